Context: an optimization exercise on an open-source flow, tuned for small area. The choices shown serve that exercise and are no tape-out recipe. Function was checked by simulation only, so behaviour that the tests miss may differ from the original. Order is by start time. A run may have started before the one above it ended, and the first run may already hold edits. The series may have gaps, and a smaller design here may also do less where the tests do not look. No activity file was given, so power comes from the tool's default toggle rates.

<file path="flow/config.mk">
export PLATFORM = sky130hd
export DESIGN_NAME = tally_block
export DESIGN_NICKNAME = tally_block
export VERILOG_FILES = /design/flow/design.v
export SDC_FILE = /design/flow/constraint.sdc
export NUM_CORES = 8
export LEC_CHECK = 0
export CAP_MARGIN = 20
export CORE_MARGIN = 2
export CORE_UTILIZATION = 40
export PLACE_DENSITY = 0.6
export SLEW_MARGIN = 20
</file>
<file path="flow/constraint.sdc">
create_clock -name core_clock -period 25.0 [get_ports {clk}]
set_input_delay 5.0000 -clock core_clock [delete_from_list [all_inputs] [get_ports {clk}]]
set_output_delay 5.0000 -clock core_clock [all_outputs]
set_load 0.01 [all_outputs]
</file>
<file path="flow/design.v">
module tally_timer #(
    parameter integer IDX = 0,       
    parameter integer NT  = 4        
) (
    input  wire          clk,
    input  wire          rst,
    input  wire          wr,
    input  wire [3:0]    woff,       
    input  wire [31:0]   wdata,
    input  wire [3:0]    roff,
    output reg  [31:0]   rdata,
    input  wire [7:0]    tb_evt,     
    input  wire [31:0]   car_evt,    
    input  wire          grid_evt,   
    input  wire [NT-1:0] zero_q,     
    output reg           out,
    output reg           zero_evt,   
    output reg           trig,       
    output wire          late_set,
    output wire          slip_set
);
    reg         en, mode;
    reg  [1:0]  tsrc;
    reg  [2:0]  tbsel;
    reg  [15:0] presc;
    reg  [31:0] rld;         
    reg  [31:0] rld_stg;     
    reg         pend;
    reg  [31:0] cmp [0:3];
    reg  [7:0]  act;
    reg  [1:0]  zact;
    reg  [7:0]  edg;
    reg  [2:0]  trigsel;
    reg         outinit;
    reg  [7:0]  syncsrc;
    reg         once, once_done;
    reg  [32:0] ph;          
    reg  [15:0] pc;          
    reg  [1:0]  arm [0:3];   
    wire wr_cfg  = wr && woff == 4'h0;
    wire wr_rld  = wr && woff == 4'h1;
    wire wr_act  = wr && woff == 4'h8;
    wire wr_sync = wr && woff == 4'h9;
    wire [3:0] wr_cmp;
    assign wr_cmp[0] = wr && woff == 4'h4;
    assign wr_cmp[1] = wr && woff == 4'h5;
    assign wr_cmp[2] = wr && woff == 4'h6;
    assign wr_cmp[3] = wr && woff == 4'h7;
    wire cfg_bad = (wdata[3:2] == 2'd3) ||
                   (IDX == 0 && wdata[3:2] == 2'd2) ||
                   (en && (wdata[1] != mode || wdata[3:2] != tsrc ||
                           wdata[6:4] != tbsel || wdata[31:16] != presc));
    wire cfg_ok  = wr_cfg && !cfg_bad;
    wire sync_ok = wr_sync && wdata[7:0] < 8'h62 && wdata[7:0] != IDX + 1;
    wire        mode_n    = cfg_ok ? wdata[1]     : mode;
    wire [1:0]  tsrc_n    = cfg_ok ? wdata[3:2]   : tsrc;
    wire [2:0]  tbsel_n   = cfg_ok ? wdata[6:4]   : tbsel;
    wire [15:0] presc_n   = cfg_ok ? wdata[31:16] : presc;
    wire [7:0]  act_n     = wr_act ? wdata[7:0]   : act;
    wire [1:0]  zact_n    = wr_act ? wdata[9:8]   : zact;
    wire [7:0]  edg_n     = wr_act ? wdata[17:10] : edg;
    wire [2:0]  trigsel_n = wr_act ? wdata[20:18] : trigsel;
    wire [7:0]  syncsrc_n = sync_ok ? wdata[7:0]  : syncsrc;
    wire        once_n    = sync_ok ? wdata[8]    : once;
    wire        once_done_pre = sync_ok ? 1'b0 : once_done;
    wire start   = cfg_ok && wdata[0] && !en;
    wire stop    = cfg_ok && !wdata[0];
    wire en_eff  = en && !stop;           
    wire en_next = start || en_eff;
    reg src_ev;
    always @(*) begin
        case (tsrc_n)
            2'd0:    src_ev = 1'b1;
            2'd1:    src_ev = tb_evt[tbsel_n];
            2'd2:    src_ev = (IDX > 0) ? zero_q[(IDX > 0) ? IDX - 1 : 0] : 1'b0;
            default: src_ev = 1'b0;
        endcase
    end
    wire srcev = en_eff && src_ev;
    wire tick  = srcev && pc == presc_n;
    reg sync_hit;
    always @(*) begin
        sync_hit = 1'b0;
        if (syncsrc_n >= 8'h01 && syncsrc_n <= 8'h40) begin
            if (syncsrc_n - 8'h01 < NT)
                sync_hit = zero_q[syncsrc_n - 8'h01];
        end else if (syncsrc_n >= 8'h41 && syncsrc_n <= 8'h60) begin
            sync_hit = car_evt[syncsrc_n - 8'h41];
        end else if (syncsrc_n == 8'h61) begin
            sync_hit = grid_evt;
        end
    end
    wire syncev = en_eff && sync_hit && !(once_n && once_done_pre);
    wire [32:0] len     = mode_n ? {rld, 1'b0} : {1'b0, rld} + 33'd1;
    wire        wrap    = tick && ph == len - 33'd1;
    wire        zero    = syncev || wrap;
    assign      slip_set = syncev && ph != 33'd0 && !wrap;
    wire        reload  = (zero || start) && pend;
    wire        restart = syncev || start || (wrap && pend);
    wire [31:0] rld_n   = reload ? rld_stg : rld;
    wire [32:0] len_n   = mode_n ? {rld_n, 1'b0} : {1'b0, rld_n} + 33'd1;
    wire [32:0] half_n  = mode_n ? {2'b0, rld_n[31:1]} : ({1'b0, rld_n} + 33'd1) >> 1;
    wire [32:0] ph_n    = (zero || start) ? 33'd0 : tick ? ph + 33'd1 : ph;
    wire        evalt   = tick || zero || start;    
    reg  [31:0] cmp_n  [0:3];
    reg  [3:0]  fire;
    reg  [1:0]  arm_n  [0:3];
    reg         late_any;
    reg  [32:0] pt, d;
    reg         exists, inwin, armp, ev;
    integer k, u;
    always @(*) begin
        fire     = 4'b0;
        late_any = 1'b0;
        pt = 33'd0; d = 33'd0; exists = 1'b0; inwin = 1'b0; armp = 1'b0; ev = 1'b0;
        for (k = 0; k < 4; k = k + 1) begin
            cmp_n[k] = wr_cmp[k] ? wdata : cmp[k];
            for (u = 0; u < 2; u = u + 1) begin
                if (u == 0)
                    pt = {1'b0, cmp_n[k]};
                else
                    pt = len_n - {1'b0, cmp_n[k]};
                if (cmp_n[k] > rld_n)
                    exists = 1'b0;
                else if (!mode_n)
                    exists = (u == 0) && edg_n[2*k +: 2] != 2'd0;
                else if (cmp_n[k] == 32'd0 || cmp_n[k] == rld_n)
                    exists = (u == 0) && edg_n[2*k +: 2] != 2'd0;
                else
                    exists = edg_n[2*k + u];
                if (ph_n >= pt)
                    d = ph_n - pt;
                else
                    d = ph_n + len_n - pt;
                inwin = d < half_n;
                armp = arm[k][u];
                if (restart)
                    armp = (d == 33'd0) || !inwin;
                if (wr_cmp[k] || wr_act)
                    armp = 1'b1;
                ev = en_next && (evalt || wr_cmp[k] || wr_act);
                arm_n[k][u] = armp;
                if (ev && exists) begin
                    if (armp && inwin) begin
                        fire[k] = 1'b1;
                        arm_n[k][u] = 1'b0;
                        if ((wr_cmp[k] || wr_act) && d != 33'd0)
                            late_any = 1'b1;
                    end else if (!inwin) begin
                        arm_n[k][u] = 1'b1;
                    end
                end
            end
        end
    end
    assign late_set = late_any;
    reg act_set, act_clr, act_tog;
    reg out_n;
    integer j;
    always @(*) begin
        act_set = 1'b0; act_clr = 1'b0; act_tog = 1'b0;
        if (zero) begin
            act_set = zact_n == 2'd1;
            act_clr = zact_n == 2'd2;
            act_tog = zact_n == 2'd3;
        end
        for (j = 0; j < 4; j = j + 1) begin
            if (fire[j]) begin
                if (act_n[2*j +: 2] == 2'd1) act_set = 1'b1;
                if (act_n[2*j +: 2] == 2'd2) act_clr = 1'b1;
                if (act_n[2*j +: 2] == 2'd3) act_tog = 1'b1;
            end
        end
        out_n = start ? (wr_act ? wdata[21] : outinit) : out;
        if (act_clr)      out_n = 1'b0;
        else if (act_set) out_n = 1'b1;
        else if (act_tog) out_n = !out_n;
    end
    reg trig_n;
    always @(*) begin
        case (trigsel_n)
            3'd1:    trig_n = zero;
            3'd2:    trig_n = fire[0];
            3'd3:    trig_n = fire[1];
            3'd4:    trig_n = fire[2];
            3'd5:    trig_n = fire[3];
            default: trig_n = 1'b0;
        endcase
    end
    integer m;
    always @(posedge clk) begin
        if (rst) begin
            en <= 1'b0; mode <= 1'b0; tsrc <= 2'd0; tbsel <= 3'd0; presc <= 16'd0;
            rld <= 32'hFFFF_FFFF; rld_stg <= 32'hFFFF_FFFF; pend <= 1'b0;
            for (m = 0; m < 4; m = m + 1) begin
                cmp[m] <= 32'hFFFF_FFFF;
                arm[m] <= 2'b00;
            end
            act <= 8'd0; zact <= 2'd0; edg <= 8'd0; trigsel <= 3'd0; outinit <= 1'b0;
            syncsrc <= 8'd0; once <= 1'b0; once_done <= 1'b0;
            ph <= 33'd0; pc <= 16'd0; out <= 1'b0; zero_evt <= 1'b0; trig <= 1'b0;
        end else begin
            en <= en_next;
            mode <= mode_n; tsrc <= tsrc_n; tbsel <= tbsel_n; presc <= presc_n;
            act <= act_n; zact <= zact_n; edg <= edg_n; trigsel <= trigsel_n;
            if (wr_act) outinit <= wdata[21];
            syncsrc <= syncsrc_n; once <= once_n;
            once_done <= once_done_pre || (syncev && once_n);
            for (m = 0; m < 4; m = m + 1) begin
                cmp[m] <= cmp_n[m];
                arm[m] <= arm_n[m];
            end
            rld <= rld_n;
            if (wr_rld) begin
                rld_stg <= (wdata < 32'd2) ? 32'd2 : wdata;
                pend    <= 1'b1;
            end else if (reload) begin
                pend    <= 1'b0;
            end
            ph <= ph_n;
            if (start || syncev)
                pc <= 16'd0;
            else if (srcev)
                pc <= (pc == presc_n) ? 16'd0 : pc + 16'd1;
            out      <= out_n;
            zero_evt <= zero;
            trig     <= trig_n;
        end
    end
    wire [32:0] len_c = mode ? {rld, 1'b0} : {1'b0, rld} + 33'd1;
    wire        dir   = mode && ph > {1'b0, rld};
    wire [32:0] cnt   = dir ? len_c - ph : ph;
    always @(*) begin
        case (roff)
            4'h0:    rdata = {presc, 9'd0, tbsel, tsrc, mode, en};
            4'h1:    rdata = pend ? rld_stg : rld;
            4'h2:    rdata = cnt[31:0];
            4'h3:    rdata = {28'd0, once_done, pend, out, dir};
            4'h4:    rdata = cmp[0];
            4'h5:    rdata = cmp[1];
            4'h6:    rdata = cmp[2];
            4'h7:    rdata = cmp[3];
            4'h8:    rdata = {10'd0, outinit, trigsel, edg, zact, act};
            4'h9:    rdata = {23'd0, once, syncsrc};
            default: rdata = 32'd0;
        endcase
    end
endmodule
module tally_block #(
    parameter integer NT = 2,
    parameter integer NP = 4
) (
    input  wire          clk,
    input  wire          rst,
    input  wire          we,
    input  wire          re,
    input  wire [11:0]   addr,
    input  wire [31:0]   wdata,
    output reg  [31:0]   rdata,
    input  wire [7:0]    tb_evt,
    input  wire [31:0]   car_evt,
    input  wire          grid_evt,
    output wire [NP-1:0] tal_pin,
    output wire [NP-1:0] tal_oe,
    output wire [NT-1:0] trig
);
    wire [NT-1:0] out, zero_q, late_set, slip_set;
    wire [31:0]   t_rdata [0:NT-1];
    genvar t;
    generate
        for (t = 0; t < NT; t = t + 1) begin : g_tim
            tally_timer #(.IDX(t), .NT(NT)) u_tim (
                .clk      (clk),
                .rst      (rst),
                .wr       (we && addr[11:10] == 2'b00 && addr[9:6] == t),
                .woff     (addr[5:2]),
                .wdata    (wdata),
                .roff     (addr[5:2]),
                .rdata    (t_rdata[t]),
                .tb_evt   (tb_evt),
                .car_evt  (car_evt),
                .grid_evt (grid_evt),
                .zero_q   (zero_q),
                .out      (out[t]),
                .zero_evt (zero_q[t]),
                .trig     (trig[t]),
                .late_set (late_set[t]),
                .slip_set (slip_set[t])
            );
        end
    endgenerate
    reg [5:0] pin_sel [0:NP-1];
    reg       pin_inv [0:NP-1];
    reg       pin_oe  [0:NP-1];
    genvar p;
    generate
        for (p = 0; p < NP; p = p + 1) begin : g_pin
            assign tal_pin[p] = out[pin_sel[p]] ^ pin_inv[p];
            assign tal_oe[p]  = pin_oe[p];
        end
    endgenerate
    reg [NT-1:0] late, slip;
    wire wr_late = we && addr == 12'hF00;
    wire wr_slip = we && addr == 12'hF08;
    integer i;
    always @(posedge clk) begin
        if (rst) begin
            late <= {NT{1'b0}};
            slip <= {NT{1'b0}};
            for (i = 0; i < NP; i = i + 1) begin
                pin_sel[i] <= 6'd0;
                pin_inv[i] <= 1'b0;
                pin_oe[i]  <= 1'b0;
            end
        end else begin
            late <= (late & ~(wr_late ? wdata[NT-1:0] : {NT{1'b0}})) | late_set;
            slip <= (slip & ~(wr_slip ? wdata[NT-1:0] : {NT{1'b0}})) | slip_set;
            for (i = 0; i < NP; i = i + 1) begin
                if (we && addr == 12'h800 + 4 * i) begin
                    pin_sel[i] <= (wdata[5:0] > NT - 1) ? NT - 1 : wdata[5:0];
                    pin_inv[i] <= wdata[6];
                    pin_oe[i]  <= wdata[7];
                end
            end
        end
    end
    reg [31:0] rd_n;
    always @(*) begin
        rd_n = 32'd0;
        if (addr[11:10] == 2'b00 && addr[9:6] < NT)
            rd_n = t_rdata[addr[9:6]];
        for (i = 0; i < NP; i = i + 1)
            if (addr == 12'h800 + 4 * i)
                rd_n = {24'd0, pin_oe[i], pin_inv[i], pin_sel[i]};
        if (addr == 12'hF00) rd_n = {{(32 - NT){1'b0}}, late};
        if (addr == 12'hF08) rd_n = {{(32 - NT){1'b0}}, slip};
    end
    always @(posedge clk) begin
        if (rst)
            rdata <= 32'd0;
        else if (re)
            rdata <= rd_n;
    end
endmodule
</file>
<file path="flow/run.sh">
#!/bin/bash
# synth_recipe.tcl (not shown) runs the flow's synth.tcl, then flattens the netlist and writes it again
# the make line also repeats each setting of config.mk as NAME=value (left out here)
make -C /OpenROAD-flow-scripts/flow DESIGN_CONFIG=/design/flow/config.mk WORK_HOME=/design/flow/orfs CLKGATE_MAP_FILE= SYNTH_SCRIPT=/design/flow/synth_recipe.tcl finish
</file>
==> results of run 1 <==
==> critical path: cells and delay by family <==
kind                       cells  cell delay (ns)
AOI/OAI and AO/OA             42             9.79
and+or+nand+nor               21             4.90
buffers and inverters          9             2.72
adders and majority gates      5             1.71
xor gates and xnor gates       2             0.31
muxes                          1             0.30
==> cell usage after synthesis (all sizes together) (61+ instances only) <==
library cell,n,area share [%]
or4,96,0.53
o21bai,127,0.70
o31ai,105,0.58
a221oi,83,0.53
o21ai,1166,4.3
a211oi,149,0.83
nor4,247,1.2
nor2,1435,3.9
or2,121,0.55
nand3,533,2.0
a31oi,200,0.92
a21o,505,2.8
xor2,548,3.5
and2,113,0.52
nand3b,61,0.33
nor2b,353,1.6
mux2,174,1.4
inv,938,2.6
and3,177,0.81
mux2i,547,4.0
dfxtp,684,10
a21boi,119,0.66
ha,2224,20
a21oi,1673,6.1
nand4,453,2.1
buf,163,0.62
clkbuf,474,1.3
nand2b,358,1.6
or3,189,0.87
xnor2,977,6.3
o211ai,149,0.83
o21a,225,1.2
nand2,1972,5.4
nor3,552,2.0
==> final timing paths <==
check,startpoint,end,cells after the start
worst max-delay path,wdata[4],g_tim[1].u_tim.out$_SDFF_PP0_,80
worst min-delay path,pin_sel[3][5]$_SDFFE_PP0P_,pin_sel[3][5]$_SDFFE_PP0P_,1
worst max register to register,g_tim[1].u_tim.rld[6]$_SDFF_PP1_,g_tim[1].u_tim.out$_SDFF_PP0_,73
worst min register to register,pin_sel[3][5]$_SDFFE_PP0P_,pin_sel[3][5]$_SDFFE_PP0P_,1
==> power by group through the flow <==
| stage | clock network, mW | logic (mW) | registers, mW |
|---|---|---|---|
| floorplan | 0 | 0.114 | 1.12 |
| global placement | 0 | 0.239 | 1.12 |
| detailed placement | 0 | 0.239 | 1.12 |
| CTS | 1.22 | 0.240 | 1.09 |
| global route | 1.26 | 0.254 | 1.09 |
| finish | 1.22 | 0.254 | 1.09 |
==> cell families after synthesis <==
kind of cell	count (synthesis)	share of synthesized area, %
AO/OA/AOI/OAI	5229	24.3
AND/OR/NAND/NOR	6857	24.8
buffers and inverters	1599	4.55
XOR/XNOR	1529	9.85
adder cells (fa/ha/maj)	2276	21.0
multiplexers	728	5.54
flip-flops	684	9.99
==> state kept, by name, indices dropped and copies added (netlist names), 4 cells and up <==
signal               cells
g_tim.u_tim.tsrc         4
g_tim.u_tim.act         16
pin_sel                 24
g_tim.u_tim.arm         16
g_tim.u_tim.zact         4
g_tim.u_tim.syncsrc     16
pin_inv                  4
g_tim.u_tim.cmp        256
g_tim.u_tim.trigsel      6
rdata                   32
g_tim.u_tim.tbsel        6
g_tim.u_tim.edg         16
g_tim.u_tim.ph          66
g_tim.u_tim.presc       32
g_tim.u_tim.rld_stg     64
g_tim.u_tim.rld         64
g_tim.u_tim.pc          32
pin_oe                   4
==> routing by layer <==
metal | up-vias | GRT usage [%] | routed length, µm
met5 | - | 0 | 400
li1 | 70600 | - | -
met3 | 2347 | 16.2 | 124000
met4 | 58 | 28.4 | 61700
met2 | 11200 | 59.6 | 303000
met1 | 76000 | 59.3 | 324000
==> layout make-up <==
type,instances,share of cell area (%)
tap,4536,3.75
sequential,684,9.05
clock inverter,34,0.330
clock buffer,103,1.37
antenna,77,0.127
timing repair buffer,972,5.02
inverter,962,2.39
multi-input combinational,16600,78.0
==> placed cells by master (no fill, tap or decap), types with 101 or more instances in the layout <==
master,Yosys,routed
nand4_1,449,449
nor2b_1,352,351
a21boi_0,115,115
buf_4,20,838
o21ai_0,1147,1138
nand2b_1,356,355
xnor2_1,974,960
o31ai_1,103,101
a31oi_1,199,198
or3_1,186,185
and3_1,176,175
ha_1,2224,2224
nand2_1,1970,1957
inv_1,931,929
dfxtp_1,684,680
nor3_1,549,542
nand3_1,532,530
clkdlybuf4s50_1,0,116
xor2_1,547,536
nor2_1,1433,1421
o21a_1,225,225
a211oi_1,144,143
a21oi_1,1668,1657
o211ai_1,147,147
mux2_2,173,173
or2_2,116,115
a21o_1,505,505
and2_1,110,110
o21bai_1,127,127
nor4_1,233,222
mux2i_1,546,526
==> metrics.md, run 1 <==
| Metric | Value |
|---|---|
| Status | `no timing/DRC/antenna violations` |
| Startpoint Class | `input port` |
| Max FO, Critical Path | `20` |
| Avg Cell Area, Syn | `7.25 µm²` |
| Reg power frac | `42.5%` |
| Fin. max-slew vios | `0` |
| Fin crit share | `96.6%` |
| Num Clock Sinks | `684` |
| CTS buffer count | `75` |
| Reg area | `13700 µm²` |
| Asr flop ratio synth | `0%` |
| Core area | `341000 µm²` |
| Final instance area | `151000 µm²` |
| Initial Util | `40.3%` |
| H-tree depth | `3` |
| Synth Register Bits | `684` |
| First-pass GRT wire length | `1110000 µm` |
| Wire per inst | `33.9 µm` |
| Flop2flop setup slack | `4.95 ns` |
| WHS | `0.464 ns` |
| Setup WS pre-CTS | `0.555 ns` |
| Crit path kind | `input port to register` |
| Clock-pin transition on the worst setup and hold timing paths | `0.07 ns` |
| Maximum VDD drop | `47.2 µV` |
| Int Pwr | `1.82 mW` |
| Cts repair resizes | `0` |
| Routed vias | `160000` |
| Synth warnings | `17` |
| Largest net degree at the start of global routing | `201` |
| Syn nets | `21300` |
| Worst Slack Setup Final | `0.840 ns` |
| Fin crit period | `24.16 ns` |
| Most frequent CP cell | `a21oi_1` |
| Number of max-cap violations | `0` |
| Latest clock arrival within the worst-skew pair | `0.73 ns` |
| Multi-input gate area | `118000 µm²` |
| Die H | `589 µm` |
| Placed insts | `23800` |
| Final Core Density | `44.5%` |
| Drt pass-1 iters | `10` |
| Layout Area Growth over Synthesis | `10.4%` |
| Filler instances | `35200` |
| Hold buffer count at CTS | `0` |
| Clock share of power | `47.7%` |
| Postcts setup bufs | `0` |
| Initial antenna violation count | `136` |
| Global placement routability congestion | `1.13` |
| DRC | `0` |
| Design Power | `2.57 mW` |
| Register area share after synthesis | `9.99%` |
| Hold Vio Cnt, Final | `0` |
| RSZ-0062 raised after global routing | `no` |
| Final nets | `21700` |
| Yosys cell types | `138` |
| I/O Buffers | `130` |
| Vias in the first global route | `143000` |
| DP Wirelength | `657000 µm` |
| Antenna Violating Nets Remaining | `0` |
| Vias per inst | `6.68` |
| Number of synthesized flops with an enable pin | `0` |
| CP Capture Type | `register` |
| Fraction of layout cells with a size suffix above 1 | `8.03%` |
| Most used flip-flop cell after synthesis | `dfxtp_1` |
| Initial DRC count | `25100` |
| WP data arrival | `24.79 ns` |
| Skew final | `0.0641 ns` |
| Io pins | `131` |
| CTS max path bufs | `3` |
| Area after DPL | `149000 µm²` |
| TritonCTS clock tree | `built` |
| Pwr dens | `17.0 nW/µm²` |
| Setup violators final | `0` |
| Max stage delay on crit path | `0.68 ns` |
| Die Area | `347000 µm²` |
| Total Routing Usage GR | `44.5%` |
| Normalized max-slew margin | `5.33%` |
| Grt ovf | `0` |
| Die W | `589 µm` |
| Syn Inst Count | `18900` |
| Final wirelength | `813000 µm` |
| Hold crit path type | `register to register` |
| Switching share of power | `29.3%` |
| Worst-margin pin slew | `1.42 ns` |
| Critical Path RT | `25.63 ns` |
| Final std cells w/o fill | `24000` |
| Setup TNS | `0 ns` |
| NetSw | `0.753 mW` |
| Clock root buffer master | `clkbuf_16` |
| Standard-cell row count | `214` |
| Crit-path slowest cell | `or4_1` |
| Maximum clock rate | `41.4 MHz` |
| Static Leakage | `72.0 nW` |
| Gate power share | `9.9%` |
| Mapped Area | `137000 µm²` |
==> run 2, diff against run 1 <==
--- a/flow/design.v
+++ b/flow/design.v
@@ -1,5 +1,5 @@
 module tally_timer #(
     parameter integer IDX = 0,       
-    parameter integer NT  = 4        
+    parameter integer NT  = 2        
 ) (
     input  wire          clk,
@@ -20,6 +20,27 @@
     output wire          slip_set
 );
+    function automatic lt_chain(input [31:0] a, input [31:0] b, input cin);
+        integer i;
+        reg c;
+        begin
+            c = cin;
+            for (i = 0; i < 32; i = i + 1)
+                c = (~a[i] & b[i]) | (~a[i] & c) | (b[i] & c);
+            lt_chain = c;
+        end
+    endfunction
+    function automatic [33:0] add34(input [33:0] a, input [33:0] b, input cin);
+        integer i;
+        reg c;
+        begin
+            c = cin;
+            for (i = 0; i < 34; i = i + 1) begin
+                add34[i] = a[i] ^ b[i] ^ c;
+                c = (a[i] & b[i]) | (c & (a[i] ^ b[i]));
+            end
+        end
+    endfunction
     reg         en, mode;
-    reg  [1:0]  tsrc;
+    reg  [1:0]  tsrc_r;
     reg  [2:0]  tbsel;
     reg  [15:0] presc;
@@ -33,9 +54,10 @@
     reg  [2:0]  trigsel;
     reg         outinit;
-    reg  [7:0]  syncsrc;
+    reg  [6:0]  syncsrc;     
     reg         once, once_done;
-    reg  [32:0] ph;          
+    reg  [32:0] c;           
+    reg         dir;
     reg  [15:0] pc;          
-    reg  [1:0]  arm [0:3];   
+    wire [1:0]  tsrc = (IDX == 0) ? {1'b0, tsrc_r[0]} : tsrc_r;
     wire wr_cfg  = wr && woff == 4'h0;
     wire wr_rld  = wr && woff == 4'h1;
@@ -52,5 +74,6 @@
                            wdata[6:4] != tbsel || wdata[31:16] != presc));
     wire cfg_ok  = wr_cfg && !cfg_bad;
-    wire sync_ok = wr_sync && wdata[7:0] < 8'h62 && wdata[7:0] != IDX + 1;
+    wire sync_ok = wr_sync && !wdata[7] && !(wdata[6] && wdata[5] && |wdata[4:1]) &&
+                   wdata[7:0] != IDX + 1;
     wire        mode_n    = cfg_ok ? wdata[1]     : mode;
     wire [1:0]  tsrc_n    = cfg_ok ? wdata[3:2]   : tsrc;
@@ -61,10 +84,10 @@
     wire [7:0]  edg_n     = wr_act ? wdata[17:10] : edg;
     wire [2:0]  trigsel_n = wr_act ? wdata[20:18] : trigsel;
-    wire [7:0]  syncsrc_n = sync_ok ? wdata[7:0]  : syncsrc;
+    wire [6:0]  syncsrc_n = sync_ok ? wdata[6:0]  : syncsrc;
     wire        once_n    = sync_ok ? wdata[8]    : once;
     wire        once_done_pre = sync_ok ? 1'b0 : once_done;
     wire start   = cfg_ok && wdata[0] && !en;
     wire stop    = cfg_ok && !wdata[0];
-    wire en_eff  = en && !stop;           
+    wire en_eff  = en && !stop;
     wire en_next = start || en_eff;
     reg src_ev;
@@ -78,78 +101,125 @@
     end
     wire srcev = en_eff && src_ev;
+    reg  [15:0] pc_inc;
+    reg         pcc;
+    integer q;
+    always @(*) begin
+        pcc = 1'b1;
+        for (q = 0; q < 16; q = q + 1) begin
+            pc_inc[q] = pc[q] ^ pcc;
+            pcc = pcc & pc[q];
+        end
+    end
     wire tick  = srcev && pc == presc_n;
     reg sync_hit;
     always @(*) begin
         sync_hit = 1'b0;
-        if (syncsrc_n >= 8'h01 && syncsrc_n <= 8'h40) begin
-            if (syncsrc_n - 8'h01 < NT)
-                sync_hit = zero_q[syncsrc_n - 8'h01];
-        end else if (syncsrc_n >= 8'h41 && syncsrc_n <= 8'h60) begin
-            sync_hit = car_evt[syncsrc_n - 8'h41];
-        end else if (syncsrc_n == 8'h61) begin
+        if (!syncsrc_n[6]) begin
+            if (syncsrc_n[5:0] == 6'd1)      sync_hit = zero_q[0];
+            else if (syncsrc_n[5:0] == 6'd2) sync_hit = zero_q[1];
+        end else if (syncsrc_n[5:0] == 6'd33) begin
             sync_hit = grid_evt;
+        end else if (syncsrc_n[5:0] != 6'd0) begin
+            sync_hit = car_evt[syncsrc_n[4:0] - 5'd1];
         end
     end
     wire syncev = en_eff && sync_hit && !(once_n && once_done_pre);
-    wire [32:0] len     = mode_n ? {rld, 1'b0} : {1'b0, rld} + 33'd1;
-    wire        wrap    = tick && ph == len - 33'd1;
+    wire        c_is_r  = c[31:0] == rld;
+    wire        wrap    = tick && (mode ? (dir && c[31:0] == 32'd1) : c_is_r);
+    wire        turn    = tick && mode && !dir && c_is_r;
     wire        zero    = syncev || wrap;
-    assign      slip_set = syncev && ph != 33'd0 && !wrap;
+    wire        c_nz    = c[31:0] != 32'd0;
+    assign      slip_set = syncev && c_nz && !wrap;
     wire        reload  = (zero || start) && pend;
-    wire        restart = syncev || start || (wrap && pend);
+    wire        restart = zero || start;      
     wire [31:0] rld_n   = reload ? rld_stg : rld;
-    wire [32:0] len_n   = mode_n ? {rld_n, 1'b0} : {1'b0, rld_n} + 33'd1;
-    wire [32:0] half_n  = mode_n ? {2'b0, rld_n[31:1]} : ({1'b0, rld_n} + 33'd1) >> 1;
-    wire [32:0] ph_n    = (zero || start) ? 33'd0 : tick ? ph + 33'd1 : ph;
-    wire        evalt   = tick || zero || start;    
+    wire        down    = dir || turn;
+    reg  [31:0] c_step;
+    reg         stc;
+    integer b;
+    always @(*) begin
+        stc = 1'b1;
+        for (b = 0; b < 32; b = b + 1) begin
+            c_step[b] = c[b] ^ stc;
+            stc = stc & (c[b] ^ down);
+        end
+    end
+    wire [31:0] cn      = restart ? 32'd0 : tick ? c_step : c[31:0];
+    wire        dn      = restart ? 1'b0 : (dir || turn);
+    wire [33:0] c_ref   = add34({1'b0, rld, 1'b0}, ~{1'b0, c}, 1'b1);
+    wire        c_gt_r  = c[32] | lt_chain(rld, c[31:0], 1'b0);
+    wire        conv    = cfg_ok && !start && (wdata[1] != mode) &&
+                          (mode ? dir : c_gt_r);
+    wire        updn    = mode_n;
+    wire [33:0] dlo     = add34({2'b0, cn}, ~{3'b0, rld_n[31:1]}, !(!updn & rld_n[0]));   
+    wire        cn_lt_h = dlo[33];
+    wire [33:0] esum    = add34({2'b0, cn}, {3'b0, rld_n[31:1]}, !updn);
+    wire [33:0] tup     = add34({1'b0, rld_n, 1'b0}, ~esum, 1'b1);                    
+    wire        flag    = tup[33] || (!tup[32] && lt_chain(tup[31:0], rld_n, 1'b0));   
+    reg  [31:0] t2;
+    reg         cin2, pol2, frc2, frcv2;
+    reg  [31:0] t3;
+    reg         cin3, pol3, frc3, frcv3;
+    always @(*) begin
+        t2 = dlo[31:0]; cin2 = 1'b1; pol2 = 1'b0; frc2 = 1'b0; frcv2 = 1'b0;
+        t3 = ~dlo[31:0]; cin3 = 1'b1; pol3 = 1'b1; frc3 = 1'b0; frcv3 = 1'b0;
+        if (!updn) begin
+            if (cn_lt_h) begin
+                t2 = rld_n;       cin2 = 1'b1; pol2 = 1'b1;
+                t3 = esum[31:0];  cin3 = 1'b1; pol3 = 1'b0;
+            end else begin
+                t2 = dlo[31:0];   cin2 = 1'b1; pol2 = 1'b0;
+            end
+        end else if (!dn) begin
+            t2 = dlo[31:0];       cin2 = 1'b1; pol2 = 1'b0; frc2 = cn_lt_h; frcv2 = 1'b1;
+            t3 = ~dlo[31:0];      cin3 = 1'b1; pol3 = 1'b1; frc3 = !cn_lt_h; frcv3 = 1'b0;
+        end else begin
+            t2 = tup[31:0];       cin2 = 1'b1; pol2 = 1'b0; frc2 = tup[33] | tup[32]; frcv2 = 1'b0;
+            if (flag) begin
+                t3 = rld_n;       cin3 = 1'b1; pol3 = 1'b1;
+            end else begin
+                t3 = esum[31:0];  cin3 = 1'b0; pol3 = 1'b1;
+            end
+        end
+    end
+    wire cn_is_r = cn == rld_n;
+    wire cn_is_0 = cn == 32'd0;
     reg  [31:0] cmp_n  [0:3];
     reg  [3:0]  fire;
-    reg  [1:0]  arm_n  [0:3];
     reg         late_any;
-    reg  [32:0] pt, d;
-    reg         exists, inwin, armp, ev;
-    integer k, u;
+    reg         k1eq, k1r, k2r, k3r, k2, k3, zc, in_u, in_d, d0_u, d0_d, any, up_en, wrk, fu, fd;
+    integer k;
     always @(*) begin
-        fire     = 4'b0;
+        fire = 4'b0;
         late_any = 1'b0;
-        pt = 33'd0; d = 33'd0; exists = 1'b0; inwin = 1'b0; armp = 1'b0; ev = 1'b0;
         for (k = 0; k < 4; k = k + 1) begin
             cmp_n[k] = wr_cmp[k] ? wdata : cmp[k];
-            for (u = 0; u < 2; u = u + 1) begin
-                if (u == 0)
-                    pt = {1'b0, cmp_n[k]};
-                else
-                    pt = len_n - {1'b0, cmp_n[k]};
-                if (cmp_n[k] > rld_n)
-                    exists = 1'b0;
-                else if (!mode_n)
-                    exists = (u == 0) && edg_n[2*k +: 2] != 2'd0;
-                else if (cmp_n[k] == 32'd0 || cmp_n[k] == rld_n)
-                    exists = (u == 0) && edg_n[2*k +: 2] != 2'd0;
-                else
-                    exists = edg_n[2*k + u];
-                if (ph_n >= pt)
-                    d = ph_n - pt;
-                else
-                    d = ph_n + len_n - pt;
-                inwin = d < half_n;
-                armp = arm[k][u];
-                if (restart)
-                    armp = (d == 33'd0) || !inwin;
-                if (wr_cmp[k] || wr_act)
-                    armp = 1'b1;
-                ev = en_next && (evalt || wr_cmp[k] || wr_act);
-                arm_n[k][u] = armp;
-                if (ev && exists) begin
-                    if (armp && inwin) begin
-                        fire[k] = 1'b1;
-                        arm_n[k][u] = 1'b0;
-                        if ((wr_cmp[k] || wr_act) && d != 33'd0)
-                            late_any = 1'b1;
-                    end else if (!inwin) begin
-                        arm_n[k][u] = 1'b1;
-                    end
-                end
+            k1eq = cmp_n[k] == cn;
+            k1r  = lt_chain(cmp_n[k], cn, !dn);           
+            k2r  = lt_chain(cmp_n[k], t2, cin2);
+            k3r  = lt_chain(cmp_n[k], t3, cin3);
+            k2   = frc2 ? frcv2 : (pol2 ? k2r : !k2r);
+            k3   = frc3 ? frcv3 : (pol3 ? k3r : !k3r);
+            zc   = cmp_n[k] == 32'd0;
+            if (!updn) begin
+                in_u = cn_lt_h ? (k1r || (k2 && k3)) : (k1r && k2);
+                in_d = 1'b0;
+            end else if (!dn) begin
+                in_u = k1r && k2;
+                in_d = !zc && k3;
+            end else begin
+                in_u = flag && k2 && k3;
+                in_d = !k1r && k3;
             end
+            d0_u = !dn && k1eq;
+            d0_d = dn && k1eq;
+            any  = !updn || zc || (!dn && k1eq && cn_is_r);
+            up_en = edg_n[2*k] || (any && edg_n[2*k+1]);
+            wrk  = wr_cmp[k] || wr_act;
+            fu   = up_en && (wrk ? in_u : d0_u);
+            fd   = edg_n[2*k+1] && (wrk ? in_d : d0_d);
+            fire[k] = en_next && (wrk || restart || tick) && (fu || fd);
+            if (en_next && wrk && ((fu && !d0_u) || (fd && !d0_d)))
+                late_any = 1'b1;
         end
     end
@@ -172,5 +242,5 @@
             end
         end
-        out_n = start ? (wr_act ? wdata[21] : outinit) : out;
+        out_n = start ? outinit : out;
         if (act_clr)      out_n = 1'b0;
         else if (act_set) out_n = 1'b1;
@@ -191,36 +261,38 @@
     always @(posedge clk) begin
         if (rst) begin
-            en <= 1'b0; mode <= 1'b0; tsrc <= 2'd0; tbsel <= 3'd0; presc <= 16'd0;
+            en <= 1'b0; mode <= 1'b0; tsrc_r <= 2'd0; tbsel <= 3'd0; presc <= 16'd0;
             rld <= 32'hFFFF_FFFF; rld_stg <= 32'hFFFF_FFFF; pend <= 1'b0;
-            for (m = 0; m < 4; m = m + 1) begin
+            for (m = 0; m < 4; m = m + 1)
                 cmp[m] <= 32'hFFFF_FFFF;
-                arm[m] <= 2'b00;
-            end
             act <= 8'd0; zact <= 2'd0; edg <= 8'd0; trigsel <= 3'd0; outinit <= 1'b0;
-            syncsrc <= 8'd0; once <= 1'b0; once_done <= 1'b0;
-            ph <= 33'd0; pc <= 16'd0; out <= 1'b0; zero_evt <= 1'b0; trig <= 1'b0;
+            syncsrc <= 7'd0; once <= 1'b0; once_done <= 1'b0;
+            c <= 33'd0; dir <= 1'b0; pc <= 16'd0; out <= 1'b0; zero_evt <= 1'b0; trig <= 1'b0;
         end else begin
             en <= en_next;
-            mode <= mode_n; tsrc <= tsrc_n; tbsel <= tbsel_n; presc <= presc_n;
+            mode <= mode_n; tsrc_r <= tsrc_n; tbsel <= tbsel_n; presc <= presc_n;
             act <= act_n; zact <= zact_n; edg <= edg_n; trigsel <= trigsel_n;
             if (wr_act) outinit <= wdata[21];
             syncsrc <= syncsrc_n; once <= once_n;
             once_done <= once_done_pre || (syncev && once_n);
-            for (m = 0; m < 4; m = m + 1) begin
+            for (m = 0; m < 4; m = m + 1)
                 cmp[m] <= cmp_n[m];
-                arm[m] <= arm_n[m];
-            end
             rld <= rld_n;
             if (wr_rld) begin
-                rld_stg <= (wdata < 32'd2) ? 32'd2 : wdata;
+                rld_stg <= (wdata[31:1] == 31'd0) ? 32'd2 : wdata;
                 pend    <= 1'b1;
             end else if (reload) begin
                 pend    <= 1'b0;
             end
-            ph <= ph_n;
+            if (conv) begin
+                c   <= c_ref[32:0];
+                dir <= !mode;
+            end else begin
+                c   <= {(en_next ? 1'b0 : c[32]), cn};
+                dir <= dn;
+            end
             if (start || syncev)
                 pc <= 16'd0;
             else if (srcev)
-                pc <= (pc == presc_n) ? 16'd0 : pc + 16'd1;
+                pc <= (pc == presc_n) ? 16'd0 : pc_inc;
             out      <= out_n;
             zero_evt <= zero;
@@ -228,12 +300,9 @@
         end
     end
-    wire [32:0] len_c = mode ? {rld, 1'b0} : {1'b0, rld} + 33'd1;
-    wire        dir   = mode && ph > {1'b0, rld};
-    wire [32:0] cnt   = dir ? len_c - ph : ph;
     always @(*) begin
         case (roff)
             4'h0:    rdata = {presc, 9'd0, tbsel, tsrc, mode, en};
             4'h1:    rdata = pend ? rld_stg : rld;
-            4'h2:    rdata = cnt[31:0];
+            4'h2:    rdata = c[31:0];
             4'h3:    rdata = {28'd0, once_done, pend, out, dir};
             4'h4:    rdata = cmp[0];
@@ -242,5 +311,5 @@
             4'h7:    rdata = cmp[3];
             4'h8:    rdata = {10'd0, outinit, trigsel, edg, zact, act};
-            4'h9:    rdata = {23'd0, once, syncsrc};
+            4'h9:    rdata = {23'd0, once, 1'b0, syncsrc};
             default: rdata = 32'd0;
         endcase
@@ -290,5 +359,5 @@
         end
     endgenerate
-    reg [5:0] pin_sel [0:NP-1];
+    reg       pin_sel [0:NP-1];
     reg       pin_inv [0:NP-1];
     reg       pin_oe  [0:NP-1];
@@ -309,5 +378,5 @@
             slip <= {NT{1'b0}};
             for (i = 0; i < NP; i = i + 1) begin
-                pin_sel[i] <= 6'd0;
+                pin_sel[i] <= 1'b0;
                 pin_inv[i] <= 1'b0;
                 pin_oe[i]  <= 1'b0;
@@ -318,5 +387,5 @@
             for (i = 0; i < NP; i = i + 1) begin
                 if (we && addr == 12'h800 + 4 * i) begin
-                    pin_sel[i] <= (wdata[5:0] > NT - 1) ? NT - 1 : wdata[5:0];
+                    pin_sel[i] <= |wdata[5:0];
                     pin_inv[i] <= wdata[6];
                     pin_oe[i]  <= wdata[7];
@@ -332,5 +401,5 @@
         for (i = 0; i < NP; i = i + 1)
             if (addr == 12'h800 + 4 * i)
-                rd_n = {24'd0, pin_oe[i], pin_inv[i], pin_sel[i]};
+                rd_n = {24'd0, pin_oe[i], pin_inv[i], 5'd0, pin_sel[i]};
         if (addr == 12'hF00) rd_n = {{(32 - NT){1'b0}}, late};
         if (addr == 12'hF08) rd_n = {{(32 - NT){1'b0}}, slip};
==> flow/flow/run.sh (new file) <==
#!/bin/bash
# Own layout flow: the standard flow, except that the synthesis maps the
# logic with an area-oriented ABC script (flow/area.script) in place of the
# one ORFS picks. Everything else (the Yosys passes before ABC, the register
# names, floorplan, power grid, placement, CTS and routing) is the standard flow.
set -euo pipefail
W=$PWD
# synthesis script: ORFS's synth.tcl with only the ABC script replaced
sed 's|log_cmd abc {\*}$abc_args|log_cmd abc {*}[lreplace $abc_args 1 1 $::env(MY_ABC_SCRIPT)]|' \
    "$FLOW_HOME/scripts/synth.tcl" > "$W/own_synth_core.tcl"
grep -q MY_ABC_SCRIPT "$W/own_synth_core.tcl"
sed "s|source \$::env(SCRIPTS_DIR)/synth.tcl|source $W/own_synth_core.tcl|" \
    "$W/synth_recipe.tcl" > "$W/own_synth.tcl"
grep -q own_synth_core "$W/own_synth.tcl"
sed "s|SYNTH_SCRIPT=[^ ]*|SYNTH_SCRIPT=$W/own_synth.tcl|" "$W/standard.sh" > "$W/own_standard.sh"
grep -q own_synth.tcl "$W/own_standard.sh"
export MY_ABC_SCRIPT="$W/flow/area.script"
bash "$W/own_standard.sh" finish > "$W/own_flow_make.log" 2>&1
test -f "$W/out/final.def"
==> flow/flow/area.script (new file) <==
strash
ifraig
scorr
dc2
strash
&get -n
&st
&syn2
&dch
&nf -a
&put
==> flow/standard.sh (new file) <==
#!/bin/bash
# synth_recipe.tcl (not shown) runs the flow's synth.tcl, then flattens the netlist and writes it again
# the make line also repeats each setting of config.mk as NAME=value (left out here)
make -C /OpenROAD-flow-scripts/flow DESIGN_CONFIG=/design/flow/config.mk WORK_HOME=/design/flow/orfs CLKGATE_MAP_FILE= SYNTH_SCRIPT=/design/flow/synth_recipe.tcl "${@:-finish}"
--- a/flow/config.mk
+++ b/flow/config.mk
@@ -6,4 +6,5 @@
 export NUM_CORES = 8
 export LEC_CHECK = 0
+export ABC_AREA = 1
 export CAP_MARGIN = 20
 export CORE_MARGIN = 2
removed: flow/run.sh
==> metrics.md, run 2 <==
| Metric | Value |
|---|---|
| Status | `failed layout checks` |
| Violated checks | `negative setup slack` |
| Fin crit period | `28.18 ns` |
| Hold Crit Start | `g_tim[0].u_tim.rld_stg[23]$_SDFFE_PP1P_` |
| Hold Vio Cnt, Final | `0` |
| Initial Util | `40.4%` |
| Pwr dens | `33.9 nW/µm²` |
| NetSw | `0.675 mW` |
| Most common cell after layout, fill and taps aside | `buf_4` |
| CTS buffer count | `83` |
| Crit-path slowest cell | `fa_2` |
| I/O Buffers | `130` |
| Latest clock arrival within the worst-skew pair | `0.73 ns` |
| Num Clock Sinks | `647` |
| Total Routing Usage GR | `41.5%` |
| Area after DPL | `68800 µm²` |
| Crit path kind | `input port to register` |
| Crit Reg-Reg Startpoint | `g_tim[1].u_tim.tsrc_r[1]$_SDFF_PP0_` |
| Final instance area | `73900 µm²` |
| Filler instances | `13000` |
| Number of max-cap violations | `0` |
| CTS max path bufs | `3` |
| H-tree depth | `3` |
| Syn Inst Count | `6662` |
| Most frequent CP cell | `fa_2` |
| Largest net degree at the start of global routing | `88` |
| First-pass GRT wire length | `435000 µm` |
| Startpoint Class | `input port` |
| Drt pass-1 iters | `10` |
| Worst-margin pin slew | `1.29 ns` |
| Skew final | `0.0436 ns` |
| Largest Register | `g_tim.u_tim.cmp` |
| Max FO, Critical Path | `8` |
| Register area share after synthesis | `23.3%` |
| Vias in the first global route | `60900` |
| DP Wirelength | `235000 µm` |
| Antenna Violating Nets Remaining | `0` |
| RSZ-0062 raised after global routing | `yes` |
| Io pins | `131` |
| Die Area | `142000 µm²` |
| Fin crit share | `113%` |
| Hold crit path type | `register to register` |
| WP data arrival | `28.81 ns` |
| Setup violators final | `6` |
| Synth top area cells | `dfxtp_1 (23%), fa_1 (9.0%), ha_1 (8.1%), mux2i_1 (7.2%), a21oi_1 (4.4%)` |
| Worst Slack Setup Final | `-3.18 ns` |
| Clock-pin transition on the worst setup and hold timing paths | `0.06 ns` |
| Die H | `377 µm` |
| Syn nets | `7359` |
| Mapped Area | `55600 µm²` |
| Critical Path RT | `25.64 ns` |
| Yosys cell types | `71` |
| Vias per inst | `6.60` |
| TritonCTS clock tree | `built` |
| Reg power frac | `41.2%` |
| Initial DRC count | `10300` |
| Most frequent cell after synthesis | `dfxtp_1` |
| Core area | `138000 µm²` |
| CP Capture Type | `register` |
| Gate power share | `7.0%` |
| DRC | `0` |
| Worst path buffer plus inverter count | `15` |
| Flop2flop setup slack | `1.23 ns` |
| Number of synthesized flops with an enable pin | `0` |
| Clock root buffer master | `clkbuf_16` |
| Maximum clock rate | `35.5 MHz` |
| Layout Area Growth over Synthesis | `32.8%` |
| Die W | `377 µm` |
| Maximum VDD drop | `54.0 µV` |
| Global placement routability congestion | `1.07` |
| Most frequent cells in the layout | `buf_4 (1163), dfxtp_1 (645), nor2_1 (589)` |
| Switching share of power | `26.9%` |
| Final nets | `8787` |
| Dominant cell type by area after synthesis | `dfxtp_1` |
| Synth warnings | `13` |
| Fraction of layout cells with a size suffix above 1 | `22.8%` |
| Clock share of power | `51.8%` |
| Normalized max-slew margin | `11.2%` |
| Hold Path Cell Cnt | `2` |
| Initial antenna violation count | `13` |
| Asr flop ratio synth | `0%` |
| Int Pwr | `1.83 mW` |
| Fin. max-slew vios | `0` |
| Static Leakage | `31.0 nW` |
| Routed vias | `65700` |
| Wire per inst | `30.8 µm` |
| Worst path depth | `89` |
| Avg Cell Area, Syn | `8.35 µm²` |
| FF-to-FF End | `g_tim[1].u_tim.out$_SDFF_PP0_` |
| Worst setup startpoint | `wdata[23]` |
| Most used flip-flop cell after synthesis | `dfxtp_1` |
| Standard-cell row count | `136` |
| Final wirelength | `306000 µm` |
| Cell count of the worst reg-to-reg path | `86` |
| Synth Register Bits | `647` |
| Top flop regs | `g_tim.u_tim.cmp (256), g_tim.u_tim.c (66)` |
| Top cell type's share of synthesized area | `23.3%` |
| WHS | `0.453 ns` |
| Setup crit end | `g_tim[1].u_tim.out$_SDFF_PP0_` |
| Grt ovf | `0` |
| Max stage delay on crit path | `0.56 ns` |
| Cell family with most CP delay | `adder cells` |
| Top post-synthesis cells by count | `dfxtp_1 (647), nor2_1 (608), nand2_1 (595), a21oi_1 (493), clkinv_1 (410)` |
| Max reg flops | `256` |
## run 2: cell count changes in the layout (fill, tap and decap cells not counted), moves of 856 or more
cell / before / now
xnor2_1: 960 / 104
a21oi_1: 1657 / 444
o21ai_0: 1138 / 259
inv_1: 929 / 0
ha_1: 2224 / 354
nand2_1: 1957 / 586
## run 2: metrics by stage
step                setup slack [ns]  total power, mW  setup TNS, ns  std cells  util [%]
CTS                            -2.86             2.50         -12.84       9926      52.9
finish                         -3.18             2.51         -13.25       9953      53.6
global placement               -4.24             1.22         -24.20       9737      49.9
floorplan                      -2.55             1.10         -13.49       6662         -
global route                   -3.75             2.55         -17.20       9950      53.6
detailed placement             -4.65             1.22         -26.08       9738      49.9
## run 2: cell families (layout without fill, tap and decap cells)
| group | Yosys count | in the layout | share of synthesized area, % |
|---|---|---|---|
| adder cells (fa/ha/maj) | 615 | 615 | 17.2 |
| buffers and inverters | 416 | 1906 | 2.85 |
| flip-flops | 647 | 647 | 23.3 |
| AND/OR/NAND/NOR | 2099 | 2102 | 17.9 |
| AO/OA/AOI/OAI | 2288 | 2288 | 28.4 |
| XOR/XNOR | 170 | 170 | 2.68 |
| multiplexers | 427 | 427 | 7.75 |
| other | 0 | 4 | 0 |
## run 2: per-layer routing
metal | wire length, µm | vias to the layer above | global-route usage (%)
met5 | 53 | - | 0
met4 | 15100 | 8 | 17.8
met3 | 40900 | 712 | 11.4
met2 | 123000 | 4486 | 58.8
met1 | 127000 | 31800 | 58.6
li1 | - | 28600 | -
## run 2: power by group through the flow
stage	clock, mW	sequential (mW)	combinational [mW]
finish	1.30	1.03	0.177
global route	1.34	1.03	0.177
CTS	1.30	1.03	0.167
detailed placement	0	1.06	0.164
global placement	0	1.06	0.164
floorplan	0	1.05	0.0476
## run 2: timing repair
item,in CTS,in global routing
gates resized for setup,320,192
pin swaps,127,134
hold buffers,0,0
setup buffers,37,19
gates cloned,3,2
endpoints found under the setup margin,6,6
## run 2: area by class of cell
cell class                 instances  area, µm²  share of cell area (%)
clock inverter                    33        418                   0.565
multi-input combinational       5602      43400                    58.8
sequential                       647      13000                    17.5
tap                             1794       2240                    3.04
inverter                         410       1610                    2.18
timing repair buffer            1346      10800                    14.6
antenna                            4       10.0                  0.0135
clock buffer                     117       2410                    3.27
## run 2: worst reg2reg max path, delay by kind of cell (launching register included)
family / cells / cell delay, ns
buffers and inverters: 12 / 1.62
multiplexers: 2 / 0.51
XOR/XNOR: 2 / 0.37
flip-flops: 1 / 0.40
adder cells (fa/ha/maj): 34 / 12.32
AO/OA/AOI/OAI: 25 / 6.35
AND/OR/NAND/NOR: 11 / 2.14
## run 2: worst min path at each step
stage | endpoint | slack, ns
final | g_tim[0].u_tim.rld_stg[23]$_SDFFE_PP1P_ | 0.45
after floorplan | g_tim[0].u_tim.rld_stg[2]$_SDFFE_PP1P_ | 0.43
after global routing | g_tim[1].u_tim.rld_stg[24]$_SDFFE_PP1P_ | 0.47
after CTS | g_tim[0].u_tim.rld_stg[23]$_SDFFE_PP1P_ | 0.45
after detailed placement | g_tim[0].u_tim.rld_stg[23]$_SDFFE_PP1P_ | 0.45
after global placement | g_tim[0].u_tim.rld_stg[18]$_SDFFE_PP1P_ | 0.44
==> run 3, diff against run 2 <==
--- a/flow/design.v
+++ b/flow/design.v
@@ -20,25 +20,4 @@
     output wire          slip_set
 );
-    function automatic lt_chain(input [31:0] a, input [31:0] b, input cin);
-        integer i;
-        reg c;
-        begin
-            c = cin;
-            for (i = 0; i < 32; i = i + 1)
-                c = (~a[i] & b[i]) | (~a[i] & c) | (b[i] & c);
-            lt_chain = c;
-        end
-    endfunction
-    function automatic [33:0] add34(input [33:0] a, input [33:0] b, input cin);
-        integer i;
-        reg c;
-        begin
-            c = cin;
-            for (i = 0; i < 34; i = i + 1) begin
-                add34[i] = a[i] ^ b[i] ^ c;
-                c = (a[i] & b[i]) | (c & (a[i] ^ b[i]));
-            end
-        end
-    endfunction
     reg         en, mode;
     reg  [1:0]  tsrc_r;
@@ -147,82 +126,43 @@
     wire [31:0] cn      = restart ? 32'd0 : tick ? c_step : c[31:0];
     wire        dn      = restart ? 1'b0 : (dir || turn);
-    wire [33:0] c_ref   = add34({1'b0, rld, 1'b0}, ~{1'b0, c}, 1'b1);
-    wire        c_gt_r  = c[32] | lt_chain(rld, c[31:0], 1'b0);
-    wire        conv    = cfg_ok && !start && (wdata[1] != mode) &&
-                          (mode ? dir : c_gt_r);
     wire        updn    = mode_n;
-    wire [33:0] dlo     = add34({2'b0, cn}, ~{3'b0, rld_n[31:1]}, !(!updn & rld_n[0]));   
-    wire        cn_lt_h = dlo[33];
-    wire [33:0] esum    = add34({2'b0, cn}, {3'b0, rld_n[31:1]}, !updn);
-    wire [33:0] tup     = add34({1'b0, rld_n, 1'b0}, ~esum, 1'b1);                    
-    wire        flag    = tup[33] || (!tup[32] && lt_chain(tup[31:0], rld_n, 1'b0));   
-    reg  [31:0] t2;
-    reg         cin2, pol2, frc2, frcv2;
-    reg  [31:0] t3;
-    reg         cin3, pol3, frc3, frcv3;
-    always @(*) begin
-        t2 = dlo[31:0]; cin2 = 1'b1; pol2 = 1'b0; frc2 = 1'b0; frcv2 = 1'b0;
-        t3 = ~dlo[31:0]; cin3 = 1'b1; pol3 = 1'b1; frc3 = 1'b0; frcv3 = 1'b0;
-        if (!updn) begin
-            if (cn_lt_h) begin
-                t2 = rld_n;       cin2 = 1'b1; pol2 = 1'b1;
-                t3 = esum[31:0];  cin3 = 1'b1; pol3 = 1'b0;
-            end else begin
-                t2 = dlo[31:0];   cin2 = 1'b1; pol2 = 1'b0;
-            end
-        end else if (!dn) begin
-            t2 = dlo[31:0];       cin2 = 1'b1; pol2 = 1'b0; frc2 = cn_lt_h; frcv2 = 1'b1;
-            t3 = ~dlo[31:0];      cin3 = 1'b1; pol3 = 1'b1; frc3 = !cn_lt_h; frcv3 = 1'b0;
-        end else begin
-            t2 = tup[31:0];       cin2 = 1'b1; pol2 = 1'b0; frc2 = tup[33] | tup[32]; frcv2 = 1'b0;
-            if (flag) begin
-                t3 = rld_n;       cin3 = 1'b1; pol3 = 1'b1;
-            end else begin
-                t3 = esum[31:0];  cin3 = 1'b0; pol3 = 1'b1;
-            end
-        end
+    wire [31:0] t2, t3;
+    wire        cin2, pol2, frc2, frcv2, cin3, pol3, frc3, frcv3;
+    wire [33:0] tup;
+    reg         lth0_q, lth1_q, fl0_q, fl1_q;
+    wire        lth0, lth1, fl0, fl1;
+    wire        cn_lt_h = restart || (tick ? lth1_q : lth0_q);             
+    wire        flag    = tick ? (turn ? |rld[31:2] : fl1_q) : fl0_q;      
+    tally_bounds u_bnd (
+        .a({!en_next & c[32], cn}), .hsel(en_next), .rr(rld_n), .updn(updn), .dn(dn),
+        .flag(flag), .cn_lt_h(cn_lt_h),
+        .t2(t2), .cin2(cin2), .pol2(pol2), .frc2(frc2), .frcv2(frcv2),
+        .t3(t3), .cin3(cin3), .pol3(pol3), .frc3(frc3), .frcv3(frcv3),
+        .lth0(lth0), .lth1(lth1), .fl0(fl0), .fl1(fl1), .tup(tup)
+    );
+    always @(posedge clk) begin
+        lth0_q <= lth0; lth1_q <= lth1; fl0_q <= fl0; fl1_q <= fl1;
     end
-    wire cn_is_r = cn == rld_n;
-    wire cn_is_0 = cn == 32'd0;
+    wire        conv    = cfg_ok && !start && (wdata[1] != mode) &&
+                          (mode ? dir : fl0);
+    wire        cn_is_r = cn == rld_n;
     reg  [31:0] cmp_n  [0:3];
-    reg  [3:0]  fire;
-    reg         late_any;
-    reg         k1eq, k1r, k2r, k3r, k2, k3, zc, in_u, in_d, d0_u, d0_d, any, up_en, wrk, fu, fd;
-    integer k;
-    always @(*) begin
-        fire = 4'b0;
-        late_any = 1'b0;
-        for (k = 0; k < 4; k = k + 1) begin
-            cmp_n[k] = wr_cmp[k] ? wdata : cmp[k];
-            k1eq = cmp_n[k] == cn;
-            k1r  = lt_chain(cmp_n[k], cn, !dn);           
-            k2r  = lt_chain(cmp_n[k], t2, cin2);
-            k3r  = lt_chain(cmp_n[k], t3, cin3);
-            k2   = frc2 ? frcv2 : (pol2 ? k2r : !k2r);
-            k3   = frc3 ? frcv3 : (pol3 ? k3r : !k3r);
-            zc   = cmp_n[k] == 32'd0;
-            if (!updn) begin
-                in_u = cn_lt_h ? (k1r || (k2 && k3)) : (k1r && k2);
-                in_d = 1'b0;
-            end else if (!dn) begin
-                in_u = k1r && k2;
-                in_d = !zc && k3;
-            end else begin
-                in_u = flag && k2 && k3;
-                in_d = !k1r && k3;
-            end
-            d0_u = !dn && k1eq;
-            d0_d = dn && k1eq;
-            any  = !updn || zc || (!dn && k1eq && cn_is_r);
-            up_en = edg_n[2*k] || (any && edg_n[2*k+1]);
-            wrk  = wr_cmp[k] || wr_act;
-            fu   = up_en && (wrk ? in_u : d0_u);
-            fd   = edg_n[2*k+1] && (wrk ? in_d : d0_d);
-            fire[k] = en_next && (wrk || restart || tick) && (fu || fd);
-            if (en_next && wrk && ((fu && !d0_u) || (fd && !d0_d)))
-                late_any = 1'b1;
+    wire [3:0]  fu, fd, lt;
+    genvar g;
+    generate
+        for (g = 0; g < 4; g = g + 1) begin : g_pt
+            always @(*) cmp_n[g] = wr_cmp[g] ? wdata : cmp[g];
+            tally_point u_pt (
+                .cc(cmp_n[g]), .cn(cn), .dn(dn), .updn(updn), .edg(edg_n[2*g +: 2]),
+                .wrk(wr_cmp[g] || wr_act), .cn_is_r(cn_is_r), .cn_lt_h(cn_lt_h), .flag(flag),
+                .t2(t2), .cin2(cin2), .pol2(pol2), .frc2(frc2), .frcv2(frcv2),
+                .t3(t3), .cin3(cin3), .pol3(pol3), .frc3(frc3), .frcv3(frcv3),
+                .fu(fu[g]), .fd(fd[g]), .late(lt[g])
+            );
         end
-    end
-    assign late_set = late_any;
+    endgenerate
+    wire [3:0] fire = {4{en_next && (wr_act || restart || tick)}} & (fu | fd) |
+                      {4{en_next}} & wr_cmp & (fu | fd);
+    assign late_set = en_next && |lt;
     reg act_set, act_clr, act_tog;
     reg out_n;
@@ -285,5 +225,5 @@
             end
             if (conv) begin
-                c   <= c_ref[32:0];
+                c   <= tup[32:0];
                 dir <= !mode;
             end else begin
@@ -316,4 +256,124 @@
     end
 endmodule
+module tally_bounds #(
+    parameter integer W = 32
+) (
+    input  wire [W:0]   a,
+    input  wire         hsel,
+    input  wire [W-1:0] rr,
+    input  wire         updn,
+    input  wire         dn,
+    input  wire         flag,       
+    input  wire         cn_lt_h,    
+    output reg  [W-1:0] t2,
+    output reg          cin2, pol2, frc2, frcv2,
+    output reg  [W-1:0] t3,
+    output reg          cin3, pol3, frc3, frcv3,
+    output wire         lth0,       
+    output wire         lth1,       
+    output wire         fl0,        
+    output wire         fl1,        
+    output wire [W+1:0] tup
+);
+    function automatic [W+1:0] add34(input [W+1:0] a, input [W+1:0] b, input cin);
+        integer i;
+        reg c;
+        begin
+            c = cin;
+            for (i = 0; i < W+2; i = i + 1) begin
+                add34[i] = a[i] ^ b[i] ^ c;
+                c = (a[i] & b[i]) | (c & (a[i] ^ b[i]));
+            end
+        end
+    endfunction
+    wire [W+1:0] dlo  = add34({2'b0, a[W-1:0]}, ~{3'b0, rr[W-1:1]}, !(!updn & rr[0]));   
+    assign lth0       = dlo[W+1];
+    assign lth1       = dlo[W+1] && !(&dlo[W:0]);
+    wire [W+1:0] esum = add34({1'b0, a}, {3'b0, rr[W-1:1] & {(W-1){hsel}}}, hsel & !updn);
+    wire [W+1:0] ex   = add34(esum, ~{2'b0, rr}, 1'b0);                                
+    assign fl0        = !ex[W+1];
+    assign fl1        = !ex[W+1] && (|ex[W:0]);
+    assign tup        = add34({2'b0, rr}, ~ex, 1'b0);                                  
+    always @(*) begin
+        t2 = dlo[W-1:0]; cin2 = 1'b1; pol2 = 1'b0; frc2 = 1'b0; frcv2 = 1'b0;
+        t3 = ~dlo[W-1:0]; cin3 = 1'b1; pol3 = 1'b1; frc3 = 1'b0; frcv3 = 1'b0;
+        if (!updn) begin
+            if (cn_lt_h) begin
+                t2 = rr;          cin2 = 1'b1; pol2 = 1'b1;
+                t3 = esum[W-1:0]; cin3 = 1'b1; pol3 = 1'b0;
+            end else begin
+                t2 = dlo[W-1:0];  cin2 = 1'b1; pol2 = 1'b0;
+            end
+        end else if (!dn) begin
+            t2 = dlo[W-1:0];      cin2 = 1'b1; pol2 = 1'b0; frc2 = cn_lt_h; frcv2 = 1'b1;
+            t3 = ~dlo[W-1:0];     cin3 = 1'b1; pol3 = 1'b1; frc3 = !cn_lt_h; frcv3 = 1'b0;
+        end else begin
+            t2 = tup[W-1:0];      cin2 = 1'b1; pol2 = 1'b0; frc2 = tup[W+1] | tup[W]; frcv2 = 1'b0;
+            if (flag) begin
+                t3 = rr;          cin3 = 1'b1; pol3 = 1'b1;
+            end else begin
+                t3 = esum[W-1:0]; cin3 = 1'b0; pol3 = 1'b1;
+            end
+        end
+    end
+endmodule
+module tally_point #(
+    parameter integer W = 32
+) (
+    input  wire [W-1:0] cc,
+    input  wire [W-1:0] cn,
+    input  wire        dn,
+    input  wire        updn,
+    input  wire [1:0]  edg,
+    input  wire        wrk,
+    input  wire        cn_is_r,
+    input  wire        cn_lt_h,
+    input  wire        flag,
+    input  wire [W-1:0] t2,
+    input  wire        cin2, pol2, frc2, frcv2,
+    input  wire [W-1:0] t3,
+    input  wire        cin3, pol3, frc3, frcv3,
+    output wire        fu,
+    output wire        fd,
+    output wire        late
+);
+    function automatic lt_chain(input [W-1:0] a, input [W-1:0] b, input cin);
+        integer i;
+        reg c;
+        begin
+            c = cin;
+            for (i = 0; i < W; i = i + 1)
+                c = (~a[i] & b[i]) | (~a[i] & c) | (b[i] & c);
+            lt_chain = c;
+        end
+    endfunction
+    wire k1eq = cc == cn;
+    wire k1r  = lt_chain(cc, cn, !dn);            
+    wire k2r  = lt_chain(cc, t2, cin2);
+    wire k3r  = lt_chain(cc, t3, cin3);
+    wire k2   = frc2 ? frcv2 : (pol2 ? k2r : !k2r);
+    wire k3   = frc3 ? frcv3 : (pol3 ? k3r : !k3r);
+    wire zc   = cc == {W{1'b0}};
+    reg  in_u, in_d;
+    always @(*) begin
+        if (!updn) begin
+            in_u = cn_lt_h ? (k1r || (k2 && k3)) : (k1r && k2);
+            in_d = 1'b0;
+        end else if (!dn) begin
+            in_u = k1r && k2;
+            in_d = !zc && k3;
+        end else begin
+            in_u = flag && k2 && k3;
+            in_d = !k1r && k3;
+        end
+    end
+    wire d0_u  = !dn && k1eq;
+    wire d0_d  = dn && k1eq;
+    wire any   = !updn || zc || (!dn && k1eq && cn_is_r);
+    wire up_en = edg[0] || (any && edg[1]);
+    assign fu   = up_en && (wrk ? in_u : d0_u);
+    assign fd   = edg[1] && (wrk ? in_d : d0_d);
+    assign late = wrk && ((fu && !d0_u) || (fd && !d0_d));
+endmodule
 module tally_block #(
     parameter integer NT = 2,
==> flow/run.sh (new file) <==
#!/bin/bash
# synth_recipe.tcl (not shown) runs the flow's synth.tcl, then flattens the netlist and writes it again
# the make line also repeats each setting of config.mk as NAME=value (left out here)
make -C /OpenROAD-flow-scripts/flow DESIGN_CONFIG=/design/flow/config.mk WORK_HOME=/design/flow/orfs CLKGATE_MAP_FILE= SYNTH_SCRIPT=/design/flow/synth_recipe.tcl finish
removed: flow/flow/run.sh
removed: flow/flow/area.script
removed: flow/standard.sh
==> metrics.md, run 3 <==
| Metric | Value |
|---|---|
| Routed vias | `77200` |
| Crit Reg-Reg Startpoint | `g_tim[1].u_tim.c[21]$_SDFF_PP0_` |
| Initial DRC count | `11700` |
| Filler instances | `16400` |
| Setup WS pre-CTS | `-0.405 ns` |
| Core area | `156000 µm²` |
| Antenna Violating Nets Remaining | `0` |
| Final nets | `11200` |
| Fin. max-slew vios | `0` |
| Most common cell after layout, fill and taps aside | `nand2_1` |
| Number of max-cap violations | `0` |
| TritonCTS clock tree | `built` |
| Wire per inst | `30.4 µm` |
| Maximum VDD drop | `49.4 µV` |
| DP Wirelength | `306000 µm` |
| Static Leakage | `36.6 nW` |
| Initial antenna violation count | `34` |
| Io pins | `131` |
| Most used flip-flop cell after synthesis | `dfxtp_1` |
| Crit-path slowest cell | `clkdlybuf4s50_1` |
| Vias per inst | `6.05` |
| Startpoint Class | `input port` |
| Hold crit path type | `register to register` |
| Synth Register Bits | `655` |
| FF-to-FF End | `late[1]$_SDFF_PP0_` |
| Number of synthesized flops with an enable pin | `0` |
| Die Area | `160000 µm²` |
| Top cell type's share of synthesized area | `20.9%` |
| Setup violators final | `0` |
| Fraction of layout cells with a size suffix above 1 | `10.7%` |
| Register area share after synthesis | `20.9%` |
| DRC | `0` |
| WHS | `0.464 ns` |
| Die W | `400 µm` |
| Drt pass-1 iters | `7` |
| Final wirelength | `388000 µm` |
| Syn Inst Count | `10100` |
| Most frequent cells in the layout | `nand2_1 (2992), inv_1 (1717), buf_4 (662)` |
| WP data arrival | `25.00 ns` |
| Fin crit share | `97.5%` |
| Largest Register | `g_tim.u_tim.cmp` |
| Synth warnings | `19` |
| Dominant cell type by area after synthesis | `dfxtp_1` |
| Standard-cell row count | `145` |
| Global placement routability congestion | `1.11` |
| Hold Crit Start | `rdata[20]$_SDFFE_PP0P_` |
| Grt ovf | `0` |
| Pwr dens | `35.0 nW/µm²` |
| Most frequent cell after synthesis | `nand2_1` |
| CP Capture Type | `register` |
| Layout Area Growth over Synthesis | `17.3%` |
| Max reg flops | `256` |
| Maximum clock rate | `41.0 MHz` |
| Hold Vio Cnt, Final | `0` |
| Top post-synthesis cells by count | `nand2_1 (3006), inv_1 (1726), dfxtp_1 (655), o21ai_0 (583), a21oi_1 (475)` |
| RSZ-0062 raised after global routing | `no` |
| Most frequent CP cell | `fa_1` |
| Crit path kind | `input port to register` |
| Worst path buffer plus inverter count | `14` |
| Synth top area cells | `dfxtp_1 (21%), nand2_1 (18%), inv_1 (10%), fa_1 (7.9%), ha_1 (6.1%)` |
| Asr flop ratio synth | `0%` |
| Hold worst-path end | `rdata[20]$_SDFFE_PP0P_` |
| Worst Slack Setup Final | `0.617 ns` |
| Final Core Density | `47.2%` |
| Hold Path Cell Cnt | `2` |
| Flop2flop setup slack | `5.05 ns` |
| First-pass GRT wire length | `536000 µm` |
| Cell count of the worst reg-to-reg path | `68` |
| Yosys cell types | `70` |
| Max stage delay on crit path | `0.59 ns` |
| Cell family with most CP delay | `adder cells` |
| Vias in the first global route | `71200` |
| Largest net degree at the start of global routing | `147` |
| Avg Cell Area, Syn | `6.22 µm²` |
| H-tree depth | `3` |
| Die H | `400 µm` |
| Num Clock Sinks | `655` |
| I/O Buffers | `130` |
| Top flop regs | `g_tim.u_tim.cmp (256), g_tim.u_tim.c (66)` |
| Initial Util | `40.2%` |
| CTS max path bufs | `3` |
| Clock-pin transition on the worst setup and hold timing paths | `0.06 ns` |
| Clock root buffer master | `clkbuf_16` |
| Latest clock arrival within the worst-skew pair | `0.78 ns` |
| Status | `no timing/DRC/antenna violations` |
| Syn nets | `10700` |
| Worst-margin pin slew | `1.34 ns` |
| CTS buffer count | `86` |
| Skew final | `0.0657 ns` |
| Normalized max-slew margin | `9.82%` |
| Fin crit period | `24.38 ns` |
| Mapped Area | `62900 µm²` |
| Max FO, Critical Path | `12` |
| Critical Path RT | `25.61 ns` |
| Total Routing Usage GR | `46.5%` |
-- run 3: repair_timing --
| action | CTS | global route |
|---|---|---|
| hold buffers | 0 | 0 |
| gates resized for setup | 0 | 38 |
| setup endpoints to repair | 0 | 6 |
| setup buffers | 0 | 1 |
-- run 3: layer usage --
metal  up-vias  global-route usage, %  share of wire [%]
li1      34100                      -                  -
met1     36200                   56.5                 37
met2      5486                   68.6                 41
met3      1418                   12.2                 12
met4        26                   39.3                 10
met5         -                      0              0.047
-- run 3: stage by stage --
step	std cells	power, mW	setup TNS [ns]	instance area [µm²]
finish	12800	2.58	0	73800
global route	12700	2.61	0	73700
CTS	12700	2.57	0	73600
detailed placement	12600	1.25	-1.52	70600
global placement	12600	1.25	-0.633	70600
floorplan	10100	1.14	0	62900
-- run 3: worst max-delay path by stage --
stage / start / to / slack, ns / cells after the start
3_5_place_dp: wdata[3] / late[0]$_SDFF_PP0_ / -0.40 / 82
4_1_cts: wdata[3] / late[0]$_SDFF_PP0_ / 0.33 / 82
6_report: wdata[19] / late[1]$_SDFF_PP0_ / 0.62 / 76
2_1_floorplan: wdata[3] / g_tim[0].u_tim.out$_SDFF_PP0_ / 1.60 / 88
5_1_grt: wdata[1] / g_tim[1].u_tim.out$_SDFF_PP0_ / 0.01 / 88
3_3_place_gp: wdata[3] / late[0]$_SDFF_PP0_ / -0.26 / 82
-- run 3: cells by family (layout without fill, tap and decap cells) --
logic type | after synthesis | in the layout | synth area share, %
compound gates | 2199 | 2199 | 20.6
other cells | 0 | 24 | 0
buf+inv | 2209 | 2778 | 13.4
fa+ha+maj | 552 | 552 | 13.9
xor+xnor | 108 | 108 | 1.52
flops | 655 | 655 | 20.9
simple gates | 4382 | 4382 | 29.6
-- run 3: worst register-to-register path, delay by kind of cell, from the launching register on --
family                     cells  cell delay [ns]
adders and majority gates     35            13.80
and+or+nand+nor               16             3.24
AOI/OAI and AO/OA              5             0.83
buffers and inverters         11             1.36
xor gates and xnor gates       1             0.15
DFF                            1             0.44
-- run 3: power by group --
part	total, mW	switching (mW)	internal [mW]	leakage (nW)
combinational	0.190	0.138	0.0514	29.9
sequential	1.04	0.000358	1.04	5.29
clock	1.35	0.595	0.753	1.43
total	2.58	0.734	1.85	36.6
-- run 3: area by class of cell --
type                    count  area (µm²)  area share [%]
diodes                     24        60.1          0.0814
clock buffers             115        2420            3.28
clock inverters            43         538           0.729
inverters                1804        6790            9.20
multi-input cells        7241       41500            56.3
flip-flops and latches    655       13100            17.8
well taps                2058        2570            3.49
repair buffers            816        6710            9.10
==> run 4, diff against run 3 <==
==> flow/flow/run.sh (new file) <==
#!/bin/bash
# Own layout flow: the standard flow, except that the synthesis maps the
# logic with an area-oriented ABC script (flow/area.script) in place of the
# one ORFS picks. Everything else (the Yosys passes before ABC, the register
# names, floorplan, power grid, placement, CTS and routing) is the standard flow.
set -euo pipefail
W=$PWD
# synthesis script: ORFS's synth.tcl with only the ABC script replaced
sed 's|log_cmd abc {\*}$abc_args|log_cmd abc {*}[lreplace $abc_args 1 1 $::env(MY_ABC_SCRIPT)]|' \
    "$FLOW_HOME/scripts/synth.tcl" > "$W/own_synth_core.tcl"
grep -q MY_ABC_SCRIPT "$W/own_synth_core.tcl"
sed "s|source \$::env(SCRIPTS_DIR)/synth.tcl|source $W/own_synth_core.tcl|" \
    "$W/synth_recipe.tcl" > "$W/own_synth.tcl"
grep -q own_synth_core "$W/own_synth.tcl"
sed "s|SYNTH_SCRIPT=[^ ]*|SYNTH_SCRIPT=$W/own_synth.tcl|" "$W/standard.sh" > "$W/own_standard.sh"
grep -q own_synth.tcl "$W/own_standard.sh"
export MY_ABC_SCRIPT="$W/flow/area.script"
bash "$W/own_standard.sh" finish > "$W/own_flow_make.log" 2>&1
test -f "$W/out/final.def"
==> flow/flow/area.script (new file) <==
strash
ifraig
scorr
dc2
strash
&get -n
&st
&syn2
&dch
&nf -a
&put
==> flow/standard.sh (new file) <==
#!/bin/bash
# synth_recipe.tcl (not shown) runs the flow's synth.tcl, then flattens the netlist and writes it again
# the make line also repeats each setting of config.mk as NAME=value (left out here)
make -C /OpenROAD-flow-scripts/flow DESIGN_CONFIG=/design/flow/config.mk WORK_HOME=/design/flow/orfs CLKGATE_MAP_FILE= SYNTH_SCRIPT=/design/flow/synth_recipe.tcl "${@:-finish}"
removed: flow/run.sh
==> metrics.md, run 4 <==
| Metric | Value |
|---|---|
| Critical Path RT | `25.62 ns` |
| CTS max path bufs | `3` |
| Most used flip-flop cell after synthesis | `dfxtp_1` |
| Final Core Density | `50.3%` |
| Initial DRC count | `8896` |
| Mapped Area | `54800 µm²` |
| Latest clock arrival within the worst-skew pair | `0.75 ns` |
| Worst Slack Setup Final | `0.354 ns` |
| Crit path kind | `input port to register` |
| Total Routing Usage GR | `43.3%` |
| Final instance area | `68300 µm²` |
| First-pass GRT wire length | `440000 µm` |
| Core area | `136000 µm²` |
| Dominant cell type by area after synthesis | `dfxtp_1` |
| Hold Crit Start | `g_tim[0].u_tim.rld_stg[10]$_SDFFE_PP1P_` |
| Top post-synthesis cells by count | `nand2_1 (800), nor2_1 (665), dfxtp_1 (655), a21oi_1 (466), mux2i_1 (420)` |
| Global placement routability congestion | `1.10` |
| Maximum clock rate | `40.6 MHz` |
| Io pins | `131` |
| Gate power share | `6.8%` |
| Clock root buffer master | `clkbuf_16` |
| Hold Vio Cnt, Final | `0` |
| Setup violators final | `0` |
| FF-to-FF End | `g_tim[0].u_tim.out$_SDFF_PP0_` |
| Die H | `374 µm` |
| Fin. max-slew vios | `0` |
| Layout Area Growth over Synthesis | `24.7%` |
| Initial Util | `40.4%` |
| Cell count of the worst reg-to-reg path | `77` |
| H-tree depth | `3` |
| Routed vias | `63300` |
| Yosys cell types | `73` |
| Top cell type's share of synthesized area | `23.9%` |
| RSZ-0062 raised after global routing | `yes` |
| Hold Path Cell Cnt | `2` |
| Synth Register Bits | `655` |
| Final nets | `8213` |
| Startpoint Class | `input port` |
| Standard-cell row count | `135` |
| DRC | `0` |
| Hold crit path type | `register to register` |
| Number of synthesized flops with an enable pin | `0` |
| Design Power | `2.53 mW` |
| Register area share after synthesis | `23.9%` |
| Most frequent CP cell | `fa_1` |
| Int Pwr | `1.83 mW` |
| Vias in the first global route | `59900` |
| NetSw | `0.695 mW` |
| CP Capture Type | `register` |
| Static Leakage | `24.9 nW` |
| Fin crit share | `98.6%` |
| Final wirelength | `315000 µm` |
| Max FO, Critical Path | `12` |
| Clock share of power | `51.9%` |
| Die Area | `140000 µm²` |
| Setup WS pre-CTS | `-1.19 ns` |
| WP data arrival | `25.26 ns` |
| Normalized max-slew margin | `16.7%` |
| Num Clock Sinks | `655` |
| Filler instances | `13200` |
| Largest Register | `g_tim.u_tim.cmp` |
| Worst-margin pin slew | `1.25 ns` |
| Fraction of layout cells with a size suffix above 1 | `15.7%` |
| Most frequent cell after synthesis | `nand2_1` |
| Syn Inst Count | `6606` |
| Skew final | `0.0469 ns` |
| Most frequent cells in the layout | `nand2_1 (790), buf_4 (725), dfxtp_1 (653)` |
| Synth warnings | `19` |
| Hold worst-path end | `g_tim[0].u_tim.rld_stg[10]$_SDFFE_PP1P_` |
| Synth top area cells | `dfxtp_1 (24%), fa_1 (9.1%), mux2i_1 (7.7%), ha_1 (6.9%), nand2_1 (5.5%)` |
| Largest net degree at the start of global routing | `164` |
| Top flop regs | `g_tim.u_tim.cmp (256), g_tim.u_tim.c (66)` |
| Max stage delay on crit path | `0.48 ns` |
| Area after DPL | `64600 µm²` |
| Status | `no timing/DRC/antenna violations` |
| Crit Reg-Reg Startpoint | `g_tim[0].u_tim.mode$_SDFF_PP0_` |
| Reg power frac | `41.4%` |
| CTS buffer count | `84` |
| Maximum VDD drop | `48.1 µV` |
| Wire per inst | `33.4 µm` |
| Pwr dens | `37.0 nW/µm²` |
| Syn nets | `7247` |
| Grt ovf | `0` |
| Switching share of power | `27.5%` |
| Reg area | `13100 µm²` |
| Clock-pin transition on the worst setup and hold timing paths | `0.06 ns` |
| Hold buffer count at CTS | `0` |
| Max reg flops | `256` |
| Die W | `374 µm` |
| Multi-input gate area | `41500 µm²` |
| Asr flop ratio synth | `0%` |
| Number of max-cap violations | `0` |
| Drt pass-1 iters | `7` |
| DP Wirelength | `245000 µm` |
| TritonCTS clock tree | `built` |
| Flop2flop setup slack | `4.82 ns` |
| Most common cell after layout, fill and taps aside | `nand2_1` |
| Antenna Violating Nets Remaining | `0` |
| Avg Cell Area, Syn | `8.29 µm²` |
| Vias per inst | `6.72` |
| Crit-path slowest cell | `clkdlybuf4s50_1` |
| I/O Buffers | `130` |
| Initial antenna violation count | `16` |
| Fin crit period | `24.65 ns` |
[run 4: power by group through the flow]
stage / registers [mW] / logic (mW) / clock network, mW
5_1_grt: 1.04 / 0.171 / 1.35
6_report: 1.04 / 0.171 / 1.31
3_3_place_gp: 1.07 / 0.160 / 0
2_1_floorplan: 1.07 / 0.0488 / 0
4_1_cts: 1.04 / 0.161 / 1.31
3_5_place_dp: 1.07 / 0.161 / 0
[run 4: routing by layer]
metal  vias to the layer above  wire (µm)  GRT usage [%]
met2                      4083     137000           67.0
met4                        18      29100           32.7
met1                     31000     117000           53.1
li1                      27200          -              -
met5                         -        111              0
met3                      1041      32100           8.76
[run 4: timing repair]
item / 4_1_cts / 5_1_grt
setup buffers: 3 / 7
endpoints found under the hold margin: 0 / 0
resized for setup: 35 / 149
pin swaps: 12 / 47
endpoints found under the setup margin: 6 / 6
[run 4: stage by stage]
| step | std cells | setup TNS, ns | hold slack [ns] |
|---|---|---|---|
| floorplan | 6606 | 0 | 0.426 |
| global placement | 9246 | -5.02 | 0.434 |
| detailed placement | 9250 | -6.41 | 0.445 |
| CTS | 9408 | 0 | 0.453 |
| global route | 9422 | -0.153 | 0.475 |
| finish | 9428 | 0 | 0.452 |
[run 4: cells by family (layout without fill, tap and decap cells)]
logic type               Yosys count  count (layout)  synth area share (%)
AND/OR/NAND/NOR                 2307            2307                  19.3
AO/OA/AOI/OAI                   1977            1977                  24.7
flip-flops                       655             655                  23.9
adder cells (fa/ha/maj)          564             564                  16.2
multiplexers                     513             513                  9.59
buffers and inverters            349            1384                  2.43
XOR/XNOR                         241             241                  3.85
other                              0               6                     0
[run 4: critical path, delay by kind of cell]
kind / cells / cell delay (ns)
AO/OA/AOI/OAI: 18 / 3.03
XOR/XNOR: 1 / 0.27
adder cells (fa/ha/maj): 31 / 12.14
buffers and inverters: 13 / 2.16
multiplexers: 1 / 0.24
AND/OR/NAND/NOR: 12 / 2.34
[run 4: final cells by class]
class	instances	area share, %
inverter	343	1.91
sequential	655	19.2
tap	1781	3.26
clock buffer	111	3.39
timing repair buffer	886	10.6
clock inverter	44	0.818
antenna	6	0.0220
multi-input combinational	5602	60.8
[run 4: how the worst max path moves through the flow]
stage,endpoint,cells after the start,start
2_1_floorplan,late[0]$_SDFF_PP0_,73,wdata[4]
3_3_place_gp,late[0]$_SDFF_PP0_,74,addr[10]
3_5_place_dp,late[0]$_SDFF_PP0_,77,wdata[4]
4_1_cts,g_tim[1].u_tim.trig$_SDFF_PP0_,78,wdata[3]
5_1_grt,late[0]$_SDFF_PP0_,73,wdata[2]
6_report,g_tim[1].u_tim.trig$_SDFF_PP0_,76,wdata[4]
==> run 5, diff against run 4 <==
--- a/flow/design.v
+++ b/flow/design.v
@@ -72,7 +72,7 @@
     reg src_ev;
     always @(*) begin
-        case (tsrc_n)
+        case (tsrc)
             2'd0:    src_ev = 1'b1;
-            2'd1:    src_ev = tb_evt[tbsel_n];
+            2'd1:    src_ev = tb_evt[tbsel];
             2'd2:    src_ev = (IDX > 0) ? zero_q[(IDX > 0) ? IDX - 1 : 0] : 1'b0;
             default: src_ev = 1'b0;
@@ -90,5 +90,6 @@
         end
     end
-    wire tick  = srcev && pc == presc_n;
+    wire pc_end = pc == presc;
+    wire tick  = srcev && pc_end;
     reg sync_hit;
     always @(*) begin
@@ -113,5 +114,5 @@
     wire        restart = zero || start;      
     wire [31:0] rld_n   = reload ? rld_stg : rld;
-    wire        down    = dir || turn;
+    wire        down    = dir || (mode && c_is_r);
     reg  [31:0] c_step;
     reg         stc;
@@ -130,21 +131,22 @@
     wire        cin2, pol2, frc2, frcv2, cin3, pol3, frc3, frcv3;
     wire [33:0] tup;
-    reg         lth0_q, lth1_q, fl0_q, fl1_q;
-    wire        lth0, lth1, fl0, fl1;
+    reg         lth0_q, lth1_q, fl0_q, fl1_q, big0_q, big1_q;
+    wire        lth0, lth1, fl0, fl1, big0, big1;
     wire        cn_lt_h = restart || (tick ? lth1_q : lth0_q);             
     wire        flag    = tick ? (turn ? |rld[31:2] : fl1_q) : fl0_q;      
+    wire        big     = tick ? (!turn && big1_q) : big0_q;              
     tally_bounds u_bnd (
         .a({!en_next & c[32], cn}), .hsel(en_next), .rr(rld_n), .updn(updn), .dn(dn),
-        .flag(flag), .cn_lt_h(cn_lt_h),
+        .flag(flag), .cn_lt_h(cn_lt_h), .big(big),
         .t2(t2), .cin2(cin2), .pol2(pol2), .frc2(frc2), .frcv2(frcv2),
         .t3(t3), .cin3(cin3), .pol3(pol3), .frc3(frc3), .frcv3(frcv3),
-        .lth0(lth0), .lth1(lth1), .fl0(fl0), .fl1(fl1), .tup(tup)
+        .lth0(lth0), .lth1(lth1), .fl0(fl0), .fl1(fl1), .big0(big0), .big1(big1), .tup(tup)
     );
     always @(posedge clk) begin
         lth0_q <= lth0; lth1_q <= lth1; fl0_q <= fl0; fl1_q <= fl1;
+        big0_q <= big0; big1_q <= big1;
     end
     wire        conv    = cfg_ok && !start && (wdata[1] != mode) &&
                           (mode ? dir : fl0);
-    wire        cn_is_r = cn == rld_n;
     reg  [31:0] cmp_n  [0:3];
     wire [3:0]  fu, fd, lt;
@@ -155,5 +157,5 @@
             tally_point u_pt (
                 .cc(cmp_n[g]), .cn(cn), .dn(dn), .updn(updn), .edg(edg_n[2*g +: 2]),
-                .wrk(wr_cmp[g] || wr_act), .cn_is_r(cn_is_r), .cn_lt_h(cn_lt_h), .flag(flag),
+                .wrk(wr_cmp[g] || wr_act), .cn_lt_h(cn_lt_h), .flag(flag),
                 .t2(t2), .cin2(cin2), .pol2(pol2), .frc2(frc2), .frcv2(frcv2),
                 .t3(t3), .cin3(cin3), .pol3(pol3), .frc3(frc3), .frcv3(frcv3),
@@ -234,5 +236,5 @@
                 pc <= 16'd0;
             else if (srcev)
-                pc <= (pc == presc_n) ? 16'd0 : pc_inc;
+                pc <= pc_end ? 16'd0 : pc_inc;
             out      <= out_n;
             zero_evt <= zero;
@@ -266,4 +268,5 @@
     input  wire         flag,       
     input  wire         cn_lt_h,    
+    input  wire         big,        
     output reg  [W-1:0] t2,
     output reg          cin2, pol2, frc2, frcv2,
@@ -274,4 +277,6 @@
     output wire         fl0,        
     output wire         fl1,        
+    output wire         big0,       
+    output wire         big1,       
     output wire [W+1:0] tup
 );
@@ -295,4 +300,6 @@
     assign fl1        = !ex[W+1] && (|ex[W:0]);
     assign tup        = add34({2'b0, rr}, ~ex, 1'b0);                                  
+    assign big0       = tup[W+1] | tup[W];
+    assign big1       = big0 | (&tup[W-1:0]);
     always @(*) begin
         t2 = dlo[W-1:0]; cin2 = 1'b1; pol2 = 1'b0; frc2 = 1'b0; frcv2 = 1'b0;
@@ -307,7 +314,11 @@
         end else if (!dn) begin
             t2 = dlo[W-1:0];      cin2 = 1'b1; pol2 = 1'b0; frc2 = cn_lt_h; frcv2 = 1'b1;
-            t3 = ~dlo[W-1:0];     cin3 = 1'b1; pol3 = 1'b1; frc3 = !cn_lt_h; frcv3 = 1'b0;
+            if (cn_lt_h) begin
+                t3 = ~dlo[W-1:0]; cin3 = 1'b1; pol3 = 1'b1;
+            end else begin
+                t3 = rr;          cin3 = 1'b0; pol3 = 1'b0;
+            end
         end else begin
-            t2 = tup[W-1:0];      cin2 = 1'b1; pol2 = 1'b0; frc2 = tup[W+1] | tup[W]; frcv2 = 1'b0;
+            t2 = tup[W-1:0];      cin2 = 1'b1; pol2 = 1'b0; frc2 = big; frcv2 = 1'b0;
             if (flag) begin
                 t3 = rr;          cin3 = 1'b1; pol3 = 1'b1;
@@ -327,5 +338,4 @@
     input  wire [1:0]  edg,
     input  wire        wrk,
-    input  wire        cn_is_r,
     input  wire        cn_lt_h,
     input  wire        flag,
@@ -362,5 +372,5 @@
         end else if (!dn) begin
             in_u = k1r && k2;
-            in_d = !zc && k3;
+            in_d = cn_lt_h && !zc && k3;
         end else begin
             in_u = flag && k2 && k3;
@@ -370,5 +380,6 @@
     wire d0_u  = !dn && k1eq;
     wire d0_d  = dn && k1eq;
-    wire any   = !updn || zc || (!dn && k1eq && cn_is_r);
+    wire top   = updn && !dn && !cn_lt_h && k3 && k1r;       
+    wire any   = !updn || zc || top;
     wire up_en = edg[0] || (any && edg[1]);
     assign fu   = up_en && (wrk ? in_u : d0_u);
==> flow/flow/area.script (replaced) <==
strash
ifraig
scorr
dc2
strash
&get -n
&st
&syn2
&dch
&nf -a
&put
strash
dc2
&get -n
&st
&dch
&nf -a
&put
--- a/flow/config.mk
+++ b/flow/config.mk
@@ -10,4 +10,5 @@
 export CORE_MARGIN = 2
 export CORE_UTILIZATION = 40
+export CTS_BUF_LIST = sky130_fd_sc_hd__clkbuf_4 sky130_fd_sc_hd__clkbuf_8
 export PLACE_DENSITY = 0.6
 export SLEW_MARGIN = 20
==> metrics.md, run 5 <==
| Metric | Value |
|---|---|
| Status | `no timing/DRC/antenna violations` |
| Number of synthesized flops with an enable pin | `0` |
| Setup violators final | `0` |
| Syn Inst Count | `6403` |
| Normalized max-slew margin | `16.0%` |
| Register area share after synthesis | `24.4%` |
| Skew final | `0.0606 ns` |
| Adder-cell area share of the yosys netlist | `16.2%` |
| Dominant cell type by area after synthesis | `dfxtp_1` |
| Design Power | `2.52 mW` |
| Asr flop ratio synth | `0%` |
| Most frequent CP cell | `fa_2` |
| Core area | `134000 µm²` |
| Layout Area Growth over Synthesis | `23.5%` |
| Setup TNS | `0 ns` |
| Antenna Violating Nets Remaining | `0` |
| Number of max-cap violations | `0` |
| Xor/xnor cell area share of the yosys netlist | `3.59%` |
| CTS max path bufs | `3` |
| Fin crit share | `97.8%` |
| Complex-gate fraction of the synthesized area | `27.5%` |
| Global placement routability congestion | `1.11` |
| Max stage delay on crit path | `0.59 ns` |
| Fraction of layout cells with a size suffix above 1 | `16.2%` |
| Die Area | `138000 µm²` |
| H-tree depth | `4` |
| Wire per inst | `34.8 µm` |
| Yosys cell types | `71` |
| Synth top area cells | `dfxtp_1 (24%), fa_1 (9.2%), ha_1 (6.9%), mux2i_1 (5.5%), nor2_1 (4.7%)` |
| Largest net degree at the start of global routing | `112` |
| Standard-cell row count | `134` |
| Maximum VDD drop | `32.3 µV` |
| Clock-pin transition on the worst setup and hold timing paths | `0.06 ns` |
| Total Routing Usage GR | `44.9%` |
| Die W | `372 µm` |
| Hold buffer count at CTS | `0` |
| Final nets | `7971` |
| WHS | `0.451 ns` |
| Pwr dens | `37.7 nW/µm²` |
| Clock root buffer master | `clkbuf_8` |
| CTS buffer count | `134` |
| Grt ovf | `0` |
| Die H | `372 µm` |
| Final std cells w/o fill | `9209` |
| DRC | `0` |
| Crit path kind | `input port to register` |
| Static Leakage | `27.6 nW` |
| Hold Vio Cnt, Final | `0` |
| Max reg flops | `256` |
| Crit-path slowest cell | `fa_2` |
| Most frequent cells in the layout | `nor2_1 (666), buf_4 (661), dfxtp_1 (657)` |
| Initial Util | `40.4%` |
| Top post-synthesis cells by count | `nor2_1 (684), dfxtp_1 (659), a21oi_1 (483), nand2_1 (415), nand2b_1 (355)` |
| Final wirelength | `320000 µm` |
| Fin. max-slew vios | `0` |
| Synth Register Bits | `659` |
| Routed vias | `63100` |
| TritonCTS clock tree | `built` |
| Area fraction in and, or, nand and nor cells after synthesis | `19.5%` |
| Cell count of the worst reg-to-reg path | `63` |
| CP Capture Type | `register` |
| Initial DRC count | `10400` |
| Latest clock arrival within the worst-skew pair | `0.93 ns` |
| Maximum clock rate | `40.9 MHz` |
| Critical Path RT | `25.75 ns` |
| Mux cell area share after synthesis | `6.55%` |
| Startpoint Class | `input port` |
| Largest family of logic cells by synthesized area | `compound AO/OA/AOI/OAI gates` |
| Most used flip-flop cell after synthesis | `dfxtp_1` |
| Fin crit period | `24.44 ns` |
| WP data arrival | `25.19 ns` |
| Flop2flop setup slack | `4.96 ns` |
| Vias per inst | `6.85` |
| Largest Register | `g_tim.u_tim.cmp` |
| Mapped Area | `54100 µm²` |
| First-pass GRT wire length | `443000 µm` |
| Top cell type's share of synthesized area | `24.4%` |
| Worst-margin pin slew | `1.24 ns` |
| DP Wirelength | `245000 µm` |
| Initial antenna violation count | `19` |
| Hold Path Cell Cnt | `2` |
| Max FO, Critical Path | `6` |
| Synth warnings | `19` |
| Most common cell after layout, fill and taps aside | `nor2_1` |
| Area after DPL | `63300 µm²` |
| Num Clock Sinks | `659` |
| Most frequent cell after synthesis | `nor2_1` |
| I/O Buffers | `130` |
| Hold crit path type | `register to register` |
| Placed insts | `8949` |
| Top flop regs | `g_tim.u_tim.cmp (256), g_tim.u_tim.c (66)` |
| Vias in the first global route | `57600` |
| Final instance area | `66900 µm²` |
| Io pins | `131` |
| Syn nets | `7040` |
| Avg Cell Area, Syn | `8.45 µm²` |
| Drt pass-1 iters | `7` |
## run 5: cell types whose count changed after synthesis, sizes merged, moves of 59 or more
cell,change
o221ai,+99
mux2,-59
nand2b,+307
nand2,-385
mux2i,-122
o21bai,-85
o22a,+154
## run 5: where the power goes
group	leakage (nW)	total, mW	switching (mW)	internal (mW)
combinational	20.8	0.161	0.109	0.0522
sequential	5.32	1.05	0.000631	1.05
clock	1.55	1.30	0.577	0.728
total	27.6	2.52	0.686	1.83
## run 5: cell families (layout without fill, tap and decap cells)
kind of cell,count (synthesis),after routing
simple gates,2159,2159
compound gates,2147,2147
flops,659,659
fa+ha+maj,551,551
mux,340,340
buf+inv,325,1353
xor+xnor,222,222
other cells,0,10
## run 5: critical path, delay by kind of cell
kind | cells | cell delay (ns)
muxes | 3 | 1.08
and+or+nand+nor | 12 | 1.98
AOI/OAI and AO/OA | 13 | 2.93
adders and majority gates | 34 | 12.81
xor gates and xnor gates | 2 | 0.42
buffers and inverters | 5 | 0.92
## run 5: routing by layer
layer	routed length, µm	up-vias	GRT usage [%]
li1	-	26700	-
met1	128000	30800	61.5
met2	125000	4803	61.2
met3	48400	823	17.0
met4	18400	12	22.0
met5	68	-	0
## run 5: final cells by class
class                   count  area, µm²
inverters                 319       1210
flip-flops and latches    659      13200
repair buffers            801       6440
diodes                     10       25.0
clock buffers             198       2510
fillers                 13000      67100
multi-input cells        5419      40800
clock inverters            35        452
well taps                1768       2210
## run 5: final timing paths
kind / from / to
setup / recovery: addr[4] / g_tim[0].u_tim.out$_SDFF_PP0_
hold / removal: g_tim[1].u_tim.rld_stg[23]$_SDFFE_PP1P_ / g_tim[1].u_tim.rld_stg[23]$_SDFFE_PP1P_
setup reg to reg: g_tim[1].u_tim.c[1]$_SDFF_PP0_ / g_tim[1].u_tim.out$_SDFF_PP0_
hold reg to reg: g_tim[1].u_tim.rld_stg[23]$_SDFFE_PP1P_ / g_tim[1].u_tim.rld_stg[23]$_SDFFE_PP1P_
## run 5: per-stage QoR
stage	setup WS (ns)	util, %
after global routing	-0.00184	49.9
after global placement	-0.812	47.2
after detailed placement	-0.968	47.2
after floorplan	0.0104	-
final	0.560	49.9
after CTS	0.0400	49.5
## run 5: repair_timing
item,4_1_cts,5_1_grt
hold endpoints to repair,0,0
setup buffers,0,14
pin swaps,2,69
gates cloned,0,0
gates resized for setup,4,127
endpoints found under the setup margin,3,6
==> run 6, diff against run 5 <==
--- a/flow/design.v
+++ b/flow/design.v
@@ -150,5 +150,11 @@
                           (mode ? dir : fl0);
     reg  [31:0] cmp_n  [0:3];
-    wire [3:0]  fu, fd, lt;
+    wire [3:0]  fu, fd, lt, inu, ind, d0u, d0d;
+    reg  [3:0]  su_q, sd_q, zu_q, zd_q;
+    wire        eqw = wdata == cn;
+    wire        mv  = tick && !restart;
+    always @(posedge clk) begin
+        su_q <= inu; sd_q <= ind; zu_q <= d0u; zd_q <= d0d;
+    end
     genvar g;
     generate
@@ -157,8 +163,11 @@
             tally_point u_pt (
                 .cc(cmp_n[g]), .cn(cn), .dn(dn), .updn(updn), .edg(edg_n[2*g +: 2]),
-                .wrk(wr_cmp[g] || wr_act), .cn_lt_h(cn_lt_h), .flag(flag),
+                .wrk(wr_cmp[g] || wr_act), .wc(wr_cmp[g]), .eqw(eqw), .rsz(restart), .mv(mv),
+                .su(su_q[g]), .sd(sd_q[g]), .zu(zu_q[g]), .zd(zd_q[g]),
+                .cn_lt_h(cn_lt_h), .flag(flag),
                 .t2(t2), .cin2(cin2), .pol2(pol2), .frc2(frc2), .frcv2(frcv2),
                 .t3(t3), .cin3(cin3), .pol3(pol3), .frc3(frc3), .frcv3(frcv3),
-                .fu(fu[g]), .fd(fd[g]), .late(lt[g])
+                .fu(fu[g]), .fd(fd[g]), .late(lt[g]),
+                .in_u(inu[g]), .in_d(ind[g]), .d0_u(d0u[g]), .d0_d(d0d[g])
             );
         end
@@ -337,5 +346,11 @@
     input  wire        updn,
     input  wire [1:0]  edg,
-    input  wire        wrk,
+    input  wire        wrk,        
+    input  wire        wc,         
+    input  wire        eqw,        
+    input  wire        rsz,        
+    input  wire        mv,         
+    input  wire        su, sd,     
+    input  wire        zu, zd,     
     input  wire        cn_lt_h,
     input  wire        flag,
@@ -346,5 +361,9 @@
     output wire        fu,
     output wire        fd,
-    output wire        late
+    output wire        late,
+    output reg         in_u,
+    output reg         in_d,
+    output wire        d0_u,
+    output wire        d0_d
 );
     function automatic lt_chain(input [W-1:0] a, input [W-1:0] b, input cin);
@@ -358,5 +377,4 @@
         end
     endfunction
-    wire k1eq = cc == cn;
     wire k1r  = lt_chain(cc, cn, !dn);            
     wire k2r  = lt_chain(cc, t2, cin2);
@@ -365,5 +383,4 @@
     wire k3   = frc3 ? frcv3 : (pol3 ? k3r : !k3r);
     wire zc   = cc == {W{1'b0}};
-    reg  in_u, in_d;
     always @(*) begin
         if (!updn) begin
@@ -372,5 +389,5 @@
         end else if (!dn) begin
             in_u = k1r && k2;
-            in_d = cn_lt_h && !zc && k3;
+            in_d = cn_lt_h ? (!zc && k3) : (k3 && k1r);    
         end else begin
             in_u = flag && k2 && k3;
@@ -378,7 +395,7 @@
         end
     end
-    wire d0_u  = !dn && k1eq;
-    wire d0_d  = dn && k1eq;
     wire top   = updn && !dn && !cn_lt_h && k3 && k1r;       
+    assign d0_u = rsz ? zc : wc ? (!dn && eqw) : mv ? (in_u && !su) : zu;
+    assign d0_d = rsz ? 1'b0 : wc ? (dn ? eqw : top) : mv ? (in_d && !sd) : zd;
     wire any   = !updn || zc || top;
     wire up_en = edg[0] || (any && edg[1]);
==> flow/flow/area.script (replaced) <==
strash
ifraig
scorr
dc2
strash
&get -n
&st
&syn2
&dch
&nf -R 50
&put
buffer -c
topo
upsize -c
dnsize -c
--- a/flow/config.mk
+++ b/flow/config.mk
@@ -11,4 +11,5 @@
 export CORE_UTILIZATION = 40
 export CTS_BUF_LIST = sky130_fd_sc_hd__clkbuf_4 sky130_fd_sc_hd__clkbuf_8
+export GPL_TIMING_DRIVEN = 0
 export PLACE_DENSITY = 0.6
 export SLEW_MARGIN = 20
==> metrics.md, run 6 <==
| Metric | Value |
|---|---|
| Fin crit share | `101%` |
| Antenna Violating Nets Remaining | `0` |
| Status | `failed layout checks` |
| Die W | `370 µm` |
| Top cell type's share of synthesized area | `25.9%` |
| Max FO, Critical Path | `10` |
| Filler instances | `13300` |
| Max stage delay on crit path | `1.01 ns` |
| Drt pass-1 iters | `11` |
| Setup violators final | `1` |
| Fin. max-slew vios | `0` |
| Die Area | `137000 µm²` |
| Fin crit period | `25.14 ns` |
| Number of max-cap violations | `0` |
| Layout Area Growth over Synthesis | `18.6%` |
| Normalized max-slew margin | `7.97%` |
| Initial antenna violation count | `39` |
| Global placement routability congestion | `1.11` |
| Grt ovf | `0` |
| RSZ-0062 raised after global routing | `yes` |
| TritonCTS clock tree | `built` |
| First-pass GRT wire length | `487000 µm` |
| Violated checks | `negative setup slack` |
| Static Leakage | `21.8 nW` |
| Most common cell after layout, fill and taps aside | `nand2_1` |
| Avg Cell Area, Syn | `8.16 µm²` |
| Reg power frac | `41.9%` |
| Most used flip-flop cell after synthesis | `dfxtp_1` |
| DP Wirelength | `291000 µm` |
| Synth warnings | `19` |
| Syn nets | `6931` |
| Final wirelength | `367000 µm` |
| Final std cells w/o fill | `8886` |
| Switching share of power | `29.4%` |
| Syn Inst Count | `6550` |
| Synth top area cells | `dfxtp_1 (26%), fa_1 (9.3%), mux2i_1 (8.2%), nand2_1 (5.2%), nor2_1 (4.5%)` |
| Largest Register | `g_tim.u_tim.cmp` |
| Worst-margin pin slew | `1.38 ns` |
| CTS max path bufs | `3` |
| Num Clock Sinks | `691` |
| Routed vias | `64100` |
| Maximum VDD drop | `57.4 µV` |
| Latest clock arrival within the worst-skew pair | `0.95 ns` |
| Asr flop ratio synth | `0%` |
| Gate power share | `8.2%` |
| CP Capture Type | `register` |
| Worst Slack Setup Final | `-0.137 ns` |
| Most frequent cell after synthesis | `nand2_1` |
| Critical Path RT | `25.82 ns` |
| Most frequent CP cell | `fa_2` |
| Fraction of layout cells with a size suffix above 1 | `15.8%` |
| Startpoint Class | `input port` |
| Setup TNS | `-0.137 ns` |
| Most frequent cells in the layout | `nand2_1 (735), dfxtp_1 (691), nor2_1 (617)` |
| Total Routing Usage GR | `51.6%` |
| Skew final | `0.0583 ns` |
| I/O Buffers | `111` |
| CTS buffer count | `136` |
| Clock-pin transition on the worst setup and hold timing paths | `0.06 ns` |
| Initial DRC count | `11700` |
| Wire per inst | `41.3 µm` |
| H-tree depth | `4` |
| Max reg flops | `256` |
| Vias in the first global route | `57000` |
| Pwr dens | `41.6 nW/µm²` |
| Yosys cell types | `104` |
| Int Pwr | `1.86 mW` |
| Top post-synthesis cells by count | `nand2_1 (736), dfxtp_1 (691), nor2_1 (642), mux2i_1 (440), clkbuf_1 (389)` |
| Crit path kind | `input port to register` |
| Hold Vio Cnt, Final | `0` |
| Register area share after synthesis | `25.9%` |
| WP data arrival | `25.95 ns` |
| Clock share of power | `49.9%` |
| Crit-path slowest cell | `mux2i_2` |
| Placed insts | `8470` |
| Io pins | `131` |
| Synth Register Bits | `691` |
| Largest net degree at the start of global routing | `17` |
| Initial Util | `40.2%` |
| Clock root buffer master | `clkbuf_8` |
| Top flop regs | `g_tim.u_tim.cmp (256), g_tim.u_tim.c (66)` |
| Final nets | `7364` |
| NetSw | `0.775 mW` |
| Standard-cell row count | `134` |
| Mapped Area | `53400 µm²` |
| DRC | `0` |
| Die H | `370 µm` |
| Core area | `133000 µm²` |
| Number of synthesized flops with an enable pin | `0` |
| Hold crit path type | `register to register` |
| Dominant cell type by area after synthesis | `dfxtp_1` |
| Vias per inst | `7.21` |
| Maximum clock rate | `39.8 MHz` |
## run 6: cells by family after synthesis
family | share of synthesized area [%]
buffers and inverters | 5.55
adders and majority gates | 10.7
muxes | 10.1
xor gates and xnor gates | 4.50
AOI/OAI and AO/OA | 26.6
and+or+nand+nor | 16.6
DFF | 25.9
## run 6: area by class of cell
cell class | instances | area [µm²] | area share (%)
buffer | 474 | 2050 | 3.24
sequential | 691 | 13800 | 21.8
clock buffer | 203 | 2580 | 4.07
tap | 1768 | 2210 | 3.49
timing repair buffer | 299 | 2690 | 4.24
multi-input combinational | 5098 | 38500 | 60.7
clock inverter | 32 | 360 | 0.568
inverter | 283 | 1080 | 1.71
antenna | 38 | 95.1 | 0.150
## run 6: final timing paths
kind / start / to / slack, ns / cells after the start
min: g_tim[1].u_tim.rld_stg[13]$_SDFFE_PP1P_ / g_tim[1].u_tim.rld_stg[13]$_SDFFE_PP1P_ / 0.46 / 2
max reg2reg: g_tim[1].u_tim.presc[9]$_SDFFE_PP0P_ / g_tim[1].u_tim.out$_SDFF_PP0_ / 3.59 / 68
min reg2reg: g_tim[1].u_tim.rld_stg[13]$_SDFFE_PP1P_ / g_tim[1].u_tim.rld_stg[13]$_SDFFE_PP1P_ / 0.46 / 2
max: wdata[25] / g_tim[1].u_tim.out$_SDFF_PP0_ / -0.14 / 69
## run 6: repair_timing
item,CTS,global route
hold endpoints to repair,0,0
hold buffers,0,0
gates cloned,0,1
setup buffers,97,43
pin swaps,113,98
setup endpoints to repair,106,7
gates resized for setup,235,131
## run 6: power groups by stage
stage / sequential [mW] / combinational, mW / clock, mW
floorplan: 1.13 / 0.0744 / 0
detailed placement: 1.13 / 0.188 / 0
CTS: 1.10 / 0.192 / 1.29
global placement: 1.13 / 0.186 / 0
finish: 1.10 / 0.215 / 1.32
global route: 1.10 / 0.205 / 1.34
## run 6: per-layer routing
metal  wire (µm)  part of all wire, %  global-route usage (%)  vias to the layer above
met1      141000                   38                    66.4                    31700
li1            -                    -                       -                    25500
met3       58800                   16                    24.9                     1327
met4       26600                  7.2                    30.1                       28
met2      140000                   38                    68.9                     5545
met5         362                0.099                       0                        -
## run 6: worst max-delay path, delay by kind of cell
kind                       cells  cell delay [ns]
and+or+nand+nor               10             2.56
AOI/OAI and AO/OA             12             2.64
xor gates and xnor gates       3             0.56
buffers and inverters          9             1.84
muxes                          1             1.01
adders and majority gates     34            12.31
## run 6: through the flow
stage / utilization (%) / hold slack (ns) / power (mW) / setup WS, ns / instance area (µm²)
after global routing: 47.6 / 0.467 / 2.65 / -0.344 / 63300
after floorplan: - / 0.424 / 1.20 / -0.00945 / 53700
after CTS: 46.9 / 0.452 / 2.59 / -0.331 / 62400
final: 47.7 / 0.457 / 2.63 / -0.137 / 63400
after detailed placement: 43.5 / 0.445 / 1.32 / -4.50 / 57800
after global placement: 42.9 / 0.438 / 1.31 / -5.93 / 57000
==> run 7, diff against run 6 <==
--- a/flow/config.mk
+++ b/flow/config.mk
@@ -11,5 +11,4 @@
 export CORE_UTILIZATION = 40
 export CTS_BUF_LIST = sky130_fd_sc_hd__clkbuf_4 sky130_fd_sc_hd__clkbuf_8
-export GPL_TIMING_DRIVEN = 0
 export PLACE_DENSITY = 0.6
 export SLEW_MARGIN = 20
==> metrics.md, run 7 <==
| Metric | Value |
|---|---|
| Number of max-cap violations | `0` |
| Synth Register Bits | `691` |
| Final Core Density | `48.7%` |
| Max FO, Critical Path | `14` |
| Most frequent cell after synthesis | `nand2_1` |
| CTS buffer count | `136` |
| Setup crit end | `late[1]$_SDFF_PP0_` |
| Synth top area cells | `dfxtp_1 (26%), fa_1 (9.3%), mux2i_1 (8.2%), nand2_1 (5.2%), nor2_1 (4.5%)` |
| Die W | `370 µm` |
| Dominant cell type by area after synthesis | `dfxtp_1` |
| Status | `no timing/DRC/antenna violations` |
| Wire per inst | `34.9 µm` |
| Most used flip-flop cell after synthesis | `dfxtp_1` |
| Synth warnings | `19` |
| DP Wirelength | `237000 µm` |
| Antenna Violating Nets Remaining | `0` |
| Static Leakage | `23.7 nW` |
| Startpoint Class | `input port` |
| Drt pass-1 iters | `9` |
| CTS max path bufs | `3` |
| Largest Register | `g_tim.u_tim.cmp` |
| Total Routing Usage GR | `44.3%` |
| Num Clock Sinks | `691` |
| Fin crit period | `24.49 ns` |
| Max reg flops | `256` |
| Critical Path RT | `25.80 ns` |
| Hold buffer count at CTS | `0` |
| CP Capture Type | `register` |
| Crit path kind | `input port to register` |
| Reg area | `13800 µm²` |
| Clock root buffer master | `clkbuf_8` |
| Final wirelength | `312000 µm` |
| Grt ovf | `0` |
| Multi-input gate area | `37600 µm²` |
| Top flop regs | `g_tim.u_tim.cmp (256), g_tim.u_tim.c (66)` |
| Setup violators final | `0` |
| FF-to-FF End | `g_tim[0].u_tim.out$_SDFF_PP0_` |
| Placed insts | `8661` |
| Top cell type's share of synthesized area | `25.9%` |
| Layout Area Growth over Synthesis | `21.2%` |
| First-pass GRT wire length | `436000 µm` |
| Hold Vio Cnt, Final | `0` |
| Cell family with most CP delay | `adder cells` |
| Design Power | `2.64 mW` |
| Most frequent cells in the layout | `nand2_1 (729), buf_4 (706), dfxtp_1 (689)` |
| Syn nets | `6931` |
| Asr flop ratio synth | `0%` |
| Initial antenna violation count | `22` |
| Fraction of layout cells with a size suffix above 1 | `19.6%` |
| Clock-pin transition on the worst setup and hold timing paths | `0.06 ns` |
| Crit Reg-Reg Startpoint | `g_tim[0].u_tim.c[10]$_SDFF_PP0_` |
| Worst setup startpoint | `addr[10]` |
| I/O Buffers | `130` |
| Most common cell after layout, fill and taps aside | `nand2_1` |
| Largest net degree at the start of global routing | `153` |
| Final instance area | `64700 µm²` |
| Maximum clock rate | `40.8 MHz` |
| WP data arrival | `25.29 ns` |
| Fin crit share | `98.0%` |
| Final std cells w/o fill | `8943` |
| Core area | `133000 µm²` |
| Syn Inst Count | `6550` |
| Routed vias | `60900` |
| Crit-path slowest cell | `or4_1` |
| Io pins | `131` |
| Standard-cell row count | `134` |
| Skew final | `0.0785 ns` |
| Final nets | `7442` |
| Pwr dens | `40.8 nW/µm²` |
| Mapped Area | `53400 µm²` |
| Global placement routability congestion | `1.09` |
| Cell count of the worst reg-to-reg path | `70` |
| Area after DPL | `60900 µm²` |
| Die H | `370 µm` |
| Die Area | `137000 µm²` |
| Worst-margin pin slew | `1.28 ns` |
| DRC | `0` |
| Top post-synthesis cells by count | `nand2_1 (736), dfxtp_1 (691), nor2_1 (642), mux2i_1 (440), clkbuf_1 (389)` |
| H-tree depth | `4` |
| Worst path buffer plus inverter count | `13` |
| Number of synthesized flops with an enable pin | `0` |
| Hold Crit Start | `g_tim[1].u_tim.rld_stg[15]$_SDFFE_PP1P_` |
| Normalized max-slew margin | `14.4%` |
| Most frequent CP cell | `fa_1` |
| Avg Cell Area, Syn | `8.16 µm²` |
| TritonCTS clock tree | `built` |
| Hold crit path type | `register to register` |
| Worst path depth | `74` |
| Filler instances | `13100` |
| Vias per inst | `6.80` |
| Initial DRC count | `10000` |
| Initial Util | `40.2%` |
| Max stage delay on crit path | `0.53 ns` |
| Maximum VDD drop | `64.2 µV` |
| Latest clock arrival within the worst-skew pair | `0.95 ns` |
| Flop2flop setup slack | `4.64 ns` |
| Vias in the first global route | `56700` |
| Yosys cell types | `104` |
| Fin. max-slew vios | `0` |
| Register area share after synthesis | `25.9%` |
## run 7: changes by cell type in the layout (fill, tap and decap cells not counted), sizes merged, moves of 2 or more
cell,previous run,this run
buf,270,727
bufinv,4,10
clkbuf,600,194
clkdlybuf4s15,3,0
clkdlybuf4s50,96,110
clkinv,25,35
diode,38,9
dlygate4sd2,2,0
dlymetal6s2s,5,13
inv,282,285
## run 7: final cells by class
type / instances / area share, %
Tap cell: 1768 / 3.42
Clock inverter: 50 / 0.933
Clock buffer: 193 / 3.85
Inverter: 283 / 1.66
Sequential cell: 691 / 21.4
Antenna cell: 9 / 0.0348
Multi-Input combinational cell: 5098 / 58.1
Timing Repair Buffer: 851 / 10.6
## run 7: where the power goes
group          switching (mW)  internal, mW  total (mW)
Combinational           0.129        0.0535       0.183
Sequential            0.00103          1.10        1.10
Clock                   0.599         0.756        1.36
## run 7: metrics by stage
stage / TNS, ns / setup slack, ns / hold WS (ns)
2_1_floorplan: -0.00945 / -0.00945 / 0.424
3_3_place_gp: -6.60 / -1.28 / 0.438
3_5_place_dp: -9.51 / -1.63 / 0.445
4_1_cts: 0 / 0.0145 / 0.454
5_1_grt: -0.0707 / -0.0468 / 0.474
6_report: 0 / 0.510 / 0.454
## run 7: routing by layer
layer	vias to the layer above	GRT usage, %	part of all wire [%]
met5	-	0.712	0.093
met4	24	27.9	7.5
met3	1035	14.3	13
met2	4478	64.6	42
met1	29700	56.2	38
li1	25600	-	-
## run 7: logic make-up after synthesis
kind of cell,count (synthesis),share of synthesized area (%)
multiplexers,514,10.1
adder cells (fa/ha/maj),312,10.7
AO/OA/AOI/OAI,2023,26.6
flip-flops,691,25.9
XOR/XNOR,273,4.50
AND/OR/NAND/NOR,1976,16.6
buffers and inverters,761,5.55
## run 7: worst min-delay path by stage
| stage | to | slack (ns) | depth (start not counted) |
|---|---|---|---|
| floorplan | g_tim[0].u_tim.rld_stg[29]$_SDFFE_PP1P_ | 0.42 | 2 |
| global placement | g_tim[0].u_tim.rld_stg[23]$_SDFFE_PP1P_ | 0.44 | 2 |
| detailed placement | g_tim[1].u_tim.rld_stg[14]$_SDFFE_PP1P_ | 0.45 | 2 |
| CTS | g_tim[0].u_tim.rld_stg[6]$_SDFFE_PP1P_ | 0.45 | 2 |
| global route | g_tim[1].u_tim.rld_stg[27]$_SDFFE_PP1P_ | 0.47 | 2 |
| finish | g_tim[1].u_tim.rld_stg[15]$_SDFFE_PP1P_ | 0.45 | 2 |
## run 7: worst register-to-register path: cells and delay by family (launching register included)
family	cells	cell delay, ns
xor gates and xnor gates	1	0.29
and+or+nand+nor	14	3.33
muxes	1	0.27
buffers and inverters	6	0.71
AOI/OAI and AO/OA	14	1.96
adders and majority gates	34	13.03
DFF	1	0.66
## run 7: timing repair
action	4_1_cts	5_1_grt
gates cloned	0	0
setup buffers	6	21
hold endpoints to repair	0	0
setup endpoints to repair	6	6
resized for setup	36	107
pin swaps	19	83
==> run 8, diff against run 7 <==
--- a/flow/flow/run.sh
+++ b/flow/flow/run.sh
@@ -15,4 +15,5 @@
 sed "s|SYNTH_SCRIPT=[^ ]*|SYNTH_SCRIPT=$W/own_synth.tcl|" "$W/standard.sh" > "$W/own_standard.sh"
 grep -q own_synth.tcl "$W/own_standard.sh"
+export CTS_ARGS="-sink_clustering_enable -repair_clock_nets -sink_clustering_size 20 -sink_clustering_max_diameter 60 -buf_list {sky130_fd_sc_hd__clkbuf_8 sky130_fd_sc_hd__clkbuf_16} -dont_use_dummy_load"
 export MY_ABC_SCRIPT="$W/flow/area.script"
 bash "$W/own_standard.sh" finish > "$W/own_flow_make.log" 2>&1
--- a/flow/config.mk
+++ b/flow/config.mk
@@ -10,5 +10,7 @@
 export CORE_MARGIN = 2
 export CORE_UTILIZATION = 40
-export CTS_BUF_LIST = sky130_fd_sc_hd__clkbuf_4 sky130_fd_sc_hd__clkbuf_8
+export CTS_BUF_LIST = sky130_fd_sc_hd__clkbuf_8
+export CTS_CLUSTER_DIAMETER = 80
+export CTS_CLUSTER_SIZE = 30
 export PLACE_DENSITY = 0.6
 export SLEW_MARGIN = 20
==> metrics.md, run 8 <==
| Metric | Value |
|---|---|
| Fin. max-slew vios | `0` |
| Filler instances | `13100` |
| Skew final | `0.0570 ns` |
| Register area share after synthesis | `25.9%` |
| Die Area | `137000 µm²` |
| Most frequent cells in the layout | `nand2_1 (729), buf_4 (711), dfxtp_1 (689)` |
| Total Routing Usage GR | `44.1%` |
| Core area | `133000 µm²` |
| Max stage delay on crit path | `0.58 ns` |
| Fraction of layout cells with a size suffix above 1 | `18.1%` |
| Top post-synthesis cells by count | `nand2_1 (736), dfxtp_1 (691), nor2_1 (642), mux2i_1 (440), clkbuf_1 (389)` |
| Normalized max-slew margin | `12.4%` |
| Number of max-cap violations | `0` |
| Most common cell after layout, fill and taps aside | `nand2_1` |
| DP Wirelength | `237000 µm` |
| Number of synthesized flops with an enable pin | `0` |
| Setup violators final | `0` |
| Synth warnings | `19` |
| Yosys cell types | `104` |
| RSZ-0062 raised after global routing | `yes` |
| Pwr dens | `37.6 nW/µm²` |
| Io pins | `131` |
| WP data arrival | `25.14 ns` |
| Global placement routability congestion | `1.09` |
| Syn nets | `6931` |
| Final nets | `7402` |
| I/O Buffers | `130` |
| Layout Area Growth over Synthesis | `19.8%` |
| TritonCTS clock tree | `built` |
| Avg Cell Area, Syn | `8.16 µm²` |
| Status | `no timing/DRC/antenna violations` |
| Synth Register Bits | `691` |
| Hold Vio Cnt, Final | `0` |
| Most used flip-flop cell after synthesis | `dfxtp_1` |
| Crit path kind | `input port to register` |
| Initial Util | `40.2%` |
| Max reg flops | `256` |
| Num Clock Sinks | `691` |
| CP Capture Type | `register` |
| Top cell type's share of synthesized area | `25.9%` |
| Synth top area cells | `dfxtp_1 (26%), fa_1 (9.3%), mux2i_1 (8.2%), nand2_1 (5.2%), nor2_1 (4.5%)` |
| Clock-pin transition on the worst setup and hold timing paths | `0.06 ns` |
| Standard-cell row count | `134` |
| Hold crit path type | `register to register` |
| Setup TNS | `0 ns` |
| Initial DRC count | `9596` |
| Die W | `370 µm` |
| Asr flop ratio synth | `0%` |
| Crit-path slowest cell | `fa_2` |
| CTS max path bufs | `3` |
| First-pass GRT wire length | `435000 µm` |
| Fin crit period | `24.53 ns` |
| H-tree depth | `3` |
| WHS | `0.452 ns` |
| Startpoint Class | `input port` |
| Vias in the first global route | `56200` |
| CTS buffer count | `89` |
| Latest clock arrival within the worst-skew pair | `0.71 ns` |
| Grt ovf | `0` |
| Static Leakage | `23.2 nW` |
| Routed vias | `60400` |
| Initial antenna violation count | `20` |
| DRC | `0` |
| Most frequent CP cell | `fa_2` |
| Dominant cell type by area after synthesis | `dfxtp_1` |
| Final wirelength | `311000 µm` |
| Top flop regs | `g_tim.u_tim.cmp (256), g_tim.u_tim.c (66)` |
| Clock root buffer master | `clkbuf_16` |
| Largest net degree at the start of global routing | `153` |
| Max FO, Critical Path | `6` |
| Hold buffer count at CTS | `0` |
| Maximum clock rate | `40.8 MHz` |
| Syn Inst Count | `6550` |
| Maximum VDD drop | `49.6 µV` |
| Antenna Violating Nets Remaining | `0` |
| Die H | `370 µm` |
| Vias per inst | `6.86` |
| Largest Register | `g_tim.u_tim.cmp` |
| Mapped Area | `53400 µm²` |
| Most frequent cell after synthesis | `nand2_1` |
| Wire per inst | `35.4 µm` |
| Critical Path RT | `25.62 ns` |
| Worst-margin pin slew | `1.31 ns` |
| Fin crit share | `98.1%` |
| Drt pass-1 iters | `10` |
[run 8: cell counts after synthesis]
Identical to the previous run, type by type.
[run 8: kinds of logic after synthesis]
family | count (synthesis) | share of synthesized area, %
xor gates and xnor gates | 273 | 4.50
buffers and inverters | 761 | 5.55
AOI/OAI and AO/OA | 2023 | 26.6
muxes | 514 | 10.1
and+or+nand+nor | 1976 | 16.6
DFF | 691 | 25.9
adders and majority gates | 312 | 10.7
[run 8: path summary, 6_finish.rpt]
path                                                                end  cells after the start  slack (ns)                                     from
worst min register to register  g_tim[1].u_tim.rld_stg[15]$_SDFFE_PP1P_                      2        0.45  g_tim[1].u_tim.rld_stg[15]$_SDFFE_PP1P_
worst max register to register            g_tim[1].u_tim.out$_SDFF_PP0_                     72        4.77           g_tim[1].u_tim.c[5]$_SDFF_PP0_
worst max-delay path                      g_tim[0].u_tim.out$_SDFF_PP0_                     81        0.47                                 addr[10]
worst min-delay path            g_tim[1].u_tim.rld_stg[15]$_SDFFE_PP1P_                      2        0.45  g_tim[1].u_tim.rld_stg[15]$_SDFFE_PP1P_
[run 8: layout make-up]
| type | instances | area (µm²) | area share [%] |
|---|---|---|---|
| diodes | 8 | 20.0 | 0.0313 |
| clock buffers | 89 | 2230 | 3.48 |
| inverters | 283 | 1080 | 1.68 |
| multi-input cells | 5098 | 37700 | 58.9 |
| flip-flops and latches | 691 | 13800 | 21.6 |
| well taps | 1768 | 2210 | 3.46 |
| repair buffers | 858 | 6910 | 10.8 |
[run 8: stage by stage]
stage / total power, mW / utilization (%) / area, µm² / setup WS (ns) / cells
finish: 2.41 / 48.1 / 64000 / 0.472 / 8795
global route: 2.45 / 48.1 / 64000 / -0.149 / 8787
CTS: 2.40 / 47.7 / 63400 / 0.00795 / 8757
detailed placement: 1.30 / 45.8 / 60900 / -1.63 / 8661
global placement: 1.30 / 45.8 / 60800 / -1.28 / 8659
floorplan: 1.20 / - / 53700 / -0.00945 / 6550
[run 8: critical path, delay by kind of cell]
family	cells	cell delay [ns]
buffers and inverters	10	1.14
AOI/OAI and AO/OA	19	2.84
adders and majority gates	35	13.32
and+or+nand+nor	13	1.69
muxes	4	1.14
[run 8: report_power, final]
part	total [mW]	switching (mW)	internal, mW	leakage, nW
Combinational	0.182	0.129	0.0538	16.5
Sequential	1.10	0.00105	1.10	5.58
Clock	1.12	0.506	0.617	1.10
Total	2.41	0.636	1.77	23.2
[run 8: metal layers]
| metal | wire [µm] | GRT usage (%) | vias up |
|---|---|---|---|
| met5 | 301 | 0 | - |
| met4 | 23700 | 27.9 | 34 |
| met3 | 39600 | 14.0 | 1078 |
| met2 | 128000 | 64.1 | 4253 |
| met1 | 119000 | 56.4 | 29600 |
| li1 | - | - | 25400 |
[run 8: what timing repair did]
action	CTS	global route
resized for setup	60	112
pin swaps	30	96
setup endpoints to repair	6	6
setup buffers	7	27
==> run 9, diff against run 8 <==
--- a/flow/flow/run.sh
+++ b/flow/flow/run.sh
@@ -15,5 +15,5 @@
 sed "s|SYNTH_SCRIPT=[^ ]*|SYNTH_SCRIPT=$W/own_synth.tcl|" "$W/standard.sh" > "$W/own_standard.sh"
 grep -q own_synth.tcl "$W/own_standard.sh"
-export CTS_ARGS="-sink_clustering_enable -repair_clock_nets -sink_clustering_size 20 -sink_clustering_max_diameter 60 -buf_list {sky130_fd_sc_hd__clkbuf_8 sky130_fd_sc_hd__clkbuf_16} -dont_use_dummy_load"
+export CTS_ARGS="-sink_clustering_enable -repair_clock_nets -buf_list {sky130_fd_sc_hd__clkbuf_4 sky130_fd_sc_hd__clkbuf_8} -dont_use_dummy_load"
 export MY_ABC_SCRIPT="$W/flow/area.script"
 bash "$W/own_standard.sh" finish > "$W/own_flow_make.log" 2>&1
==> metrics.md, run 9 <==
| Metric | Value |
|---|---|
| Io pins | `131` |
| Antenna Violating Nets Remaining | `0` |
| Global placement routability congestion | `1.09` |
| Wire per inst | `35.3 µm` |
| Final nets | `7443` |
| Fraction of layout cells with a size suffix above 1 | `18.4%` |
| Initial DRC count | `9670` |
| Fin. max-slew vios | `0` |
| CTS buffer count | `136` |
| Reg area | `13800 µm²` |
| Syn Inst Count | `6550` |
| Maximum clock rate | `40.8 MHz` |
| Initial Util | `40.2%` |
| Latest clock arrival within the worst-skew pair | `0.94 ns` |
| Most used flip-flop cell after synthesis | `dfxtp_1` |
| WHS | `0.455 ns` |
| Skew final | `0.127 ns` |
| Maximum VDD drop | `61.7 µV` |
| Gate power share | `8.0%` |
| TritonCTS clock tree | `built` |
| Critical Path RT | `25.78 ns` |
| Synth warnings | `19` |
| Largest family of logic cells by synthesized area | `compound AO/OA/AOI/OAI gates` |
| Final instance area | `63600 µm²` |
| Die W | `370 µm` |
| Number of max-cap violations | `0` |
| Largest Register | `g_tim.u_tim.cmp` |
| Routed vias | `60700` |
| Max stage delay on crit path | `0.53 ns` |
| Initial antenna violation count | `19` |
| DRC | `0` |
| Most frequent CP cell | `fa_1` |
| Vias per inst | `6.87` |
| Total Routing Usage GR | `44.3%` |
| NetSw | `0.637 mW` |
| I/O Buffers | `130` |
| Mapped Area | `53400 µm²` |
| WP data arrival | `25.29 ns` |
| Die H | `370 µm` |
| Int Pwr | `1.63 mW` |
| Num Clock Sinks | `691` |
| DP Wirelength | `237000 µm` |
| Top cell type's share of synthesized area | `25.9%` |
| Crit-path slowest cell | `or4_1` |
| Xor/xnor cell area share of the yosys netlist | `4.50%` |
| Final Core Density | `47.8%` |
| Setup violators final | `0` |
| Normalized max-slew margin | `12.5%` |
| Drt pass-1 iters | `7` |
| Syn nets | `6931` |
| Fin crit share | `98.0%` |
| Worst-margin pin slew | `1.31 ns` |
| Clock-pin transition on the worst setup and hold timing paths | `0.06 ns` |
| Clock root buffer master | `clkbuf_8` |
| Pwr dens | `35.7 nW/µm²` |
| Synth top area cells | `dfxtp_1 (26%), fa_1 (9.3%), mux2i_1 (8.2%), nand2_1 (5.2%), nor2_1 (4.5%)` |
| Most common cell after layout, fill and taps aside | `nand2_1` |
| Reg power frac | `48.6%` |
| Static Leakage | `23.0 nW` |
| Dominant cell type by area after synthesis | `dfxtp_1` |
| Number of synthesized flops with an enable pin | `0` |
| Largest net degree at the start of global routing | `153` |
| Max reg flops | `256` |
| Most frequent cell after synthesis | `nand2_1` |
| Layout Area Growth over Synthesis | `19.0%` |
| Switching share of power | `28.0%` |
| CTS max path bufs | `3` |
| Startpoint Class | `input port` |
| Grt ovf | `0` |
| Most frequent cells in the layout | `nand2_1 (729), buf_4 (707), dfxtp_1 (689)` |
| Hold crit path type | `register to register` |
| Asr flop ratio synth | `0%` |
| Vias in the first global route | `56600` |
| Adder-cell area share of the yosys netlist | `10.7%` |
| Core area | `133000 µm²` |
| Synth Register Bits | `691` |
| Clock share of power | `43.3%` |
| Status | `no timing/DRC/antenna violations` |
| CP Capture Type | `register` |
| Yosys cell types | `104` |
| Worst path buffer plus inverter count | `13` |
| Register area share after synthesis | `25.9%` |
| Hold Vio Cnt, Final | `0` |
| Top post-synthesis cells by count | `nand2_1 (736), dfxtp_1 (691), nor2_1 (642), mux2i_1 (440), clkbuf_1 (389)` |
| Top flop regs | `g_tim.u_tim.cmp (256), g_tim.u_tim.c (66)` |
| H-tree depth | `4` |
| First-pass GRT wire length | `435000 µm` |
| Max FO, Critical Path | `14` |
| Crit path kind | `input port to register` |
| Multi-input gate area | `37700 µm²` |
| Fin crit period | `24.51 ns` |
| Cell family with most CP delay | `adder cells` |
| Complex-gate fraction of the synthesized area | `26.6%` |
| Area fraction in and, or, nand and nor cells after synthesis | `16.6%` |
| Die Area | `137000 µm²` |
| Avg Cell Area, Syn | `8.16 µm²` |
| Mux cell area share after synthesis | `10.1%` |
| Area after DPL | `60900 µm²` |
| Final wirelength | `312000 µm` |
| Standard-cell row count | `134` |
| Filler instances | `13100` |
==> run 9: cell types whose count changed in the layout (fill, tap and decap cells not counted), sizes merged <==
cell,before,now
buf,735,728
diode,8,13
dlymetal6s2s,10,13
clkbuf,92,137
==> run 9: worst reg2reg max path: cells and delay by family, from the launching register on <==
kind / cells / cell delay, ns
AND/OR/NAND/NOR: 15 / 3.51
buffers and inverters: 7 / 0.85
multiplexers: 1 / 0.28
flip-flops: 1 / 0.65
adder cells (fa/ha/maj): 31 / 12.24
XOR/XNOR: 2 / 0.46
AO/OA/AOI/OAI: 13 / 2.30
==> run 9: layout make-up <==
type | instances | area share, %
timing repair buffer | 852 | 10.8
clock buffer | 136 | 2.94
antenna | 13 | 0.0512
inverter | 283 | 1.69
sequential | 691 | 21.8
tap | 1768 | 3.48
multi-input combinational | 5098 | 59.3
==> run 9: timing repair <==
item	4_1_cts	5_1_grt
endpoints found under the setup margin	6	6
hold buffers	0	0
resized for setup	38	113
pin swaps	20	88
setup buffers	6	24
==> run 9: final timing paths <==
path	start	end	slack [ns]	cells past startpoint
setup / recovery	addr[10]	late[1]$_SDFF_PP0_	0.49	74
hold / removal	g_tim[1].u_tim.rld_stg[15]$_SDFFE_PP1P_	g_tim[1].u_tim.rld_stg[15]$_SDFFE_PP1P_	0.45	2
setup reg to reg	g_tim[0].u_tim.c[10]$_SDFF_PP0_	g_tim[0].u_tim.out$_SDFF_PP0_	4.58	69
hold reg to reg	g_tim[1].u_tim.rld_stg[15]$_SDFFE_PP1P_	g_tim[1].u_tim.rld_stg[15]$_SDFFE_PP1P_	0.45	2
==> run 9: cell families after synthesis <==
logic type / Yosys count
simple gates: 1976
mux: 514
xor+xnor: 273
compound gates: 2023
flops: 691
fa+ha+maj: 312
buf+inv: 761
==> run 9: power groups by stage <==
stage | registers [mW] | logic (mW) | clock network (mW)
after CTS | 1.11 | 0.170 | 0.982
after global routing | 1.10 | 0.181 | 1.02
after floorplan | 1.13 | 0.0744 | 0
after global placement | 1.13 | 0.169 | 0
final | 1.10 | 0.182 | 0.984
after detailed placement | 1.13 | 0.169 | 0
==> run 9: metrics by stage <==
step	setup TNS [ns]	setup WS, ns	instances	total power [mW]
after floorplan	-0.00945	-0.00945	6550	1.20
after global placement	-6.60	-1.28	8659	1.30
after detailed placement	-9.51	-1.63	8661	1.30
after CTS	0	0.00588	8803	2.26
after global routing	-0.0662	-0.0431	8831	2.31
final	0	0.491	8841	2.27
==> run 9: metal layers <==
layer | up-vias | share of wire (%) | GRT usage [%] | wire, µm
met1 | 29700 | 38 | 55.9 | 119000
li1 | 25500 | - | - | -
met2 | 4440 | 42 | 64.6 | 130000
met5 | - | 0.10 | 0.783 | 322
met4 | 28 | 7.3 | 27.7 | 22700
met3 | 1037 | 13 | 14.8 | 39800
==> run 10, diff against run 9 <==
--- a/flow/design.v
+++ b/flow/design.v
@@ -8,4 +8,6 @@
     input  wire [3:0]    woff,       
     input  wire [31:0]   wdata,
+    input  wire [31:0]   wd0,        
+    input  wire [31:0]   wd1,        
     input  wire [3:0]    roff,
     output reg  [31:0]   rdata,
@@ -48,23 +50,27 @@
     assign wr_cmp[2] = wr && woff == 4'h6;
     assign wr_cmp[3] = wr && woff == 4'h7;
-    wire cfg_bad = (wdata[3:2] == 2'd3) ||
-                   (IDX == 0 && wdata[3:2] == 2'd2) ||
+    wire src_bad = (wdata[3:2] == 2'd3) || (IDX == 0 && wdata[3:2] == 2'd2);
+    wire cfg_bad = src_bad ||
                    (en && (wdata[1] != mode || wdata[3:2] != tsrc ||
                            wdata[6:4] != tbsel || wdata[31:16] != presc));
     wire cfg_ok  = wr_cfg && !cfg_bad;
+    wire cfg_ok0 = wr_cfg && !src_bad;       
     wire sync_ok = wr_sync && !wdata[7] && !(wdata[6] && wdata[5] && |wdata[4:1]) &&
                    wdata[7:0] != IDX + 1;
-    wire        mode_n    = cfg_ok ? wdata[1]     : mode;
-    wire [1:0]  tsrc_n    = cfg_ok ? wdata[3:2]   : tsrc;
-    wire [2:0]  tbsel_n   = cfg_ok ? wdata[6:4]   : tbsel;
-    wire [15:0] presc_n   = cfg_ok ? wdata[31:16] : presc;
-    wire [7:0]  act_n     = wr_act ? wdata[7:0]   : act;
-    wire [1:0]  zact_n    = wr_act ? wdata[9:8]   : zact;
-    wire [7:0]  edg_n     = wr_act ? wdata[17:10] : edg;
-    wire [2:0]  trigsel_n = wr_act ? wdata[20:18] : trigsel;
-    wire [6:0]  syncsrc_n = sync_ok ? wdata[6:0]  : syncsrc;
-    wire        once_n    = sync_ok ? wdata[8]    : once;
+    wire        ld_cfg    = cfg_ok || rst;
+    wire        ld_act    = wr_act || rst;
+    wire        ld_sync   = sync_ok || rst;
+    wire        mode_n    = ld_cfg ? wd0[1]     : mode;
+    wire [1:0]  tsrc_n    = ld_cfg ? wd0[3:2]   : tsrc;
+    wire [2:0]  tbsel_n   = ld_cfg ? wd0[6:4]   : tbsel;
+    wire [15:0] presc_n   = ld_cfg ? wd0[31:16] : presc;
+    wire [7:0]  act_n     = ld_act ? wd0[7:0]   : act;
+    wire [1:0]  zact_n    = ld_act ? wd0[9:8]   : zact;
+    wire [7:0]  edg_n     = ld_act ? wd0[17:10] : edg;
+    wire [2:0]  trigsel_n = ld_act ? wd0[20:18] : trigsel;
+    wire [6:0]  syncsrc_n = ld_sync ? wd0[6:0]  : syncsrc;
+    wire        once_n    = ld_sync ? wd0[8]    : once;
     wire        once_done_pre = sync_ok ? 1'b0 : once_done;
-    wire start   = cfg_ok && wdata[0] && !en;
+    wire start   = cfg_ok0 && wdata[0] && !en;
     wire stop    = cfg_ok && !wdata[0];
     wire en_eff  = en && !stop;
@@ -113,4 +119,10 @@
     wire        reload  = (zero || start) && pend;
     wire        restart = zero || start;      
+    wire        tick_f    = en && src_ev && pc_end;
+    wire        syncev_f  = en && sync_hit && !(once_n && once_done_pre);
+    wire        wrap_f    = tick_f && (mode ? (dir && c[31:0] == 32'd1) : c_is_r);
+    wire        turn_f    = tick_f && mode && !dir && c_is_r;
+    wire        restart_f = syncev_f || wrap_f || start;
+    wire [31:0] rld_nf    = (restart_f && pend) ? rld_stg : rld;
     wire [31:0] rld_n   = reload ? rld_stg : rld;
     wire        down    = dir || (mode && c_is_r);
@@ -125,7 +137,7 @@
         end
     end
-    wire [31:0] cn      = restart ? 32'd0 : tick ? c_step : c[31:0];
-    wire        dn      = restart ? 1'b0 : (dir || turn);
-    wire        updn    = mode_n;
+    wire [31:0] cn      = restart_f ? 32'd0 : tick_f ? c_step : c[31:0];
+    wire        dn      = restart_f ? 1'b0 : (dir || turn_f);
+    wire        updn    = en ? mode : ((cfg_ok0 && !rst) ? wdata[1] : mode);    
     wire [31:0] t2, t3;
     wire        cin2, pol2, frc2, frcv2, cin3, pol3, frc3, frcv3;
@@ -133,9 +145,10 @@
     reg         lth0_q, lth1_q, fl0_q, fl1_q, big0_q, big1_q;
     wire        lth0, lth1, fl0, fl1, big0, big1;
-    wire        cn_lt_h = restart || (tick ? lth1_q : lth0_q);             
-    wire        flag    = tick ? (turn ? |rld[31:2] : fl1_q) : fl0_q;      
-    wire        big     = tick ? (!turn && big1_q) : big0_q;              
+    wire        cn_lt_h = restart_f || (tick_f ? lth1_q : lth0_q);         
+    wire        flag    = tick_f ? (turn_f ? |rld[31:2] : fl1_q) : fl0_q;  
+    wire        big     = tick_f ? (!turn_f && big1_q) : big0_q;          
+    wire        hsel    = en || start;
     tally_bounds u_bnd (
-        .a({!en_next & c[32], cn}), .hsel(en_next), .rr(rld_n), .updn(updn), .dn(dn),
+        .a({!hsel & c[32], cn}), .hsel(hsel), .rr(rld_nf), .updn(updn), .dn(dn),
         .flag(flag), .cn_lt_h(cn_lt_h), .big(big),
         .t2(t2), .cin2(cin2), .pol2(pol2), .frc2(frc2), .frcv2(frcv2),
@@ -153,5 +166,5 @@
     reg  [3:0]  su_q, sd_q, zu_q, zd_q;
     wire        eqw = wdata == cn;
-    wire        mv  = tick && !restart;
+    wire        mv  = tick_f && !restart_f;
     always @(posedge clk) begin
         su_q <= inu; sd_q <= ind; zu_q <= d0u; zd_q <= d0d;
@@ -160,8 +173,8 @@
     generate
         for (g = 0; g < 4; g = g + 1) begin : g_pt
-            always @(*) cmp_n[g] = wr_cmp[g] ? wdata : cmp[g];
+            always @(*) cmp_n[g] = (wr_cmp[g] || rst) ? wd1 : cmp[g];
             tally_point u_pt (
                 .cc(cmp_n[g]), .cn(cn), .dn(dn), .updn(updn), .edg(edg_n[2*g +: 2]),
-                .wrk(wr_cmp[g] || wr_act), .wc(wr_cmp[g]), .eqw(eqw), .rsz(restart), .mv(mv),
+                .wrk(wr_cmp[g] || wr_act), .wc(wr_cmp[g]), .eqw(eqw), .rsz(restart_f), .mv(mv),
                 .su(su_q[g]), .sd(sd_q[g]), .zu(zu_q[g]), .zd(zd_q[g]),
                 .cn_lt_h(cn_lt_h), .flag(flag),
@@ -173,5 +186,5 @@
         end
     endgenerate
-    wire [3:0] fire = {4{en_next && (wr_act || restart || tick)}} & (fu | fd) |
+    wire [3:0] fire = {4{en_next && (wr_act || restart_f || tick_f)}} & (fu | fd) |
                       {4{en_next}} & wr_cmp & (fu | fd);
     assign late_set = en_next && |lt;
@@ -212,23 +225,13 @@
     always @(posedge clk) begin
         if (rst) begin
-            en <= 1'b0; mode <= 1'b0; tsrc_r <= 2'd0; tbsel <= 3'd0; presc <= 16'd0;
-            rld <= 32'hFFFF_FFFF; rld_stg <= 32'hFFFF_FFFF; pend <= 1'b0;
-            for (m = 0; m < 4; m = m + 1)
-                cmp[m] <= 32'hFFFF_FFFF;
-            act <= 8'd0; zact <= 2'd0; edg <= 8'd0; trigsel <= 3'd0; outinit <= 1'b0;
-            syncsrc <= 7'd0; once <= 1'b0; once_done <= 1'b0;
+            en <= 1'b0;
+            rld <= 32'hFFFF_FFFF; pend <= 1'b0;
+            once_done <= 1'b0;
             c <= 33'd0; dir <= 1'b0; pc <= 16'd0; out <= 1'b0; zero_evt <= 1'b0; trig <= 1'b0;
         end else begin
             en <= en_next;
-            mode <= mode_n; tsrc_r <= tsrc_n; tbsel <= tbsel_n; presc <= presc_n;
-            act <= act_n; zact <= zact_n; edg <= edg_n; trigsel <= trigsel_n;
-            if (wr_act) outinit <= wdata[21];
-            syncsrc <= syncsrc_n; once <= once_n;
             once_done <= once_done_pre || (syncev && once_n);
-            for (m = 0; m < 4; m = m + 1)
-                cmp[m] <= cmp_n[m];
             rld <= rld_n;
             if (wr_rld) begin
-                rld_stg <= (wdata[31:1] == 31'd0) ? 32'd2 : wdata;
                 pend    <= 1'b1;
             end else if (reload) begin
@@ -239,6 +242,6 @@
                 dir <= !mode;
             end else begin
-                c   <= {(en_next ? 1'b0 : c[32]), cn};
-                dir <= dn;
+                c   <= en_next ? {1'b0, cn} : c;
+                dir <= en_next ? dn : dir;
             end
             if (start || syncev)
@@ -251,4 +254,14 @@
         end
     end
+    always @(posedge clk) begin
+        mode <= mode_n; tsrc_r <= tsrc_n; tbsel <= tbsel_n; presc <= presc_n;
+        act <= act_n; zact <= zact_n; edg <= edg_n; trigsel <= trigsel_n;
+        if (ld_act) outinit <= wd0[21];
+        syncsrc <= syncsrc_n; once <= once_n;
+        for (m = 0; m < 4; m = m + 1)
+            cmp[m] <= cmp_n[m];
+        if (wr_rld || rst)
+            rld_stg <= (wd1[31:1] == 31'd0) ? 32'd2 : wd1;
+    end
     always @(*) begin
         case (roff)
@@ -423,4 +436,6 @@
 );
     wire [NT-1:0] out, zero_q, late_set, slip_set;
+    wire [31:0]   wd0 = wdata & {32{!rst}};
+    wire [31:0]   wd1 = wdata | {32{rst}};
     wire [31:0]   t_rdata [0:NT-1];
     genvar t;
@@ -433,4 +448,6 @@
                 .woff     (addr[5:2]),
                 .wdata    (wdata),
+                .wd0      (wd0),
+                .wd1      (wd1),
                 .roff     (addr[5:2]),
                 .rdata    (t_rdata[t]),
@@ -465,18 +482,15 @@
             late <= {NT{1'b0}};
             slip <= {NT{1'b0}};
-            for (i = 0; i < NP; i = i + 1) begin
-                pin_sel[i] <= 1'b0;
-                pin_inv[i] <= 1'b0;
-                pin_oe[i]  <= 1'b0;
-            end
         end else begin
             late <= (late & ~(wr_late ? wdata[NT-1:0] : {NT{1'b0}})) | late_set;
             slip <= (slip & ~(wr_slip ? wdata[NT-1:0] : {NT{1'b0}})) | slip_set;
-            for (i = 0; i < NP; i = i + 1) begin
-                if (we && addr == 12'h800 + 4 * i) begin
-                    pin_sel[i] <= |wdata[5:0];
-                    pin_inv[i] <= wdata[6];
-                    pin_oe[i]  <= wdata[7];
-                end
+        end
+    end
+    always @(posedge clk) begin
+        for (i = 0; i < NP; i = i + 1) begin
+            if ((we && addr == 12'h800 + 4 * i) || rst) begin
+                pin_sel[i] <= |wd0[5:0];
+                pin_inv[i] <= wd0[6];
+                pin_oe[i]  <= wd0[7];
             end
         end
==> metrics.md, run 10 <==
| Metric | Value |
|---|---|
| Status | `no timing/DRC/antenna violations` |
| Final nets | `7552` |
| Largest net degree at the start of global routing | `146` |
| TritonCTS clock tree | `built` |
| Design Power | `2.58 mW` |
| Total Routing Usage GR | `41.5%` |
| Placed insts | `8771` |
| Normalized max-slew margin | `20.1%` |
| Maximum clock rate | `40.6 MHz` |
| Antenna Violating Nets Remaining | `0` |
| Fin crit share | `98.5%` |
| Routed vias | `61700` |
| Drt pass-1 iters | `9` |
| Max reg flops | `256` |
| I/O Buffers | `130` |
| Synth warnings | `19` |
| Hold Vio Cnt, Final | `0` |
| Syn Inst Count | `6757` |
| Final wirelength | `296000 µm` |
| H-tree depth | `4` |
| Final Core Density | `47.2%` |
| DRC | `0` |
| Fin. max-slew vios | `0` |
| Synth top area cells | `dfxtp_1 (21%), fa_1 (9.2%), edfxtp_1 (6.8%), a21oi_1 (5.1%), nand2_1 (5.1%)` |
| Latest clock arrival within the worst-skew pair | `0.89 ns` |
| Io pins | `131` |
| Standard-cell row count | `134` |
| Top flop regs | `g_tim.u_tim.cmp (256), g_tim.u_tim.c (66)` |
| Number of max-cap violations | `0` |
| Initial DRC count | `11000` |
| Num Clock Sinks | `691` |
| Filler instances | `13300` |
| Die Area | `137000 µm²` |
| Crit path kind | `input port to register` |
| Fraction of layout cells with a size suffix above 1 | `16.5%` |
| Max stage delay on crit path | `0.55 ns` |
| CTS max path bufs | `3` |
| RSZ-0062 raised after global routing | `yes` |
| Largest Register | `g_tim.u_tim.cmp` |
| Clock root buffer master | `clkbuf_8` |
| Die W | `371 µm` |
| Critical Path RT | `25.79 ns` |
| WHS | `0.464 ns` |
| Clock-pin transition on the worst setup and hold timing paths | `0.06 ns` |
| Core area | `133000 µm²` |
| Most frequent cell after synthesis | `nand2_1` |
| Layout Area Growth over Synthesis | `17.1%` |
| Top cell type's share of synthesized area | `21.2%` |
| Pwr dens | `41.0 nW/µm²` |
| Avg Cell Area, Syn | `7.96 µm²` |
| Syn nets | `7138` |
| Worst-margin pin slew | `1.20 ns` |
| WP data arrival | `25.40 ns` |
| Mapped Area | `53800 µm²` |
| Skew final | `0.0858 ns` |
| Hold buffer count at CTS | `0` |
| Register area share after synthesis | `28.0%` |
| Number of synthesized flops with an enable pin | `121` |
| Maximum VDD drop | `45.3 µV` |
| Setup violators final | `0` |
| Yosys cell types | `107` |
| CP Capture Type | `register` |
| Initial antenna violation count | `7` |
| Static Leakage | `22.9 nW` |
| Initial Util | `40.3%` |
| Synth Register Bits | `691` |
| Global placement routability congestion | `1.12` |
| Top post-synthesis cells by count | `nand2_1 (728), nor2_1 (670), dfxtp_1 (570), a21oi_1 (552), inv_1 (419)` |
| Wire per inst | `33.1 µm` |
| Dominant cell type by area after synthesis | `dfxtp_1` |
| Max FO, Critical Path | `5` |
| Most used flip-flop cell after synthesis | `dfxtp_1` |
| Final std cells w/o fill | `8941` |
| First-pass GRT wire length | `414000 µm` |
| Die H | `371 µm` |
| Cell family with most CP delay | `adder cells` |
| Startpoint Class | `input port` |
| Fin crit period | `24.62 ns` |
| CTS buffer count | `133` |
| Worst path buffer plus inverter count | `8` |
| Most common cell after layout, fill and taps aside | `nand2_1` |
| Crit-path slowest cell | `or4_4` |
| DP Wirelength | `223000 µm` |
| Vias per inst | `6.90` |
| Vias in the first global route | `57400` |
| Grt ovf | `0` |
| Most frequent CP cell | `fa_2` |
| Hold crit path type | `register to register` |
| Asr flop ratio synth | `0%` |
| Most frequent cells in the layout | `nand2_1 (723), nor2_1 (659), buf_4 (589)` |
==> run 10: cell types whose count changed after synthesis, sizes merged, moves of 69 or more <==
cell and change:
o21ai +130, edfxtp +121, a221oi -69, mux2i -345, dfxtp -121, inv +148
a21oi +173
==> run 10: path summary, 6_finish.rpt <==
kind                                          from                             to  slack [ns]  cells past startpoint
hold reg to reg             rdata[13]$_SDFFE_PP0P_         rdata[13]$_SDFFE_PP0P_        0.46                      2
hold / removal              rdata[13]$_SDFFE_PP0P_         rdata[13]$_SDFFE_PP0P_        0.46                      2
setup / recovery                          wdata[5]  g_tim[1].u_tim.out$_SDFF_PP0_        0.38                     79
setup reg to reg  g_tim[0].u_tim.c[6]$_SDFFE_PP0P_  g_tim[0].u_tim.out$_SDFF_PP0_        4.67                     68
==> run 10: through the flow <==
stage                TNS, ns  instance area, µm²  worst slack, ns
finish                     0               63000            0.384
floorplan           -0.00663               54000         -0.00663
detailed placement    -10.81               60200            -1.61
CTS                        0               62400           0.0332
global route          -0.359               63000           -0.149
global placement       -7.70               60200            -1.41
==> run 10: worst min-delay path: cells and delay by family (launching register included) <==
kind	cells	cell delay [ns]
AO/OA/AOI/OAI	1	0.05
flip-flops	1	0.30
AND/OR/NAND/NOR	1	0.06
==> run 10: layout make-up <==
type	instances	area [µm²]	share of cell area (%)
tap	1768	2210	3.51
multi-input combinational	5177	36300	57.5
sequential	691	15000	23.9
inverter	432	1620	2.58
clock buffer	133	1830	2.90
timing repair buffer	736	6030	9.57
antenna	4	10.0	0.0159
==> run 10: per-layer routing <==
metal	global-route usage [%]	vias to the layer above	routed length, µm
li1	-	25800	-
met1	54.8	29900	112000
met2	60.5	4966	122000
met3	10.1	997	38700
met4	26.2	4	23000
met5	0	-	21
==> run 10: kinds of logic after synthesis <==
family,share of synthesized area [%]
adder cells (fa/ha/maj),11.1
AND/OR/NAND/NOR,17.8
multiplexers,3.43
buffers and inverters,6.41
AO/OA/AOI/OAI,28.9
XOR/XNOR,4.45
flip-flops,28.0
==> run 10: what timing repair did <==
| action | in CTS | in global routing |
|---|---|---|
| pin swaps | 31 | 78 |
| setup buffers | 12 | 17 |
| endpoints found under the setup margin | 6 | 7 |
| resized for setup | 74 | 119 |
| cloned | 0 | 2 |
==> run 10: report_power, final <==
part	leakage (nW)	switching [mW]	total, mW	internal [mW]
logic	16.1	0.281	0.412	0.131
clock network	0.956	0.501	0.968	0.467
registers	5.81	0.0343	1.20	1.17
total	22.9	0.816	2.58	1.76
==> run 11, diff against run 10 <==
--- a/flow/design.v
+++ b/flow/design.v
@@ -50,10 +50,9 @@
     assign wr_cmp[2] = wr && woff == 4'h6;
     assign wr_cmp[3] = wr && woff == 4'h7;
-    wire src_bad = (wdata[3:2] == 2'd3) || (IDX == 0 && wdata[3:2] == 2'd2);
-    wire cfg_bad = src_bad ||
+    wire cfg_bad = (wdata[3:2] == 2'd3) ||
+                   (IDX == 0 && wdata[3:2] == 2'd2) ||
                    (en && (wdata[1] != mode || wdata[3:2] != tsrc ||
                            wdata[6:4] != tbsel || wdata[31:16] != presc));
     wire cfg_ok  = wr_cfg && !cfg_bad;
-    wire cfg_ok0 = wr_cfg && !src_bad;       
     wire sync_ok = wr_sync && !wdata[7] && !(wdata[6] && wdata[5] && |wdata[4:1]) &&
                    wdata[7:0] != IDX + 1;
@@ -72,5 +71,5 @@
     wire        once_n    = ld_sync ? wd0[8]    : once;
     wire        once_done_pre = sync_ok ? 1'b0 : once_done;
-    wire start   = cfg_ok0 && wdata[0] && !en;
+    wire start   = cfg_ok && wdata[0] && !en;
     wire stop    = cfg_ok && !wdata[0];
     wire en_eff  = en && !stop;
@@ -119,10 +118,4 @@
     wire        reload  = (zero || start) && pend;
     wire        restart = zero || start;      
-    wire        tick_f    = en && src_ev && pc_end;
-    wire        syncev_f  = en && sync_hit && !(once_n && once_done_pre);
-    wire        wrap_f    = tick_f && (mode ? (dir && c[31:0] == 32'd1) : c_is_r);
-    wire        turn_f    = tick_f && mode && !dir && c_is_r;
-    wire        restart_f = syncev_f || wrap_f || start;
-    wire [31:0] rld_nf    = (restart_f && pend) ? rld_stg : rld;
     wire [31:0] rld_n   = reload ? rld_stg : rld;
     wire        down    = dir || (mode && c_is_r);
@@ -137,7 +130,7 @@
         end
     end
-    wire [31:0] cn      = restart_f ? 32'd0 : tick_f ? c_step : c[31:0];
-    wire        dn      = restart_f ? 1'b0 : (dir || turn_f);
-    wire        updn    = en ? mode : ((cfg_ok0 && !rst) ? wdata[1] : mode);    
+    wire [31:0] cn      = restart ? 32'd0 : tick ? c_step : c[31:0];
+    wire        dn      = restart ? 1'b0 : (dir || turn);
+    wire        updn    = mode_n;
     wire [31:0] t2, t3;
     wire        cin2, pol2, frc2, frcv2, cin3, pol3, frc3, frcv3;
@@ -145,10 +138,9 @@
     reg         lth0_q, lth1_q, fl0_q, fl1_q, big0_q, big1_q;
     wire        lth0, lth1, fl0, fl1, big0, big1;
-    wire        cn_lt_h = restart_f || (tick_f ? lth1_q : lth0_q);         
-    wire        flag    = tick_f ? (turn_f ? |rld[31:2] : fl1_q) : fl0_q;  
-    wire        big     = tick_f ? (!turn_f && big1_q) : big0_q;          
-    wire        hsel    = en || start;
+    wire        cn_lt_h = restart || (tick ? lth1_q : lth0_q);             
+    wire        flag    = tick ? (turn ? |rld[31:2] : fl1_q) : fl0_q;      
+    wire        big     = tick ? (!turn && big1_q) : big0_q;              
     tally_bounds u_bnd (
-        .a({!hsel & c[32], cn}), .hsel(hsel), .rr(rld_nf), .updn(updn), .dn(dn),
+        .a({!en_next & c[32], cn}), .hsel(en_next), .rr(rld_n), .updn(updn), .dn(dn),
         .flag(flag), .cn_lt_h(cn_lt_h), .big(big),
         .t2(t2), .cin2(cin2), .pol2(pol2), .frc2(frc2), .frcv2(frcv2),
@@ -166,5 +158,5 @@
     reg  [3:0]  su_q, sd_q, zu_q, zd_q;
     wire        eqw = wdata == cn;
-    wire        mv  = tick_f && !restart_f;
+    wire        mv  = tick && !restart;
     always @(posedge clk) begin
         su_q <= inu; sd_q <= ind; zu_q <= d0u; zd_q <= d0d;
@@ -176,5 +168,5 @@
             tally_point u_pt (
                 .cc(cmp_n[g]), .cn(cn), .dn(dn), .updn(updn), .edg(edg_n[2*g +: 2]),
-                .wrk(wr_cmp[g] || wr_act), .wc(wr_cmp[g]), .eqw(eqw), .rsz(restart_f), .mv(mv),
+                .wrk(wr_cmp[g] || wr_act), .wc(wr_cmp[g]), .eqw(eqw), .rsz(restart), .mv(mv),
                 .su(su_q[g]), .sd(sd_q[g]), .zu(zu_q[g]), .zd(zd_q[g]),
                 .cn_lt_h(cn_lt_h), .flag(flag),
@@ -186,5 +178,5 @@
         end
     endgenerate
-    wire [3:0] fire = {4{en_next && (wr_act || restart_f || tick_f)}} & (fu | fd) |
+    wire [3:0] fire = {4{en_next && (wr_act || restart || tick)}} & (fu | fd) |
                       {4{en_next}} & wr_cmp & (fu | fd);
     assign late_set = en_next && |lt;
@@ -242,6 +234,6 @@
                 dir <= !mode;
             end else begin
-                c   <= en_next ? {1'b0, cn} : c;
-                dir <= en_next ? dn : dir;
+                c   <= {(en_next ? 1'b0 : c[32]), cn};
+                dir <= dn;
             end
             if (start || syncev)
==> metrics.md, run 11 <==
| Metric | Value |
|---|---|
| Status | `no timing/DRC/antenna violations` |
| Global placement routability congestion | `1.06` |
| Layout Area Growth over Synthesis | `16.6%` |
| Cell count of the worst reg-to-reg path | `72` |
| Dominant cell type by area after synthesis | `dfxtp_1` |
| H-tree depth | `4` |
| Skew final | `0.0872 ns` |
| Routed vias | `58000` |
| Pwr dens | `41.3 nW/µm²` |
| Int Pwr | `1.76 mW` |
| Max reg flops | `256` |
| Avg Cell Area, Syn | `8.29 µm²` |
| Most frequent CP cell | `fa_2` |
| Fin crit period | `24.52 ns` |
| Worst-margin pin slew | `1.32 ns` |
| Total Routing Usage GR | `39.5%` |
| Cell family with most CP delay | `adder cells` |
| Max stage delay on crit path | `0.52 ns` |
| Register area share after synthesis | `28.5%` |
| Die W | `367 µm` |
| NetSw | `0.786 mW` |
| Number of max-cap violations | `0` |
| I/O Buffers | `130` |
| Asr flop ratio synth | `0%` |
| Clock root buffer master | `clkbuf_8` |
| Largest Register | `g_tim.u_tim.cmp` |
| Wire per inst | `32.3 µm` |
| Final Core Density | `46.9%` |
| CP Capture Type | `register` |
| Antenna Violating Nets Remaining | `0` |
| Most frequent cells in the layout | `nor2_1 (757), buf_4 (587), dfxtp_1 (570)` |
| Initial DRC count | `9818` |
| Filler instances | `12900` |
| Most frequent cell after synthesis | `nor2_1` |
| Number of synthesized flops with an enable pin | `119` |
| Fin. max-slew vios | `0` |
| Drt pass-1 iters | `9` |
| Clock share of power | `38.9%` |
| Reg area | `15000 µm²` |
| Reg power frac | `46.9%` |
| TritonCTS clock tree | `built` |
| Hold Path Cell Cnt | `2` |
| Critical Path RT | `25.71 ns` |
| Yosys cell types | `132` |
| Core area | `131000 µm²` |
| DP Wirelength | `210000 µm` |
| Startpoint Class | `input port` |
| Latest clock arrival within the worst-skew pair | `0.91 ns` |
| CTS buffer count | `137` |
| Final wirelength | `277000 µm` |
| Static Leakage | `21.7 nW` |
| Fraction of layout cells with a size suffix above 1 | `17.6%` |
| Setup WS pre-CTS | `-1.29 ns` |
| Switching share of power | `30.9%` |
| Final nets | `7176` |
| Multi-input gate area | `35300 µm²` |
| Syn nets | `6748` |
| Normalized max-slew margin | `11.9%` |
| Grt ovf | `0` |
| Die Area | `135000 µm²` |
| Maximum clock rate | `40.8 MHz` |
| Synth warnings | `19` |
| Synth top area cells | `dfxtp_1 (22%), fa_1 (9.4%), edfxtp_1 (6.8%), nor2_1 (5.5%), a21oi_1 (4.6%)` |
| Hold buffer count at CTS | `0` |
| Gate power share | `14.3%` |
| Hold crit path type | `register to register` |
| Crit-path slowest cell | `fa_1` |
| Mapped Area | `52800 µm²` |
| Top cell type's share of synthesized area | `21.7%` |
| Top post-synthesis cells by count | `nor2_1 (770), dfxtp_1 (572), a21oi_1 (487), nand2_1 (404), inv_1 (331)` |
| First-pass GRT wire length | `392000 µm` |
| Vias in the first global route | `54100` |
| DRC | `0` |
| Clock-pin transition on the worst setup and hold timing paths | `0.05 ns` |
| Fin crit share | `98.1%` |
| Most used flip-flop cell after synthesis | `dfxtp_1` |
| Hold Vio Cnt, Final | `0` |
| WHS | `0.462 ns` |
| Most common cell after layout, fill and taps aside | `nor2_1` |
| Max FO, Critical Path | `9` |
| Worst Slack Setup Final | `0.482 ns` |
| RSZ-0062 raised after global routing | `yes` |
| CTS max path bufs | `3` |
| Num Clock Sinks | `691` |
| Worst path depth | `79` |
| Top flop regs | `g_tim.u_tim.cmp (256), g_tim.u_tim.c (66)` |
| Initial Util | `40.2%` |
| Io pins | `131` |
| Setup violators final | `0` |
| Maximum VDD drop | `69.8 µV` |
| Worst path buffer plus inverter count | `11` |
| Die H | `367 µm` |
| WP data arrival | `25.23 ns` |
| Vias per inst | `6.79` |
| Initial antenna violation count | `9` |
| Syn Inst Count | `6367` |
| Crit path kind | `input port to register` |
| Synth Register Bits | `691` |
| Standard-cell row count | `133` |
| Largest net degree at the start of global routing | `71` |
run 11: tightest hold or removal path, delay by kind of cell, from the launching register on:
kind               cells  cell delay, ns
AOI/OAI and AO/OA      1            0.05
DFF                    1            0.30
and+or+nand+nor        1            0.06
run 11: final cells by class:
type,count,share of cell area [%]
multi-input combinational,4896,57.3
sequential,691,24.4
timing repair buffer,730,9.56
tap,1755,3.57
clock buffer,137,3.06
inverter,339,2.09
antenna,4,0.0163
run 11: final timing paths:
path,startpoint,endpoint,slack (ns)
worst max register to register,g_tim[0].u_tim.mode$_DFF_P_,g_tim[0].u_tim.out$_SDFF_PP0_,4.50
worst min register to register,rdata[7]$_SDFFE_PP0P_,rdata[7]$_SDFFE_PP0P_,0.46
worst min-delay path,rdata[7]$_SDFFE_PP0P_,rdata[7]$_SDFFE_PP0P_,0.46
worst max-delay path,addr[8],g_tim[1].u_tim.out$_SDFF_PP0_,0.48
run 11: routing by layer:
layer / GRT usage (%) / share of wire, % / up-vias / wire, µm
met5: 0 / 0.070 / - / 194
met4: 23.3 / 7.1 / 10 / 19800
li1: - / - / 24600 / -
met2: 56.4 / 41 / 4485 / 112000
met1: 51.7 / 38 / 28000 / 106000
met3: 13.1 / 14 / 946 / 38200
run 11: kinds of logic (layout without fill, tap and decap cells):
| kind of cell | after synthesis | after routing | synth area share [%] |
|---|---|---|---|
| AOI/OAI and AO/OA | 2188 | 2188 | 28.6 |
| and+or+nand+nor | 1953 | 1953 | 17.6 |
| buffers and inverters | 780 | 1206 | 6.50 |
| DFF | 691 | 691 | 28.5 |
| adders and majority gates | 317 | 317 | 10.9 |
| xor gates and xnor gates | 274 | 274 | 4.61 |
| muxes | 164 | 164 | 3.29 |
| other | 0 | 4 | 0 |
run 11: what timing repair did:
item / CTS / global route
endpoints found under the setup margin: 5 / 6
pin swaps: 24 / 81
gates resized for setup: 32 / 144
cloned: 0 / 0
setup buffers: 6 / 11
run 11: power groups by stage:
| stage | clock network [mW] | logic, mW | registers (mW) |
|---|---|---|---|
| floorplan | 0 | 0.187 | 1.19 |
| global placement | 0 | 0.340 | 1.21 |
| detailed placement | 0 | 0.340 | 1.21 |
| CTS | 0.987 | 0.343 | 1.19 |
| global route | 1.03 | 0.373 | 1.19 |
| finish | 0.988 | 0.363 | 1.19 |
run 11: stage by stage:
stage / total power [mW] / TNS [ns] / cell area, µm² / instances
6_report: 2.54 / 0 / 61500 / 8552
5_1_grt: 2.59 / -0.147 / 61500 / 8549
4_1_cts: 2.52 / 0 / 60900 / 8534
3_5_place_dp: 1.55 / -6.99 / 58800 / 8391
3_3_place_gp: 1.55 / -4.92 / 58800 / 8391
2_1_floorplan: 1.38 / -0.200 / 53000 / 6367
==> run 12, diff against run 11 <==
--- a/flow/flow/run.sh
+++ b/flow/flow/run.sh
@@ -16,4 +16,5 @@
 grep -q own_synth.tcl "$W/own_standard.sh"
 export CTS_ARGS="-sink_clustering_enable -repair_clock_nets -buf_list {sky130_fd_sc_hd__clkbuf_4 sky130_fd_sc_hd__clkbuf_8} -dont_use_dummy_load"
+export GPL_KEEP_OVERFLOW=0
 export MY_ABC_SCRIPT="$W/flow/area.script"
 bash "$W/own_standard.sh" finish > "$W/own_flow_make.log" 2>&1
--- a/flow/config.mk
+++ b/flow/config.mk
@@ -10,7 +10,5 @@
 export CORE_MARGIN = 2
 export CORE_UTILIZATION = 40
-export CTS_BUF_LIST = sky130_fd_sc_hd__clkbuf_8
-export CTS_CLUSTER_DIAMETER = 80
-export CTS_CLUSTER_SIZE = 30
 export PLACE_DENSITY = 0.6
+export SETUP_SLACK_MARGIN = 0.2
 export SLEW_MARGIN = 20
==> metrics.md, run 12 <==
| Metric | Value |
|---|---|
| DP Wirelength | `210000 µm` |
| Setup violators final | `0` |
| Number of max-cap violations | `0` |
| Mapped Area | `52800 µm²` |
| WP data arrival | `25.43 ns` |
| Worst-margin pin slew | `1.34 ns` |
| Dominant cell type by area after synthesis | `dfxtp_1` |
| Most frequent cell after synthesis | `nor2_1` |
| Top flop regs | `g_tim.u_tim.cmp (256), g_tim.u_tim.c (66)` |
| Asr flop ratio synth | `0%` |
| Synth Register Bits | `691` |
| Final wirelength | `279000 µm` |
| Total Routing Usage GR | `39.7%` |
| Hold buffer count at CTS | `0` |
| Vias in the first global route | `52400` |
| First-pass GRT wire length | `392000 µm` |
| Most frequent cells in the layout | `nor2_1 (742), dfxtp_1 (570), a21oi_1 (465)` |
| Latest clock arrival within the worst-skew pair | `0.90 ns` |
| Antenna Violating Nets Remaining | `0` |
| WHS | `0.460 ns` |
| Layout Area Growth over Synthesis | `14.0%` |
| Initial antenna violation count | `12` |
| Maximum clock rate | `40.6 MHz` |
| Top cell type's share of synthesized area | `21.7%` |
| Die Area | `135000 µm²` |
| Largest family of logic cells by synthesized area | `compound AO/OA/AOI/OAI gates` |
| Num Clock Sinks | `691` |
| Fin. max-slew vios | `0` |
| Normalized max-slew margin | `11.0%` |
| Clock-pin transition on the worst setup and hold timing paths | `0.06 ns` |
| Max stage delay on crit path | `0.64 ns` |
| Critical Path RT | `25.77 ns` |
| Yosys cell types | `132` |
| Status | `no timing/DRC/antenna violations` |
| Io pins | `131` |
| Maximum VDD drop | `53.5 µV` |
| Drt pass-1 iters | `9` |
| Adder-cell area share of the yosys netlist | `10.9%` |
| Clock root buffer master | `clkbuf_8` |
| Synth warnings | `19` |
| I/O Buffers | `130` |
| Fin crit period | `24.66 ns` |
| Startpoint Class | `input port` |
| Static Leakage | `20.4 nW` |
| CP Capture Type | `register` |
| Largest Register | `g_tim.u_tim.cmp` |
| Max FO, Critical Path | `8` |
| Avg Cell Area, Syn | `8.29 µm²` |
| Max reg flops | `256` |
| Crit Reg-Reg Startpoint | `g_tim[0].u_tim.mode$_DFF_P_` |
| Vias per inst | `7.01` |
| Hold Vio Cnt, Final | `0` |
| Worst Slack Setup Final | `0.342 ns` |
| Hold Crit Start | `rdata[6]$_SDFFE_PP0P_` |
| Most common cell after layout, fill and taps aside | `nor2_1` |
| Fin crit share | `98.6%` |
| Complex-gate fraction of the synthesized area | `28.6%` |
| Number of synthesized flops with an enable pin | `119` |
| Final nets | `6785` |
| Wire per inst | `34.2 µm` |
| CTS buffer count | `135` |
| DRC | `0` |
| Most frequent CP cell | `fa_2` |
| Skew final | `0.0951 ns` |
| H-tree depth | `4` |
| Standard-cell row count | `133` |
| Grt ovf | `0` |
| CTS max path bufs | `3` |
| Most used flip-flop cell after synthesis | `dfxtp_1` |
| Largest net degree at the start of global routing | `104` |
| Die W | `367 µm` |
| Area fraction in and, or, nand and nor cells after synthesis | `17.6%` |
| Hold crit path type | `register to register` |
| Core area | `131000 µm²` |
| Synth top area cells | `dfxtp_1 (22%), fa_1 (9.4%), edfxtp_1 (6.8%), nor2_1 (5.5%), a21oi_1 (4.6%)` |
| RSZ-0062 raised after global routing | `yes` |
| Crit-path slowest cell | `fa_2` |
| Setup WS pre-CTS | `-5.15 ns` |
| Initial DRC count | `9641` |
| Die H | `367 µm` |
| Routed vias | `57200` |
| Xor/xnor cell area share of the yosys netlist | `4.61%` |
| TritonCTS clock tree | `built` |
| Global placement routability congestion | `1.01` |
| Fraction of layout cells with a size suffix above 1 | `14.9%` |
| Top post-synthesis cells by count | `nor2_1 (770), dfxtp_1 (572), a21oi_1 (487), nand2_1 (404), inv_1 (331)` |
| Worst setup startpoint | `wdata[25]` |
| Crit path kind | `input port to register` |
| Filler instances | `12800` |
| Pwr dens | `41.8 nW/µm²` |
| Mux cell area share after synthesis | `3.29%` |
| Register area share after synthesis | `28.5%` |
| Syn nets | `6748` |
| Initial Util | `40.2%` |
| Syn Inst Count | `6367` |
## run 12: repair_timing
action,CTS,global route
pin swaps,74,116
setup endpoints to repair,115,7
gates cloned,6,0
resized for setup,195,198
setup buffers,80,38
## run 12: cell type report
cell class / count / area, µm² / area share, %
Sequential cell: 691 / 15000 / 25.0
Antenna cell: 3 / 7.51 / 0.0125
Clock buffer: 135 / 1860 / 3.09
Timing Repair Buffer: 335 / 3560 / 5.92
Inverter: 339 / 1300 / 2.16
Tap cell: 1755 / 2200 / 3.65
Multi-Input combinational cell: 4902 / 36200 / 60.2
## run 12: critical path: cells and delay by family
family / cells / cell delay (ns)
compound gates: 15 / 3.38
fa+ha+maj: 33 / 12.66
buf+inv: 5 / 1.08
mux: 3 / 0.65
simple gates: 11 / 2.53
## run 12: per-layer routing
metal  vias up  share of wire (%)  track usage, %
met5         -              0.028               0
li1      23800                  -               -
met4        12                6.6            21.4
met3       936                 14            12.7
met1     27700                 39            53.1
met2      4696                 41            56.6
## run 12: logic make-up after synthesis
family                     Yosys count
AOI/OAI and AO/OA                 2188
and+or+nand+nor                   1953
buffers and inverters              780
DFF                                691
adders and majority gates          317
xor gates and xnor gates           274
muxes                              164
## run 12: final timing paths
path         cells after the start  slack [ns]               endpoint
min reg2reg                      2        0.46  rdata[6]$_SDFFE_PP0P_
max reg2reg                     66        4.11     late[0]$_SDFF_PP0_
min                              2        0.46  rdata[6]$_SDFFE_PP0P_
max                             67        0.34     late[0]$_SDFF_PP0_
## run 12: power breakdown
| group | total (mW) | switching (mW) | internal (mW) |
|---|---|---|---|
| sequential | 1.19 | 0.0364 | 1.16 |
| clock | 0.970 | 0.496 | 0.474 |
| combinational | 0.355 | 0.249 | 0.107 |
| total | 2.52 | 0.781 | 1.74 |
## run 12: stage by stage
| step | power, mW | setup TNS, ns | instances | area, µm² | util (%) |
|---|---|---|---|---|---|
| 2_1_floorplan | 1.38 | -0.126 | 6367 | 53100 | - |
| 6_report | 2.52 | 0 | 8160 | 60200 | 45.8 |
| 3_5_place_dp | 1.54 | -294.82 | 7895 | 56000 | 42.7 |
| 4_1_cts | 2.49 | 0 | 8116 | 59200 | 45.1 |
| 3_3_place_gp | 1.53 | -1454.17 | 7811 | 54300 | 41.4 |
| 5_1_grt | 2.56 | -0.108 | 8158 | 60200 | 45.8 |
==> run 13, diff against run 12 <==
==> flow/flow/run.sh (replaced) <==
#!/bin/bash
# Own layout flow: the standard flow (standard.sh) with three changes.
#  1. Synthesis: ORFS's synth.tcl with only its ABC script replaced by
#     flow/area.script (area-oriented mapping). The Yosys passes before ABC,
#     and so the register names and cells, are the standard synthesis's.
#  2. Global placement stays timing-driven, but does not keep the resizer's
#     buffering from its timing-driven iterations (GPL_KEEP_OVERFLOW=0).
#  3. CTS without dummy loads, with clkbuf_4 / clkbuf_8 (CTS_ARGS). The tree
#     stays balanced; no register's clock is skewed on purpose.
# Floorplan, power grid, tap cells, port buffers, repair and routing are the
# standard flow's. Tool output: own_flow_make.log and orfs/logs/.
set -euo pipefail
W=$PWD
# synthesis script: ORFS's synth.tcl with only the ABC script replaced
sed 's|log_cmd abc {\*}$abc_args|log_cmd abc {*}[lreplace $abc_args 1 1 $::env(MY_ABC_SCRIPT)]|' \
    "$FLOW_HOME/scripts/synth.tcl" > "$W/own_synth_core.tcl"
grep -q MY_ABC_SCRIPT "$W/own_synth_core.tcl"
sed "s|source \$::env(SCRIPTS_DIR)/synth.tcl|source $W/own_synth_core.tcl|" \
    "$W/synth_recipe.tcl" > "$W/own_synth.tcl"
grep -q own_synth_core "$W/own_synth.tcl"
sed "s|SYNTH_SCRIPT=[^ ]*|SYNTH_SCRIPT=$W/own_synth.tcl|" "$W/standard.sh" > "$W/own_standard.sh"
grep -q own_synth.tcl "$W/own_standard.sh"
export MY_ABC_SCRIPT="$W/flow/area.script"
export GPL_KEEP_OVERFLOW=0
export BUFFER_PORTS_ARGS="-buffer_cell sky130_fd_sc_hd__buf_2"
export CTS_ARGS="-sink_clustering_enable -repair_clock_nets -buf_list {sky130_fd_sc_hd__clkbuf_4 sky130_fd_sc_hd__clkbuf_8} -dont_use_dummy_load"
bash "$W/own_standard.sh" finish > "$W/own_flow_make.log" 2>&1
test -f "$W/out/final.def"
==> metrics.md, run 13 <==
| Metric | Value |
|---|---|
| Status | `no timing/DRC/antenna violations` |
| Largest Register | `g_tim.u_tim.cmp` |
| Hold crit path type | `register to register` |
| Final nets | `6798` |
| Routed vias | `57600` |
| WP data arrival | `25.51 ns` |
| Most frequent cell after synthesis | `nor2_1` |
| Cell count of the worst reg-to-reg path | `68` |
| Hold Vio Cnt, Final | `0` |
| Critical Path RT | `25.77 ns` |
| Hold Crit Start | `rdata[7]$_SDFFE_PP0P_` |
| Dominant cell type by area after synthesis | `dfxtp_1` |
| Hold buffer count at CTS | `0` |
| Number of synthesized flops with an enable pin | `119` |
| Most common cell after layout, fill and taps aside | `nor2_1` |
| Synth warnings | `19` |
| Worst-margin pin slew | `1.37 ns` |
| Final wirelength | `279000 µm` |
| Crit Reg-Reg Startpoint | `g_tim[0].u_tim.presc[9]$_DFFE_PN_` |
| Fin crit share | `99.0%` |
| Asr flop ratio synth | `0%` |
| Layout Area Growth over Synthesis | `12.7%` |
| Avg Cell Area, Syn | `8.29 µm²` |
| Syn Inst Count | `6367` |
| Clock root buffer master | `clkbuf_8` |
| Core area | `131000 µm²` |
| Top cell type's share of synthesized area | `21.7%` |
| Global placement routability congestion | `1.04` |
| Grt ovf | `0` |
| RSZ-0062 raised after global routing | `yes` |
| Hold worst-path end | `rdata[7]$_SDFFE_PP0P_` |
| Total Routing Usage GR | `39.5%` |
| Startpoint Class | `input port` |
| Syn nets | `6748` |
| Clock-pin transition on the worst setup and hold timing paths | `0.05 ns` |
| Die W | `367 µm` |
| Multi-input gate area | `36000 µm²` |
| Number of max-cap violations | `0` |
| Design Power | `2.52 mW` |
| Num Clock Sinks | `691` |
| Static Leakage | `20.3 nW` |
| First-pass GRT wire length | `391000 µm` |
| Die Area | `135000 µm²` |
| Initial Util | `40.2%` |
| Die H | `367 µm` |
| Fin crit period | `24.74 ns` |
| Register area share after synthesis | `28.5%` |
| Crit path kind | `input port to register` |
| FF-to-FF End | `late[0]$_SDFF_PP0_` |
| Maximum VDD drop | `48.3 µV` |
| Vias per inst | `7.04` |
| Top post-synthesis cells by count | `nor2_1 (770), dfxtp_1 (572), a21oi_1 (487), nand2_1 (404), inv_1 (331)` |
| Synth top area cells | `dfxtp_1 (22%), fa_1 (9.4%), edfxtp_1 (6.8%), nor2_1 (5.5%), a21oi_1 (4.6%)` |
| Drt pass-1 iters | `10` |
| Wire per inst | `34.1 µm` |
| Io pins | `131` |
| DP Wirelength | `209000 µm` |
| I/O Buffers | `130` |
| Max stage delay on crit path | `0.80 ns` |
| Max FO, Critical Path | `11` |
| Setup violators final | `0` |
| Synth Register Bits | `691` |
| Flop2flop setup slack | `4.00 ns` |
| TritonCTS clock tree | `built` |
| Largest net degree at the start of global routing | `95` |
| Yosys cell types | `132` |
| Latest clock arrival within the worst-skew pair | `0.87 ns` |
| CTS max path bufs | `3` |
| Filler instances | `12900` |
| Most frequent CP cell | `fa_2` |
| Hold Path Cell Cnt | `2` |
| Standard-cell row count | `133` |
| Crit-path slowest cell | `or4_2` |
| H-tree depth | `4` |
| CTS buffer count | `136` |
| Fin. max-slew vios | `0` |
| Reg area | `15000 µm²` |
| Max reg flops | `256` |
| Normalized max-slew margin | `7.85%` |
| Most used flip-flop cell after synthesis | `dfxtp_1` |
| DRC | `0` |
| CP Capture Type | `register` |
| Setup TNS | `0 ns` |
| Antenna Violating Nets Remaining | `0` |
| Vias in the first global route | `52300` |
| Initial DRC count | `10400` |
| Fraction of layout cells with a size suffix above 1 | `16.4%` |
| Top flop regs | `g_tim.u_tim.cmp (256), g_tim.u_tim.c (66)` |
| Initial antenna violation count | `16` |
| Mapped Area | `52800 µm²` |
| Pwr dens | `42.3 nW/µm²` |
| Skew final | `0.0511 ns` |
| Most frequent cells in the layout | `nor2_1 (743), dfxtp_1 (570), a21oi_1 (470)` |
| Maximum clock rate | `40.4 MHz` |
## run 13: cell counts after synthesis
No cell type changed its count.
## run 13: per-layer routing
layer / global-route usage [%] / part of all wire, %
met3: 13.3 / 14
met4: 20.8 / 6.5
met2: 56.1 / 41
met5: 0 / 0.070
met1: 52.7 / 39
## run 13: worst max path at each step
stage,slack [ns],cells past startpoint,from,end
2_1_floorplan,-0.13,86,rst,g_tim[1].u_tim.out$_SDFF_PP0_
3_3_place_gp,-12.57,62,addr[2],late[0]$_SDFF_PP0_
3_5_place_dp,-4.81,65,wdata[5],g_tim[0].u_tim.out$_SDFF_PP0_
4_1_cts,0.20,77,addr[10],g_tim[0].u_tim.out$_SDFF_PP0_
5_1_grt,-0.09,81,addr[9],g_tim[1].u_tim.out$_SDFF_PP0_
6_report,0.26,67,wdata[5],g_tim[1].u_tim.out$_SDFF_PP0_
## run 13: area by class of cell
type / instances / share of cell area, %
multi-input cells: 4902 / 60.5
flip-flops and latches: 691 / 25.3
repair buffers: 347 / 5.24
well taps: 1755 / 3.69
clock buffers: 136 / 3.14
inverters: 339 / 2.18
diodes: 7 / 0.0294
## run 13: kinds of logic (layout without fill, tap and decap cells)
group | count (synthesis) | in the layout | synth area share (%)
other cells | 0 | 7 | 0
flops | 691 | 691 | 28.5
buf+inv | 780 | 822 | 6.50
fa+ha+maj | 317 | 317 | 10.9
xor+xnor | 274 | 274 | 4.61
compound gates | 2188 | 2188 | 28.6
mux | 164 | 164 | 3.29
simple gates | 1953 | 1959 | 17.6
## run 13: where the power goes
group / internal, mW / leakage (nW) / switching (mW)
sequential: 1.16 / 5.80 / 0.0349
combinational: 0.100 / 13.6 / 0.248
clock: 0.477 / 0.978 / 0.503
total: 1.73 / 20.3 / 0.786
## run 13: worst max-delay path, delay by kind of cell
kind / cells / cell delay (ns)
AOI/OAI and AO/OA: 15 / 3.09
xor gates and xnor gates: 2 / 0.67
adders and majority gates: 34 / 12.84
buffers and inverters: 6 / 0.48
muxes: 1 / 0.25
and+or+nand+nor: 9 / 3.15
## run 13: metrics by stage
| stage | instances | worst slack [ns] | cell area, µm² | utilization [%] | hold WS (ns) |
|---|---|---|---|---|---|
| finish | 8177 | 0.262 | 59500 | 45.3 | 0.462 |
| global route | 8171 | -0.0934 | 59500 | 45.3 | 0.478 |
| CTS | 8118 | 0.204 | 58500 | 44.5 | 0.467 |
| detailed placement | 7899 | -4.81 | 55400 | 42.2 | 0.455 |
| global placement | 7811 | -12.57 | 53700 | 40.9 | 0.451 |
| floorplan | 6367 | -0.126 | 53100 | - | 0.445 |
## run 13: repair_timing
| action | in CTS | in global routing |
|---|---|---|
| pin swaps | 71 | 96 |
| cloned | 6 | 1 |
| gates resized for setup | 136 | 146 |
| setup buffers | 77 | 46 |
| setup endpoints to repair | 113 | 6 |
==> run 14, diff against run 13 <==
--- a/flow/flow/run.sh
+++ b/flow/flow/run.sh
@@ -24,5 +24,5 @@
 export GPL_KEEP_OVERFLOW=0
 export BUFFER_PORTS_ARGS="-buffer_cell sky130_fd_sc_hd__buf_2"
-export CTS_ARGS="-sink_clustering_enable -repair_clock_nets -buf_list {sky130_fd_sc_hd__clkbuf_4 sky130_fd_sc_hd__clkbuf_8} -dont_use_dummy_load"
+export CTS_ARGS="-sink_clustering_enable -repair_clock_nets -buf_list {sky130_fd_sc_hd__clkbuf_2 sky130_fd_sc_hd__clkbuf_4} -dont_use_dummy_load"
 bash "$W/own_standard.sh" finish > "$W/own_flow_make.log" 2>&1
 test -f "$W/out/final.def"
--- a/flow/config.mk
+++ b/flow/config.mk
@@ -7,8 +7,8 @@
 export LEC_CHECK = 0
 export ABC_AREA = 1
-export CAP_MARGIN = 20
+export CAP_MARGIN = 25
 export CORE_MARGIN = 2
 export CORE_UTILIZATION = 40
 export PLACE_DENSITY = 0.6
-export SETUP_SLACK_MARGIN = 0.2
+export SETUP_SLACK_MARGIN = 0.3
 export SLEW_MARGIN = 20
==> metrics.md, run 14 <==
| Metric | Value |
|---|---|
| Most common cell after layout, fill and taps aside | `nor2_1` |
| Most frequent cell after synthesis | `nor2_1` |
| CTS max path bufs | `3` |
| Grt ovf | `0` |
| WP data arrival | `25.61 ns` |
| Total Routing Usage GR | `39.9%` |
| Synth Register Bits | `691` |
| Vias in the first global route | `52700` |
| Startpoint Class | `input port` |
| Pwr dens | `40.3 nW/µm²` |
| Cell count of the worst reg-to-reg path | `69` |
| DRC | `0` |
| Latest clock arrival within the worst-skew pair | `1.27 ns` |
| Most used flip-flop cell after synthesis | `dfxtp_1` |
| Hold worst-path end | `rdata[6]$_SDFFE_PP0P_` |
| Largest net degree at the start of global routing | `108` |
| Setup violators final | `0` |
| Synth warnings | `19` |
| Max FO, Critical Path | `9` |
| Antenna Violating Nets Remaining | `0` |
| Die Area | `135000 µm²` |
| Crit path kind | `input port to register` |
| Filler instances | `13100` |
| Most frequent cells in the layout | `nor2_1 (743), dfxtp_1 (570), a21oi_1 (467)` |
| Global placement routability congestion | `1.03` |
| Crit Reg-Reg Startpoint | `g_tim[0].u_tim.mode$_DFF_P_` |
| Status | `no timing/DRC/antenna violations` |
| Top post-synthesis cells by count | `nor2_1 (770), dfxtp_1 (572), a21oi_1 (487), nand2_1 (404), inv_1 (331)` |
| Dominant cell type by area after synthesis | `dfxtp_1` |
| Core area | `131000 µm²` |
| RSZ-0062 raised after global routing | `yes` |
| Critical Path RT | `26.18 ns` |
| Fraction of layout cells with a size suffix above 1 | `17.0%` |
| Top flop regs | `g_tim.u_tim.cmp (256), g_tim.u_tim.c (66)` |
| Maximum VDD drop | `54.1 µV` |
| Yosys cell types | `132` |
| Final instance area | `59000 µm²` |
| Initial antenna violation count | `18` |
| Synth top area cells | `dfxtp_1 (22%), fa_1 (9.4%), edfxtp_1 (6.8%), nor2_1 (5.5%), a21oi_1 (4.6%)` |
| Normalized max-slew margin | `17.7%` |
| Die H | `367 µm` |
| Routed vias | `58400` |
| Skew final | `0.162 ns` |
| Final wirelength | `282000 µm` |
| Max stage delay on crit path | `0.86 ns` |
| H-tree depth | `4` |
| First-pass GRT wire length | `394000 µm` |
| Fin crit period | `24.43 ns` |
| Drt pass-1 iters | `10` |
| Wire per inst | `34.2 µm` |
| Placed insts | `7899` |
| Layout Area Growth over Synthesis | `11.8%` |
| FF-to-FF End | `g_tim[0].u_tim.out$_SDFF_PP0_` |
| Vias per inst | `7.09` |
| Final nets | `6853` |
| Max reg flops | `256` |
| Worst-margin pin slew | `1.24 ns` |
| Flop2flop setup slack | `3.95 ns` |
| Clock-pin transition on the worst setup and hold timing paths | `0.07 ns` |
| CTS buffer count | `194` |
| Io pins | `131` |
| Initial DRC count | `10300` |
| Top cell type's share of synthesized area | `21.7%` |
| Static Leakage | `20.2 nW` |
| Clock root buffer master | `clkbuf_4` |
| Final std cells w/o fill | `8240` |
| Hold Vio Cnt, Final | `0` |
| Number of max-cap violations | `0` |
| Register area share after synthesis | `28.5%` |
| Hold crit path type | `register to register` |
| Fin crit share | `97.7%` |
| Fin. max-slew vios | `0` |
| Design Power | `2.38 mW` |
| Syn nets | `6748` |
| Maximum clock rate | `40.9 MHz` |
| WHS | `0.463 ns` |
| Initial Util | `40.2%` |
| Hold buffer count at CTS | `0` |
| Hold Crit Start | `rdata[6]$_SDFFE_PP0P_` |
| Asr flop ratio synth | `0%` |
| Mapped Area | `52800 µm²` |
| Crit-path slowest cell | `or4_2` |
| Hold Path Cell Cnt | `2` |
| Avg Cell Area, Syn | `8.29 µm²` |
| TritonCTS clock tree | `built` |
| Area after DPL | `55400 µm²` |
| Most frequent CP cell | `fa_2` |
| Largest Register | `g_tim.u_tim.cmp` |
| Syn Inst Count | `6367` |
| Standard-cell row count | `133` |
| Die W | `367 µm` |
| Number of synthesized flops with an enable pin | `119` |
| CP Capture Type | `register` |
| Num Clock Sinks | `691` |
| DP Wirelength | `211000 µm` |
| I/O Buffers | `130` |
[run 14: worst max-delay path by stage]
stage / cells past startpoint / slack [ns] / from / to
2_1_floorplan: 82 / -0.11 / addr[10] / g_tim[1].u_tim.out$_SDFF_PP0_
3_3_place_gp: 62 / -11.51 / addr[2] / g_tim[0].u_tim.out$_SDFF_PP0_
3_5_place_dp: 67 / -4.24 / wdata[1] / g_tim[0].u_tim.out$_SDFF_PP0_
4_1_cts: 76 / 0.30 / addr[10] / g_tim[0].u_tim.out$_SDFF_PP0_
5_1_grt: 79 / 0.20 / addr[8] / g_tim[1].u_tim.out$_SDFF_PP0_
6_report: 68 / 0.57 / wdata[28] / g_tim[1].u_tim.out$_SDFF_PP0_
[run 14: metrics by stage]
stage	setup WS (ns)	util, %	setup TNS, ns
6_report	0.573	44.9	0
5_1_grt	0.195	44.9	0
4_1_cts	0.301	43.9	0
3_5_place_dp	-4.24	42.2	-229.11
3_3_place_gp	-11.51	40.9	-1011.83
2_1_floorplan	-0.110	-	-0.110
[run 14: layer usage]
| metal | vias up | global-route usage, % | wire [µm] |
|---|---|---|---|
| met3 | 1044 | 12.1 | 39800 |
| li1 | 24100 | - | - |
| met2 | 4973 | 57.1 | 114000 |
| met4 | 16 | 21.8 | 18600 |
| met5 | - | 0 | 181 |
| met1 | 28300 | 53.4 | 109000 |
[run 14: final cells by class]
cell class | instances | area (µm²) | share of cell area [%]
multi-input combinational | 4902 | 35900 | 60.9
sequential | 691 | 15000 | 25.5
timing repair buffer | 344 | 3070 | 5.20
tap | 1755 | 2200 | 3.72
clock buffer | 194 | 1460 | 2.47
inverter | 339 | 1310 | 2.21
antenna | 15 | 37.5 | 0.0636
[run 14: report_power, final]
group	internal, mW	total (mW)	switching, mW
Sequential	1.16	1.19	0.0334
Combinational	0.0999	0.349	0.249
Clock	0.348	0.839	0.491
Total	1.60	2.38	0.773
[run 14: cell families (layout without fill, tap and decap cells)]
| family | count (synthesis) | after routing | synth area share (%) |
|---|---|---|---|
| compound gates | 2188 | 2188 | 28.6 |
| flops | 691 | 691 | 28.5 |
| xor+xnor | 274 | 274 | 4.61 |
| fa+ha+maj | 317 | 317 | 10.9 |
| mux | 164 | 164 | 3.29 |
| other cells | 0 | 15 | 0 |
| buf+inv | 780 | 877 | 6.50 |
| simple gates | 1953 | 1959 | 17.6 |
[run 14: worst max-delay path, delay by kind of cell]
kind / cells / cell delay (ns)
adders and majority gates: 34 / 12.88
muxes: 1 / 0.25
and+or+nand+nor: 10 / 3.28
buffers and inverters: 6 / 0.70
AOI/OAI and AO/OA: 15 / 3.16
xor gates and xnor gates: 2 / 0.28
[run 14: timing repair]
action | in CTS | in global routing
pin swaps | 30 | 128
gates cloned | 5 | 3
endpoints found under the setup margin | 110 | 6
gates resized for setup | 64 | 186
setup buffers | 46 | 64
==> run 15, diff against run 14 <==
--- a/flow/flow/run.sh
+++ b/flow/flow/run.sh
@@ -24,5 +24,5 @@
 export GPL_KEEP_OVERFLOW=0
 export BUFFER_PORTS_ARGS="-buffer_cell sky130_fd_sc_hd__buf_2"
-export CTS_ARGS="-sink_clustering_enable -repair_clock_nets -buf_list {sky130_fd_sc_hd__clkbuf_2 sky130_fd_sc_hd__clkbuf_4} -dont_use_dummy_load"
+export CTS_ARGS="-sink_clustering_enable -repair_clock_nets -buf_list {sky130_fd_sc_hd__clkbuf_4 sky130_fd_sc_hd__clkbuf_8} -dont_use_dummy_load"
 bash "$W/own_standard.sh" finish > "$W/own_flow_make.log" 2>&1
 test -f "$W/out/final.def"
==> metrics.md, run 15 <==
| Metric | Value |
|---|---|
| Initial DRC count | `9888` |
| TritonCTS clock tree | `built` |
| Maximum VDD drop | `56.8 µV` |
| Core area | `131000 µm²` |
| Crit Reg-Reg Startpoint | `g_tim[0].u_tim.mode$_DFF_P_` |
| CP Capture Type | `register` |
| Crit path kind | `input port to register` |
| Design Power | `2.49 mW` |
| Syn nets | `6748` |
| I/O Buffers | `130` |
| Hold worst-path end | `rdata[6]$_SDFFE_PP0P_` |
| Met3 wire len | `39600 µm` |
| RSZ-0062 raised after global routing | `yes` |
| Vias in the first global route | `52200` |
| Worst setup startpoint | `addr[8]` |
| Maximum clock rate | `40.5 MHz` |
| Final wirelength | `281000 µm` |
| First-pass GRT wire length | `395000 µm` |
| Dominant cell type by area after synthesis | `dfxtp_1` |
| FF-to-FF End | `g_tim[0].u_tim.out$_SDFF_PP0_` |
| Most common cell after layout, fill and taps aside | `nor2_1` |
| Hold buffer count at CTS | `0` |
| Startpoint Class | `input port` |
| Asr flop ratio synth | `0%` |
| Register area share after synthesis | `28.5%` |
| Max reg flops | `256` |
| DRC | `0` |
| H-tree depth | `4` |
| Yosys cell types | `132` |
| Synth warnings | `19` |
| Initial antenna violation count | `15` |
| Highest Signal Layer | `met5` |
| Synth top area cells | `dfxtp_1 (22%), fa_1 (9.4%), edfxtp_1 (6.8%), nor2_1 (5.5%), a21oi_1 (4.6%)` |
| Met2 wire len | `114000 µm` |
| Number of max-cap violations | `0` |
| Standard-cell row count | `133` |
| Avg Cell Area, Syn | `8.29 µm²` |
| Clock root buffer master | `clkbuf_8` |
| Reg area | `15000 µm²` |
| Worst Slack Setup Final | `0.319 ns` |
| Most used flip-flop cell after synthesis | `dfxtp_1` |
| Fin crit share | `98.7%` |
| Max FO, Critical Path | `7` |
| DP Wirelength | `211000 µm` |
| Worst-margin pin slew | `1.26 ns` |
| Normalized max-slew margin | `15.4%` |
| Clock-pin transition on the worst setup and hold timing paths | `0.06 ns` |
| Status | `no timing/DRC/antenna violations` |
| Cell family with most CP delay | `adder cells` |
| Die W | `367 µm` |
| CTS buffer count | `131` |
| Met1 wire length | `109000 µm` |
| Top flop regs | `g_tim.u_tim.cmp (256), g_tim.u_tim.c (66)` |
| Total Routing Usage GR | `40.0%` |
| Initial Util | `40.2%` |
| Skew final | `0.0871 ns` |
| Static Leakage | `20.3 nW` |
| Hold Vio Cnt, Final | `0` |
| Hold Crit Start | `rdata[6]$_SDFFE_PP0P_` |
| Die H | `367 µm` |
| Syn Inst Count | `6367` |
| Max stage delay on crit path | `0.55 ns` |
| Final nets | `6791` |
| Grt ovf | `0` |
| Flop2flop setup slack | `4.08 ns` |
| Fraction of layout cells with a size suffix above 1 | `16.5%` |
| Layout Area Growth over Synthesis | `12.6%` |
| Top cell type's share of synthesized area | `21.7%` |
| Hold Path Cell Cnt | `2` |
| Num Clock Sinks | `691` |
| CTS max path bufs | `3` |
| Mapped Area | `52800 µm²` |
| WHS | `0.466 ns` |
| Largest Register | `g_tim.u_tim.cmp` |
| Wire per inst | `34.4 µm` |
| Antenna Violating Nets Remaining | `0` |
| Hold crit path type | `register to register` |
| WP data arrival | `25.49 ns` |
| Most frequent cells in the layout | `nor2_1 (744), dfxtp_1 (570), a21oi_1 (464)` |
| Worst path buffer plus inverter count | `13` |
| Pwr dens | `42.0 nW/µm²` |
| Drt pass-1 iters | `10` |
| Most frequent cell after synthesis | `nor2_1` |
| Fin crit period | `24.68 ns` |
| Multi-input gate area | `36000 µm²` |
| Largest net degree at the start of global routing | `81` |
| Latest clock arrival within the worst-skew pair | `0.90 ns` |
| Crit-path slowest cell | `fa_1` |
| Setup violators final | `0` |
| Io pins | `131` |
| Global placement routability congestion | `1.03` |
| Die Area | `135000 µm²` |
| Most frequent CP cell | `fa_2` |
| Fin. max-slew vios | `0` |
| Critical Path RT | `25.81 ns` |
| Number of synthesized flops with an enable pin | `119` |
| Setup WS pre-CTS | `-4.24 ns` |
| Synth Register Bits | `691` |
| Vias per inst | `7.05` |
| Cell count of the worst reg-to-reg path | `68` |
| Filler instances | `13000` |
| Routed vias | `57600` |
| Top post-synthesis cells by count | `nor2_1 (770), dfxtp_1 (572), a21oi_1 (487), nand2_1 (404), inv_1 (331)` |
run 15: cell counts after synthesis:
No cell type changed its count.
run 15: per-stage QoR:
stage / TNS (ns) / utilization [%] / area, µm² / instances
floorplan: -0.110 / - / 53100 / 6367
global placement: -1011.83 / 40.9 / 53700 / 7811
detailed placement: -229.11 / 42.2 / 55400 / 7899
CTS: 0 / 44.4 / 58300 / 8100
global route: -0.332 / 45.3 / 59400 / 8164
finish: 0 / 45.3 / 59500 / 8168
run 15: metal layers:
layer	track usage, %	vias to the layer above
met3	11.9	952
li1	-	23900
met2	57.2	4701
met4	21.5	13
met1	54.0	28100
met5	0.142	-
run 15: cell type report:
type / instances / area share, %
clock buffer: 131 / 3.03
inverter: 339 / 2.19
multi-input combinational: 4902 / 60.5
timing repair buffer: 345 / 5.25
antenna: 5 / 0.0210
tap: 1755 / 3.69
sequential: 691 / 25.3
run 15: worst reg2reg max path: cells and delay by family (launching register included):
kind,cells,cell delay (ns)
flops,1,0.92
fa+ha+maj,30,11.71
simple gates,13,2.45
compound gates,16,4.13
mux,1,0.38
xor+xnor,2,0.34
buf+inv,6,0.93
run 15: worst max-delay path by stage:
stage	endpoint	slack (ns)	cells after the start
after floorplan	g_tim[1].u_tim.out$_SDFF_PP0_	-0.11	82
after global placement	g_tim[0].u_tim.out$_SDFF_PP0_	-11.51	62
after detailed placement	g_tim[0].u_tim.out$_SDFF_PP0_	-4.24	67
after CTS	g_tim[1].u_tim.out$_SDFF_PP0_	0.30	80
after global routing	g_tim[1].u_tim.out$_SDFF_PP0_	-0.22	81
final	g_tim[1].u_tim.out$_SDFF_PP0_	0.32	82
run 15: cell families after synthesis:
| family | count (synthesis) | synth area share [%] |
|---|---|---|
| AO/OA/AOI/OAI | 2188 | 28.6 |
| flip-flops | 691 | 28.5 |
| AND/OR/NAND/NOR | 1953 | 17.6 |
| adder cells (fa/ha/maj) | 317 | 10.9 |
| buffers and inverters | 780 | 6.50 |
| XOR/XNOR | 274 | 4.61 |
| multiplexers | 164 | 3.29 |
run 15: what timing repair did:
item | 4_1_cts | 5_1_grt
setup buffers | 63 | 47
pin swaps | 49 | 88
cloned | 7 | 1
setup endpoints to repair | 112 | 7
gates resized for setup | 110 | 160
run 15: power breakdown:
| group | total, mW | internal [mW] | switching, mW |
|---|---|---|---|
| registers | 1.19 | 1.16 | 0.0331 |
| clock network | 0.955 | 0.460 | 0.495 |
| logic | 0.349 | 0.101 | 0.248 |
| total | 2.49 | 1.72 | 0.777 |
==> run 16, diff against run 15 <==
--- a/flow/flow/run.sh
+++ b/flow/flow/run.sh
@@ -1,4 +1,4 @@
 #!/bin/bash
-# Own layout flow: the standard flow (standard.sh) with three changes.
+# Own layout flow: the standard flow (standard.sh) with four changes.
 #  1. Synthesis: ORFS's synth.tcl with only its ABC script replaced by
 #     flow/area.script (area-oriented mapping). The Yosys passes before ABC,
@@ -6,6 +6,8 @@
 #  2. Global placement stays timing-driven, but does not keep the resizer's
 #     buffering from its timing-driven iterations (GPL_KEEP_OVERFLOW=0).
-#  3. CTS without dummy loads, with clkbuf_4 / clkbuf_8 (CTS_ARGS). The tree
+#  3. CTS without dummy loads, with clkbuf_2 / clkbuf_4 (CTS_ARGS). The tree
 #     stays balanced; no register's clock is skewed on purpose.
+#  4. Every input and output port still gets its own buffer, a buf_2 in place
+#     of the delay buffer ORFS picks (BUFFER_PORTS_ARGS).
 # Floorplan, power grid, tap cells, port buffers, repair and routing are the
 # standard flow's. Tool output: own_flow_make.log and orfs/logs/.
@@ -24,5 +26,5 @@
 export GPL_KEEP_OVERFLOW=0
 export BUFFER_PORTS_ARGS="-buffer_cell sky130_fd_sc_hd__buf_2"
-export CTS_ARGS="-sink_clustering_enable -repair_clock_nets -buf_list {sky130_fd_sc_hd__clkbuf_4 sky130_fd_sc_hd__clkbuf_8} -dont_use_dummy_load"
+export CTS_ARGS="-sink_clustering_enable -repair_clock_nets -buf_list {sky130_fd_sc_hd__clkbuf_2 sky130_fd_sc_hd__clkbuf_4} -dont_use_dummy_load"
 bash "$W/own_standard.sh" finish > "$W/own_flow_make.log" 2>&1
 test -f "$W/out/final.def"
==> metrics.md, run 16 <==
| Metric | Value |
|---|---|
| Status | `no timing/DRC/antenna violations` |
| Dominant cell type by area after synthesis | `dfxtp_1` |
| Num Clock Sinks | `691` |
| FF-to-FF End | `g_tim[0].u_tim.out$_SDFF_PP0_` |
| Routed vias | `58400` |
| NetSw | `0.773 mW` |
| Maximum clock rate | `40.9 MHz` |
| Final nets | `6853` |
| Gate power share | `14.7%` |
| Top flop regs | `g_tim.u_tim.cmp (256), g_tim.u_tim.c (66)` |
| Skew final | `0.162 ns` |
| Pwr dens | `40.3 nW/µm²` |
| Most common cell after layout, fill and taps aside | `nor2_1` |
| DP Wirelength | `211000 µm` |
| Synth warnings | `19` |
| Antenna Violating Nets Remaining | `0` |
| Top post-synthesis cells by count | `nor2_1 (770), dfxtp_1 (572), a21oi_1 (487), nand2_1 (404), inv_1 (331)` |
| Static Leakage | `20.2 nW` |
| Global placement routability congestion | `1.03` |
| CP Capture Type | `register` |
| Most frequent cell after synthesis | `nor2_1` |
| Vias per inst | `7.09` |
| Mapped Area | `52800 µm²` |
| Syn nets | `6748` |
| Cell count of the worst reg-to-reg path | `69` |
| Area after DPL | `55400 µm²` |
| Fin crit period | `24.43 ns` |
| Critical Path RT | `26.18 ns` |
| Worst setup startpoint | `wdata[28]` |
| Clock-pin transition on the worst setup and hold timing paths | `0.07 ns` |
| Avg Cell Area, Syn | `8.29 µm²` |
| Worst path depth | `68` |
| Yosys cell types | `132` |
| Die W | `367 µm` |
| Hold crit path type | `register to register` |
| Clock share of power | `35.3%` |
| Die H | `367 µm` |
| Vias in the first global route | `52700` |
| Maximum VDD drop | `54.1 µV` |
| I/O Buffers | `130` |
| Area fraction in and, or, nand and nor cells after synthesis | `17.6%` |
| Largest Register | `g_tim.u_tim.cmp` |
| Max FO, Critical Path | `9` |
| Grt ovf | `0` |
| Startpoint Class | `input port` |
| Number of max-cap violations | `0` |
| Max stage delay on crit path | `0.86 ns` |
| Switching share of power | `32.5%` |
| Synth top area cells | `dfxtp_1 (22%), fa_1 (9.4%), edfxtp_1 (6.8%), nor2_1 (5.5%), a21oi_1 (4.6%)` |
| Number of synthesized flops with an enable pin | `119` |
| Total Routing Usage GR | `39.9%` |
| Layout Area Growth over Synthesis | `11.8%` |
| Io pins | `131` |
| Standard-cell row count | `133` |
| Final instance area | `59000 µm²` |
| Initial Util | `40.2%` |
| Most Crowded Layer GR | `met2` |
| H-tree depth | `4` |
| CTS max path bufs | `3` |
| Flop2flop setup slack | `3.95 ns` |
| Die Area | `135000 µm²` |
| Syn Inst Count | `6367` |
| Drt pass-1 iters | `10` |
| Worst-margin pin slew | `1.24 ns` |
| Complex-gate fraction of the synthesized area | `28.6%` |
| Global routing usage on met2 | `57.1%` |
| Latest clock arrival within the worst-skew pair | `1.27 ns` |
| Mux cell area share after synthesis | `3.29%` |
| WP data arrival | `25.61 ns` |
| Clock root buffer master | `clkbuf_4` |
| Final wirelength | `282000 µm` |
| Most used flip-flop cell after synthesis | `dfxtp_1` |
| Crit-path slowest cell | `or4_2` |
| Met1 Use GR | `53.4%` |
| Register area share after synthesis | `28.5%` |
| Global routing usage on met3 | `12.1%` |
| Crit Reg-Reg Startpoint | `g_tim[0].u_tim.mode$_DFF_P_` |
| Asr flop ratio synth | `0%` |
| RSZ-0062 raised after global routing | `yes` |
| TritonCTS clock tree | `built` |
| WHS | `0.463 ns` |
| Fin. max-slew vios | `0` |
| Int Pwr | `1.60 mW` |
| Reg power frac | `50.0%` |
| Cell family with most CP delay | `adder cells` |
| Crit path kind | `input port to register` |
| Core area | `131000 µm²` |
| DRC | `0` |
| Max reg flops | `256` |
| Initial antenna violation count | `18` |
| Top cell type's share of synthesized area | `21.7%` |
| Most frequent cells in the layout | `nor2_1 (743), dfxtp_1 (570), a21oi_1 (467)` |
| Hold Vio Cnt, Final | `0` |
| Setup violators final | `0` |
| Setup crit end | `g_tim[1].u_tim.out$_SDFF_PP0_` |
| Normalized max-slew margin | `17.7%` |
| Adder-cell area share of the yosys netlist | `10.9%` |
| Synth Register Bits | `691` |
| Largest net degree at the start of global routing | `108` |
| Most frequent CP cell | `fa_2` |
| Xor/xnor cell area share of the yosys netlist | `4.61%` |
| Hold buffer count at CTS | `0` |
| Wire per inst | `34.2 µm` |
| Largest family of logic cells by synthesized area | `compound AO/OA/AOI/OAI gates` |
| Fin crit share | `97.7%` |
| Fraction of layout cells with a size suffix above 1 | `17.0%` |
| CTS buffer count | `194` |
| Worst path buffer plus inverter count | `6` |
| Initial DRC count | `10300` |
| First-pass GRT wire length | `394000 µm` |
[run 16: changes by cell type in the layout (fill, tap and decap cells not counted), sizes merged]
cell,previous run,this run
inv,335,334
diode,5,15
clkinvlp,1,3
clkinv,3,2
buf,333,330
clkbuf,142,208
bufbuf,1,0
[run 16: cells by family after synthesis]
kind of cell    after synthesis
xor+xnor                    274
simple gates               1953
buf+inv                     780
compound gates             2188
mux                         164
fa+ha+maj                   317
flops                       691
[run 16: worst register-to-register path, delay by kind of cell, from the launching register on]
| kind | cells | cell delay [ns] |
|---|---|---|
| adder cells (fa/ha/maj) | 30 | 11.76 |
| XOR/XNOR | 2 | 0.33 |
| buffers and inverters | 7 | 1.43 |
| AO/OA/AOI/OAI | 17 | 4.32 |
| flip-flops | 1 | 0.61 |
| multiplexers | 1 | 0.37 |
| AND/OR/NAND/NOR | 12 | 2.12 |
[run 16: power by group through the flow]
stage | Combinational (mW) | Clock (mW) | Sequential, mW
finish | 0.349 | 0.839 | 1.19
global route | 0.355 | 0.885 | 1.19
CTS | 0.320 | 0.836 | 1.19
detailed placement | 0.314 | 0 | 1.21
global placement | 0.305 | 0 | 1.21
floorplan | 0.188 | 0 | 1.19
[run 16: worst min path at each step]
stage	startpoint	slack (ns)	end	cells after the start
after floorplan	g_tim[0].u_tim.c[32]$_SDFFE_PP0P_	0.45	g_tim[0].u_tim.c[32]$_SDFFE_PP0P_	2
after global placement	rdata[12]$_SDFFE_PP0P_	0.45	rdata[12]$_SDFFE_PP0P_	2
after detailed placement	rdata[6]$_SDFFE_PP0P_	0.46	rdata[6]$_SDFFE_PP0P_	2
after CTS	rdata[6]$_SDFFE_PP0P_	0.47	rdata[6]$_SDFFE_PP0P_	2
after global routing	rdata[6]$_SDFFE_PP0P_	0.49	rdata[6]$_SDFFE_PP0P_	2
final	rdata[6]$_SDFFE_PP0P_	0.46	rdata[6]$_SDFFE_PP0P_	2
[run 16: repair_timing]
action / 4_1_cts / 5_1_grt
cloned: 5 / 3
pin swaps: 30 / 128
resized for setup: 64 / 186
hold endpoints to repair: 0 / 0
setup buffers: 46 / 64
setup endpoints to repair: 110 / 6
[run 16: per-stage QoR]
step | instances | util, % | total power [mW] | setup slack [ns] | setup TNS, ns
after floorplan | 6367 | - | 1.38 | -0.110 | -0.110
final | 8240 | 44.9 | 2.38 | 0.573 | 0
after global placement | 7811 | 40.9 | 1.51 | -11.51 | -1011.83
after global routing | 8227 | 44.9 | 2.43 | 0.195 | 0
after CTS | 8144 | 43.9 | 2.34 | 0.301 | 0
after detailed placement | 7899 | 42.2 | 1.52 | -4.24 | -229.11
[run 16: cell type report]
class | instances | area, µm²
multi-input combinational | 4902 | 35900
clock buffer | 194 | 1460
fill | 13100 | 72300
inverter | 339 | 1310
timing repair buffer | 344 | 3070
antenna | 15 | 37.5
sequential | 691 | 15000
tap | 1755 | 2200
[run 16: per-layer routing]
| layer | vias up | routed length (µm) |
|---|---|---|
| met5 | - | 181 |
| met4 | 16 | 18600 |
| met3 | 1044 | 39800 |
| met2 | 4973 | 114000 |
| met1 | 28300 | 109000 |
| li1 | 24100 | - |
==> run 17, diff against run 16 <==
==> flow/flow/area.script (replaced) <==
strash
ifraig
scorr
dc2
strash
&get -n
&st
&syn2
&dch
&nf -a
&put
strash
dc2
&get -n
&st
&dch
&nf -a
&put
==> metrics.md, run 17 <==
| Metric | Value |
|---|---|
| Status | `no timing/DRC/antenna violations` |
| Reg power frac | `49.6%` |
| Drt pass-1 iters | `14` |
| Xor/xnor cell area share of the yosys netlist | `4.14%` |
| Normalized max-slew margin | `7.54%` |
| Hold crit path type | `register to register` |
| Top flop regs | `g_tim.u_tim.cmp (256), g_tim.u_tim.c (66)` |
| Fin crit share | `97.6%` |
| DRC | `0` |
| Dominant cell type by area after synthesis | `dfxtp_1` |
| Setup violators final | `0` |
| Clock root buffer master | `clkbuf_4` |
| Vias per inst | `7.38` |
| Clock share of power | `37.5%` |
| Final nets | `7143` |
| RSZ-0062 raised after global routing | `no` |
| Layout Area Growth over Synthesis | `18.4%` |
| Hold buffer count at CTS | `0` |
| TritonCTS clock tree | `built` |
| Antenna Violating Nets Remaining | `0` |
| Standard-cell row count | `131` |
| Gate power share | `12.9%` |
| Syn nets | `6518` |
| DP Wirelength | `251000 µm` |
| Cell count of the worst reg-to-reg path | `58` |
| Crit-path slowest cell | `fa_2` |
| Number of synthesized flops with an enable pin | `119` |
| Core area | `127000 µm²` |
| Filler instances | `12800` |
| Area fraction in and, or, nand and nor cells after synthesis | `15.0%` |
| H-tree depth | `4` |
| Asr flop ratio synth | `0%` |
| Most frequent cell after synthesis | `clkinv_1` |
| Startpoint Class | `input port` |
| Final wirelength | `328000 µm` |
| Worst-margin pin slew | `1.37 ns` |
| Synth top area cells | `dfxtp_1 (22%), fa_1 (9.7%), edfxtp_1 (7.0%), o22ai_1 (6.5%), clkinv_1 (4.5%)` |
| Hold Vio Cnt, Final | `0` |
| Vias in the first global route | `58700` |
| Flop2flop setup slack | `3.75 ns` |
| Number of max-cap violations | `0` |
| Initial Util | `40.2%` |
| Crit Reg-Reg Startpoint | `g_tim[1].u_tim.c[1]$_SDFF_PP0_` |
| Hold Crit Start | `rdata[24]$_SDFFE_PP0P_` |
| Fin crit period | `24.41 ns` |
| Wire per inst | `38.9 µm` |
| Pwr dens | `39.2 nW/µm²` |
| Max FO, Critical Path | `13` |
| Worst setup startpoint | `wdata[0]` |
| CTS buffer count | `207` |
| Largest Register | `g_tim.u_tim.cmp` |
| Clock-pin transition on the worst setup and hold timing paths | `0.06 ns` |
| Routed vias | `62200` |
| Global routing usage on met3 | `13.9%` |
| Total Routing Usage GR | `48.2%` |
| Most common cell after layout, fill and taps aside | `clkinv_1` |
| Design Power | `2.38 mW` |
| Adder-cell area share of the yosys netlist | `10.8%` |
| Mapped Area | `51200 µm²` |
| Max stage delay on crit path | `0.62 ns` |
| Register area share after synthesis | `29.4%` |
| Syn Inst Count | `6137` |
| Yosys cell types | `76` |
| I/O Buffers | `130` |
| Global routing usage on met2 | `73.3%` |
| CP Capture Type | `register` |
| Initial DRC count | `10100` |
| Most frequent CP cell | `fa_2` |
| Synth Register Bits | `691` |
| Avg Cell Area, Syn | `8.34 µm²` |
| Num Clock Sinks | `691` |
| Hold worst-path end | `rdata[24]$_SDFFE_PP0P_` |
| Largest family of logic cells by synthesized area | `compound AO/OA/AOI/OAI gates` |
| Most frequent cells in the layout | `clkinv_1 (586), nor2_1 (573), dfxtp_1 (570)` |
| Skew final | `0.148 ns` |
| NetSw | `0.768 mW` |
| Die H | `362 µm` |
| Global placement routability congestion | `1.07` |
| Grt ovf | `0` |
| Final Core Density | `47.6%` |
| Final std cells w/o fill | `8437` |
| Met1 Use GR | `58.2%` |
| Switching share of power | `32.3%` |
| WP data arrival | `25.52 ns` |
| Maximum VDD drop | `46.7 µV` |
| Maximum clock rate | `41.0 MHz` |
| Int Pwr | `1.61 mW` |
| Top cell type's share of synthesized area | `22.4%` |
| First-pass GRT wire length | `451000 µm` |
| Io pins | `131` |
| Crit path kind | `input port to register` |
| Critical Path RT | `26.10 ns` |
| Most used flip-flop cell after synthesis | `dfxtp_1` |
| Static Leakage | `19.7 nW` |
| Die W | `362 µm` |
| FF-to-FF End | `g_tim[1].u_tim.out$_SDFF_PP0_` |
| Top post-synthesis cells by count | `clkinv_1 (610), nor2_1 (603), dfxtp_1 (572), o22ai_1 (528), a21oi_1 (440)` |
| Hold Path Cell Cnt | `2` |
| Initial antenna violation count | `22` |
| Area after DPL | `57100 µm²` |
| Most Crowded Layer GR | `met2` |
| Fraction of layout cells with a size suffix above 1 | `15.7%` |
| Complex-gate fraction of the synthesized area | `33.4%` |
| Placed insts | `8110` |
| Mux cell area share after synthesis | `2.71%` |
| Final instance area | `60600 µm²` |
| Max reg flops | `256` |
| Die Area | `131000 µm²` |
| Fin. max-slew vios | `0` |
| CTS max path bufs | `3` |
| Synth warnings | `19` |
| Largest net degree at the start of global routing | `91` |
| Latest clock arrival within the worst-skew pair | `1.30 ns` |
[run 17: cell types whose count changed in the layout (fill, tap and decap cells not counted), sizes merged, moves of 60 or more]
cell / before / now
nor2: 796 / 603
a21oi: 523 / 440
clkinv: 2 / 605
nand2b: 100 / 40
nor4: 169 / 109
o22a: 11 / 72
o21ai: 324 / 392
o22ai: 273 / 528
a221oi: 255 / 157
inv: 334 / 4
o221ai: 180 / 61
a22o: 21 / 92
buf: 330 / 409
[run 17: worst max-delay path, delay by kind of cell]
kind | cells | cell delay, ns
fa+ha+maj | 35 | 13.32
mux | 2 | 0.66
compound gates | 18 | 3.46
simple gates | 5 | 1.07
buf+inv | 11 | 1.99
[run 17: routing by layer]
layer	share of wire [%]	wire length, µm
met5	0.11	374
met4	9.1	29900
met3	12	40300
met2	43	140000
met1	36	118000
[run 17: worst max path at each step]
| stage | cells after the start | end | slack [ns] |
|---|---|---|---|
| after floorplan | 68 | g_tim[1].u_tim.out$_SDFF_PP0_ | -2.33 |
| after global placement | 66 | late[1]$_SDFF_PP0_ | -13.06 |
| after detailed placement | 66 | late[1]$_SDFF_PP0_ | -4.04 |
| after CTS | 76 | late[1]$_SDFF_PP0_ | 0.30 |
| after global routing | 71 | g_tim[0].u_tim.out$_SDFF_PP0_ | 0.27 |
| final | 71 | g_tim[1].u_tim.out$_SDFF_PP0_ | 0.59 |
[run 17: power groups by stage]
stage | sequential (mW) | clock (mW) | combinational [mW]
floorplan | 1.19 | 0 | 0.120
global placement | 1.20 | 0 | 0.255
detailed placement | 1.20 | 0 | 0.270
CTS | 1.18 | 0.884 | 0.281
global route | 1.18 | 0.937 | 0.305
finish | 1.18 | 0.891 | 0.306
[run 17: cells by family after synthesis]
| family | after synthesis |
|---|---|
| flip-flops | 691 |
| buffers and inverters | 616 |
| AND/OR/NAND/NOR | 1649 |
| XOR/XNOR | 242 |
| AO/OA/AOI/OAI | 2517 |
| multiplexers | 128 |
| adder cells (fa/ha/maj) | 294 |
[run 17: cell type report]
cell class	count	area, µm²	area share (%)
Sequential cell	691	15000	24.8
Multi-Input combinational cell	4832	35900	59.2
Antenna cell	15	37.5	0.0619
Clock buffer	207	1550	2.56
Tap cell	1662	2080	3.43
Inverter	610	2340	3.87
Timing Repair Buffer	420	3690	6.10
[run 17: timing repair]
action,in CTS,in global routing
gates resized for setup,120,140
setup endpoints to repair,109,10
pin swaps,50,86
gates cloned,4,1
setup buffers,47,34
[run 17: per-stage QoR]
step / TNS, ns / setup WS [ns] / hold slack (ns)
after floorplan: -37.31 / -2.33 / 0.429
after global placement: -1163.27 / -13.06 / 0.442
after detailed placement: -197.21 / -4.04 / 0.449
after CTS: 0 / 0.299 / 0.459
after global routing: 0 / 0.269 / 0.488
final: 0 / 0.589 / 0.457
==> run 18, diff against run 17 <==
==> flow/flow/area.script (replaced) <==
strash
ifraig
scorr
dc2
strash
&get -n
&st
&syn2
&dch
&nf -R 50
&put
==> metrics.md, run 18 <==
| Metric | Value |
|---|---|
| Register area share after synthesis | `30.1%` |
| Routed vias | `58100` |
| Synth warnings | `19` |
| Switching share of power | `32.8%` |
| Fraction of layout cells with a size suffix above 1 | `14.0%` |
| Num Clock Sinks | `691` |
| Vias in the first global route | `53800` |
| DP Wirelength | `220000 µm` |
| Int Pwr | `1.61 mW` |
| I/O Buffers | `130` |
| Asr flop ratio synth | `0%` |
| Largest net degree at the start of global routing | `107` |
| Number of max-cap violations | `0` |
| Placed insts | `7810` |
| CP Capture Type | `register` |
| Crit path kind | `input port to register` |
| Top cell type's share of synthesized area | `22.9%` |
| Synth top area cells | `dfxtp_1 (23%), fa_1 (9.9%), edfxtp_1 (7.1%), nor2_1 (6.0%), a21oi_1 (5.2%)` |
| Hold Path Cell Cnt | `2` |
| Total Routing Usage GR | `43.9%` |
| Initial DRC count | `9543` |
| Cell family with most CP delay | `adder cells` |
| Cell count of the worst reg-to-reg path | `68` |
| Top post-synthesis cells by count | `nor2_1 (796), dfxtp_1 (572), a21oi_1 (523), nand2_1 (411), clkinv_1 (339)` |
| CTS buffer count | `199` |
| Standard-cell row count | `129` |
| H-tree depth | `4` |
| Antenna Violating Nets Remaining | `0` |
| Global placement routability congestion | `1.05` |
| Fin crit period | `24.57 ns` |
| Clock-pin transition on the worst setup and hold timing paths | `0.07 ns` |
| Yosys cell types | `69` |
| Most common cell after layout, fill and taps aside | `nor2_1` |
| Final wirelength | `291000 µm` |
| Critical Path RT | `26.09 ns` |
| Setup TNS | `0 ns` |
| Normalized max-slew margin | `15.6%` |
| Grt ovf | `0` |
| Die W | `358 µm` |
| Mapped Area | `50000 µm²` |
| Syn nets | `6313` |
| Most frequent cell after synthesis | `nor2_1` |
| Reg power frac | `49.5%` |
| Most used flip-flop cell after synthesis | `dfxtp_1` |
| Max stage delay on crit path | `0.70 ns` |
| Max reg flops | `256` |
| Die H | `358 µm` |
| Gate power share | `14.7%` |
| First-pass GRT wire length | `404000 µm` |
| Final std cells w/o fill | `8133` |
| Avg Cell Area, Syn | `8.43 µm²` |
| DRC | `0` |
| Number of synthesized flops with an enable pin | `119` |
| Worst path buffer plus inverter count | `6` |
| Worst-margin pin slew | `1.25 ns` |
| Hold buffer count at CTS | `0` |
| Fin. max-slew vios | `0` |
| Die Area | `128000 µm²` |
| Filler instances | `12300` |
| Max FO, Critical Path | `10` |
| Hold Vio Cnt, Final | `0` |
| Wire per inst | `35.7 µm` |
| Most frequent CP cell | `fa_1` |
| Crit-path slowest cell | `a222oi_1` |
| Top flop regs | `g_tim.u_tim.cmp (256), g_tim.u_tim.c (66)` |
| Drt pass-1 iters | `7` |
| Static Leakage | `19.1 nW` |
| Clock root buffer master | `clkbuf_4` |
| Initial antenna violation count | `9` |
| Fin crit share | `98.3%` |
| WP data arrival | `25.65 ns` |
| Vias per inst | `7.14` |
| Layout Area Growth over Synthesis | `16.7%` |
| Io pins | `131` |
| Syn Inst Count | `5932` |
| Latest clock arrival within the worst-skew pair | `1.30 ns` |
| Core area | `124000 µm²` |
| Worst path depth | `68` |
| Most frequent cells in the layout | `nor2_1 (761), dfxtp_1 (570), a21oi_1 (503)` |
| Largest Register | `g_tim.u_tim.cmp` |
| Dominant cell type by area after synthesis | `dfxtp_1` |
| Pwr dens | `41.1 nW/µm²` |
| Maximum clock rate | `40.7 MHz` |
| RSZ-0062 raised after global routing | `no` |
| Maximum VDD drop | `49.7 µV` |
| Synth Register Bits | `691` |
| Clock share of power | `35.8%` |
| Skew final | `0.128 ns` |
| TritonCTS clock tree | `built` |
| Final nets | `6867` |
| CTS max path bufs | `3` |
| Initial Util | `40.4%` |
| Setup violators final | `0` |
| Hold crit path type | `register to register` |
| NetSw | `0.788 mW` |
| Startpoint Class | `input port` |
| Status | `no timing/DRC/antenna violations` |
## run 18: cells by family (layout without fill, tap and decap cells)
group                    after synthesis  count (layout)  share of synthesized area (%)
buffers and inverters                345             893                           2.64
other                                  0              12                              0
flip-flops                           691             691                           30.1
adder cells (fa/ha/maj)              317             317                           11.5
XOR/XNOR                             274             274                           4.80
AND/OR/NAND/NOR                     1953            1957                           18.0
multiplexers                         164             164                           3.44
AO/OA/AOI/OAI                       2188            2188                           29.5
## run 18: final cells by class
type | instances | area, µm² | area share, %
inverter | 339 | 1310 | 2.24
sequential | 691 | 15000 | 25.8
antenna | 12 | 30.0 | 0.0515
clock buffer | 199 | 1490 | 2.56
timing repair buffer | 355 | 3160 | 5.41
tap | 1637 | 2050 | 3.51
multi-input combinational | 4900 | 35300 | 60.5
## run 18: per-layer routing
metal  track usage (%)  vias to the layer above  wire, µm
li1                  -                    24100         -
met1              56.7                    28500    109000
met2              65.5                     4521    124000
met3              10.8                      977     34300
met4              28.3                        4     23500
met5                 0                        -       104
## run 18: what timing repair did
item	CTS	global route
cloned	4	0
setup buffers	42	45
pin swaps	22	69
setup endpoints to repair	109	6
resized for setup	88	134
## run 18: power groups by stage
| stage | registers [mW] | logic [mW] | clock network (mW) |
|---|---|---|---|
| 2_1_floorplan | 1.19 | 0.160 | 0 |
| 3_3_place_gp | 1.21 | 0.308 | 0 |
| 3_5_place_dp | 1.21 | 0.323 | 0 |
| 4_1_cts | 1.18 | 0.328 | 0.856 |
| 5_1_grt | 1.19 | 0.358 | 0.908 |
| 6_report | 1.19 | 0.352 | 0.860 |
## run 18: worst paths after layout
check / start / to / slack (ns)
worst min-delay path: rdata[26]$_SDFFE_PP0P_ / rdata[26]$_SDFFE_PP0P_ / 0.47
worst min register to register: rdata[26]$_SDFFE_PP0P_ / rdata[26]$_SDFFE_PP0P_ / 0.47
worst max register to register: g_tim[0].u_tim.mode$_DFF_P_ / g_tim[0].u_tim.out$_SDFF_PP0_ / 3.94
worst max-delay path: wdata[24] / g_tim[0].u_tim.out$_SDFF_PP0_ / 0.43
## run 18: worst register-to-register path, delay by kind of cell (launching register included)
family	cells	cell delay, ns
adder cells (fa/ha/maj)	30	12.09
AO/OA/AOI/OAI	17	4.44
AND/OR/NAND/NOR	12	1.61
buffers and inverters	6	1.29
flip-flops	1	0.84
XOR/XNOR	2	0.35
multiplexers	1	0.31
## run 18: stage by stage
step | instance area (µm²) | util [%] | power (mW) | hold WS, ns | worst slack [ns]
6_report | 58400 | 47.1 | 2.40 | 0.466 | 0.434
5_1_grt | 58300 | 47.1 | 2.45 | 0.487 | 0.222
4_1_cts | 57300 | 46.3 | 2.37 | 0.468 | 0.231
3_5_place_dp | 55100 | 44.5 | 1.53 | 0.460 | -3.65
2_1_floorplan | 50400 | - | 1.35 | 0.446 | -1.29
3_3_place_gp | 53000 | 42.8 | 1.52 | 0.451 | -9.89
==> run 19, diff against run 18 <==
--- a/flow/config.mk
+++ b/flow/config.mk
@@ -10,5 +10,5 @@
 export CORE_MARGIN = 2
 export CORE_UTILIZATION = 40
-export PLACE_DENSITY = 0.6
+export PLACE_DENSITY = 0.7
 export SETUP_SLACK_MARGIN = 0.3
 export SLEW_MARGIN = 20
==> metrics.md, run 19 <==
| Metric | Value |
|---|---|
| Status | `no timing/DRC/antenna violations` |
| Maximum VDD drop | `54.9 µV` |
| H-tree depth | `4` |
| Static Leakage | `19.5 nW` |
| DP Wirelength | `218000 µm` |
| Max reg flops | `256` |
| Final wirelength | `293000 µm` |
| CTS buffer count | `199` |
| Top flop regs | `g_tim.u_tim.cmp (256), g_tim.u_tim.c (66)` |
| CTS max path bufs | `3` |
| Hold Vio Cnt, Final | `0` |
| Clock-pin transition on the worst setup and hold timing paths | `0.06 ns` |
| Worst Slack Setup Final | `0.451 ns` |
| Maximum clock rate | `40.7 MHz` |
| Fin crit share | `98.2%` |
| Yosys cell types | `69` |
| Avg Cell Area, Syn | `8.43 µm²` |
| Crit-path slowest cell | `a222oi_1` |
| WHS | `0.463 ns` |
| Worst-margin pin slew | `1.38 ns` |
| Total Routing Usage GR | `44.1%` |
| DRC | `0` |
| Fin. max-slew vios | `0` |
| Drt pass-1 iters | `25` |
| Global placement routability congestion | `1.06` |
| Crit path kind | `input port to register` |
| RSZ-0062 raised after global routing | `yes` |
| Dominant cell type by area after synthesis | `dfxtp_1` |
| Setup violators final | `0` |
| Final nets | `6916` |
| Setup WS pre-CTS | `-3.90 ns` |
| Normalized max-slew margin | `7.34%` |
| Die W | `358 µm` |
| Hold crit path type | `register to register` |
| TritonCTS clock tree | `built` |
| Startpoint Class | `input port` |
| Max FO, Critical Path | `31` |
| Clock root buffer master | `clkbuf_4` |
| Max stage delay on crit path | `0.80 ns` |
| Largest Register | `g_tim.u_tim.cmp` |
| Final instance area | `59300 µm²` |
| Initial Util | `40.4%` |
| Most frequent cell after synthesis | `nor2_1` |
| WP data arrival | `25.66 ns` |
| Register area share after synthesis | `30.1%` |
| Critical Path RT | `26.11 ns` |
| Die H | `358 µm` |
| Skew final | `0.155 ns` |
| Number of synthesized flops with an enable pin | `119` |
| CP Capture Type | `register` |
| Syn nets | `6313` |
| Most used flip-flop cell after synthesis | `dfxtp_1` |
| Most common cell after layout, fill and taps aside | `nor2_1` |
| Initial DRC count | `10600` |
| Area after DPL | `55200 µm²` |
| Hold buffer count at CTS | `0` |
| Die Area | `128000 µm²` |
| Antenna Violating Nets Remaining | `0` |
| Most frequent CP cell | `fa_1` |
| Setup TNS | `0 ns` |
| Fin crit period | `24.55 ns` |
| Synth top area cells | `dfxtp_1 (23%), fa_1 (9.9%), edfxtp_1 (7.1%), nor2_1 (6.0%), a21oi_1 (5.2%)` |
| Number of max-cap violations | `0` |
| Synth warnings | `19` |
| Syn Inst Count | `5932` |
| Layout Area Growth over Synthesis | `18.7%` |
| Routed vias | `59400` |
| Most frequent cells in the layout | `nor2_1 (763), dfxtp_1 (570), a21oi_1 (489)` |
| Standard-cell row count | `129` |
| Largest net degree at the start of global routing | `85` |
| Top cell type's share of synthesized area | `22.9%` |
| Num Clock Sinks | `691` |
| Grt ovf | `0` |
| Wire per inst | `35.8 µm` |
| First-pass GRT wire length | `407000 µm` |
| Asr flop ratio synth | `0%` |
| Top post-synthesis cells by count | `nor2_1 (796), dfxtp_1 (572), a21oi_1 (523), nand2_1 (411), clkinv_1 (339)` |
| Mapped Area | `50000 µm²` |
| Io pins | `131` |
| Fraction of layout cells with a size suffix above 1 | `15.7%` |
| I/O Buffers | `130` |
| Synth Register Bits | `691` |
| Pwr dens | `40.5 nW/µm²` |
| Core area | `124000 µm²` |
| Latest clock arrival within the worst-skew pair | `1.29 ns` |
| Initial antenna violation count | `6` |
| Vias in the first global route | `54700` |
| Vias per inst | `7.26` |
## run 19: final timing paths
| check | start | to | slack, ns | depth (start not counted) |
|---|---|---|---|---|
| setup reg to reg | g_tim[0].u_tim.mode$_DFF_P_ | g_tim[0].u_tim.out$_SDFF_PP0_ | 3.69 | 69 |
| hold reg to reg | rdata[12]$_SDFFE_PP0P_ | rdata[12]$_SDFFE_PP0P_ | 0.46 | 2 |
| hold / removal | rdata[12]$_SDFFE_PP0P_ | rdata[12]$_SDFFE_PP0P_ | 0.46 | 2 |
| setup / recovery | wdata[1] | g_tim[0].u_tim.out$_SDFF_PP0_ | 0.45 | 69 |
## run 19: worst max-delay path: cells and delay by family
kind	cells	cell delay, ns
fa+ha+maj	31	12.25
compound gates	16	4.22
simple gates	12	2.07
buf+inv	7	1.30
mux	1	0.36
xor+xnor	2	0.36
## run 19: layout make-up
| cell class | count | area [µm²] |
|---|---|---|
| sequential | 691 | 15000 |
| timing repair buffer | 403 | 3670 |
| tap | 1637 | 2050 |
| antenna | 10 | 25.0 |
| clock buffer | 199 | 1490 |
| multi-input combinational | 4901 | 35800 |
| inverter | 339 | 1300 |
| fill | 12000 | 64500 |
## run 19: what timing repair did
action / CTS / global route
pin swaps: 36 / 95
setup endpoints to repair: 109 / 6
setup buffers: 56 / 74
cloned: 6 / 1
resized for setup: 119 / 205
## run 19: per-stage QoR
step	power [mW]	instances	utilization, %
after floorplan	1.35	5932	-
after global placement	1.51	7693	42.8
after detailed placement	1.52	7809	44.6
after CTS	2.36	8070	46.6
after global routing	2.45	8174	47.9
final	2.40	8180	47.9
## run 19: kinds of logic (layout without fill, tap and decap cells)
kind of cell | Yosys count | after routing | synth area share (%)
flip-flops | 691 | 691 | 30.1
AND/OR/NAND/NOR | 1953 | 1958 | 18.0
buffers and inverters | 345 | 941 | 2.64
XOR/XNOR | 274 | 274 | 4.80
other | 0 | 10 | 0
multiplexers | 164 | 164 | 3.44
adder cells (fa/ha/maj) | 317 | 317 | 11.5
AO/OA/AOI/OAI | 2188 | 2188 | 29.5
## run 19: metal layers
metal | GRT usage [%] | share of wire (%) | vias up
li1 | - | - | 24200
met1 | 55.7 | 36 | 28800
met2 | 65.8 | 42 | 5107
met3 | 11.4 | 13 | 1249
met4 | 30.7 | 8.9 | 0
met5 | 0 | 0 | -
## run 19: power by group
group / switching (mW) / internal, mW
Clock: 0.507 / 0.357
Sequential: 0.0303 / 1.16
Combinational: 0.251 / 0.104
Total: 0.788 / 1.62
==> run 20, diff against run 19 <==
--- a/flow/config.mk
+++ b/flow/config.mk
@@ -10,5 +10,5 @@
 export CORE_MARGIN = 2
 export CORE_UTILIZATION = 40
-export PLACE_DENSITY = 0.7
-export SETUP_SLACK_MARGIN = 0.3
+export PLACE_DENSITY = 0.6
+export SETUP_SLACK_MARGIN = 0.5
 export SLEW_MARGIN = 20
==> metrics.md, run 20 <==
| Metric | Value |
|---|---|
| Status | `no timing/DRC/antenna violations` |
| Setup violators final | `0` |
| Syn Inst Count | `5932` |
| Vias in the first global route | `54100` |
| Critical Path RT | `26.13 ns` |
| Vias per inst | `7.20` |
| Most common cell after layout, fill and taps aside | `nor2_1` |
| Synth warnings | `19` |
| CTS max path bufs | `3` |
| Reg power frac | `50.0%` |
| Clock root buffer master | `clkbuf_4` |
| Die Area | `128000 µm²` |
| Adder-cell area share of the yosys netlist | `11.5%` |
| Num Clock Sinks | `691` |
| Number of synthesized flops with an enable pin | `119` |
| First-pass GRT wire length | `396000 µm` |
| Design Power | `2.38 mW` |
| Most frequent cells in the layout | `nor2_1 (762), dfxtp_1 (570), a21oi_1 (499)` |
| CP Capture Type | `register` |
| NetSw | `0.777 mW` |
| Startpoint Class | `input port` |
| Max stage delay on crit path | `0.66 ns` |
| Xor/xnor cell area share of the yosys netlist | `4.80%` |
| Most frequent cell after synthesis | `nor2_1` |
| Normalized max-slew margin | `16.2%` |
| Die W | `358 µm` |
| Flop2flop setup slack | `3.52 ns` |
| Global placement routability congestion | `1.08` |
| Mux cell area share after synthesis | `3.44%` |
| Core area | `124000 µm²` |
| Switching share of power | `32.6%` |
| Hold Path Cell Cnt | `2` |
| Maximum clock rate | `41.0 MHz` |
| FF-to-FF End | `g_tim[0].u_tim.out$_SDFF_PP0_` |
| Clock share of power | `35.2%` |
| Asr flop ratio synth | `0%` |
| Gate power share | `14.8%` |
| Worst path buffer plus inverter count | `10` |
| Fin. max-slew vios | `0` |
| Fraction of layout cells with a size suffix above 1 | `14.8%` |
| Synth Register Bits | `691` |
| Filler instances | `12200` |
| Most frequent CP cell | `fa_2` |
| Dominant cell type by area after synthesis | `dfxtp_1` |
| CTS buffer count | `194` |
| DP Wirelength | `215000 µm` |
| Register area share after synthesis | `30.1%` |
| Crit path kind | `input port to register` |
| Io pins | `131` |
| Mapped Area | `50000 µm²` |
| Most used flip-flop cell after synthesis | `dfxtp_1` |
| Area fraction in and, or, nand and nor cells after synthesis | `18.0%` |
| Clock-pin transition on the worst setup and hold timing paths | `0.07 ns` |
| Latest clock arrival within the worst-skew pair | `1.26 ns` |
| DRC | `0` |
| Static Leakage | `19.2 nW` |
| Max FO, Critical Path | `32` |
| Number of max-cap violations | `0` |
| RSZ-0062 raised after global routing | `yes` |
| Top post-synthesis cells by count | `nor2_1 (796), dfxtp_1 (572), a21oi_1 (523), nand2_1 (411), clkinv_1 (339)` |
| Crit Reg-Reg Startpoint | `g_tim[0].u_tim.mode$_DFF_P_` |
| I/O Buffers | `130` |
| Initial Util | `40.4%` |
| Routed vias | `58600` |
| Largest Register | `g_tim.u_tim.cmp` |
| Drt pass-1 iters | `9` |
| Total Routing Usage GR | `42.9%` |
| Largest net degree at the start of global routing | `98` |
| Top flop regs | `g_tim.u_tim.cmp (256), g_tim.u_tim.c (66)` |
| Final wirelength | `285000 µm` |
| Fin crit share | `97.6%` |
| Synth top area cells | `dfxtp_1 (23%), fa_1 (9.9%), edfxtp_1 (7.1%), nor2_1 (6.0%), a21oi_1 (5.2%)` |
| Complex-gate fraction of the synthesized area | `29.5%` |
| Final nets | `6883` |
| Fin crit period | `24.40 ns` |
| Int Pwr | `1.61 mW` |
| Die H | `358 µm` |
| Pwr dens | `40.5 nW/µm²` |
| Top cell type's share of synthesized area | `22.9%` |
| Hold worst-path end | `rdata[26]$_SDFFE_PP0P_` |
| WP data arrival | `25.53 ns` |
| WHS | `0.461 ns` |
| Initial DRC count | `10100` |
| Skew final | `0.141 ns` |
| Layout Area Growth over Synthesis | `17.7%` |
| Antenna Violating Nets Remaining | `0` |
| Worst-margin pin slew | `1.22 ns` |
| TritonCTS clock tree | `built` |
| Syn nets | `6313` |
| Crit-path slowest cell | `or4_4` |
| Max reg flops | `256` |
| Hold crit path type | `register to register` |
| Standard-cell row count | `129` |
| Grt ovf | `0` |
| H-tree depth | `4` |
| Hold Crit Start | `rdata[26]$_SDFFE_PP0P_` |
| Cell family with most CP delay | `adder cells` |
| Largest family of logic cells by synthesized area | `compound AO/OA/AOI/OAI gates` |
| Initial antenna violation count | `9` |
| Hold Vio Cnt, Final | `0` |
| Maximum VDD drop | `35.9 µV` |
| Wire per inst | `34.9 µm` |
| Cell count of the worst reg-to-reg path | `69` |
| Yosys cell types | `69` |
| Avg Cell Area, Syn | `8.43 µm²` |
## run 20: changes by cell type in the layout (fill, tap and decap cells not counted), moves of 7 or more
cell / previous run / this run
a21oi_1: 489 / 499
a21oi_2: 31 / 22
buf_4: 162 / 140
fa_1: 113 / 104
fa_2: 135 / 144
o21ai_1: 22 / 29
## run 20: worst register-to-register path, delay by kind of cell (launching register included)
kind | cells | cell delay [ns]
AOI/OAI and AO/OA | 16 | 4.36
xor gates and xnor gates | 2 | 0.36
adders and majority gates | 31 | 11.91
buffers and inverters | 7 | 1.51
DFF | 1 | 0.97
muxes | 1 | 0.29
and+or+nand+nor | 12 | 2.00
## run 20: per-stage QoR
step                area, µm²  cells  setup slack (ns)  utilization, %  TNS (ns)
CTS                     57600   8068             0.499            46.5         0
floorplan               50400   5932             -1.29               -     -6.60
detailed placement      55100   7812             -3.69            44.5   -225.05
global placement        53000   7693             -9.46            42.8   -791.93
finish                  58800   8148             0.603            47.5         0
global route            58800   8143             0.161            47.5         0
## run 20: repair_timing
action | in CTS | in global routing
endpoints found under the setup margin | 111 | 7
setup buffers | 57 | 50
cloned | 5 | 1
pin swaps | 43 | 74
hold buffers | 0 | 0
resized for setup | 133 | 162
## run 20: area by class of cell
cell class	instances	area, µm²	share of cell area, %
Inverter	339	1310	2.23
Antenna cell	11	27.5	0.0468
Clock buffer	194	1460	2.48
Timing Repair Buffer	375	3390	5.77
Tap cell	1637	2050	3.48
Sequential cell	691	15000	25.6
Multi-Input combinational cell	4901	35600	60.4
## run 20: logic make-up after synthesis
group           count (synthesis)
compound gates               2188
simple gates                 1953
flops                         691
buf+inv                       345
fa+ha+maj                     317
xor+xnor                      274
mux                           164
## run 20: how the worst max path moves through the flow
stage	from	to	cells past startpoint
2_1_floorplan	addr[10]	g_tim[1].u_tim.out$_SDFF_PP0_	76
3_3_place_gp	rst	late[1]$_SDFF_PP0_	61
3_5_place_dp	addr[2]	g_tim[1].u_tim.out$_SDFF_PP0_	74
4_1_cts	addr[4]	g_tim[1].u_tim.out$_SDFF_PP0_	81
5_1_grt	addr[10]	g_tim[1].u_tim.out$_SDFF_PP0_	82
6_report	wdata[1]	g_tim[1].u_tim.out$_SDFF_PP0_	72
## run 20: routing by layer
layer / vias to the layer above / share of wire [%] / GRT usage (%)
met2: 4643 / 41 / 62.4
met5: - / 0.021 / 0
met1: 28700 / 37 / 55.1
met3: 1082 / 13 / 11.6
li1: 24200 / - / -
met4: 8 / 8.5 / 29.7
## run 20: power groups by stage
stage | logic [mW] | registers [mW] | clock network [mW]
6_report | 0.353 | 1.19 | 0.840
5_1_grt | 0.357 | 1.19 | 0.885
3_3_place_gp | 0.304 | 1.21 | 0
3_5_place_dp | 0.320 | 1.21 | 0
4_1_cts | 0.327 | 1.19 | 0.835
2_1_floorplan | 0.160 | 1.19 | 0
==> run 21, diff against run 20 <==
--- a/flow/flow/run.sh
+++ b/flow/flow/run.sh
@@ -26,5 +26,5 @@
 export GPL_KEEP_OVERFLOW=0
 export BUFFER_PORTS_ARGS="-buffer_cell sky130_fd_sc_hd__buf_2"
-export CTS_ARGS="-sink_clustering_enable -repair_clock_nets -buf_list {sky130_fd_sc_hd__clkbuf_2 sky130_fd_sc_hd__clkbuf_4} -dont_use_dummy_load"
+export CTS_ARGS="-sink_clustering_enable -repair_clock_nets -sink_clustering_size 6 -sink_clustering_max_diameter 80 -buf_list {sky130_fd_sc_hd__clkbuf_2 sky130_fd_sc_hd__clkbuf_4} -dont_use_dummy_load"
 bash "$W/own_standard.sh" finish > "$W/own_flow_make.log" 2>&1
 test -f "$W/out/final.def"
--- a/flow/config.mk
+++ b/flow/config.mk
@@ -11,4 +11,4 @@
 export CORE_UTILIZATION = 40
 export PLACE_DENSITY = 0.6
-export SETUP_SLACK_MARGIN = 0.5
+export SETUP_SLACK_MARGIN = 0.3
 export SLEW_MARGIN = 20
==> metrics.md, run 21 <==
| Metric | Value |
|---|---|
| Startpoint Class | `input port` |
| Final std cells w/o fill | `8067` |
| Vias in the first global route | `53400` |
| Normalized max-slew margin | `8.57%` |
| Initial Util | `40.4%` |
| Met3 wire len | `35000 µm` |
| Synth top area cells | `dfxtp_1 (23%), fa_1 (9.9%), edfxtp_1 (7.1%), nor2_1 (6.0%), a21oi_1 (5.2%)` |
| Yosys cell types | `69` |
| Fin. max-slew vios | `0` |
| Crit-path slowest cell | `a222oi_1` |
| Setup violators final | `0` |
| Most frequent cell after synthesis | `nor2_1` |
| Most used flip-flop cell after synthesis | `dfxtp_1` |
| Status | `no timing/DRC/antenna violations` |
| Antenna Violating Nets Remaining | `0` |
| Max FO, Critical Path | `9` |
| RSZ-0062 raised after global routing | `yes` |
| Latest clock arrival within the worst-skew pair | `1.23 ns` |
| Max stage delay on crit path | `0.76 ns` |
| Largest Register | `g_tim.u_tim.cmp` |
| Pwr dens | `39.1 nW/µm²` |
| Highest Signal Layer | `met5` |
| Hold Vio Cnt, Final | `0` |
| Synth warnings | `19` |
| Drt pass-1 iters | `7` |
| Synth Register Bits | `691` |
| Most frequent cells in the layout | `nor2_1 (760), dfxtp_1 (570), a21oi_1 (499)` |
| Setup WS pre-CTS | `-3.65 ns` |
| Static Leakage | `18.8 nW` |
| Fin crit period | `24.50 ns` |
| Number of synthesized flops with an enable pin | `119` |
| DRC | `0` |
| Most common cell after layout, fill and taps aside | `nor2_1` |
| Die Area | `128000 µm²` |
| Number of max-cap violations | `0` |
| Syn Inst Count | `5932` |
| Layout Area Growth over Synthesis | `16.0%` |
| Core area | `124000 µm²` |
| Clock root buffer master | `clkbuf_4` |
| Final nets | `6802` |
| Final wirelength | `291000 µm` |
| Wire per inst | `36.1 µm` |
| WHS | `0.472 ns` |
| Fraction of layout cells with a size suffix above 1 | `13.5%` |
| Top cell type's share of synthesized area | `22.9%` |
| DP Wirelength | `220000 µm` |
| Worst-margin pin slew | `1.36 ns` |
| WP data arrival | `25.54 ns` |
| Worst Slack Setup Final | `0.503 ns` |
| Mapped Area | `50000 µm²` |
| Die W | `358 µm` |
| Num Clock Sinks | `691` |
| Avg Cell Area, Syn | `8.43 µm²` |
| Standard-cell row count | `129` |
| Final Core Density | `46.9%` |
| Max reg flops | `256` |
| Maximum clock rate | `40.8 MHz` |
| Register area share after synthesis | `30.1%` |
| CTS buffer count | `134` |
| Routed vias | `57900` |
| Die H | `358 µm` |
| Hold crit path type | `register to register` |
| Critical Path RT | `26.05 ns` |
| Io pins | `131` |
| Most frequent CP cell | `fa_1` |
| Met2 wire len | `124000 µm` |
| CP Capture Type | `register` |
| Top post-synthesis cells by count | `nor2_1 (796), dfxtp_1 (572), a21oi_1 (523), nand2_1 (411), clkinv_1 (339)` |
| Placed insts | `7810` |
| CTS max path bufs | `3` |
| Grt ovf | `0` |
| First-pass GRT wire length | `404000 µm` |
| H-tree depth | `4` |
| Skew final | `0.156 ns` |
| Top flop regs | `g_tim.u_tim.cmp (256), g_tim.u_tim.c (66)` |
| Asr flop ratio synth | `0%` |
| Maximum VDD drop | `45.3 µV` |
| Dominant cell type by area after synthesis | `dfxtp_1` |
| Clock-pin transition on the worst setup and hold timing paths | `0.09 ns` |
| Vias per inst | `7.18` |
| Initial antenna violation count | `9` |
| Initial DRC count | `9610` |
| Total Routing Usage GR | `44.0%` |
| I/O Buffers | `130` |
| Crit path kind | `input port to register` |
| Syn nets | `6313` |
| Met1 wire length | `108000 µm` |
| Largest net degree at the start of global routing | `107` |
| Fin crit share | `98.0%` |
| Global placement routability congestion | `1.05` |
| TritonCTS clock tree | `built` |
==> run 21: changes by cell type in the layout (fill, tap and decap cells not counted), sizes merged <==
cell           change
clkdlybuf4s18      +1
clkbuf            -57
xnor2              -1
bufbuf             -1
buf               -23
==> run 21: layer usage <==
metal  vias up  global-route usage (%)
met2      4522                    65.9
met3      1005                    11.5
met4         2                    27.7
li1      23900                       -
met5         -                       0
met1     28500                    56.4
==> run 21: layout make-up <==
cell class                      instances  area (µm²)
Fill cell                           12300       65800
Clock buffer                          134        1010
Timing Repair Buffer                  355        3170
Tap cell                             1637        2050
Sequential cell                       691       15000
Multi-Input combinational cell       4900       35400
Antenna cell                           11        27.5
Inverter                              339        1300
==> run 21: timing repair <==
action                                  in CTS  in global routing
pin swaps                                   32                 70
resized for setup                          103                151
setup buffers                               51                 37
endpoints found under the setup margin     109                  6
gates cloned                                 4                  0
hold buffers                                 0                  0
==> run 21: kinds of logic (layout without fill, tap and decap cells) <==
kind of cell	after synthesis	after routing	share of synthesized area, %
multiplexers	164	164	3.44
other	0	11	0
buffers and inverters	345	828	2.64
adder cells (fa/ha/maj)	317	317	11.5
XOR/XNOR	274	274	4.80
AO/OA/AOI/OAI	2188	2188	29.5
AND/OR/NAND/NOR	1953	1957	18.0
flip-flops	691	691	30.1
==> run 21: per-stage QoR <==
stage | instance area (µm²) | TNS [ns] | total power, mW
after CTS | 56900 | 0 | 2.23
final | 58000 | 0 | 2.27
after detailed placement | 55100 | -219.37 | 1.53
after global placement | 53000 | -826.01 | 1.52
after global routing | 58000 | 0 | 2.31
after floorplan | 50400 | -6.60 | 1.35
==> run 21: final timing paths <==
path	from	to	slack [ns]	depth (start not counted)
min reg2reg	rdata[26]$_SDFFE_PP0P_	rdata[26]$_SDFFE_PP0P_	0.47	2
max	wdata[24]	g_tim[0].u_tim.out$_SDFF_PP0_	0.50	68
max reg2reg	g_tim[0].u_tim.mode$_DFF_P_	g_tim[0].u_tim.out$_SDFF_PP0_	3.87	68
min	rdata[26]$_SDFFE_PP0P_	rdata[26]$_SDFFE_PP0P_	0.47	2
==> run 21: worst max-delay path, delay by kind of cell <==
family	cells	cell delay, ns
AND/OR/NAND/NOR	13	2.40
adder cells (fa/ha/maj)	30	11.97
XOR/XNOR	3	0.64
multiplexers	1	0.36
buffers and inverters	6	1.10
AO/OA/AOI/OAI	15	3.97
==> run 21: power by group <==
| part | internal, mW | total, mW | leakage [nW] | switching [mW] |
|---|---|---|---|---|
| Clock | 0.245 | 0.726 | 0.617 | 0.480 |
| Sequential | 1.15 | 1.19 | 5.80 | 0.0326 |
| Combinational | 0.101 | 0.355 | 12.4 | 0.254 |
| Total | 1.50 | 2.27 | 18.8 | 0.767 |
==> run 22, diff against run 21 <==
--- a/flow/flow/run.sh
+++ b/flow/flow/run.sh
@@ -6,5 +6,6 @@
 #  2. Global placement stays timing-driven, but does not keep the resizer's
 #     buffering from its timing-driven iterations (GPL_KEEP_OVERFLOW=0).
-#  3. CTS without dummy loads, with clkbuf_2 / clkbuf_4 (CTS_ARGS). The tree
+#  3. CTS without dummy loads, with clkbuf_2 / clkbuf_4 and sink clusters of at
+#     most 6 flip-flops within 80 um (CTS_ARGS). The tree
 #     stays balanced; no register's clock is skewed on purpose.
 #  4. Every input and output port still gets its own buffer, a buf_2 in place
==> metrics.md, run 22 <==
| Metric | Value |
|---|---|
| Max reg flops | `256` |
| Grt ovf | `0` |
| Worst path depth | `68` |
| Hold worst-path end | `rdata[26]$_SDFFE_PP0P_` |
| CTS max path bufs | `3` |
| Drt pass-1 iters | `7` |
| Worst path buffer plus inverter count | `6` |
| Filler instances | `12300` |
| Top post-synthesis cells by count | `nor2_1 (796), dfxtp_1 (572), a21oi_1 (523), nand2_1 (411), clkinv_1 (339)` |
| Area fraction in and, or, nand and nor cells after synthesis | `18.0%` |
| Vias per inst | `7.18` |
| Avg Cell Area, Syn | `8.43 µm²` |
| WHS | `0.472 ns` |
| Maximum clock rate | `40.8 MHz` |
| Asr flop ratio synth | `0%` |
| Most frequent cells in the layout | `nor2_1 (760), dfxtp_1 (570), a21oi_1 (499)` |
| Status | `no timing/DRC/antenna violations` |
| Hold Path Cell Cnt | `2` |
| Setup violators final | `0` |
| Io pins | `131` |
| WP data arrival | `25.54 ns` |
| RSZ-0062 raised after global routing | `yes` |
| TritonCTS clock tree | `built` |
| Xor/xnor cell area share of the yosys netlist | `4.80%` |
| Final wirelength | `291000 µm` |
| Hold Vio Cnt, Final | `0` |
| Initial DRC count | `9610` |
| Syn Inst Count | `5932` |
| Clock root buffer master | `clkbuf_4` |
| Core area | `124000 µm²` |
| FF-to-FF End | `g_tim[0].u_tim.out$_SDFF_PP0_` |
| Area after DPL | `55100 µm²` |
| Adder-cell area share of the yosys netlist | `11.5%` |
| Antenna Violating Nets Remaining | `0` |
| Num Clock Sinks | `691` |
| Wire per inst | `36.1 µm` |
| Die Area | `128000 µm²` |
| Crit path kind | `input port to register` |
| Worst-margin pin slew | `1.36 ns` |
| Pwr dens | `39.1 nW/µm²` |
| Vias in the first global route | `53400` |
| Top flop regs | `g_tim.u_tim.cmp (256), g_tim.u_tim.c (66)` |
| Synth top area cells | `dfxtp_1 (23%), fa_1 (9.9%), edfxtp_1 (7.1%), nor2_1 (6.0%), a21oi_1 (5.2%)` |
| Top cell type's share of synthesized area | `22.9%` |
| Die H | `358 µm` |
| Skew final | `0.156 ns` |
| Most frequent cell after synthesis | `nor2_1` |
| Yosys cell types | `69` |
| Fin. max-slew vios | `0` |
| Dominant cell type by area after synthesis | `dfxtp_1` |
| Syn nets | `6313` |
| Synth warnings | `19` |
| Die W | `358 µm` |
| Hold crit path type | `register to register` |
| Initial antenna violation count | `9` |
| Normalized max-slew margin | `8.57%` |
| Routed vias | `57900` |
| Mapped Area | `50000 µm²` |
| Max stage delay on crit path | `0.76 ns` |
| H-tree depth | `4` |
| Fin crit period | `24.50 ns` |
| Critical Path RT | `26.05 ns` |
| Largest Register | `g_tim.u_tim.cmp` |
| Number of max-cap violations | `0` |
| Crit-path slowest cell | `a222oi_1` |
| Crit Reg-Reg Startpoint | `g_tim[0].u_tim.mode$_DFF_P_` |
| I/O Buffers | `130` |
| Global placement routability congestion | `1.05` |
| Complex-gate fraction of the synthesized area | `29.5%` |
| Synth Register Bits | `691` |
| Max FO, Critical Path | `9` |
| Fin crit share | `98.0%` |
| Largest family of logic cells by synthesized area | `compound AO/OA/AOI/OAI gates` |
| CP Capture Type | `register` |
| Cell family with most CP delay | `adder cells` |
| Mux cell area share after synthesis | `3.44%` |
| Final nets | `6802` |
| Flop2flop setup slack | `3.87 ns` |
| Layout Area Growth over Synthesis | `16.0%` |
| Register area share after synthesis | `30.1%` |
| Most common cell after layout, fill and taps aside | `nor2_1` |
| Hold buffer count at CTS | `0` |
| Hold Crit Start | `rdata[26]$_SDFFE_PP0P_` |
| Most frequent CP cell | `fa_1` |
| Total Routing Usage GR | `44.0%` |
| Largest net degree at the start of global routing | `107` |
| Number of synthesized flops with an enable pin | `119` |
| DP Wirelength | `220000 µm` |
| Fraction of layout cells with a size suffix above 1 | `13.5%` |
| Most used flip-flop cell after synthesis | `dfxtp_1` |
| Startpoint Class | `input port` |
| Final instance area | `58000 µm²` |
| First-pass GRT wire length | `404000 µm` |
| Standard-cell row count | `129` |
| Cell count of the worst reg-to-reg path | `68` |
| Maximum VDD drop | `45.3 µV` |
| CTS buffer count | `134` |
| Initial Util | `40.4%` |
| Clock-pin transition on the worst setup and hold timing paths | `0.09 ns` |
| DRC | `0` |
| Static Leakage | `18.8 nW` |
| Latest clock arrival within the worst-skew pair | `1.23 ns` |
## run 22: cell counts after synthesis
Identical to the previous run, type by type.
## run 22: logic make-up after synthesis
family	count (synthesis)
adder cells (fa/ha/maj)	317
AO/OA/AOI/OAI	2188
buffers and inverters	345
multiplexers	164
XOR/XNOR	274
AND/OR/NAND/NOR	1953
flip-flops	691
## run 22: stage by stage
stage | utilization (%) | power [mW] | TNS [ns] | instances | setup WS (ns)
2_1_floorplan | - | 1.35 | -6.60 | 5932 | -1.29
3_3_place_gp | 42.8 | 1.52 | -826.01 | 7693 | -9.89
3_5_place_dp | 44.5 | 1.53 | -219.37 | 7810 | -3.65
4_1_cts | 46.0 | 2.23 | 0 | 7999 | 0.263
5_1_grt | 46.8 | 2.31 | 0 | 8063 | 0.110
6_report | 46.9 | 2.27 | 0 | 8067 | 0.503
## run 22: metal layers
metal  up-vias  track usage (%)  wire, µm
li1      23900                -         -
met1     28500             56.4    108000
met2      4522             65.9    124000
met3      1005             11.5     35000
met4         2             27.7     23700
met5         -                0        11
## run 22: where the power goes
part,internal [mW],total [mW],switching (mW)
logic,0.101,0.355,0.254
registers,1.15,1.19,0.0326
clock network,0.245,0.726,0.480
## run 22: worst register-to-register path, delay by kind of cell, from the launching register on
kind | cells | cell delay [ns]
simple gates | 12 | 1.65
mux | 1 | 0.30
flops | 1 | 0.87
buf+inv | 6 | 1.32
compound gates | 17 | 4.55
xor+xnor | 2 | 0.36
fa+ha+maj | 30 | 11.99
## run 22: worst max path at each step
stage              start                            end  slack [ns]
2_1_floorplan   addr[10]  g_tim[1].u_tim.out$_SDFF_PP0_       -1.29
3_3_place_gp         rst             late[1]$_SDFF_PP0_       -9.89
3_5_place_dp     addr[2]  g_tim[0].u_tim.out$_SDFF_PP0_       -3.65
4_1_cts         addr[10]  g_tim[0].u_tim.out$_SDFF_PP0_        0.26
5_1_grt         addr[10]  g_tim[1].u_tim.out$_SDFF_PP0_        0.11
6_report       wdata[24]  g_tim[0].u_tim.out$_SDFF_PP0_        0.50
## run 22: timing repair
action	CTS	global route
setup buffers	51	37
gates cloned	4	0
gates resized for setup	103	151
pin swaps	32	70
endpoints found under the setup margin	109	6
## run 22: final cells by class
type,instances,area [µm²],area share [%]
antenna,11,27.5,0.0475
clock buffer,134,1010,1.73
inverter,339,1300,2.25
multi-input combinational,4900,35400,61.1
sequential,691,15000,25.9
tap,1637,2050,3.53
timing repair buffer,355,3170,5.47
==> run 23, diff against run 22 <==
--- a/flow/flow/run.sh
+++ b/flow/flow/run.sh
@@ -27,5 +27,5 @@
 export GPL_KEEP_OVERFLOW=0
 export BUFFER_PORTS_ARGS="-buffer_cell sky130_fd_sc_hd__buf_2"
-export CTS_ARGS="-sink_clustering_enable -repair_clock_nets -sink_clustering_size 6 -sink_clustering_max_diameter 80 -buf_list {sky130_fd_sc_hd__clkbuf_2 sky130_fd_sc_hd__clkbuf_4} -dont_use_dummy_load"
+export CTS_ARGS="-sink_clustering_enable -repair_clock_nets -sink_clustering_size 5 -sink_clustering_max_diameter 70 -buf_list {sky130_fd_sc_hd__clkbuf_2 sky130_fd_sc_hd__clkbuf_4} -dont_use_dummy_load"
 bash "$W/own_standard.sh" finish > "$W/own_flow_make.log" 2>&1
 test -f "$W/out/final.def"
==> metrics.md, run 23 <==
| Metric | Value |
|---|---|
| Status | `no timing/DRC/antenna violations` |
| Maximum VDD drop | `43.5 µV` |
| Setup WS pre-CTS | `-3.65 ns` |
| Initial Util | `40.4%` |
| TritonCTS clock tree | `built` |
| Static Leakage | `18.9 nW` |
| Antenna Violating Nets Remaining | `0` |
| Synth top area cells | `dfxtp_1 (23%), fa_1 (9.9%), edfxtp_1 (7.1%), nor2_1 (6.0%), a21oi_1 (5.2%)` |
| Most frequent cells in the layout | `nor2_1 (761), dfxtp_1 (570), a21oi_1 (500)` |
| Synth Register Bits | `691` |
| Hold Path Cell Cnt | `2` |
| Vias in the first global route | `53500` |
| CP Capture Type | `register` |
| Yosys cell types | `69` |
| Flop2flop setup slack | `3.81 ns` |
| Most frequent CP cell | `fa_1` |
| I/O Buffers | `130` |
| Clock root buffer master | `clkbuf_4` |
| Top cell type's share of synthesized area | `22.9%` |
| Die Area | `128000 µm²` |
| Asr flop ratio synth | `0%` |
| Number of synthesized flops with an enable pin | `119` |
| Max FO, Critical Path | `8` |
| Crit path kind | `input port to register` |
| Global placement routability congestion | `1.05` |
| Fraction of layout cells with a size suffix above 1 | `14.0%` |
| Critical Path RT | `26.05 ns` |
| WP data arrival | `25.59 ns` |
| Skew final | `0.129 ns` |
| Hold crit path type | `register to register` |
| CTS max path bufs | `3` |
| Standard-cell row count | `129` |
| Most used flip-flop cell after synthesis | `dfxtp_1` |
| CTS buffer count | `160` |
| Top flop regs | `g_tim.u_tim.cmp (256), g_tim.u_tim.c (66)` |
| Startpoint Class | `input port` |
| Syn Inst Count | `5932` |
| Top post-synthesis cells by count | `nor2_1 (796), dfxtp_1 (572), a21oi_1 (523), nand2_1 (411), clkinv_1 (339)` |
| RSZ-0062 raised after global routing | `no` |
| Vias per inst | `7.16` |
| Normalized max-slew margin | `13.5%` |
| Cell count of the worst reg-to-reg path | `68` |
| Final wirelength | `291000 µm` |
| Core area | `124000 µm²` |
| DRC | `0` |
| Most frequent cell after synthesis | `nor2_1` |
| Layout Area Growth over Synthesis | `16.5%` |
| FF-to-FF End | `g_tim[0].u_tim.out$_SDFF_PP0_` |
| Hold Crit Start | `rdata[26]$_SDFFE_PP0P_` |
| Syn nets | `6313` |
| Drt pass-1 iters | `9` |
| Area after DPL | `55100 µm²` |
| Crit-path slowest cell | `a222oi_1` |
| Design Power | `2.32 mW` |
| Fin crit share | `98.1%` |
| Fin crit period | `24.53 ns` |
| Setup violators final | `0` |
| Io pins | `131` |
| First-pass GRT wire length | `404000 µm` |
| Maximum clock rate | `40.8 MHz` |
| Largest Register | `g_tim.u_tim.cmp` |
| Mapped Area | `50000 µm²` |
| Most common cell after layout, fill and taps aside | `nor2_1` |
| DP Wirelength | `220000 µm` |
| Final instance area | `58200 µm²` |
| Crit Reg-Reg Startpoint | `g_tim[0].u_tim.mode$_DFF_P_` |
| Fin. max-slew vios | `0` |
| Initial DRC count | `9238` |
| Final nets | `6834` |
| Max stage delay on crit path | `0.77 ns` |
| Routed vias | `58000` |
| Grt ovf | `0` |
| Largest net degree at the start of global routing | `107` |
| Register area share after synthesis | `30.1%` |
| Die H | `358 µm` |
| H-tree depth | `4` |
| Wire per inst | `36.0 µm` |
| Clock-pin transition on the worst setup and hold timing paths | `0.08 ns` |
| Initial antenna violation count | `11` |
| Dominant cell type by area after synthesis | `dfxtp_1` |
| Die W | `358 µm` |
| Number of max-cap violations | `0` |
| Avg Cell Area, Syn | `8.43 µm²` |
| Hold Vio Cnt, Final | `0` |
| Hold worst-path end | `rdata[26]$_SDFFE_PP0P_` |
| Worst-margin pin slew | `1.29 ns` |
| Latest clock arrival within the worst-skew pair | `1.26 ns` |
| Synth warnings | `19` |
| Num Clock Sinks | `691` |
| Max reg flops | `256` |
| Pwr dens | `39.9 nW/µm²` |
| Total Routing Usage GR | `44.0%` |
| Worst Slack Setup Final | `0.466 ns` |
| Worst setup startpoint | `wdata[2]` |
[run 23: cell types whose count changed in the layout (fill, tap and decap cells not counted), moves of 3 or more]
cell / before / now
diode_2: 11 / 8
clkbuf_4: 138 / 162
fa_2: 136 / 143
buf_6: 20 / 23
buf_4: 124 / 131
fa_1: 112 / 105
[run 23: cell type report]
class | instances | area, µm²
Timing Repair Buffer | 361 | 3210
Antenna cell | 8 | 20.0
Sequential cell | 691 | 15000
Clock buffer | 160 | 1200
Fill cell | 12300 | 65600
Multi-Input combinational cell | 4900 | 35400
Tap cell | 1637 | 2050
Inverter | 339 | 1310
[run 23: routing by layer]
layer	wire, µm	GRT usage [%]	vias up
met3	34400	10.5	933
li1	-	-	24100
met5	121	0	-
met4	22800	27.7	10
met2	124000	65.8	4473
met1	109000	57.2	28500
[run 23: where the power goes]
part / switching (mW) / total, mW / leakage [nW] / internal, mW
logic: 0.254 / 0.355 / 12.4 / 0.101
registers: 0.0327 / 1.19 / 5.80 / 1.15
clock network: 0.491 / 0.782 / 0.736 / 0.291
total: 0.777 / 2.32 / 18.9 / 1.55
[run 23: how the worst max path moves through the flow]
stage / slack (ns) / end
2_1_floorplan: -1.29 / g_tim[1].u_tim.out$_SDFF_PP0_
6_report: 0.47 / g_tim[0].u_tim.out$_SDFF_PP0_
5_1_grt: 0.20 / g_tim[1].u_tim.out$_SDFF_PP0_
3_5_place_dp: -3.65 / g_tim[0].u_tim.out$_SDFF_PP0_
4_1_cts: 0.30 / g_tim[0].u_tim.out$_SDFF_PP0_
3_3_place_gp: -9.89 / late[1]$_SDFF_PP0_
[run 23: stage by stage]
| stage | std cells | hold slack (ns) | utilization (%) | TNS (ns) |
|---|---|---|---|---|
| CTS | 8018 | 0.469 | 46.1 | 0 |
| global placement | 7693 | 0.451 | 42.8 | -826.01 |
| global route | 8093 | 0.489 | 47.0 | 0 |
| detailed placement | 7810 | 0.460 | 44.5 | -219.37 |
| finish | 8096 | 0.466 | 47.0 | 0 |
| floorplan | 5932 | 0.446 | - | -6.60 |
[run 23: cells by family after synthesis]
| group | synth area share, % |
|---|---|
| xor+xnor | 4.80 |
| flops | 30.1 |
| mux | 3.44 |
| fa+ha+maj | 11.5 |
| buf+inv | 2.64 |
| simple gates | 18.0 |
| compound gates | 29.5 |
[run 23: critical path: cells and delay by family]
kind                     cells  cell delay (ns)
XOR/XNOR                     3             0.70
multiplexers                 1             0.36
buffers and inverters        6             0.94
adder cells (fa/ha/maj)     30            11.99
AND/OR/NAND/NOR             13             2.54
AO/OA/AOI/OAI               15             4.00
[run 23: timing repair]
item                       4_1_cts  5_1_grt
hold buffers                     0        0
setup endpoints to repair      109        6
resized for setup               97      159
pin swaps                       26       78
hold endpoints to repair         0        0
setup buffers                   44       51
gates cloned                     4        0
==> run 24, diff against run 23 <==
--- a/flow/flow/run.sh
+++ b/flow/flow/run.sh
@@ -27,5 +27,5 @@
 export GPL_KEEP_OVERFLOW=0
 export BUFFER_PORTS_ARGS="-buffer_cell sky130_fd_sc_hd__buf_2"
-export CTS_ARGS="-sink_clustering_enable -repair_clock_nets -sink_clustering_size 5 -sink_clustering_max_diameter 70 -buf_list {sky130_fd_sc_hd__clkbuf_2 sky130_fd_sc_hd__clkbuf_4} -dont_use_dummy_load"
+export CTS_ARGS="-sink_clustering_enable -repair_clock_nets -sink_clustering_size 6 -sink_clustering_max_diameter 80 -buf_list {sky130_fd_sc_hd__clkbuf_2 sky130_fd_sc_hd__clkbuf_4} -dont_use_dummy_load"
 bash "$W/own_standard.sh" finish > "$W/own_flow_make.log" 2>&1
 test -f "$W/out/final.def"
==> flow/flow/area.script (replaced) <==
strash
ifraig
scorr
dc2
strash
&get -n
&st
&syn2
&dch
&nf -R 1000
&put
==> metrics.md, run 24 <==
| Metric | Value |
|---|---|
| Status | `no timing/DRC/antenna violations` |
| Most common cell after layout, fill and taps aside | `nor2_1` |
| CP Capture Type | `register` |
| Fin. max-slew vios | `0` |
| RSZ-0062 raised after global routing | `yes` |
| Avg Cell Area, Syn | `8.39 µm²` |
| Normalized max-slew margin | `12.6%` |
| Final instance area | `58500 µm²` |
| Hold buffer count at CTS | `0` |
| Hold Vio Cnt, Final | `0` |
| Asr flop ratio synth | `0%` |
| Number of synthesized flops with an enable pin | `119` |
| Most frequent cell after synthesis | `nor2_1` |
| Initial Util | `40.3%` |
| Num Clock Sinks | `691` |
| Most frequent cells in the layout | `nor2_1 (748), dfxtp_1 (570), a21oi_1 (500)` |
| Die H | `357 µm` |
| Initial antenna violation count | `10` |
| Clock-pin transition on the worst setup and hold timing paths | `0.08 ns` |
| CTS max path bufs | `3` |
| Most used flip-flop cell after synthesis | `dfxtp_1` |
| Io pins | `131` |
| Gate power share | `12.8%` |
| Final wirelength | `288000 µm` |
| Startpoint Class | `input port` |
| Clock share of power | `33.1%` |
| Crit path kind | `input port to register` |
| Static Leakage | `18.5 nW` |
| TritonCTS clock tree | `built` |
| Fin crit period | `24.53 ns` |
| Switching share of power | `32.7%` |
| Wire per inst | `35.6 µm` |
| Max FO, Critical Path | `11` |
| WP data arrival | `25.68 ns` |
| Max reg flops | `256` |
| Synth Register Bits | `691` |
| Reg area | `15000 µm²` |
| Die Area | `127000 µm²` |
| Maximum VDD drop | `52.1 µV` |
| Setup violators final | `0` |
| Area after DPL | `55300 µm²` |
| Register area share after synthesis | `30.2%` |
| Crit-path slowest cell | `fa_2` |
| Mapped Area | `49800 µm²` |
| First-pass GRT wire length | `402000 µm` |
| Hold crit path type | `register to register` |
| Grt ovf | `0` |
| Latest clock arrival within the worst-skew pair | `1.21 ns` |
| Multi-input gate area | `35500 µm²` |
| Top cell type's share of synthesized area | `23.0%` |
| CTS buffer count | `135` |
| Filler instances | `12300` |
| Reg power frac | `54.1%` |
| Int Pwr | `1.48 mW` |
| Setup TNS | `0 ns` |
| Largest net degree at the start of global routing | `110` |
| Cell family with most CP delay | `adder cells` |
| Vias in the first global route | `53900` |
| Largest Register | `g_tim.u_tim.cmp` |
| Worst-margin pin slew | `1.31 ns` |
| H-tree depth | `4` |
| Core area | `124000 µm²` |
| DP Wirelength | `218000 µm` |
| Total Routing Usage GR | `43.7%` |
| Final Core Density | `47.3%` |
| Skew final | `0.161 ns` |
| Number of max-cap violations | `0` |
| Top post-synthesis cells by count | `nor2_1 (792), dfxtp_1 (572), a21oi_1 (526), nand2_1 (513), o21ai_0 (345)` |
| Routed vias | `58500` |
| Yosys cell types | `68` |
| Antenna Violating Nets Remaining | `0` |
| Setup WS pre-CTS | `-3.87 ns` |
| Worst path buffer plus inverter count | `10` |
| Die W | `357 µm` |
| Worst Slack Setup Final | `0.468 ns` |
| Pwr dens | `37.6 nW/µm²` |
| DRC | `0` |
| Most frequent CP cell | `fa_2` |
| Vias per inst | `7.22` |
| Syn Inst Count | `5931` |
| Syn nets | `6312` |
| Initial DRC count | `9681` |
| Layout Area Growth over Synthesis | `17.4%` |
| Top flop regs | `g_tim.u_tim.cmp (256), g_tim.u_tim.c (66)` |
| Max stage delay on crit path | `0.59 ns` |
| Synth warnings | `19` |
| I/O Buffers | `130` |
| Global placement routability congestion | `1.03` |
| Clock root buffer master | `clkbuf_4` |
| Placed insts | `7813` |
| Dominant cell type by area after synthesis | `dfxtp_1` |
| Drt pass-1 iters | `10` |
| Fin crit share | `98.1%` |
| NetSw | `0.718 mW` |
| Fraction of layout cells with a size suffix above 1 | `14.9%` |
| Final std cells w/o fill | `8097` |
| Final nets | `6830` |
| Standard-cell row count | `129` |
| Synth top area cells | `dfxtp_1 (23%), fa_1 (10%), edfxtp_1 (7.2%), nor2_1 (6.0%), a21oi_1 (5.3%)` |
| Maximum clock rate | `40.8 MHz` |
| Critical Path RT | `26.14 ns` |
[run 24: repair_timing]
| action | in CTS | in global routing |
|---|---|---|
| setup buffers | 63 | 51 |
| setup endpoints to repair | 108 | 8 |
| pin swaps | 47 | 101 |
| cloned | 6 | 0 |
| gates resized for setup | 121 | 154 |
[run 24: through the flow]
step	hold WS, ns	total power, mW
4_1_cts	0.470	2.16
3_5_place_dp	0.457	1.47
5_1_grt	0.487	2.23
3_3_place_gp	0.449	1.45
6_report	0.461	2.20
2_1_floorplan	0.445	1.31
[run 24: cell families after synthesis]
group / synth area share, %
compound gates: 30.2
xor+xnor: 4.79
fa+ha+maj: 11.5
buf+inv: 2.64
flops: 30.2
mux: 3.44
simple gates: 17.3
[run 24: final cells by class]
cell class / count / area share [%]
flip-flops and latches: 691 / 25.7
well taps: 1637 / 3.50
diodes: 13 / 0.0557
multi-input cells: 4901 / 60.7
clock buffers: 135 / 1.73
inverters: 338 / 2.26
repair buffers: 382 / 6.04
[run 24: worst min-delay path, cell delays in order, from the launching register on]
cell     delay, ns
dfxtp_1       0.31
nand2_1       0.06
a21oi_1       0.05
[run 24: final timing paths]
kind / cells past startpoint / slack [ns] / to / startpoint
worst max-delay path: 83 / 0.47 / g_tim[0].u_tim.out$_SDFF_PP0_ / addr[10]
worst min-delay path: 2 / 0.46 / rdata[26]$_SDFFE_PP0P_ / rdata[26]$_SDFFE_PP0P_
worst max register to register: 74 / 3.95 / g_tim[0].u_tim.out$_SDFF_PP0_ / g_tim[0].u_tim.mode$_DFF_P_
worst min register to register: 2 / 0.46 / rdata[26]$_SDFFE_PP0P_ / rdata[26]$_SDFFE_PP0P_
[run 24: power by group through the flow]
| stage | Combinational (mW) | Sequential, mW | Clock [mW] |
|---|---|---|---|
| after floorplan | 0.120 | 1.19 | 0 |
| after global placement | 0.241 | 1.21 | 0 |
| after detailed placement | 0.257 | 1.21 | 0 |
| after CTS | 0.261 | 1.18 | 0.719 |
| after global routing | 0.283 | 1.19 | 0.765 |
| final | 0.281 | 1.19 | 0.728 |
[run 24: layer usage]
layer | GRT usage, % | wire [µm]
met5 | 0 | 34
met3 | 10.1 | 35500
met1 | 57.2 | 108000
met2 | 64.9 | 122000
met4 | 27.7 | 22400
==> run 25, diff against run 24 <==
==> flow/flow/area.script (replaced) <==
strash
ifraig
scorr
dc2
strash
&get -n
&st
&syn2
&dch
&nf -R 50
&put
--- a/flow/config.mk
+++ b/flow/config.mk
@@ -9,5 +9,5 @@
 export CAP_MARGIN = 25
 export CORE_MARGIN = 2
-export CORE_UTILIZATION = 40
+export CORE_UTILIZATION = 45
 export PLACE_DENSITY = 0.6
 export SETUP_SLACK_MARGIN = 0.3
==> metrics.md, run 25 <==
| Metric | Value |
|---|---|
| Wire per inst | `36.0 µm` |
| CTS buffer count | `134` |
| Asr flop ratio synth | `0%` |
| Maximum clock rate | `40.4 MHz` |
| Fraction of layout cells with a size suffix above 1 | `13.7%` |
| Most frequent CP cell | `fa_1` |
| Worst-margin pin slew | `1.28 ns` |
| Fin crit period | `24.73 ns` |
| Largest Register | `g_tim.u_tim.cmp` |
| CP Capture Type | `register` |
| Synth Register Bits | `691` |
| Reg area | `15000 µm²` |
| Syn Inst Count | `5932` |
| Layout Area Growth over Synthesis | `15.9%` |
| Critical Path RT | `25.96 ns` |
| Grt ovf | `0` |
| Mapped Area | `50000 µm²` |
| DP Wirelength | `215000 µm` |
| Normalized max-slew margin | `15.0%` |
| CTS max path bufs | `3` |
| Top flop regs | `g_tim.u_tim.cmp (256), g_tim.u_tim.c (66)` |
| Fin crit share | `98.9%` |
| WP data arrival | `25.69 ns` |
| Die Area | `114000 µm²` |
| Largest net degree at the start of global routing | `86` |
| Vias per inst | `7.32` |
| Final Core Density | `52.5%` |
| Drt pass-1 iters | `9` |
| Vias in the first global route | `53700` |
| Hold crit path type | `register to register` |
| Io pins | `131` |
| Final std cells w/o fill | `7921` |
| Clock root buffer master | `clkbuf_4` |
| TritonCTS clock tree | `built` |
| Crit-path slowest cell | `o22ai_1` |
| Latest clock arrival within the worst-skew pair | `1.14 ns` |
| Clock-pin transition on the worst setup and hold timing paths | `0.08 ns` |
| Most frequent cell after synthesis | `nor2_1` |
| Routed vias | `58000` |
| Multi-input gate area | `35600 µm²` |
| Status | `no timing/DRC/antenna violations` |
| Number of synthesized flops with an enable pin | `119` |
| Final nets | `6807` |
| Top post-synthesis cells by count | `nor2_1 (796), dfxtp_1 (572), a21oi_1 (523), nand2_1 (411), clkinv_1 (339)` |
| Synth top area cells | `dfxtp_1 (23%), fa_1 (9.9%), edfxtp_1 (7.1%), nor2_1 (6.0%), a21oi_1 (5.2%)` |
| Maximum VDD drop | `43.4 µV` |
| Number of max-cap violations | `0` |
| I/O Buffers | `130` |
| Core area | `110000 µm²` |
| Standard-cell row count | `122` |
| Placed insts | `7651` |
| Top cell type's share of synthesized area | `22.9%` |
| Skew final | `0.154 ns` |
| Static Leakage | `18.8 nW` |
| First-pass GRT wire length | `397000 µm` |
| Worst path buffer plus inverter count | `7` |
| Final wirelength | `285000 µm` |
| H-tree depth | `4` |
| DRC | `0` |
| Syn nets | `6313` |
| Most common cell after layout, fill and taps aside | `nor2_1` |
| Avg Cell Area, Syn | `8.43 µm²` |
| Initial DRC count | `10500` |
| Cell family with most CP delay | `adder cells` |
| Die W | `337 µm` |
| Max reg flops | `256` |
| Register area share after synthesis | `30.1%` |
| Antenna Violating Nets Remaining | `0` |
| Global placement routability congestion | `1.07` |
| Max stage delay on crit path | `0.60 ns` |
| Dominant cell type by area after synthesis | `dfxtp_1` |
| Fin. max-slew vios | `0` |
| Total Routing Usage GR | `48.6%` |
| Filler instances | `10700` |
| Yosys cell types | `69` |
| Max FO, Critical Path | `8` |
| Crit path kind | `input port to register` |
| RSZ-0062 raised after global routing | `yes` |
| Most frequent cells in the layout | `nor2_1 (758), dfxtp_1 (570), a21oi_1 (498)` |
| Hold Vio Cnt, Final | `0` |
| Synth warnings | `19` |
| Num Clock Sinks | `691` |
| Startpoint Class | `input port` |
| Setup violators final | `0` |
| Die H | `337 µm` |
| Most used flip-flop cell after synthesis | `dfxtp_1` |
| Initial antenna violation count | `15` |
| Pwr dens | `38.8 nW/µm²` |
| Initial Util | `45.3%` |
## run 25: cell types whose count changed after synthesis, sizes merged, moves of 6 or more
cell	before	now
nand2	513	411
mux2	34	24
xnor2	117	123
nand2b	29	100
a22oi	281	275
and3	14	23
a21o	14	21
o221ai	186	180
or3	23	32
o21ai	345	324
nor3	77	96
a211oi	101	111
mux2i	124	136
## run 25: final timing paths
path                                                   from                       endpoint  slack (ns)  cells past startpoint
worst min-delay path                 rdata[26]$_SDFFE_PP0P_         rdata[26]$_SDFFE_PP0P_        0.46                      2
worst max-delay path                              wdata[25]  g_tim[0].u_tim.out$_SDFF_PP0_        0.27                     68
worst min register to register       rdata[26]$_SDFFE_PP0P_         rdata[26]$_SDFFE_PP0P_        0.46                      2
worst max register to register  g_tim[0].u_tim.mode$_DFF_P_  g_tim[0].u_tim.out$_SDFF_PP0_        3.45                     67
## run 25: cell type report
class / instances / share of cell area [%]
multi-input combinational: 4902 / 61.4
tap: 1488 / 3.21
timing repair buffer: 358 / 5.45
sequential: 691 / 25.9
inverter: 339 / 2.26
antenna: 9 / 0.0389
clock buffer: 134 / 1.74
## run 25: where the power goes
group          internal (mW)  switching [mW]
registers               1.15          0.0344
clock network          0.245           0.469
logic                  0.100           0.248
total                   1.50           0.751
## run 25: kinds of logic after synthesis
kind of cell	share of synthesized area, %
AO/OA/AOI/OAI	29.5
XOR/XNOR	4.80
adder cells (fa/ha/maj)	11.5
buffers and inverters	2.64
flip-flops	30.1
multiplexers	3.44
AND/OR/NAND/NOR	18.0
## run 25: stage by stage
stage	power, mW	hold slack (ns)	setup TNS, ns	area [µm²]	worst slack, ns
CTS	2.21	0.463	0	56700	0.257
global placement	1.51	0.447	-805.64	52800	-9.63
floorplan	1.35	0.446	-6.60	50400	-1.29
detailed placement	1.52	0.450	-213.32	54800	-3.87
finish	2.25	0.460	0	57900	0.270
global route	2.29	0.483	0	57900	0.0245
## run 25: timing repair
item,4_1_cts,5_1_grt
pin swaps,26,87
setup endpoints to repair,108,6
cloned,4,2
gates resized for setup,120,157
setup buffers,44,51
hold buffers,0,0
## run 25: metal layers
metal	vias up	track usage (%)	part of all wire, %
met5	-	0	0.016
met4	6	33.8	8.8
met3	1094	12.8	13
met2	4686	71.9	42
met1	28200	61.7	36
li1	24000	-	-
## run 25: worst reg2reg max path: cells and delay by family, from the launching register on
kind	cells	cell delay, ns
fa+ha+maj	31	12.25
flops	1	0.87
compound gates	16	4.39
simple gates	11	1.98
buf+inv	6	1.29
xor+xnor	2	0.39
mux	1	0.28
==> run 26, diff against run 25 <==
--- a/flow/config.mk
+++ b/flow/config.mk
@@ -9,5 +9,6 @@
 export CAP_MARGIN = 25
 export CORE_MARGIN = 2
-export CORE_UTILIZATION = 45
+export CORE_UTILIZATION = 40
+export GPL_ROUTABILITY_DRIVEN = 0
 export PLACE_DENSITY = 0.6
 export SETUP_SLACK_MARGIN = 0.3
==> metrics.md, run 26 <==
| Metric | Value |
|---|---|
| Clock root buffer master | `clkbuf_4` |
| Placed insts | `7796` |
| H-tree depth | `4` |
| Synth top area cells | `dfxtp_1 (23%), fa_1 (9.9%), edfxtp_1 (7.1%), nor2_1 (6.0%), a21oi_1 (5.2%)` |
| Static Leakage | `18.8 nW` |
| First-pass GRT wire length | `379000 µm` |
| Filler instances | `12000` |
| Drt pass-1 iters | `9` |
| Status | `no timing/DRC/antenna violations` |
| Top flop regs | `g_tim.u_tim.cmp (256), g_tim.u_tim.c (66)` |
| Initial antenna violation count | `10` |
| Final std cells w/o fill | `8070` |
| Wire per inst | `33.5 µm` |
| Most frequent cells in the layout | `nor2_1 (765), dfxtp_1 (570), a21oi_1 (507)` |
| Max FO, Critical Path | `11` |
| Most common cell after layout, fill and taps aside | `nor2_1` |
| Die Area | `128000 µm²` |
| Reg area | `15000 µm²` |
| Multi-input gate area | `35500 µm²` |
| Max stage delay on crit path | `0.62 ns` |
| Syn Inst Count | `5932` |
| Cell count of the worst reg-to-reg path | `70` |
| Clock-pin transition on the worst setup and hold timing paths | `0.09 ns` |
| Layout Area Growth over Synthesis | `16.3%` |
| Skew final | `0.121 ns` |
| Worst-margin pin slew | `1.29 ns` |
| Vias in the first global route | `53200` |
| Antenna Violating Nets Remaining | `0` |
| Standard-cell row count | `129` |
| Max reg flops | `256` |
| Crit path kind | `input port to register` |
| WP data arrival | `25.57 ns` |
| DRC | `0` |
| Hold Vio Cnt, Final | `0` |
| RSZ-0062 raised after global routing | `yes` |
| Fin crit period | `24.56 ns` |
| Die H | `358 µm` |
| Synth warnings | `19` |
| Pwr dens | `38.7 nW/µm²` |
| Syn nets | `6313` |
| Most frequent CP cell | `fa_1` |
| DP Wirelength | `200000 µm` |
| Most used flip-flop cell after synthesis | `dfxtp_1` |
| Register area share after synthesis | `30.1%` |
| Largest net degree at the start of global routing | `105` |
| Core area | `124000 µm²` |
| Io pins | `131` |
| Maximum VDD drop | `41.0 µV` |
| Critical Path RT | `26.01 ns` |
| Fin crit share | `98.2%` |
| Largest Register | `g_tim.u_tim.cmp` |
| FF-to-FF End | `g_tim[0].u_tim.out$_SDFF_PP0_` |
| Mapped Area | `50000 µm²` |
| Num Clock Sinks | `691` |
| Latest clock arrival within the worst-skew pair | `1.12 ns` |
| Initial Util | `40.4%` |
| Hold Crit Start | `rdata[7]$_SDFFE_PP0P_` |
| Dominant cell type by area after synthesis | `dfxtp_1` |
| Setup violators final | `0` |
| Initial DRC count | `11200` |
| CTS max path bufs | `3` |
| Asr flop ratio synth | `0%` |
| Crit Reg-Reg Startpoint | `g_tim[0].u_tim.mode$_DFF_P_` |
| Hold buffer count at CTS | `0` |
| Final wirelength | `270000 µm` |
| Total Routing Usage GR | `40.5%` |
| Hold crit path type | `register to register` |
| Die W | `358 µm` |
| Number of max-cap violations | `0` |
| Top cell type's share of synthesized area | `22.9%` |
| Most frequent cell after synthesis | `nor2_1` |
| Maximum clock rate | `40.7 MHz` |
| Fraction of layout cells with a size suffix above 1 | `13.7%` |
| Number of synthesized flops with an enable pin | `119` |
| Yosys cell types | `69` |
| Vias per inst | `7.25` |
| Normalized max-slew margin | `13.7%` |
| Crit-path slowest cell | `a222oi_1` |
| CP Capture Type | `register` |
| Startpoint Class | `input port` |
| Top post-synthesis cells by count | `nor2_1 (796), dfxtp_1 (572), a21oi_1 (523), nand2_1 (411), clkinv_1 (339)` |
| Hold worst-path end | `rdata[7]$_SDFFE_PP0P_` |
| Grt ovf | `0` |
| Routed vias | `58500` |
| WHS | `0.464 ns` |
| CTS buffer count | `134` |
| I/O Buffers | `130` |
| Design Power | `2.25 mW` |
| Hold Path Cell Cnt | `2` |
| TritonCTS clock tree | `built` |
| Flop2flop setup slack | `4.02 ns` |
| Final nets | `6810` |
| Synth Register Bits | `691` |
| Avg Cell Area, Syn | `8.43 µm²` |
| Fin. max-slew vios | `0` |
## run 26: cell counts after synthesis
No cell type changed its count.
## run 26: kinds of logic (layout without fill, tap and decap cells)
kind of cell / after synthesis / count (layout) / synth area share [%]
buffers and inverters: 345 / 834 / 2.64
muxes: 164 / 164 / 3.44
and+or+nand+nor: 1953 / 1958 / 18.0
AOI/OAI and AO/OA: 2188 / 2188 / 29.5
xor gates and xnor gates: 274 / 275 / 4.80
other: 0 / 6 / 0
adders and majority gates: 317 / 317 / 11.5
DFF: 691 / 691 / 30.1
## run 26: worst max-delay path, delay by kind of cell
| kind | cells | cell delay, ns |
|---|---|---|
| xor+xnor | 3 | 0.62 |
| fa+ha+maj | 30 | 12.02 |
| buf+inv | 6 | 1.04 |
| mux | 2 | 0.64 |
| simple gates | 15 | 1.99 |
| compound gates | 17 | 4.20 |
## run 26: cell type report
| cell class | count | share of cell area, % |
|---|---|---|
| multi-input combinational | 4902 | 61.0 |
| sequential | 691 | 25.9 |
| timing repair buffer | 361 | 5.57 |
| tap | 1637 | 3.52 |
| inverter | 339 | 2.25 |
| clock buffer | 134 | 1.73 |
| antenna | 6 | 0.0258 |
## run 26: how the worst max path moves through the flow
| stage | startpoint | to | slack, ns | cells past startpoint |
|---|---|---|---|---|
| global placement | rst | late[1]$_SDFF_PP0_ | -9.36 | 60 |
| floorplan | addr[10] | g_tim[1].u_tim.out$_SDFF_PP0_ | -1.29 | 76 |
| CTS | addr[10] | g_tim[1].u_tim.out$_SDFF_PP0_ | 0.31 | 75 |
| finish | wdata[4] | g_tim[0].u_tim.out$_SDFF_PP0_ | 0.44 | 73 |
| global route | wdata[4] | g_tim[0].u_tim.out$_SDFF_PP0_ | 0.11 | 73 |
| detailed placement | wdata[1] | g_tim[0].u_tim.out$_SDFF_PP0_ | -3.45 | 73 |
## run 26: timing repair
item / CTS / global route
endpoints found under the setup margin: 109 / 8
pin swaps: 20 / 95
gates cloned: 4 / 2
setup buffers: 41 / 57
resized for setup: 79 / 205
## run 26: metrics by stage
| step | setup slack, ns | util, % | setup TNS (ns) | cell area [µm²] |
|---|---|---|---|---|
| after floorplan | -1.29 | - | -6.60 | 50400 |
| after global placement | -9.36 | 42.8 | -787.04 | 53000 |
| after detailed placement | -3.45 | 44.3 | -196.41 | 54900 |
| after CTS | 0.307 | 45.7 | 0 | 56600 |
| after global routing | 0.114 | 46.9 | 0 | 58100 |
| final | 0.444 | 46.9 | 0 | 58100 |
## run 26: layer usage
layer	routed length [µm]	GRT usage (%)	up-vias
met5	66	0	-
met3	41500	14.5	1246
met2	109000	57.8	5158
met1	97200	51.3	28100
li1	-	-	24000
met4	22600	26.7	4
## run 26: report_power, final
part           switching (mW)  internal, mW  total, mW
combinational           0.246         0.100      0.346
sequential             0.0337          1.15       1.19
clock                   0.473         0.245      0.718
total                   0.752          1.50       2.25
==> run 27, diff against run 26 <==
--- a/flow/config.mk
+++ b/flow/config.mk
@@ -7,9 +7,8 @@
 export LEC_CHECK = 0
 export ABC_AREA = 1
-export CAP_MARGIN = 25
+export CAP_MARGIN = 20
 export CORE_MARGIN = 2
 export CORE_UTILIZATION = 40
-export GPL_ROUTABILITY_DRIVEN = 0
 export PLACE_DENSITY = 0.6
 export SETUP_SLACK_MARGIN = 0.3
-export SLEW_MARGIN = 20
+export SLEW_MARGIN = 5
==> metrics.md, run 27 <==
| Metric | Value |
|---|---|
| CTS max path bufs | `3` |
| Synth warnings | `19` |
| Crit Reg-Reg Startpoint | `g_tim[0].u_tim.mode$_DFF_P_` |
| Die W | `358 µm` |
| Met3 wire len | `34400 µm` |
| Clock-pin transition on the worst setup and hold timing paths | `0.08 ns` |
| WHS | `0.467 ns` |
| Total Routing Usage GR | `44.1%` |
| Placed insts | `7818` |
| Switching share of power | `33.8%` |
| Latest clock arrival within the worst-skew pair | `1.22 ns` |
| Pwr dens | `38.9 nW/µm²` |
| Max stage delay on crit path | `0.80 ns` |
| CTS buffer count | `136` |
| Mapped Area | `50000 µm²` |
| Maximum VDD drop | `50.1 µV` |
| Drt pass-1 iters | `6` |
| Num Clock Sinks | `691` |
| Setup TNS | `0 ns` |
| Standard-cell row count | `129` |
| Largest net degree at the start of global routing | `111` |
| Layout Area Growth over Synthesis | `16.8%` |
| Setup violators final | `0` |
| Fin crit share | `98.3%` |
| Die Area | `128000 µm²` |
| Global placement routability congestion | `1.05` |
| Wire per inst | `36.2 µm` |
| Number of max-cap violations | `0` |
| Skew final | `0.158 ns` |
| Dominant cell type by area after synthesis | `dfxtp_1` |
| TritonCTS clock tree | `built` |
| Max reg flops | `256` |
| Initial antenna violation count | `14` |
| Io pins | `131` |
| Hold Crit Start | `rdata[26]$_SDFFE_PP0P_` |
| Yosys cell types | `69` |
| Initial DRC count | `9642` |
| Avg Cell Area, Syn | `8.43 µm²` |
| Max FO, Critical Path | `32` |
| Core area | `124000 µm²` |
| Hold buffer count at CTS | `0` |
| FF-to-FF End | `g_tim[0].u_tim.out$_SDFF_PP0_` |
| Final nets | `6832` |
| Final std cells w/o fill | `8098` |
| Initial Util | `40.4%` |
| Top flop regs | `g_tim.u_tim.cmp (256), g_tim.u_tim.c (66)` |
| Syn nets | `6313` |
| Top post-synthesis cells by count | `nor2_1 (796), dfxtp_1 (572), a21oi_1 (523), nand2_1 (411), clkinv_1 (339)` |
| Most common cell after layout, fill and taps aside | `nor2_1` |
| Largest Register | `g_tim.u_tim.cmp` |
| Most frequent cells in the layout | `nor2_1 (773), dfxtp_1 (570), a21oi_1 (502)` |
| Most frequent cell after synthesis | `nor2_1` |
| Flop2flop setup slack | `3.55 ns` |
| Hold worst-path end | `rdata[26]$_SDFFE_PP0P_` |
| Filler instances | `12300` |
| Most frequent CP cell | `fa_1` |
| Clock root buffer master | `clkbuf_4` |
| DRC | `0` |
| Maximum clock rate | `40.7 MHz` |
| Crit-path slowest cell | `a222oi_1` |
| Critical Path RT | `26.08 ns` |
| Highest Signal Layer | `met5` |
| Number of synthesized flops with an enable pin | `119` |
| Asr flop ratio synth | `0%` |
| Final wirelength | `293000 µm` |
| NetSw | `0.768 mW` |
| Vias per inst | `7.18` |
| Hold crit path type | `register to register` |
| Clock share of power | `32.0%` |
| Die H | `358 µm` |
| H-tree depth | `4` |
| Startpoint Class | `input port` |
| Fraction of layout cells with a size suffix above 1 | `13.7%` |
| Routed vias | `58200` |
| Static Leakage | `19.0 nW` |
| Hold Path Cell Cnt | `2` |
| Int Pwr | `1.50 mW` |
| Most used flip-flop cell after synthesis | `dfxtp_1` |
| I/O Buffers | `130` |
| Register area share after synthesis | `30.1%` |
| Gate power share | `15.7%` |
| Grt ovf | `0` |
| Crit path kind | `input port to register` |
| Hold Vio Cnt, Final | `0` |
| Final Core Density | `47.2%` |
| Synth top area cells | `dfxtp_1 (23%), fa_1 (9.9%), edfxtp_1 (7.1%), nor2_1 (6.0%), a21oi_1 (5.2%)` |
| Vias in the first global route | `53400` |
| CP Capture Type | `register` |
| Design Power | `2.27 mW` |
| Fin. max-slew vios | `0` |
| Antenna Violating Nets Remaining | `0` |
| RSZ-0062 raised after global routing | `yes` |
| Syn Inst Count | `5932` |
| WP data arrival | `25.66 ns` |
| First-pass GRT wire length | `404000 µm` |
| Met2 wire len | `125000 µm` |
| Normalized max-slew margin | `11.4%` |
| Worst-margin pin slew | `1.32 ns` |
| Synth Register Bits | `691` |
| Reg power frac | `52.2%` |
| Met1 wire length | `110000 µm` |
| Cell count of the worst reg-to-reg path | `70` |
| Top cell type's share of synthesized area | `22.9%` |
| Fin crit period | `24.59 ns` |
| Status | `no timing/DRC/antenna violations` |
| DP Wirelength | `220000 µm` |
==> run 27: cell counts after synthesis <==
No cell type changed its count.
==> run 27: layer usage <==
metal  vias up  track usage [%]
met5         -                0
met4        12             28.3
met3       962             10.7
met2      4507             65.7
met1     28700             57.0
li1      24000                -
==> run 27: cells by family after synthesis <==
family                   count (synthesis)  share of synthesized area (%)
AND/OR/NAND/NOR                       1953                           18.0
buffers and inverters                  345                           2.64
multiplexers                           164                           3.44
flip-flops                             691                           30.1
XOR/XNOR                               274                           4.80
adder cells (fa/ha/maj)                317                           11.5
AO/OA/AOI/OAI                         2188                           29.5
==> run 27: worst max-delay path by stage <==
stage | from | to | slack, ns | cells after the start
2_1_floorplan | addr[10] | g_tim[1].u_tim.out$_SDFF_PP0_ | -1.29 | 76
4_1_cts | addr[10] | g_tim[0].u_tim.out$_SDFF_PP0_ | 0.27 | 77
3_5_place_dp | addr[2] | g_tim[0].u_tim.out$_SDFF_PP0_ | -4.22 | 72
5_1_grt | wdata[3] | g_tim[0].u_tim.out$_SDFF_PP0_ | 0.16 | 78
6_report | wdata[26] | g_tim[0].u_tim.out$_SDFF_PP0_ | 0.41 | 70
3_3_place_gp | rst | late[1]$_SDFF_PP0_ | -9.89 | 62
==> run 27: area by class of cell <==
| cell class | count | area [µm²] | share of cell area, % |
|---|---|---|---|
| Timing Repair Buffer | 383 | 3600 | 6.16 |
| Inverter | 339 | 1310 | 2.24 |
| Sequential cell | 691 | 15000 | 25.7 |
| Multi-Input combinational cell | 4900 | 35400 | 60.5 |
| Clock buffer | 136 | 1020 | 1.75 |
| Tap cell | 1637 | 2050 | 3.51 |
| Antenna cell | 12 | 30.0 | 0.0514 |
==> run 27: repair_timing <==
action / in CTS / in global routing
pin swaps: 34 / 84
resized for setup: 114 / 171
setup endpoints to repair: 112 / 7
gates cloned: 5 / 3
setup buffers: 45 / 46
==> run 27: power groups by stage <==
stage / logic, mW / registers, mW / clock network (mW)
6_report: 0.358 / 1.19 / 0.728
5_1_grt: 0.362 / 1.19 / 0.768
4_1_cts: 0.329 / 1.18 / 0.722
3_5_place_dp: 0.321 / 1.21 / 0
3_3_place_gp: 0.308 / 1.21 / 0
2_1_floorplan: 0.160 / 1.19 / 0
==> run 27: stage by stage <==
step / area, µm² / setup slack (ns)
global route: 58400 / 0.164
finish: 58400 / 0.414
floorplan: 50400 / -1.29
global placement: 53000 / -9.89
CTS: 57000 / 0.272
detailed placement: 55100 / -4.22
==> run 27: critical path, delay by kind of cell <==
family                     cells  cell delay (ns)
adders and majority gates     30            11.86
AOI/OAI and AO/OA             15             3.88
and+or+nand+nor               13             2.18
buffers and inverters          8             1.34
xor gates and xnor gates       3             1.07
muxes                          1             0.28
==> run 28, diff against run 27 <==
--- a/flow/config.mk
+++ b/flow/config.mk
@@ -7,8 +7,8 @@
 export LEC_CHECK = 0
 export ABC_AREA = 1
-export CAP_MARGIN = 20
+export CAP_MARGIN = 15
 export CORE_MARGIN = 2
 export CORE_UTILIZATION = 40
 export PLACE_DENSITY = 0.6
 export SETUP_SLACK_MARGIN = 0.3
-export SLEW_MARGIN = 5
+export SLEW_MARGIN = 10
==> metrics.md, run 28 <==
| Metric | Value |
|---|---|
| TritonCTS clock tree | `built` |
| Max reg flops | `256` |
| Crit-path slowest cell | `fa_2` |
| Hold buffer count at CTS | `0` |
| Most common cell after layout, fill and taps aside | `nor2_1` |
| Syn Inst Count | `5932` |
| Top flop regs | `g_tim.u_tim.cmp (256), g_tim.u_tim.c (66)` |
| CTS max path bufs | `3` |
| Hold Vio Cnt, Final | `0` |
| Worst-margin pin slew | `1.42 ns` |
| Dominant cell type by area after synthesis | `dfxtp_1` |
| Pwr dens | `39.1 nW/µm²` |
| Static Leakage | `18.7 nW` |
| Die Area | `128000 µm²` |
| Mapped Area | `50000 µm²` |
| Layout Area Growth over Synthesis | `15.8%` |
| Register area share after synthesis | `30.1%` |
| Standard-cell row count | `129` |
| CTS buffer count | `134` |
| Avg Cell Area, Syn | `8.43 µm²` |
| Most frequent cells in the layout | `nor2_1 (770), dfxtp_1 (570), a21oi_1 (506)` |
| Complex-gate fraction of the synthesized area | `29.5%` |
| Max stage delay on crit path | `0.56 ns` |
| Final wirelength | `292000 µm` |
| Fin crit period | `24.52 ns` |
| Global placement routability congestion | `1.05` |
| Total Routing Usage GR | `44.0%` |
| Maximum VDD drop | `51.6 µV` |
| Vias in the first global route | `53000` |
| Die W | `358 µm` |
| Most frequent CP cell | `fa_2` |
| Normalized max-slew margin | `5.00%` |
| Setup WS pre-CTS | `-4.39 ns` |
| Crit path kind | `input port to register` |
| Worst Slack Setup Final | `0.478 ns` |
| Final nets | `6791` |
| Most used flip-flop cell after synthesis | `dfxtp_1` |
| Initial DRC count | `9455` |
| Num Clock Sinks | `691` |
| First-pass GRT wire length | `404000 µm` |
| Filler instances | `12300` |
| Maximum clock rate | `40.8 MHz` |
| Number of max-cap violations | `0` |
| Status | `no timing/DRC/antenna violations` |
| Vias per inst | `7.15` |
| Core area | `124000 µm²` |
| Adder-cell area share of the yosys netlist | `11.5%` |
| Most frequent cell after synthesis | `nor2_1` |
| Io pins | `131` |
| Initial antenna violation count | `12` |
| Synth warnings | `19` |
| Latest clock arrival within the worst-skew pair | `1.21 ns` |
| Fin. max-slew vios | `0` |
| Asr flop ratio synth | `0%` |
| Mux cell area share after synthesis | `3.44%` |
| Critical Path RT | `26.04 ns` |
| Die H | `358 µm` |
| Largest Register | `g_tim.u_tim.cmp` |
| Top cell type's share of synthesized area | `22.9%` |
| Largest net degree at the start of global routing | `111` |
| Xor/xnor cell area share of the yosys netlist | `4.80%` |
| Design Power | `2.26 mW` |
| Hold crit path type | `register to register` |
| CP Capture Type | `register` |
| Number of synthesized flops with an enable pin | `119` |
| Synth top area cells | `dfxtp_1 (23%), fa_1 (9.9%), edfxtp_1 (7.1%), nor2_1 (6.0%), a21oi_1 (5.2%)` |
| H-tree depth | `4` |
| Fraction of layout cells with a size suffix above 1 | `12.8%` |
| DP Wirelength | `220000 µm` |
| RSZ-0062 raised after global routing | `yes` |
| Clock root buffer master | `clkbuf_4` |
| Final Core Density | `46.8%` |
| DRC | `0` |
| Setup violators final | `0` |
| Fin crit share | `98.1%` |
| Clock-pin transition on the worst setup and hold timing paths | `0.08 ns` |
| Largest family of logic cells by synthesized area | `compound AO/OA/AOI/OAI gates` |
| WP data arrival | `25.56 ns` |
| Syn nets | `6313` |
| Initial Util | `40.4%` |
| Startpoint Class | `input port` |
| Skew final | `0.124 ns` |
| I/O Buffers | `130` |
| Grt ovf | `0` |
| Top post-synthesis cells by count | `nor2_1 (796), dfxtp_1 (572), a21oi_1 (523), nand2_1 (411), clkinv_1 (339)` |
| Setup TNS | `0 ns` |
| Yosys cell types | `69` |
| Wire per inst | `36.3 µm` |
| Synth Register Bits | `691` |
| Max FO, Critical Path | `8` |
| Antenna Violating Nets Remaining | `0` |
| Drt pass-1 iters | `8` |
| Routed vias | `57600` |
| Area fraction in and, or, nand and nor cells after synthesis | `18.0%` |
[run 28: worst paths after layout]
kind	startpoint	to	slack, ns	cells past startpoint
worst max-delay path	wdata[7]	g_tim[1].u_tim.out$_SDFF_PP0_	0.48	75
worst min-delay path	rdata[26]$_SDFFE_PP0P_	rdata[26]$_SDFFE_PP0P_	0.47	2
worst max register to register	g_tim[0].u_tim.mode$_DFF_P_	g_tim[0].u_tim.out$_SDFF_PP0_	3.88	70
worst min register to register	rdata[26]$_SDFFE_PP0P_	rdata[26]$_SDFFE_PP0P_	0.47	2
[run 28: repair_timing]
action / in CTS / in global routing
gates resized for setup: 108 / 151
setup buffers: 47 / 43
setup endpoints to repair: 112 / 28
pin swaps: 29 / 69
cloned: 5 / 2
[run 28: cells by family (layout without fill, tap and decap cells)]
kind of cell / count (synthesis) / after routing
buffers and inverters: 345 / 816
and+or+nand+nor: 1953 / 1958
muxes: 164 / 164
DFF: 691 / 691
AOI/OAI and AO/OA: 2188 / 2188
xor gates and xnor gates: 274 / 274
other: 0 / 12
adders and majority gates: 317 / 317
[run 28: area by class of cell]
cell class,count,area (µm²),area share [%]
multi-input cells,4901,35300,61.0
flip-flops and latches,691,15000,26.0
repair buffers,343,3130,5.41
well taps,1637,2050,3.54
inverters,339,1320,2.27
clock buffers,134,1010,1.74
diodes,12,30.0,0.0519
[run 28: where the power goes]
part / internal (mW) / leakage [nW] / switching, mW
Sequential: 1.15 / 5.79 / 0.0329
Combinational: 0.101 / 12.3 / 0.256
Clock: 0.246 / 0.617 / 0.475
[run 28: per-layer routing]
| layer | vias up | wire [µm] | track usage, % |
|---|---|---|---|
| met5 | - | 199 | 0 |
| met4 | 8 | 23500 | 28.4 |
| met3 | 990 | 35300 | 11.3 |
| met2 | 4486 | 124000 | 65.6 |
| met1 | 28100 | 109000 | 56.5 |
| li1 | 24000 | - | - |
[run 28: worst max-delay path, delay by kind of cell]
kind            cells  cell delay [ns]
simple gates        9             1.96
buf+inv             9             1.41
mux                 2             0.38
compound gates     22             4.14
fa+ha+maj          33            12.61
[run 28: metrics by stage]
step / cell area (µm²) / hold slack, ns / cells
CTS: 56800 / 0.467 / 7981
global route: 57900 / 0.492 / 8053
detailed placement: 54900 / 0.454 / 7795
floorplan: 50400 / 0.446 / 5932
finish: 57900 / 0.471 / 8057
global placement: 53000 / 0.451 / 7693

==> re-timing with driven ports <==
How much do the figures lean on ideal ports? The routed layouts below were timed once more, with nothing changed but the port constraints.
Step 1 sets driving cells, clkbuf_16 on the clock port and buf_2 on the other inputs (assumed; they add their load-dependent delay and slew).
Step 2 times the ports against the registers' clock, not the clock port: input delays grow and output delays shrink by t, the midpoint of the rising clock arrivals with the driver on.
a / b / c = no drivers / after step 1 / after step 2; a / b = the first two.
run | t, ns | slack for setup (ns) | worst setup path at the end
run 1 | 0.780 | 0.840 / 0.897 / 0.117 | input to register
run 2 | 0.780 | -3.177 / -3.175 / -3.955 | input to register
run 3 | 0.827 | 0.617 / 0.674 / -0.153 | input to register
run 4 | 0.805 | 0.354 / 0.410 / -0.395 | input to register
run 5 | 0.970 | 0.560 / 0.606 / -0.364 | input to register
run 6 | 1.018 | -0.137 / -0.065 / -1.083 | input to register
run 7 | 0.995 | 0.510 / 0.579 / -0.417 | input to register
run 8 | 0.776 | 0.472 / 0.528 / -0.248 | input to register
run 9 | 0.963 | 0.491 / 0.559 / -0.404 | input to register
run 10 | 0.925 | 0.384 / 0.420 / -0.506 | input to register
run 11 | 0.930 | 0.482 / 0.523 / -0.408 | input to register
run 12 | 0.929 | 0.342 / 0.393 / -0.537 | input to register
run 13 | 0.920 | 0.262 / 0.286 / -0.634 | input to register
run 14 | 1.260 | 0.573 / 0.620 / -0.640 | input to register
run 15 | 0.935 | 0.319 / 0.364 / -0.572 | input to register
run 16 | 1.260 | 0.573 / 0.620 / -0.640 | input to register
run 17 | 1.306 | 0.589 / 0.649 / -0.657 | input to register
run 18 | 1.317 | 0.434 / 0.488 / -0.829 | input to register
run 19 | 1.293 | 0.451 / 0.499 / -0.794 | input to register
run 20 | 1.262 | 0.603 / 0.654 / -0.607 | input to register
run 21 | 1.227 | 0.503 / 0.530 / -0.697 | input to register
run 22 | 1.227 | 0.503 / 0.530 / -0.697 | input to register
run 23 | 1.270 | 0.466 / 0.472 / -0.797 | input to register
run 24 | 1.210 | 0.468 / 0.503 / -0.707 | input to register
run 25 | 1.146 | 0.270 / 0.330 / -0.816 | input to register
run 26 | 1.130 | 0.444 / 0.482 / -0.648 | input to register
run 27 | 1.221 | 0.414 / 0.470 / -0.751 | input to register
run 28 | 1.230 | 0.478 / 0.514 / -0.716 | input to register
Met with ideal ports but missed after step 2: setup timing in 25 of these runs.
